Context: an optimization exercise on an open-source flow, tuned for small area. The choices shown serve that exercise and are no tape-out recipe. The RTL was checked by simulation tests, not by an equivalence proof against the original design. The runs stand in the order in which they began. Some may have run side by side, so a run need not build on the results above it, and the first need not be the original design. The series may have gaps, and a smaller design here may also do less where the tests do not look. Power figures rest on the tool's default switching activity, not on a simulated workload.

<file path="flow/run.sh">
#!/bin/bash
# synth_recipe.tcl (not shown) runs the flow's synth.tcl, then flattens the netlist and writes it again
# the make line also repeats each setting of config.mk as NAME=value (left out here)
make -C /OpenROAD-flow-scripts/flow DESIGN_CONFIG=/design/flow/config.mk WORK_HOME=/design/flow/orfs CLKGATE_MAP_FILE= SYNTH_SCRIPT=/design/flow/synth_recipe.tcl finish
</file>
<file path="flow/config.mk">
export PLATFORM = sky130hd
export DESIGN_NAME = yx_cvt32
export DESIGN_NICKNAME = yx_cvt32
export VERILOG_FILES = /design/flow/design.v
export SDC_FILE = /design/flow/constraint.sdc
export NUM_CORES = 4
export LEC_CHECK = 0
export CAP_MARGIN = 20
export CORE_MARGIN = 2
export CORE_UTILIZATION = 40
export SETUP_SLACK_MARGIN = 1.0
export SLEW_MARGIN = 20
</file>
<file path="flow/constraint.sdc">
create_clock -name core_clock -period 16.0 [get_ports {clk}]
set_input_delay 3.2000 -clock core_clock [delete_from_list [all_inputs] [get_ports {clk}]]
set_output_delay 3.2000 -clock core_clock [all_outputs]
set_load 0.01 [all_outputs]
</file>
<file path="flow/design.v">
module yx_cvt32 (
  input  wire        clk,
  input  wire        rst,         
  input  wire        in_valid,
  input  wire [31:0] in_bits,     
  input  wire [3:0]  in_code,     
  input  wire        in_ftz,      
  input  wire        in_sat,      
  output reg         out_valid,
  output reg  [31:0] out_bits,    
  output reg         out_sat,     
  output reg         out_flush    
);
  localparam [3:0] C_I4 = 4'h0, C_U4 = 4'h1, C_I8 = 4'h2, C_U8 = 4'h3,
                   C_F4 = 4'h4, C_E4M3 = 4'h5, C_E5M2 = 4'h6,
                   C_I16 = 4'hA, C_F16 = 4'hB, C_BF16 = 4'hC, C_F32 = 4'hD,
                   C_I32 = 4'hE;
  wire        s      = in_bits[31];
  wire [7:0]  ex     = in_bits[30:23];
  wire [22:0] man    = in_bits[22:0];
  wire        is_nan = (ex == 8'hFF) && (man != 23'd0);
  wire        is_inf = (ex == 8'hFF) && (man == 23'd0);
  wire        is_sub = (ex == 8'h00) && (man != 23'd0);
  wire        in_flushed = in_ftz && is_sub;                  
  wire        is_zero = ((ex == 8'h00) && (man == 23'd0)) || in_flushed;
  wire [23:0] sig = {ex != 8'h00, man};
  wire [7:0]  exf = (ex == 8'h00) ? 8'd1 : ex;
  reg         tgt_float;
  reg  [4:0]  mb;           
  reg  [8:0]  emin_b;       
  reg  [31:0] maxcode;
  reg  [31:0] nancode;
  reg  [31:0] infcode;
  reg         has_inf;
  reg         no_special;   
  reg  [4:0]  sbit;         
  reg  [31:0] ilo_mag;      
  reg  [31:0] ihi;          
  reg  [5:0]  iw;           
  always @(*) begin
    tgt_float = 1'b1; mb = 5'd0; emin_b = 9'd0; maxcode = 32'd0; nancode = 32'd0;
    infcode = 32'd0; has_inf = 1'b0; no_special = 1'b0; sbit = 5'd0;
    ilo_mag = 32'd0; ihi = 32'd0; iw = 6'd0;
    case (in_code)
      C_F4:   begin mb = 5'd1;  emin_b = 9'd127; maxcode = 32'h7;  no_special = 1'b1; sbit = 5'd3; end
      C_E4M3: begin mb = 5'd3;  emin_b = 9'd121; maxcode = 32'h7E; nancode = 32'h7F; sbit = 5'd7; end
      C_E5M2: begin mb = 5'd2;  emin_b = 9'd113; maxcode = 32'h7B; nancode = 32'h7E;
                    infcode = 32'h7C; has_inf = 1'b1; sbit = 5'd7; end
      C_F16:  begin mb = 5'd10; emin_b = 9'd113; maxcode = 32'h7BFF; nancode = 32'h7E00;
                    infcode = 32'h7C00; has_inf = 1'b1; sbit = 5'd15; end
      C_BF16: begin mb = 5'd7;  emin_b = 9'd1;   maxcode = 32'h7F7F; nancode = 32'h7FC0;
                    infcode = 32'h7F80; has_inf = 1'b1; sbit = 5'd15; end
      C_F32:  begin mb = 5'd23; emin_b = 9'd1;   maxcode = 32'h7F7FFFFF; nancode = 32'h7FC00000;
                    infcode = 32'h7F800000; has_inf = 1'b1; sbit = 5'd31; end
      C_I4:   begin tgt_float = 1'b0; ilo_mag = 32'd8;      ihi = 32'd7;      iw = 6'd4;  end
      C_U4:   begin tgt_float = 1'b0; ilo_mag = 32'd0;      ihi = 32'd15;     iw = 6'd4;  end
      C_I8:   begin tgt_float = 1'b0; ilo_mag = 32'd128;    ihi = 32'd127;    iw = 6'd8;  end
      C_U8:   begin tgt_float = 1'b0; ilo_mag = 32'd0;      ihi = 32'd255;    iw = 6'd8;  end
      C_I16:  begin tgt_float = 1'b0; ilo_mag = 32'd32768;  ihi = 32'd32767;  iw = 6'd16; end
      default: begin tgt_float = 1'b0; ilo_mag = 32'h80000000; ihi = 32'h7FFFFFFF; iw = 6'd32; end
    endcase
  end
  function [24:0] rne_shr(input [23:0] x, input [7:0] sh);
    reg [23:0] q;
    reg        g, st;
    reg [47:0] wide;
    begin
      if (sh == 8'd0) begin
        rne_shr = {1'b0, x};
      end else if (sh > 8'd25) begin
        rne_shr = 25'd0;
      end else begin
        wide = {x, 24'd0} >> sh;
        q    = wide[47:24];
        g    = wide[23];
        st   = |wide[22:0];
        rne_shr = {1'b0, q} + {24'd0, g & (st | q[0])};
      end
    end
  endfunction
  wire [8:0]  e_b     = {1'b0, exf};                           
  wire [8:0]  emax_b  = (e_b > emin_b) ? e_b : emin_b;          
  wire [8:0]  f_sh9   = emax_b - e_b + 9'd23 - {4'd0, mb};
  wire [7:0]  f_sh    = f_sh9[7:0];
  wire [24:0] f_r     = rne_shr(sig, f_sh);
  wire [8:0]  f_eoff  = emax_b - emin_b;                        
  wire [40:0] f_code  = ({32'd0, f_eoff} << mb) + {16'd0, f_r};
  wire [31:0] minnorm = 32'd1 << mb;
  reg [31:0] f_out;
  reg        f_sat, f_flush;
  always @(*) begin
    f_sat = 1'b0;
    f_flush = 1'b0;
    if (is_nan) begin
      if (no_special) begin f_out = 32'd0; f_sat = 1'b1; end
      else f_out = nancode;
    end else if (is_inf) begin
      if (in_sat || no_special) begin f_out = ({31'd0, s} << sbit) | maxcode; f_sat = 1'b1; end
      else if (!has_inf) begin f_out = nancode; f_sat = 1'b1; end
      else f_out = ({31'd0, s} << sbit) | infcode;
    end else if (is_zero) begin
      f_out = {31'd0, s} << sbit;
    end else if (f_code > {9'd0, maxcode}) begin
      f_sat = 1'b1;
      if (in_sat || no_special) f_out = ({31'd0, s} << sbit) | maxcode;
      else if (!has_inf) f_out = nancode;
      else f_out = ({31'd0, s} << sbit) | infcode;
    end else if (f_code == 41'd0) begin
      f_out = {31'd0, s} << sbit;
    end else if (in_ftz && !no_special && f_code < {9'd0, minnorm}) begin
      f_out = {31'd0, s} << sbit;
      f_flush = 1'b1;
    end else begin
      f_out = ({31'd0, s} << sbit) | f_code[31:0];
    end
  end
  reg [32:0] i_mag;
  reg        i_big;
  always @(*) begin
    i_big = 1'b0;
    if (exf >= 8'd150) begin
      if (exf > 8'd159) begin
        i_big = 1'b1;
        i_mag = 33'd0;
      end else begin
        i_mag = {9'd0, sig} << (exf - 8'd150);
      end
    end else begin
      i_mag = {8'd0, rne_shr(sig, 8'd150 - exf)};
    end
  end
  reg [31:0] i_out;
  reg        i_sat;
  always @(*) begin
    i_sat = 1'b0;
    if (is_nan) begin
      i_out = 32'd0; i_sat = 1'b1;
    end else if (is_inf) begin
      i_out = s ? (32'd0 - ilo_mag) : ihi; i_sat = 1'b1;
    end else if (is_zero) begin
      i_out = 32'd0;
    end else if (!s) begin
      if (i_big || i_mag > {1'b0, ihi}) begin i_out = ihi; i_sat = 1'b1; end
      else i_out = i_mag[31:0];
    end else begin
      if (i_big || i_mag > {1'b0, ilo_mag}) begin i_out = 32'd0 - ilo_mag; i_sat = 1'b1; end
      else i_out = 32'd0 - i_mag[31:0];
    end
    if (iw != 6'd32) i_out = i_out & ((32'd1 << iw) - 32'd1);
  end
  always @(posedge clk) begin
    if (rst)
      out_valid <= 1'b0;
    else
      out_valid <= in_valid;
    out_bits  <= tgt_float ? f_out : i_out;
    out_sat   <= tgt_float ? f_sat : i_sat;
    out_flush <= in_flushed | (tgt_float & f_flush);
  end
endmodule
</file>
==> out/metrics.cfg, run 1 <==
[drt]
vias=22363
drt_pre_antenna_iters=9
initialDrtViolationCount=2695
drcViolationCount=0
ant_nets=0
wl_um=84400
vias_per_cell=6.94
post_drt_wl_per_cell_um=26.2

[critical_path]
worstSetupPathType=in2reg
crit_path_max_fanout=6
cp-startpoint=in_bits[26]
worstSetupStartpointType=input port
crit_slowest_cell=or4_4
crit_required_ns=16.17
arrival_ns=14.95
endpoint=out_bits[2]$_DFF_P_
critPathMostFrequentCell=a21oi_2
setup.worst_path.end_class=register
slowest_delay_ns=0.56

[finish]
fin_nets=2895
drive_above_1_share=0.157
post-route-util=0.479
final_cells=3222
fin_area_um2=20100
syn2layout_area_growth_pct=17.8

[die]
pin_count=76
initial_core_util=0.406
core-area_um2=42000
die_w_um=211
die_area_um2=44400
rows=75
fp.dieH_um=211

[worst_hold_path]
holdPathStages=2
worstHoldPathType=in2reg

[timing]
setup_viol=0
period_share=0.924
rsz0062_at_grt=false
tightest_slew_ns=1.16
post-route-min-period_ns=14.78
finalMaxSlewViolations=0
fmax_mhz=67.6
slew_headroom=0.225
hold_viol=0
finalSetupTns_ns=0

[synthesis]
syn_area_um2=17100
syn_inst=2571
yosysWarnings=1
syn-mean-instance-area_um2=6.64
yosysSeqAreaShare=0.0410
ys_ff_latch=35
synth_cell_types=102
synth_edf_count=0
ys_async_sr_fraction=0
synth-main-ff-cell=dfxtp_1

[clock_network]
numCtsBuffers=5
ctsLongestPathBuffers=2
cts_tree=built
path_clk_slew_ns=0.05
htreeDepth=2
hold_buffers=0
cts.sinks=35
root_buffer=clkbuf_16

[run_status]
status=complete, no violations

[place]
placed_area_um2=19000
gp_congestion=1.03
portBuffers=75
place_inst=3164
post-dp-hpwl_um=64700

[global_route]
grt_pass1_wl_um=126000
antenna_found_initial=1
grt_max_degree=65
grt.total_usage=0.362
grt_pass1_vias=20651
overflow=0

[pwr]
p_leak_nw=8.31
power_density_nw_per_um2=82.8
ir_drop_uv=125

[flow_run]
maxCapViolCount=0

## kinds of logic after synthesis
kind of cell | share of synthesized area
flip-flops | 0.0410
multiplexers | 0.0812
AO/OA/AOI/OAI | 0.350
AND/OR/NAND/NOR | 0.295
buffers and inverters | 0.0661
other | 0.000440
adder cells (fa/ha/maj) | 0.130
XOR/XNOR | 0.0364
## Yosys cell counts, types with 25 or more instances
cell type	count	area share
nand2_1	277	0.061
nor2_1	244	0.054
a21oi_1	191	0.056
o21ai_0	185	0.054
ha_1	166	0.12
clkbuf_1	137	0.030
inv_1	100	0.022
nand3_1	97	0.028
nor3_1	77	0.023
nand4_1	64	0.023
mux2i_1	52	0.030
a21o_1	51	0.022
a211oi_1	48	0.021
o21a_1	47	0.021
xnor2_1	45	0.023
nor4_1	43	0.016
a31oi_1	39	0.014
dfxtp_1	35	0.041
nor2b_1	34	0.012
or3_1	33	0.012
o22ai_1	30	0.011
o211ai_1	29	0.013
mux4_2	26	0.034
xor2_1	26	0.013
mux2_2	25	0.016
## what timing repair did
action | CTS | global route
setup buffers | 16 | 30
setup endpoints to repair | 33 | 33
pin swaps | 20 | 65
gates resized for setup | 39 | 125
cloned | 1 | 1
## sequential cells by signal, indices dropped and copies added, names as in the netlist
name and flops:
out_valid 1, out_sat 1, out_flush 1, out_bits 32
## layout by cell type, fill, tap and decap left out, types with 20 or more instances in the layout
cell             instances
and2_1                  22
dfxtp_1                 35
clkdlybuf4s50_1         64
o21a_1                  46
nand2b_1                21
o22ai_1                 29
a21oi_1                177
xor2_1                  24
nor2b_1                 29
nand3_1                 95
mux2i_1                 50
nand4_1                 64
ha_1                   156
nor4_1                  39
nor3_1                  72
nand2_1                272
nor2_1                 240
mux2_2                  25
a31oi_1                 34
a21o_1                  51
a211oi_1                42
conb_1                  20
mux4_2                  26
inv_1                   94
o21ai_0                167
xnor2_1                 44
o211ai_1                29
or3_1                   30
buf_4                  173
## cell type report
| cell class | count | area (µm²) |
|---|---|---|
| fill | 4288 | 21900 |
| multi-input combinational | 2270 | 16000 |
| timing repair buffer | 258 | 2150 |
| sequential | 35 | 701 |
| tap | 539 | 674 |
| inverter | 111 | 425 |
| clock buffer | 5 | 125 |
| clock inverter | 3 | 43.8 |
| antenna | 1 | 2.50 |
## report_power, final
| part | leakage, nW | internal, mW | switching [mW] |
|---|---|---|---|
| combinational | 7.94 | 0.551 | 0.897 |
| clock | 0.0838 | 0.0734 | 0.0368 |
| sequential | 0.288 | 0.102 | 0.00600 |
| total | 8.31 | 0.726 | 0.940 |
## routing by layer
metal  track usage  up-vias  share of wire
li1              -     9993              -
met1         0.482    10582           0.40
met2         0.573     1511           0.44
met3        0.0834      277           0.12
met4         0.127        0          0.046
met5             0        -              0
## through the flow
stage                     hold slack, ns  setup WS (ns)  power, mW
after floorplan                     3.27           1.01      0.970
after global placement              3.75          0.324       1.41
after detailed placement            3.77          0.142       1.41
after CTS                           3.48           1.00       1.55
after global routing                3.49          0.731       1.77
final                               3.48           1.22       1.67
## critical path, delay by kind of cell
| kind | cells | cell delay, ns |
|---|---|---|
| buffers and inverters | 9 | 0.98 |
| and+or+nand+nor | 16 | 3.12 |
| AOI/OAI and AO/OA | 28 | 4.69 |
| muxes | 1 | 0.53 |
| xor gates and xnor gates | 2 | 0.37 |
| adders and majority gates | 7 | 2.03 |
## worst min path at each step
stage	startpoint	end	slack, ns
finish	rst	out_valid$_SDFF_PP0_	3.48
global route	rst	out_valid$_SDFF_PP0_	3.49
CTS	rst	out_valid$_SDFF_PP0_	3.48
detailed placement	rst	out_valid$_SDFF_PP0_	3.77
global placement	rst	out_valid$_SDFF_PP0_	3.75
floorplan	rst	out_valid$_SDFF_PP0_	3.27
==> run 2: changes to the inputs <==
==> flow/design.v (replaced) <==
module yx_cvt32 (
  input  wire        clk,
  input  wire        rst,         
  input  wire        in_valid,
  input  wire [31:0] in_bits,     
  input  wire [3:0]  in_code,     
  input  wire        in_ftz,      
  input  wire        in_sat,      
  output reg         out_valid,
  output reg  [31:0] out_bits,    
  output reg         out_sat,     
  output reg         out_flush    
);
  wire [3:0] c = in_code;
  wire is_int  = c[3] ? (c[1] & ~c[0]) : ~c[2];
  wire i_uns   = c[0];                          
  wire w4      = ~c[3] & ~c[1];                 
  wire w8      = ~c[3] &  c[1];                 
  wire w16     =  c[3] & ~c[2];                 
  wire w32     =  c[3] &  c[2];                 
  wire f_f4    = ~c[3] & ~c[1] & ~c[0];
  wire f_e4m3  = ~c[3] & ~c[1] &  c[0];
  wire f_e5m2  = ~c[3] &  c[1];
  wire f_f16   =  c[3] & ~c[2];
  wire f_bf16  =  c[3] &  c[2] & ~c[0];
  wire f_f32   =  c[3] &  c[2] &  c[0];
  wire        s      = in_bits[31];
  wire [7:0]  ex     = in_bits[30:23];
  wire [22:0] man    = in_bits[22:0];
  wire        ex_z   = ~|ex;
  wire        ex_f   = &ex;
  wire        man_nz = |man;
  wire        is_nan = ex_f & man_nz;
  wire        is_inf = ex_f & ~man_nz;
  wire        in_flushed = in_ftz & ex_z & man_nz;
  wire [23:0] sig    = {~ex_z, man};
  wire [7:0]  exf    = {ex[7:1], ex[0] | ex_z};
  reg [8:0] kc;
  reg [7:0] eoff;    
  always @(*) begin
    if (is_int)      begin kc = 9'd158; eoff = 8'd0;   end
    else if (f_f4)   begin kc = 9'd157; eoff = 8'd126; end
    else if (f_e4m3) begin kc = 9'd149; eoff = 8'd120; end
    else if (f_e5m2) begin kc = 9'd142; eoff = 8'd112; end
    else if (f_f16)  begin kc = 9'd134; eoff = 8'd112; end
    else if (f_bf16) begin kc = 9'd25;  eoff = 8'd0;   end
    else             begin kc = 9'd9;   eoff = 8'd0;   end
  end
  function [8:0] add9(input [8:0] a, input [8:0] b, input ci);
    reg cy; integer j;
    begin
      cy = ci;
      for (j = 0; j < 9; j = j + 1) begin
        add9[j] = a[j] ^ b[j] ^ cy;
        cy = (a[j] & b[j]) | (cy & (a[j] ^ b[j]));
      end
    end
  endfunction
  wire [8:0] t_raw = add9(kc, {1'b1, ~exf}, 1'b1);
  wire       i_big = t_raw[8];                  
  wire       nt    = f_f4 ? (ex[7] | (&ex[6:0])) :
                     f_e4m3 ? (ex[7] | ((&ex[6:3]) & (|ex[2:0]))) :
                     (f_e5m2 | f_f16) ? (ex[7] | ((&ex[6:4]) & (|ex[3:0]))) : 1'b1;
  reg  [5:0] kmin;
  always @(*) begin
    if (f_f4)        kmin = 6'd30;
    else if (f_e4m3) kmin = 6'd28;
    else if (f_e5m2) kmin = 6'd29;
    else if (f_f16)  kmin = 6'd21;
    else if (f_bf16) kmin = 6'd24;
    else             kmin = 6'd8;
  end
  wire       kill  = ~t_raw[8] & (t_raw[7] | t_raw[6] | (t_raw[5] & (|t_raw[4:0])));
  wire [5:0] tsh   = (!is_int && nt) ? kmin : t_raw[5:0];
  reg [32:0] y;
  reg        st;
  integer k;
  always @(*) begin
    y  = {sig, 9'd0};
    st = 1'b0;
    if (tsh[0]) begin st = st | y[0];      y = {1'd0,  y[32:1]};  end
    if (tsh[1]) begin st = st | (|y[1:0]); y = {2'd0,  y[32:2]};  end
    if (tsh[2]) begin st = st | (|y[3:0]); y = {4'd0,  y[32:4]};  end
    if (tsh[3]) begin st = st | (|y[7:0]); y = {8'd0,  y[32:8]};  end
    if (tsh[4]) begin st = st | (|y[15:0]); y = {16'd0, y[32:16]}; end
    if (tsh[5]) begin st = st | (|y[31:0]); y = {32'd0, y[32]};    end
    if (kill) y = 33'd0;
  end
  wire [31:0] q   = y[32:1];
  wire        g   = y[0];
  wire        rnd = g & (st | q[0]);
  wire [8:0] ef9 = add9({1'b0, ex}, {1'b1, ~eoff}, 1'b1);
  wire [7:0] ef = nt ? ef9[7:0] : 8'd0;
  reg [31:0] v;
  always @(*) begin
    if (is_int)      v = q;
    else if (f_f4)   v = {23'd0, ef, q[0]};
    else if (f_e4m3) v = {21'd0, ef, q[2:0]};
    else if (f_e5m2) v = {22'd0, ef, q[1:0]};
    else if (f_f16)  v = {14'd0, ef, q[9:0]};
    else if (f_bf16) v = {17'd0, ef, q[6:0]};
    else             v = {1'd0,  ef, q[22:0]};
  end
  wire        neg = is_int & s;
  wire [31:0] vx  = v ^ {32{neg}};
  reg  [31:0] r;
  reg         cy;
  always @(*) begin
    cy = rnd ^ neg;
    for (k = 0; k < 32; k = k + 1) begin
      r[k] = vx[k] ^ cy;
      cy   = cy & vx[k];
    end
  end
  reg [31:0] any_ge, all_ge;
  always @(*) begin
    any_ge[31] = r[31]; all_ge[31] = r[31];
    for (k = 30; k >= 0; k = k - 1) begin
      any_ge[k] = any_ge[k+1] | r[k];
      all_ge[k] = all_ge[k+1] & r[k];
    end
  end
  wire nz = any_ge[0];
  reg f_ovf, f_sub;
  always @(*) begin
    if (f_f4)        begin f_ovf = any_ge[3];                  f_sub = 1'b0;        end
    else if (f_e4m3) begin f_ovf = any_ge[7] | (&r[6:0]);      f_sub = ~any_ge[3];  end
    else if (f_e5m2) begin f_ovf = any_ge[7] | (&r[6:2]);      f_sub = ~any_ge[2];  end
    else if (f_f16)  begin f_ovf = any_ge[15] | (&r[14:10]);   f_sub = ~any_ge[10]; end
    else if (f_bf16) begin f_ovf = any_ge[15] | (&r[14:7]);    f_sub = ~any_ge[7];  end
    else             begin f_ovf = &r[30:23];                  f_sub = ~any_ge[23]; end
  end
  wire f_flush = in_ftz & nz & f_sub;
  reg [31:0] maxcode, infcode, nancode, sgn;
  always @(*) begin
    if (f_f4)        begin maxcode = 32'h7;        infcode = 32'h7;        nancode = 32'h0;        sgn = 32'h8;        end
    else if (f_e4m3) begin maxcode = 32'h7E;       infcode = 32'h7F;       nancode = 32'h7F;       sgn = 32'h80;       end
    else if (f_e5m2) begin maxcode = 32'h7B;       infcode = 32'h7C;       nancode = 32'h7E;       sgn = 32'h80;       end
    else if (f_f16)  begin maxcode = 32'h7BFF;     infcode = 32'h7C00;     nancode = 32'h7E00;     sgn = 32'h8000;     end
    else if (f_bf16) begin maxcode = 32'h7F7F;     infcode = 32'h7F80;     nancode = 32'h7FC0;     sgn = 32'h8000;     end
    else             begin maxcode = 32'h7F7FFFFF; infcode = 32'h7F800000; nancode = 32'h7FC00000; sgn = 32'h80000000; end
  end
  wire [31:0] sbit = s ? sgn : 32'd0;
  reg [31:0] f_out;
  reg        f_sat;
  always @(*) begin
    f_sat = 1'b0;
    if (is_nan) begin
      f_out = nancode; f_sat = f_f4;
    end else if (is_inf | f_ovf) begin
      if (in_sat | f_f4) begin f_out = sbit | maxcode; f_sat = 1'b1; end
      else if (f_e4m3)   begin f_out = nancode;        f_sat = 1'b1; end
      else               begin f_out = sbit | infcode; f_sat = ~is_inf; end
    end else if (in_flushed | f_flush) begin
      f_out = sbit;
    end else begin
      f_out = sbit | r;
    end
  end
  reg [31:0] imask, ihi, ilo;
  reg        i_ovf_p, i_in_n;    
  always @(*) begin
    if (w4)       begin imask = 32'hF;    ihi = i_uns ? 32'hF  : 32'h7;  ilo = i_uns ? 32'h0 : 32'h8;
                        i_ovf_p = i_uns ? any_ge[4] : any_ge[3];  i_in_n = all_ge[3];  end
    else if (w8)  begin imask = 32'hFF;   ihi = i_uns ? 32'hFF : 32'h7F; ilo = i_uns ? 32'h0 : 32'h80;
                        i_ovf_p = i_uns ? any_ge[8] : any_ge[7];  i_in_n = all_ge[7];  end
    else if (w16) begin imask = 32'hFFFF; ihi = 32'h7FFF; ilo = 32'h8000;
                        i_ovf_p = any_ge[15]; i_in_n = all_ge[15]; end
    else          begin imask = 32'hFFFFFFFF; ihi = 32'h7FFFFFFF; ilo = 32'h80000000;
                        i_ovf_p = any_ge[31]; i_in_n = all_ge[31]; end
  end
  reg [31:0] i_out;
  reg        i_sat;
  always @(*) begin
    i_sat = 1'b1;
    if (is_nan) begin
      i_out = 32'd0;
    end else if (is_inf | i_big) begin
      i_out = s ? ilo : ihi;
    end else if (!s) begin
      if (i_ovf_p) i_out = ihi;
      else begin i_out = r & imask; i_sat = 1'b0; end
    end else if (!nz) begin
      i_out = 32'd0; i_sat = 1'b0;
    end else if (i_uns | ~i_in_n) begin
      i_out = ilo;
    end else begin
      i_out = r & imask; i_sat = 1'b0;
    end
  end
  always @(posedge clk) begin
    if (rst)
      out_valid <= 1'b0;
    else
      out_valid <= in_valid;
    out_bits  <= is_int ? i_out : f_out;
    out_sat   <= is_int ? i_sat : f_sat;
    out_flush <= in_flushed | (~is_int & f_flush);
  end
endmodule
--- a/flow/config.mk
+++ b/flow/config.mk
@@ -7,2 +7,3 @@
 export LEC_CHECK = 0
+export ABC_AREA = 1
 export CAP_MARGIN = 20
@@ -10,3 +11,2 @@
 export CORE_UTILIZATION = 40
-export SETUP_SLACK_MARGIN = 1.0
 export SLEW_MARGIN = 20
==> out/metrics.cfg, run 2 <==
[die]
pin_count=76
die_area_um2=17900
rows=47
die_w_um=134
initial_core_util=0.408
core-area_um2=16500
fp.dieH_um=134

[timing]
finalSetupTns_ns=0
post-route-min-period_ns=15.25
slew_headroom=0.331
tightest_slew_ns=1.00
finalMaxSlewViolations=0
hold_viol=0
setup_viol=0
period_share=0.953
fmax_mhz=65.6

[pwr]
pwr-share-seq=0.151
p_leak_nw=4.01
p_sw_mw=0.366
clockPowerShare=0.161
pwr-share-comb=0.688
swShare=0.514
power_density_nw_per_um2=86.0
ir_drop_uv=45.5
p_int_mw=0.346

[synthesis]
ys_async_sr_fraction=0
yosysWarnings=1
synth-main-ff-cell=dfxtp_1
synthTopCellsByArea=nand2_1 20%, dfxtp_1 10%, o21ai_0 10%
synth_common_cells=366 x nand2_1, 136 x o21ai_0, 120 x inv_1
syn_inst=1210
synth_edf_count=0
synth.most_common_cell=nand2_1
syn-mean-instance-area_um2=5.57
yosysSeqAreaShare=0.104
ys_ff_latch=35
synth_top_area_cell=nand2_1
syn_area_um2=6740
synth_top_cell_area_share=0.204
synth_cell_types=51

[clock_network]
htreeDepth=2
cts.sinks=35
ctsLongestPathBuffers=2
numCtsBuffers=5
cts_tree=built
path_clk_slew_ns=0.06
root_buffer=clkbuf_16

[place]
portBuffers=75
placed_area_um2=7760
gp_congestion=1.00
post-dp-hpwl_um=20200

[critical_path]
cp-startpoint=in_code[0]
path_buf_inv=8
crit_required_ns=16.15
arrival_ns=15.40
worstSetupPathType=in2reg
setup.worst_path.end_class=register
cp_top_family=adder cells
crit_slowest_cell=fa_1
worstSetupStartpointType=input port
critPathMostFrequentCell=ha_1
crit_path_max_fanout=9
slowest_delay_ns=0.50

[worst_hold_path]
hold_start=in_valid
worstHoldPathType=in2reg

[global_route]
overflow=0
grt_max_degree=37
grt.total_usage=0.284
grt_pass1_vias=7556
grt_pass1_wl_um=40600
antenna_found_initial=0

[finish]
post-route-util=0.501
layout_common_cells=362 x nand2_1, 135 x o21ai_0, 119 x inv_1
fin_nets=1376
fin_area_um2=8280
diodes=0
drive_above_1_share=0.105
syn2layout_area_growth_pct=22.9
largest_reg_flops=32
fillers=1779
mostFrequentLayoutCell=nand2_1
top_register=out_bits

[drt]
ant_nets=0
post_drt_wl_per_cell_um=17.3
drt_pre_antenna_iters=6
wl_um=26200
vias_per_cell=5.74
initialDrtViolationCount=1220
vias=8665
drcViolationCount=0

[run_status]
status=complete, no violations

[flow_run]
maxCapViolCount=0

run 2: changes by cell type after synthesis, moves of 59 or more:
cell / delta
nand2_1: +89
ha_1: -130
clkbuf_1: -104
nor2_1: -159
a21oi_1: -145
nor3_1: -59
run 2: final timing paths:
path	endpoint	slack [ns]	cells after the start
max	out_bits[28]$_DFF_P_	0.75	70
min	out_valid$_SDFF_PP0_	3.43	3
run 2: final cells by class:
cell class	instances	area, µm²	area share
Clock inverter	3	43.8	0.00529
Timing Repair Buffer	125	1160	0.140
Clock buffer	5	125	0.0151
Sequential cell	35	701	0.0846
Inverter	135	519	0.0627
Tap cell	220	275	0.0332
Multi-Input combinational cell	987	5460	0.659
run 2: power groups by stage:
stage / clock [mW] / combinational (mW) / sequential, mW
final: 0.115 / 0.490 / 0.108
after detailed placement: 0 / 0.462 / 0.110
after global routing: 0.120 / 0.541 / 0.109
after global placement: 0 / 0.465 / 0.110
after CTS: 0.116 / 0.463 / 0.108
after floorplan: 0 / 0.298 / 0.119
run 2: worst min-delay path: cells and delay by family:
kind | cells | cell delay [ns]
simple gates | 1 | 0.03
buf+inv | 2 | 0.44
run 2: per-stage QoR:
step           instances  total power [mW]  hold slack [ns]  worst slack [ns]
2_1_floorplan       1210             0.417             3.27             0.635
3_3_place_gp        1484             0.574             3.72             0.219
5_1_grt             1510             0.769             3.44           -0.0456
3_5_place_dp        1484             0.572             3.73            0.0468
4_1_cts             1492             0.688             3.42             0.328
6_report            1510             0.712             3.43             0.753
run 2: what timing repair did:
item,in CTS,in global routing
endpoints found under the setup margin,0,34
hold buffers,0,0
setup buffers,0,15
resized for setup,0,46
run 2: cells by family after synthesis:
logic type | synth area share
DFF | 0.104
and+or+nand+nor | 0.442
muxes | 0.00297
adders and majority gates | 0.0965
buffers and inverters | 0.115
AOI/OAI and AO/OA | 0.214
xor gates and xnor gates | 0.0260
run 2: routing by layer:
layer	GRT usage	up-vias	routed length, µm
met4	0.0532	0	415
met3	0.0707	43	2850
met2	0.420	468	11000
met5	0	-	0
li1	-	4237	-
met1	0.418	3917	11900
==> run 3: changes to the inputs <==
==> flow/design.v (replaced) <==
module yx_cvt32(clk, rst, in_valid, in_bits, in_code, in_ftz, in_sat, out_valid, out_bits, out_sat, out_flush);
  input clk;
  wire clk;
  input rst;
  wire rst;
  input in_valid;
  wire in_valid;
  input [31:0] in_bits;
  wire [31:0] in_bits;
  input [3:0] in_code;
  wire [3:0] in_code;
  input in_ftz;
  wire in_ftz;
  input in_sat;
  wire in_sat;
  output out_valid;
  reg out_valid;
  output [31:0] out_bits;
  reg [31:0] out_bits;
  output out_sat;
  reg out_sat;
  output out_flush;
  reg out_flush;
  wire [31:0] _0000_;
  wire _0001_;
  wire _0002_;
  wire _0003_;
  wire _0004_;
  wire _0005_;
  wire _0006_;
  wire _0007_;
  wire _0008_;
  wire _0009_;
  wire _0010_;
  wire _0011_;
  wire _0012_;
  wire _0013_;
  wire _0014_;
  wire _0015_;
  wire _0016_;
  wire _0017_;
  wire _0018_;
  wire _0019_;
  wire _0020_;
  wire _0021_;
  wire _0022_;
  wire _0023_;
  wire _0024_;
  wire _0025_;
  wire _0026_;
  wire _0027_;
  wire _0028_;
  wire _0029_;
  wire _0030_;
  wire _0031_;
  wire _0032_;
  wire _0033_;
  wire _0034_;
  wire _0035_;
  wire _0036_;
  wire _0037_;
  wire _0038_;
  wire _0039_;
  wire _0040_;
  wire _0041_;
  wire _0042_;
  wire _0043_;
  wire _0044_;
  wire _0045_;
  wire _0046_;
  wire _0047_;
  wire _0048_;
  wire _0049_;
  wire _0050_;
  wire _0051_;
  wire _0052_;
  wire _0053_;
  wire _0054_;
  wire _0055_;
  wire _0056_;
  wire _0057_;
  wire _0058_;
  wire _0059_;
  wire _0060_;
  wire _0061_;
  wire _0062_;
  wire _0063_;
  wire _0064_;
  wire _0065_;
  wire _0066_;
  wire _0067_;
  wire _0068_;
  wire _0069_;
  wire _0070_;
  wire _0071_;
  wire _0072_;
  wire _0073_;
  wire _0074_;
  wire _0075_;
  wire _0076_;
  wire _0077_;
  wire _0078_;
  wire _0079_;
  wire _0080_;
  wire _0081_;
  wire _0082_;
  wire _0083_;
  wire _0084_;
  wire _0085_;
  wire _0086_;
  wire _0087_;
  wire _0088_;
  wire _0089_;
  wire _0090_;
  wire _0091_;
  wire _0092_;
  wire _0093_;
  wire _0094_;
  wire _0095_;
  wire _0096_;
  wire _0097_;
  wire _0098_;
  wire _0099_;
  wire _0100_;
  wire _0101_;
  wire _0102_;
  wire _0103_;
  wire _0104_;
  wire _0105_;
  wire _0106_;
  wire _0107_;
  wire _0108_;
  wire _0109_;
  wire _0110_;
  wire _0111_;
  wire _0112_;
  wire _0113_;
  wire _0114_;
  wire _0115_;
  wire _0116_;
  wire _0117_;
  wire _0118_;
  wire _0119_;
  wire _0120_;
  wire _0121_;
  wire _0122_;
  wire _0123_;
  wire _0124_;
  wire _0125_;
  wire _0126_;
  wire _0127_;
  wire _0128_;
  wire _0129_;
  wire _0130_;
  wire _0131_;
  wire _0132_;
  wire _0133_;
  wire _0134_;
  wire _0135_;
  wire _0136_;
  wire _0137_;
  wire _0138_;
  wire _0139_;
  wire _0140_;
  wire _0141_;
  wire _0142_;
  wire _0143_;
  wire _0144_;
  wire _0145_;
  wire _0146_;
  wire _0147_;
  wire _0148_;
  wire _0149_;
  wire _0150_;
  wire _0151_;
  wire _0152_;
  wire _0153_;
  wire _0154_;
  wire _0155_;
  wire _0156_;
  wire _0157_;
  wire _0158_;
  wire _0159_;
  wire _0160_;
  wire _0161_;
  wire _0162_;
  wire _0163_;
  wire _0164_;
  wire _0165_;
  wire _0166_;
  wire _0167_;
  wire _0168_;
  wire _0169_;
  wire _0170_;
  wire _0171_;
  wire _0172_;
  wire _0173_;
  wire _0174_;
  wire _0175_;
  wire _0176_;
  wire _0177_;
  wire _0178_;
  wire _0179_;
  wire _0180_;
  wire _0181_;
  wire _0182_;
  wire _0183_;
  wire _0184_;
  wire _0185_;
  wire _0186_;
  wire _0187_;
  wire _0188_;
  wire _0189_;
  wire _0190_;
  wire _0191_;
  wire _0192_;
  wire _0193_;
  wire _0194_;
  wire _0195_;
  wire _0196_;
  wire _0197_;
  wire _0198_;
  wire _0199_;
  wire _0200_;
  wire _0201_;
  wire _0202_;
  wire _0203_;
  wire _0204_;
  wire _0205_;
  wire _0206_;
  wire _0207_;
  wire _0208_;
  wire _0209_;
  wire _0210_;
  wire _0211_;
  wire _0212_;
  wire _0213_;
  wire _0214_;
  wire _0215_;
  wire _0216_;
  wire _0217_;
  wire _0218_;
  wire _0219_;
  wire _0220_;
  wire _0221_;
  wire _0222_;
  wire _0223_;
  wire _0224_;
  wire _0225_;
  wire _0226_;
  wire _0227_;
  wire _0228_;
  wire _0229_;
  wire _0230_;
  wire _0231_;
  wire _0232_;
  wire _0233_;
  wire _0234_;
  wire _0235_;
  wire _0236_;
  wire _0237_;
  wire _0238_;
  wire _0239_;
  wire _0240_;
  wire _0241_;
  wire _0242_;
  wire _0243_;
  wire _0244_;
  wire _0245_;
  wire _0246_;
  wire _0247_;
  wire _0248_;
  wire _0249_;
  wire _0250_;
  wire _0251_;
  wire _0252_;
  wire _0253_;
  wire _0254_;
  wire _0255_;
  wire _0256_;
  wire _0257_;
  wire _0258_;
  wire _0259_;
  wire _0260_;
  wire _0261_;
  wire _0262_;
  wire _0263_;
  wire _0264_;
  wire _0265_;
  wire _0266_;
  wire _0267_;
  wire _0268_;
  wire _0269_;
  wire _0270_;
  wire _0271_;
  wire _0272_;
  wire _0273_;
  wire _0274_;
  wire _0275_;
  wire _0276_;
  wire _0277_;
  wire _0278_;
  wire _0279_;
  wire _0280_;
  wire _0281_;
  wire _0282_;
  wire _0283_;
  wire _0284_;
  wire _0285_;
  wire _0286_;
  wire _0287_;
  wire _0288_;
  wire _0289_;
  wire _0290_;
  wire _0291_;
  wire _0292_;
  wire _0293_;
  wire _0294_;
  wire _0295_;
  wire _0296_;
  wire _0297_;
  wire _0298_;
  wire _0299_;
  wire _0300_;
  wire _0301_;
  wire _0302_;
  wire _0303_;
  wire _0304_;
  wire _0305_;
  wire _0306_;
  wire _0307_;
  wire _0308_;
  wire _0309_;
  wire _0310_;
  wire _0311_;
  wire _0312_;
  wire _0313_;
  wire _0314_;
  wire _0315_;
  wire _0316_;
  wire _0317_;
  wire _0318_;
  wire _0319_;
  wire _0320_;
  wire _0321_;
  wire _0322_;
  wire _0323_;
  wire _0324_;
  wire _0325_;
  wire _0326_;
  wire _0327_;
  wire _0328_;
  wire _0329_;
  wire _0330_;
  wire _0331_;
  wire _0332_;
  wire _0333_;
  wire _0334_;
  wire _0335_;
  wire _0336_;
  wire _0337_;
  wire _0338_;
  wire _0339_;
  wire _0340_;
  wire _0341_;
  wire _0342_;
  wire _0343_;
  wire _0344_;
  wire _0345_;
  wire _0346_;
  wire _0347_;
  wire _0348_;
  wire _0349_;
  wire _0350_;
  wire _0351_;
  wire _0352_;
  wire _0353_;
  wire _0354_;
  wire _0355_;
  wire _0356_;
  wire _0357_;
  wire _0358_;
  wire _0359_;
  wire _0360_;
  wire _0361_;
  wire _0362_;
  wire _0363_;
  wire _0364_;
  wire _0365_;
  wire _0366_;
  wire _0367_;
  wire _0368_;
  wire _0369_;
  wire _0370_;
  wire _0371_;
  wire _0372_;
  wire _0373_;
  wire _0374_;
  wire _0375_;
  wire _0376_;
  wire _0377_;
  wire _0378_;
  wire _0379_;
  wire _0380_;
  wire _0381_;
  wire _0382_;
  wire _0383_;
  wire _0384_;
  wire _0385_;
  wire _0386_;
  wire _0387_;
  wire _0388_;
  wire _0389_;
  wire _0390_;
  wire _0391_;
  wire _0392_;
  wire _0393_;
  wire _0394_;
  wire _0395_;
  wire _0396_;
  wire _0397_;
  wire _0398_;
  wire _0399_;
  wire _0400_;
  wire _0401_;
  wire _0402_;
  wire _0403_;
  wire _0404_;
  wire _0405_;
  wire _0406_;
  wire _0407_;
  wire _0408_;
  wire _0409_;
  wire _0410_;
  wire _0411_;
  wire _0412_;
  wire _0413_;
  wire _0414_;
  wire _0415_;
  wire _0416_;
  wire _0417_;
  wire _0418_;
  wire _0419_;
  wire _0420_;
  wire _0421_;
  wire _0422_;
  wire _0423_;
  wire _0424_;
  wire _0425_;
  wire _0426_;
  wire _0427_;
  wire _0428_;
  wire _0429_;
  wire _0430_;
  wire _0431_;
  wire _0432_;
  wire _0433_;
  wire _0434_;
  wire _0435_;
  wire _0436_;
  wire _0437_;
  wire _0438_;
  wire _0439_;
  wire _0440_;
  wire _0441_;
  wire _0442_;
  wire _0443_;
  wire _0444_;
  wire _0445_;
  wire _0446_;
  wire _0447_;
  wire _0448_;
  wire _0449_;
  wire _0450_;
  wire _0451_;
  wire _0452_;
  wire _0453_;
  wire _0454_;
  wire _0455_;
  wire _0456_;
  wire _0457_;
  wire _0458_;
  wire _0459_;
  wire _0460_;
  wire _0461_;
  wire _0462_;
  wire _0463_;
  wire _0464_;
  wire _0465_;
  wire _0466_;
  wire _0467_;
  wire _0468_;
  wire _0469_;
  wire _0470_;
  wire _0471_;
  wire _0472_;
  wire _0473_;
  wire _0474_;
  wire _0475_;
  wire _0476_;
  wire _0477_;
  wire _0478_;
  wire _0479_;
  wire _0480_;
  wire _0481_;
  wire _0482_;
  wire _0483_;
  wire _0484_;
  wire _0485_;
  wire _0486_;
  wire _0487_;
  wire _0488_;
  wire _0489_;
  wire _0490_;
  wire _0491_;
  wire _0492_;
  wire _0493_;
  wire _0494_;
  wire _0495_;
  wire _0496_;
  wire _0497_;
  wire _0498_;
  wire _0499_;
  wire _0500_;
  wire _0501_;
  wire _0502_;
  wire _0503_;
  wire _0504_;
  wire _0505_;
  wire _0506_;
  wire _0507_;
  wire _0508_;
  wire _0509_;
  wire _0510_;
  wire _0511_;
  wire _0512_;
  wire _0513_;
  wire _0514_;
  wire _0515_;
  wire _0516_;
  wire _0517_;
  wire _0518_;
  wire _0519_;
  wire _0520_;
  wire _0521_;
  wire _0522_;
  wire _0523_;
  wire _0524_;
  wire _0525_;
  wire _0526_;
  wire _0527_;
  wire _0528_;
  wire _0529_;
  wire _0530_;
  wire _0531_;
  wire _0532_;
  wire _0533_;
  wire _0534_;
  wire _0535_;
  wire _0536_;
  wire _0537_;
  wire _0538_;
  wire _0539_;
  wire _0540_;
  wire _0541_;
  wire _0542_;
  wire _0543_;
  wire _0544_;
  wire _0545_;
  wire _0546_;
  wire _0547_;
  wire _0548_;
  wire _0549_;
  wire _0550_;
  wire _0551_;
  wire _0552_;
  wire _0553_;
  wire _0554_;
  wire _0555_;
  wire _0556_;
  wire _0557_;
  wire _0558_;
  wire _0559_;
  wire _0560_;
  wire _0561_;
  wire _0562_;
  wire _0563_;
  wire _0564_;
  wire _0565_;
  wire _0566_;
  wire _0567_;
  wire _0568_;
  wire _0569_;
  wire _0570_;
  wire _0571_;
  wire _0572_;
  wire _0573_;
  wire _0574_;
  wire _0575_;
  wire _0576_;
  wire _0577_;
  wire _0578_;
  wire _0579_;
  wire _0580_;
  wire _0581_;
  wire _0582_;
  wire _0583_;
  wire _0584_;
  wire _0585_;
  wire _0586_;
  wire _0587_;
  wire _0588_;
  wire _0589_;
  wire _0590_;
  wire _0591_;
  wire _0592_;
  wire _0593_;
  wire _0594_;
  wire _0595_;
  wire _0596_;
  wire _0597_;
  wire _0598_;
  wire _0599_;
  wire _0600_;
  wire _0601_;
  wire _0602_;
  wire _0603_;
  wire _0604_;
  wire _0605_;
  wire _0606_;
  wire _0607_;
  wire _0608_;
  wire _0609_;
  wire _0610_;
  wire _0611_;
  wire _0612_;
  wire _0613_;
  wire _0614_;
  wire _0615_;
  wire _0616_;
  wire _0617_;
  wire _0618_;
  wire _0619_;
  wire _0620_;
  wire _0621_;
  wire _0622_;
  wire _0623_;
  wire _0624_;
  wire _0625_;
  wire _0626_;
  wire _0627_;
  wire _0628_;
  wire _0629_;
  wire _0630_;
  wire _0631_;
  wire _0632_;
  wire _0633_;
  wire _0634_;
  wire _0635_;
  wire _0636_;
  wire _0637_;
  wire _0638_;
  wire _0639_;
  wire _0640_;
  wire _0641_;
  wire _0642_;
  wire _0643_;
  wire _0644_;
  wire _0645_;
  wire _0646_;
  wire _0647_;
  wire _0648_;
  wire _0649_;
  wire _0650_;
  wire _0651_;
  wire _0652_;
  wire _0653_;
  wire _0654_;
  wire _0655_;
  wire _0656_;
  wire _0657_;
  wire _0658_;
  wire _0659_;
  wire _0660_;
  wire _0661_;
  wire _0662_;
  wire _0663_;
  wire _0664_;
  wire _0665_;
  wire _0666_;
  wire _0667_;
  wire _0668_;
  wire _0669_;
  wire _0670_;
  wire _0671_;
  wire _0672_;
  wire _0673_;
  wire _0674_;
  wire _0675_;
  wire _0676_;
  wire _0677_;
  wire _0678_;
  wire _0679_;
  wire _0680_;
  wire _0681_;
  wire _0682_;
  wire _0683_;
  wire _0684_;
  wire _0685_;
  wire _0686_;
  wire _0687_;
  wire _0688_;
  wire _0689_;
  wire _0690_;
  wire _0691_;
  wire _0692_;
  wire _0693_;
  wire _0694_;
  wire _0695_;
  wire _0696_;
  wire _0697_;
  wire _0698_;
  wire _0699_;
  wire _0700_;
  wire _0701_;
  wire _0702_;
  wire _0703_;
  wire _0704_;
  wire _0705_;
  wire _0706_;
  wire _0707_;
  wire _0708_;
  wire _0709_;
  wire _0710_;
  wire _0711_;
  wire _0712_;
  wire _0713_;
  wire _0714_;
  wire _0715_;
  wire _0716_;
  wire _0717_;
  wire _0718_;
  wire _0719_;
  wire _0720_;
  wire _0721_;
  wire _0722_;
  wire _0723_;
  wire _0724_;
  wire _0725_;
  wire _0726_;
  wire _0727_;
  wire _0728_;
  wire _0729_;
  wire _0730_;
  wire _0731_;
  wire _0732_;
  wire _0733_;
  wire _0734_;
  wire _0735_;
  wire _0736_;
  wire _0737_;
  wire _0738_;
  wire _0739_;
  wire _0740_;
  wire _0741_;
  wire _0742_;
  wire _0743_;
  wire _0744_;
  wire _0745_;
  wire _0746_;
  wire _0747_;
  wire _0748_;
  wire _0749_;
  wire _0750_;
  wire _0751_;
  wire _0752_;
  wire _0753_;
  wire _0754_;
  wire _0755_;
  wire _0756_;
  wire _0757_;
  wire _0758_;
  wire _0759_;
  wire _0760_;
  wire _0761_;
  wire _0762_;
  wire _0763_;
  wire _0764_;
  wire _0765_;
  wire _0766_;
  wire _0767_;
  wire _0768_;
  wire _0769_;
  wire _0770_;
  wire _0771_;
  wire _0772_;
  wire _0773_;
  wire _0774_;
  wire _0775_;
  wire _0776_;
  wire _0777_;
  wire _0778_;
  wire _0779_;
  wire _0780_;
  wire _0781_;
  wire _0782_;
  wire _0783_;
  wire _0784_;
  wire _0785_;
  wire _0786_;
  wire _0787_;
  wire _0788_;
  wire _0789_;
  wire _0790_;
  wire _0791_;
  wire _0792_;
  wire _0793_;
  wire _0794_;
  wire _0795_;
  wire _0796_;
  wire _0797_;
  wire _0798_;
  wire _0799_;
  wire _0800_;
  wire _0801_;
  wire _0802_;
  wire _0803_;
  wire _0804_;
  wire _0805_;
  wire _0806_;
  wire _0807_;
  wire _0808_;
  wire _0809_;
  wire _0810_;
  wire _0811_;
  wire _0812_;
  wire _0813_;
  wire _0814_;
  wire _0815_;
  wire _0816_;
  wire _0817_;
  wire _0818_;
  wire _0819_;
  wire _0820_;
  wire _0821_;
  wire _0822_;
  wire _0823_;
  wire _0824_;
  wire _0825_;
  wire _0826_;
  wire _0827_;
  wire _0828_;
  wire _0829_;
  wire _0830_;
  wire _0831_;
  wire _0832_;
  wire _0833_;
  wire _0834_;
  wire _0835_;
  wire _0836_;
  wire _0837_;
  wire _0838_;
  wire _0839_;
  wire _0840_;
  wire _0841_;
  wire _0842_;
  wire _0843_;
  wire _0844_;
  wire _0845_;
  wire _0846_;
  wire _0847_;
  wire _0848_;
  wire _0849_;
  wire _0850_;
  wire _0851_;
  wire _0852_;
  wire _0853_;
  wire _0854_;
  wire _0855_;
  wire _0856_;
  wire _0857_;
  wire _0858_;
  wire _0859_;
  wire _0860_;
  wire _0861_;
  wire _0862_;
  wire _0863_;
  wire _0864_;
  wire _0865_;
  wire _0866_;
  wire _0867_;
  wire _0868_;
  wire _0869_;
  wire _0870_;
  wire _0871_;
  wire _0872_;
  assign _0627_ = ~(in_code[3] & in_code[2]);
  assign _0637_ = in_code[0] & ~(_0627_);
  assign _0648_ = in_code[2] & ~(in_code[1]);
  assign _0659_ = _0627_ & ~(_0648_);
  assign _0670_ = in_code[3] | ~(in_code[2]);
  assign _0680_ = ~in_code[3];
  assign _0691_ = in_code[0] ? in_code[2] : in_code[1];
  assign _0702_ = _0691_ | _0680_;
  assign _0713_ = in_code[0] & ~(_0659_);
  assign _0722_ = _0702_ & ~(_0713_);
  assign _0730_ = _0722_ & _0670_;
  assign _0739_ = ~_0730_;
  assign _0749_ = ~in_bits[30];
  assign _0760_ = ~_0627_;
  assign _0771_ = ~(in_bits[29] & in_bits[28]);
  assign _0780_ = in_bits[27] & ~(_0771_);
  assign _0789_ = ~in_bits[26];
  assign _0797_ = in_bits[24] | in_bits[25];
  assign _0808_ = _0797_ | in_bits[23];
  assign _0819_ = _0789_ & ~(_0808_);
  assign _0829_ = _0780_ & ~(_0819_);
  assign _0839_ = _0829_ | _0760_;
  assign _0848_ = in_code[0] & in_bits[26];
  assign _0857_ = ~(_0848_ & _0808_);
  assign _0865_ = in_bits[24] & in_bits[25];
  assign _0871_ = ~(in_bits[26] & in_bits[23]);
  assign _0872_ = _0865_ & ~(_0871_);
  assign _0003_ = in_code[3] | in_code[1];
  assign _0004_ = _0003_ | _0872_;
  assign _0005_ = _0857_ & ~(_0004_);
  assign _0006_ = _0839_ & ~(_0005_);
  assign _0007_ = _0749_ & ~(_0006_);
  assign _0008_ = _0007_ | ~(_0739_);
  assign _0009_ = _0008_ | ~(_0659_);
  assign _0010_ = ~in_code[2];
  assign _0011_ = _0008_ | _0010_;
  assign _0012_ = ~in_bits[23];
  assign _0013_ = _0648_ ^ _0012_;
  assign _0014_ = _0011_ & ~(_0013_);
  assign _0015_ = _0009_ & ~(_0014_);
  assign _0016_ = ~in_bits[24];
  assign _0017_ = _0012_ & ~(_0648_);
  assign _0018_ = _0017_ ^ _0016_;
  assign _0019_ = ~(in_code[3] | in_code[0]);
  assign _0020_ = _0019_ & ~(in_code[1]);
  assign _0021_ = ~_0020_;
  assign _0022_ = _0008_ ? _0018_ : _0021_;
  assign _0023_ = ~_0022_;
  assign _0024_ = _0015_ & ~(_0023_);
  assign _0025_ = ~_0024_;
  assign _0026_ = _0771_ & ~(in_bits[30]);
  assign _0027_ = ~in_bits[27];
  assign _0028_ = _0722_ | _0789_;
  assign _0029_ = _0017_ | _0016_;
  assign _0030_ = in_bits[25] & ~(_0029_);
  assign _0031_ = _0722_ ^ in_bits[26];
  assign _0032_ = _0030_ & ~(_0031_);
  assign _0033_ = _0028_ & ~(_0032_);
  assign _0034_ = _0033_ | _0027_;
  assign _0035_ = _0730_ | ~(_0003_);
  assign _0036_ = _0033_ ^ _0027_;
  assign _0037_ = _0036_ & ~(_0035_);
  assign _0038_ = _0034_ & ~(_0037_);
  assign _0039_ = _0038_ ^ in_bits[28];
  assign _0040_ = _0039_ & ~(_0026_);
  assign _0041_ = _0008_ & ~(_0040_);
  assign _0042_ = _0036_ ^ _0035_;
  assign _0043_ = _0008_ & ~(_0042_);
  assign _0044_ = ~(_0043_ | _0637_);
  assign _0045_ = ~(_0044_ | _0041_);
  assign _0046_ = ~(_0031_ ^ _0030_);
  assign _0047_ = ~_0046_;
  assign _0048_ = _0008_ ? _0047_ : in_code[2];
  assign _0049_ = _0045_ & ~(_0048_);
  assign _0050_ = ~in_bits[25];
  assign _0051_ = _0029_ ^ _0050_;
  assign _0052_ = ~_0051_;
  assign _0053_ = _0008_ ? _0052_ : _0627_;
  assign _0054_ = _0049_ & ~(_0053_);
  assign _0055_ = _0054_ & ~(_0025_);
  assign _0056_ = in_bits[29] | in_bits[28];
  assign _0057_ = _0056_ | _0872_;
  assign _0058_ = _0027_ & ~(_0056_);
  assign _0059_ = _0058_ | _0749_;
  assign _0060_ = _0057_ & ~(_0059_);
  assign _0061_ = ~(_0060_ | _0055_);
  assign _0062_ = in_bits[3] | in_bits[2];
  assign _0063_ = in_bits[10] | in_bits[9];
  assign _0064_ = ~(in_bits[21] | in_bits[22]);
  assign _0065_ = _0063_ | ~(_0064_);
  assign _0066_ = ~(_0065_ | _0062_);
  assign _0067_ = ~in_bits[20];
  assign _0068_ = in_bits[19] | in_bits[7];
  assign _0069_ = _0067_ & ~(_0068_);
  assign _0070_ = ~(in_bits[16] | in_bits[15]);
  assign _0071_ = in_bits[18] | in_bits[17];
  assign _0072_ = _0070_ & ~(_0071_);
  assign _0073_ = ~(_0072_ & _0069_);
  assign _0074_ = _0066_ & ~(_0073_);
  assign _0075_ = in_bits[1] | in_bits[0];
  assign _0076_ = ~in_bits[6];
  assign _0077_ = ~(in_bits[5] | in_bits[4]);
  assign _0078_ = ~(_0077_ & _0076_);
  assign _0079_ = _0078_ | _0075_;
  assign _0080_ = ~(in_bits[13] | in_bits[12]);
  assign _0081_ = ~in_bits[14];
  assign _0082_ = in_bits[11] | in_bits[8];
  assign _0083_ = _0081_ & ~(_0082_);
  assign _0084_ = ~(_0083_ & _0080_);
  assign _0085_ = _0084_ | _0079_;
  assign _0086_ = _0074_ & ~(_0085_);
  assign _0087_ = ~(_0780_ & in_bits[30]);
  assign _0088_ = _0087_ | ~(_0872_);
  assign _0089_ = ~(_0088_ | _0086_);
  assign _0090_ = ~in_bits[31];
  assign _0091_ = ~(_0730_ & _0090_);
  assign _0092_ = _0091_ | _0089_;
  assign _0093_ = _0092_ | _0010_;
  assign _0094_ = ~(_0093_ | _0061_);
  assign _0095_ = ~(_0094_ | _0637_);
  assign _0096_ = in_bits[30] & ~(_0095_);
  assign _0097_ = _0022_ & ~(_0015_);
  assign _0098_ = _0097_ & _0054_;
  assign _0099_ = ~_0053_;
  assign _0100_ = ~in_bits[19];
  assign _0101_ = ~in_bits[21];
  assign _0102_ = _0022_ ? _0100_ : _0101_;
  assign _0103_ = ~in_bits[18];
  assign _0104_ = _0022_ ? _0103_ : _0067_;
  assign _0105_ = _0015_ ? _0104_ : _0102_;
  assign _0106_ = ~in_bits[22];
  assign _0107_ = _0022_ & ~(_0106_);
  assign _0108_ = ~_0107_;
  assign _0109_ = _0108_ & ~(_0097_);
  assign _0110_ = _0099_ ? _0105_ : _0109_;
  assign _0111_ = _0110_ | ~(_0049_);
  assign _0112_ = ~_0109_;
  assign _0113_ = _0044_ | ~(_0048_);
  assign _0114_ = ~(_0113_ | _0041_);
  assign _0115_ = _0053_ | ~(_0114_);
  assign _0116_ = _0112_ & ~(_0115_);
  assign _0117_ = ~in_bits[16];
  assign _0118_ = _0022_ ? _0081_ : _0117_;
  assign _0119_ = ~_0118_;
  assign _0120_ = ~in_bits[15];
  assign _0121_ = ~in_bits[17];
  assign _0122_ = _0022_ ? _0120_ : _0121_;
  assign _0123_ = ~_0122_;
  assign _0124_ = _0015_ ? _0119_ : _0123_;
  assign _0125_ = ~_0124_;
  assign _0126_ = _0053_ ? _0105_ : _0125_;
  assign _0127_ = _0049_ & ~(_0126_);
  assign _0128_ = _0127_ | _0116_;
  assign _0129_ = _0022_ & ~(in_bits[21]);
  assign _0130_ = _0015_ ? _0129_ : _0108_;
  assign _0131_ = ~(_0130_ | _0115_);
  assign _0132_ = ~in_bits[13];
  assign _0133_ = _0022_ ? _0132_ : _0120_;
  assign _0134_ = ~_0133_;
  assign _0135_ = _0015_ ? _0134_ : _0119_;
  assign _0136_ = ~_0135_;
  assign _0137_ = _0022_ ? _0121_ : _0100_;
  assign _0138_ = _0015_ ? _0137_ : _0104_;
  assign _0139_ = _0099_ ? _0136_ : _0138_;
  assign _0140_ = _0049_ & ~(_0139_);
  assign _0141_ = ~(_0140_ | _0131_);
  assign _0142_ = _0022_ ? _0067_ : _0106_;
  assign _0143_ = _0015_ ? _0142_ : _0129_;
  assign _0144_ = ~(_0143_ | _0115_);
  assign _0145_ = ~in_bits[12];
  assign _0146_ = _0022_ ? _0145_ : _0081_;
  assign _0147_ = _0015_ ? _0146_ : _0133_;
  assign _0148_ = _0022_ ? _0117_ : _0103_;
  assign _0149_ = _0015_ ? _0148_ : _0137_;
  assign _0150_ = _0099_ ? _0147_ : _0149_;
  assign _0151_ = _0049_ & ~(_0150_);
  assign _0152_ = ~(_0151_ | _0144_);
  assign _0153_ = ~_0152_;
  assign _0154_ = _0015_ ? _0102_ : _0142_;
  assign _0155_ = _0053_ ? _0025_ : _0154_;
  assign _0156_ = _0155_ | ~(_0114_);
  assign _0157_ = ~in_bits[11];
  assign _0158_ = _0022_ ? _0157_ : _0132_;
  assign _0159_ = _0015_ ? _0158_ : _0146_;
  assign _0160_ = _0015_ ? _0122_ : _0148_;
  assign _0161_ = _0099_ ? _0159_ : _0160_;
  assign _0162_ = _0049_ & ~(_0161_);
  assign _0163_ = _0156_ & ~(_0162_);
  assign _0164_ = _0114_ & ~(_0110_);
  assign _0165_ = ~in_bits[10];
  assign _0166_ = _0022_ ? _0165_ : _0145_;
  assign _0167_ = _0015_ ? _0166_ : _0158_;
  assign _0168_ = _0053_ ? _0125_ : _0167_;
  assign _0169_ = _0049_ & ~(_0168_);
  assign _0170_ = ~(_0169_ | _0164_);
  assign _0171_ = _0053_ ? _0130_ : _0138_;
  assign _0172_ = _0171_ | ~(_0114_);
  assign _0173_ = ~in_bits[9];
  assign _0174_ = _0022_ ? _0173_ : _0157_;
  assign _0175_ = _0015_ ? _0174_ : _0166_;
  assign _0176_ = _0053_ ? _0136_ : _0175_;
  assign _0177_ = _0049_ & ~(_0176_);
  assign _0178_ = _0172_ & ~(_0177_);
  assign _0179_ = ~in_bits[8];
  assign _0180_ = _0022_ ? _0179_ : _0165_;
  assign _0181_ = _0015_ ? _0180_ : _0174_;
  assign _0182_ = _0053_ ? _0147_ : _0181_;
  assign _0183_ = _0049_ & ~(_0182_);
  assign _0184_ = _0053_ ? _0143_ : _0149_;
  assign _0185_ = _0114_ & ~(_0184_);
  assign _0186_ = _0185_ | _0183_;
  assign _0187_ = _0730_ & ~(_0090_);
  assign _0188_ = ~_0187_;
  assign _0189_ = in_bits[27] & ~(in_code[2]);
  assign _0190_ = _0189_ | _0749_;
  assign _0191_ = ~(_0190_ | _0702_);
  assign _0192_ = _0048_ | ~(_0044_);
  assign _0193_ = _0192_ | _0041_;
  assign _0194_ = _0193_ | _0053_;
  assign _0195_ = _0112_ & ~(_0194_);
  assign _0196_ = ~(_0195_ | _0191_);
  assign _0197_ = _0114_ & ~(_0126_);
  assign _0198_ = _0022_ ? _0076_ : _0179_;
  assign _0199_ = ~in_bits[7];
  assign _0200_ = _0022_ ? _0199_ : _0173_;
  assign _0201_ = _0015_ ? _0198_ : _0200_;
  assign _0202_ = _0053_ ? _0167_ : _0201_;
  assign _0203_ = _0049_ & ~(_0202_);
  assign _0204_ = _0203_ | _0197_;
  assign _0205_ = _0196_ & ~(_0204_);
  assign _0206_ = _0205_ ^ _0187_;
  assign _0207_ = in_bits[25] & ~(_0007_);
  assign _0208_ = _0010_ & ~(_0207_);
  assign _0209_ = in_code[2] & ~(in_bits[28]);
  assign _0210_ = _0209_ | _0702_;
  assign _0211_ = ~(_0210_ | _0208_);
  assign _0212_ = ~in_bits[5];
  assign _0213_ = _0022_ ? _0212_ : _0199_;
  assign _0214_ = ~in_bits[4];
  assign _0215_ = _0022_ ? _0214_ : _0076_;
  assign _0216_ = _0015_ ? _0215_ : _0213_;
  assign _0217_ = _0053_ ? _0181_ : _0216_;
  assign _0218_ = _0217_ | ~(_0049_);
  assign _0219_ = ~_0143_;
  assign _0220_ = _0219_ & ~(_0194_);
  assign _0221_ = _0114_ & ~(_0150_);
  assign _0222_ = _0221_ | _0220_;
  assign _0223_ = _0218_ & ~(_0222_);
  assign _0224_ = _0223_ ^ _0188_;
  assign _0225_ = ~(_0224_ | _0211_);
  assign _0226_ = ~in_code[1];
  assign _0227_ = _0670_ | _0226_;
  assign _0228_ = _0012_ & ~(_0227_);
  assign _0229_ = ~in_bits[1];
  assign _0230_ = _0023_ & ~(_0015_);
  assign _0231_ = _0230_ & ~(_0229_);
  assign _0232_ = ~(_0023_ & _0015_);
  assign _0233_ = in_bits[0] & ~(_0232_);
  assign _0234_ = ~(_0233_ | _0231_);
  assign _0235_ = _0049_ & ~(_0099_);
  assign _0236_ = _0235_ & ~(_0234_);
  assign _0237_ = ~in_bits[3];
  assign _0238_ = _0022_ ? _0237_ : _0212_;
  assign _0239_ = ~in_bits[2];
  assign _0240_ = _0022_ ? _0239_ : _0214_;
  assign _0241_ = _0015_ ? _0240_ : _0238_;
  assign _0242_ = _0053_ ? _0201_ : _0241_;
  assign _0243_ = _0114_ & ~(_0242_);
  assign _0244_ = ~(_0048_ & _0044_);
  assign _0245_ = _0244_ | _0041_;
  assign _0246_ = ~(_0245_ | _0110_);
  assign _0247_ = ~(_0193_ | _0168_);
  assign _0248_ = _0247_ | _0246_;
  assign _0249_ = _0248_ | _0243_;
  assign _0250_ = _0249_ | _0236_;
  assign _0251_ = ~in_code[0];
  assign _0252_ = _0020_ ^ _0016_;
  assign _0253_ = ~(_0252_ | _0007_);
  assign _0254_ = _0670_ | ~(_0253_);
  assign _0255_ = _0251_ & ~(_0254_);
  assign _0256_ = _0188_ & ~(_0255_);
  assign _0257_ = _0250_ ? _0187_ : _0256_;
  assign _0258_ = ~(_0257_ | _0228_);
  assign _0259_ = ~(in_code[1] | in_code[0]);
  assign _0260_ = _0670_ | in_bits[23];
  assign _0261_ = _0260_ | ~(_0259_);
  assign _0262_ = ~in_bits[0];
  assign _0263_ = _0230_ & ~(_0262_);
  assign _0264_ = ~(_0263_ & _0235_);
  assign _0265_ = _0015_ ? _0213_ : _0198_;
  assign _0266_ = _0022_ ? _0229_ : _0237_;
  assign _0267_ = _0015_ ? _0266_ : _0240_;
  assign _0268_ = _0053_ ? _0265_ : _0267_;
  assign _0269_ = _0114_ & ~(_0268_);
  assign _0270_ = ~(_0193_ | _0176_);
  assign _0271_ = ~(_0245_ | _0171_);
  assign _0272_ = _0271_ | _0270_;
  assign _0273_ = _0272_ | _0269_;
  assign _0274_ = _0264_ & ~(_0273_);
  assign _0275_ = _0261_ & ~(_0274_);
  assign _0276_ = _0022_ ? _0262_ : _0239_;
  assign _0277_ = _0015_ ? _0276_ : _0266_;
  assign _0278_ = _0053_ ? _0216_ : _0277_;
  assign _0279_ = _0114_ & ~(_0278_);
  assign _0280_ = ~_0184_;
  assign _0281_ = _0280_ & ~(_0245_);
  assign _0282_ = ~(_0193_ | _0182_);
  assign _0283_ = _0282_ | _0281_;
  assign _0284_ = _0283_ | _0279_;
  assign _0285_ = in_bits[8] & ~(_0022_);
  assign _0286_ = _0099_ & ~(_0285_);
  assign _0287_ = _0080_ | ~(_0230_);
  assign _0288_ = in_bits[13] & in_bits[12];
  assign _0289_ = _0288_ | in_bits[8];
  assign _0290_ = _0287_ & ~(_0289_);
  assign _0291_ = _0290_ | _0286_;
  assign _0292_ = _0245_ | _0053_;
  assign _0293_ = _0053_ ^ _0024_;
  assign _0294_ = _0293_ & ~(_0100_);
  assign _0295_ = _0072_ & ~(_0294_);
  assign _0296_ = _0292_ & ~(_0295_);
  assign _0297_ = ~(_0064_ | _0044_);
  assign _0298_ = in_bits[17] & ~(_0022_);
  assign _0299_ = _0298_ & ~(_0015_);
  assign _0300_ = _0022_ & ~(in_bits[16]);
  assign _0301_ = in_bits[15] & ~(_0300_);
  assign _0302_ = in_bits[16] & ~(_0022_);
  assign _0303_ = _0302_ | _0084_;
  assign _0304_ = _0303_ | _0301_;
  assign _0305_ = _0304_ | _0299_;
  assign _0306_ = _0305_ | _0297_;
  assign _0307_ = _0306_ | _0296_;
  assign _0308_ = _0099_ | _0024_;
  assign _0309_ = in_bits[11] & ~(_0308_);
  assign _0310_ = ~(_0309_ | _0192_);
  assign _0311_ = _0307_ & ~(_0310_);
  assign _0312_ = _0291_ & ~(_0311_);
  assign _0313_ = _0113_ & ~(_0312_);
  assign _0314_ = _0008_ & ~(_0039_);
  assign _0315_ = _0314_ | _0044_;
  assign _0316_ = in_bits[5] & in_bits[4];
  assign _0317_ = _0316_ | _0230_;
  assign _0318_ = _0077_ | ~(_0053_);
  assign _0319_ = _0317_ & ~(_0318_);
  assign _0320_ = _0319_ | _0315_;
  assign _0321_ = _0193_ | _0050_;
  assign _0322_ = _0024_ & ~(_0321_);
  assign _0323_ = _0322_ | _0199_;
  assign _0324_ = in_bits[9] & ~(_0015_);
  assign _0325_ = _0008_ & ~(_0052_);
  assign _0326_ = _0031_ | in_bits[28];
  assign _0327_ = _0325_ & ~(_0326_);
  assign _0328_ = _0063_ & ~(_0327_);
  assign _0329_ = _0328_ | _0079_;
  assign _0330_ = _0329_ | _0324_;
  assign _0331_ = _0022_ | ~(_0048_);
  assign _0332_ = _0331_ | _0099_;
  assign _0333_ = _0332_ & ~(_0314_);
  assign _0334_ = in_bits[20] & ~(_0333_);
  assign _0335_ = _0334_ | _0330_;
  assign _0336_ = _0323_ & ~(_0335_);
  assign _0337_ = _0320_ & ~(_0336_);
  assign _0338_ = in_bits[2] & ~(_0230_);
  assign _0339_ = _0338_ | _0075_;
  assign _0340_ = in_bits[1] & in_bits[0];
  assign _0341_ = in_bits[25] & ~(_0340_);
  assign _0342_ = _0341_ & ~(_0230_);
  assign _0343_ = _0339_ & ~(_0342_);
  assign _0344_ = ~(_0293_ | _0044_);
  assign _0345_ = _0062_ & ~(_0344_);
  assign _0346_ = _0345_ | _0343_;
  assign _0347_ = _0346_ | _0337_;
  assign _0348_ = _0347_ | _0313_;
  assign _0349_ = _0015_ ? _0238_ : _0215_;
  assign _0350_ = _0276_ | _0015_;
  assign _0351_ = in_bits[1] & ~(_0232_);
  assign _0352_ = _0350_ & ~(_0351_);
  assign _0353_ = _0053_ ? _0349_ : _0352_;
  assign _0354_ = _0353_ | _0113_;
  assign _0355_ = _0053_ ? _0154_ : _0160_;
  assign _0356_ = _0015_ ? _0200_ : _0180_;
  assign _0357_ = _0053_ ? _0159_ : _0356_;
  assign _0358_ = _0048_ ? _0355_ : _0357_;
  assign _0359_ = _0044_ & ~(_0358_);
  assign _0360_ = _0359_ | _0314_;
  assign _0361_ = _0354_ & ~(_0360_);
  assign _0362_ = ~(in_bits[30] | in_bits[29]);
  assign _0363_ = _0362_ | _0050_;
  assign _0364_ = _0363_ | _0031_;
  assign _0365_ = _0364_ | _0044_;
  assign _0366_ = _0024_ & ~(_0365_);
  assign _0367_ = _0041_ & ~(_0366_);
  assign _0368_ = _0367_ | _0361_;
  assign _0369_ = _0348_ & ~(_0368_);
  assign _0370_ = _0369_ | _0284_;
  assign _0371_ = _0284_ & ~(_0361_);
  assign _0372_ = ~(_0371_ | _0187_);
  assign _0373_ = _0370_ & ~(_0372_);
  assign _0374_ = _0373_ | _0275_;
  assign _0375_ = ~(_0373_ & _0275_);
  assign _0376_ = _0187_ ? _0374_ : _0375_;
  assign _0377_ = _0258_ & ~(_0376_);
  assign _0378_ = _0253_ & ~(_0227_);
  assign _0379_ = ~(_0378_ | _0187_);
  assign _0380_ = _0352_ | ~(_0235_);
  assign _0381_ = _0053_ ? _0356_ : _0349_;
  assign _0382_ = _0114_ & ~(_0381_);
  assign _0383_ = ~(_0193_ | _0161_);
  assign _0384_ = ~(_0245_ | _0155_);
  assign _0385_ = _0384_ | _0383_;
  assign _0386_ = _0385_ | _0382_;
  assign _0387_ = _0380_ & ~(_0386_);
  assign _0388_ = ~(_0379_ & _0260_);
  assign _0389_ = _0387_ ? _0379_ : _0388_;
  assign _0390_ = _0377_ & ~(_0389_);
  assign _0391_ = _0112_ & ~(_0292_);
  assign _0392_ = _0114_ & ~(_0202_);
  assign _0393_ = ~(_0193_ | _0126_);
  assign _0394_ = _0393_ | _0392_;
  assign _0395_ = _0394_ | _0391_;
  assign _0396_ = _0235_ & ~(_0241_);
  assign _0397_ = _0054_ & ~(_0234_);
  assign _0398_ = _0397_ | _0396_;
  assign _0399_ = _0398_ | _0395_;
  assign _0400_ = in_code[0] & ~(_0003_);
  assign _0401_ = ~(_0400_ & _0789_);
  assign _0402_ = _0401_ | _0008_;
  assign _0403_ = in_code[3] ^ in_bits[27];
  assign _0404_ = ~(_0403_ | _0007_);
  assign _0405_ = _0404_ & ~(_0227_);
  assign _0406_ = _0405_ | _0187_;
  assign _0407_ = _0402_ & ~(_0406_);
  assign _0408_ = _0407_ ^ _0399_;
  assign _0409_ = _0277_ | ~(_0235_);
  assign _0410_ = _0219_ & ~(_0292_);
  assign _0411_ = _0114_ & ~(_0217_);
  assign _0412_ = ~(_0193_ | _0150_);
  assign _0413_ = ~(_0400_ & in_code[2]);
  assign _0414_ = _0253_ & ~(_0413_);
  assign _0415_ = _0207_ & ~(_0227_);
  assign _0416_ = _0415_ | _0414_;
  assign _0417_ = _0416_ | _0412_;
  assign _0418_ = _0417_ | _0411_;
  assign _0419_ = _0418_ | _0410_;
  assign _0420_ = _0409_ & ~(_0419_);
  assign _0421_ = _0420_ ^ _0188_;
  assign _0422_ = _0053_ ? _0175_ : _0265_;
  assign _0423_ = _0422_ | ~(_0114_);
  assign _0424_ = ~(_0292_ | _0130_);
  assign _0425_ = ~(_0193_ | _0139_);
  assign _0426_ = _0007_ | _0789_;
  assign _0427_ = ~(_0426_ | _0227_);
  assign _0428_ = _0207_ & ~(_0413_);
  assign _0429_ = _0428_ | _0427_;
  assign _0430_ = _0429_ | _0425_;
  assign _0431_ = _0430_ | _0424_;
  assign _0432_ = _0423_ & ~(_0431_);
  assign _0433_ = _0235_ & ~(_0267_);
  assign _0434_ = _0207_ | _0262_;
  assign _0435_ = _0054_ & ~(_0434_);
  assign _0436_ = _0435_ | _0433_;
  assign _0437_ = _0432_ & ~(_0436_);
  assign _0438_ = _0437_ ^ _0187_;
  assign _0439_ = _0438_ | ~(_0421_);
  assign _0440_ = _0439_ | _0408_;
  assign _0441_ = _0390_ & ~(_0440_);
  assign _0442_ = _0259_ & ~(_0627_);
  assign _0443_ = ~(_0442_ & _0012_);
  assign _0444_ = _0292_ | ~(_0024_);
  assign _0445_ = _0049_ & ~(_0353_);
  assign _0446_ = _0114_ & ~(_0357_);
  assign _0447_ = ~(_0355_ | _0193_);
  assign _0448_ = _0447_ | _0446_;
  assign _0449_ = _0448_ | _0445_;
  assign _0450_ = _0444_ & ~(_0449_);
  assign _0451_ = _0443_ & ~(_0450_);
  assign _0452_ = _0451_ ^ _0187_;
  assign _0453_ = ~(_0452_ & _0441_);
  assign _0454_ = _0182_ | ~(_0114_);
  assign _0455_ = _0049_ & ~(_0278_);
  assign _0456_ = _0442_ & ~(_0016_);
  assign _0457_ = _0280_ & ~(_0193_);
  assign _0458_ = _0457_ | _0456_;
  assign _0459_ = _0458_ | _0455_;
  assign _0460_ = _0454_ & ~(_0459_);
  assign _0461_ = _0460_ ^ _0188_;
  assign _0462_ = ~_0461_;
  assign _0463_ = _0462_ | _0453_;
  assign _0464_ = _0176_ | ~(_0114_);
  assign _0465_ = _0049_ & ~(_0268_);
  assign _0466_ = ~_0442_;
  assign _0467_ = _0207_ & ~(_0466_);
  assign _0468_ = ~(_0193_ | _0171_);
  assign _0469_ = _0468_ | _0467_;
  assign _0470_ = _0469_ | _0465_;
  assign _0471_ = _0464_ & ~(_0470_);
  assign _0472_ = _0471_ ^ _0188_;
  assign _0473_ = _0463_ | ~(_0472_);
  assign _0474_ = _0114_ & ~(_0168_);
  assign _0475_ = ~(_0193_ | _0110_);
  assign _0476_ = _0049_ & ~(_0242_);
  assign _0477_ = _0476_ | _0475_;
  assign _0478_ = _0477_ | _0474_;
  assign _0479_ = _0012_ & ~(_0702_);
  assign _0480_ = ~(_0479_ | _0187_);
  assign _0481_ = ~(_0426_ | _0702_);
  assign _0482_ = _0481_ | _0187_;
  assign _0483_ = _0478_ ? _0480_ : _0482_;
  assign _0484_ = _0483_ & ~(_0473_);
  assign _0485_ = _0114_ & ~(_0161_);
  assign _0486_ = ~(_0193_ | _0155_);
  assign _0487_ = _0049_ & ~(_0381_);
  assign _0488_ = _0487_ | _0486_;
  assign _0489_ = _0488_ | _0485_;
  assign _0490_ = _0008_ | in_code[2];
  assign _0491_ = in_bits[24] & ~(_0490_);
  assign _0492_ = ~(_0491_ | _0187_);
  assign _0493_ = _0492_ & ~(_0442_);
  assign _0494_ = ~_0493_;
  assign _0495_ = ~_0404_;
  assign _0496_ = _0466_ ? _0492_ : _0495_;
  assign _0497_ = _0489_ ? _0494_ : _0496_;
  assign _0498_ = _0497_ | ~(_0484_);
  assign _0499_ = _0498_ | _0225_;
  assign _0500_ = _0321_ | _0130_;
  assign _0501_ = _0049_ & ~(_0422_);
  assign _0502_ = _0114_ & ~(_0139_);
  assign _0503_ = _0502_ | _0501_;
  assign _0504_ = _0500_ & ~(_0503_);
  assign _0505_ = _0490_ & ~(_0504_);
  assign _0506_ = _0442_ & in_bits[29];
  assign _0507_ = in_bits[26] & ~(_0490_);
  assign _0508_ = _0507_ | _0506_;
  assign _0509_ = ~(_0508_ | _0505_);
  assign _0510_ = _0509_ ^ _0188_;
  assign _0511_ = _0499_ | ~(_0510_);
  assign _0512_ = _0511_ | _0206_;
  assign _0513_ = _0045_ & ~(_0358_);
  assign _0514_ = _0513_ | _0322_;
  assign _0515_ = ~_0514_;
  assign _0516_ = _0512_ ? _0188_ : _0515_;
  assign _0517_ = _0516_ & ~(_0186_);
  assign _0518_ = _0186_ & ~(_0516_);
  assign _0519_ = _0188_ & ~(_0518_);
  assign _0520_ = ~(_0519_ | _0517_);
  assign _0521_ = _0178_ | ~(_0520_);
  assign _0522_ = _0178_ & ~(_0520_);
  assign _0523_ = _0187_ & ~(_0522_);
  assign _0524_ = _0521_ & ~(_0523_);
  assign _0525_ = _0524_ | _0170_;
  assign _0526_ = _0524_ & _0170_;
  assign _0527_ = _0187_ & ~(_0526_);
  assign _0528_ = _0525_ & ~(_0527_);
  assign _0529_ = ~(_0528_ | _0163_);
  assign _0530_ = _0528_ & _0163_;
  assign _0531_ = _0187_ & ~(_0530_);
  assign _0532_ = ~(_0531_ | _0529_);
  assign _0533_ = _0153_ & ~(_0532_);
  assign _0534_ = _0532_ & ~(_0153_);
  assign _0535_ = _0187_ & ~(_0534_);
  assign _0536_ = _0535_ | _0533_;
  assign _0537_ = _0536_ & ~(_0141_);
  assign _0538_ = _0141_ & ~(_0536_);
  assign _0539_ = _0187_ & ~(_0538_);
  assign _0540_ = ~(_0539_ | _0537_);
  assign _0541_ = _0540_ & ~(_0128_);
  assign _0542_ = _0049_ & ~(_0355_);
  assign _0543_ = _0024_ & ~(_0115_);
  assign _0544_ = _0543_ | _0542_;
  assign _0545_ = _0541_ & ~(_0544_);
  assign _0546_ = _0184_ & _0171_;
  assign _0547_ = _0045_ & ~(_0546_);
  assign _0548_ = _0547_ | ~(_0545_);
  assign _0549_ = _0111_ & ~(_0548_);
  assign _0550_ = _0404_ & _0637_;
  assign _0551_ = _0049_ & ~(_0155_);
  assign _0552_ = _0551_ | _0550_;
  assign _0553_ = _0549_ & ~(_0552_);
  assign _0554_ = _0049_ & ~(_0143_);
  assign _0555_ = _0554_ | ~(_0553_);
  assign _0556_ = ~(_0555_ & in_bits[31]);
  assign _0557_ = _0130_ | ~(_0049_);
  assign _0558_ = in_bits[31] & ~(_0557_);
  assign _0559_ = _0556_ & ~(_0558_);
  assign _0560_ = _0098_ | ~(_0559_);
  assign _0561_ = _0559_ | ~(_0098_);
  assign _0562_ = _0055_ & ~(_0086_);
  assign _0563_ = in_code[2] & ~(_0562_);
  assign _0564_ = _0473_ & ~(_0483_);
  assign _0565_ = ~(_0564_ | _0484_);
  assign _0566_ = _0497_ | _0206_;
  assign _0567_ = ~(_0566_ | _0225_);
  assign _0568_ = ~(_0567_ & _0510_);
  assign _0569_ = _0568_ | ~(_0565_);
  assign _0570_ = ~(_0472_ ^ _0463_);
  assign _0571_ = _0452_ ^ _0441_;
  assign _0572_ = _0571_ & ~(_0462_);
  assign _0573_ = ~(_0572_ & _0570_);
  assign _0574_ = ~(_0573_ | _0569_);
  assign _0575_ = _0680_ & ~(_0574_);
  assign _0576_ = _0511_ ? _0188_ : _0205_;
  assign _0577_ = _0576_ ^ _0514_;
  assign _0578_ = ~(_0577_ | _0575_);
  assign _0579_ = _0578_ & _0315_;
  assign _0580_ = _0579_ | _0563_;
  assign _0581_ = _0060_ | ~(_0730_);
  assign _0582_ = _0581_ | in_code[0];
  assign _0583_ = _0580_ & ~(_0582_);
  assign _0584_ = ~(_0389_ ^ _0377_);
  assign _0585_ = _0584_ & ~(_0440_);
  assign _0586_ = _0226_ & ~(_0585_);
  assign _0587_ = _0586_ | ~(_0583_);
  assign _0588_ = _0090_ & ~(_0581_);
  assign _0589_ = _0587_ & ~(_0588_);
  assign _0590_ = _0760_ & ~(_0589_);
  assign _0591_ = ~(_0590_ & _0561_);
  assign _0592_ = _0560_ & ~(_0591_);
  assign _0000_[30] = _0592_ | _0096_;
  assign _0593_ = _0094_ | in_bits[29];
  assign _0594_ = _0593_ & ~(_0095_);
  assign _0595_ = _0054_ & ~(_0130_);
  assign _0596_ = _0595_ ^ _0556_;
  assign _0597_ = _0590_ & ~(_0596_);
  assign _0000_[29] = _0597_ | _0594_;
  assign _0598_ = _0553_ | ~(_0187_);
  assign _0599_ = _0554_ & ~(_0053_);
  assign _0600_ = _0599_ ^ _0598_;
  assign _0601_ = _0590_ & ~(_0600_);
  assign _0602_ = _0094_ | in_bits[28];
  assign _0603_ = _0602_ & ~(_0095_);
  assign _0000_[28] = _0603_ | _0601_;
  assign _0604_ = ~_0095_;
  assign _0605_ = _0590_ | _0604_;
  assign _0606_ = _0187_ & ~(_0549_);
  assign _0607_ = ~(_0606_ ^ _0552_);
  assign _0608_ = _0607_ & ~(_0094_);
  assign _0000_[27] = _0605_ & ~(_0608_);
  assign _0609_ = _0548_ & _0187_;
  assign _0610_ = _0609_ ^ _0111_;
  assign _0611_ = _0590_ & ~(_0610_);
  assign _0612_ = _0637_ & ~(_0426_);
  assign _0613_ = _0612_ | _0094_;
  assign _0000_[26] = _0613_ | _0611_;
  assign _0614_ = _0171_ | ~(_0049_);
  assign _0615_ = _0545_ | _0188_;
  assign _0616_ = _0187_ & ~(_0184_);
  assign _0617_ = _0615_ & ~(_0616_);
  assign _0618_ = _0617_ | _0614_;
  assign _0619_ = _0555_ & ~(_0617_);
  assign _0620_ = _0614_ & ~(_0619_);
  assign _0621_ = _0620_ | ~(_0590_);
  assign _0622_ = _0207_ | _0094_;
  assign _0623_ = _0622_ & ~(_0095_);
  assign _0624_ = _0621_ & ~(_0623_);
  assign _0000_[25] = _0618_ & ~(_0624_);
  assign _0625_ = _0049_ & ~(_0184_);
  assign _0626_ = _0625_ ^ _0615_;
  assign _0628_ = _0590_ & ~(_0626_);
  assign _0629_ = _0253_ | _0094_;
  assign _0630_ = _0629_ & ~(_0095_);
  assign _0000_[24] = _0630_ | _0628_;
  assign _0631_ = _0187_ & ~(_0541_);
  assign _0632_ = _0128_ & ~(_0540_);
  assign _0633_ = _0632_ | _0544_;
  assign _0634_ = _0633_ | _0631_;
  assign _0635_ = _0631_ & _0544_;
  assign _0636_ = ~in_sat;
  assign _0638_ = _0569_ & ~(_0578_);
  assign _0639_ = _0010_ & ~(_0638_);
  assign _0640_ = _0574_ & ~(in_code[0]);
  assign _0641_ = _0284_ ? _0361_ : _0369_;
  assign _0642_ = _0641_ & _0275_;
  assign _0643_ = _0226_ & ~(_0642_);
  assign _0644_ = ~(_0376_ ^ _0258_);
  assign _0645_ = _0643_ | ~(_0644_);
  assign _0646_ = _0645_ | ~(_0585_);
  assign _0647_ = _0646_ & ~(_0571_);
  assign _0649_ = _0680_ & ~(_0647_);
  assign _0650_ = _0584_ & ~(_0021_);
  assign _0651_ = _0627_ & ~(_0059_);
  assign _0652_ = _0797_ & ~(in_code[0]);
  assign _0653_ = _0652_ | in_bits[26];
  assign _0654_ = _0003_ | _0749_;
  assign _0655_ = _0653_ & ~(_0654_);
  assign _0656_ = _0655_ | _0651_;
  assign _0657_ = _0656_ | _0650_;
  assign _0658_ = _0657_ | _0649_;
  assign _0660_ = _0658_ | _0640_;
  assign _0661_ = _0660_ | _0639_;
  assign _0662_ = _0086_ & ~(_0088_);
  assign _0663_ = ~(_0662_ | _0661_);
  assign _0664_ = _0663_ | _0636_;
  assign _0665_ = _0008_ | _0012_;
  assign _0666_ = _0664_ & ~(_0665_);
  assign _0667_ = ~(_0666_ | _0590_);
  assign _0668_ = _0667_ | _0635_;
  assign _0669_ = _0634_ & ~(_0668_);
  assign _0000_[23] = _0669_ | _0094_;
  assign _0671_ = _0058_ & ~(in_bits[30]);
  assign _0672_ = ~(_0671_ & _0819_);
  assign _0673_ = _0672_ | _0086_;
  assign _0674_ = ~(_0322_ | _0045_);
  assign _0675_ = _0576_ & _0674_;
  assign _0676_ = _0497_ & _0205_;
  assign _0677_ = _0676_ & _0509_;
  assign _0678_ = ~(_0677_ & _0225_);
  assign _0679_ = _0564_ & ~(_0678_);
  assign _0681_ = _0679_ | _0187_;
  assign _0682_ = ~(_0681_ & _0675_);
  assign _0683_ = _0010_ & ~(_0682_);
  assign _0684_ = _0462_ ^ _0453_;
  assign _0685_ = _0684_ | _0570_;
  assign _0686_ = _0685_ | _0682_;
  assign _0687_ = _0390_ & _0040_;
  assign _0688_ = ~(_0292_ & _0008_);
  assign _0689_ = _0688_ | _0687_;
  assign _0690_ = _0689_ | _0686_;
  assign _0692_ = ~(_0690_ | _0584_);
  assign _0693_ = _0226_ ? _0251_ : _0644_;
  assign _0694_ = _0692_ & ~(_0693_);
  assign _0695_ = _0694_ | _0683_;
  assign _0696_ = _0375_ & _0374_;
  assign _0697_ = _0696_ | _0641_;
  assign _0698_ = _0697_ | _0644_;
  assign _0699_ = _0692_ & ~(_0698_);
  assign _0700_ = _0699_ | _0656_;
  assign _0701_ = _0695_ & ~(_0700_);
  assign _0703_ = _0673_ & ~(_0701_);
  assign _0704_ = in_ftz & ~(_0703_);
  assign _0705_ = _0704_ | ~(_0663_);
  assign _0706_ = _0739_ & ~(_0705_);
  assign _0707_ = _0706_ | _0590_;
  assign _0708_ = _0632_ | _0541_;
  assign _0709_ = _0707_ & ~(_0708_);
  assign _0710_ = _0089_ & _0637_;
  assign _0711_ = _0664_ & ~(_0094_);
  assign _0712_ = _0604_ & ~(_0711_);
  assign _0714_ = _0712_ | _0710_;
  assign _0000_[22] = _0714_ | _0709_;
  assign _0715_ = _0704_ | ~(_0739_);
  assign _0716_ = ~(_0715_ | _0089_);
  assign _0717_ = _0716_ | _0590_;
  assign _0718_ = _0717_ & ~(_0537_);
  assign _0719_ = _0718_ & ~(_0538_);
  assign _0000_[21] = _0719_ | _0712_;
  assign _0720_ = _0534_ | _0533_;
  assign _0721_ = _0717_ & ~(_0720_);
  assign _0000_[20] = _0721_ | _0712_;
  assign _0723_ = _0529_ | _0089_;
  assign _0724_ = _0723_ | _0530_;
  assign _0725_ = _0707_ & ~(_0724_);
  assign _0000_[19] = _0725_ | _0712_;
  assign _0726_ = _0526_ | ~(_0525_);
  assign _0727_ = _0717_ & ~(_0726_);
  assign _0000_[18] = _0727_ | _0712_;
  assign _0728_ = _0522_ | ~(_0521_);
  assign _0729_ = _0717_ & ~(_0728_);
  assign _0000_[17] = _0729_ | _0712_;
  assign _0731_ = _0518_ | _0517_;
  assign _0732_ = _0717_ & ~(_0731_);
  assign _0000_[16] = _0732_ | _0712_;
  assign _0733_ = _0571_ & ~(in_code[0]);
  assign _0734_ = _0733_ | _0686_;
  assign _0735_ = _0010_ & ~(_0675_);
  assign _0736_ = in_code[3] & ~(_0735_);
  assign _0737_ = _0734_ & ~(_0736_);
  assign _0738_ = _0061_ & ~(_0737_);
  assign _0740_ = _0010_ & ~(_0738_);
  assign _0741_ = _0691_ & ~(_0740_);
  assign _0742_ = ~(in_code[3] & in_bits[31]);
  assign _0743_ = _0742_ | _0741_;
  assign _0744_ = _0707_ & ~(_0577_);
  assign _0745_ = _0743_ & ~(_0744_);
  assign _0746_ = ~(_0745_ | _0089_);
  assign _0000_[15] = _0746_ | _0712_;
  assign _0747_ = _0661_ | ~(_0088_);
  assign _0748_ = _0747_ & ~(_0702_);
  assign _0750_ = ~_0089_;
  assign _0751_ = _0245_ | _0636_;
  assign _0752_ = _0245_ & ~(in_sat);
  assign _0753_ = _0752_ | _0680_;
  assign _0754_ = _0751_ & ~(_0753_);
  assign _0755_ = _0750_ & ~(_0754_);
  assign _0756_ = _0747_ & ~(_0755_);
  assign _0757_ = _0690_ & ~(in_code[1]);
  assign _0758_ = _0757_ | _0650_;
  assign _0759_ = _0738_ & ~(_0758_);
  assign _0761_ = ~(_0759_ | _0092_);
  assign _0762_ = _0664_ & ~(_0761_);
  assign _0763_ = in_code[3] & ~(_0762_);
  assign _0764_ = _0763_ | _0756_;
  assign _0765_ = _0090_ & ~(_0759_);
  assign _0766_ = _0730_ & ~(_0765_);
  assign _0767_ = _0750_ & ~(_0766_);
  assign _0768_ = _0466_ & ~(_0767_);
  assign _0769_ = _0768_ & _0702_;
  assign _0770_ = _0764_ & ~(_0769_);
  assign _0772_ = _0770_ | _0748_;
  assign _0773_ = in_code[3] & ~(_0589_);
  assign _0774_ = _0716_ | _0773_;
  assign _0775_ = ~(_0511_ ^ _0206_);
  assign _0776_ = _0774_ & ~(_0775_);
  assign _0000_[14] = _0776_ | _0772_;
  assign _0777_ = _0510_ ^ _0499_;
  assign _0778_ = _0774_ & ~(_0777_);
  assign _0000_[13] = _0778_ | _0772_;
  assign _0779_ = ~(_0498_ ^ _0225_);
  assign _0781_ = _0774_ & ~(_0779_);
  assign _0000_[12] = _0781_ | _0772_;
  assign _0782_ = _0497_ ^ _0484_;
  assign _0783_ = _0774_ & ~(_0782_);
  assign _0000_[11] = _0783_ | _0772_;
  assign _0784_ = ~(_0715_ | _0747_);
  assign _0785_ = ~(_0784_ | _0773_);
  assign _0786_ = _0565_ & ~(_0785_);
  assign _0787_ = in_sat & ~(_0089_);
  assign _0788_ = _0761_ | ~(_0787_);
  assign _0790_ = _0010_ & ~(_0788_);
  assign _0791_ = _0772_ & ~(_0790_);
  assign _0000_[10] = _0791_ | _0786_;
  assign _0792_ = _0570_ & ~(_0785_);
  assign _0000_[9] = _0792_ | _0770_;
  assign _0793_ = _0764_ & ~(_0768_);
  assign _0794_ = _0684_ & ~(_0785_);
  assign _0000_[8] = _0794_ | _0793_;
  assign _0795_ = _0742_ & ~(_0759_);
  assign _0796_ = _0795_ | _0571_;
  assign _0798_ = _0089_ | ~(_0019_);
  assign _0799_ = _0798_ | ~(_0796_);
  assign _0800_ = ~(_0799_ & _0768_);
  assign _0801_ = _0705_ | ~(_0571_);
  assign _0802_ = in_code[1] & ~(in_code[3]);
  assign _0803_ = ~(_0003_ & _0636_);
  assign _0804_ = ~(_0803_ | _0089_);
  assign _0805_ = _0804_ | _0730_;
  assign _0806_ = _0747_ & ~(_0805_);
  assign _0807_ = _0400_ ? _0787_ : _0089_;
  assign _0809_ = _0806_ & ~(_0807_);
  assign _0810_ = _0809_ | ~(_0400_);
  assign _0811_ = _0810_ & ~(_0802_);
  assign _0812_ = in_bits[31] & ~(_0811_);
  assign _0813_ = _0812_ | _0756_;
  assign _0814_ = _0801_ & ~(_0813_);
  assign _0815_ = _0800_ & ~(_0814_);
  assign _0816_ = _0092_ & ~(_0583_);
  assign _0817_ = in_code[1] & ~(_0816_);
  assign _0818_ = _0019_ | ~(_0817_);
  assign _0820_ = _0796_ & ~(_0818_);
  assign _0000_[7] = _0820_ | _0815_;
  assign _0821_ = _0817_ | _0784_;
  assign _0822_ = _0390_ & ~(_0439_);
  assign _0823_ = _0408_ & ~(_0822_);
  assign _0824_ = _0823_ | _0441_;
  assign _0825_ = _0821_ & ~(_0824_);
  assign _0826_ = _0089_ & ~(_0466_);
  assign _0827_ = _0680_ & ~(_0259_);
  assign _0828_ = _0089_ & ~(_0827_);
  assign _0830_ = _0806_ & ~(_0828_);
  assign _0831_ = _0830_ | _0761_;
  assign _0832_ = ~(_0663_ | _0227_);
  assign _0833_ = _0832_ | _0831_;
  assign _0834_ = _0722_ & ~(in_code[1]);
  assign _0835_ = _0833_ & ~(_0834_);
  assign _0836_ = _0835_ | _0826_;
  assign _0000_[6] = _0836_ | _0825_;
  assign _0837_ = _0421_ & _0390_;
  assign _0838_ = _0837_ ^ _0438_;
  assign _0840_ = _0821_ & ~(_0838_);
  assign _0000_[5] = _0840_ | _0835_;
  assign _0841_ = ~(_0421_ ^ _0390_);
  assign _0842_ = _0821_ & ~(_0841_);
  assign _0000_[4] = _0842_ | _0835_;
  assign _0843_ = _0699_ & ~(_0581_);
  assign _0844_ = _0589_ & ~(_0843_);
  assign _0845_ = _0089_ | _0090_;
  assign _0846_ = _0844_ & ~(_0845_);
  assign _0847_ = _0020_ ? _0846_ : _0833_;
  assign _0849_ = ~(_0765_ | _0589_);
  assign _0850_ = ~(_0849_ | _0784_);
  assign _0851_ = _0584_ & ~(_0850_);
  assign _0000_[3] = _0851_ | _0847_;
  assign _0852_ = _0802_ & ~(_0788_);
  assign _0853_ = _0833_ & ~(_0852_);
  assign _0854_ = _0589_ & ~(_0784_);
  assign _0855_ = _0644_ & ~(_0854_);
  assign _0000_[2] = _0855_ | _0853_;
  assign _0856_ = _0696_ & ~(_0854_);
  assign _0000_[1] = _0856_ | _0831_;
  assign _0858_ = _0641_ & ~(_0854_);
  assign _0859_ = _0809_ | _0761_;
  assign _0000_[0] = _0859_ | _0858_;
  assign _0860_ = _0730_ & ~(_0362_);
  assign _0001_ = _0704_ & ~(_0860_);
  assign _0861_ = _0844_ | _0765_;
  assign _0862_ = ~(_0803_ & _0086_);
  assign _0863_ = _0088_ | _0020_;
  assign _0864_ = _0862_ & ~(_0863_);
  assign _0866_ = _0747_ & ~(_0864_);
  assign _0867_ = _0739_ & ~(_0866_);
  assign _0002_ = _0861_ & ~(_0867_);
  assign _0868_ = ~(_0730_ & in_bits[30]);
  assign _0869_ = ~(_0868_ & _0675_);
  assign _0870_ = _0845_ | _0010_;
  assign _0000_[31] = _0869_ & ~(_0870_);
  always @(posedge clk)
    if (rst) out_valid <= 1'h0;
    else out_valid <= in_valid;
  always @(posedge clk)
    out_bits[0] <= _0000_[0];
  always @(posedge clk)
    out_bits[1] <= _0000_[1];
  always @(posedge clk)
    out_bits[2] <= _0000_[2];
  always @(posedge clk)
    out_bits[3] <= _0000_[3];
  always @(posedge clk)
    out_bits[4] <= _0000_[4];
  always @(posedge clk)
    out_bits[5] <= _0000_[5];
  always @(posedge clk)
    out_bits[6] <= _0000_[6];
  always @(posedge clk)
    out_bits[7] <= _0000_[7];
  always @(posedge clk)
    out_bits[8] <= _0000_[8];
  always @(posedge clk)
    out_bits[9] <= _0000_[9];
  always @(posedge clk)
    out_bits[10] <= _0000_[10];
  always @(posedge clk)
    out_bits[11] <= _0000_[11];
  always @(posedge clk)
    out_bits[12] <= _0000_[12];
  always @(posedge clk)
    out_bits[13] <= _0000_[13];
  always @(posedge clk)
    out_bits[14] <= _0000_[14];
  always @(posedge clk)
    out_bits[15] <= _0000_[15];
  always @(posedge clk)
    out_bits[16] <= _0000_[16];
  always @(posedge clk)
    out_bits[17] <= _0000_[17];
  always @(posedge clk)
    out_bits[18] <= _0000_[18];
  always @(posedge clk)
    out_bits[19] <= _0000_[19];
  always @(posedge clk)
    out_bits[20] <= _0000_[20];
  always @(posedge clk)
    out_bits[21] <= _0000_[21];
  always @(posedge clk)
    out_bits[22] <= _0000_[22];
  always @(posedge clk)
    out_bits[23] <= _0000_[23];
  always @(posedge clk)
    out_bits[24] <= _0000_[24];
  always @(posedge clk)
    out_bits[25] <= _0000_[25];
  always @(posedge clk)
    out_bits[26] <= _0000_[26];
  always @(posedge clk)
    out_bits[27] <= _0000_[27];
  always @(posedge clk)
    out_bits[28] <= _0000_[28];
  always @(posedge clk)
    out_bits[29] <= _0000_[29];
  always @(posedge clk)
    out_bits[30] <= _0000_[30];
  always @(posedge clk)
    out_bits[31] <= _0000_[31];
  always @(posedge clk)
    out_sat <= _0002_;
  always @(posedge clk)
    out_flush <= _0001_;
endmodule
==> out/metrics.cfg, run 3 <==
[run_status]
status=complete, no violations

[drt]
initialDrtViolationCount=828
post_drt_wl_per_cell_um=18.6
wl_um=22000
drcViolationCount=0
vias=6646
drt_pre_antenna_iters=5
vias_per_cell=5.63
ant_nets=0

[die]
rows=42
initial_core_util=0.406
fp.dieH_um=120
pin_count=76
die_area_um2=14300
die_w_um=120
core-area_um2=13100

[clock_network]
ctsLongestPathBuffers=2
postCtsSetupBuffers=0
root_buffer=clkbuf_16
hold_buffers=0
numCtsBuffers=5
cts_resized=0
cts.sinks=35
path_clk_slew_ns=0.05
htreeDepth=2
cts_tree=built

[critical_path]
arrival_ns=13.60
crit_required_ns=16.16
worstSetupStartpointType=input port
endpoint=out_bits[30]$_DFF_P_
crit_path_max_fanout=13
worstSetupPathType=in2reg
crit_slowest_cell=clkdlybuf4s50_1
cp-startpoint=in_code[3]
setup.worst_path.end_class=register
slowest_delay_ns=0.83
critPathMostFrequentCell=ha_1

[timing]
fmax_mhz=74.4
post-route-min-period_ns=13.44
rsz0062_at_grt=false
slew_headroom=0.510
postLayoutSetupSlackWorst_ns=2.56
setup_viol=0
finalMaxSlewViolations=0
period_share=0.840
finalSetupTns_ns=0
hold_viol=0
tightest_slew_ns=0.730
hold_ws_ns=3.44

[synthesis]
syn_area_um2=5340
synth_top_area_cell=nand2_1
ys_ff_latch=35
synthTopCellsByArea=nand2_1 20%, nand3_1 15%, dfxtp_1 13%
syn_inst=943
syn-mean-instance-area_um2=5.66
yosysWarnings=1
synth-main-ff-cell=dfxtp_1
yosysSeqAreaShare=0.131
synth_top_cell_area_share=0.199
ys_async_sr_fraction=0
synth_cell_types=51
synth_common_cells=283 x nand2_1, 155 x nand3_1, 121 x inv_1
synth.most_common_cell=nand2_1
synth_edf_count=0

[finish]
top_register=out_bits
diodes=0
post-route-util=0.481
multiInputGateArea_um2=3940
mostFrequentLayoutCell=nand2_1
layout_common_cells=283 x nand2_1, 155 x nand3_1, 121 x inv_1
largest_reg_flops=32
syn2layout_area_growth_pct=18.5
drive_above_1_share=0.0796
fin_area_um2=6320
fillers=1474
seqCellArea_um2=701
fin_nets=1076

[place]
post-dp-hpwl_um=18200
pre_cts_ws_ns=2.42
placed_area_um2=6150
portBuffers=75
gp_congestion=1.05

[worst_hold_path]
hold_start=in_valid
worstHoldPathType=in2reg

[global_route]
grt_max_degree=30
overflow=0
grt_pass1_wl_um=34000
antenna_found_initial=0
grt.total_usage=0.310
grt_pass1_vias=5957

[pwr]
p_leak_nw=3.24
power_density_nw_per_um2=98.1
ir_drop_uv=38.0

[flow_run]
maxCapViolCount=0

==> run 3: changes by cell type after synthesis, moves of 16 or more <==
cell,before,now
a21oi_1,46,25
clkbuf_1,33,4
nand2_1,366,283
nand3_1,109,155
nand4_1,36,16
nor2_1,85,69
o21ai_0,136,42
o31ai_1,17,0
==> run 3: critical path: cells and delay by family <==
family,cells,cell delay [ns]
AOI/OAI and AO/OA,8,1.22
xor gates and xnor gates,2,0.30
adders and majority gates,17,3.58
buffers and inverters,14,1.73
and+or+nand+nor,32,3.57
==> run 3: cell families (layout without fill, tap and decap cells) <==
kind of cell / Yosys count / after routing / share of synthesized area
compound gates: 119 / 119 / 0.138
fa+ha+maj: 31 / 31 / 0.0755
simple gates: 586 / 586 / 0.506
flops: 35 / 35 / 0.131
buf+inv: 161 / 223 / 0.131
xor+xnor: 11 / 11 / 0.0181
==> run 3: final cells by class <==
class	instances	area share
tap	176	0.0348
timing repair buffer	79	0.123
clock inverter	3	0.00693
sequential	35	0.111
inverter	136	0.0815
multi-input combinational	747	0.623
clock buffer	5	0.0198
==> run 3: layer usage <==
layer  vias to the layer above  part of all wire  track usage
met2                       373              0.42        0.458
met5                         -                 0            0
met1                      3016              0.46        0.457
met3                        29              0.10       0.0699
li1                       3228                 -            -
met4                         0             0.017       0.0654
==> run 3: worst min path at each step <==
stage,to,slack [ns],depth (start not counted)
floorplan,out_valid$_SDFF_PP0_,3.27,1
global placement,out_valid$_SDFF_PP0_,3.72,3
detailed placement,out_valid$_SDFF_PP0_,3.74,3
CTS,out_valid$_SDFF_PP0_,3.44,3
global route,out_valid$_SDFF_PP0_,3.45,2
finish,out_valid$_SDFF_PP0_,3.44,3
==> run 3: through the flow <==
stage / total power, mW / instances
finish: 0.620 / 1181
global route: 0.667 / 1181
CTS: 0.615 / 1181
detailed placement: 0.502 / 1173
global placement: 0.505 / 1173
floorplan: 0.368 / 943
==> run 3: where the power goes <==
| group | switching, mW | internal (mW) | total, mW | leakage [nW] |
|---|---|---|---|---|
| combinational | 0.262 | 0.135 | 0.398 | 2.86 |
| sequential | 0.00437 | 0.107 | 0.111 | 0.291 |
| clock | 0.0380 | 0.0733 | 0.111 | 0.0838 |
| total | 0.305 | 0.316 | 0.620 | 3.24 |
==> run 4: changes to the inputs <==
==> flow/flow/run.sh (new file) <==
#!/bin/bash
# The standard layout, with the smallest buffer on every input and output port
# instead of the one ORFS picks. Each tool's full output stays in orfs/logs/;
# make's own output goes to make.log here.
set -euo pipefail
export BUFFER_PORTS_ARGS="-buffer_cell sky130_fd_sc_hd__buf_1"
bash standard.sh > make.log 2>&1
==> flow/standard.sh (new file) <==
#!/bin/bash
# synth_recipe.tcl (not shown) runs the flow's synth.tcl, then flattens the netlist and writes it again
# the make line also repeats each setting of config.mk as NAME=value (left out here)
make -C /OpenROAD-flow-scripts/flow DESIGN_CONFIG=/design/flow/config.mk WORK_HOME=/design/flow/orfs CLKGATE_MAP_FILE= SYNTH_SCRIPT=/design/flow/synth_recipe.tcl "${@:-finish}"
--- a/flow/config.mk
+++ b/flow/config.mk
@@ -11,2 +11,3 @@
 export CORE_UTILIZATION = 40
+export CTS_BUF_LIST = sky130_fd_sc_hd__clkbuf_4
 export SLEW_MARGIN = 20
removed: flow/run.sh
==> out/metrics.cfg, run 4 <==
[critical_path]
arrival_ns=13.67
cp-startpoint=in_code[3]
slowest_delay_ns=0.58
crit_slowest_cell=buf_1
crit_required_ns=16.24
worstSetupPathType=in2reg
crit_path_max_fanout=13
worstSetupStartpointType=input port
setup.worst_path.end_class=register
endpoint=out_bits[30]$_DFF_P_
critPathMostFrequentCell=ha_1

[die]
fp.dieH_um=120
pin_count=76
die_area_um2=14300
initial_core_util=0.406
core-area_um2=13100
die_w_um=120
rows=42

[synthesis]
synth.most_common_cell=nand2_1
synth_compound_area_frac=0.138
syn_inst=943
synth_top_cell_area_share=0.199
synthTopCellsByArea=nand2_1 20%, nand3_1 15%, dfxtp_1 13%
synth_top_area_cell=nand2_1
muxShareOfSynthArea=0
syn_area_um2=5340
synth_common_cells=283 x nand2_1, 155 x nand3_1, 121 x inv_1
synth-xor-area-share=0.0181
yosysSeqAreaShare=0.131
syn-mean-instance-area_um2=5.66
synth_cell_types=51
synth-adder-area-share=0.0755
yosysWarnings=1
synth_edf_count=0
synthSimpleGateAreaFrac=0.506
ys_async_sr_fraction=0
ys_ff_latch=35
synth-main-ff-cell=dfxtp_1
synth_comb_area_leader=simple AND/OR/NAND/NOR gates

[finish]
mostFrequentLayoutCell=nand2_1
top_register=out_bits
final_cells=1180
fillers=1526
largest_reg_flops=32
syn2layout_area_growth_pct=8.35
fin_nets=1075
layout_common_cells=283 x nand2_1, 155 x nand3_1, 121 x inv_1
drive_above_1_share=0.0787
diodes=0

[place]
post-dp-hpwl_um=17400
gp_congestion=1.06
pre_cts_ws_ns=2.38
portBuffers=75
place_inst=1172

[timing]
finalSetupTns_ns=0
hold_ws_ns=2.97
period_share=0.840
fmax_mhz=74.4
slew_headroom=0.471
setup_viol=0
postLayoutSetupSlackWorst_ns=2.57
tightest_slew_ns=0.794
rsz0062_at_grt=false
hold_viol=0
post-route-min-period_ns=13.43
finalMaxSlewViolations=0

[pwr]
ir_drop_uv=33.7
p_leak_nw=3.00
power_density_nw_per_um2=95.9
power_mw=0.555

[worst_hold_path]
worstHoldPathType=in2reg
holdPathStages=2

[global_route]
antenna_found_initial=0
grt_pass1_vias=6037
grt.total_usage=0.296
overflow=0
grt_max_degree=30
grt_pass1_wl_um=33000

[drt]
drcViolationCount=0
drt_pre_antenna_iters=7
ant_nets=0
wl_um=21200
vias=6583
initialDrtViolationCount=706
post_drt_wl_per_cell_um=18.0
vias_per_cell=5.58

[flow_run]
maxCapViolCount=0

[clock_network]
ctsLongestPathBuffers=2
cts_resized=0
cts.sinks=35
root_buffer=clkbuf_4
htreeDepth=2
postCtsSetupBuffers=0
cts_tree=built
numCtsBuffers=5
hold_buffers=0
path_clk_slew_ns=0.11

[run_status]
status=complete, no violations

[run 4: report_power, final]
part / switching (mW) / internal [mW] / leakage (nW)
registers: 0.00394 / 0.107 / 0.291
clock network: 0.0321 / 0.0485 / 0.0514
logic: 0.259 / 0.104 / 2.66
total: 0.295 / 0.260 / 3.00
[run 4: final cells by class]
cell class                      instances  area (µm²)  area share
Multi-Input combinational cell        747        3940       0.681
Clock inverter                          3        67.6      0.0117
Clock buffer                            5        37.5     0.00649
Inverter                              136         515      0.0892
Timing Repair Buffer                   78         304      0.0526
Sequential cell                        35         701       0.121
Tap cell                              176         220      0.0381
[run 4: worst max-delay path: cells and delay by family]
family          cells  cell delay, ns
simple gates       32            3.84
fa+ha+maj          17            3.48
buf+inv            14            1.50
compound gates      8            1.33
xor+xnor            2            0.29
[run 4: stage by stage]
step	util	instance area, µm²
finish	0.440	5780
global route	0.440	5780
CTS	0.440	5780
detailed placement	0.432	5680
global placement	0.432	5680
floorplan	-	5340
[run 4: cells by family after synthesis]
family / after synthesis
AOI/OAI and AO/OA: 119
xor gates and xnor gates: 11
adders and majority gates: 31
buffers and inverters: 161
DFF: 35
and+or+nand+nor: 586
[run 4: routing by layer]
metal  track usage  share of wire
met4        0.0794          0.025
met3        0.0746           0.10
met1         0.418           0.45
met2         0.448           0.42
met5             0              0
[run 4: worst min path at each step]
stage	to	slack, ns	startpoint
3_5_place_dp	out_valid$_SDFF_PP0_	3.36	rst
2_1_floorplan	out_valid$_SDFF_PP0_	3.27	rst
6_report	out_valid$_SDFF_PP0_	2.97	rst
3_3_place_gp	out_valid$_SDFF_PP0_	3.36	rst
4_1_cts	out_valid$_SDFF_PP0_	2.96	rst
5_1_grt	out_valid$_SDFF_PP0_	2.96	rst
==> run 5: changes to the inputs <==
==> flow/flow/run.sh (replaced) <==
#!/bin/bash
# The standard layout (bash standard.sh, the standard flow's own ORFS run) with three
# changes to how cells are chosen:
#  - the smallest buffer on every input and output port, not the one ORFS picks;
#  - the buffers ABC put in at synthesis are removed at floorplan (ORFS's
#    REMOVE_ABC_BUFFERS) instead of a timing repair there;
#  - after floorplan, flow/downsize.tcl swaps the cells ABC sized up for the
#    smallest cell of the same function; the later repair steps size up again
#    wherever slew or timing needs it.
# Each tool's full output stays in orfs/logs/; make's own output goes to make.log.
set -euo pipefail
here=$(pwd)
export BUFFER_PORTS_ARGS="-buffer_cell sky130_fd_sc_hd__buf_1"
export REMOVE_ABC_BUFFERS=1
export POST_FLOORPLAN_TCL="$here/flow/downsize.tcl"
bash standard.sh > make.log 2>&1
==> flow/flow/downsize.tcl (new file) <==
# Swap each combinational cell that synthesis sized up for the smallest cell
# of the same function (same name up to the drive-strength suffix) that the
# flow may use; the later repair steps size cells up again where timing or
# slew needs it. Registers, tie cells and tap cells are left alone.
set block [ord::get_db_block]
set db [ord::get_db]
set dont_use {}
if { [info exists ::env(DONT_USE_CELLS)] } { set dont_use $::env(DONT_USE_CELLS) }
array set best {}
foreach lib [$db getLibs] {
  foreach m [$lib getMasters] {
    set n [$m getName]
    if { ![regexp {^(sky130_fd_sc_hd__[a-z0-9]+)_([0-9]+)$} $n -> base drv] } { continue }
    if { [lsearch -exact $dont_use $n] >= 0 } { continue }
    if { [llength [get_lib_cells */$n]] == 0 } { continue }
    set a [expr { [$m getWidth] * [$m getHeight] }]
    if { ![info exists best($base)] || $a < [lindex $best($base) 1] } {
      set best($base) [list $n $a]
    }
  }
}
set swapped 0
foreach inst [$block getInsts] {
  set n [[$inst getMaster] getName]
  if { ![regexp {^(sky130_fd_sc_hd__[a-z0-9]+)_([0-9]+)$} $n -> base drv] } { continue }
  if { [regexp {__(df|dl|sdf|conb|tap|fill|decap|diode|clk)} $n] } { continue }
  if { ![info exists best($base)] } { continue }
  set to [lindex $best($base) 0]
  if { $to ne $n } {
    replace_cell [$inst getName] $to
    incr swapped
  }
}
puts "downsize: swapped $swapped cells for smaller ones of the same function"
==> out/metrics.cfg, run 5 <==
[critical_path]
cp-startpoint=in_code[0]
slowest_delay_ns=0.62
critPathMostFrequentCell=ha_1
worstSetupStartpointType=input port
crit_slowest_cell=o21ai_0
setup.worst_path.end_class=register
crit_path_max_fanout=28
arrival_ns=13.83
worstSetupPathType=in2reg
crit_required_ns=16.21

[synthesis]
yosysWarnings=1
syn_area_um2=5340
synth-main-ff-cell=dfxtp_1
synth_cell_types=51
synth_top_cell_area_share=0.199
ys_ff_latch=35
ys_async_sr_fraction=0
synth.most_common_cell=nand2_1
synth_common_cells=283 x nand2_1, 155 x nand3_1, 121 x inv_1
synth_edf_count=0
syn-mean-instance-area_um2=5.66
synthTopCellsByArea=nand2_1 20%, nand3_1 15%, dfxtp_1 13%
synth_top_area_cell=nand2_1
yosysSeqAreaShare=0.131
syn_inst=943

[drt]
vias_per_cell=5.59
vias=6615
drcViolationCount=0
ant_nets=0
wl_um=20100
drt_pre_antenna_iters=8
initialDrtViolationCount=1014
post_drt_wl_per_cell_um=17.0

[run_status]
status=complete, no violations

[timing]
post-route-min-period_ns=13.62
hold_ws_ns=2.97
finalMaxSlewViolations=0
fmax_mhz=73.4
setup_viol=0
tightest_slew_ns=0.864
postLayoutSetupSlackWorst_ns=2.38
slew_headroom=0.421
period_share=0.851
finalSetupTns_ns=0
hold_viol=0
rsz0062_at_grt=false

[global_route]
antenna_found_initial=0
grt_pass1_wl_um=31800
grt.total_usage=0.282
grt_max_degree=30
overflow=0
grt_pass1_vias=6008

[clock_network]
path_clk_slew_ns=0.12
cts.sinks=35
htreeDepth=2
ctsLongestPathBuffers=2
root_buffer=clkbuf_4
postCtsSetupBuffers=0
hold_buffers=0
cts_tree=built
cts_resized=0
numCtsBuffers=5

[finish]
diodes=0
final_cells=1184
fin_nets=1079
top_register=out_bits
post-route-util=0.421
drive_above_1_share=0.0149
layout_common_cells=303 x nand2_1, 165 x nand3_1, 135 x inv_1
largest_reg_flops=32
fin_area_um2=5530
syn2layout_area_growth_pct=3.66
mostFrequentLayoutCell=nand2_1

[die]
pin_count=76
core-area_um2=13100
rows=42
die_area_um2=14300
initial_core_util=0.406
fp.dieH_um=120
die_w_um=120

[place]
place_inst=1176
placed_area_um2=5450
pre_cts_ws_ns=2.26
gp_congestion=1.06
portBuffers=75
post-dp-hpwl_um=16400

[pwr]
ir_drop_uv=30.4
power_density_nw_per_um2=93.8
power_mw=0.519
p_leak_nw=2.97

[worst_hold_path]
worstHoldPathType=in2reg
hold_start=rst

[flow_run]
maxCapViolCount=0

-- run 5: cell counts after synthesis --
No cell type changed its count.
-- run 5: final cells by class --
class / count / area (µm²)
Fill cell: 1539 / 7610
Multi-Input combinational cell: 747 / 3680
Sequential cell: 35 / 701
Inverter: 136 / 510
Timing Repair Buffer: 82 / 334
Tap cell: 176 / 220
Clock inverter: 3 / 43.8
Clock buffer: 5 / 37.5
-- run 5: metal layers --
metal	part of all wire	global-route usage	wire length (µm)
met4	0.028	0.0801	566
met3	0.10	0.0537	2110
met2	0.43	0.438	8670
met5	0.0013	0	27
met1	0.44	0.396	8770
-- run 5: worst max-delay path, delay by kind of cell --
family | cells | cell delay, ns
and+or+nand+nor | 27 | 3.20
adders and majority gates | 16 | 3.11
buffers and inverters | 15 | 2.10
AOI/OAI and AO/OA | 9 | 2.03
xor gates and xnor gates | 1 | 0.16
-- run 5: final timing paths --
kind              endpoint  slack [ns]  depth (start not counted)
min   out_valid$_SDFF_PP0_        2.97                          2
max   out_bits[29]$_DFF_P_        2.38                         68
-- run 5: where the power goes --
part	total (mW)	internal [mW]	switching (mW)
sequential	0.111	0.107	0.00427
combinational	0.341	0.0993	0.242
clock	0.0670	0.0329	0.0341
total	0.519	0.239	0.280
-- run 5: kinds of logic after synthesis --
logic type	Yosys count	synth area share
AOI/OAI and AO/OA	119	0.138
buffers and inverters	161	0.131
DFF	35	0.131
xor gates and xnor gates	11	0.0181
adders and majority gates	31	0.0755
and+or+nand+nor	586	0.506
==> run 6: changes to the inputs <==
==> flow/flow/run.sh (replaced) <==
#!/bin/bash
# The standard layout (bash standard.sh, the standard flow's own ORFS run) with these
# changes to how cells are chosen:
#  - the smallest buffer on every input and output port, not the one ORFS picks;
#  - the buffers ABC put in at synthesis are removed at floorplan (ORFS's
#    REMOVE_ABC_BUFFERS) instead of a timing repair there;
#  - after floorplan, flow/post_floorplan.tcl re-maps the combinational logic
#    for area (OpenROAD's restructure) and swaps any cell still sized up for
#    the smallest of the same function; the later repair steps size up again
#    wherever slew or timing needs it.
# Each tool's full output stays in orfs/logs/; make's own output goes to make.log.
set -euo pipefail
here=$(pwd)
export BUFFER_PORTS_ARGS="-buffer_cell sky130_fd_sc_hd__buf_1"
export REMOVE_ABC_BUFFERS=1
export POST_FLOORPLAN_TCL="$here/flow/post_floorplan.tcl"
bash standard.sh > make.log 2>&1
==> flow/flow/post_floorplan.tcl (new file) <==
# Runs after ORFS's floorplan step (POST_FLOORPLAN_TCL). It only changes which
# cells implement the combinational logic; registers, ports and constraints
# stay as the standard synthesis left them.
#  1. remove the buffers ABC put in at synthesis;
#  2. re-map the combinational logic for area with OpenROAD's restructure
#     (ABC inside OpenROAD), which also checks the result against timing;
#  3. swap any cell that is still sized up for the smallest cell of the same
#     function (flow/downsize.tcl); later repair steps size up where needed.
remove_buffers
set rmp_dir [file join [pwd] rmp_work]
file mkdir $rmp_dir
set lib_file [lindex $::env(LIB_FILES) 0]
set tielo [lindex $::env(TIELO_CELL_AND_PORT) 0]/[lindex $::env(TIELO_CELL_AND_PORT) 1]
set tiehi [lindex $::env(TIEHI_CELL_AND_PORT) 0]/[lindex $::env(TIEHI_CELL_AND_PORT) 1]
report_design_area
restructure -target area -liberty_file $lib_file -tielo_port $tielo -tiehi_port $tiehi \
  -work_dir $rmp_dir -abc_logfile [file join $rmp_dir abc.log]
report_design_area
source [file join [file dirname [info script]] downsize.tcl]
report_design_area
==> out/metrics.cfg, run 6 <==
[synthesis]
syn-mean-instance-area_um2=5.66
ys_ff_latch=35
synth.most_common_cell=nand2_1
synth_common_cells=283 x nand2_1, 155 x nand3_1, 121 x inv_1
synth_top_area_cell=nand2_1
synth-main-ff-cell=dfxtp_1
synth_cell_types=51
synth_edf_count=0
yosysSeqAreaShare=0.131
synthTopCellsByArea=nand2_1 20%, nand3_1 15%, dfxtp_1 13%
syn_inst=943
synth_top_cell_area_share=0.199
yosysWarnings=1
ys_async_sr_fraction=0
syn_area_um2=5340

[die]
fp.dieH_um=120
initial_core_util=0.406
rows=42
die_w_um=120

[run_status]
stop_stage=floorplan (2_1_floorplan)
status=aborted with a tool error
error_line=Error: floorplan.tcl, 161 can't create directory "/OpenROAD-flow-scripts/flow/rmp_work": read-only file system

-- run 6: cell counts after synthesis --
No cell type changed its count.
-- run 6: cell families after synthesis --
family                   Yosys count  share of synthesized area
AND/OR/NAND/NOR                  586                      0.506
buffers and inverters            161                      0.131
AO/OA/AOI/OAI                    119                      0.138
flip-flops                        35                      0.131
adder cells (fa/ha/maj)           31                     0.0755
XOR/XNOR                          11                     0.0181
==> run 7: changes to the inputs <==
==> flow/flow/filter_lib.py (new file) <==
#!/usr/bin/env python3
"""Copy a Liberty file without the cells named on the command line, so that
OpenROAD's restructure (which maps with ABC straight from a Liberty file and
does not read set_dont_use) cannot pick cells the platform marks don't-use.
usage: filter_lib.py in.lib out.lib cell [cell ...]"""
import re
import sys

src, dst, drop = sys.argv[1], sys.argv[2], set(sys.argv[3:])
cell_re = re.compile(r'^\s*cell\s*\(\s*"?([^")\s]+)"?\s*\)\s*\{')
skipping, depth = False, 0
with open(src) as fin, open(dst, "w") as fout:
    for line in fin:
        if not skipping:
            m = cell_re.match(line)
            if m and m.group(1) in drop:
                skipping, depth = True, 0
        if skipping:
            depth += line.count("{") - line.count("}")
            if depth <= 0:
                skipping = False
            continue
        fout.write(line)
--- a/flow/flow/post_floorplan.tcl
+++ b/flow/flow/post_floorplan.tcl
@@ -9,5 +9,9 @@
 remove_buffers
-set rmp_dir [file join [pwd] rmp_work]
+set rmp_dir [file join $::env(OBJECTS_DIR) rmp_work]
 file mkdir $rmp_dir
-set lib_file [lindex $::env(LIB_FILES) 0]
+# restructure maps from a Liberty file and ignores set_dont_use: give it a
+# copy of the library without the don't-use cells.
+set lib_file [file join $rmp_dir rmp.lib]
+exec python3 [file join [file dirname [info script]] filter_lib.py] \
+  [lindex $::env(LIB_FILES) 0] $lib_file {*}$::env(DONT_USE_CELLS)
 set tielo [lindex $::env(TIELO_CELL_AND_PORT) 0]/[lindex $::env(TIELO_CELL_AND_PORT) 1]
--- a/flow/config.mk
+++ b/flow/config.mk
@@ -11,3 +11,3 @@
 export CORE_UTILIZATION = 40
-export CTS_BUF_LIST = sky130_fd_sc_hd__clkbuf_4
+export CTS_BUF_LIST = sky130_fd_sc_hd__clkbuf_8
 export SLEW_MARGIN = 20
==> out/metrics.cfg, run 7 <==
[synthesis]
synth_top_cell_area_share=0.199
syn_inst=943
ys_ff_latch=35
ys_async_sr_fraction=0
syn-mean-instance-area_um2=5.66
synth_common_cells=283 x nand2_1, 155 x nand3_1, 121 x inv_1
yosysSeqAreaShare=0.131
synthTopCellsByArea=nand2_1 20%, nand3_1 15%, dfxtp_1 13%
synth_edf_count=0
yosysWarnings=1
synth_top_area_cell=nand2_1
synth_cell_types=51
synth.most_common_cell=nand2_1
syn_area_um2=5340
synth-main-ff-cell=dfxtp_1

[clock_network]
path_clk_slew_ns=0.08
htreeDepth=2
numCtsBuffers=5
root_buffer=clkbuf_8
cts_resized=0
postCtsSetupBuffers=0
hold_buffers=0
cts.sinks=35
ctsLongestPathBuffers=2
cts_tree=built

[pwr]
ir_drop_uv=33.4
p_int_mw=0.231
p_sw_mw=0.238
swShare=0.507
p_leak_nw=1.49
pwr-share-comb=0.625
power_density_nw_per_um2=100
pwr-share-seq=0.233
clockPowerShare=0.142

[timing]
hold_viol=0
tightest_slew_ns=0.874
finalMaxSlewViolations=0
period_share=0.928
hold_ws_ns=3.04
slew_headroom=0.409
post-route-min-period_ns=14.84
rsz0062_at_grt=false
finalSetupTns_ns=0
setup_viol=0
postLayoutSetupSlackWorst_ns=1.16
fmax_mhz=67.4

[run_status]
status=complete, no violations

[critical_path]
crit_required_ns=16.18
path_buf_inv=6
crit_cells=52
worstSetupPathType=in2reg
setup.worst_path.end_class=register
slowest_delay_ns=0.59
arrival_ns=15.02
cp_top_family=simple AND/OR/NAND/NOR gates
crit_path_max_fanout=15
worstSetupStartpointType=input port
crit_slowest_cell=nor2_1

[global_route]
antenna_found_initial=0
grt_pass1_wl_um=26900
grt.total_usage=0.240
overflow=0
grt_pass1_vias=5015
grt_max_degree=32

[drt]
initialDrtViolationCount=778
vias_per_cell=6.17
vias=5568
ant_nets=0
post_drt_wl_per_cell_um=19.6
wl_um=17700
drcViolationCount=0
drt_pre_antenna_iters=8

[place]
place_inst=895
gp_congestion=1.01
pre_cts_ws_ns=1.11
portBuffers=75
post-dp-hpwl_um=14300

[die]
fp.dieH_um=120
core-area_um2=13100
initial_core_util=0.406
die_area_um2=14300
pin_count=76
die_w_um=120
rows=42

[finish]
fillers=1496
layout_common_cells=86 x clkinv_1, 78 x nor2_1, 77 x o22ai_1
fin_nets=767
mostFrequentLayoutCell=clkinv_1
multiInputGateArea_um2=2960
diodes=0
top_register=out_bits
post-route-util=0.358
largest_reg_flops=32
final_cells=903
syn2layout_area_growth_pct=-11.9
seqCellArea_um2=701
drive_above_1_share=0.0371

[worst_hold_path]
holdPathStages=2
worstHoldPathType=in2reg

[flow_run]
maxCapViolCount=0

run 7: routing by layer:
layer  vias up  GRT usage  routed length, µm
li1       2626          -                  -
met1      2501      0.325               7440
met2       387      0.381               7930
met3        54     0.0466               1770
met4         0     0.0787                583
met5         -          0                  0
run 7: area by class of cell:
class | count | area share
multi-input cells | 507 | 0.630
flip-flops and latches | 35 | 0.149
repair buffers | 91 | 0.0855
inverters | 86 | 0.0687
well taps | 176 | 0.0469
clock buffers | 5 | 0.0146
clock inverters | 3 | 0.00506
run 7: worst paths after layout:
kind / endpoint / startpoint
setup / recovery: out_bits[30]$_DFF_P_ / in_code[2]
hold / removal: out_valid$_SDFF_PP0_ / rst
run 7: cells by family (layout without fill, tap and decap cells):
kind of cell             after synthesis  count (layout)  synth area share
flip-flops                            35              35             0.131
adder cells (fa/ha/maj)               31               0            0.0755
XOR/XNOR                              11               8            0.0181
AND/OR/NAND/NOR                      586             199             0.506
buffers and inverters                161             185             0.131
AO/OA/AOI/OAI                        119             300             0.138
run 7: through the flow:
step | total power [mW] | cell area [µm²]
after floorplan | 0.356 | 5150
after global placement | 0.401 | 4600
after detailed placement | 0.395 | 4600
after CTS | 0.464 | 4700
after global routing | 0.502 | 4700
final | 0.470 | 4700
run 7: power groups by stage:
stage,registers [mW],clock network (mW),logic [mW]
final,0.109,0.0665,0.294
after global routing,0.111,0.0739,0.317
after CTS,0.110,0.0695,0.284
after detailed placement,0.112,0,0.283
after global placement,0.112,0,0.289
after floorplan,0.124,0,0.232
==> run 8: changes to the inputs <==
--- a/flow/config.mk
+++ b/flow/config.mk
@@ -8,3 +8,3 @@
 export ABC_AREA = 1
-export CAP_MARGIN = 20
+export CAP_MARGIN = 5
 export CORE_MARGIN = 2
@@ -12,2 +12,5 @@
 export CTS_BUF_LIST = sky130_fd_sc_hd__clkbuf_8
-export SLEW_MARGIN = 20
+export CTS_CLUSTER_DIAMETER = 100
+export CTS_CLUSTER_SIZE = 20
+export GPL_TIMING_DRIVEN = 0
+export SLEW_MARGIN = 5
==> out/metrics.cfg, run 8 <==
[run_status]
status=complete, no violations

[synthesis]
ys_async_sr_fraction=0
synth_cell_types=51
synth_compound_area_frac=0.138
synth_top_area_cell=nand2_1
syn_area_um2=5340
muxShareOfSynthArea=0
synth_top_cell_area_share=0.199
synth.most_common_cell=nand2_1
synthTopCellsByArea=nand2_1 20%, nand3_1 15%, dfxtp_1 13%
syn-mean-instance-area_um2=5.66
synth_edf_count=0
yosysSeqAreaShare=0.131
yosysWarnings=1
synth_common_cells=283 x nand2_1, 155 x nand3_1, 121 x inv_1
synth_comb_area_leader=simple AND/OR/NAND/NOR gates
synthSimpleGateAreaFrac=0.506
synth-xor-area-share=0.0181
syn_inst=943
ys_ff_latch=35
synth-main-ff-cell=dfxtp_1
synth-adder-area-share=0.0755

[critical_path]
setup.worst_path.end_class=register
crit_required_ns=16.18
worstSetupStartpointType=input port
crit_slowest_cell=o32ai_1
crit_path_max_fanout=24
cp-startpoint=in_code[3]
worstSetupPathType=in2reg
endpoint=out_bits[30]$_DFF_P_
slowest_delay_ns=0.73
critPathMostFrequentCell=nor2_1
arrival_ns=15.06

[clock_network]
ctsLongestPathBuffers=2
numCtsBuffers=5
cts_tree=built
hold_buffers=0
cts.sinks=35
htreeDepth=2
path_clk_slew_ns=0.07
root_buffer=clkbuf_8

[finish]
mostFrequentLayoutCell=clkinv_1
fillers=1529
syn2layout_area_growth_pct=-11.8
drive_above_1_share=0.0405
post-route-util=0.358
largest_reg_flops=32
diodes=0
layout_common_cells=80 x clkinv_1, 77 x o22ai_1, 76 x nor2_1
top_register=out_bits
fin_nets=756

[drt]
wl_um=17100
initialDrtViolationCount=771
vias=5498
ant_nets=0
post_drt_wl_per_cell_um=19.1
drt_pre_antenna_iters=6
vias_per_cell=6.16
drcViolationCount=0

[global_route]
antenna_found_initial=0
grt_pass1_wl_um=26400
overflow=0
grt_max_degree=31
grt_pass1_vias=4870
grt.total_usage=0.234

[flow_run]
maxCapViolCount=0

[pwr]
power_density_nw_per_um2=99.4
ir_drop_uv=42.2
p_leak_nw=1.46

[die]
core-area_um2=13100
initial_core_util=0.406
die_area_um2=14300
rows=42
pin_count=76
fp.dieH_um=120
die_w_um=120

[timing]
post-route-min-period_ns=14.88
slew_headroom=0.333
finalMaxSlewViolations=0
hold_viol=0
setup_viol=0
period_share=0.930
fmax_mhz=67.2
tightest_slew_ns=0.990
rsz0062_at_grt=false
finalSetupTns_ns=0

[place]
gp_congestion=1.03
post-dp-hpwl_um=13700
portBuffers=75

[worst_hold_path]
worstHoldPathType=in2reg

==> run 8: cells by family (layout without fill, tap and decap cells) <==
group                    after synthesis  after routing
XOR/XNOR                              11              8
AND/OR/NAND/NOR                      586            199
buffers and inverters                161            174
flip-flops                            35             35
AO/OA/AOI/OAI                        119            300
adder cells (fa/ha/maj)               31              0
==> run 8: worst min path at each step <==
stage | startpoint | end | slack (ns) | cells after the start
floorplan | rst | out_valid$_SDFF_PP0_ | 3.27 | 1
CTS | rst | out_valid$_SDFF_PP0_ | 3.03 | 2
finish | rst | out_valid$_SDFF_PP0_ | 3.04 | 2
global placement | rst | out_valid$_SDFF_PP0_ | 3.35 | 2
global route | rst | out_valid$_SDFF_PP0_ | 3.06 | 2
detailed placement | rst | out_valid$_SDFF_PP0_ | 3.36 | 2
==> run 8: area by class of cell <==
type,instances,area (µm²),area share
clock inverters,3,23.8,0.00505
repair inverters,1,5.00,0.00106
repair buffers,79,357,0.0758
inverters,86,338,0.0718
multi-input cells,507,2990,0.636
flip-flops and latches,35,701,0.149
well taps,176,220,0.0468
clock buffers,5,68.8,0.0146
==> run 8: per-layer routing <==
| metal | wire, µm | track usage |
|---|---|---|
| met4 | 533 | 0.0765 |
| met2 | 7570 | 0.368 |
| met5 | 0 | 0 |
| met3 | 1470 | 0.0504 |
| met1 | 7500 | 0.318 |
==> run 8: timing repair <==
| item | in CTS | in global routing |
|---|---|---|
| resized for setup | 0 | 15 |
| hold endpoints to repair | 0 | 0 |
| setup endpoints to repair | 0 | 33 |
| setup buffers | 0 | 0 |
==> run 8: through the flow <==
stage	hold WS, ns	setup WS, ns	std cells	cell area, µm²	power, mW
finish	3.04	1.12	892	4710	0.468
global route	3.06	0.0342	892	4710	0.503
CTS	3.03	0.0235	891	4660	0.459
detailed placement	3.36	-0.252	883	4560	0.390
global placement	3.35	-2.79	879	4470	0.387
floorplan	3.27	4.30	918	5150	0.356
==> run 8: critical path: cells and delay by family <==
kind | cells | cell delay (ns)
AND/OR/NAND/NOR | 24 | 4.73
AO/OA/AOI/OAI | 19 | 5.03
buffers and inverters | 6 | 2.06
==> run 8: where the power goes <==
part           total (mW)  switching (mW)  internal [mW]
clock network      0.0665          0.0355         0.0311
logic               0.292           0.197         0.0947
registers           0.109         0.00411          0.105
==> run 9: changes to the inputs <==
--- a/flow/config.mk
+++ b/flow/config.mk
@@ -8,3 +8,3 @@
 export ABC_AREA = 1
-export CAP_MARGIN = 5
+export CAP_MARGIN = 20
 export CORE_MARGIN = 2
@@ -12,5 +12,3 @@
 export CTS_BUF_LIST = sky130_fd_sc_hd__clkbuf_8
-export CTS_CLUSTER_DIAMETER = 100
-export CTS_CLUSTER_SIZE = 20
 export GPL_TIMING_DRIVEN = 0
-export SLEW_MARGIN = 5
+export SLEW_MARGIN = 20
==> out/metrics.cfg, run 9 <==
[die]
initial_core_util=0.406
fp.dieH_um=120
pin_count=76
die_area_um2=14300
die_w_um=120
core-area_um2=13100
rows=42

[global_route]
grt_pass1_wl_um=26400
grt_max_degree=33
antenna_found_initial=0
overflow=0
grt_pass1_vias=4955
grt.total_usage=0.233

[pwr]
pwr-share-comb=0.621
p_leak_nw=1.46
ir_drop_uv=36.2
p_sw_mw=0.238
swShare=0.508
power_density_nw_per_um2=99.9
clockPowerShare=0.146
pwr-share-seq=0.233
p_int_mw=0.231

[timing]
rsz0062_at_grt=false
slew_headroom=0.352
post-route-min-period_ns=14.92
tightest_slew_ns=0.970
finalMaxSlewViolations=0
hold_viol=0
setup_viol=0
finalSetupTns_ns=0
postLayoutSetupSlackWorst_ns=1.08
fmax_mhz=67.0
period_share=0.933

[synthesis]
synth_edf_count=0
yosysWarnings=1
ys_async_sr_fraction=0
synth_common_cells=283 x nand2_1, 155 x nand3_1, 121 x inv_1
syn-mean-instance-area_um2=5.66
synth-main-ff-cell=dfxtp_1
synth.most_common_cell=nand2_1
synthTopCellsByArea=nand2_1 20%, nand3_1 15%, dfxtp_1 13%
syn_inst=943
yosysSeqAreaShare=0.131
syn_area_um2=5340
synth_top_area_cell=nand2_1
synth_cell_types=51
synth_top_cell_area_share=0.199
ys_ff_latch=35

[critical_path]
slowest_delay_ns=0.74
critPathMostFrequentCell=nor2_1
path_buf_inv=7
cp_top_family=simple AND/OR/NAND/NOR gates
worstSetupPathType=in2reg
setup.worst_path.end_class=register
crit_slowest_cell=o32ai_1
crit_path_max_fanout=32
arrival_ns=15.09
crit_required_ns=16.17
worstSetupStartpointType=input port

[clock_network]
cts.sinks=35
cts_tree=built
root_buffer=clkbuf_8
htreeDepth=2
ctsLongestPathBuffers=2
numCtsBuffers=5
path_clk_slew_ns=0.08

[finish]
fillers=1525
multiInputGateArea_um2=3000
largest_reg_flops=32
fin_nets=755
syn2layout_area_growth_pct=-12.0
mostFrequentLayoutCell=clkinv_1
seqCellArea_um2=701
diodes=0
drive_above_1_share=0.0392
layout_common_cells=81 x clkinv_1, 77 x o22ai_1, 76 x nor2_1
top_register=out_bits

[flow_run]
maxCapViolCount=0

[place]
post-dp-hpwl_um=13700
portBuffers=75
pre_cts_ws_ns=-0.387
gp_congestion=1.03

[run_status]
status=complete, no violations

[drt]
drt_pre_antenna_iters=6
wl_um=17100
ant_nets=0
drcViolationCount=0
initialDrtViolationCount=691
vias=5445
post_drt_wl_per_cell_um=19.2
vias_per_cell=6.11

[worst_hold_path]
worstHoldPathType=in2reg

run 9: power by group through the flow:
stage,clock (mW),combinational (mW),sequential [mW]
2_1_floorplan,0,0.232,0.124
3_3_place_gp,0,0.276,0.111
3_5_place_dp,0,0.279,0.111
4_1_cts,0.0710,0.281,0.110
5_1_grt,0.0746,0.319,0.111
6_report,0.0683,0.292,0.109
run 9: per-layer routing:
metal,global-route usage,vias to the layer above,share of wire
li1,-,2616,-
met5,0,-,0
met1,0.319,2443,0.43
met4,0.0772,0,0.029
met2,0.366,346,0.44
met3,0.0456,40,0.10
run 9: cell type report:
type,instances,area share
clock inverters,3,0.00506
repair buffers,79,0.0752
well taps,176,0.0469
multi-input cells,507,0.639
inverters,86,0.0701
flip-flops and latches,35,0.149
clock buffers,5,0.0147
run 9: timing repair:
action                                  CTS  global route
pin swaps                                 0             0
hold buffers                              0             0
setup buffers                             0             0
endpoints found under the setup margin    3            32
cloned                                    0             0
resized for setup                         3            12
run 9: logic make-up after synthesis:
group	share of synthesized area
simple gates	0.506
fa+ha+maj	0.0755
buf+inv	0.131
xor+xnor	0.0181
flops	0.131
compound gates	0.138
run 9: metrics by stage:
step / total power [mW] / util / std cells / cell area, µm² / hold slack [ns]
global placement: 0.387 / 0.340 / 879 / 4470 / 3.35
global route: 0.505 / 0.357 / 891 / 4690 / 3.07
floorplan: 0.356 / - / 918 / 5150 / 3.27
detailed placement: 0.391 / 0.348 / 883 / 4570 / 3.36
CTS: 0.462 / 0.355 / 891 / 4660 / 3.04
finish: 0.469 / 0.357 / 891 / 4690 / 3.05
run 9: worst paths after layout:
kind,start,depth (start not counted),slack (ns),endpoint
min,rst,2,3.05,out_valid$_SDFF_PP0_
max,in_code[3],50,1.08,out_bits[30]$_DFF_P_
==> run 10: too many edits to list; what changed since run 9 <==
flow/design.v: 1872 -> 2054 lines; modules unchanged: 0
  yx_cvt32: edited, 1872 -> 2054 lines, shown in part
==> module yx_cvt32 as of run 10, first 109 of 2054 lines <==
module yx_cvt32(clk, rst, in_valid, in_bits, in_code, in_ftz, in_sat, out_valid, out_bits, out_sat, out_flush);
  input clk;
  wire clk;
  input rst;
  wire rst;
  input in_valid;
  wire in_valid;
  input [31:0] in_bits;
  wire [31:0] in_bits;
  input [3:0] in_code;
  wire [3:0] in_code;
  input in_ftz;
  wire in_ftz;
  input in_sat;
  wire in_sat;
  output out_valid;
  reg out_valid;
  output [31:0] out_bits;
  reg [31:0] out_bits;
  output out_sat;
  reg out_sat;
  output out_flush;
  reg out_flush;
  wire _0000_;
  wire _0001_;
  wire _0002_;
  wire _0003_;
  wire _0004_;
  wire _0005_;
  wire _0006_;
  wire _0007_;
  wire _0008_;
  wire _0009_;
  wire _0010_;
  wire _0011_;
  wire _0012_;
  wire _0013_;
  wire _0014_;
  wire _0015_;
  wire _0016_;
  wire _0017_;
  wire _0018_;
  wire _0019_;
  wire _0020_;
  wire _0021_;
  wire _0022_;
  wire _0023_;
  wire _0024_;
  wire _0025_;
  wire _0026_;
  wire _0027_;
  wire _0028_;
  wire _0029_;
  wire _0030_;
  wire _0031_;
  wire _0032_;
  wire _0033_;
  wire _0034_;
  wire _0035_;
  wire _0036_;
  wire _0037_;
  wire _0038_;
  wire _0039_;
  wire _0040_;
  wire _0041_;
  wire _0042_;
  wire _0043_;
  wire _0044_;
  wire _0045_;
  wire _0046_;
  wire _0047_;
  wire _0048_;
  wire _0049_;
  wire _0050_;
  wire _0051_;
  wire _0052_;
  wire _0053_;
  wire _0054_;
  wire _0055_;
  wire _0056_;
  wire _0057_;
  wire _0058_;
  wire _0059_;
  wire _0060_;
  wire _0061_;
  wire _0062_;
  wire _0063_;
  wire _0064_;
  wire _0065_;
  wire _0066_;
  wire _0067_;
  wire _0068_;
  wire _0069_;
  wire _0070_;
  wire _0071_;
  wire _0072_;
  wire _0073_;
  wire _0074_;
  wire _0075_;
  wire _0076_;
  wire _0077_;
  wire _0078_;
  wire _0079_;
  wire _0080_;
  wire _0081_;
  wire _0082_;
  wire _0083_;
  wire _0084_;
  wire _0085_;
--- a/flow/config.mk
+++ b/flow/config.mk
@@ -12,3 +12,2 @@
 export CTS_BUF_LIST = sky130_fd_sc_hd__clkbuf_8
-export GPL_TIMING_DRIVEN = 0
 export SLEW_MARGIN = 20
==> out/metrics.cfg, run 10 <==
[synthesis]
synth_top_cell_area_share=0.143
synth_cell_types=52
yosysSeqAreaShare=0.135
syn-mean-instance-area_um2=5.96
synth-main-ff-cell=dfxtp_1
synth_common_cells=197 x nand2_1, 143 x inv_1, 84 x nand3_1
ys_ff_latch=35
synth_top_area_cell=nand2_1
ys_async_sr_fraction=0
synth.most_common_cell=nand2_1
yosysWarnings=1
syn_area_um2=5180
syn_inst=870
synthTopCellsByArea=nand2_1 14%, dfxtp_1 14%, ha_1 12%
synth_edf_count=0

[critical_path]
cp-startpoint=in_bits[25]
crit_path_max_fanout=25
setup.worst_path.end_class=register
crit_required_ns=16.16
worstSetupStartpointType=input port
slowest_delay_ns=0.38
crit_slowest_cell=o32a_1
critPathMostFrequentCell=nor2_1
arrival_ns=14.98
worstSetupPathType=in2reg

[clock_network]
cts_tree=built
cts.sinks=35
ctsLongestPathBuffers=2
htreeDepth=2
path_clk_slew_ns=0.06
root_buffer=clkbuf_8
numCtsBuffers=5
hold_buffers=0

[drt]
wl_um=16300
vias=5382
dr.max_layer_used=met4
m1WireLength_um=7200
drt_pre_antenna_iters=5
wl_met2_um=6960
post_drt_wl_per_cell_um=17.8
route.met3.wl_um=1530
drcViolationCount=0
vias_per_cell=5.88
ant_nets=0
initialDrtViolationCount=728

[global_route]
antenna_found_initial=0
grt_pass1_vias=4792
grt.total_usage=0.225
overflow=0
grt_max_degree=26
grt_pass1_wl_um=25300

[timing]
post-route-min-period_ns=14.82
fmax_mhz=67.5
tightest_slew_ns=1.02
postLayoutSetupSlackWorst_ns=1.18
period_share=0.926
finalMaxSlewViolations=0
finalSetupTns_ns=0
setup_viol=0
hold_viol=0
hold_ws_ns=3.06
slew_headroom=0.314

[finish]
syn2layout_area_growth_pct=-3.50
layout_common_cells=87 x buf_4, 74 x buf_1, 74 x o21ai_0
drive_above_1_share=0.153
final_cells=916
fin_nets=784
mostFrequentLayoutCell=buf_4
diodes=0
largest_reg_flops=32
top_register=out_bits
fin_area_um2=5000
post-route-util=0.396

[place]
placed_area_um2=4820
pre_cts_ws_ns=-0.281
post-dp-hpwl_um=13200
portBuffers=75
place_inst=907
gp_congestion=1.01

[die]
die_w_um=118
die_area_um2=13900
pin_count=76
rows=41
core-area_um2=12600
initial_core_util=0.411
fp.dieH_um=118

[flow_run]
maxCapViolCount=0

[run_status]
status=complete, no violations

[pwr]
power_density_nw_per_um2=83.6
power_mw=0.418
ir_drop_uv=24.4
p_leak_nw=1.73

[worst_hold_path]
hold_start=rst
worstHoldPathType=in2reg

[run 10: cell types whose count changed in the layout (fill, tap and decap cells not counted), moves of 7 or more]
cell       change
o22ai_1       -21
a21oi_1       -11
o21ai_1       +15
a22oi_1       +10
buf_4         +87
a2bb2oi_1      -8
a31oi_1        -7
clkinv_1       -9
nand2_1       -11
[run 10: logic make-up after synthesis]
group,share of synthesized area
AO/OA/AOI/OAI,0.173
AND/OR/NAND/NOR,0.404
adder cells (fa/ha/maj),0.124
flip-flops,0.135
XOR/XNOR,0.0118
buffers and inverters,0.152
[run 10: cell type report]
cell class                 instances  area (µm²)
clock buffer                       7        96.3
timing repair buffer             165         987
clock inverter                     1        3.75
fill                            1437        7620
multi-input combinational        461        2720
sequential                        35         701
inverter                          75         282
tap                              172         215
[run 10: worst paths after layout]
kind,slack [ns],endpoint,cells past startpoint
worst max-delay path,1.18,out_bits[13]$_DFF_P_,81
worst min-delay path,3.06,out_valid$_SDFF_PP0_,2
[run 10: worst max-delay path, delay by kind of cell]
kind            cells  cell delay [ns]
compound gates     40             7.32
buf+inv             8             1.14
simple gates       33             3.30
[run 10: routing by layer]
| layer | track usage | vias up |
|---|---|---|
| met2 | 0.347 | 306 |
| met4 | 0.0843 | 0 |
| met5 | 0 | - |
| met3 | 0.0451 | 55 |
| li1 | - | 2548 |
| met1 | 0.308 | 2473 |
[run 10: where the power goes]
group / internal, mW / switching [mW] / total, mW / leakage (nW)
clock: 0.0386 / 0.0310 / 0.0696 / 0.0557
sequential: 0.101 / 0.00302 / 0.104 / 0.289
combinational: 0.0913 / 0.153 / 0.244 / 1.38
total: 0.231 / 0.187 / 0.418 / 1.73
[run 10: what timing repair did]
item / 4_1_cts / 5_1_grt
gates resized for setup: 1 / 36
pin swaps: 0 / 1
setup buffers: 0 / 1
setup endpoints to repair: 5 / 33
==> run 11: changes to the inputs <==
--- a/flow/config.mk
+++ b/flow/config.mk
@@ -11,3 +11,5 @@
 export CORE_UTILIZATION = 40
-export CTS_BUF_LIST = sky130_fd_sc_hd__clkbuf_8
+export CTS_BUF_LIST = sky130_fd_sc_hd__clkbuf_16
+export CTS_CLUSTER_DIAMETER = 500
+export CTS_CLUSTER_SIZE = 40
 export SLEW_MARGIN = 20
==> out/metrics.cfg, run 11 <==
[worst_hold_path]
worstHoldPathType=in2reg
holdPathStages=2

[global_route]
grt.total_usage=0.224
overflow=0
antenna_found_initial=0
grt_pass1_vias=4818
grt_pass1_wl_um=25200
grt_max_degree=26

[critical_path]
crit_path_max_fanout=24
critPathMostFrequentCell=nor2_1
worstSetupPathType=in2reg
arrival_ns=14.95
slowest_delay_ns=0.38
setup.worst_path.end_class=register
cp-startpoint=in_bits[25]
crit_required_ns=16.15
endpoint=out_bits[12]$_DFF_P_
crit_slowest_cell=o32a_1
worstSetupStartpointType=input port

[place]
pre_cts_ws_ns=-0.281
post-dp-hpwl_um=13200
gp_congestion=1.01
portBuffers=75

[die]
rows=41
core-area_um2=12600
die_area_um2=13900
initial_core_util=0.411
die_w_um=118
pin_count=76
fp.dieH_um=118

[finish]
drive_above_1_share=0.151
layout_common_cells=87 x buf_4, 74 x clkinv_1, 74 x buf_1
mostFrequentLayoutCell=buf_4
top_register=out_bits
fin_nets=784
largest_reg_flops=32
syn2layout_area_growth_pct=-2.80
diodes=0

[clock_network]
cts.sinks=35
root_buffer=clkbuf_16
cts_tree=built
htreeDepth=2
path_clk_slew_ns=0.05
ctsLongestPathBuffers=2
numCtsBuffers=5
hold_buffers=0

[drt]
vias_per_cell=5.85
drt_pre_antenna_iters=7
wl_um=16300
initialDrtViolationCount=690
vias=5356
post_drt_wl_per_cell_um=17.8
ant_nets=0
drcViolationCount=0

[run_status]
status=complete, no violations

[synthesis]
yosysWarnings=1
syn-mean-instance-area_um2=5.96
syn_inst=870
synthTopCellsByArea=nand2_1 14%, dfxtp_1 14%, ha_1 12%
ys_async_sr_fraction=0
syn_area_um2=5180
synth_common_cells=197 x nand2_1, 143 x inv_1, 84 x nand3_1
synth.most_common_cell=nand2_1
synth_top_cell_area_share=0.143
synth_top_area_cell=nand2_1
synth_edf_count=0
yosysSeqAreaShare=0.135
ys_ff_latch=35
synth_cell_types=52
synth-main-ff-cell=dfxtp_1

[pwr]
ir_drop_uv=30.4
power_density_nw_per_um2=87.1
power_mw=0.439
p_leak_nw=1.74

[timing]
fmax_mhz=67.6
finalSetupTns_ns=0
postLayoutSetupSlackWorst_ns=1.20
tightest_slew_ns=1.03
slew_headroom=0.309
period_share=0.925
setup_viol=0
finalMaxSlewViolations=0
post-route-min-period_ns=14.80
hold_viol=0

[flow_run]
maxCapViolCount=0

[run 11: cell count changes in the layout (fill, tap and decap cells not counted), sizes merged]
cell    change
clkbuf      -2
clkinv      +2
[run 11: through the flow]
stage,instance area (µm²),hold slack [ns],util,std cells
after floorplan,5030,3.27,-,844
final,5040,3.08,0.399,916
after CTS,4960,3.08,0.393,915
after global placement,4820,3.36,0.382,907
after detailed placement,4820,3.37,0.382,907
after global routing,5040,3.09,0.399,916
[run 11: routing by layer]
layer	global-route usage	routed length, µm	share of wire	vias to the layer above
li1	-	-	-	2551
met1	0.304	7160	0.44	2453
met2	0.337	6910	0.42	301
met3	0.0533	1600	0.098	51
met4	0.0964	609	0.037	0
met5	0	0	0	-
[run 11: final cells by class]
class / count / area (µm²)
well taps: 172 / 215
flip-flops and latches: 35 / 701
repair buffers: 165 / 987
clock inverters: 3 / 11.3
fillers: 1427 / 7580
clock buffers: 5 / 125
inverters: 75 / 282
multi-input cells: 461 / 2720
[run 11: how the worst min path moves through the flow]
stage	startpoint	endpoint	slack, ns
6_report	rst	out_valid$_SDFF_PP0_	3.08
2_1_floorplan	rst	out_valid$_SDFF_PP0_	3.27
3_5_place_dp	rst	out_valid$_SDFF_PP0_	3.37
5_1_grt	rst	out_valid$_SDFF_PP0_	3.09
3_3_place_gp	rst	out_valid$_SDFF_PP0_	3.36
4_1_cts	rst	out_valid$_SDFF_PP0_	3.08
[run 11: timing repair]
action | in CTS | in global routing
setup buffers | 0 | 1
setup endpoints to repair | 5 | 33
resized for setup | 1 | 37
pin swaps | 0 | 1
[run 11: where the power goes]
part	switching, mW	internal [mW]	leakage (nW)
Clock	0.0335	0.0559	0.0701
Sequential	0.00302	0.101	0.289
Combinational	0.154	0.0914	1.38
[run 11: cells by family after synthesis]
logic type               count (synthesis)  synth area share
flip-flops                              35             0.135
AND/OR/NAND/NOR                        444             0.404
XOR/XNOR                                 7            0.0118
buffers and inverters                  193             0.152
adder cells (fa/ha/maj)                 50             0.124
AO/OA/AOI/OAI                          141             0.173
[run 11: critical path: cells and delay by family]
kind	cells	cell delay [ns]
AOI/OAI and AO/OA	39	7.22
buffers and inverters	9	1.10
and+or+nand+nor	34	3.40
==> run 12: changes to the inputs <==
--- a/flow/config.mk
+++ b/flow/config.mk
@@ -11,5 +11,4 @@
 export CORE_UTILIZATION = 40
-export CTS_BUF_LIST = sky130_fd_sc_hd__clkbuf_16
-export CTS_CLUSTER_DIAMETER = 500
-export CTS_CLUSTER_SIZE = 40
+export CTS_BUF_LIST = sky130_fd_sc_hd__clkbuf_8
+export GPL_TIMING_DRIVEN = 0
 export SLEW_MARGIN = 20
==> out/metrics.cfg, run 12 <==
[drt]
ant_nets=0
post_drt_wl_per_cell_um=18.1
vias=5036
drt_pre_antenna_iters=8
drcViolationCount=0
vias_per_cell=5.95
wl_um=15300
initialDrtViolationCount=607

[critical_path]
critPathMostFrequentCell=nor2_1
worstSetupStartpointType=input port
crit_required_ns=16.24
path_buf_inv=5
crit_path_max_fanout=25
worstSetupPathType=in2reg
setup.worst_path.end_class=register
arrival_ns=15.27
crit_slowest_cell=or3_4
slowest_delay_ns=0.47
cp_top_family=compound AO/OA/AOI/OAI gates

[finish]
largest_reg_flops=32
mostFrequentLayoutCell=nor2_1
drive_above_1_share=0.147
top_register=out_bits
layout_common_cells=67 x nor2_1, 66 x buf_1, 63 x o21ai_0
fin_area_um2=4740
syn2layout_area_growth_pct=-8.45
final_cells=847
fin_nets=715
fillers=1372
diodes=0

[synthesis]
synth_common_cells=197 x nand2_1, 143 x inv_1, 84 x nand3_1
syn_area_um2=5180
yosysSeqAreaShare=0.135
syn_inst=870
synth_top_cell_area_share=0.143
synth_top_area_cell=nand2_1
synth-main-ff-cell=dfxtp_1
synth.most_common_cell=nand2_1
synth_edf_count=0
ys_ff_latch=35
synthTopCellsByArea=nand2_1 14%, dfxtp_1 14%, ha_1 12%
yosysWarnings=1
ys_async_sr_fraction=0
syn-mean-instance-area_um2=5.96
synth_cell_types=52

[worst_hold_path]
worstHoldPathType=in2reg

[timing]
postLayoutSetupSlackWorst_ns=0.965
slew_headroom=0.329
fmax_mhz=66.5
period_share=0.940
tightest_slew_ns=1.00
setup_viol=0
hold_viol=0
finalMaxSlewViolations=0
post-route-min-period_ns=15.03

[die]
core-area_um2=12600
die_w_um=118
rows=41
die_area_um2=13900
pin_count=76
initial_core_util=0.411
fp.dieH_um=118

[place]
placed_area_um2=4180
portBuffers=75
pre_cts_ws_ns=-3.28
place_inst=821
gp_congestion=1.01
post-dp-hpwl_um=11900

[global_route]
grt_pass1_vias=4346
antenna_found_initial=0
grt.total_usage=0.208
overflow=0
grt_pass1_wl_um=23300
grt_max_degree=30

[flow_run]
maxCapViolCount=0

[pwr]
p_leak_nw=1.49
power_density_nw_per_um2=84.4
ir_drop_uv=28.2

[clock_network]
root_buffer=clkbuf_8
ctsLongestPathBuffers=2
hold_buffers=0
cts_tree=built
path_clk_slew_ns=0.07
htreeDepth=2
cts.sinks=35
numCtsBuffers=5

[run_status]
status=complete, no violations

## run 12: cell type report
class	count	area (µm²)	area share
timing repair buffer	96	487	0.103
sequential	35	701	0.148
clock inverter	3	12.5	0.00264
multi-input combinational	461	2940	0.620
tap	172	215	0.0454
clock buffer	5	68.8	0.0145
inverter	75	319	0.0673
## run 12: worst paths after layout
| kind | start | to | slack (ns) | cells after the start |
|---|---|---|---|---|
| setup / recovery | in_bits[29] | out_bits[23]$_DFF_P_ | 0.97 | 78 |
| hold / removal | rst | out_valid$_SDFF_PP0_ | 3.06 | 2 |
## run 12: what timing repair did
item,in CTS,in global routing
setup endpoints to repair,33,33
resized for setup,58,60
setup buffers,2,16
pin swaps,2,11
## run 12: through the flow
step | setup TNS (ns) | power (mW) | hold WS, ns | util
2_1_floorplan | -34.22 | 0.300 | 3.27 | -
3_3_place_gp | -164.35 | 0.303 | 3.36 | 0.327
3_5_place_dp | -95.56 | 0.305 | 3.37 | 0.331
4_1_cts | 0 | 0.374 | 3.05 | 0.351
5_1_grt | -0.0708 | 0.427 | 3.05 | 0.376
6_report | 0 | 0.400 | 3.06 | 0.376
## run 12: logic make-up after synthesis
logic type | count (synthesis) | share of synthesized area
buffers and inverters | 193 | 0.152
flip-flops | 35 | 0.135
AND/OR/NAND/NOR | 444 | 0.404
adder cells (fa/ha/maj) | 50 | 0.124
XOR/XNOR | 7 | 0.0118
AO/OA/AOI/OAI | 141 | 0.173
## run 12: power breakdown
group	internal [mW]	total (mW)	switching, mW
combinational	0.0793	0.237	0.158
sequential	0.101	0.104	0.00282
clock	0.0292	0.0593	0.0301
total	0.209	0.400	0.191
## run 12: layer usage
| metal | global-route usage | vias up | routed length [µm] |
|---|---|---|---|
| met1 | 0.286 | 2294 | 6750 |
| li1 | - | 2418 | - |
| met3 | 0.0300 | 44 | 1290 |
| met5 | 0 | - | 0 |
| met4 | 0.0904 | 0 | 546 |
| met2 | 0.324 | 280 | 6730 |
==> run 13: changes to the inputs <==
==> flow/design.v (replaced) <==
module yx_cvt32(clk, rst, in_valid, in_bits, in_code, in_ftz, in_sat, out_valid, out_bits, out_sat, out_flush);
  input clk;
  wire clk;
  input rst;
  wire rst;
  input in_valid;
  wire in_valid;
  input [31:0] in_bits;
  wire [31:0] in_bits;
  input [3:0] in_code;
  wire [3:0] in_code;
  input in_ftz;
  wire in_ftz;
  input in_sat;
  wire in_sat;
  output out_valid;
  reg out_valid;
  output [31:0] out_bits;
  reg [31:0] out_bits;
  output out_sat;
  reg out_sat;
  output out_flush;
  reg out_flush;
  wire _0000_;
  wire _0001_;
  wire _0002_;
  wire _0003_;
  wire _0004_;
  wire _0005_;
  wire _0006_;
  wire _0007_;
  wire _0008_;
  wire _0009_;
  wire _0010_;
  wire _0011_;
  wire _0012_;
  wire _0013_;
  wire _0014_;
  wire _0015_;
  wire _0016_;
  wire _0017_;
  wire _0018_;
  wire _0019_;
  wire _0020_;
  wire _0021_;
  wire _0022_;
  wire _0023_;
  wire _0024_;
  wire _0025_;
  wire _0026_;
  wire _0027_;
  wire _0028_;
  wire _0029_;
  wire _0030_;
  wire _0031_;
  wire _0032_;
  wire _0033_;
  wire _0034_;
  wire _0035_;
  wire _0036_;
  wire _0037_;
  wire _0038_;
  wire _0039_;
  wire _0040_;
  wire _0041_;
  wire _0042_;
  wire _0043_;
  wire _0044_;
  wire _0045_;
  wire _0046_;
  wire _0047_;
  wire _0048_;
  wire _0049_;
  wire _0050_;
  wire _0051_;
  wire _0052_;
  wire _0053_;
  wire _0054_;
  wire _0055_;
  wire _0056_;
  wire _0057_;
  wire _0058_;
  wire _0059_;
  wire _0060_;
  wire _0061_;
  wire _0062_;
  wire _0063_;
  wire _0064_;
  wire _0065_;
  wire _0066_;
  wire _0067_;
  wire _0068_;
  wire _0069_;
  wire _0070_;
  wire _0071_;
  wire _0072_;
  wire _0073_;
  wire _0074_;
  wire _0075_;
  wire _0076_;
  wire _0077_;
  wire _0078_;
  wire _0079_;
  wire _0080_;
  wire _0081_;
  wire _0082_;
  wire _0083_;
  wire _0084_;
  wire _0085_;
  wire _0086_;
  wire _0087_;
  wire _0088_;
  wire _0089_;
  wire _0090_;
  wire _0091_;
  wire _0092_;
  wire _0093_;
  wire _0094_;
  wire _0095_;
  wire _0096_;
  wire _0097_;
  wire _0098_;
  wire _0099_;
  wire _0100_;
  wire _0101_;
  wire _0102_;
  wire _0103_;
  wire _0104_;
  wire _0105_;
  wire _0106_;
  wire _0107_;
  wire _0108_;
  wire _0109_;
  wire _0110_;
  wire _0111_;
  wire _0112_;
  wire _0113_;
  wire _0114_;
  wire _0115_;
  wire _0116_;
  wire _0117_;
  wire _0118_;
  wire _0119_;
  wire _0120_;
  wire _0121_;
  wire _0122_;
  wire _0123_;
  wire _0124_;
  wire _0125_;
  wire _0126_;
  wire _0127_;
  wire _0128_;
  wire _0129_;
  wire _0130_;
  wire _0131_;
  wire _0132_;
  wire _0133_;
  wire _0134_;
  wire _0135_;
  wire _0136_;
  wire _0137_;
  wire _0138_;
  wire _0139_;
  wire _0140_;
  wire _0141_;
  wire _0142_;
  wire _0143_;
  wire _0144_;
  wire _0145_;
  wire _0146_;
  wire _0147_;
  wire _0148_;
  wire _0149_;
  wire _0150_;
  wire _0151_;
  wire _0152_;
  wire _0153_;
  wire _0154_;
  wire _0155_;
  wire _0156_;
  wire _0157_;
  wire _0158_;
  wire _0159_;
  wire _0160_;
  wire _0161_;
  wire _0162_;
  wire _0163_;
  wire _0164_;
  wire _0165_;
  wire _0166_;
  wire _0167_;
  wire _0168_;
  wire _0169_;
  wire _0170_;
  wire _0171_;
  wire _0172_;
  wire _0173_;
  wire _0174_;
  wire _0175_;
  wire _0176_;
  wire _0177_;
  wire _0178_;
  wire _0179_;
  wire _0180_;
  wire _0181_;
  wire _0182_;
  wire _0183_;
  wire _0184_;
  wire _0185_;
  wire _0186_;
  wire _0187_;
  wire _0188_;
  wire _0189_;
  wire _0190_;
  wire _0191_;
  wire _0192_;
  wire _0193_;
  wire _0194_;
  wire _0195_;
  wire _0196_;
  wire _0197_;
  wire _0198_;
  wire _0199_;
  wire _0200_;
  wire _0201_;
  wire _0202_;
  wire _0203_;
  wire _0204_;
  wire _0205_;
  wire _0206_;
  wire _0207_;
  wire _0208_;
  wire _0209_;
  wire _0210_;
  wire _0211_;
  wire _0212_;
  wire _0213_;
  wire _0214_;
  wire _0215_;
  wire _0216_;
  wire _0217_;
  wire _0218_;
  wire _0219_;
  wire _0220_;
  wire _0221_;
  wire _0222_;
  wire _0223_;
  wire _0224_;
  wire _0225_;
  wire _0226_;
  wire _0227_;
  wire _0228_;
  wire _0229_;
  wire _0230_;
  wire _0231_;
  wire _0232_;
  wire _0233_;
  wire _0234_;
  wire _0235_;
  wire _0236_;
  wire _0237_;
  wire _0238_;
  wire _0239_;
  wire _0240_;
  wire _0241_;
  wire _0242_;
  wire _0243_;
  wire _0244_;
  wire _0245_;
  wire _0246_;
  wire _0247_;
  wire _0248_;
  wire _0249_;
  wire _0250_;
  wire _0251_;
  wire _0252_;
  wire _0253_;
  wire _0254_;
  wire _0255_;
  wire _0256_;
  wire _0257_;
  wire _0258_;
  wire _0259_;
  wire _0260_;
  wire _0261_;
  wire _0262_;
  wire _0263_;
  wire _0264_;
  wire _0265_;
  wire _0266_;
  wire _0267_;
  wire _0268_;
  wire _0269_;
  wire _0270_;
  wire _0271_;
  wire _0272_;
  wire _0273_;
  wire _0274_;
  wire _0275_;
  wire _0276_;
  wire _0277_;
  wire _0278_;
  wire _0279_;
  wire _0280_;
  wire _0281_;
  wire _0282_;
  wire _0283_;
  wire _0284_;
  wire _0285_;
  wire _0286_;
  wire _0287_;
  wire _0288_;
  wire _0289_;
  wire _0290_;
  wire _0291_;
  wire _0292_;
  wire _0293_;
  wire _0294_;
  wire _0295_;
  wire _0296_;
  wire _0297_;
  wire _0298_;
  wire _0299_;
  wire _0300_;
  wire _0301_;
  wire _0302_;
  wire _0303_;
  wire _0304_;
  wire _0305_;
  wire _0306_;
  wire _0307_;
  wire _0308_;
  wire _0309_;
  wire _0310_;
  wire _0311_;
  wire _0312_;
  wire _0313_;
  wire _0314_;
  wire _0315_;
  wire _0316_;
  wire _0317_;
  wire _0318_;
  wire _0319_;
  wire _0320_;
  wire _0321_;
  wire _0322_;
  wire _0323_;
  wire _0324_;
  wire _0325_;
  wire _0326_;
  wire _0327_;
  wire _0328_;
  wire _0329_;
  wire _0330_;
  wire _0331_;
  wire _0332_;
  wire _0333_;
  wire _0334_;
  wire _0335_;
  wire _0336_;
  wire _0337_;
  wire _0338_;
  wire _0339_;
  wire _0340_;
  wire _0341_;
  wire _0342_;
  wire _0343_;
  wire _0344_;
  wire _0345_;
  wire _0346_;
  wire _0347_;
  wire _0348_;
  wire _0349_;
  wire _0350_;
  wire _0351_;
  wire _0352_;
  wire _0353_;
  wire _0354_;
  wire _0355_;
  wire _0356_;
  wire _0357_;
  wire _0358_;
  wire _0359_;
  wire _0360_;
  wire _0361_;
  wire _0362_;
  wire _0363_;
  wire _0364_;
  wire _0365_;
  wire _0366_;
  wire _0367_;
  wire _0368_;
  wire _0369_;
  wire _0370_;
  wire _0371_;
  wire _0372_;
  wire _0373_;
  wire _0374_;
  wire _0375_;
  wire _0376_;
  wire _0377_;
  wire _0378_;
  wire _0379_;
  wire _0380_;
  wire _0381_;
  wire _0382_;
  wire _0383_;
  wire _0384_;
  wire _0385_;
  wire _0386_;
  wire _0387_;
  wire _0388_;
  wire _0389_;
  wire _0390_;
  wire _0391_;
  wire _0392_;
  wire _0393_;
  wire _0394_;
  wire _0395_;
  wire _0396_;
  wire _0397_;
  wire _0398_;
  wire _0399_;
  wire _0400_;
  wire _0401_;
  wire _0402_;
  wire _0403_;
  wire _0404_;
  wire _0405_;
  wire _0406_;
  wire _0407_;
  wire _0408_;
  wire _0409_;
  wire _0410_;
  wire _0411_;
  wire _0412_;
  wire _0413_;
  wire _0414_;
  wire _0415_;
  wire _0416_;
  wire _0417_;
  wire _0418_;
  wire _0419_;
  wire _0420_;
  wire _0421_;
  wire _0422_;
  wire _0423_;
  wire _0424_;
  wire _0425_;
  wire _0426_;
  wire _0427_;
  wire _0428_;
  wire _0429_;
  wire _0430_;
  wire _0431_;
  wire _0432_;
  wire _0433_;
  wire _0434_;
  wire _0435_;
  wire _0436_;
  wire _0437_;
  wire _0438_;
  wire _0439_;
  wire _0440_;
  wire _0441_;
  wire _0442_;
  wire _0443_;
  wire _0444_;
  wire _0445_;
  wire _0446_;
  wire _0447_;
  wire _0448_;
  wire _0449_;
  wire _0450_;
  wire _0451_;
  wire _0452_;
  wire _0453_;
  wire _0454_;
  wire _0455_;
  wire _0456_;
  wire _0457_;
  wire _0458_;
  wire _0459_;
  wire _0460_;
  wire _0461_;
  wire _0462_;
  wire _0463_;
  wire _0464_;
  wire _0465_;
  wire _0466_;
  wire _0467_;
  wire _0468_;
  wire _0469_;
  wire _0470_;
  wire _0471_;
  wire _0472_;
  wire _0473_;
  wire _0474_;
  wire _0475_;
  wire _0476_;
  wire _0477_;
  wire _0478_;
  wire _0479_;
  wire _0480_;
  wire _0481_;
  wire _0482_;
  wire _0483_;
  wire _0484_;
  wire _0485_;
  wire _0486_;
  wire _0487_;
  wire _0488_;
  wire _0489_;
  wire _0490_;
  wire _0491_;
  wire _0492_;
  wire _0493_;
  wire _0494_;
  wire _0495_;
  wire _0496_;
  wire _0497_;
  wire _0498_;
  wire _0499_;
  wire _0500_;
  wire _0501_;
  wire _0502_;
  wire _0503_;
  wire _0504_;
  wire _0505_;
  wire _0506_;
  wire _0507_;
  wire _0508_;
  wire _0509_;
  wire _0510_;
  wire _0511_;
  wire _0512_;
  wire _0513_;
  wire _0514_;
  wire _0515_;
  wire _0516_;
  wire _0517_;
  wire _0518_;
  wire _0519_;
  wire _0520_;
  wire _0521_;
  wire _0522_;
  wire _0523_;
  wire _0524_;
  wire _0525_;
  wire _0526_;
  wire _0527_;
  wire _0528_;
  wire _0529_;
  wire _0530_;
  wire _0531_;
  wire _0532_;
  wire _0533_;
  wire _0534_;
  wire _0535_;
  wire _0536_;
  wire _0537_;
  wire _0538_;
  wire _0539_;
  wire _0540_;
  wire _0541_;
  wire _0542_;
  wire _0543_;
  wire _0544_;
  wire _0545_;
  wire _0546_;
  wire _0547_;
  wire _0548_;
  wire _0549_;
  wire _0550_;
  wire _0551_;
  wire _0552_;
  wire _0553_;
  wire _0554_;
  wire _0555_;
  wire _0556_;
  wire _0557_;
  wire _0558_;
  wire _0559_;
  wire _0560_;
  wire _0561_;
  wire _0562_;
  wire _0563_;
  wire _0564_;
  wire _0565_;
  wire _0566_;
  wire _0567_;
  wire _0568_;
  wire _0569_;
  wire _0570_;
  wire _0571_;
  wire _0572_;
  wire _0573_;
  wire _0574_;
  wire _0575_;
  wire _0576_;
  wire _0577_;
  wire _0578_;
  wire _0579_;
  wire _0580_;
  wire _0581_;
  wire _0582_;
  wire _0583_;
  wire _0584_;
  wire _0585_;
  wire _0586_;
  wire _0587_;
  wire _0588_;
  wire _0589_;
  wire _0590_;
  wire _0591_;
  wire _0592_;
  wire _0593_;
  wire _0594_;
  wire _0595_;
  wire _0596_;
  wire _0597_;
  wire _0598_;
  wire _0599_;
  wire _0600_;
  wire _0601_;
  wire _0602_;
  wire _0603_;
  wire _0604_;
  wire _0605_;
  wire _0606_;
  wire _0607_;
  wire _0608_;
  wire _0609_;
  wire _0610_;
  wire _0611_;
  wire _0612_;
  wire _0613_;
  wire _0614_;
  wire _0615_;
  wire _0616_;
  wire _0617_;
  wire _0618_;
  wire _0619_;
  wire _0620_;
  wire _0621_;
  wire _0622_;
  wire _0623_;
  wire _0624_;
  wire _0625_;
  wire _0626_;
  wire _0627_;
  wire _0628_;
  wire _0629_;
  wire _0630_;
  wire _0631_;
  wire _0632_;
  wire _0633_;
  wire _0634_;
  wire _0635_;
  wire _0636_;
  wire _0637_;
  wire _0638_;
  wire _0639_;
  wire _0640_;
  wire _0641_;
  wire _0642_;
  wire _0643_;
  wire _0644_;
  wire _0645_;
  wire _0646_;
  wire _0647_;
  wire _0648_;
  wire _0649_;
  wire _0650_;
  wire _0651_;
  wire _0652_;
  wire _0653_;
  wire _0654_;
  wire _0655_;
  wire _0656_;
  wire _0657_;
  wire _0658_;
  wire _0659_;
  wire _0660_;
  wire _0661_;
  wire _0662_;
  wire _0663_;
  wire _0664_;
  wire _0665_;
  wire _0666_;
  wire _0667_;
  wire _0668_;
  wire _0669_;
  wire _0670_;
  wire _0671_;
  wire _0672_;
  wire _0673_;
  wire _0674_;
  wire _0675_;
  wire _0676_;
  wire _0677_;
  wire _0678_;
  wire _0679_;
  wire _0680_;
  wire _0681_;
  wire _0682_;
  wire _0683_;
  wire _0684_;
  wire _0685_;
  wire _0686_;
  wire _0687_;
  wire _0688_;
  wire _0689_;
  wire _0690_;
  wire _0691_;
  wire _0692_;
  wire _0693_;
  wire _0694_;
  wire _0695_;
  wire _0696_;
  wire _0697_;
  wire _0698_;
  wire _0699_;
  wire _0700_;
  wire _0701_;
  wire _0702_;
  wire _0703_;
  wire _0704_;
  wire _0705_;
  wire _0706_;
  wire _0707_;
  wire _0708_;
  wire _0709_;
  wire _0710_;
  wire _0711_;
  wire _0712_;
  wire _0713_;
  wire _0714_;
  wire _0715_;
  wire _0716_;
  wire _0717_;
  wire _0718_;
  wire _0719_;
  wire _0720_;
  wire _0721_;
  wire _0722_;
  wire _0723_;
  wire _0724_;
  wire _0725_;
  wire _0726_;
  wire _0727_;
  wire _0728_;
  wire _0729_;
  wire _0730_;
  wire _0731_;
  wire _0732_;
  wire _0733_;
  wire _0734_;
  wire _0735_;
  wire _0736_;
  wire _0737_;
  wire _0738_;
  wire _0739_;
  wire _0740_;
  wire _0741_;
  wire _0742_;
  wire _0743_;
  wire _0744_;
  wire _0745_;
  wire _0746_;
  wire _0747_;
  wire _0748_;
  wire _0749_;
  wire _0750_;
  wire _0751_;
  wire _0752_;
  wire _0753_;
  wire _0754_;
  wire _0755_;
  wire _0756_;
  wire _0757_;
  wire _0758_;
  wire _0759_;
  wire _0760_;
  wire _0761_;
  wire _0762_;
  wire _0763_;
  wire _0764_;
  wire _0765_;
  wire _0766_;
  wire _0767_;
  wire _0768_;
  wire _0769_;
  wire _0770_;
  wire _0771_;
  wire _0772_;
  wire _0773_;
  wire _0774_;
  wire _0775_;
  wire _0776_;
  wire _0777_;
  wire _0778_;
  wire _0779_;
  wire _0780_;
  wire _0781_;
  wire _0782_;
  wire _0783_;
  wire _0784_;
  wire _0785_;
  wire _0786_;
  wire _0787_;
  wire _0788_;
  wire _0789_;
  wire _0790_;
  wire _0791_;
  wire _0792_;
  wire _0793_;
  wire _0794_;
  wire _0795_;
  wire _0796_;
  wire _0797_;
  wire _0798_;
  wire _0799_;
  wire _0800_;
  wire _0801_;
  wire _0802_;
  wire _0803_;
  wire _0804_;
  wire _0805_;
  wire _0806_;
  wire _0807_;
  wire _0808_;
  wire _0809_;
  wire _0810_;
  wire _0811_;
  wire _0812_;
  wire _0813_;
  wire _0814_;
  wire _0815_;
  wire _0816_;
  wire _0817_;
  wire _0818_;
  wire _0819_;
  wire _0820_;
  wire _0821_;
  wire _0822_;
  wire _0823_;
  wire _0824_;
  wire _0825_;
  wire _0826_;
  wire _0827_;
  wire _0828_;
  wire _0829_;
  wire _0830_;
  wire _0831_;
  wire _0832_;
  wire _0833_;
  wire _0834_;
  wire _0835_;
  wire _0836_;
  wire _0837_;
  wire _0838_;
  wire _0839_;
  wire _0840_;
  wire _0841_;
  wire _0842_;
  wire _0843_;
  wire _0844_;
  wire _0845_;
  wire _0846_;
  wire _0847_;
  wire _0848_;
  wire _0849_;
  wire _0850_;
  wire _0851_;
  wire _0852_;
  wire _0853_;
  wire _0854_;
  wire _0855_;
  wire _0856_;
  wire _0857_;
  wire _0858_;
  wire _0859_;
  wire _0860_;
  wire _0861_;
  wire _0862_;
  wire _0863_;
  wire _0864_;
  wire _0865_;
  wire _0866_;
  wire _0867_;
  wire _0868_;
  wire _0869_;
  wire _0870_;
  wire _0871_;
  wire _0872_;
  wire _0873_;
  wire _0874_;
  wire _0875_;
  wire _0876_;
  wire _0877_;
  wire _0878_;
  wire _0879_;
  wire _0880_;
  wire _0881_;
  wire _0882_;
  wire _0883_;
  wire _0884_;
  wire _0885_;
  wire _0886_;
  wire _0887_;
  wire _0888_;
  wire _0889_;
  wire _0890_;
  wire _0891_;
  wire _0892_;
  wire _0893_;
  wire _0894_;
  wire _0895_;
  wire _0896_;
  wire _0897_;
  wire _0898_;
  wire _0899_;
  wire _0900_;
  wire _0901_;
  wire _0902_;
  wire _0903_;
  wire _0904_;
  wire _0905_;
  wire _0906_;
  wire _0907_;
  wire _0908_;
  wire _0909_;
  wire _0910_;
  wire _0911_;
  wire _0912_;
  wire _0913_;
  wire _0914_;
  wire _0915_;
  wire _0916_;
  wire _0917_;
  wire _0918_;
  wire _0919_;
  wire _0920_;
  wire _0921_;
  wire _0922_;
  wire _0923_;
  wire _0924_;
  wire _0925_;
  wire _0926_;
  wire _0927_;
  wire _0928_;
  wire _0929_;
  wire _0930_;
  wire _0931_;
  wire _0932_;
  wire _0933_;
  wire _0934_;
  wire _0935_;
  wire _0936_;
  wire _0937_;
  wire _0938_;
  wire _0939_;
  wire _0940_;
  wire _0941_;
  wire _0942_;
  wire _0943_;
  wire _0944_;
  wire _0945_;
  wire _0946_;
  wire _0947_;
  wire _0948_;
  wire _0949_;
  wire _0950_;
  wire _0951_;
  wire _0952_;
  wire _0953_;
  wire [31:0] out_d;
  wire sat_d;
  assign _0679_ = ~in_code[1];
  assign _0690_ = ~in_code[3];
  assign _0701_ = ~in_code[2];
  assign _0712_ = ~in_code[0];
  assign _0723_ = ~in_bits[28];
  assign _0734_ = ~in_bits[27];
  assign _0745_ = ~in_bits[25];
  assign _0756_ = ~in_bits[24];
  assign _0767_ = ~in_bits[23];
  assign _0778_ = ~in_bits[26];
  assign _0789_ = ~in_bits[29];
  assign _0800_ = ~in_bits[22];
  assign _0811_ = ~in_bits[20];
  assign _0822_ = ~in_bits[18];
  assign _0833_ = ~in_bits[16];
  assign _0844_ = ~in_bits[1];
  assign _0854_ = ~in_bits[2];
  assign _0863_ = ~in_bits[3];
  assign _0872_ = ~in_bits[5];
  assign _0881_ = ~in_bits[7];
  assign _0890_ = ~in_bits[9];
  assign _0897_ = ~in_bits[11];
  assign _0906_ = ~in_bits[12];
  assign _0917_ = ~in_bits[14];
  assign _0925_ = in_bits[31] | ~(in_code[2]);
  assign _0934_ = in_code[0] | ~(in_code[1]);
  assign _0943_ = _0690_ | ~(_0934_);
  assign _0001_ = _0701_ | ~(_0690_);
  assign _0009_ = ~(_0943_ & _0001_);
  assign _0017_ = ~_0009_;
  assign _0027_ = _0822_ & ~(in_bits[19]);
  assign _0038_ = in_bits[17] | ~(_0811_);
  assign _0046_ = _0027_ & ~(_0038_);
  assign _0055_ = in_bits[4] | ~(_0863_);
  assign _0056_ = in_bits[21] | ~(_0800_);
  assign _0057_ = _0055_ | _0056_;
  assign _0058_ = _0046_ & ~(_0057_);
  assign _0059_ = _0890_ & ~(in_bits[8]);
  assign _0060_ = in_bits[10] | ~(_0881_);
  assign _0061_ = _0059_ & ~(_0060_);
  assign _0062_ = _0872_ & ~(in_bits[15]);
  assign _0063_ = in_bits[6] | ~(_0833_);
  assign _0064_ = _0063_ | ~(_0061_);
  assign _0065_ = _0062_ & ~(_0064_);
  assign _0066_ = in_bits[0] | ~(_0854_);
  assign _0067_ = _0844_ & ~(_0066_);
  assign _0068_ = in_bits[13] | ~(_0906_);
  assign _0069_ = _0068_ | ~(_0897_);
  assign _0070_ = _0069_ | ~(_0917_);
  assign _0071_ = _0070_ | ~(_0067_);
  assign _0072_ = _0071_ | ~(_0058_);
  assign _0073_ = _0072_ | ~(_0065_);
  assign _0074_ = _0789_ | ~(in_bits[28]);
  assign _0075_ = in_bits[27] & ~(_0074_);
  assign _0076_ = _0756_ | ~(in_bits[25]);
  assign _0077_ = _0778_ | ~(in_bits[23]);
  assign _0078_ = _0077_ | ~(in_bits[30]);
  assign _0079_ = ~(_0076_ | _0078_);
  assign _0080_ = ~(_0075_ & _0079_);
  assign _0081_ = _0080_ | ~(_0073_);
  assign _0082_ = ~_0081_;
  assign _0083_ = _0712_ | ~(in_code[2]);
  assign _0084_ = ~_0083_;
  assign _0085_ = _0701_ | ~(in_code[3]);
  assign _0086_ = _0083_ | ~(in_code[3]);
  assign _0087_ = in_bits[24] | ~(_0745_);
  assign _0088_ = _0087_ | ~(_0767_);
  assign _0089_ = _0778_ & ~(_0088_);
  assign _0090_ = _0075_ & ~(_0089_);
  assign _0091_ = in_bits[30] | _0090_;
  assign _0092_ = in_code[3] | ~(_0679_);
  assign _0093_ = _0017_ | ~(_0092_);
  assign _0094_ = ~_0093_;
  assign _0095_ = in_code[2] & ~(in_code[1]);
  assign _0096_ = _0095_ & ~(_0712_);
  assign _0097_ = _0096_ | ~(_0943_);
  assign _0098_ = _0778_ | ~(_0097_);
  assign _0099_ = _0088_ & ~(_0098_);
  assign _0100_ = _0093_ & ~(_0099_);
  assign _0101_ = _0100_ | ~(_0091_);
  assign _0102_ = in_bits[30] & ~(_0001_);
  assign _0103_ = _0101_ & ~(_0102_);
  assign _0104_ = _0943_ | ~(in_code[2]);
  assign _0105_ = ~(_0103_ & _0104_);
  assign _0106_ = ~_0105_;
  assign _0107_ = _0093_ | ~(in_bits[27]);
  assign _0108_ = ~(_0734_ ^ _0093_);
  assign _0109_ = _0097_ | ~(_0778_);
  assign _0110_ = ~(_0098_ & _0109_);
  assign _0111_ = ~_0110_;
  assign _0112_ = _0095_ | ~(_0767_);
  assign _0113_ = ~_0112_;
  assign _0114_ = _0113_ | ~(in_bits[24]);
  assign _0115_ = in_bits[25] & ~(_0114_);
  assign _0116_ = _0111_ & ~(_0115_);
  assign _0117_ = _0116_ | ~(_0109_);
  assign _0118_ = ~(_0108_ | _0117_);
  assign _0119_ = ~(_0108_ ^ _0117_);
  assign _0120_ = _0106_ & ~(_0119_);
  assign _0121_ = _0120_ | ~(_0086_);
  assign _0122_ = ~_0121_;
  assign _0123_ = in_bits[30] & ~(in_bits[28]);
  assign _0124_ = _0106_ & ~(_0123_);
  assign _0125_ = _0124_ | ~(_0121_);
  assign _0126_ = ~_0125_;
  assign _0127_ = _0104_ | ~(_0088_);
  assign _0128_ = _0118_ | ~(_0107_);
  assign _0129_ = _0128_ | ~(_0127_);
  assign _0130_ = in_bits[30] | ~(_0789_);
  assign _0131_ = _0723_ | ~(_0130_);
  assign _0132_ = _0129_ & ~(_0131_);
  assign _0133_ = _0129_ | ~(_0123_);
  assign _0134_ = _0132_ | ~(_0106_);
  assign _0135_ = _0133_ & ~(_0134_);
  assign _0136_ = _0122_ & ~(_0135_);
  assign _0137_ = in_code[0] | ~(_0679_);
  assign _0138_ = ~_0137_;
  assign _0139_ = _0137_ | ~(_0102_);
  assign _0140_ = _0112_ | ~(in_bits[24]);
  assign _0141_ = ~(in_bits[24] ^ _0113_);
  assign _0142_ = _0106_ & ~(_0141_);
  assign _0143_ = _0142_ | ~(_0139_);
  assign _0144_ = ~_0143_;
  assign _0145_ = ~(in_bits[23] ^ _0095_);
  assign _0146_ = _0745_ | ~(_0145_);
  assign _0147_ = _0146_ | ~(_0106_);
  assign _0148_ = _0147_ | ~(_0144_);
  assign _0149_ = _0148_ | ~(_0111_);
  assign _0150_ = _0149_ | ~(_0136_);
  assign _0151_ = _0150_ & ~(_0126_);
  assign _0152_ = _0009_ | ~(in_bits[31]);
  assign _0153_ = ~_0152_;
  assign _0154_ = _0101_ | ~(_0701_);
  assign _0155_ = _0110_ ^ _0115_;
  assign _0156_ = _0106_ & ~(_0155_);
  assign _0157_ = _0156_ | ~(_0154_);
  assign _0158_ = ~_0157_;
  assign _0159_ = _0157_ | ~(_0148_);
  assign _0160_ = ~(_0745_ ^ _0114_);
  assign _0161_ = _0103_ & ~(_0160_);
  assign _0162_ = _0161_ | ~(_0104_);
  assign _0163_ = ~_0162_;
  assign _0164_ = in_code[3] | ~(in_code[1]);
  assign _0165_ = _0164_ | ~(_0105_);
  assign _0166_ = _0106_ & ~(_0145_);
  assign _0167_ = _0166_ | ~(_0154_);
  assign _0168_ = _0167_ | ~(_0165_);
  assign _0169_ = ~_0168_;
  assign _0170_ = _0169_ | ~(_0833_);
  assign _0171_ = _0169_ & ~(in_bits[15]);
  assign _0172_ = _0170_ & ~(_0171_);
  assign _0173_ = _0172_ | ~(_0144_);
  assign _0174_ = _0169_ | ~(_0822_);
  assign _0175_ = _0169_ & ~(in_bits[17]);
  assign _0176_ = _0174_ & ~(_0175_);
  assign _0177_ = _0143_ & ~(_0176_);
  assign _0178_ = _0173_ & ~(_0177_);
  assign _0179_ = _0178_ | ~(_0162_);
  assign _0180_ = _0169_ | ~(_0811_);
  assign _0181_ = _0169_ & ~(in_bits[19]);
  assign _0182_ = _0180_ & ~(_0181_);
  assign _0183_ = _0182_ | ~(_0144_);
  assign _0184_ = _0169_ | ~(_0800_);
  assign _0185_ = _0169_ & ~(in_bits[21]);
  assign _0186_ = _0185_ | ~(_0184_);
  assign _0187_ = _0186_ & ~(_0144_);
  assign _0188_ = _0183_ & ~(_0187_);
  assign _0189_ = _0163_ & ~(_0188_);
  assign _0190_ = _0179_ & ~(_0189_);
  assign _0191_ = _0157_ & ~(_0190_);
  assign _0192_ = _0191_ | ~(_0159_);
  assign _0193_ = _0192_ | ~(_0136_);
  assign _0194_ = _0158_ & ~(_0125_);
  assign _0195_ = in_bits[8] | ~(_0168_);
  assign _0196_ = _0169_ & ~(in_bits[7]);
  assign _0197_ = _0195_ & ~(_0196_);
  assign _0198_ = _0197_ | ~(_0144_);
  assign _0199_ = in_bits[10] | ~(_0168_);
  assign _0200_ = _0169_ & ~(in_bits[9]);
  assign _0201_ = _0199_ & ~(_0200_);
  assign _0202_ = _0143_ & ~(_0201_);
  assign _0203_ = _0198_ & ~(_0202_);
  assign _0204_ = _0203_ | ~(_0162_);
  assign _0205_ = _0169_ | ~(_0906_);
  assign _0206_ = _0169_ & ~(in_bits[11]);
  assign _0207_ = _0205_ & ~(_0206_);
  assign _0208_ = _0207_ | ~(_0144_);
  assign _0209_ = _0169_ | ~(_0917_);
  assign _0210_ = _0169_ & ~(in_bits[13]);
  assign _0211_ = _0209_ & ~(_0210_);
  assign _0212_ = _0143_ & ~(_0211_);
  assign _0213_ = _0208_ & ~(_0212_);
  assign _0214_ = _0163_ & ~(_0213_);
  assign _0215_ = _0214_ | ~(_0204_);
  assign _0216_ = _0215_ | ~(_0194_);
  assign _0217_ = _0158_ | ~(_0126_);
  assign _0218_ = ~_0217_;
  assign _0219_ = _0169_ | ~(in_bits[0]);
  assign _0220_ = _0143_ | ~(_0219_);
  assign _0221_ = _0169_ | ~(_0854_);
  assign _0222_ = _0169_ & ~(in_bits[1]);
  assign _0223_ = _0221_ & ~(_0222_);
  assign _0224_ = _0143_ & ~(_0223_);
  assign _0225_ = _0220_ & ~(_0224_);
  assign _0226_ = _0225_ | ~(_0162_);
  assign _0227_ = in_bits[4] | ~(_0168_);
  assign _0228_ = _0169_ & ~(in_bits[3]);
  assign _0229_ = _0227_ & ~(_0228_);
  assign _0230_ = _0229_ | ~(_0144_);
  assign _0231_ = in_bits[6] | ~(_0168_);
  assign _0232_ = _0169_ & ~(in_bits[5]);
  assign _0233_ = _0231_ & ~(_0232_);
  assign _0234_ = _0143_ & ~(_0233_);
  assign _0235_ = _0230_ & ~(_0234_);
  assign _0236_ = _0163_ & ~(_0235_);
  assign _0237_ = _0236_ | ~(_0226_);
  assign _0238_ = _0237_ | ~(_0218_);
  assign _0239_ = _0085_ | ~(_0138_);
  assign _0240_ = in_bits[23] & ~(_0239_);
  assign _0241_ = _0240_ | ~(_0216_);
  assign _0242_ = _0241_ | ~(_0238_);
  assign _0243_ = _0193_ & ~(_0242_);
  assign _0244_ = ~(_0152_ ^ _0243_);
  assign _0245_ = _0168_ | ~(_0142_);
  assign _0246_ = _0144_ & ~(_0186_);
  assign _0247_ = _0245_ & ~(_0246_);
  assign _0248_ = _0247_ | ~(_0163_);
  assign _0249_ = _0176_ | ~(_0144_);
  assign _0250_ = _0143_ & ~(_0182_);
  assign _0251_ = _0250_ | ~(_0249_);
  assign _0252_ = _0162_ & ~(_0251_);
  assign _0253_ = _0252_ | ~(_0248_);
  assign _0254_ = ~_0253_;
  assign _0255_ = _0253_ | ~(_0158_);
  assign _0256_ = _0211_ | ~(_0144_);
  assign _0257_ = _0143_ & ~(_0172_);
  assign _0258_ = _0257_ | ~(_0256_);
  assign _0259_ = _0258_ | ~(_0163_);
  assign _0260_ = _0201_ | ~(_0144_);
  assign _0261_ = _0143_ & ~(_0207_);
  assign _0262_ = _0261_ | ~(_0260_);
  assign _0263_ = _0162_ & ~(_0262_);
  assign _0264_ = _0263_ | ~(_0259_);
  assign _0265_ = _0157_ & ~(_0264_);
  assign _0266_ = _0265_ | ~(_0255_);
  assign _0267_ = _0266_ | ~(_0136_);
  assign _0268_ = _0223_ | ~(_0144_);
  assign _0269_ = _0143_ & ~(_0229_);
  assign _0270_ = _0268_ & ~(_0269_);
  assign _0271_ = _0270_ | ~(_0162_);
  assign _0272_ = _0233_ | ~(_0144_);
  assign _0273_ = _0143_ & ~(_0197_);
  assign _0274_ = _0272_ & ~(_0273_);
  assign _0275_ = _0163_ & ~(_0274_);
  assign _0276_ = _0275_ | ~(_0271_);
  assign _0277_ = _0139_ | ~(in_bits[23]);
  assign _0278_ = _0143_ & ~(_0219_);
  assign _0279_ = _0162_ | ~(_0157_);
  assign _0280_ = _0279_ | ~(_0278_);
  assign _0281_ = _0276_ | ~(_0158_);
  assign _0282_ = ~(_0280_ & _0281_);
  assign _0283_ = _0125_ | ~(_0282_);
  assign _0284_ = ~(_0267_ & _0277_);
  assign _0285_ = _0284_ | ~(_0283_);
  assign _0286_ = ~(_0152_ ^ _0285_);
  assign _0287_ = _0136_ & ~(_0158_);
  assign _0288_ = _0169_ | ~(_0890_);
  assign _0289_ = _0169_ & ~(in_bits[8]);
  assign _0290_ = _0288_ & ~(_0289_);
  assign _0291_ = _0290_ | ~(_0144_);
  assign _0292_ = _0169_ | ~(_0897_);
  assign _0293_ = _0169_ & ~(in_bits[10]);
  assign _0294_ = _0292_ & ~(_0293_);
  assign _0295_ = _0143_ & ~(_0294_);
  assign _0296_ = _0295_ | ~(_0291_);
  assign _0297_ = ~_0296_;
  assign _0298_ = _0297_ | ~(_0162_);
  assign _0299_ = in_bits[13] | ~(_0168_);
  assign _0300_ = _0169_ & ~(in_bits[12]);
  assign _0301_ = _0299_ & ~(_0300_);
  assign _0302_ = _0301_ | ~(_0144_);
  assign _0303_ = in_bits[15] | ~(_0168_);
  assign _0304_ = _0169_ & ~(in_bits[14]);
  assign _0305_ = _0303_ & ~(_0304_);
  assign _0306_ = _0143_ & ~(_0305_);
  assign _0307_ = _0306_ | ~(_0302_);
  assign _0308_ = _0307_ & ~(_0162_);
  assign _0309_ = _0308_ | ~(_0298_);
  assign _0310_ = _0309_ | ~(_0287_);
  assign _0311_ = in_bits[21] | ~(_0168_);
  assign _0312_ = _0169_ & ~(in_bits[20]);
  assign _0313_ = _0312_ | ~(_0311_);
  assign _0314_ = _0313_ | ~(_0144_);
  assign _0315_ = _0800_ & ~(_0166_);
  assign _0316_ = _0315_ | ~(_0165_);
  assign _0317_ = _0143_ & ~(_0316_);
  assign _0318_ = _0314_ & ~(_0317_);
  assign _0319_ = _0318_ | ~(_0163_);
  assign _0320_ = in_bits[17] | ~(_0168_);
  assign _0321_ = _0169_ & ~(in_bits[16]);
  assign _0322_ = _0320_ & ~(_0321_);
  assign _0323_ = _0322_ | ~(_0144_);
  assign _0324_ = in_bits[19] | ~(_0168_);
  assign _0325_ = _0169_ & ~(in_bits[18]);
  assign _0326_ = _0324_ & ~(_0325_);
  assign _0327_ = _0143_ & ~(_0326_);
  assign _0328_ = _0327_ | ~(_0323_);
  assign _0329_ = ~_0328_;
  assign _0330_ = _0329_ & ~(_0163_);
  assign _0331_ = _0319_ & ~(_0330_);
  assign _0332_ = _0331_ | ~(_0136_);
  assign _0333_ = _0169_ | ~(_0872_);
  assign _0334_ = _0169_ & ~(in_bits[4]);
  assign _0335_ = _0333_ & ~(_0334_);
  assign _0336_ = _0335_ | ~(_0144_);
  assign _0337_ = _0169_ | ~(_0881_);
  assign _0338_ = _0169_ & ~(in_bits[6]);
  assign _0339_ = _0337_ & ~(_0338_);
  assign _0340_ = _0143_ & ~(_0339_);
  assign _0341_ = _0340_ | ~(_0336_);
  assign _0342_ = _0162_ | ~(_0341_);
  assign _0343_ = _0169_ | ~(_0844_);
  assign _0344_ = _0169_ & ~(in_bits[0]);
  assign _0345_ = _0344_ | ~(_0343_);
  assign _0346_ = _0143_ | ~(_0345_);
  assign _0347_ = _0169_ | ~(_0863_);
  assign _0348_ = _0169_ & ~(in_bits[2]);
  assign _0349_ = _0347_ & ~(_0348_);
  assign _0350_ = _0143_ & ~(_0349_);
  assign _0351_ = _0346_ & ~(_0350_);
  assign _0352_ = _0162_ & ~(_0351_);
  assign _0353_ = _0352_ | ~(_0126_);
  assign _0354_ = _0342_ & ~(_0353_);
  assign _0355_ = _0332_ & ~(_0354_);
  assign _0356_ = _0158_ & ~(_0355_);
  assign _0357_ = _0356_ | ~(_0310_);
  assign _0358_ = _0237_ | ~(_0123_);
  assign _0359_ = _0130_ & ~(_0149_);
  assign _0360_ = _0358_ & ~(_0359_);
  assign _0361_ = _0360_ | ~(_0121_);
  assign _0362_ = _0190_ | ~(_0158_);
  assign _0363_ = _0215_ & ~(_0158_);
  assign _0364_ = _0363_ | ~(_0362_);
  assign _0365_ = _0136_ & ~(_0364_);
  assign _0366_ = _0365_ | ~(_0361_);
  assign _0367_ = _0276_ | ~(_0157_);
  assign _0368_ = _0264_ & ~(_0157_);
  assign _0369_ = _0367_ & ~(_0368_);
  assign _0370_ = _0274_ | ~(_0162_);
  assign _0371_ = _0262_ & ~(_0162_);
  assign _0372_ = _0370_ & ~(_0371_);
  assign _0373_ = _0372_ | ~(_0157_);
  assign _0374_ = _0163_ | ~(_0258_);
  assign _0375_ = _0251_ & ~(_0162_);
  assign _0376_ = _0374_ & ~(_0375_);
  assign _0377_ = _0158_ & ~(_0376_);
  assign _0378_ = _0377_ | ~(_0373_);
  assign _0379_ = _0339_ | ~(_0144_);
  assign _0380_ = _0143_ & ~(_0290_);
  assign _0381_ = _0379_ & ~(_0380_);
  assign _0382_ = _0381_ | ~(_0162_);
  assign _0383_ = _0294_ | ~(_0144_);
  assign _0384_ = _0143_ & ~(_0301_);
  assign _0385_ = _0383_ & ~(_0384_);
  assign _0386_ = _0163_ & ~(_0385_);
  assign _0387_ = _0386_ | ~(_0382_);
  assign _0388_ = _0157_ | ~(_0387_);
  assign _0389_ = _0143_ & ~(_0345_);
  assign _0390_ = _0389_ | ~(_0162_);
  assign _0391_ = _0349_ | ~(_0144_);
  assign _0392_ = _0143_ & ~(_0335_);
  assign _0393_ = _0391_ & ~(_0392_);
  assign _0394_ = _0163_ & ~(_0393_);
  assign _0395_ = _0394_ | ~(_0390_);
  assign _0396_ = _0395_ & ~(_0158_);
  assign _0397_ = _0396_ | ~(_0388_);
  assign _0398_ = _0305_ | ~(_0144_);
  assign _0399_ = _0143_ & ~(_0322_);
  assign _0400_ = _0398_ & ~(_0399_);
  assign _0401_ = _0400_ | ~(_0162_);
  assign _0402_ = _0326_ | ~(_0144_);
  assign _0403_ = _0313_ & ~(_0144_);
  assign _0404_ = _0402_ & ~(_0403_);
  assign _0405_ = _0163_ & ~(_0404_);
  assign _0406_ = _0405_ | ~(_0401_);
  assign _0407_ = _0406_ | ~(_0158_);
  assign _0408_ = _0157_ & ~(_0387_);
  assign _0409_ = _0408_ | ~(_0407_);
  assign _0410_ = _0329_ | ~(_0307_);
  assign _0411_ = _0410_ | ~(_0215_);
  assign _0412_ = _0385_ | ~(_0162_);
  assign _0413_ = _0163_ & ~(_0400_);
  assign _0414_ = _0413_ | ~(_0412_);
  assign _0415_ = _0411_ | ~(_0276_);
  assign _0416_ = _0414_ & ~(_0415_);
  assign _0417_ = _0158_ & ~(_0416_);
  assign _0418_ = _0279_ | ~(_0225_);
  assign _0419_ = _0235_ | ~(_0162_);
  assign _0420_ = _0163_ & ~(_0203_);
  assign _0421_ = _0420_ | ~(_0419_);
  assign _0422_ = _0158_ & ~(_0421_);
  assign _0423_ = _0418_ & ~(_0422_);
  assign _0424_ = _0213_ | ~(_0162_);
  assign _0425_ = _0163_ & ~(_0178_);
  assign _0426_ = _0425_ | ~(_0424_);
  assign _0427_ = _0426_ | ~(_0158_);
  assign _0428_ = _0157_ & ~(_0421_);
  assign _0429_ = _0428_ | ~(_0427_);
  assign _0430_ = _0423_ & ~(_0429_);
  assign _0431_ = _0270_ | ~(_0163_);
  assign _0432_ = _0278_ | ~(_0162_);
  assign _0433_ = _0431_ & _0432_;
  assign _0434_ = _0433_ | ~(_0157_);
  assign _0435_ = _0158_ & ~(_0372_);
  assign _0436_ = _0435_ | ~(_0434_);
  assign _0437_ = _0393_ | ~(_0162_);
  assign _0438_ = _0163_ & ~(_0381_);
  assign _0439_ = _0438_ | ~(_0437_);
  assign _0440_ = _0055_ & ~(_0144_);
  assign _0441_ = _0440_ | ~(_0067_);
  assign _0442_ = _0441_ | ~(_0341_);
  assign _0443_ = _0296_ & ~(_0442_);
  assign _0444_ = ~(_0237_ & _0443_);
  assign _0445_ = _0444_ | ~(_0439_);
  assign _0446_ = ~(_0397_ & _0436_);
  assign _0447_ = _0446_ | ~(_0430_);
  assign _0448_ = _0445_ | ~(_0369_);
  assign _0449_ = _0409_ | ~(_0378_);
  assign _0450_ = ~(_0448_ | _0449_);
  assign _0451_ = _0417_ | ~(_0450_);
  assign _0452_ = ~(_0447_ | _0451_);
  assign _0453_ = _0452_ | ~(_0122_);
  assign _0454_ = _0432_ & _0441_;
  assign _0455_ = _0395_ & ~(_0454_);
  assign _0456_ = _0455_ | ~(_0158_);
  assign _0457_ = _0105_ | ~(in_bits[28]);
  assign _0458_ = _0128_ | _0457_;
  assign _0459_ = _0073_ & ~(_0458_);
  assign _0460_ = _0459_ | ~(_0456_);
  assign _0461_ = _0453_ & ~(_0460_);
  assign _0462_ = _0366_ & ~(_0461_);
  assign _0463_ = _0357_ | _0462_;
  assign _0464_ = _0463_ | ~(_0153_);
  assign _0465_ = _0357_ & _0366_;
  assign _0466_ = _0465_ & ~(_0153_);
  assign _0467_ = _0464_ & ~(_0466_);
  assign _0468_ = _0467_ | ~(_0286_);
  assign _0469_ = _0414_ | ~(_0287_);
  assign _0470_ = _0217_ | ~(_0163_);
  assign _0471_ = _0389_ & ~(_0470_);
  assign _0472_ = _0469_ & ~(_0471_);
  assign _0473_ = _0316_ | ~(_0144_);
  assign _0474_ = _0473_ | ~(_0154_);
  assign _0475_ = _0162_ | ~(_0474_);
  assign _0476_ = _0162_ & ~(_0404_);
  assign _0477_ = _0476_ | ~(_0475_);
  assign _0478_ = ~_0477_;
  assign _0479_ = _0477_ | ~(_0136_);
  assign _0480_ = _0479_ | ~(_0158_);
  assign _0481_ = _0194_ & ~(_0439_);
  assign _0482_ = _0481_ | ~(_0472_);
  assign _0483_ = _0482_ | ~(_0480_);
  assign _0484_ = _0165_ | ~(in_bits[23]);
  assign _0485_ = _0756_ & ~(_0139_);
  assign _0486_ = _0485_ | ~(_0152_);
  assign _0487_ = _0484_ & ~(_0486_);
  assign _0488_ = _0483_ ^ _0487_;
  assign _0489_ = ~(_0468_ | _0488_);
  assign _0490_ = _0423_ | ~(_0126_);
  assign _0491_ = _0162_ | ~(_0140_);
  assign _0492_ = _0162_ & ~(_0188_);
  assign _0493_ = _0492_ | ~(_0491_);
  assign _0494_ = _0493_ | ~(_0158_);
  assign _0495_ = _0157_ & ~(_0426_);
  assign _0496_ = _0494_ & ~(_0495_);
  assign _0497_ = _0136_ & ~(_0496_);
  assign _0498_ = _0490_ & ~(_0497_);
  assign _0499_ = _0094_ | ~(in_code[0]);
  assign _0500_ = _0499_ | ~(_0105_);
  assign _0501_ = in_bits[23] & ~(_0500_);
  assign _0502_ = in_bits[24] & ~(_0165_);
  assign _0503_ = _0152_ & ~(_0502_);
  assign _0504_ = _0498_ & ~(_0501_);
  assign _0505_ = _0504_ | ~(_0152_);
  assign _0506_ = _0498_ & ~(_0503_);
  assign _0507_ = _0505_ & ~(_0506_);
  assign _0508_ = _0507_ | ~(_0489_);
  assign _0509_ = _0397_ | ~(_0126_);
  assign _0510_ = _0406_ | ~(_0157_);
  assign _0511_ = _0474_ | ~(_0162_);
  assign _0512_ = _0158_ & ~(_0511_);
  assign _0513_ = _0510_ & ~(_0512_);
  assign _0514_ = _0136_ & ~(_0513_);
  assign _0515_ = _0509_ & ~(_0514_);
  assign _0516_ = _0778_ & ~(_0500_);
  assign _0517_ = _0734_ & ~(_0165_);
  assign _0518_ = _0152_ & ~(_0517_);
  assign _0519_ = _0515_ & ~(_0516_);
  assign _0520_ = _0519_ | ~(_0152_);
  assign _0521_ = _0515_ & ~(_0518_);
  assign _0522_ = _0521_ | ~(_0520_);
  assign _0523_ = _0328_ | ~(_0163_);
  assign _0524_ = _0162_ & ~(_0307_);
  assign _0525_ = _0523_ & ~(_0524_);
  assign _0526_ = _0525_ | ~(_0157_);
  assign _0527_ = _0318_ | ~(_0162_);
  assign _0528_ = ~_0527_;
  assign _0529_ = _0528_ & ~(_0157_);
  assign _0530_ = _0526_ & ~(_0529_);
  assign _0531_ = _0530_ | ~(_0136_);
  assign _0532_ = _0470_ | ~(_0351_);
  assign _0533_ = _0297_ | ~(_0163_);
  assign _0534_ = _0341_ & ~(_0163_);
  assign _0535_ = _0534_ | ~(_0533_);
  assign _0536_ = _0194_ & ~(_0535_);
  assign _0537_ = _0536_ | ~(_0531_);
  assign _0538_ = _0532_ & ~(_0537_);
  assign _0539_ = in_bits[25] & ~(_0165_);
  assign _0540_ = in_bits[24] & ~(_0500_);
  assign _0541_ = _0152_ & ~(_0540_);
  assign _0542_ = _0538_ & ~(_0539_);
  assign _0543_ = _0542_ | ~(_0152_);
  assign _0544_ = _0538_ & ~(_0541_);
  assign _0545_ = _0544_ | ~(_0543_);
  assign _0546_ = _0436_ | ~(_0126_);
  assign _0547_ = _0247_ | ~(_0162_);
  assign _0548_ = _0157_ | ~(_0547_);
  assign _0549_ = _0157_ & ~(_0376_);
  assign _0550_ = _0549_ | ~(_0548_);
  assign _0551_ = _0136_ & ~(_0550_);
  assign _0552_ = _0546_ & ~(_0551_);
  assign _0553_ = in_bits[25] & ~(_0500_);
  assign _0554_ = in_bits[26] & ~(_0165_);
  assign _0555_ = _0152_ & ~(_0554_);
  assign _0556_ = _0552_ & ~(_0553_);
  assign _0557_ = _0556_ | ~(_0152_);
  assign _0558_ = _0552_ & ~(_0555_);
  assign _0559_ = _0558_ | ~(_0557_);
  assign _0560_ = ~_0559_;
  assign _0561_ = _0560_ | ~(_0545_);
  assign _0562_ = _0522_ & ~(_0561_);
  assign _0563_ = _0508_ | ~(_0545_);
  assign _0564_ = _0563_ | ~(_0559_);
  assign _0565_ = _0564_ | ~(_0522_);
  assign _0566_ = ~(_0244_ | _0565_);
  assign _0567_ = ~_0566_;
  assign _0568_ = _0309_ | ~(_0194_);
  assign _0569_ = _0157_ & ~(_0355_);
  assign _0570_ = _0568_ & ~(_0569_);
  assign _0571_ = in_bits[24] & ~(_0239_);
  assign _0572_ = _0571_ | ~(_0152_);
  assign _0573_ = ~(_0570_ ^ _0572_);
  assign _0574_ = ~_0573_;
  assign _0575_ = _0574_ | ~(_0566_);
  assign _0576_ = _0369_ | ~(_0126_);
  assign _0577_ = _0239_ | ~(in_bits[25]);
  assign _0578_ = _0287_ & ~(_0254_);
  assign _0579_ = _0578_ | ~(_0577_);
  assign _0580_ = _0576_ & ~(_0579_);
  assign _0581_ = ~(_0152_ ^ _0580_);
  assign _0582_ = _0575_ | _0581_;
  assign _0583_ = _0414_ | ~(_0194_);
  assign _0584_ = _0479_ | ~(_0157_);
  assign _0585_ = _0218_ & ~(_0439_);
  assign _0586_ = _0585_ | ~(_0583_);
  assign _0587_ = _0586_ | ~(_0584_);
  assign _0588_ = _0154_ | ~(in_bits[23]);
  assign _0589_ = in_bits[26] & ~(_0239_);
  assign _0590_ = _0589_ | ~(_0152_);
  assign _0591_ = _0588_ & ~(_0590_);
  assign _0592_ = ~(_0587_ ^ _0591_);
  assign _0593_ = _0592_ | ~(_0582_);
  assign _0594_ = _0125_ | ~(_0409_);
  assign _0595_ = _0287_ & ~(_0511_);
  assign _0596_ = _0595_ | ~(_0594_);
  assign _0597_ = _0154_ | ~(_0734_);
  assign _0598_ = in_bits[30] & ~(_0239_);
  assign _0599_ = _0598_ | ~(_0152_);
  assign _0600_ = _0597_ & ~(_0599_);
  assign _0601_ = ~(_0596_ ^ _0600_);
  assign _0602_ = _0378_ | ~(_0126_);
  assign _0603_ = _0287_ & ~(_0547_);
  assign _0604_ = _0603_ | ~(_0602_);
  assign _0605_ = _0154_ | ~(in_bits[26]);
  assign _0606_ = in_bits[29] & ~(_0239_);
  assign _0607_ = _0606_ | ~(_0152_);
  assign _0608_ = _0605_ & ~(_0607_);
  assign _0609_ = _0604_ ^ _0608_;
  assign _0610_ = _0525_ | ~(_0194_);
  assign _0611_ = _0527_ | ~(_0287_);
  assign _0612_ = _0218_ & ~(_0535_);
  assign _0613_ = _0612_ | ~(_0610_);
  assign _0614_ = _0613_ | ~(_0611_);
  assign _0615_ = _0154_ | ~(in_bits[25]);
  assign _0616_ = in_bits[28] & ~(_0239_);
  assign _0617_ = _0616_ | ~(_0152_);
  assign _0618_ = _0615_ & ~(_0617_);
  assign _0619_ = ~(_0614_ ^ _0618_);
  assign _0620_ = ~_0619_;
  assign _0621_ = _0493_ | ~(_0287_);
  assign _0622_ = _0429_ & ~(_0125_);
  assign _0623_ = _0621_ & ~(_0622_);
  assign _0624_ = _0154_ | ~(in_bits[24]);
  assign _0625_ = in_bits[27] & ~(_0239_);
  assign _0626_ = _0625_ | ~(_0624_);
  assign _0627_ = _0626_ | ~(_0152_);
  assign _0628_ = _0627_ | ~(_0623_);
  assign _0629_ = _0628_ | ~(_0620_);
  assign _0630_ = _0629_ | ~(_0609_);
  assign _0631_ = _0601_ | _0630_;
  assign _0632_ = ~(_0593_ | _0631_);
  assign _0633_ = _0152_ & ~(_0632_);
  assign _0634_ = _0633_ | ~(_0151_);
  assign _0635_ = ~(_0575_ ^ _0581_);
  assign _0636_ = _0567_ ^ _0574_;
  assign _0637_ = _0634_ | _0636_;
  assign _0638_ = _0635_ & ~(_0637_);
  assign _0639_ = _0508_ & ~(_0545_);
  assign _0640_ = _0559_ | ~(_0244_);
  assign _0641_ = _0522_ | _0640_;
  assign _0642_ = _0639_ & ~(_0641_);
  assign _0643_ = _0567_ & ~(_0642_);
  assign _0644_ = _0638_ & ~(_0643_);
  assign _0645_ = ~(_0489_ ^ _0507_);
  assign _0646_ = _0645_ & ~(in_code[0]);
  assign _0647_ = _0646_ | ~(_0644_);
  assign _0648_ = _0619_ & ~(_0609_);
  assign _0649_ = _0153_ & ~(_0623_);
  assign _0650_ = _0649_ | ~(_0628_);
  assign _0651_ = _0650_ | ~(_0648_);
  assign _0652_ = _0651_ | ~(_0601_);
  assign _0653_ = _0581_ | ~(_0592_);
  assign _0654_ = _0652_ | _0653_;
  assign _0655_ = _0654_ | ~(_0573_);
  assign _0656_ = _0655_ | ~(_0566_);
  assign _0657_ = ~_0656_;
  assign _0658_ = _0657_ | ~(_0151_);
  assign _0659_ = _0925_ & _0658_;
  assign _0660_ = _0659_ | ~(in_code[3]);
  assign _0661_ = ~(_0244_ ^ _0565_);
  assign _0662_ = _0661_ | ~(_0712_);
  assign _0663_ = _0679_ | ~(_0662_);
  assign _0664_ = _0638_ & ~(_0663_);
  assign _0665_ = _0664_ | ~(_0660_);
  assign _0666_ = _0665_ | ~(_0647_);
  assign _0667_ = _0666_ | ~(in_code[2]);
  assign _0668_ = _0331_ | ~(_0194_);
  assign _0669_ = _0218_ & ~(_0309_);
  assign _0670_ = _0668_ & ~(_0669_);
  assign _0671_ = _0657_ | ~(_0153_);
  assign _0672_ = _0126_ & ~(_0364_);
  assign _0673_ = _0150_ & ~(_0672_);
  assign _0674_ = _0657_ & ~(_0673_);
  assign _0675_ = _0674_ | ~(_0671_);
  assign _0676_ = _0670_ | ~(_0675_);
  assign _0677_ = _0670_ & ~(_0675_);
  assign _0678_ = _0153_ & ~(_0677_);
  assign _0680_ = _0678_ | ~(_0676_);
  assign _0681_ = _0680_ | ~(_0125_);
  assign _0682_ = _0153_ | ~(_0149_);
  assign _0683_ = _0152_ | ~(_0126_);
  assign _0684_ = _0149_ | ~(_0073_);
  assign _0685_ = ~(_0683_ | _0684_);
  assign _0686_ = _0685_ | ~(_0681_);
  assign _0687_ = _0682_ & ~(_0686_);
  assign _0688_ = ~(_0655_ | _0662_);
  assign _0689_ = _0688_ | ~(_0690_);
  assign _0691_ = _0657_ & ~(_0150_);
  assign _0692_ = _0691_ | ~(_0658_);
  assign _0693_ = _0562_ & _0645_;
  assign _0694_ = _0679_ & ~(_0693_);
  assign _0695_ = _0694_ | ~(_0689_);
  assign _0696_ = _0692_ & ~(_0695_);
  assign _0697_ = _0696_ | ~(_0687_);
  assign _0698_ = _0697_ | ~(_0667_);
  assign _0699_ = _0666_ | _0687_;
  assign _0700_ = in_bits[29] | ~(_0723_);
  assign _0702_ = ~(_0129_ | _0700_);
  assign _0703_ = in_bits[30] & ~(_0702_);
  assign _0704_ = _0703_ | ~(_0699_);
  assign _0705_ = _0704_ | ~(_0698_);
  assign _0706_ = _0705_ | ~(_0017_);
  assign _0707_ = _0082_ | ~(_0706_);
  assign _0708_ = _0707_ | ~(_0017_);
  assign _0709_ = in_bits[31] | _0708_;
  assign _0710_ = _0709_ | ~(in_code[2]);
  assign _0711_ = _0081_ & ~(_0017_);
  assign _0713_ = _0094_ | ~(_0083_);
  assign _0714_ = _0713_ | ~(_0705_);
  assign _0715_ = _0652_ | ~(_0701_);
  assign _0716_ = _0715_ | ~(_0593_);
  assign _0717_ = ~(_0468_ ^ _0488_);
  assign _0718_ = ~_0717_;
  assign _0719_ = _0465_ | ~(_0463_);
  assign _0720_ = _0285_ & ~(_0719_);
  assign _0721_ = _0679_ & ~(_0720_);
  assign _0722_ = _0721_ | ~(_0718_);
  assign _0724_ = _0693_ & ~(_0722_);
  assign _0725_ = _0661_ & ~(_0724_);
  assign _0726_ = _0725_ | ~(_0690_);
  assign _0727_ = _0734_ & ~(_0700_);
  assign _0728_ = _0727_ | ~(_0085_);
  assign _0729_ = _0137_ | ~(_0690_);
  assign _0730_ = _0729_ | ~(_0087_);
  assign _0731_ = in_bits[26] & ~(_0092_);
  assign _0732_ = _0731_ | ~(_0730_);
  assign _0733_ = _0728_ & ~(_0732_);
  assign _0735_ = in_bits[30] & ~(_0733_);
  assign _0736_ = ~(_0073_ | _0080_);
  assign _0737_ = ~(_0688_ | _0735_);
  assign _0738_ = _0736_ | ~(_0726_);
  assign _0739_ = _0738_ | ~(_0716_);
  assign _0740_ = _0739_ | ~(_0737_);
  assign _0741_ = _0714_ & ~(_0740_);
  assign _0742_ = _0741_ | ~(_0711_);
  assign _0743_ = ~_0742_;
  assign _0744_ = _0742_ | ~(in_sat);
  assign _0746_ = ~_0744_;
  assign _0747_ = _0746_ & ~(_0086_);
  assign _0748_ = _0710_ & ~(_0747_);
  assign _0749_ = _0081_ | ~(_0713_);
  assign _0750_ = _0743_ & ~(in_sat);
  assign _0751_ = _0750_ | ~(_0749_);
  assign _0752_ = _0751_ & ~(_0086_);
  assign _0753_ = _0748_ & ~(_0752_);
  assign _0754_ = _0192_ | ~(_0126_);
  assign _0755_ = in_bits[23] & ~(_0086_);
  assign _0757_ = _0755_ | ~(_0754_);
  assign _0758_ = _0513_ | ~(_0126_);
  assign _0759_ = _0550_ | ~(_0126_);
  assign _0760_ = _0530_ | ~(_0126_);
  assign _0761_ = _0496_ | ~(_0126_);
  assign _0762_ = _0477_ | ~(_0194_);
  assign _0763_ = _0218_ & ~(_0414_);
  assign _0764_ = _0762_ & ~(_0763_);
  assign _0765_ = _0266_ & ~(_0153_);
  assign _0766_ = _0765_ | ~(_0680_);
  assign _0768_ = _0266_ | ~(_0153_);
  assign _0769_ = in_bits[30] & ~(_0768_);
  assign _0770_ = _0769_ | ~(_0766_);
  assign _0771_ = _0764_ | ~(_0770_);
  assign _0772_ = _0764_ & ~(_0770_);
  assign _0773_ = _0153_ & ~(_0772_);
  assign _0774_ = _0773_ | ~(_0771_);
  assign _0775_ = _0774_ | ~(_0761_);
  assign _0776_ = _0774_ & ~(_0761_);
  assign _0777_ = _0152_ & ~(_0776_);
  assign _0779_ = _0775_ & ~(_0777_);
  assign _0780_ = _0760_ | ~(_0779_);
  assign _0781_ = _0760_ & ~(_0779_);
  assign _0782_ = _0153_ & ~(_0781_);
  assign _0783_ = _0782_ | ~(_0780_);
  assign _0784_ = _0759_ | ~(_0783_);
  assign _0785_ = _0759_ & ~(_0783_);
  assign _0786_ = _0153_ & ~(_0785_);
  assign _0787_ = _0786_ | ~(_0784_);
  assign _0788_ = _0758_ | ~(_0787_);
  assign _0790_ = _0787_ | ~(_0758_);
  assign _0791_ = _0790_ & ~(_0152_);
  assign _0792_ = _0788_ & ~(_0791_);
  assign _0793_ = _0757_ | ~(_0792_);
  assign _0794_ = _0152_ | ~(_0793_);
  assign _0795_ = _0331_ | ~(_0218_);
  assign _0796_ = in_bits[24] & ~(_0086_);
  assign _0797_ = _0796_ | ~(_0795_);
  assign _0798_ = _0797_ | ~(_0794_);
  assign _0799_ = _0152_ | ~(_0798_);
  assign _0801_ = _0254_ | ~(_0218_);
  assign _0802_ = in_bits[25] & ~(_0086_);
  assign _0803_ = _0802_ | ~(_0801_);
  assign _0804_ = _0803_ | ~(_0799_);
  assign _0805_ = _0152_ | ~(_0804_);
  assign _0806_ = _0478_ & ~(_0683_);
  assign _0807_ = _0806_ | ~(_0805_);
  assign _0808_ = _0493_ | ~(_0218_);
  assign _0809_ = in_bits[27] & ~(_0086_);
  assign _0810_ = _0808_ & ~(_0809_);
  assign _0812_ = _0807_ | ~(_0810_);
  assign _0813_ = _0152_ | ~(_0812_);
  assign _0814_ = _0528_ & ~(_0683_);
  assign _0815_ = _0814_ | ~(_0813_);
  assign _0816_ = _0547_ | ~(_0218_);
  assign _0817_ = in_bits[29] & ~(_0086_);
  assign _0818_ = _0816_ & ~(_0817_);
  assign _0819_ = _0815_ | ~(_0818_);
  assign _0820_ = _0818_ | ~(_0815_);
  assign _0821_ = _0634_ | ~(_0701_);
  assign _0823_ = _0644_ & ~(_0645_);
  assign _0824_ = _0718_ & ~(_0679_);
  assign _0825_ = _0824_ | ~(_0137_);
  assign _0826_ = _0823_ & ~(_0825_);
  assign _0827_ = _0826_ | ~(_0821_);
  assign _0828_ = ~(_0286_ ^ _0467_);
  assign _0829_ = _0828_ | ~(_0719_);
  assign _0830_ = _0829_ | ~(_0717_);
  assign _0831_ = _0830_ | ~(_0823_);
  assign _0832_ = _0735_ | ~(in_ftz);
  assign _0834_ = _0832_ | ~(_0831_);
  assign _0835_ = _0834_ | ~(_0827_);
  assign _0836_ = in_bits[30] | ~(in_ftz);
  assign _0837_ = _0836_ | ~(_0727_);
  assign _0838_ = _0837_ | ~(_0089_);
  assign _0839_ = _0838_ | ~(_0073_);
  assign _0840_ = ~(_0711_ & _0839_);
  assign _0841_ = _0840_ | ~(_0835_);
  assign _0842_ = _0741_ & ~(_0841_);
  assign _0843_ = _0842_ | ~(_0706_);
  assign _0845_ = ~_0843_;
  assign _0846_ = _0845_ | ~(in_code[3]);
  assign _0847_ = ~_0846_;
  assign _0848_ = _0846_ | ~(in_code[2]);
  assign _0849_ = ~_0848_;
  assign _0850_ = _0848_ | ~(_0820_);
  assign _0851_ = _0819_ & ~(_0850_);
  assign out_d[29] = _0851_ | ~(_0753_);
  assign _0852_ = _0528_ & ~(_0158_);
  assign _0853_ = _0723_ & ~(_0852_);
  assign _0855_ = _0853_ | ~(_0126_);
  assign _0856_ = ~(_0813_ ^ _0855_);
  assign _0857_ = _0849_ & ~(_0856_);
  assign out_d[28] = _0857_ | ~(_0753_);
  assign _0858_ = _0810_ | ~(_0807_);
  assign _0859_ = _0848_ | ~(_0812_);
  assign _0860_ = _0858_ & ~(_0859_);
  assign out_d[27] = _0860_ | ~(_0753_);
  assign _0861_ = _0086_ & ~(_0478_);
  assign _0862_ = _0861_ | ~(in_bits[26]);
  assign _0864_ = _0126_ & ~(_0862_);
  assign _0865_ = _0864_ & ~(_0805_);
  assign _0866_ = _0864_ | ~(_0805_);
  assign _0867_ = _0865_ | ~(_0849_);
  assign _0868_ = _0866_ & ~(_0867_);
  assign out_d[26] = _0868_ | ~(_0753_);
  assign _0869_ = _0799_ | ~(_0803_);
  assign _0870_ = _0848_ | ~(_0804_);
  assign _0871_ = _0869_ & ~(_0870_);
  assign out_d[25] = _0871_ | ~(_0753_);
  assign _0873_ = _0794_ | ~(_0797_);
  assign _0874_ = _0848_ | ~(_0798_);
  assign _0875_ = _0873_ & ~(_0874_);
  assign out_d[24] = _0875_ | ~(_0753_);
  assign _0876_ = _0792_ | ~(_0757_);
  assign _0877_ = ~(_0092_ & _0736_);
  assign _0878_ = ~(in_sat | _0877_);
  assign _0879_ = _0743_ & ~(_0878_);
  assign sat_d = _0879_ | ~(_0714_);
  assign _0880_ = sat_d | ~(_0793_);
  assign _0882_ = _0876_ & ~(_0880_);
  assign _0883_ = _0709_ & ~(_0882_);
  assign out_d[23] = in_code[2] & ~(_0883_);
  assign _0884_ = _0848_ | ~(_0788_);
  assign _0885_ = _0884_ | ~(_0790_);
  assign _0886_ = _0126_ & ~(_0749_);
  assign _0887_ = _0886_ | ~(_0748_);
  assign out_d[22] = _0887_ | ~(_0885_);
  assign _0888_ = _0785_ | ~(_0784_);
  assign _0889_ = _0849_ & ~(_0888_);
  assign out_d[21] = _0889_ | ~(_0748_);
  assign _0891_ = _0781_ | ~(_0780_);
  assign _0892_ = _0849_ & ~(_0891_);
  assign out_d[20] = _0892_ | ~(_0748_);
  assign _0893_ = _0776_ | ~(_0775_);
  assign _0894_ = _0849_ & ~(_0893_);
  assign out_d[19] = _0894_ | ~(_0748_);
  assign _0895_ = _0772_ | ~(_0771_);
  assign _0896_ = _0849_ & ~(_0895_);
  assign out_d[18] = _0896_ | ~(_0748_);
  assign _0898_ = _0126_ & ~(_0266_);
  assign _0899_ = ~(_0680_ ^ _0898_);
  assign _0900_ = _0849_ & ~(_0899_);
  assign out_d[17] = _0900_ | ~(_0748_);
  assign _0901_ = _0677_ | ~(_0676_);
  assign _0902_ = _0849_ & ~(_0901_);
  assign out_d[16] = _0902_ | ~(_0748_);
  assign _0903_ = _0751_ | ~(_0709_);
  assign _0904_ = ~_0903_;
  assign _0905_ = _0903_ & ~(_0084_);
  assign _0907_ = _0744_ & ~(_0905_);
  assign _0908_ = _0907_ | ~(in_code[3]);
  assign _0909_ = ~_0908_;
  assign _0910_ = _0592_ & ~(_0582_);
  assign _0911_ = _0650_ | ~(_0910_);
  assign _0912_ = _0619_ & ~(_0911_);
  assign _0913_ = _0609_ | ~(_0912_);
  assign _0914_ = _0913_ & ~(_0601_);
  assign _0915_ = _0914_ | ~(_0656_);
  assign _0916_ = _0847_ & ~(_0915_);
  assign out_d[14] = _0916_ | ~(_0908_);
  assign _0918_ = _0609_ & ~(_0912_);
  assign _0919_ = _0918_ | ~(_0913_);
  assign _0920_ = _0847_ & ~(_0919_);
  assign out_d[13] = _0920_ | ~(_0908_);
  assign _0921_ = ~(_0620_ ^ _0911_);
  assign _0922_ = _0847_ & ~(_0921_);
  assign out_d[12] = _0922_ | ~(_0908_);
  assign _0923_ = _0650_ ^ _0910_;
  assign _0924_ = _0847_ & ~(_0923_);
  assign out_d[11] = _0924_ | ~(_0908_);
  assign _0926_ = _0904_ & ~(in_code[2]);
  assign _0927_ = _0926_ | ~(_0909_);
  assign _0928_ = _0910_ | ~(_0593_);
  assign _0929_ = _0847_ & ~(_0928_);
  assign out_d[10] = _0929_ | ~(_0927_);
  assign _0930_ = _0746_ | ~(_0709_);
  assign _0931_ = ~_0930_;
  assign _0932_ = _0239_ & ~(_0930_);
  assign _0933_ = _0932_ | ~(_0909_);
  assign _0935_ = _0749_ | ~(_0701_);
  assign _0936_ = _0847_ & ~(_0635_);
  assign _0937_ = _0936_ | ~(_0935_);
  assign out_d[9] = _0937_ | ~(_0933_);
  assign _0938_ = _0636_ & ~(_0846_);
  assign out_d[8] = _0938_ | ~(_0933_);
  assign _0939_ = in_code[3] | ~(_0751_);
  assign _0940_ = _0939_ & ~(_0930_);
  assign _0941_ = _0940_ | ~(_0729_);
  assign _0942_ = _0743_ & ~(in_code[1]);
  assign _0944_ = _0942_ | ~(_0749_);
  assign _0945_ = _0679_ & ~(_0944_);
  assign _0946_ = _0941_ | _0945_;
  assign _0947_ = _0239_ | ~(_0082_);
  assign _0948_ = _0679_ & ~(_0842_);
  assign _0949_ = _0843_ & ~(_0948_);
  assign _0950_ = _0564_ & ~(_0522_);
  assign _0951_ = _0950_ | ~(_0565_);
  assign _0952_ = _0949_ & ~(_0951_);
  assign _0953_ = _0952_ | ~(_0947_);
  assign out_d[6] = _0953_ | ~(_0946_);
  assign _0002_ = ~(_0560_ ^ _0563_);
  assign _0003_ = _0949_ & ~(_0002_);
  assign out_d[5] = _0003_ | ~(_0946_);
  assign _0004_ = _0639_ | ~(_0563_);
  assign _0005_ = _0949_ & ~(_0004_);
  assign out_d[4] = _0005_ | ~(_0946_);
  assign _0006_ = _0165_ & ~(_0931_);
  assign _0007_ = _0845_ | ~(_0718_);
  assign _0008_ = _0006_ | ~(_0939_);
  assign out_d[2] = _0008_ | ~(_0007_);
  assign _0010_ = _0944_ & ~(in_code[3]);
  assign _0011_ = _0845_ | ~(_0828_);
  assign _0012_ = _0010_ | ~(_0931_);
  assign out_d[1] = _0012_ | ~(_0011_);
  assign _0013_ = _0904_ | ~(_0093_);
  assign _0014_ = _0719_ | ~(_0843_);
  assign _0015_ = _0499_ & ~(_0931_);
  assign _0016_ = _0015_ | ~(_0013_);
  assign out_d[0] = _0016_ | ~(_0014_);
  assign _0018_ = ~(_0656_ ^ _0673_);
  assign _0019_ = ~(_0152_ ^ _0018_);
  assign _0020_ = _0847_ & ~(_0019_);
  assign _0021_ = _0707_ | ~(in_bits[31]);
  assign _0022_ = in_code[3] & ~(_0021_);
  assign _0023_ = _0138_ | ~(in_code[2]);
  assign _0024_ = ~(_0022_ & _0023_);
  assign _0025_ = _0020_ | ~(_0748_);
  assign out_d[15] = _0025_ | ~(_0024_);
  assign _0026_ = ~(_0239_ ^ _0744_);
  assign _0028_ = _0026_ | ~(_0909_);
  assign _0029_ = _0661_ | ~(_0949_);
  assign _0030_ = in_code[2] & ~(_0751_);
  assign _0031_ = _0030_ | ~(_0679_);
  assign _0032_ = _0934_ & ~(_0084_);
  assign _0033_ = _0032_ | ~(_0690_);
  assign _0034_ = _0033_ | ~(_0021_);
  assign _0035_ = _0709_ & _0033_;
  assign _0036_ = _0035_ | ~(_0034_);
  assign _0037_ = _0031_ & ~(_0036_);
  assign _0039_ = _0037_ | ~(_0029_);
  assign out_d[7] = _0039_ | ~(_0028_);
  assign _0040_ = _0729_ | _0021_;
  assign _0041_ = _0645_ & ~(_0845_);
  assign _0042_ = _0041_ | ~(_0040_);
  assign out_d[3] = _0042_ | ~(_0941_);
  assign _0043_ = _0009_ & ~(_0835_);
  assign _0000_ = _0043_ | ~(_0839_);
  assign _0044_ = _0023_ | ~(_0022_);
  assign _0045_ = _0687_ & ~(_0848_);
  assign out_d[31] = _0045_ | ~(_0044_);
  assign _0047_ = _0819_ & ~(_0152_);
  assign _0048_ = _0511_ | ~(_0218_);
  assign _0049_ = in_bits[30] & ~(_0086_);
  assign _0050_ = _0048_ & ~(_0049_);
  assign _0051_ = _0050_ & ~(_0047_);
  assign _0052_ = _0050_ | ~(_0047_);
  assign _0053_ = _0051_ | ~(_0849_);
  assign _0054_ = _0052_ & ~(_0053_);
  assign out_d[30] = _0054_ | ~(_0753_);
  always @(posedge clk)
    if (rst) out_valid <= 1'h0;
    else out_valid <= in_valid;
  always @(posedge clk)
    out_bits[0] <= out_d[0];
  always @(posedge clk)
    out_bits[1] <= out_d[1];
  always @(posedge clk)
    out_bits[2] <= out_d[2];
  always @(posedge clk)
    out_bits[3] <= out_d[3];
  always @(posedge clk)
    out_bits[4] <= out_d[4];
  always @(posedge clk)
    out_bits[5] <= out_d[5];
  always @(posedge clk)
    out_bits[6] <= out_d[6];
  always @(posedge clk)
    out_bits[7] <= out_d[7];
  always @(posedge clk)
    out_bits[8] <= out_d[8];
  always @(posedge clk)
    out_bits[9] <= out_d[9];
  always @(posedge clk)
    out_bits[10] <= out_d[10];
  always @(posedge clk)
    out_bits[11] <= out_d[11];
  always @(posedge clk)
    out_bits[12] <= out_d[12];
  always @(posedge clk)
    out_bits[13] <= out_d[13];
  always @(posedge clk)
    out_bits[14] <= out_d[14];
  always @(posedge clk)
    out_bits[15] <= out_d[15];
  always @(posedge clk)
    out_bits[16] <= out_d[16];
  always @(posedge clk)
    out_bits[17] <= out_d[17];
  always @(posedge clk)
    out_bits[18] <= out_d[18];
  always @(posedge clk)
    out_bits[19] <= out_d[19];
  always @(posedge clk)
    out_bits[20] <= out_d[20];
  always @(posedge clk)
    out_bits[21] <= out_d[21];
  always @(posedge clk)
    out_bits[22] <= out_d[22];
  always @(posedge clk)
    out_bits[23] <= out_d[23];
  always @(posedge clk)
    out_bits[24] <= out_d[24];
  always @(posedge clk)
    out_bits[25] <= out_d[25];
  always @(posedge clk)
    out_bits[26] <= out_d[26];
  always @(posedge clk)
    out_bits[27] <= out_d[27];
  always @(posedge clk)
    out_bits[28] <= out_d[28];
  always @(posedge clk)
    out_bits[29] <= out_d[29];
  always @(posedge clk)
    out_bits[30] <= out_d[30];
  always @(posedge clk)
    out_bits[31] <= out_d[31];
  always @(posedge clk)
    out_sat <= sat_d;
  always @(posedge clk)
    out_flush <= _0000_;
endmodule
==> out/metrics.cfg, run 13 <==
[run_status]
status=complete, no violations

[finish]
syn2layout_area_growth_pct=-13.9
layout_common_cells=89 x nor2_1, 75 x buf_1, 75 x clkinv_1
fin_nets=712
drive_above_1_share=0.0268
largest_reg_flops=32
post-route-util=0.352
top_register=out_bits
seqCellArea_um2=701
multiInputGateArea_um2=2810
diodes=0
fillers=1426
mostFrequentLayoutCell=nor2_1
final_cells=844

[global_route]
grt_util_met3=0.0320
met2_usage=0.319
grt.busiest_layer=met2
antenna_found_initial=0
grt_pass1_wl_um=23200
grt_max_degree=28
overflow=0
grt_pass1_vias=4462
use_met1=0.286
grt.total_usage=0.205

[clock_network]
htreeDepth=2
postCtsSetupBuffers=0
ctsLongestPathBuffers=2
numCtsBuffers=5
cts.sinks=35
cts_resized=0
root_buffer=clkbuf_8
hold_buffers=0
path_clk_slew_ns=0.07
cts_tree=built

[flow_run]
maxCapViolCount=0

[die]
fp.dieH_um=118
rows=41
die_w_um=118
pin_count=76
initial_core_util=0.409
core-area_um2=12600
die_area_um2=13800

[drt]
initialDrtViolationCount=610
wl_um=14800
drt_pre_antenna_iters=6
ant_nets=0
vias_per_cell=5.93
post_drt_wl_per_cell_um=17.5
drcViolationCount=0
vias=5004

[timing]
finalSetupTns_ns=0
setup_viol=0
tightest_slew_ns=0.966
rsz0062_at_grt=false
post-route-min-period_ns=14.86
finalMaxSlewViolations=0
hold_ws_ns=3.05
hold_viol=0
slew_headroom=0.351
fmax_mhz=67.3
period_share=0.929

[pwr]
ir_drop_uv=27.8
power_mw=0.422
power_density_nw_per_um2=95.0
p_leak_nw=1.38

[critical_path]
setup.worst_path.end_class=register
crit_required_ns=16.21
arrival_ns=15.07
crit_slowest_cell=a221oi_1
worstSetupStartpointType=input port
cp-startpoint=in_code[1]
worstSetupPathType=in2reg
crit_path_max_fanout=22
slowest_delay_ns=0.61

[synthesis]
synth_edf_count=0
yosysWarnings=1
synth_top_area_cell=nand2_1
syn_inst=897
synth-main-ff-cell=dfxtp_1
synth_common_cells=259 x nand2_1, 155 x nand3_1, 115 x inv_1
synth_cell_types=55
yosysSeqAreaShare=0.136
syn-mean-instance-area_um2=5.75
synthTopCellsByArea=nand2_1 19%, nand3_1 15%, dfxtp_1 14%
ys_ff_latch=35
synth.most_common_cell=nand2_1
syn_area_um2=5160
synth_top_cell_area_share=0.189
ys_async_sr_fraction=0

[place]
place_inst=836
gp_congestion=0.986
post-dp-hpwl_um=11800
portBuffers=75

[worst_hold_path]
hold_start=rst
holdPathStages=2
min_to=out_valid$_SDFF_PP0_
worstHoldPathType=in2reg

==> run 13: cell types whose count changed in the layout (fill, tap and decap cells not counted), moves of 10 or more <==
cell	previous run	this run
nor2_1	67	89
buf_4	17	1
a21oi_1	12	22
o21ai_2	12	2
a2bb2oi_1	0	10
o21ai_1	16	0
clkinv_1	61	75
==> run 13: layout make-up <==
type	instances	area share
inverter	75	0.0634
clock buffer	5	0.0155
tap	172	0.0485
multi-input combinational	474	0.633
sequential	35	0.158
clock inverter	3	0.00986
timing repair buffer	80	0.0718
==> run 13: metrics by stage <==
stage | cell area, µm² | setup slack [ns]
after detailed placement | 4330 | 1.33
after global placement | 4270 | -1.69
after global routing | 4440 | 0.272
after floorplan | 5000 | 4.09
final | 4440 | 1.14
after CTS | 4440 | 1.59
==> run 13: critical path: cells and delay by family <==
family / cells / cell delay, ns
buffers and inverters: 10 / 2.56
and+or+nand+nor: 15 / 4.48
AOI/OAI and AO/OA: 18 / 4.81
==> run 13: metal layers <==
layer / share of wire / routed length (µm) / vias up
met5: 0 / 0 / -
met4: 0.026 / 386 / 0
met3: 0.10 / 1540 / 35
met2: 0.44 / 6530 / 311
met1: 0.43 / 6330 / 2226
li1: - / - / 2432
==> run 13: where the power goes <==
group | leakage, nW | internal, mW | switching (mW)
clock | 0.0581 | 0.0464 | 0.0341
sequential | 0.290 | 0.0999 | 0.00267
combinational | 1.04 | 0.0798 | 0.159
==> run 13: kinds of logic after synthesis <==
| logic type | after synthesis | synth area share |
|---|---|---|
| AO/OA/AOI/OAI | 96 | 0.118 |
| adder cells (fa/ha/maj) | 33 | 0.0830 |
| XOR/XNOR | 7 | 0.0119 |
| flip-flops | 35 | 0.136 |
| AND/OR/NAND/NOR | 569 | 0.526 |
| buffers and inverters | 157 | 0.125 |
==> run 13: worst max-delay path by stage <==
stage / end / slack, ns
global route: out_bits[27]$_DFF_P_ / 0.27
floorplan: out_bits[30]$_DFF_P_ / 4.09
finish: out_bits[27]$_DFF_P_ / 1.14
global placement: out_bits[30]$_DFF_P_ / -1.69
CTS: out_bits[30]$_DFF_P_ / 1.59
detailed placement: out_bits[30]$_DFF_P_ / 1.33
==> run 14: changes to the inputs <==
==> flow/flow/run.sh (replaced) <==
#!/bin/bash
# The standard layout (bash standard.sh) with the combinational logic
# re-mapped for area between synthesis and floorplan:
#  1. the standard synthesis, unchanged (bash standard.sh synth);
#  2. Yosys re-maps its combinational cells with ABC's area mapper
#     (flow/remap.ys) from a copy of the platform library without the cells
#     it marks don't-use; the registers stay the synthesis's own instances;
#  3. the rest of the standard flow from that netlist, with the smallest
#     buffer on every input and output port and the synthesis buffers removed
#     at floorplan (ORFS's REMOVE_ABC_BUFFERS) instead of a timing repair.
# Each tool's full output is kept: ORFS's in orfs/logs/, make's in
# make_synth.log and make.log, Yosys's re-map in remap/yosys.log.
set -euo pipefail
here=$(pwd)
export BUFFER_PORTS_ARGS="-buffer_cell sky130_fd_sc_hd__buf_1"
export REMOVE_ABC_BUFFERS=1

bash standard.sh synth > make_synth.log 2>&1

res="$here/orfs/results/$FLOW_PLATFORM/yx_cvt32/base"
query() {
  make -s -C "$FLOW_HOME" DESIGN_CONFIG="$here/config.mk" WORK_HOME="$here/orfs" "print-$1" \
    | sed -n "s/^$1: //p"
}
lib=$(query LIB_FILES)
dont_use=$(query DONT_USE_CELLS)
mkdir -p remap
python3 flow/filter_lib.py $lib remap/remap.lib $dont_use
cp "$res/1_2_yosys.v" remap/standard_synth.v
yosys -l remap/yosys.log -q -s flow/remap.ys > /dev/null 2>&1
rm -f abc.history
cp remap/remapped.v "$res/1_2_yosys.v"

bash standard.sh > make.log 2>&1
==> flow/flow/remap.ys (new file) <==
# Re-map the combinational logic of the standard synthesis netlist for area,
# with ABC's area-oriented mapper (amap) at a higher effort than ORFS uses.
# The registers stay the very instances the standard synthesis made: their
# cell is read as a black box, so they keep their names and cell type.
read_liberty -ignore_miss_func remap/remap.lib
blackbox sky130_fd_sc_hd__dfxtp_1
read_verilog -overwrite remap/standard_synth.v
hierarchy -top yx_cvt32
flatten
opt_clean -purge
abc -liberty remap/remap.lib -script +strash;dch,-f;amap,-F,100,-A,400,-C,5000
opt_clean -purge
hilomap -singleton -hicell sky130_fd_sc_hd__conb_1 HI -locell sky130_fd_sc_hd__conb_1 LO
opt_clean -purge
stat -liberty remap/remap.lib
select yx_cvt32
write_verilog -noattr -noexpr -nohex -nodec -selected remap/remapped.v
removed: flow/flow/downsize.tcl
removed: flow/flow/post_floorplan.tcl
==> out/metrics.cfg, run 14 <==
[critical_path]
crit_required_ns=16.21
cp-startpoint=in_code[1]
setup.worst_path.end_class=register
worstSetupPathType=in2reg
critPathMostFrequentCell=nor2_1
endpoint=out_bits[21]$_DFF_P_
slowest_delay_ns=0.49
crit_path_max_fanout=22
crit_slowest_cell=or4_1
arrival_ns=15.02
worstSetupStartpointType=input port

[die]
die_w_um=99.9
initial_core_util=0.417
die_area_um2=9970
pin_count=76
fp.dieH_um=99.9
core-area_um2=8810
rows=34

[synthesis]
syn-mean-instance-area_um2=6.20
yosysWarnings=1
syn_area_um2=3680
syn_inst=593

[timing]
period_share=0.926
tightest_slew_ns=1.06
finalSetupTns_ns=0
fmax_mhz=67.5
finalMaxSlewViolations=0
slew_headroom=0.285
hold_viol=0
post-route-min-period_ns=14.81
setup_viol=0

[place]
gp_congestion=1.05
placed_area_um2=4180
place_inst=780
portBuffers=75
post-dp-hpwl_um=12500

[clock_network]
path_clk_slew_ns=0.08
cts.sinks=35
root_buffer=clkbuf_8
hold_buffers=0
htreeDepth=2
ctsLongestPathBuffers=2
cts_tree=built
numCtsBuffers=5

[pwr]
swShare=0.480
p_leak_nw=1.42
clockPowerShare=0.191
power_mw=0.430
pwr-share-comb=0.569
power_density_nw_per_um2=98.7
p_int_mw=0.223
ir_drop_uv=37.9
p_sw_mw=0.207
pwr-share-seq=0.240

[finish]
final_cells=794
mostFrequentLayoutCell=nor2_1
syn2layout_area_growth_pct=18.5
top_register=out_bits
largest_reg_flops=32
post-route-util=0.495
layout_common_cells=88 x nor2_1, 79 x o21ai_0, 74 x buf_1
drive_above_1_share=0.0423
fin_nets=726
diodes=0
fin_area_um2=4360

[drt]
vias_per_cell=6.54
wl_um=15900
vias=5189
drt_pre_antenna_iters=6
ant_nets=0
drcViolationCount=0
post_drt_wl_per_cell_um=20.0
initialDrtViolationCount=578

[flow_run]
maxCapViolCount=0

[global_route]
overflow=0
antenna_found_initial=0
grt_max_degree=31
grt.total_usage=0.315
grt_pass1_wl_um=24800
grt_pass1_vias=4607

[worst_hold_path]
holdPathStages=2
worstHoldPathType=in2reg

[run_status]
status=complete, no violations

run 14: repair_timing:
item                                    4_1_cts  5_1_grt
setup buffers                                 0        6
gates resized for setup                       0        8
endpoints found under the setup margin        0       32
run 14: area by class of cell:
type / instances / area, µm²
fill: 955 / 4450
multi-input combinational: 495 / 2790
sequential: 35 / 701
timing repair buffer: 85 / 373
inverter: 63 / 244
tap: 108 / 135
clock buffer: 5 / 68.8
clock inverter: 3 / 43.8
run 14: through the flow:
stage	setup slack, ns	hold WS (ns)
final	1.19	3.05
after global routing	-0.0293	3.05
after CTS	0.151	3.05
after detailed placement	-0.0919	3.36
after global placement	-2.32	3.35
after floorplan	1.42	3.27
run 14: worst min path at each step:
stage          start                    to
3_5_place_dp     rst  out_valid$_SDFF_PP0_
5_1_grt          rst  out_valid$_SDFF_PP0_
4_1_cts          rst  out_valid$_SDFF_PP0_
3_3_place_gp     rst  out_valid$_SDFF_PP0_
6_report         rst  out_valid$_SDFF_PP0_
2_1_floorplan    rst  out_valid$_SDFF_PP0_
run 14: layer usage:
metal | track usage | wire [µm] | up-vias
met5 | 0 | 0 | -
met4 | 0.0738 | 292 | 0
met3 | 0.0662 | 1700 | 33
met2 | 0.477 | 6720 | 322
met1 | 0.458 | 7150 | 2363
li1 | - | - | 2471
run 14: worst max-delay path, delay by kind of cell:
kind                   cells  cell delay, ns
AOI/OAI and AO/OA         19            4.41
buffers and inverters      9            2.03
and+or+nand+nor           24            5.38
run 14: power by group through the flow:
stage	Sequential, mW	Combinational, mW	Clock (mW)
after floorplan	0.112	0.149	0
after global routing	0.105	0.266	0.0873
final	0.103	0.245	0.0821
after detailed placement	0.105	0.231	0
after global placement	0.105	0.230	0
after CTS	0.103	0.232	0.0831
--- run 15: outline of the changes from run 14 ---
flow/design.v: 2038 -> 2056 lines; modules unchanged: 0
  yx_cvt32: edited, 2038 -> 2056 lines, shown in part
==> module yx_cvt32, changes in run 15, first 56 of 1984 lines <==
@@ -977,813 +977,815 @@
   wire _0953_;
+  wire _0954_;
+  wire _0955_;
+  wire _0956_;
+  wire _0957_;
+  wire _0958_;
+  wire _0959_;
+  wire _0960_;
+  wire _0961_;
+  wire _0962_;
   wire [31:0] out_d;
   wire sat_d;
-  assign _0679_ = ~in_code[1];
-  assign _0690_ = ~in_code[3];
-  assign _0701_ = ~in_code[2];
-  assign _0712_ = ~in_code[0];
-  assign _0723_ = ~in_bits[28];
-  assign _0734_ = ~in_bits[27];
-  assign _0745_ = ~in_bits[25];
-  assign _0756_ = ~in_bits[24];
-  assign _0767_ = ~in_bits[23];
-  assign _0778_ = ~in_bits[26];
-  assign _0789_ = ~in_bits[29];
-  assign _0800_ = ~in_bits[22];
-  assign _0811_ = ~in_bits[20];
-  assign _0822_ = ~in_bits[18];
-  assign _0833_ = ~in_bits[16];
-  assign _0844_ = ~in_bits[1];
-  assign _0854_ = ~in_bits[2];
-  assign _0863_ = ~in_bits[3];
-  assign _0872_ = ~in_bits[5];
-  assign _0881_ = ~in_bits[7];
-  assign _0890_ = ~in_bits[9];
-  assign _0897_ = ~in_bits[11];
-  assign _0906_ = ~in_bits[12];
-  assign _0917_ = ~in_bits[14];
-  assign _0925_ = in_bits[31] | ~(in_code[2]);
-  assign _0934_ = in_code[0] | ~(in_code[1]);
-  assign _0943_ = _0690_ | ~(_0934_);
-  assign _0001_ = _0701_ | ~(_0690_);
-  assign _0009_ = ~(_0943_ & _0001_);
-  assign _0017_ = ~_0009_;
-  assign _0027_ = _0822_ & ~(in_bits[19]);
-  assign _0038_ = in_bits[17] | ~(_0811_);
-  assign _0046_ = _0027_ & ~(_0038_);
-  assign _0055_ = in_bits[4] | ~(_0863_);
-  assign _0056_ = in_bits[21] | ~(_0800_);
-  assign _0057_ = _0055_ | _0056_;
-  assign _0058_ = _0046_ & ~(_0057_);
-  assign _0059_ = _0890_ & ~(in_bits[8]);
-  assign _0060_ = in_bits[10] | ~(_0881_);
-  assign _0061_ = _0059_ & ~(_0060_);
-  assign _0062_ = _0872_ & ~(in_bits[15]);
-  assign _0063_ = in_bits[6] | ~(_0833_);
-  assign _0064_ = _0063_ | ~(_0061_);
removed: flow/flow/remap.ys
==> flow/flow/run.sh (replaced) <==
#!/bin/bash
# The standard layout (bash standard.sh, the standard flow's own ORFS run) with these
# changes to how cells are chosen:
#  - the smallest buffer on every input and output port, not the one ORFS picks;
#  - the buffers ABC put in at synthesis are removed at floorplan (ORFS's
#    REMOVE_ABC_BUFFERS) instead of a timing repair there;
#  - after floorplan, flow/post_floorplan.tcl re-maps the combinational logic
#    for area (OpenROAD's restructure) and swaps any cell still sized up for
#    the smallest of the same function; the later repair steps size up again
#    wherever slew or timing needs it.
# Each tool's full output stays in orfs/logs/; make's own output goes to make.log.
set -euo pipefail
here=$(pwd)
export BUFFER_PORTS_ARGS="-buffer_cell sky130_fd_sc_hd__buf_1"
export REMOVE_ABC_BUFFERS=1
export POST_FLOORPLAN_TCL="$here/flow/post_floorplan.tcl"
# CTS as ORFS runs it, without the dummy loads it adds to balance the tree
export CTS_ARGS="-sink_clustering_enable -repair_clock_nets -buf_list sky130_fd_sc_hd__clkbuf_8 -dont_use_dummy_load"
bash standard.sh > make.log 2>&1
==> flow/flow/downsize.tcl (new file) <==
# Swap each combinational cell that synthesis sized up for the smallest cell
# of the same function (same name up to the drive-strength suffix) that the
# flow may use; the later repair steps size cells up again where timing or
# slew needs it. Registers, tie cells and tap cells are left alone.
set block [ord::get_db_block]
set db [ord::get_db]
set dont_use {}
if { [info exists ::env(DONT_USE_CELLS)] } { set dont_use $::env(DONT_USE_CELLS) }
array set best {}
foreach lib [$db getLibs] {
  foreach m [$lib getMasters] {
    set n [$m getName]
    if { ![regexp {^(sky130_fd_sc_hd__[a-z0-9]+)_([0-9]+)$} $n -> base drv] } { continue }
    if { [lsearch -exact $dont_use $n] >= 0 } { continue }
    if { [llength [get_lib_cells */$n]] == 0 } { continue }
    set a [expr { [$m getWidth] * [$m getHeight] }]
    if { ![info exists best($base)] || $a < [lindex $best($base) 1] } {
      set best($base) [list $n $a]
    }
  }
}
set swapped 0
foreach inst [$block getInsts] {
  set n [[$inst getMaster] getName]
  if { ![regexp {^(sky130_fd_sc_hd__[a-z0-9]+)_([0-9]+)$} $n -> base drv] } { continue }
  if { [regexp {__(df|dl|sdf|conb|tap|fill|decap|diode|clk)} $n] } { continue }
  if { ![info exists best($base)] } { continue }
  set to [lindex $best($base) 0]
  if { $to ne $n } {
    replace_cell [$inst getName] $to
    incr swapped
  }
}
puts "downsize: swapped $swapped cells for smaller ones of the same function"
==> flow/flow/post_floorplan.tcl (new file) <==
# Runs after ORFS's floorplan step (POST_FLOORPLAN_TCL). It only changes which
# cells implement the combinational logic; registers, ports and constraints
# stay as the standard synthesis left them.
#  1. remove the buffers ABC put in at synthesis;
#  2. re-map the combinational logic for area with OpenROAD's restructure
#     (ABC inside OpenROAD), which also checks the result against timing;
#  3. swap any cell that is still sized up for the smallest cell of the same
#     function (flow/downsize.tcl); later repair steps size up where needed.
remove_buffers
set rmp_dir [file join $::env(OBJECTS_DIR) rmp_work]
file mkdir $rmp_dir
# restructure maps from a Liberty file and ignores set_dont_use: give it a
# copy of the library without the don't-use cells.
set lib_file [file join $rmp_dir rmp.lib]
exec python3 [file join [file dirname [info script]] filter_lib.py] \
  [lindex $::env(LIB_FILES) 0] $lib_file {*}$::env(DONT_USE_CELLS)
set tielo [lindex $::env(TIELO_CELL_AND_PORT) 0]/[lindex $::env(TIELO_CELL_AND_PORT) 1]
set tiehi [lindex $::env(TIEHI_CELL_AND_PORT) 0]/[lindex $::env(TIEHI_CELL_AND_PORT) 1]
report_design_area
restructure -target area -liberty_file $lib_file -tielo_port $tielo -tiehi_port $tiehi \
  -work_dir $rmp_dir -abc_logfile [file join $rmp_dir abc.log]
report_design_area
source [file join [file dirname [info script]] downsize.tcl]
report_design_area
--- a/flow/config.mk
+++ b/flow/config.mk
@@ -8,3 +8,3 @@
 export ABC_AREA = 1
-export CAP_MARGIN = 20
+export CAP_MARGIN = 10
 export CORE_MARGIN = 2
@@ -13,2 +13,2 @@
 export GPL_TIMING_DRIVEN = 0
-export SLEW_MARGIN = 20
+export SLEW_MARGIN = 10
==> out/metrics.cfg, run 15 <==
[pwr]
ir_drop_uv=27.1
p_leak_nw=1.44
power_density_nw_per_um2=86.6
power_mw=0.399

[timing]
finalSetupTns_ns=0
setup_viol=0
slew_headroom=0.138
period_share=0.909
post-route-min-period_ns=14.54
rsz0062_at_grt=false
tightest_slew_ns=1.28
fmax_mhz=68.8
finalMaxSlewViolations=0
hold_viol=0

[drt]
drcViolationCount=0
post_drt_wl_per_cell_um=18.0
drt_pre_antenna_iters=6
ant_nets=0
initialDrtViolationCount=557
wl_um=15100
vias_per_cell=5.98
vias=5029

[finish]
diodes=0
syn2layout_area_growth_pct=-9.49
fillers=1419
largest_reg_flops=32
mostFrequentLayoutCell=nor2_1
fin_nets=712
post-route-util=0.368
seqCellArea_um2=701
multiInputGateArea_um2=2840
layout_common_cells=72 x nor2_1, 70 x buf_1, 69 x o21ai_0
top_register=out_bits
drive_above_1_share=0.100

[clock_network]
cts.sinks=35
numCtsBuffers=5
htreeDepth=2
path_clk_slew_ns=0.07
ctsLongestPathBuffers=2
cts_tree=built
root_buffer=clkbuf_8
hold_buffers=0

[die]
die_w_um=117
fp.dieH_um=117
pin_count=76
rows=41
core-area_um2=12500
initial_core_util=0.407
die_area_um2=13600

[synthesis]
synth_common_cells=239 x nand2_1, 176 x nand3_1, 94 x inv_1
yosysSeqAreaShare=0.138
synthTopCellsByArea=nand2_1 18%, nand3_1 17%, dfxtp_1 14%
synth_edf_count=0
syn-mean-instance-area_um2=5.78
synth.most_common_cell=nand2_1
ys_ff_latch=35
synth_top_cell_area_share=0.176
synth-main-ff-cell=dfxtp_1
synth_top_area_cell=nand2_1
yosysWarnings=1
syn_inst=881
syn_area_um2=5090
synth_cell_types=51
ys_async_sr_fraction=0

[critical_path]
cp_top_family=simple AND/OR/NAND/NOR gates
crit_path_max_fanout=8
path_buf_inv=7
setup.worst_path.end_class=register
arrival_ns=14.75
critPathMostFrequentCell=nor2_1
worstSetupPathType=in2reg
worstSetupStartpointType=input port
crit_slowest_cell=or3_4
crit_required_ns=16.21
slowest_delay_ns=0.50

[place]
gp_congestion=1.03
post-dp-hpwl_um=11800
portBuffers=75

[global_route]
grt_pass1_vias=4370
antenna_found_initial=0
overflow=0
grt_pass1_wl_um=23600
grt.total_usage=0.220
grt_max_degree=29

[worst_hold_path]
worstHoldPathType=in2reg
min_to=out_valid$_SDFF_PP0_
hold_start=rst
holdPathStages=2

[flow_run]
maxCapViolCount=0

[run_status]
status=complete, no violations

==> run 15: routing by layer <==
layer,vias to the layer above,GRT usage,part of all wire
li1,2409,-,-
met1,2269,0.313,0.44
met2,291,0.342,0.43
met3,60,0.0232,0.082
met4,0,0.0816,0.044
met5,-,0,0
==> run 15: power breakdown <==
part	total [mW]	internal (mW)	switching [mW]
clock network	0.0556	0.0280	0.0276
registers	0.103	0.100	0.00284
logic	0.240	0.0804	0.160
total	0.399	0.209	0.190
==> run 15: area by class of cell <==
type / count / area share
Tap cell: 172 / 0.0467
Inverter: 73 / 0.0671
Clock buffer: 5 / 0.0149
Multi-Input combinational cell: 459 / 0.615
Timing Repair Buffer: 95 / 0.102
Timing Repair inverter: 2 / 0.00217
Sequential cell: 35 / 0.152
==> run 15: worst max path at each step <==
stage                     cells past startpoint  slack (ns)        from                    to
after floorplan                              68        3.21  in_code[1]  out_bits[30]$_DFF_P_
after CTS                                    61        0.02  in_code[2]  out_bits[30]$_DFF_P_
after global placement                       59       -2.06  in_code[2]  out_bits[30]$_DFF_P_
after global routing                         60       0.004  in_code[3]  out_bits[30]$_DFF_P_
after detailed placement                     58       -0.72  in_code[2]  out_bits[30]$_DFF_P_
final                                        60        1.46  in_code[3]  out_bits[30]$_DFF_P_
==> run 15: timing repair <==
action	CTS	global route
setup buffers	0	17
setup endpoints to repair	3	10
gates cloned	0	2
pin swaps	0	3
gates resized for setup	5	46
endpoints found under the hold margin	0	0
==> run 15: through the flow <==
step                instance area, µm²  setup WS [ns]  hold slack [ns]  std cells
floorplan                         4920           3.21             3.27        856
global placement                  4180          -2.06             3.36        814
detailed placement                4230         -0.717             3.36        817
CTS                               4310         0.0226             3.06        822
global route                      4610        0.00422             3.12        841
finish                            4610           1.46             3.08        841
==> run 15: kinds of logic after synthesis <==
family          share of synthesized area
xor+xnor                           0.0258
buf+inv                             0.121
flops                               0.138
fa+ha+maj                          0.0845
compound gates                      0.120
simple gates                        0.511
==> run 16: changes to the inputs <==
--- a/flow/config.mk
+++ b/flow/config.mk
@@ -10,5 +10,6 @@
 export CORE_MARGIN = 2
-export CORE_UTILIZATION = 40
+export CORE_UTILIZATION = 65
 export CTS_BUF_LIST = sky130_fd_sc_hd__clkbuf_8
 export GPL_TIMING_DRIVEN = 0
+export PLACE_DENSITY = 0.8
 export SLEW_MARGIN = 10
==> out/metrics.cfg, run 16 <==
[run_status]
status=complete, no violations

[synthesis]
synth_top_cell_area_share=0.176
synth.most_common_cell=nand2_1
syn_inst=881
synth_cell_types=51
syn-mean-instance-area_um2=5.78
ys_ff_latch=35
synth_edf_count=0
synth_top_area_cell=nand2_1
synth_common_cells=239 x nand2_1, 176 x nand3_1, 94 x inv_1
syn_area_um2=5090
synth-main-ff-cell=dfxtp_1
synthTopCellsByArea=nand2_1 18%, nand3_1 17%, dfxtp_1 14%
ys_async_sr_fraction=0
yosysSeqAreaShare=0.138
yosysWarnings=1

[critical_path]
slowest_delay_ns=0.54
setup.worst_path.end_class=register
crit_slowest_cell=or3_1
crit_required_ns=16.15
cp_top_family=simple AND/OR/NAND/NOR gates
crit_path_max_fanout=15
arrival_ns=15.11
path_buf_inv=8
worstSetupStartpointType=input port
worstSetupPathType=in2reg

[worst_hold_path]
worstHoldPathType=in2reg

[clock_network]
cts.sinks=35
hold_buffers=0
numCtsBuffers=5
path_clk_slew_ns=0.07
htreeDepth=2
ctsLongestPathBuffers=2
root_buffer=clkbuf_8
cts_tree=built

[drt]
drt_pre_antenna_iters=8
ant_nets=0
post_drt_wl_per_cell_um=21.4
drcViolationCount=0
vias=5374
initialDrtViolationCount=630
wl_um=16400
vias_per_cell=7.00

[pwr]
p_leak_nw=1.42
p_sw_mw=0.196
p_int_mw=0.208
clockPowerShare=0.138
ir_drop_uv=35.4
swShare=0.486
pwr-share-seq=0.256
power_density_nw_per_um2=90.2
pwr-share-comb=0.607
power_mw=0.404

[timing]
finalSetupTns_ns=0
fmax_mhz=66.8
finalMaxSlewViolations=0
hold_viol=0
slew_headroom=0.172
post-route-min-period_ns=14.96
setup_viol=0
period_share=0.935
hold_ws_ns=3.06
tightest_slew_ns=1.23

[place]
portBuffers=75
post-dp-hpwl_um=12100
gp_congestion=1.02
place_inst=744

[global_route]
overflow=0
grt.total_usage=0.359
antenna_found_initial=0
grt_pass1_wl_um=24500
grt_max_degree=29
grt_pass1_vias=4692

[die]
core-area_um2=7650
die_area_um2=8560
pin_count=76
rows=32
initial_core_util=0.666
fp.dieH_um=92.5
die_w_um=92.5

[finish]
drive_above_1_share=0.0931
post-route-util=0.586
diodes=0
fillers=789
mostFrequentLayoutCell=nor2_1
multiInputGateArea_um2=2860
syn2layout_area_growth_pct=-12.0
top_register=out_bits
largest_reg_flops=32
seqCellArea_um2=701
layout_common_cells=71 x nor2_1, 69 x buf_1, 69 x o21ai_0
final_cells=768
fin_nets=709

[flow_run]
maxCapViolCount=0

run 16: final timing paths:
path                       start                   end  slack (ns)  depth (start not counted)
worst max-delay path  in_code[3]  out_bits[30]$_DFF_P_        1.04                         60
worst min-delay path         rst  out_valid$_SDFF_PP0_        3.06                          2
run 16: logic make-up (layout without fill, tap and decap cells):
logic type      Yosys count  count (layout)  share of synthesized area
simple gates            553             178                      0.511
buf+inv                 143             169                      0.121
flops                    35              35                      0.138
compound gates          101             276                      0.120
fa+ha+maj                34               0                     0.0845
xor+xnor                 15               8                     0.0258
run 16: per-layer routing:
| metal | part of all wire | vias up | track usage |
|---|---|---|---|
| met5 | 0 | - | 0 |
| met2 | 0.45 | 438 | 0.583 |
| met3 | 0.10 | 92 | 0.0561 |
| met1 | 0.37 | 2433 | 0.445 |
| met4 | 0.070 | 0 | 0.215 |
| li1 | - | 2411 | - |
run 16: timing repair:
action,in CTS,in global routing
pin swaps,1,4
setup buffers,0,14
cloned,1,4
gates resized for setup,11,41
endpoints found under the setup margin,6,8
run 16: cell type report:
type                    count  area share
flip-flops and latches     35       0.156
repair buffers             89      0.0908
repair inverters            2     0.00224
inverters                  73      0.0682
well taps                 102      0.0285
multi-input cells         462       0.638
clock buffers               5      0.0154
run 16: power groups by stage:
stage | Clock, mW | Combinational (mW) | Sequential [mW]
6_report | 0.0556 | 0.245 | 0.103
5_1_grt | 0.0594 | 0.260 | 0.104
4_1_cts | 0.0566 | 0.217 | 0.103
3_5_place_dp | 0 | 0.212 | 0.105
3_3_place_gp | 0 | 0.211 | 0.105
2_1_floorplan | 0 | 0.181 | 0.114
run 16: metrics by stage:
step	worst slack, ns	cell area (µm²)
global placement	-1.56	4090
finish	1.04	4480
CTS	0.163	4220
floorplan	3.21	4920
global route	-0.0269	4480
detailed placement	-1.34	4110
==> run 17: changes to the inputs <==
==> flow/design.v: back to that of run 13 <==
==> out/metrics.cfg, run 17 <==
[run_status]
status=complete, no violations

[synthesis]
syn_area_um2=5160
synth.most_common_cell=nand2_1
syn-mean-instance-area_um2=5.75
synthTopCellsByArea=nand2_1 19%, nand3_1 15%, dfxtp_1 14%
ys_async_sr_fraction=0
syn_inst=897
ys_ff_latch=35
synth_common_cells=259 x nand2_1, 155 x nand3_1, 115 x inv_1
synth_cell_types=55
synth-main-ff-cell=dfxtp_1
synth_top_area_cell=nand2_1
synth_top_cell_area_share=0.189
synth_edf_count=0
yosysWarnings=1
yosysSeqAreaShare=0.136

[global_route]
use_met1=0.500
grt_pass1_vias=4596
antenna_found_initial=0
grt_pass1_wl_um=23700
grt.total_usage=0.347
grt.busiest_layer=met2
grt_util_met3=0.0709
met2_usage=0.520
overflow=0
grt_max_degree=28

[timing]
setup_viol=0
finalSetupTns_ns=0
rsz0062_at_grt=false
finalMaxSlewViolations=0
period_share=0.939
hold_ws_ns=3.05
tightest_slew_ns=1.21
hold_viol=0
slew_headroom=0.192
fmax_mhz=66.6
postLayoutSetupSlackWorst_ns=0.981
post-route-min-period_ns=15.02

[drt]
drcViolationCount=0
post_drt_wl_per_cell_um=19.7
vias=5211
ant_nets=0
initialDrtViolationCount=736
drt_pre_antenna_iters=8
wl_um=15200
vias_per_cell=6.75

[finish]
mostFrequentLayoutCell=nor2_1
largest_reg_flops=32
top_register=out_bits
syn2layout_area_growth_pct=-16.3
drive_above_1_share=0.0239
layout_common_cells=90 x nor2_1, 75 x buf_1, 73 x clkinv_1
fin_nets=713
fin_area_um2=4320
diodes=0

[critical_path]
slowest_delay_ns=0.63
worstSetupPathType=in2reg
cp-startpoint=in_code[1]
crit_required_ns=16.20
arrival_ns=15.22
crit_slowest_cell=a221oi_1
setup.worst_path.end_class=register
crit_path_max_fanout=22
critPathMostFrequentCell=nor2_1
worstSetupStartpointType=input port

[die]
fp.dieH_um=93.1
core-area_um2=7690
pin_count=76
die_area_um2=8660
initial_core_util=0.671
rows=32
die_w_um=93.1

[clock_network]
numCtsBuffers=5
ctsLongestPathBuffers=2
cts_tree=built
path_clk_slew_ns=0.08
root_buffer=clkbuf_8
htreeDepth=2
cts.sinks=35

[pwr]
p_leak_nw=1.36
ir_drop_uv=43.0
power_density_nw_per_um2=93.4

[place]
pre_cts_ws_ns=1.32
placed_area_um2=4240
post-dp-hpwl_um=12100
portBuffers=75
gp_congestion=0.992

[worst_hold_path]
hold_start=rst
worstHoldPathType=in2reg

[flow_run]
maxCapViolCount=0

==> run 17: changes by cell type in the layout (fill, tap and decap cells not counted), moves of 5 or more <==
cell | previous run | this run
nor2_1 | 71 | 90
clkinv_1 | 59 | 73
buf_4 | 13 | 3
o21ai_0 | 69 | 60
or4_1 | 1 | 9
buf_1 | 69 | 75
clkbuf_2 | 6 | 0
nor2_2 | 6 | 0
inv_2 | 5 | 0
==> run 17: logic make-up (layout without fill, tap and decap cells) <==
family,after synthesis,in the layout,synth area share
flip-flops,35,35,0.136
buffers and inverters,157,161,0.125
XOR/XNOR,7,5,0.0119
AO/OA/AOI/OAI,96,259,0.118
adder cells (fa/ha/maj),33,0,0.0830
AND/OR/NAND/NOR,569,210,0.526
==> run 17: timing repair <==
action,in CTS,in global routing
hold buffers,0,0
endpoints found under the setup margin,0,1
resized for setup,0,2
setup buffers,0,0
==> run 17: worst paths after layout <==
kind / endpoint / slack, ns / cells after the start
hold / removal: out_valid$_SDFF_PP0_ / 3.05 / 2
setup / recovery: out_bits[29]$_DFF_P_ / 0.98 / 43
==> run 17: layout make-up <==
type,instances,area [µm²]
Fill cell,791,3370
Multi-Input combinational cell,474,2810
Tap cell,102,128
Clock buffer,5,68.8
Inverter,75,289
Timing Repair Buffer,81,325
Sequential cell,35,701
==> run 17: worst max-delay path: cells and delay by family <==
family | cells | cell delay (ns)
AOI/OAI and AO/OA | 18 | 4.85
buffers and inverters | 10 | 2.53
and+or+nand+nor | 15 | 4.59
==> run 17: power breakdown <==
part	internal, mW	switching [mW]
clock	0.0280	0.0296
sequential	0.100	0.00313
combinational	0.0803	0.162
total	0.208	0.195
==> run 17: per-layer routing <==
metal / part of all wire / vias up / wire length (µm)
li1: - / 2428 / -
met3: 0.12 / 42 / 1890
met2: 0.43 / 373 / 6470
met1: 0.42 / 2368 / 6450
met5: 0 / - / 0
met4: 0.026 / 0 / 388
==> run 17: per-stage QoR <==
step           power (mW)  instances  utilization
5_1_grt             0.428        772        0.562
3_5_place_dp        0.337        767        0.552
3_3_place_gp        0.334        761        0.544
4_1_cts             0.395        772        0.561
2_1_floorplan       0.318        869            -
6_report            0.403        772        0.562
==> run 18: changes to the inputs <==
--- a/flow/config.mk
+++ b/flow/config.mk
@@ -10,6 +10,5 @@
 export CORE_MARGIN = 2
-export CORE_UTILIZATION = 65
+export CORE_UTILIZATION = 40
 export CTS_BUF_LIST = sky130_fd_sc_hd__clkbuf_8
 export GPL_TIMING_DRIVEN = 0
-export PLACE_DENSITY = 0.8
 export SLEW_MARGIN = 10
==> out/metrics.cfg, run 18 <==
[clock_network]
path_clk_slew_ns=0.06
root_buffer=clkbuf_8
numCtsBuffers=5
postCtsSetupBuffers=0
cts_resized=0
hold_buffers=0
ctsLongestPathBuffers=2
htreeDepth=2
cts_tree=built
cts.sinks=35

[synthesis]
synth_cell_types=55
synth-main-ff-cell=dfxtp_1
synth_top_cell_area_share=0.189
syn-mean-instance-area_um2=5.75
synth_common_cells=259 x nand2_1, 155 x nand3_1, 115 x inv_1
ys_ff_latch=35
synth.most_common_cell=nand2_1
syn_area_um2=5160
yosysWarnings=1
ys_async_sr_fraction=0
yosysSeqAreaShare=0.136
synth_edf_count=0
syn_inst=897
synth_top_area_cell=nand2_1
synthTopCellsByArea=nand2_1 19%, nand3_1 15%, dfxtp_1 14%

[die]
die_w_um=118
rows=41
fp.dieH_um=118
core-area_um2=12600
die_area_um2=13800
pin_count=76
initial_core_util=0.409

[timing]
slew_headroom=0.207
post-route-min-period_ns=14.70
hold_viol=0
hold_ws_ns=3.06
period_share=0.919
finalMaxSlewViolations=0
rsz0062_at_grt=false
fmax_mhz=68.0
setup_viol=0
tightest_slew_ns=1.19
postLayoutSetupSlackWorst_ns=1.30

[finish]
layout_common_cells=90 x nor2_1, 75 x buf_1, 75 x clkinv_1
top_register=out_bits
fin_nets=713
largest_reg_flops=32
diodes=0
seqCellArea_um2=701
multiInputGateArea_um2=2810
mostFrequentLayoutCell=nor2_1
fillers=1415
syn2layout_area_growth_pct=-14.5
drive_above_1_share=0.0209

[drt]
ant_nets=0
drcViolationCount=0
initialDrtViolationCount=535
vias=5045
drt_pre_antenna_iters=6
wl_um=14800
post_drt_wl_per_cell_um=17.5
vias_per_cell=5.99

[critical_path]
setup.worst_path.end_class=register
crit_required_ns=16.21
arrival_ns=14.91
cp-startpoint=in_code[1]
crit_path_max_fanout=22
endpoint=out_bits[27]$_DFF_P_
worstSetupPathType=in2reg
worstSetupStartpointType=input port
slowest_delay_ns=0.55
crit_slowest_cell=a221oi_1

[run_status]
status=complete, no violations

[place]
post-dp-hpwl_um=11800
gp_congestion=0.986
portBuffers=75
pre_cts_ws_ns=1.40

[pwr]
p_leak_nw=1.37
power_density_nw_per_um2=90.8
ir_drop_uv=31.1

[flow_run]
maxCapViolCount=0

[global_route]
overflow=0
grt_pass1_vias=4471
grt.total_usage=0.204
grt_max_degree=28
antenna_found_initial=0
grt_pass1_wl_um=23100

[worst_hold_path]
worstHoldPathType=in2reg
hold_start=rst

run 18: cell types whose count changed in the layout (fill, tap and decap cells not counted), sizes merged:
| cell | before | now |
|---|---|---|
| clkinvlp | 2 | 0 |
| clkinv | 73 | 75 |
run 18: how the worst min path moves through the flow:
stage,to,slack [ns],depth (start not counted)
5_1_grt,out_valid$_SDFF_PP0_,3.07,2
6_report,out_valid$_SDFF_PP0_,3.06,2
4_1_cts,out_valid$_SDFF_PP0_,3.06,2
3_5_place_dp,out_valid$_SDFF_PP0_,3.36,2
2_1_floorplan,out_valid$_SDFF_PP0_,3.27,1
3_3_place_gp,out_valid$_SDFF_PP0_,3.35,2
run 18: worst max-delay path: cells and delay by family:
family / cells / cell delay, ns
simple gates: 15 / 4.45
buf+inv: 10 / 2.56
compound gates: 18 / 4.67
run 18: cells by family (layout without fill, tap and decap cells):
logic type / Yosys count / count (layout) / synth area share
buf+inv: 157 / 161 / 0.125
flops: 35 / 35 / 0.136
simple gates: 569 / 210 / 0.526
xor+xnor: 7 / 5 / 0.0119
compound gates: 96 / 259 / 0.118
fa+ha+maj: 33 / 0 / 0.0830
run 18: final cells by class:
type,count,area share
Clock buffer,5,0.0156
Timing Repair Buffer,81,0.0761
Tap cell,172,0.0488
Inverter,75,0.0639
Multi-Input combinational cell,474,0.637
Sequential cell,35,0.159
run 18: power by group:
group | switching, mW | internal (mW) | total (mW)
sequential | 0.00274 | 0.100 | 0.103
clock | 0.0286 | 0.0280 | 0.0566
combinational | 0.160 | 0.0808 | 0.241
run 18: metal layers:
layer | global-route usage | up-vias | part of all wire
met5 | 0 | - | 0
met4 | 0.0730 | 0 | 0.032
met3 | 0.0363 | 43 | 0.096
met2 | 0.323 | 317 | 0.43
met1 | 0.277 | 2258 | 0.44
li1 | - | 2427 | -
run 18: stage by stage:
stage / std cells / util / TNS [ns] / total power [mW] / cell area, µm²
detailed placement: 837 / 0.344 / 0 / 0.337 / 4340
global placement: 831 / 0.338 / -40.93 / 0.336 / 4270
CTS: 842 / 0.349 / 0 / 0.395 / 4410
finish: 842 / 0.349 / 0 / 0.400 / 4410
floorplan: 869 / - / 0 / 0.318 / 5000
global route: 842 / 0.349 / 0 / 0.426 / 4410
--- run 19: outline of the changes from run 18 ---
flow/design.v: 2038 -> 2076 lines; modules unchanged: 0
  yx_cvt32: edited, 2038 -> 2076 lines, shown in part
==> module yx_cvt32, changes in run 19, first 65 of 2113 lines <==
@@ -23,3 +23,2 @@
   reg out_flush;
-  wire _0000_;
   wire _0001_;
@@ -977,991 +976,1030 @@
   wire _0953_;
+  wire _0954_;
+  wire _0955_;
+  wire _0956_;
+  wire _0957_;
+  wire _0958_;
+  wire _0959_;
+  wire _0960_;
+  wire _0961_;
+  wire _0962_;
+  wire _0963_;
+  wire _0964_;
+  wire _0965_;
+  wire _0966_;
+  wire _0967_;
+  wire _0968_;
+  wire _0969_;
+  wire _0970_;
+  wire _0971_;
+  wire _0972_;
+  wire _0000_;
   wire [31:0] out_d;
   wire sat_d;
-  assign _0679_ = ~in_code[1];
-  assign _0690_ = ~in_code[3];
-  assign _0701_ = ~in_code[2];
-  assign _0712_ = ~in_code[0];
-  assign _0723_ = ~in_bits[28];
-  assign _0734_ = ~in_bits[27];
-  assign _0745_ = ~in_bits[25];
-  assign _0756_ = ~in_bits[24];
-  assign _0767_ = ~in_bits[23];
-  assign _0778_ = ~in_bits[26];
-  assign _0789_ = ~in_bits[29];
-  assign _0800_ = ~in_bits[22];
-  assign _0811_ = ~in_bits[20];
-  assign _0822_ = ~in_bits[18];
-  assign _0833_ = ~in_bits[16];
-  assign _0844_ = ~in_bits[1];
-  assign _0854_ = ~in_bits[2];
-  assign _0863_ = ~in_bits[3];
-  assign _0872_ = ~in_bits[5];
-  assign _0881_ = ~in_bits[7];
-  assign _0890_ = ~in_bits[9];
-  assign _0897_ = ~in_bits[11];
-  assign _0906_ = ~in_bits[12];
-  assign _0917_ = ~in_bits[14];
-  assign _0925_ = in_bits[31] | ~(in_code[2]);
-  assign _0934_ = in_code[0] | ~(in_code[1]);
-  assign _0943_ = _0690_ | ~(_0934_);
-  assign _0001_ = _0701_ | ~(_0690_);
-  assign _0009_ = ~(_0943_ & _0001_);
-  assign _0017_ = ~_0009_;
-  assign _0027_ = _0822_ & ~(in_bits[19]);
-  assign _0038_ = in_bits[17] | ~(_0811_);
-  assign _0046_ = _0027_ & ~(_0038_);
-  assign _0055_ = in_bits[4] | ~(_0863_);
-  assign _0056_ = in_bits[21] | ~(_0800_);
-  assign _0057_ = _0055_ | _0056_;
-  assign _0058_ = _0046_ & ~(_0057_);
==> out/metrics.cfg, run 19 <==
[finish]
fin_nets=697
final_cells=826
top_register=out_bits
drive_above_1_share=0.0306
layout_common_cells=81 x clkinv_1, 75 x buf_1, 75 x o21ai_0
fin_area_um2=4340
diodes=0
largest_reg_flops=32
mostFrequentLayoutCell=clkinv_1
syn2layout_area_growth_pct=-17.8

[critical_path]
crit_slowest_cell=o21ai_0
slowest_delay_ns=0.68
crit_required_ns=16.17
worstSetupPathType=in2reg
arrival_ns=15.02
worstSetupStartpointType=input port
setup.worst_path.end_class=register
critPathMostFrequentCell=clkinv_1
crit_path_max_fanout=20

[global_route]
antenna_found_initial=0
grt_max_degree=27
use_met1=0.284
grt.busiest_layer=met2
met2_usage=0.330
grt_util_met3=0.0383
grt_pass1_vias=4522
grt_pass1_wl_um=23800
grt.total_usage=0.212
overflow=0

[drt]
wl_um=15400
initialDrtViolationCount=643
post_drt_wl_per_cell_um=18.7
drt_pre_antenna_iters=8
vias_per_cell=6.02
drcViolationCount=0
ant_nets=0
vias=4973

[synthesis]
yosysSeqAreaShare=0.133
synth_comb_area_leader=simple AND/OR/NAND/NOR gates
synth-adder-area-share=0.0740
muxShareOfSynthArea=0
syn-mean-instance-area_um2=6.05
synth_compound_area_frac=0.134
synthSimpleGateAreaFrac=0.512
synth_common_cells=234 x nand2_1, 141 x nand3_1, 98 x inv_1
synth-xor-area-share=0.0315
synthTopCellsByArea=nand2_1 17%, nand3_1 13%, dfxtp_1 13%
synth-main-ff-cell=dfxtp_1
syn_area_um2=5280
yosysWarnings=1
ys_async_sr_fraction=0
syn_inst=872
synth_top_area_cell=nand2_1
ys_ff_latch=35
synth_cell_types=54
synth.most_common_cell=nand2_1
synth_edf_count=0
synth_top_cell_area_share=0.166

[run_status]
status=complete, no violations

[worst_hold_path]
worstHoldPathType=in2reg

[timing]
setup_viol=0
post-route-min-period_ns=14.85
tightest_slew_ns=1.19
finalMaxSlewViolations=0
hold_viol=0
rsz0062_at_grt=false
period_share=0.928
slew_headroom=0.184
fmax_mhz=67.3

[flow_run]
maxCapViolCount=0

[die]
fp.dieH_um=119
die_area_um2=14100
initial_core_util=0.413
rows=41
core-area_um2=12800
pin_count=76
die_w_um=119

[pwr]
p_leak_nw=1.32
ir_drop_uv=29.2
power_density_nw_per_um2=87.5

[clock_network]
numCtsBuffers=5
path_clk_slew_ns=0.07
ctsLongestPathBuffers=2
htreeDepth=2
root_buffer=clkbuf_8
cts_tree=built
cts.sinks=35
postCtsSetupBuffers=0

[place]
portBuffers=75
post-dp-hpwl_um=12200
placed_area_um2=4240
gp_congestion=1.01
place_inst=821

## run 19: changes by cell type in the layout (fill, tap and decap cells not counted), sizes merged, moves of 6 or more
| cell | previous run | this run |
|---|---|---|
| a21oi | 22 | 15 |
| a22oi | 23 | 17 |
| o32ai | 9 | 3 |
| clkinv | 75 | 81 |
| nor3 | 24 | 17 |
| nor2 | 90 | 73 |
| o21ai | 62 | 81 |
| o22ai | 47 | 62 |
## run 19: cells by family after synthesis
group / after synthesis
AND/OR/NAND/NOR: 545
buffers and inverters: 137
AO/OA/AOI/OAI: 106
flip-flops: 35
adder cells (fa/ha/maj): 30
XOR/XNOR: 19
## run 19: what timing repair did
| item | 4_1_cts | 5_1_grt |
|---|---|---|
| gates resized for setup | 1 | 14 |
| hold buffers | 0 | 0 |
| setup endpoints to repair | 3 | 32 |
## run 19: final timing paths
| kind | startpoint | end | slack [ns] | cells after the start |
|---|---|---|---|---|
| worst max-delay path | in_code[2] | out_bits[25]$_DFF_P_ | 1.15 | 43 |
| worst min-delay path | rst | out_valid$_SDFF_PP0_ | 3.06 | 2 |
## run 19: cell type report
cell class	instances	area [µm²]
Fill cell	1432	8440
Multi-Input combinational cell	453	2720
Tap cell	172	215
Inverter	84	323
Sequential cell	35	701
Timing Repair Buffer	77	312
Clock buffer	5	68.8
## run 19: metrics by stage
step / utilization / setup slack [ns] / hold slack [ns] / power [mW] / TNS, ns
global placement: 0.329 / -1.63 / 3.36 / 0.314 / -32.77
detailed placement: 0.332 / -0.327 / 3.36 / 0.314 / -1.29
finish: 0.340 / 1.15 / 3.06 / 0.379 / 0
CTS: 0.337 / 0.0870 / 3.05 / 0.374 / 0
global route: 0.340 / 0.0773 / 3.08 / 0.406 / 0
floorplan: - / 5.49 / 3.27 / 0.311 / 0
## run 19: report_power, final
part           total, mW  switching [mW]  internal, mW  leakage, nW
logic              0.217           0.147        0.0697        0.989
registers          0.105         0.00342         0.101        0.291
clock network     0.0579          0.0299        0.0280       0.0359
## run 19: critical path: cells and delay by family
family	cells	cell delay (ns)
simple gates	16	4.86
compound gates	16	4.32
buf+inv	11	2.64
## run 19: metal layers
| metal | part of all wire | vias up |
|---|---|---|
| met1 | 0.43 | 2221 |
| met5 | 0 | - |
| met3 | 0.092 | 47 |
| met4 | 0.040 | 0 |
| li1 | - | 2400 |
| met2 | 0.44 | 305 |
==> run 20: changes to the inputs <==
==> flow/design.v: back to that of run 13 <==
--- a/flow/flow/run.sh
+++ b/flow/flow/run.sh
@@ -17,3 +17,3 @@
 # CTS as ORFS runs it, without the dummy loads it adds to balance the tree
-export CTS_ARGS="-sink_clustering_enable -repair_clock_nets -buf_list sky130_fd_sc_hd__clkbuf_8 -dont_use_dummy_load"
+export CTS_ARGS="-sink_clustering_enable -repair_clock_nets -buf_list sky130_fd_sc_hd__clkbuf_4 -root_buf sky130_fd_sc_hd__clkbuf_8 -sink_clustering_size 10 -dont_use_dummy_load"
 bash standard.sh > make.log 2>&1
--- a/flow/config.mk
+++ b/flow/config.mk
@@ -8,3 +8,3 @@
 export ABC_AREA = 1
-export CAP_MARGIN = 10
+export CAP_MARGIN = 0
 export CORE_MARGIN = 2
@@ -13,2 +13,2 @@
 export GPL_TIMING_DRIVEN = 0
-export SLEW_MARGIN = 10
+export SLEW_MARGIN = 0
==> out/metrics.cfg, run 20 <==
[run_status]
status=complete, no violations

[finish]
syn2layout_area_growth_pct=-14.9
drive_above_1_share=0.0180
seqCellArea_um2=701
multiInputGateArea_um2=2810
fin_area_um2=4390
fin_nets=711
diodes=0
mostFrequentLayoutCell=nor2_1
largest_reg_flops=32
top_register=out_bits
fillers=1440
layout_common_cells=90 x nor2_1, 75 x buf_1, 75 x clkinv_1

[die]
fp.dieH_um=118
initial_core_util=0.409
core-area_um2=12600
die_w_um=118
die_area_um2=13800
rows=41
pin_count=76

[synthesis]
synth_common_cells=259 x nand2_1, 155 x nand3_1, 115 x inv_1
synth-main-ff-cell=dfxtp_1
synthTopCellsByArea=nand2_1 19%, nand3_1 15%, dfxtp_1 14%
synth_top_cell_area_share=0.189
ys_async_sr_fraction=0
ys_ff_latch=35
syn_inst=897
synth_cell_types=55
synth.most_common_cell=nand2_1
syn-mean-instance-area_um2=5.75
synth_edf_count=0
synth_top_area_cell=nand2_1
yosysWarnings=1
yosysSeqAreaShare=0.136
syn_area_um2=5160

[flow_run]
maxCapViolCount=0

[timing]
post-route-min-period_ns=14.57
slew_headroom=0.187
fmax_mhz=68.6
setup_viol=0
rsz0062_at_grt=false
hold_viol=0
hold_ws_ns=3.07
finalMaxSlewViolations=0
tightest_slew_ns=1.21
period_share=0.911

[pwr]
p_int_mw=0.208
ir_drop_uv=26.5
pwr-share-comb=0.600
power_density_nw_per_um2=90.8
p_sw_mw=0.191
pwr-share-seq=0.258
clockPowerShare=0.142
swShare=0.478
p_leak_nw=1.36

[global_route]
grt_pass1_vias=4510
overflow=0
grt_pass1_wl_um=23100
grt_max_degree=28
grt.total_usage=0.204
antenna_found_initial=0

[critical_path]
crit_path_max_fanout=22
path_buf_inv=10
arrival_ns=14.76
cp-startpoint=in_code[1]
crit_slowest_cell=a221oi_1
crit_required_ns=16.19
cp_top_family=compound AO/OA/AOI/OAI gates
setup.worst_path.end_class=register
worstSetupStartpointType=input port
slowest_delay_ns=0.58
worstSetupPathType=in2reg

[place]
gp_congestion=0.986
placed_area_um2=4320
post-dp-hpwl_um=11700
portBuffers=75

[drt]
wl_um=14700
initialDrtViolationCount=633
drt_pre_antenna_iters=7
vias=4929
vias_per_cell=5.87
ant_nets=0
post_drt_wl_per_cell_um=17.5
drcViolationCount=0

[worst_hold_path]
worstHoldPathType=in2reg
hold_start=rst

[clock_network]
htreeDepth=2
hold_buffers=0
cts_resized=0
numCtsBuffers=5
cts.sinks=35
cts_tree=built
postCtsSetupBuffers=0
ctsLongestPathBuffers=2
root_buffer=clkbuf_8
path_clk_slew_ns=0.06

run 20: cell types whose count changed after synthesis, sizes merged, moves of 4 or more:
cell,before,now
nand4,7,43
nor2,77,60
inv,118,128
o22ai,17,8
xor2,15,6
clkbuf,1,9
nand3,155,163
nor3,11,4
o221ai,2,7
o211ai,10,6
run 20: cell families after synthesis:
logic type / share of synthesized area
buffers and inverters: 0.125
AOI/OAI and AO/OA: 0.118
and+or+nand+nor: 0.526
adders and majority gates: 0.0830
xor gates and xnor gates: 0.0119
DFF: 0.136
run 20: final cells by class:
cell class / instances / share of cell area
Clock buffer: 5 / 0.0157
Inverter: 75 / 0.0642
Multi-Input combinational cell: 474 / 0.640
Sequential cell: 35 / 0.160
Tap cell: 172 / 0.0490
Timing Repair Buffer: 79 / 0.0719
run 20: worst paths after layout:
| path | slack, ns | cells past startpoint | endpoint |
|---|---|---|---|
| min | 3.07 | 2 | out_valid$_SDFF_PP0_ |
| max | 1.43 | 43 | out_bits[27]$_DFF_P_ |
run 20: through the flow:
| step | setup WS (ns) | std cells | power, mW | util | TNS, ns |
|---|---|---|---|---|---|
| 2_1_floorplan | 4.09 | 869 | 0.318 | - | 0 |
| 3_3_place_gp | -1.69 | 831 | 0.336 | 0.338 | -40.93 |
| 3_5_place_dp | 1.59 | 835 | 0.336 | 0.342 | 0 |
| 4_1_cts | 1.83 | 840 | 0.394 | 0.348 | 0 |
| 5_1_grt | 0.434 | 840 | 0.425 | 0.348 | 0 |
| 6_report | 1.43 | 840 | 0.398 | 0.348 | 0 |
run 20: layer usage:
metal / vias to the layer above / part of all wire / track usage
met5: - / 0 / 0
met4: 0 / 0.035 / 0.0904
met2: 256 / 0.44 / 0.320
li1: 2438 / - / -
met3: 45 / 0.088 / 0.0359
met1: 2190 / 0.44 / 0.272
run 20: power groups by stage:
stage	clock, mW	combinational [mW]	sequential [mW]
2_1_floorplan	0	0.204	0.114
3_3_place_gp	0	0.231	0.105
3_5_place_dp	0	0.231	0.105
4_1_cts	0.0590	0.232	0.103
5_1_grt	0.0616	0.259	0.104
6_report	0.0567	0.239	0.103
==> run 21: changes to the inputs <==
==> flow/design.v: back to that of run 19 <==
==> flow/flow/run.sh (replaced) <==
#!/bin/bash
# The standard layout (bash standard.sh) with the combinational logic
# re-mapped for area between synthesis and floorplan:
#  1. the standard synthesis, unchanged (bash standard.sh synth);
#  2. Yosys re-maps its combinational cells with ABC's area mapper
#     (flow/remap.ys) from a copy of the platform library without the cells
#     it marks don't-use; the registers stay the synthesis's own instances;
#  3. the rest of the standard flow from that netlist, with the smallest
#     buffer on every input and output port and the synthesis buffers removed
#     at floorplan (ORFS's REMOVE_ABC_BUFFERS) instead of a timing repair,
#     and no dummy loads in the clock tree.
# Each tool's full output is kept: ORFS's in orfs/logs/, make's in
# make_synth.log and make.log, Yosys's re-map in remap/yosys.log.
set -euo pipefail
here=$(pwd)
export BUFFER_PORTS_ARGS="-buffer_cell sky130_fd_sc_hd__buf_1"
export REMOVE_ABC_BUFFERS=1
# CTS as ORFS runs it, without the dummy loads it adds to balance the tree
export CTS_ARGS="-sink_clustering_enable -repair_clock_nets -buf_list sky130_fd_sc_hd__clkbuf_8 -dont_use_dummy_load"

bash standard.sh synth > make_synth.log 2>&1

res="$here/orfs/results/$FLOW_PLATFORM/yx_cvt32/base"
query() {
  make -s -C "$FLOW_HOME" DESIGN_CONFIG="$here/config.mk" WORK_HOME="$here/orfs" "print-$1" \
    | sed -n "s/^$1: //p"
}
lib=$(query LIB_FILES)
dont_use=$(query DONT_USE_CELLS)
mkdir -p remap
python3 flow/filter_lib.py $lib remap/remap.lib $dont_use
cp "$res/1_2_yosys.v" remap/standard_synth.v
yosys -l remap/yosys.log -q -s flow/remap.ys > /dev/null 2>&1
rm -f abc.history
cp remap/remapped.v "$res/1_2_yosys.v"

bash standard.sh > make.log 2>&1
==> flow/flow/remap.ys (new file) <==
# Re-map the combinational logic of the standard synthesis netlist for area,
# with ABC's area-oriented mapper (amap) at a higher effort than ORFS uses.
# The registers stay the very instances the standard synthesis made: their
# cell is read as a black box, so they keep their names and cell type.
read_liberty -ignore_miss_func remap/remap.lib
blackbox sky130_fd_sc_hd__dfxtp_1
read_verilog -overwrite remap/standard_synth.v
hierarchy -top yx_cvt32
flatten
opt_clean -purge
abc -liberty remap/remap.lib -script +strash;dch,-f;amap,-F,100,-A,400,-C,5000
opt_clean -purge
hilomap -singleton -hicell sky130_fd_sc_hd__conb_1 HI -locell sky130_fd_sc_hd__conb_1 LO
opt_clean -purge
stat -liberty remap/remap.lib
select yx_cvt32
write_verilog -noattr -noexpr -nohex -nodec -selected remap/remapped.v
--- a/flow/config.mk
+++ b/flow/config.mk
@@ -8,3 +8,3 @@
 export ABC_AREA = 1
-export CAP_MARGIN = 0
+export CAP_MARGIN = 10
 export CORE_MARGIN = 2
@@ -13,2 +13,2 @@
 export GPL_TIMING_DRIVEN = 0
-export SLEW_MARGIN = 0
+export SLEW_MARGIN = 10
removed: flow/flow/downsize.tcl
removed: flow/flow/post_floorplan.tcl
==> out/metrics.cfg, run 21 <==
[run_status]
status=complete, no violations

[clock_network]
numCtsBuffers=5
path_clk_slew_ns=0.08
htreeDepth=2
cts_tree=built
root_buffer=clkbuf_8
ctsLongestPathBuffers=2
cts.sinks=35
postCtsSetupBuffers=0

[die]
pin_count=76
core-area_um2=8810
fp.dieH_um=99.6
die_area_um2=9910
die_w_um=99.6
initial_core_util=0.415
rows=34

[place]
place_inst=786
gp_congestion=1.08
post-dp-hpwl_um=13200
portBuffers=75

[critical_path]
cp-startpoint=in_code[2]
worstSetupStartpointType=input port
worstSetupPathType=in2reg
slowest_delay_ns=1.08
setup.worst_path.end_class=register
crit_cells=41
arrival_ns=14.92
path_buf_inv=8
crit_path_max_fanout=24
endpoint=out_bits[29]$_DFF_P_
crit_slowest_cell=a2111oi_0
crit_required_ns=16.20
cp_top_family=compound AO/OA/AOI/OAI gates

[drt]
vias_per_cell=6.66
drt_pre_antenna_iters=9
drcViolationCount=0
post_drt_wl_per_cell_um=21.0
ant_nets=0
vias=5272
wl_um=16600
initialDrtViolationCount=678

[synthesis]
syn-mean-instance-area_um2=6.07
syn_area_um2=3650
yosysWarnings=1
syn_inst=602

[timing]
fmax_mhz=67.9
period_share=0.920
slew_headroom=0.0773
hold_viol=0
setup_viol=0
tightest_slew_ns=1.35
rsz0062_at_grt=false
post-route-min-period_ns=14.72
finalMaxSlewViolations=0

[finish]
mostFrequentLayoutCell=o21ai_0
drive_above_1_share=0.0205
syn2layout_area_growth_pct=14.5
final_cells=791
fin_nets=726
largest_reg_flops=32
diodes=0
fillers=959
layout_common_cells=87 x o21ai_0, 86 x nor2_1, 80 x clkinv_1
top_register=out_bits

[global_route]
grt_pass1_vias=4787
overflow=0
grt.total_usage=0.331
grt_pass1_wl_um=25800
grt_max_degree=28
antenna_found_initial=0

[flow_run]
maxCapViolCount=0

[pwr]
power_mw=0.380
power_density_nw_per_um2=90.9
p_leak_nw=1.32
ir_drop_uv=44.9

[worst_hold_path]
worstHoldPathType=in2reg

-- run 21: worst min path at each step --
stage | start | to | slack [ns] | depth (start not counted)
2_1_floorplan | rst | out_valid$_SDFF_PP0_ | 3.27 | 1
6_report | rst | out_valid$_SDFF_PP0_ | 3.06 | 2
5_1_grt | rst | out_valid$_SDFF_PP0_ | 3.06 | 2
3_5_place_dp | rst | out_valid$_SDFF_PP0_ | 3.38 | 2
4_1_cts | rst | out_valid$_SDFF_PP0_ | 3.06 | 2
3_3_place_gp | rst | out_valid$_SDFF_PP0_ | 3.36 | 2
-- run 21: timing repair --
action | 4_1_cts | 5_1_grt
endpoints found under the setup margin | 0 | 15
hold endpoints to repair | 0 | 0
hold buffers | 0 | 0
resized for setup | 0 | 7
-- run 21: layout make-up --
cell class              instances  area [µm²]  area share
clock buffers                   5        68.8      0.0165
inverters                      82         315      0.0754
multi-input cells             485        2670       0.638
flip-flops and latches         35         701       0.168
well taps                     108         135      0.0323
repair buffers                 76         293      0.0700
-- run 21: power by group --
part | internal, mW | leakage [nW] | switching (mW)
Combinational | 0.0620 | 0.998 | 0.156
Clock | 0.0280 | 0.0359 | 0.0296
Sequential | 0.101 | 0.291 | 0.00336
Total | 0.191 | 1.32 | 0.189
-- run 21: through the flow --
stage          hold slack, ns   util  TNS, ns  setup slack, ns  area (µm²)
2_1_floorplan            3.27      -        0             3.35        3650
3_3_place_gp             3.36  0.462    -6.26           -0.801        4070
3_5_place_dp             3.38  0.465        0            0.650        4090
4_1_cts                  3.06  0.472        0            0.882        4160
5_1_grt                  3.06  0.475        0            0.182        4180
6_report                 3.06  0.475        0             1.28        4180
-- run 21: routing by layer --
metal / vias up / part of all wire / GRT usage
met3: 52 / 0.12 / 0.0745
li1: 2460 / - / -
met5: - / 0 / 0
met1: 2385 / 0.41 / 0.452
met2: 375 / 0.44 / 0.522
met4: 0 / 0.029 / 0.0927
==> run 22: changes to the inputs <==
==> flow/design.v (replaced) <==
module yx_cvt32(clk, rst, in_valid, in_bits, in_code, in_ftz, in_sat, out_valid, out_bits, out_sat, out_flush);
  input clk;
  wire clk;
  input rst;
  wire rst;
  input in_valid;
  wire in_valid;
  input [31:0] in_bits;
  wire [31:0] in_bits;
  input [3:0] in_code;
  wire [3:0] in_code;
  input in_ftz;
  wire in_ftz;
  input in_sat;
  wire in_sat;
  output out_valid;
  reg out_valid;
  output [31:0] out_bits;
  reg [31:0] out_bits;
  output out_sat;
  reg out_sat;
  output out_flush;
  reg out_flush;
  wire _0001_;
  wire _0002_;
  wire _0003_;
  wire _0004_;
  wire _0005_;
  wire _0006_;
  wire _0007_;
  wire _0008_;
  wire _0009_;
  wire _0010_;
  wire _0011_;
  wire _0012_;
  wire _0013_;
  wire _0014_;
  wire _0015_;
  wire _0016_;
  wire _0017_;
  wire _0018_;
  wire _0019_;
  wire _0020_;
  wire _0021_;
  wire _0022_;
  wire _0023_;
  wire _0024_;
  wire _0025_;
  wire _0026_;
  wire _0027_;
  wire _0028_;
  wire _0029_;
  wire _0030_;
  wire _0031_;
  wire _0032_;
  wire _0033_;
  wire _0034_;
  wire _0035_;
  wire _0036_;
  wire _0037_;
  wire _0038_;
  wire _0039_;
  wire _0040_;
  wire _0041_;
  wire _0042_;
  wire _0043_;
  wire _0044_;
  wire _0045_;
  wire _0046_;
  wire _0047_;
  wire _0048_;
  wire _0049_;
  wire _0050_;
  wire _0051_;
  wire _0052_;
  wire _0053_;
  wire _0054_;
  wire _0055_;
  wire _0056_;
  wire _0057_;
  wire _0058_;
  wire _0059_;
  wire _0060_;
  wire _0061_;
  wire _0062_;
  wire _0063_;
  wire _0064_;
  wire _0065_;
  wire _0066_;
  wire _0067_;
  wire _0068_;
  wire _0069_;
  wire _0070_;
  wire _0071_;
  wire _0072_;
  wire _0073_;
  wire _0074_;
  wire _0075_;
  wire _0076_;
  wire _0077_;
  wire _0078_;
  wire _0079_;
  wire _0080_;
  wire _0081_;
  wire _0082_;
  wire _0083_;
  wire _0084_;
  wire _0085_;
  wire _0086_;
  wire _0087_;
  wire _0088_;
  wire _0089_;
  wire _0090_;
  wire _0091_;
  wire _0092_;
  wire _0093_;
  wire _0094_;
  wire _0095_;
  wire _0096_;
  wire _0097_;
  wire _0098_;
  wire _0099_;
  wire _0100_;
  wire _0101_;
  wire _0102_;
  wire _0103_;
  wire _0104_;
  wire _0105_;
  wire _0106_;
  wire _0107_;
  wire _0108_;
  wire _0109_;
  wire _0110_;
  wire _0111_;
  wire _0112_;
  wire _0113_;
  wire _0114_;
  wire _0115_;
  wire _0116_;
  wire _0117_;
  wire _0118_;
  wire _0119_;
  wire _0120_;
  wire _0121_;
  wire _0122_;
  wire _0123_;
  wire _0124_;
  wire _0125_;
  wire _0126_;
  wire _0127_;
  wire _0128_;
  wire _0129_;
  wire _0130_;
  wire _0131_;
  wire _0132_;
  wire _0133_;
  wire _0134_;
  wire _0135_;
  wire _0136_;
  wire _0137_;
  wire _0138_;
  wire _0139_;
  wire _0140_;
  wire _0141_;
  wire _0142_;
  wire _0143_;
  wire _0144_;
  wire _0145_;
  wire _0146_;
  wire _0147_;
  wire _0148_;
  wire _0149_;
  wire _0150_;
  wire _0151_;
  wire _0152_;
  wire _0153_;
  wire _0154_;
  wire _0155_;
  wire _0156_;
  wire _0157_;
  wire _0158_;
  wire _0159_;
  wire _0160_;
  wire _0161_;
  wire _0162_;
  wire _0163_;
  wire _0164_;
  wire _0165_;
  wire _0166_;
  wire _0167_;
  wire _0168_;
  wire _0169_;
  wire _0170_;
  wire _0171_;
  wire _0172_;
  wire _0173_;
  wire _0174_;
  wire _0175_;
  wire _0176_;
  wire _0177_;
  wire _0178_;
  wire _0179_;
  wire _0180_;
  wire _0181_;
  wire _0182_;
  wire _0183_;
  wire _0184_;
  wire _0185_;
  wire _0186_;
  wire _0187_;
  wire _0188_;
  wire _0189_;
  wire _0190_;
  wire _0191_;
  wire _0192_;
  wire _0193_;
  wire _0194_;
  wire _0195_;
  wire _0196_;
  wire _0197_;
  wire _0198_;
  wire _0199_;
  wire _0200_;
  wire _0201_;
  wire _0202_;
  wire _0203_;
  wire _0204_;
  wire _0205_;
  wire _0206_;
  wire _0207_;
  wire _0208_;
  wire _0209_;
  wire _0210_;
  wire _0211_;
  wire _0212_;
  wire _0213_;
  wire _0214_;
  wire _0215_;
  wire _0216_;
  wire _0217_;
  wire _0218_;
  wire _0219_;
  wire _0220_;
  wire _0221_;
  wire _0222_;
  wire _0223_;
  wire _0224_;
  wire _0225_;
  wire _0226_;
  wire _0227_;
  wire _0228_;
  wire _0229_;
  wire _0230_;
  wire _0231_;
  wire _0232_;
  wire _0233_;
  wire _0234_;
  wire _0235_;
  wire _0236_;
  wire _0237_;
  wire _0238_;
  wire _0239_;
  wire _0240_;
  wire _0241_;
  wire _0242_;
  wire _0243_;
  wire _0244_;
  wire _0245_;
  wire _0246_;
  wire _0247_;
  wire _0248_;
  wire _0249_;
  wire _0250_;
  wire _0251_;
  wire _0252_;
  wire _0253_;
  wire _0254_;
  wire _0255_;
  wire _0256_;
  wire _0257_;
  wire _0258_;
  wire _0259_;
  wire _0260_;
  wire _0261_;
  wire _0262_;
  wire _0263_;
  wire _0264_;
  wire _0265_;
  wire _0266_;
  wire _0267_;
  wire _0268_;
  wire _0269_;
  wire _0270_;
  wire _0271_;
  wire _0272_;
  wire _0273_;
  wire _0274_;
  wire _0275_;
  wire _0276_;
  wire _0277_;
  wire _0278_;
  wire _0279_;
  wire _0280_;
  wire _0281_;
  wire _0282_;
  wire _0283_;
  wire _0284_;
  wire _0285_;
  wire _0286_;
  wire _0287_;
  wire _0288_;
  wire _0289_;
  wire _0290_;
  wire _0291_;
  wire _0292_;
  wire _0293_;
  wire _0294_;
  wire _0295_;
  wire _0296_;
  wire _0297_;
  wire _0298_;
  wire _0299_;
  wire _0300_;
  wire _0301_;
  wire _0302_;
  wire _0303_;
  wire _0304_;
  wire _0305_;
  wire _0306_;
  wire _0307_;
  wire _0308_;
  wire _0309_;
  wire _0310_;
  wire _0311_;
  wire _0312_;
  wire _0313_;
  wire _0314_;
  wire _0315_;
  wire _0316_;
  wire _0317_;
  wire _0318_;
  wire _0319_;
  wire _0320_;
  wire _0321_;
  wire _0322_;
  wire _0323_;
  wire _0324_;
  wire _0325_;
  wire _0326_;
  wire _0327_;
  wire _0328_;
  wire _0329_;
  wire _0330_;
  wire _0331_;
  wire _0332_;
  wire _0333_;
  wire _0334_;
  wire _0335_;
  wire _0336_;
  wire _0337_;
  wire _0338_;
  wire _0339_;
  wire _0340_;
  wire _0341_;
  wire _0342_;
  wire _0343_;
  wire _0344_;
  wire _0345_;
  wire _0346_;
  wire _0347_;
  wire _0348_;
  wire _0349_;
  wire _0350_;
  wire _0351_;
  wire _0352_;
  wire _0353_;
  wire _0354_;
  wire _0355_;
  wire _0356_;
  wire _0357_;
  wire _0358_;
  wire _0359_;
  wire _0360_;
  wire _0361_;
  wire _0362_;
  wire _0363_;
  wire _0364_;
  wire _0365_;
  wire _0366_;
  wire _0367_;
  wire _0368_;
  wire _0369_;
  wire _0370_;
  wire _0371_;
  wire _0372_;
  wire _0373_;
  wire _0374_;
  wire _0375_;
  wire _0376_;
  wire _0377_;
  wire _0378_;
  wire _0379_;
  wire _0380_;
  wire _0381_;
  wire _0382_;
  wire _0383_;
  wire _0384_;
  wire _0385_;
  wire _0386_;
  wire _0387_;
  wire _0388_;
  wire _0389_;
  wire _0390_;
  wire _0391_;
  wire _0392_;
  wire _0393_;
  wire _0394_;
  wire _0395_;
  wire _0396_;
  wire _0397_;
  wire _0398_;
  wire _0399_;
  wire _0400_;
  wire _0401_;
  wire _0402_;
  wire _0403_;
  wire _0404_;
  wire _0405_;
  wire _0406_;
  wire _0407_;
  wire _0408_;
  wire _0409_;
  wire _0410_;
  wire _0411_;
  wire _0412_;
  wire _0413_;
  wire _0414_;
  wire _0415_;
  wire _0416_;
  wire _0417_;
  wire _0418_;
  wire _0419_;
  wire _0420_;
  wire _0421_;
  wire _0422_;
  wire _0423_;
  wire _0424_;
  wire _0425_;
  wire _0426_;
  wire _0427_;
  wire _0428_;
  wire _0429_;
  wire _0430_;
  wire _0431_;
  wire _0432_;
  wire _0433_;
  wire _0434_;
  wire _0435_;
  wire _0436_;
  wire _0437_;
  wire _0438_;
  wire _0439_;
  wire _0440_;
  wire _0441_;
  wire _0442_;
  wire _0443_;
  wire _0444_;
  wire _0445_;
  wire _0446_;
  wire _0447_;
  wire _0448_;
  wire _0449_;
  wire _0450_;
  wire _0451_;
  wire _0452_;
  wire _0453_;
  wire _0454_;
  wire _0455_;
  wire _0456_;
  wire _0457_;
  wire _0458_;
  wire _0459_;
  wire _0460_;
  wire _0461_;
  wire _0462_;
  wire _0463_;
  wire _0464_;
  wire _0465_;
  wire _0466_;
  wire _0467_;
  wire _0468_;
  wire _0469_;
  wire _0470_;
  wire _0471_;
  wire _0472_;
  wire _0473_;
  wire _0474_;
  wire _0475_;
  wire _0476_;
  wire _0477_;
  wire _0478_;
  wire _0479_;
  wire _0480_;
  wire _0481_;
  wire _0482_;
  wire _0483_;
  wire _0484_;
  wire _0485_;
  wire _0486_;
  wire _0487_;
  wire _0488_;
  wire _0489_;
  wire _0490_;
  wire _0491_;
  wire _0492_;
  wire _0493_;
  wire _0494_;
  wire _0495_;
  wire _0496_;
  wire _0497_;
  wire _0498_;
  wire _0499_;
  wire _0500_;
  wire _0501_;
  wire _0502_;
  wire _0503_;
  wire _0504_;
  wire _0505_;
  wire _0506_;
  wire _0507_;
  wire _0508_;
  wire _0509_;
  wire _0510_;
  wire _0511_;
  wire _0512_;
  wire _0513_;
  wire _0514_;
  wire _0515_;
  wire _0516_;
  wire _0517_;
  wire _0518_;
  wire _0519_;
  wire _0520_;
  wire _0521_;
  wire _0522_;
  wire _0523_;
  wire _0524_;
  wire _0525_;
  wire _0526_;
  wire _0527_;
  wire _0528_;
  wire _0529_;
  wire _0530_;
  wire _0531_;
  wire _0532_;
  wire _0533_;
  wire _0534_;
  wire _0535_;
  wire _0536_;
  wire _0537_;
  wire _0538_;
  wire _0539_;
  wire _0540_;
  wire _0541_;
  wire _0542_;
  wire _0543_;
  wire _0544_;
  wire _0545_;
  wire _0546_;
  wire _0547_;
  wire _0548_;
  wire _0549_;
  wire _0550_;
  wire _0551_;
  wire _0552_;
  wire _0553_;
  wire _0554_;
  wire _0555_;
  wire _0556_;
  wire _0557_;
  wire _0558_;
  wire _0559_;
  wire _0560_;
  wire _0561_;
  wire _0562_;
  wire _0563_;
  wire _0564_;
  wire _0565_;
  wire _0566_;
  wire _0567_;
  wire _0568_;
  wire _0569_;
  wire _0570_;
  wire _0571_;
  wire _0572_;
  wire _0573_;
  wire _0574_;
  wire _0575_;
  wire _0576_;
  wire _0577_;
  wire _0578_;
  wire _0579_;
  wire _0580_;
  wire _0581_;
  wire _0582_;
  wire _0583_;
  wire _0584_;
  wire _0585_;
  wire _0586_;
  wire _0587_;
  wire _0588_;
  wire _0589_;
  wire _0590_;
  wire _0591_;
  wire _0592_;
  wire _0593_;
  wire _0594_;
  wire _0595_;
  wire _0596_;
  wire _0597_;
  wire _0598_;
  wire _0599_;
  wire _0600_;
  wire _0601_;
  wire _0602_;
  wire _0603_;
  wire _0604_;
  wire _0605_;
  wire _0606_;
  wire _0607_;
  wire _0608_;
  wire _0609_;
  wire _0610_;
  wire _0611_;
  wire _0612_;
  wire _0613_;
  wire _0614_;
  wire _0615_;
  wire _0616_;
  wire _0617_;
  wire _0618_;
  wire _0619_;
  wire _0620_;
  wire _0621_;
  wire _0622_;
  wire _0623_;
  wire _0624_;
  wire _0625_;
  wire _0626_;
  wire _0627_;
  wire _0628_;
  wire _0629_;
  wire _0630_;
  wire _0631_;
  wire _0632_;
  wire _0633_;
  wire _0634_;
  wire _0635_;
  wire _0636_;
  wire _0637_;
  wire _0638_;
  wire _0639_;
  wire _0640_;
  wire _0641_;
  wire _0642_;
  wire _0643_;
  wire _0644_;
  wire _0645_;
  wire _0646_;
  wire _0647_;
  wire _0648_;
  wire _0649_;
  wire _0650_;
  wire _0651_;
  wire _0652_;
  wire _0653_;
  wire _0654_;
  wire _0655_;
  wire _0656_;
  wire _0657_;
  wire _0658_;
  wire _0659_;
  wire _0660_;
  wire _0661_;
  wire _0662_;
  wire _0663_;
  wire _0664_;
  wire _0665_;
  wire _0666_;
  wire _0667_;
  wire _0668_;
  wire _0669_;
  wire _0670_;
  wire _0671_;
  wire _0672_;
  wire _0673_;
  wire _0674_;
  wire _0675_;
  wire _0676_;
  wire _0677_;
  wire _0678_;
  wire _0679_;
  wire _0680_;
  wire _0681_;
  wire _0682_;
  wire _0683_;
  wire _0684_;
  wire _0685_;
  wire _0686_;
  wire _0687_;
  wire _0688_;
  wire _0689_;
  wire _0690_;
  wire _0691_;
  wire _0692_;
  wire _0693_;
  wire _0694_;
  wire _0695_;
  wire _0696_;
  wire _0697_;
  wire _0698_;
  wire _0699_;
  wire _0700_;
  wire _0701_;
  wire _0702_;
  wire _0703_;
  wire _0704_;
  wire _0705_;
  wire _0706_;
  wire _0707_;
  wire _0708_;
  wire _0709_;
  wire _0710_;
  wire _0711_;
  wire _0712_;
  wire _0713_;
  wire _0714_;
  wire _0715_;
  wire _0716_;
  wire _0717_;
  wire _0718_;
  wire _0719_;
  wire _0720_;
  wire _0721_;
  wire _0722_;
  wire _0723_;
  wire _0724_;
  wire _0725_;
  wire _0726_;
  wire _0727_;
  wire _0728_;
  wire _0729_;
  wire _0730_;
  wire _0731_;
  wire _0732_;
  wire _0733_;
  wire _0734_;
  wire _0735_;
  wire _0736_;
  wire _0737_;
  wire _0738_;
  wire _0739_;
  wire _0740_;
  wire _0741_;
  wire _0742_;
  wire _0743_;
  wire _0744_;
  wire _0745_;
  wire _0746_;
  wire _0747_;
  wire _0748_;
  wire _0749_;
  wire _0750_;
  wire _0751_;
  wire _0752_;
  wire _0753_;
  wire _0754_;
  wire _0755_;
  wire _0756_;
  wire _0757_;
  wire _0758_;
  wire _0759_;
  wire _0760_;
  wire _0761_;
  wire _0762_;
  wire _0763_;
  wire _0764_;
  wire _0765_;
  wire _0766_;
  wire _0767_;
  wire _0768_;
  wire _0769_;
  wire _0770_;
  wire _0771_;
  wire _0772_;
  wire _0773_;
  wire _0774_;
  wire _0775_;
  wire _0776_;
  wire _0777_;
  wire _0778_;
  wire _0779_;
  wire _0780_;
  wire _0781_;
  wire _0782_;
  wire _0783_;
  wire _0784_;
  wire _0785_;
  wire _0786_;
  wire _0787_;
  wire _0788_;
  wire _0789_;
  wire _0790_;
  wire _0791_;
  wire _0792_;
  wire _0793_;
  wire _0794_;
  wire _0795_;
  wire _0796_;
  wire _0797_;
  wire _0798_;
  wire _0799_;
  wire _0800_;
  wire _0801_;
  wire _0802_;
  wire _0803_;
  wire _0804_;
  wire _0805_;
  wire _0806_;
  wire _0807_;
  wire _0808_;
  wire _0809_;
  wire _0810_;
  wire _0811_;
  wire _0812_;
  wire _0813_;
  wire _0814_;
  wire _0815_;
  wire _0816_;
  wire _0817_;
  wire _0818_;
  wire _0819_;
  wire _0820_;
  wire _0821_;
  wire _0822_;
  wire _0823_;
  wire _0824_;
  wire _0825_;
  wire _0826_;
  wire _0827_;
  wire _0828_;
  wire _0829_;
  wire _0830_;
  wire _0831_;
  wire _0832_;
  wire _0833_;
  wire _0834_;
  wire _0835_;
  wire _0836_;
  wire _0837_;
  wire _0838_;
  wire _0839_;
  wire _0840_;
  wire _0841_;
  wire _0842_;
  wire _0843_;
  wire _0844_;
  wire _0845_;
  wire _0846_;
  wire _0847_;
  wire _0848_;
  wire _0849_;
  wire _0850_;
  wire _0851_;
  wire _0852_;
  wire _0853_;
  wire _0854_;
  wire _0855_;
  wire _0856_;
  wire _0857_;
  wire _0858_;
  wire _0859_;
  wire _0860_;
  wire _0861_;
  wire _0862_;
  wire _0863_;
  wire _0864_;
  wire _0865_;
  wire _0866_;
  wire _0867_;
  wire _0868_;
  wire _0869_;
  wire _0870_;
  wire _0871_;
  wire _0872_;
  wire _0873_;
  wire _0874_;
  wire _0875_;
  wire _0876_;
  wire _0877_;
  wire _0878_;
  wire _0879_;
  wire _0880_;
  wire _0881_;
  wire _0882_;
  wire _0883_;
  wire _0884_;
  wire _0885_;
  wire _0886_;
  wire _0887_;
  wire _0888_;
  wire _0889_;
  wire _0890_;
  wire _0891_;
  wire _0892_;
  wire _0893_;
  wire _0894_;
  wire _0895_;
  wire _0896_;
  wire _0897_;
  wire _0898_;
  wire _0899_;
  wire _0900_;
  wire _0901_;
  wire _0902_;
  wire _0903_;
  wire _0904_;
  wire _0905_;
  wire _0906_;
  wire _0907_;
  wire _0908_;
  wire _0909_;
  wire _0910_;
  wire _0911_;
  wire _0912_;
  wire _0913_;
  wire _0914_;
  wire _0915_;
  wire _0916_;
  wire _0917_;
  wire _0918_;
  wire _0919_;
  wire _0920_;
  wire _0921_;
  wire _0922_;
  wire _0923_;
  wire _0924_;
  wire _0925_;
  wire _0926_;
  wire _0927_;
  wire _0928_;
  wire _0929_;
  wire _0930_;
  wire _0931_;
  wire _0932_;
  wire _0933_;
  wire _0934_;
  wire _0935_;
  wire _0936_;
  wire _0937_;
  wire _0938_;
  wire _0939_;
  wire _0940_;
  wire _0941_;
  wire _0942_;
  wire _0943_;
  wire _0944_;
  wire _0945_;
  wire _0946_;
  wire _0947_;
  wire _0948_;
  wire _0949_;
  wire _0950_;
  wire _0951_;
  wire _0952_;
  wire _0953_;
  wire _0954_;
  wire _0955_;
  wire _0956_;
  wire _0957_;
  wire _0958_;
  wire _0959_;
  wire _0960_;
  wire _0961_;
  wire _0962_;
  wire _0000_;
  wire [31:0] out_d;
  wire sat_d;
  assign _0688_ = ~in_bits[25];
  assign _0699_ = ~in_bits[24];
  assign _0710_ = ~in_bits[23];
  assign _0721_ = ~in_code[3];
  assign _0732_ = ~in_code[1];
  assign _0743_ = ~in_code[0];
  assign _0754_ = ~in_bits[26];
  assign _0765_ = ~in_bits[27];
  assign _0776_ = ~in_bits[29];
  assign _0787_ = ~in_bits[28];
  assign _0798_ = ~in_bits[30];
  assign _0808_ = ~in_bits[10];
  assign _0819_ = ~in_bits[13];
  assign _0828_ = ~in_bits[21];
  assign _0839_ = ~in_bits[17];
  assign _0849_ = ~in_bits[16];
  assign _0859_ = ~in_bits[11];
  assign _0869_ = ~in_bits[22];
  assign _0879_ = ~in_bits[9];
  assign _0888_ = ~in_bits[19];
  assign _0898_ = ~in_bits[2];
  assign _0907_ = ~in_bits[1];
  assign _0916_ = ~in_bits[0];
  assign _0926_ = ~in_bits[4];
  assign _0935_ = ~in_bits[6];
  assign _0944_ = ~in_bits[31];
  assign _0954_ = ~in_code[2];
  assign _0001_ = in_bits[5] | ~(_0907_);
  assign _0010_ = _0926_ & ~(_0001_);
  assign _0020_ = _0935_ & ~(in_bits[0]);
  assign _0030_ = in_bits[3] | ~(_0898_);
  assign _0039_ = _0030_ | ~(_0020_);
  assign _0048_ = _0010_ & ~(_0039_);
  assign _0059_ = _0849_ & ~(in_bits[14]);
  assign _0066_ = in_bits[15] | ~(_0839_);
  assign _0067_ = _0059_ & ~(_0066_);
  assign _0068_ = in_bits[20] | ~(_0819_);
  assign _0069_ = _0068_ | ~(_0808_);
  assign _0070_ = _0069_ | ~(_0067_);
  assign _0071_ = _0828_ & ~(_0070_);
  assign _0072_ = _0888_ & ~(in_bits[7]);
  assign _0073_ = in_bits[8] | ~(_0879_);
  assign _0074_ = _0072_ & ~(_0073_);
  assign _0075_ = _0869_ & ~(in_bits[12]);
  assign _0076_ = in_bits[18] | ~(_0859_);
  assign _0077_ = _0076_ | ~(_0075_);
  assign _0078_ = _0077_ | ~(_0074_);
  assign _0079_ = _0078_ | ~(_0071_);
  assign _0080_ = _0079_ | ~(_0048_);
  assign _0081_ = in_bits[24] | ~(_0688_);
  assign _0082_ = _0081_ | ~(_0710_);
  assign _0083_ = _0082_ | ~(_0754_);
  assign _0084_ = in_bits[28] | ~(_0776_);
  assign _0085_ = _0084_ | ~(_0765_);
  assign _0086_ = _0083_ | ~(_0080_);
  assign _0087_ = _0085_ | _0086_;
  assign _0088_ = _0743_ & ~(_0732_);
  assign _0089_ = _0088_ | ~(in_code[3]);
  assign _0090_ = _0954_ | ~(_0721_);
  assign _0091_ = ~(_0089_ & _0090_);
  assign _0092_ = ~_0091_;
  assign _0093_ = _0091_ | ~(in_bits[31]);
  assign _0094_ = ~_0093_;
  assign _0095_ = in_code[1] | ~(_0721_);
  assign _0096_ = ~_0095_;
  assign _0097_ = _0082_ & ~(_0754_);
  assign _0098_ = _0097_ | ~(_0096_);
  assign _0099_ = _0776_ | ~(in_bits[27]);
  assign _0100_ = _0099_ | ~(in_bits[28]);
  assign _0101_ = _0083_ & ~(_0100_);
  assign _0102_ = in_code[0] | ~(_0732_);
  assign _0103_ = _0102_ | ~(_0721_);
  assign _0104_ = ~_0103_;
  assign _0105_ = _0710_ | ~(in_bits[25]);
  assign _0106_ = in_bits[24] & ~(_0105_);
  assign _0107_ = _0104_ & ~(_0106_);
  assign _0108_ = _0107_ | ~(_0098_);
  assign _0109_ = _0101_ & ~(_0108_);
  assign _0110_ = _0109_ | ~(_0798_);
  assign _0111_ = ~_0110_;
  assign _0112_ = _0089_ | ~(_0954_);
  assign _0113_ = ~_0112_;
  assign _0114_ = _0112_ | ~(_0110_);
  assign _0115_ = _0954_ | ~(in_code[3]);
  assign _0116_ = ~_0115_;
  assign _0117_ = _0089_ | ~(in_code[2]);
  assign _0118_ = _0111_ | ~(_0091_);
  assign _0119_ = ~(_0117_ & _0118_);
  assign _0120_ = ~_0119_;
  assign _0121_ = in_code[2] & ~(_0743_);
  assign _0122_ = _0954_ | ~(_0732_);
  assign _0123_ = _0121_ & ~(in_code[1]);
  assign _0124_ = _0123_ | ~(_0089_);
  assign _0125_ = _0117_ | ~(_0082_);
  assign _0126_ = in_bits[23] | ~(_0122_);
  assign _0127_ = ~_0126_;
  assign _0128_ = _0127_ | ~(in_bits[24]);
  assign _0129_ = in_bits[25] & ~(_0128_);
  assign _0130_ = _0125_ & ~(_0129_);
  assign _0131_ = _0130_ | ~(in_bits[26]);
  assign _0132_ = ~(_0754_ ^ _0130_);
  assign _0133_ = _0124_ & ~(_0132_);
  assign _0134_ = _0124_ ^ _0132_;
  assign _0135_ = _0120_ & ~(_0134_);
  assign _0136_ = _0135_ | ~(_0114_);
  assign _0137_ = ~_0136_;
  assign _0138_ = _0721_ | ~(_0121_);
  assign _0139_ = ~_0138_;
  assign _0140_ = _0096_ | ~(_0091_);
  assign _0141_ = ~_0140_;
  assign _0142_ = _0141_ | ~(_0765_);
  assign _0143_ = _0133_ | ~(_0131_);
  assign _0144_ = _0142_ | _0143_;
  assign _0145_ = _0140_ | ~(in_bits[27]);
  assign _0146_ = _0143_ | ~(_0145_);
  assign _0147_ = _0142_ & _0146_;
  assign _0148_ = _0119_ | ~(_0144_);
  assign _0149_ = ~(_0147_ | _0148_);
  assign _0150_ = _0149_ | ~(_0138_);
  assign _0151_ = ~_0150_;
  assign _0152_ = _0147_ | ~(in_bits[30]);
  assign _0153_ = _0787_ & ~(_0152_);
  assign _0154_ = in_bits[30] | ~(_0776_);
  assign _0155_ = _0787_ | ~(_0154_);
  assign _0156_ = _0155_ | ~(_0147_);
  assign _0157_ = _0153_ | ~(_0120_);
  assign _0158_ = _0156_ & ~(_0157_);
  assign _0159_ = _0158_ | ~(_0151_);
  assign _0160_ = ~_0159_;
  assign _0161_ = _0160_ & ~(_0137_);
  assign _0162_ = ~(_0688_ ^ _0128_);
  assign _0163_ = _0118_ & ~(_0162_);
  assign _0164_ = _0163_ | ~(_0117_);
  assign _0165_ = ~_0164_;
  assign _0166_ = _0126_ | ~(_0699_);
  assign _0167_ = _0128_ & _0166_;
  assign _0168_ = _0167_ | ~(_0120_);
  assign _0169_ = ~_0168_;
  assign _0170_ = _0120_ | ~(_0104_);
  assign _0171_ = _0169_ | ~(_0170_);
  assign _0172_ = ~_0171_;
  assign _0173_ = _0139_ | ~(_0122_);
  assign _0174_ = _0120_ & ~(in_bits[23]);
  assign _0175_ = ~(_0173_ ^ _0174_);
  assign _0176_ = ~_0175_;
  assign _0177_ = _0176_ | ~(_0879_);
  assign _0178_ = _0176_ & ~(in_bits[8]);
  assign _0179_ = _0177_ & ~(_0178_);
  assign _0180_ = _0179_ | ~(_0172_);
  assign _0181_ = _0176_ | ~(_0859_);
  assign _0182_ = _0176_ & ~(in_bits[10]);
  assign _0183_ = _0181_ & ~(_0182_);
  assign _0184_ = _0171_ & ~(_0183_);
  assign _0185_ = _0184_ | ~(_0180_);
  assign _0186_ = _0165_ | ~(_0185_);
  assign _0187_ = _0176_ | ~(_0819_);
  assign _0188_ = _0176_ & ~(in_bits[12]);
  assign _0189_ = _0187_ & ~(_0188_);
  assign _0190_ = _0189_ | ~(_0172_);
  assign _0191_ = in_bits[15] | ~(_0175_);
  assign _0192_ = _0176_ & ~(in_bits[14]);
  assign _0193_ = _0191_ & ~(_0192_);
  assign _0194_ = _0171_ & ~(_0193_);
  assign _0195_ = _0194_ | ~(_0190_);
  assign _0196_ = _0195_ & ~(_0164_);
  assign _0197_ = _0196_ | ~(_0186_);
  assign _0198_ = _0197_ | ~(_0161_);
  assign _0199_ = _0159_ | ~(_0137_);
  assign _0200_ = ~_0199_;
  assign _0201_ = _0176_ | ~(_0839_);
  assign _0202_ = _0176_ & ~(in_bits[16]);
  assign _0203_ = _0201_ & ~(_0202_);
  assign _0204_ = _0203_ | ~(_0172_);
  assign _0205_ = _0176_ | ~(_0888_);
  assign _0206_ = _0176_ & ~(in_bits[18]);
  assign _0207_ = _0205_ & ~(_0206_);
  assign _0208_ = _0171_ & ~(_0207_);
  assign _0209_ = _0204_ & ~(_0208_);
  assign _0210_ = _0209_ | ~(_0164_);
  assign _0211_ = _0176_ | ~(_0828_);
  assign _0212_ = _0176_ & ~(in_bits[20]);
  assign _0213_ = _0211_ & ~(_0212_);
  assign _0214_ = _0213_ | ~(_0172_);
  assign _0215_ = _0175_ | ~(_0869_);
  assign _0216_ = _0171_ & ~(_0215_);
  assign _0217_ = _0214_ & ~(_0216_);
  assign _0218_ = _0165_ & ~(_0217_);
  assign _0219_ = _0218_ | ~(_0210_);
  assign _0220_ = ~_0219_;
  assign _0221_ = _0219_ | ~(_0200_);
  assign _0222_ = _0158_ | ~(_0150_);
  assign _0223_ = ~_0222_;
  assign _0224_ = _0222_ | ~(_0137_);
  assign _0225_ = ~_0224_;
  assign _0226_ = in_bits[5] | ~(_0175_);
  assign _0227_ = _0176_ & ~(in_bits[4]);
  assign _0228_ = _0226_ & ~(_0227_);
  assign _0229_ = _0228_ | ~(_0172_);
  assign _0230_ = in_bits[7] | ~(_0175_);
  assign _0231_ = _0176_ & ~(in_bits[6]);
  assign _0232_ = _0230_ & ~(_0231_);
  assign _0233_ = _0171_ & ~(_0232_);
  assign _0234_ = _0233_ | ~(_0229_);
  assign _0235_ = _0234_ | ~(_0165_);
  assign _0236_ = _0175_ & ~(_0907_);
  assign _0237_ = _0916_ & ~(_0236_);
  assign _0238_ = _0176_ | ~(_0907_);
  assign _0239_ = _0238_ & ~(_0237_);
  assign _0240_ = _0239_ | ~(_0172_);
  assign _0241_ = in_bits[3] | ~(_0175_);
  assign _0242_ = _0176_ & ~(in_bits[2]);
  assign _0243_ = _0241_ & ~(_0242_);
  assign _0244_ = _0171_ & ~(_0243_);
  assign _0245_ = _0240_ & ~(_0244_);
  assign _0246_ = _0245_ & ~(_0165_);
  assign _0247_ = _0246_ | ~(_0235_);
  assign _0248_ = _0247_ & ~(_0224_);
  assign _0249_ = _0248_ | ~(_0198_);
  assign _0250_ = _0221_ & ~(_0249_);
  assign _0251_ = _0169_ | ~(_0164_);
  assign _0252_ = _0251_ | ~(_0120_);
  assign _0253_ = _0252_ | ~(_0176_);
  assign _0254_ = _0253_ | ~(_0136_);
  assign _0255_ = _0254_ | ~(_0150_);
  assign _0256_ = _0255_ | ~(_0154_);
  assign _0257_ = _0176_ | ~(_0935_);
  assign _0258_ = _0176_ & ~(in_bits[5]);
  assign _0259_ = _0257_ & ~(_0258_);
  assign _0260_ = _0259_ | ~(_0171_);
  assign _0261_ = _0176_ | ~(_0926_);
  assign _0262_ = _0176_ & ~(in_bits[3]);
  assign _0263_ = _0261_ & ~(_0262_);
  assign _0264_ = _0172_ & ~(_0263_);
  assign _0265_ = _0260_ & ~(_0264_);
  assign _0266_ = _0164_ | ~(_0265_);
  assign _0267_ = _0175_ & ~(_0916_);
  assign _0268_ = _0267_ | ~(_0172_);
  assign _0269_ = _0176_ | ~(_0898_);
  assign _0270_ = _0176_ & ~(in_bits[1]);
  assign _0271_ = _0269_ & ~(_0270_);
  assign _0272_ = _0171_ & ~(_0271_);
  assign _0273_ = _0272_ | ~(_0268_);
  assign _0274_ = _0273_ | ~(_0164_);
  assign _0275_ = ~(_0266_ & _0274_);
  assign _0276_ = _0222_ | ~(_0275_);
  assign _0277_ = _0176_ | ~(_0849_);
  assign _0278_ = _0176_ & ~(in_bits[15]);
  assign _0279_ = _0277_ & ~(_0278_);
  assign _0280_ = _0279_ | ~(_0172_);
  assign _0281_ = in_bits[18] | ~(_0175_);
  assign _0282_ = _0176_ & ~(in_bits[17]);
  assign _0283_ = _0281_ & ~(_0282_);
  assign _0284_ = _0171_ & ~(_0283_);
  assign _0285_ = _0280_ & ~(_0284_);
  assign _0286_ = _0285_ | ~(_0164_);
  assign _0287_ = in_bits[20] | ~(_0175_);
  assign _0288_ = _0176_ & ~(in_bits[19]);
  assign _0289_ = _0287_ & ~(_0288_);
  assign _0290_ = _0289_ | ~(_0172_);
  assign _0291_ = _0176_ | ~(_0869_);
  assign _0292_ = _0176_ & ~(in_bits[21]);
  assign _0293_ = _0292_ | ~(_0291_);
  assign _0294_ = _0293_ & ~(_0172_);
  assign _0295_ = _0290_ & ~(_0294_);
  assign _0296_ = _0165_ & ~(_0295_);
  assign _0297_ = _0296_ | ~(_0286_);
  assign _0298_ = ~_0297_;
  assign _0299_ = _0298_ & ~(_0199_);
  assign _0300_ = in_bits[14] | ~(_0175_);
  assign _0301_ = _0176_ & ~(in_bits[13]);
  assign _0302_ = _0300_ & ~(_0301_);
  assign _0303_ = _0302_ | ~(_0171_);
  assign _0304_ = in_bits[12] | ~(_0175_);
  assign _0305_ = _0176_ & ~(in_bits[11]);
  assign _0306_ = _0304_ & ~(_0305_);
  assign _0307_ = _0172_ & ~(_0306_);
  assign _0308_ = _0303_ & ~(_0307_);
  assign _0309_ = _0308_ | ~(_0165_);
  assign _0310_ = _0176_ | ~(_0808_);
  assign _0311_ = _0176_ & ~(in_bits[9]);
  assign _0312_ = _0310_ & ~(_0311_);
  assign _0313_ = _0312_ | ~(_0171_);
  assign _0314_ = in_bits[8] | ~(_0175_);
  assign _0315_ = _0176_ & ~(in_bits[7]);
  assign _0316_ = _0314_ & ~(_0315_);
  assign _0317_ = _0172_ & ~(_0316_);
  assign _0318_ = _0317_ | ~(_0313_);
  assign _0319_ = _0318_ & ~(_0165_);
  assign _0320_ = _0319_ | ~(_0309_);
  assign _0321_ = ~_0320_;
  assign _0322_ = _0161_ & ~(_0320_);
  assign _0323_ = _0256_ & ~(_0299_);
  assign _0324_ = _0322_ | ~(_0276_);
  assign _0325_ = _0324_ | ~(_0323_);
  assign _0326_ = _0250_ | ~(_0325_);
  assign _0327_ = _0326_ | ~(_0093_);
  assign _0328_ = _0165_ | ~(_0195_);
  assign _0329_ = _0165_ & ~(_0209_);
  assign _0330_ = _0329_ | ~(_0328_);
  assign _0331_ = _0213_ | ~(_0171_);
  assign _0332_ = _0172_ & ~(_0207_);
  assign _0333_ = _0331_ & ~(_0332_);
  assign _0334_ = _0333_ | ~(_0165_);
  assign _0335_ = _0193_ | ~(_0172_);
  assign _0336_ = _0171_ & ~(_0203_);
  assign _0337_ = _0335_ & ~(_0336_);
  assign _0338_ = _0164_ & ~(_0337_);
  assign _0339_ = _0338_ | ~(_0334_);
  assign _0340_ = _0279_ | ~(_0171_);
  assign _0341_ = _0172_ & ~(_0302_);
  assign _0342_ = _0340_ & ~(_0341_);
  assign _0343_ = _0342_ | ~(_0164_);
  assign _0344_ = _0289_ | ~(_0171_);
  assign _0345_ = _0172_ & ~(_0283_);
  assign _0346_ = _0344_ & ~(_0345_);
  assign _0347_ = _0165_ & ~(_0346_);
  assign _0348_ = _0347_ | ~(_0343_);
  assign _0349_ = ~(_0330_ & _0348_);
  assign _0350_ = _0339_ & ~(_0349_);
  assign _0351_ = _0342_ | ~(_0165_);
  assign _0352_ = _0312_ | ~(_0172_);
  assign _0353_ = _0171_ & ~(_0306_);
  assign _0354_ = _0352_ & ~(_0353_);
  assign _0355_ = _0164_ & ~(_0354_);
  assign _0356_ = _0355_ | ~(_0351_);
  assign _0357_ = _0308_ | ~(_0164_);
  assign _0358_ = _0165_ & ~(_0285_);
  assign _0359_ = _0358_ | ~(_0357_);
  assign _0360_ = _0189_ | ~(_0171_);
  assign _0361_ = _0172_ & ~(_0183_);
  assign _0362_ = _0361_ | ~(_0360_);
  assign _0363_ = ~_0362_;
  assign _0364_ = _0363_ | ~(_0164_);
  assign _0365_ = _0165_ & ~(_0337_);
  assign _0366_ = _0365_ | ~(_0364_);
  assign _0367_ = ~_0366_;
  assign _0368_ = _0359_ & ~(_0321_);
  assign _0369_ = _0367_ | ~(_0356_);
  assign _0370_ = _0369_ | ~(_0368_);
  assign _0371_ = _0350_ & ~(_0370_);
  assign _0372_ = _0371_ | ~(_0137_);
  assign _0373_ = _0354_ | ~(_0318_);
  assign _0374_ = _0373_ | ~(_0195_);
  assign _0375_ = _0362_ & ~(_0374_);
  assign _0376_ = _0375_ | ~(_0165_);
  assign _0377_ = _0079_ & ~(_0151_);
  assign _0378_ = _0377_ | ~(_0048_);
  assign _0379_ = _0179_ | ~(_0171_);
  assign _0380_ = _0172_ & ~(_0232_);
  assign _0381_ = _0380_ | ~(_0379_);
  assign _0382_ = ~_0381_;
  assign _0383_ = _0259_ | ~(_0172_);
  assign _0384_ = _0171_ & ~(_0316_);
  assign _0385_ = _0384_ | ~(_0383_);
  assign _0386_ = ~_0385_;
  assign _0387_ = _0185_ & ~(_0378_);
  assign _0388_ = _0386_ | ~(_0234_);
  assign _0389_ = _0388_ | ~(_0387_);
  assign _0390_ = _0389_ | ~(_0381_);
  assign _0391_ = _0390_ | ~(_0376_);
  assign _0392_ = _0391_ | ~(_0372_);
  assign _0393_ = _0228_ | ~(_0171_);
  assign _0394_ = _0172_ & ~(_0243_);
  assign _0395_ = _0393_ & ~(_0394_);
  assign _0396_ = _0263_ | ~(_0171_);
  assign _0397_ = _0172_ & ~(_0271_);
  assign _0398_ = _0397_ | ~(_0396_);
  assign _0399_ = ~_0398_;
  assign _0400_ = _0395_ | ~(_0273_);
  assign _0401_ = _0398_ & ~(_0400_);
  assign _0402_ = _0401_ | ~(_0165_);
  assign _0403_ = _0243_ | ~(_0237_);
  assign _0404_ = _0403_ | ~(_0402_);
  assign _0405_ = _0136_ | ~(_0251_);
  assign _0406_ = _0405_ | ~(_0404_);
  assign _0407_ = _0151_ | ~(_0787_);
  assign _0408_ = _0406_ & ~(_0407_);
  assign _0409_ = _0408_ | ~(_0325_);
  assign _0410_ = _0392_ & ~(_0409_);
  assign _0411_ = _0410_ | ~(_0250_);
  assign _0412_ = _0094_ & ~(_0411_);
  assign _0413_ = _0327_ & ~(_0412_);
  assign _0414_ = _0346_ | ~(_0164_);
  assign _0415_ = _0293_ | ~(_0172_);
  assign _0416_ = _0176_ & ~(_0168_);
  assign _0417_ = _0416_ | ~(_0415_);
  assign _0418_ = _0165_ & ~(_0417_);
  assign _0419_ = _0418_ | ~(_0414_);
  assign _0420_ = _0419_ | ~(_0137_);
  assign _0421_ = _0136_ & ~(_0356_);
  assign _0422_ = _0421_ | ~(_0420_);
  assign _0423_ = ~_0422_;
  assign _0424_ = _0423_ | ~(_0160_);
  assign _0425_ = _0385_ | ~(_0165_);
  assign _0426_ = _0399_ & ~(_0165_);
  assign _0427_ = _0426_ | ~(_0425_);
  assign _0428_ = _0224_ | ~(_0427_);
  assign _0429_ = _0222_ | ~(_0136_);
  assign _0430_ = ~_0429_;
  assign _0431_ = _0429_ | ~(_0165_);
  assign _0432_ = ~_0431_;
  assign _0433_ = _0432_ & ~(_0916_);
  assign _0434_ = _0433_ | ~(_0120_);
  assign _0435_ = _0172_ | ~(in_bits[23]);
  assign _0436_ = _0434_ & ~(_0435_);
  assign _0437_ = _0436_ | ~(_0424_);
  assign _0438_ = _0428_ & ~(_0437_);
  assign _0439_ = ~(_0094_ ^ _0438_);
  assign _0440_ = _0413_ | ~(_0439_);
  assign _0441_ = _0381_ | ~(_0165_);
  assign _0442_ = _0395_ & ~(_0165_);
  assign _0443_ = _0441_ & ~(_0442_);
  assign _0444_ = _0443_ | ~(_0225_);
  assign _0445_ = _0166_ | ~(in_bits[0]);
  assign _0446_ = in_bits[1] & ~(_0128_);
  assign _0447_ = _0446_ | ~(_0445_);
  assign _0448_ = _0447_ & ~(_0431_);
  assign _0449_ = _0170_ | ~(_0699_);
  assign _0450_ = _0333_ | ~(_0164_);
  assign _0451_ = _0215_ & ~(_0171_);
  assign _0452_ = _0451_ | ~(_0165_);
  assign _0453_ = _0175_ & ~(_0126_);
  assign _0454_ = _0453_ | ~(_0450_);
  assign _0455_ = _0454_ | ~(_0452_);
  assign _0456_ = _0455_ | ~(_0200_);
  assign _0457_ = _0161_ & ~(_0366_);
  assign _0458_ = _0444_ & ~(_0448_);
  assign _0459_ = _0457_ | ~(_0449_);
  assign _0460_ = _0459_ | ~(_0458_);
  assign _0461_ = _0456_ & ~(_0460_);
  assign _0462_ = _0094_ ^ _0461_;
  assign _0463_ = ~(_0440_ | _0462_);
  assign _0464_ = ~_0463_;
  assign _0465_ = _0127_ & ~(_0699_);
  assign _0466_ = _0465_ | ~(_0165_);
  assign _0467_ = _0164_ & ~(_0295_);
  assign _0468_ = _0467_ | ~(_0466_);
  assign _0469_ = _0468_ | ~(_0137_);
  assign _0470_ = _0136_ & ~(_0359_);
  assign _0471_ = _0470_ | ~(_0469_);
  assign _0472_ = ~_0471_;
  assign _0473_ = _0472_ | ~(_0160_);
  assign _0474_ = _0164_ | ~(_0318_);
  assign _0475_ = _0164_ & ~(_0265_);
  assign _0476_ = _0475_ | ~(_0474_);
  assign _0477_ = _0476_ | ~(_0225_);
  assign _0478_ = _0111_ | ~(_0721_);
  assign _0479_ = _0478_ | ~(_0141_);
  assign _0480_ = ~_0479_;
  assign _0481_ = _0479_ | ~(in_bits[24]);
  assign _0482_ = _0478_ | ~(_0123_);
  assign _0483_ = ~_0482_;
  assign _0484_ = _0483_ & ~(_0710_);
  assign _0485_ = _0484_ | ~(_0481_);
  assign _0486_ = _0432_ & ~(_0273_);
  assign _0487_ = _0486_ | ~(_0477_);
  assign _0488_ = _0485_ | _0487_;
  assign _0489_ = _0473_ & ~(_0488_);
  assign _0490_ = _0094_ ^ _0489_;
  assign _0491_ = _0490_ | ~(_0463_);
  assign _0492_ = _0199_ | ~(_0164_);
  assign _0493_ = _0492_ | ~(_0217_);
  assign _0494_ = _0431_ | ~(_0245_);
  assign _0495_ = _0483_ & ~(_0699_);
  assign _0496_ = _0480_ & ~(_0688_);
  assign _0497_ = _0493_ & ~(_0495_);
  assign _0498_ = _0496_ | ~(_0494_);
  assign _0499_ = _0497_ & ~(_0498_);
  assign _0500_ = _0330_ | ~(_0161_);
  assign _0501_ = _0185_ | ~(_0165_);
  assign _0502_ = _0164_ & ~(_0234_);
  assign _0503_ = _0501_ & ~(_0502_);
  assign _0504_ = _0225_ & ~(_0503_);
  assign _0505_ = _0504_ | ~(_0499_);
  assign _0506_ = _0505_ | ~(_0500_);
  assign _0507_ = _0093_ ^ _0506_;
  assign _0508_ = ~(_0491_ | _0507_);
  assign _0509_ = _0429_ | ~(_0164_);
  assign _0510_ = _0916_ | ~(_0688_);
  assign _0511_ = _0509_ | _0510_;
  assign _0512_ = _0431_ | ~(_0399_);
  assign _0513_ = _0482_ | ~(in_bits[25]);
  assign _0514_ = _0480_ & ~(_0754_);
  assign _0515_ = _0514_ | ~(_0513_);
  assign _0516_ = _0515_ | ~(_0512_);
  assign _0517_ = _0516_ | ~(_0511_);
  assign _0518_ = _0386_ | ~(_0164_);
  assign _0519_ = _0165_ & ~(_0354_);
  assign _0520_ = _0519_ | ~(_0518_);
  assign _0521_ = _0520_ | ~(_0225_);
  assign _0522_ = _0161_ & ~(_0348_);
  assign _0523_ = _0417_ & ~(_0492_);
  assign _0524_ = _0523_ | ~(_0521_);
  assign _0525_ = ~(_0522_ | _0524_);
  assign _0526_ = _0517_ | ~(_0525_);
  assign _0527_ = _0093_ ^ _0526_;
  assign _0528_ = _0527_ | ~(_0508_);
  assign _0529_ = _0362_ | ~(_0225_);
  assign _0530_ = _0509_ | ~(_0447_);
  assign _0531_ = _0161_ & ~(_0339_);
  assign _0532_ = _0224_ | ~(_0164_);
  assign _0533_ = _0532_ | ~(_0382_);
  assign _0534_ = _0251_ | ~(_0215_);
  assign _0535_ = _0534_ | ~(_0200_);
  assign _0536_ = _0479_ | ~(_0765_);
  assign _0537_ = _0483_ & ~(in_bits[26]);
  assign _0538_ = _0537_ | ~(_0536_);
  assign _0539_ = _0538_ | ~(_0535_);
  assign _0540_ = _0539_ | ~(_0530_);
  assign _0541_ = _0540_ | ~(_0533_);
  assign _0542_ = _0429_ | ~(_0395_);
  assign _0543_ = ~(_0529_ & _0542_);
  assign _0544_ = _0164_ | ~(_0543_);
  assign _0545_ = _0531_ | ~(_0544_);
  assign _0546_ = ~(_0541_ | _0545_);
  assign _0547_ = _0094_ ^ _0546_;
  assign _0548_ = ~(_0528_ | _0547_);
  assign _0549_ = _0297_ | ~(_0161_);
  assign _0550_ = _0253_ | ~(_0200_);
  assign _0551_ = _0102_ | ~(_0116_);
  assign _0552_ = ~_0551_;
  assign _0553_ = _0552_ & ~(_0710_);
  assign _0554_ = _0321_ & ~(_0224_);
  assign _0555_ = _0553_ | ~(_0550_);
  assign _0556_ = _0276_ & ~(_0555_);
  assign _0557_ = _0556_ | ~(_0224_);
  assign _0558_ = _0554_ | ~(_0549_);
  assign _0559_ = _0557_ & ~(_0558_);
  assign _0560_ = _0094_ ^ _0559_;
  assign _0561_ = _0560_ | ~(_0548_);
  assign _0562_ = _0219_ | ~(_0161_);
  assign _0563_ = _0551_ | ~(in_bits[24]);
  assign _0564_ = _0225_ & ~(_0197_);
  assign _0565_ = _0247_ & ~(_0429_);
  assign _0566_ = _0562_ & ~(_0564_);
  assign _0567_ = _0565_ | ~(_0563_);
  assign _0568_ = _0567_ | ~(_0566_);
  assign _0569_ = ~(_0094_ ^ _0568_);
  assign _0570_ = ~(_0561_ | _0569_);
  assign _0571_ = _0419_ | ~(_0161_);
  assign _0572_ = _0552_ & ~(_0688_);
  assign _0573_ = _0571_ & ~(_0572_);
  assign _0574_ = _0429_ | ~(_0427_);
  assign _0575_ = _0225_ & ~(_0356_);
  assign _0576_ = _0575_ | ~(_0573_);
  assign _0577_ = _0576_ | ~(_0574_);
  assign _0578_ = _0093_ ^ _0577_;
  assign _0579_ = _0578_ | ~(_0570_);
  assign _0580_ = ~_0579_;
  assign _0581_ = _0440_ | ~(_0710_);
  assign _0582_ = _0581_ | ~(_0721_);
  assign _0583_ = _0411_ | ~(_0158_);
  assign _0584_ = _0104_ | ~(_0583_);
  assign _0585_ = _0584_ | ~(_0115_);
  assign _0586_ = _0585_ | ~(_0582_);
  assign _0587_ = _0579_ & ~(_0586_);
  assign _0588_ = _0087_ & ~(_0587_);
  assign _0589_ = _0588_ | ~(in_ftz);
  assign _0590_ = _0589_ | ~(_0111_);
  assign _0000_ = ~_0590_;
  assign _0591_ = _0429_ | ~(_0220_);
  assign _0592_ = _0139_ & ~(_0699_);
  assign _0593_ = _0591_ & ~(_0592_);
  assign _0594_ = _0298_ | ~(_0136_);
  assign _0595_ = _0350_ & ~(_0594_);
  assign _0596_ = _0595_ | ~(_0223_);
  assign _0597_ = ~(_0568_ | _0577_);
  assign _0598_ = _0348_ | ~(_0225_);
  assign _0599_ = _0520_ | ~(_0430_);
  assign _0600_ = _0165_ | ~(_0161_);
  assign _0601_ = _0600_ | ~(_0417_);
  assign _0602_ = _0552_ & ~(_0776_);
  assign _0603_ = in_bits[26] & ~(_0114_);
  assign _0604_ = _0602_ | ~(_0601_);
  assign _0605_ = _0598_ & ~(_0604_);
  assign _0606_ = _0603_ | ~(_0599_);
  assign _0607_ = _0606_ | ~(_0605_);
  assign _0608_ = _0551_ | ~(in_bits[26]);
  assign _0609_ = _0455_ | ~(_0161_);
  assign _0610_ = _0367_ & ~(_0224_);
  assign _0611_ = _0430_ & ~(_0443_);
  assign _0612_ = _0608_ & ~(_0610_);
  assign _0613_ = _0611_ | ~(_0609_);
  assign _0614_ = _0613_ | ~(_0612_);
  assign _0615_ = ~_0614_;
  assign _0616_ = _0476_ | ~(_0430_);
  assign _0617_ = _0114_ | ~(in_bits[24]);
  assign _0618_ = _0552_ & ~(_0765_);
  assign _0619_ = _0617_ & ~(_0618_);
  assign _0620_ = _0161_ & ~(_0468_);
  assign _0621_ = _0225_ & ~(_0359_);
  assign _0622_ = _0616_ & ~(_0620_);
  assign _0623_ = _0621_ | ~(_0619_);
  assign _0624_ = _0622_ & ~(_0623_);
  assign _0625_ = _0330_ | ~(_0225_);
  assign _0626_ = _0503_ | ~(_0430_);
  assign _0627_ = _0600_ | ~(_0217_);
  assign _0628_ = _0552_ & ~(_0787_);
  assign _0629_ = in_bits[25] & ~(_0114_);
  assign _0630_ = _0628_ | ~(_0627_);
  assign _0631_ = _0625_ & ~(_0630_);
  assign _0632_ = _0629_ | ~(_0626_);
  assign _0633_ = _0632_ | ~(_0631_);
  assign _0634_ = ~_0633_;
  assign _0635_ = _0607_ | ~(_0634_);
  assign _0636_ = _0624_ & ~(_0635_);
  assign _0637_ = _0614_ | ~(_0597_);
  assign _0638_ = _0637_ | ~(_0636_);
  assign _0639_ = _0339_ | ~(_0225_);
  assign _0640_ = _0431_ | ~(_0363_);
  assign _0641_ = _0509_ | ~(_0382_);
  assign _0642_ = _0161_ & ~(_0534_);
  assign _0643_ = _0113_ & ~(in_bits[27]);
  assign _0644_ = _0551_ & ~(_0643_);
  assign _0645_ = in_bits[30] & ~(_0644_);
  assign _0646_ = _0641_ & ~(_0642_);
  assign _0647_ = _0645_ | ~(_0640_);
  assign _0648_ = _0647_ | ~(_0639_);
  assign _0649_ = _0648_ | ~(_0646_);
  assign _0650_ = ~(_0638_ | _0649_);
  assign _0651_ = _0472_ | ~(_0223_);
  assign _0652_ = _0224_ | ~(_0220_);
  assign _0653_ = _0430_ & ~(_0197_);
  assign _0654_ = _0653_ | ~(_0652_);
  assign _0655_ = ~_0654_;
  assign _0656_ = _0455_ | ~(_0225_);
  assign _0657_ = _0430_ & ~(_0366_);
  assign _0658_ = _0656_ & ~(_0657_);
  assign _0659_ = _0658_ & ~(_0654_);
  assign _0660_ = _0297_ | ~(_0225_);
  assign _0661_ = _0253_ | ~(_0161_);
  assign _0662_ = _0430_ & ~(_0320_);
  assign _0663_ = _0662_ | ~(_0660_);
  assign _0664_ = _0663_ | ~(_0661_);
  assign _0665_ = _0422_ & ~(_0222_);
  assign _0666_ = _0651_ & ~(_0664_);
  assign _0667_ = _0665_ | ~(_0659_);
  assign _0668_ = _0667_ | ~(_0666_);
  assign _0669_ = _0668_ | ~(_0650_);
  assign _0670_ = _0669_ | ~(_0596_);
  assign _0671_ = _0670_ | ~(_0580_);
  assign _0672_ = _0671_ | ~(_0593_);
  assign _0673_ = _0419_ | ~(_0430_);
  assign _0674_ = _0672_ | ~(_0673_);
  assign _0675_ = _0455_ | ~(_0430_);
  assign _0676_ = _0139_ & ~(_0754_);
  assign _0677_ = _0676_ | ~(_0675_);
  assign _0678_ = ~(_0674_ | _0677_);
  assign _0679_ = _0468_ | ~(_0430_);
  assign _0680_ = _0139_ & ~(_0765_);
  assign _0681_ = _0680_ | ~(_0679_);
  assign _0682_ = _0681_ | ~(_0678_);
  assign _0683_ = _0509_ | ~(_0217_);
  assign _0684_ = _0682_ | ~(_0683_);
  assign _0685_ = _0509_ | ~(_0417_);
  assign _0686_ = _0139_ & ~(_0776_);
  assign _0687_ = _0686_ | ~(_0685_);
  assign _0689_ = ~(_0684_ | _0687_);
  assign _0690_ = _0534_ & _0689_;
  assign _0691_ = _0255_ | _0690_;
  assign _0692_ = _0579_ | ~(_0650_);
  assign _0693_ = ~(_0668_ & _0692_);
  assign _0694_ = _0223_ | ~(in_code[3]);
  assign _0695_ = _0693_ & ~(_0694_);
  assign _0696_ = _0954_ & ~(_0695_);
  assign _0697_ = _0696_ | ~(_0691_);
  assign _0698_ = _0464_ & ~(_0489_);
  assign _0700_ = _0492_ & ~(_0698_);
  assign _0701_ = _0732_ & ~(_0700_);
  assign _0702_ = _0701_ | ~(_0743_);
  assign _0703_ = _0702_ | ~(_0548_);
  assign _0704_ = _0548_ | ~(_0702_);
  assign _0705_ = ~(_0559_ & _0704_);
  assign _0706_ = _0705_ | ~(_0703_);
  assign _0707_ = _0703_ | ~(in_bits[31]);
  assign _0708_ = _0944_ & ~(_0704_);
  assign _0709_ = _0708_ | ~(_0707_);
  assign _0711_ = _0709_ | ~(_0706_);
  assign _0712_ = _0669_ | ~(_0222_);
  assign _0713_ = _0711_ & ~(_0712_);
  assign _0714_ = _0713_ | ~(_0697_);
  assign _0715_ = ~(_0084_ | _0147_);
  assign _0716_ = _0715_ | ~(in_bits[30]);
  assign _0717_ = _0615_ | ~(_0580_);
  assign _0718_ = ~_0717_;
  assign _0719_ = _0615_ | ~(_0577_);
  assign _0720_ = _0719_ | ~(_0548_);
  assign _0722_ = _0568_ & ~(_0720_);
  assign _0723_ = _0722_ | ~(in_code[2]);
  assign _0724_ = _0624_ | ~(_0607_);
  assign _0725_ = _0724_ | ~(_0633_);
  assign _0726_ = _0725_ | ~(_0649_);
  assign _0727_ = _0726_ | ~(_0723_);
  assign _0728_ = _0727_ | ~(_0718_);
  assign _0729_ = ~(_0692_ & _0728_);
  assign _0730_ = ~_0729_;
  assign _0731_ = _0730_ | ~(_0954_);
  assign _0733_ = _0464_ | ~(_0104_);
  assign _0734_ = _0798_ | ~(in_bits[26]);
  assign _0735_ = _0100_ | _0734_;
  assign _0736_ = _0735_ | ~(_0106_);
  assign _0737_ = _0116_ | ~(_0085_);
  assign _0738_ = _0081_ & ~(in_code[0]);
  assign _0739_ = _0754_ & ~(_0738_);
  assign _0740_ = _0096_ & ~(_0739_);
  assign _0741_ = _0737_ & ~(_0740_);
  assign _0742_ = in_bits[30] & ~(_0741_);
  assign _0744_ = _0742_ | ~(_0733_);
  assign _0745_ = _0736_ & ~(_0744_);
  assign _0746_ = _0491_ & _0492_;
  assign _0747_ = _0732_ & ~(_0746_);
  assign _0748_ = _0747_ | ~(_0745_);
  assign _0749_ = _0731_ & ~(_0748_);
  assign _0750_ = _0944_ & ~(_0749_);
  assign _0751_ = _0750_ | ~(_0714_);
  assign _0752_ = _0751_ | ~(_0716_);
  assign _0753_ = _0091_ | ~(_0752_);
  assign _0755_ = _0736_ | ~(_0080_);
  assign _0756_ = _0753_ | ~(_0755_);
  assign _0757_ = _0756_ | ~(_0944_);
  assign _0758_ = _0757_ | ~(in_code[2]);
  assign _0759_ = _0615_ & ~(_0580_);
  assign _0760_ = ~(_0727_ | _0759_);
  assign _0761_ = ~(_0461_ & _0581_);
  assign _0762_ = _0411_ & ~(_0438_);
  assign _0763_ = _0762_ | ~(_0732_);
  assign _0764_ = _0546_ | ~(_0485_);
  assign _0766_ = _0764_ | ~(_0506_);
  assign _0767_ = _0766_ | ~(_0763_);
  assign _0768_ = _0767_ | ~(_0761_);
  assign _0769_ = _0768_ | ~(_0526_);
  assign _0770_ = _0760_ | ~(_0745_);
  assign _0771_ = _0770_ | ~(_0769_);
  assign _0772_ = _0092_ | ~(_0771_);
  assign _0773_ = _0772_ | ~(_0755_);
  assign _0774_ = in_sat & ~(_0773_);
  assign _0775_ = _0774_ & ~(_0138_);
  assign _0777_ = _0758_ & ~(_0775_);
  assign _0778_ = _0752_ | ~(_0092_);
  assign _0779_ = _0771_ | ~(_0091_);
  assign _0780_ = _0590_ & ~(_0779_);
  assign _0781_ = _0780_ | ~(_0778_);
  assign _0782_ = _0954_ | ~(_0781_);
  assign _0783_ = ~_0782_;
  assign _0784_ = _0532_ | ~(_0217_);
  assign _0785_ = _0430_ & ~(_0330_);
  assign _0786_ = _0784_ & ~(_0785_);
  assign _0788_ = _0730_ | ~(_0664_);
  assign _0789_ = _0730_ & ~(_0093_);
  assign _0790_ = _0789_ | ~(_0788_);
  assign _0791_ = _0655_ | ~(_0790_);
  assign _0792_ = _0655_ & ~(_0790_);
  assign _0793_ = _0094_ & ~(_0792_);
  assign _0794_ = _0793_ | ~(_0791_);
  assign _0795_ = ~_0794_;
  assign _0796_ = _0795_ | ~(_0422_);
  assign _0797_ = _0658_ | ~(_0471_);
  assign _0799_ = _0796_ | _0797_;
  assign _0800_ = _0729_ & ~(_0668_);
  assign _0801_ = _0094_ & ~(_0800_);
  assign _0802_ = _0801_ | ~(_0799_);
  assign _0803_ = _0786_ | ~(_0802_);
  assign _0804_ = _0802_ | ~(_0786_);
  assign _0805_ = ~(_0803_ & _0804_);
  assign _0806_ = _0783_ & ~(_0805_);
  assign out_d[20] = _0806_ | ~(_0777_);
  assign _0807_ = _0781_ & ~(_0721_);
  assign _0809_ = _0789_ | ~(_0728_);
  assign _0810_ = ~(_0664_ ^ _0809_);
  assign _0811_ = _0807_ & ~(_0810_);
  assign _0812_ = _0944_ | ~(_0778_);
  assign _0813_ = _0812_ | ~(_0755_);
  assign _0814_ = ~_0813_;
  assign _0815_ = _0115_ | ~(_0102_);
  assign _0816_ = _0721_ | ~(_0815_);
  assign _0817_ = _0816_ | ~(_0814_);
  assign _0818_ = _0811_ | ~(_0777_);
  assign out_d[15] = _0818_ | ~(_0817_);
  assign _0820_ = _0665_ ^ _0795_;
  assign _0821_ = _0783_ & ~(_0820_);
  assign out_d[17] = _0821_ | ~(_0777_);
  assign _0822_ = _0757_ & ~(_0774_);
  assign _0823_ = in_code[2] & ~(in_code[0]);
  assign _0824_ = in_sat | _0773_;
  assign _0825_ = _0091_ & ~(_0755_);
  assign _0826_ = _0825_ | ~(_0824_);
  assign _0827_ = ~_0826_;
  assign _0829_ = _0823_ & ~(_0827_);
  assign _0830_ = _0822_ & ~(_0829_);
  assign _0831_ = _0830_ | ~(in_code[3]);
  assign _0832_ = _0826_ & ~(in_code[2]);
  assign _0833_ = _0832_ | ~(_0831_);
  assign _0834_ = ~_0833_;
  assign _0835_ = _0579_ & ~(_0093_);
  assign _0836_ = _0835_ | ~(_0717_);
  assign _0837_ = _0624_ | ~(_0836_);
  assign _0838_ = _0624_ & ~(_0836_);
  assign _0840_ = _0094_ & ~(_0838_);
  assign _0841_ = _0840_ | ~(_0837_);
  assign _0842_ = _0841_ | ~(_0634_);
  assign _0843_ = _0634_ | ~(_0841_);
  assign _0844_ = ~(_0842_ & _0843_);
  assign _0845_ = _0807_ & ~(_0844_);
  assign out_d[12] = _0845_ | ~(_0834_);
  assign _0846_ = _0842_ & ~(_0093_);
  assign _0847_ = _0843_ & ~(_0846_);
  assign _0848_ = _0607_ ^ _0847_;
  assign _0850_ = _0807_ & ~(_0848_);
  assign out_d[13] = _0850_ | ~(_0834_);
  assign _0851_ = _0755_ | ~(_0517_);
  assign _0852_ = _0095_ & ~(in_sat);
  assign _0853_ = ~(_0773_ | _0852_);
  assign _0854_ = ~_0853_;
  assign _0855_ = _0853_ | ~(_0851_);
  assign _0856_ = _0855_ | ~(_0757_);
  assign _0857_ = _0413_ ^ _0439_;
  assign _0858_ = _0781_ & ~(_0857_);
  assign out_d[1] = _0856_ | _0858_;
  assign _0860_ = _0826_ & ~(in_code[3]);
  assign _0861_ = _0822_ & ~(_0860_);
  assign _0862_ = _0861_ | ~(_0103_);
  assign _0863_ = _0732_ & ~(_0757_);
  assign _0864_ = _0862_ | _0863_;
  assign _0865_ = _0732_ & ~(_0780_);
  assign _0866_ = _0781_ & ~(_0865_);
  assign _0867_ = ~(_0491_ ^ _0507_);
  assign _0868_ = _0866_ & ~(_0867_);
  assign out_d[4] = _0868_ | ~(_0864_);
  assign _0870_ = _0823_ & ~(_0826_);
  assign _0871_ = _0831_ | _0870_;
  assign _0872_ = _0548_ ^ _0560_;
  assign _0873_ = _0872_ | ~(_0866_);
  assign _0874_ = in_code[2] | ~(in_code[0]);
  assign _0875_ = in_code[3] | ~(_0874_);
  assign _0876_ = ~(_0757_ & _0875_);
  assign _0877_ = _0875_ | ~(_0813_);
  assign _0878_ = _0121_ & _0824_;
  assign _0880_ = _0732_ & ~(_0878_);
  assign _0881_ = _0880_ | ~(_0876_);
  assign _0882_ = _0877_ & ~(_0881_);
  assign _0883_ = _0882_ | ~(_0871_);
  assign out_d[7] = _0883_ | ~(_0873_);
  assign _0884_ = _0813_ | ~(_0104_);
  assign _0885_ = ~(_0464_ ^ _0490_);
  assign _0886_ = _0781_ & ~(_0885_);
  assign _0887_ = _0886_ | ~(_0884_);
  assign out_d[3] = _0887_ | ~(_0862_);
  assign _0889_ = _0480_ & ~(_0773_);
  assign _0890_ = ~(_0856_ ^ _0889_);
  assign _0891_ = ~(_0440_ ^ _0462_);
  assign _0892_ = _0781_ & ~(_0891_);
  assign out_d[2] = _0892_ | ~(_0890_);
  assign _0893_ = ~(_0326_ & _0411_);
  assign _0894_ = _0893_ | ~(_0781_);
  assign _0895_ = _0826_ | ~(_0483_);
  assign _0896_ = _0854_ & ~(_0483_);
  assign _0897_ = _0895_ & ~(_0896_);
  assign _0899_ = _0897_ | ~(_0757_);
  assign out_d[0] = _0899_ | ~(_0894_);
  assign _0900_ = _0725_ | ~(_0718_);
  assign _0901_ = _0638_ | ~(_0559_);
  assign _0902_ = _0548_ & ~(_0901_);
  assign _0903_ = _0094_ & ~(_0902_);
  assign _0904_ = _0903_ | ~(_0900_);
  assign _0905_ = ~(_0649_ ^ _0904_);
  assign _0906_ = _0807_ & ~(_0905_);
  assign out_d[14] = _0906_ | ~(_0834_);
  assign _0908_ = _0508_ ^ _0527_;
  assign _0909_ = _0866_ & ~(_0908_);
  assign out_d[5] = _0909_ | ~(_0864_);
  assign _0910_ = _0736_ | ~(_0104_);
  assign _0911_ = _0736_ & ~(_0772_);
  assign _0912_ = _0911_ | ~(_0910_);
  assign _0913_ = _0912_ | ~(_0854_);
  assign sat_d = _0913_ | ~(_0753_);
  assign _0914_ = _0532_ | ~(_0417_);
  assign _0915_ = _0430_ & ~(_0348_);
  assign _0917_ = _0914_ & ~(_0915_);
  assign _0918_ = _0803_ & ~(_0094_);
  assign _0919_ = _0918_ | ~(_0804_);
  assign _0920_ = ~_0919_;
  assign _0921_ = _0920_ & ~(_0917_);
  assign _0922_ = _0920_ | ~(_0917_);
  assign _0923_ = _0921_ | ~(_0783_);
  assign _0924_ = _0922_ & ~(_0923_);
  assign out_d[21] = _0924_ | ~(_0777_);
  assign _0925_ = _0838_ | ~(_0837_);
  assign _0927_ = _0807_ & ~(_0925_);
  assign out_d[11] = _0927_ | ~(_0834_);
  assign _0928_ = _0782_ | ~(_0094_);
  assign _0929_ = _0928_ | ~(_0583_);
  assign _0930_ = _0814_ & ~(_0815_);
  assign out_d[31] = _0930_ | ~(_0929_);
  assign _0931_ = _0774_ & ~(in_code[2]);
  assign _0932_ = _0931_ | ~(_0833_);
  assign _0933_ = _0759_ | ~(_0717_);
  assign _0934_ = ~(_0093_ ^ _0933_);
  assign _0936_ = _0807_ & ~(_0934_);
  assign out_d[10] = _0936_ | ~(_0932_);
  assign _0937_ = _0783_ | ~(_0138_);
  assign _0938_ = _0678_ | ~(_0094_);
  assign _0939_ = _0681_ ^ _0938_;
  assign _0940_ = _0937_ & ~(_0939_);
  assign out_d[27] = _0940_ | ~(_0777_);
  assign _0941_ = _0138_ | ~(in_bits[30]);
  assign _0942_ = _0430_ & ~(_0534_);
  assign _0943_ = _0941_ & ~(_0942_);
  assign _0945_ = ~(_0689_ ^ _0943_);
  assign _0946_ = ~(_0777_ & _0928_);
  assign _0947_ = _0945_ | ~(_0946_);
  assign _0948_ = _0782_ & ~(out_d[27]);
  assign _0949_ = _0783_ & ~(_0094_);
  assign _0950_ = _0948_ | ~(_0093_);
  assign _0951_ = _0945_ & ~(_0950_);
  assign out_d[30] = _0951_ | ~(_0947_);
  assign _0952_ = _0755_ | ~(_0552_);
  assign _0953_ = ~(_0528_ ^ _0547_);
  assign _0955_ = _0866_ & ~(_0953_);
  assign _0956_ = _0955_ | ~(_0952_);
  assign out_d[6] = _0956_ | ~(_0864_);
  assign _0957_ = _0755_ | ~(_0113_);
  assign _0958_ = _0570_ ^ _0578_;
  assign _0959_ = _0807_ & ~(_0958_);
  assign _0960_ = _0959_ | ~(_0957_);
  assign out_d[9] = _0960_ | ~(_0831_);
  assign _0961_ = _0093_ | ~(_0671_);
  assign _0962_ = ~(_0593_ ^ _0961_);
  assign _0002_ = _0937_ & ~(_0962_);
  assign out_d[24] = _0002_ | ~(_0777_);
  assign _0003_ = _0792_ | ~(_0791_);
  assign _0004_ = _0783_ & ~(_0003_);
  assign out_d[16] = _0004_ | ~(_0777_);
  assign _0005_ = _0949_ | ~(_0672_);
  assign _0006_ = _0139_ & ~(_0688_);
  assign _0007_ = _0006_ | ~(_0005_);
  assign _0008_ = _0007_ | ~(_0673_);
  assign _0009_ = _0007_ & ~(_0673_);
  assign _0011_ = _0783_ & ~(_0009_);
  assign _0012_ = _0950_ & ~(_0011_);
  assign out_d[25] = _0008_ & ~(_0012_);
  assign _0013_ = _0794_ | ~(_0423_);
  assign _0014_ = _0919_ | ~(_0013_);
  assign _0015_ = ~(_0796_ & _0014_);
  assign _0016_ = _0658_ | ~(_0015_);
  assign _0017_ = _0015_ | ~(_0658_);
  assign _0018_ = _0017_ & ~(_0093_);
  assign _0019_ = _0018_ | ~(_0016_);
  assign _0021_ = _0651_ ^ _0019_;
  assign _0022_ = _0783_ & ~(_0021_);
  assign out_d[19] = _0022_ | ~(_0777_);
  assign _0023_ = _0339_ | ~(_0430_);
  assign _0024_ = _0225_ & ~(_0534_);
  assign _0025_ = _0024_ | ~(_0023_);
  assign _0026_ = _0093_ & ~(_0921_);
  assign _0027_ = _0026_ | ~(_0922_);
  assign _0028_ = _0027_ | ~(_0025_);
  assign _0029_ = _0025_ | ~(_0027_);
  assign _0031_ = _0782_ | ~(_0028_);
  assign _0032_ = _0031_ | ~(_0029_);
  assign _0033_ = _0139_ & ~(_0755_);
  assign _0034_ = _0033_ | ~(_0777_);
  assign out_d[22] = _0034_ | ~(_0032_);
  assign _0035_ = ~(_0674_ ^ _0677_);
  assign _0036_ = ~(_0950_ & _0035_);
  assign _0037_ = ~(_0946_ | _0035_);
  assign out_d[26] = _0036_ & ~(_0037_);
  assign _0038_ = _0950_ | ~(_0687_);
  assign _0040_ = ~(_0684_ ^ _0687_);
  assign _0041_ = _0946_ & ~(_0040_);
  assign out_d[29] = _0041_ | ~(_0038_);
  assign _0042_ = _0139_ & ~(_0787_);
  assign _0043_ = _0683_ & ~(_0042_);
  assign _0044_ = _0682_ & ~(_0043_);
  assign _0045_ = _0044_ | ~(_0684_);
  assign _0046_ = _0950_ | ~(_0045_);
  assign _0047_ = _0946_ & ~(_0045_);
  assign out_d[28] = _0047_ | ~(_0046_);
  assign _0049_ = _0429_ | ~(_0298_);
  assign _0050_ = _0253_ | ~(_0225_);
  assign _0051_ = _0139_ & ~(_0710_);
  assign _0052_ = _0051_ | ~(_0049_);
  assign _0053_ = _0052_ | ~(_0050_);
  assign _0054_ = _0029_ & ~(_0093_);
  assign _0055_ = _0028_ & ~(_0054_);
  assign _0056_ = _0053_ | ~(_0055_);
  assign _0057_ = _0055_ | ~(_0053_);
  assign _0058_ = _0827_ & ~(_0783_);
  assign _0060_ = _0058_ | ~(_0056_);
  assign _0061_ = _0057_ & ~(_0060_);
  assign out_d[23] = _0061_ | ~(_0758_);
  assign _0062_ = ~(_0561_ ^ _0569_);
  assign _0063_ = _0807_ & ~(_0062_);
  assign out_d[8] = _0063_ | ~(_0831_);
  assign _0064_ = _0782_ | ~(_0016_);
  assign _0065_ = _0017_ & ~(_0064_);
  assign out_d[18] = _0065_ | ~(_0777_);
  always @(posedge clk)
    if (rst) out_valid <= 1'h0;
    else out_valid <= in_valid;
  always @(posedge clk)
    out_bits[0] <= out_d[0];
  always @(posedge clk)
    out_bits[1] <= out_d[1];
  always @(posedge clk)
    out_bits[2] <= out_d[2];
  always @(posedge clk)
    out_bits[3] <= out_d[3];
  always @(posedge clk)
    out_bits[4] <= out_d[4];
  always @(posedge clk)
    out_bits[5] <= out_d[5];
  always @(posedge clk)
    out_bits[6] <= out_d[6];
  always @(posedge clk)
    out_bits[7] <= out_d[7];
  always @(posedge clk)
    out_bits[8] <= out_d[8];
  always @(posedge clk)
    out_bits[9] <= out_d[9];
  always @(posedge clk)
    out_bits[10] <= out_d[10];
  always @(posedge clk)
    out_bits[11] <= out_d[11];
  always @(posedge clk)
    out_bits[12] <= out_d[12];
  always @(posedge clk)
    out_bits[13] <= out_d[13];
  always @(posedge clk)
    out_bits[14] <= out_d[14];
  always @(posedge clk)
    out_bits[15] <= out_d[15];
  always @(posedge clk)
    out_bits[16] <= out_d[16];
  always @(posedge clk)
    out_bits[17] <= out_d[17];
  always @(posedge clk)
    out_bits[18] <= out_d[18];
  always @(posedge clk)
    out_bits[19] <= out_d[19];
  always @(posedge clk)
    out_bits[20] <= out_d[20];
  always @(posedge clk)
    out_bits[21] <= out_d[21];
  always @(posedge clk)
    out_bits[22] <= out_d[22];
  always @(posedge clk)
    out_bits[23] <= out_d[23];
  always @(posedge clk)
    out_bits[24] <= out_d[24];
  always @(posedge clk)
    out_bits[25] <= out_d[25];
  always @(posedge clk)
    out_bits[26] <= out_d[26];
  always @(posedge clk)
    out_bits[27] <= out_d[27];
  always @(posedge clk)
    out_bits[28] <= out_d[28];
  always @(posedge clk)
    out_bits[29] <= out_d[29];
  always @(posedge clk)
    out_bits[30] <= out_d[30];
  always @(posedge clk)
    out_bits[31] <= out_d[31];
  always @(posedge clk)
    out_sat <= sat_d;
  always @(posedge clk)
    out_flush <= _0000_;
endmodule
==> out/metrics.cfg, run 22 <==
[run_status]
status=complete, no violations

[finish]
multiInputGateArea_um2=2600
syn2layout_area_growth_pct=14.9
largest_reg_flops=32
fin_area_um2=4140
layout_common_cells=88 x o21ai_0, 85 x clkinv_1, 77 x nor2_1
final_cells=783
fin_nets=717
fillers=969
mostFrequentLayoutCell=o21ai_0
top_register=out_bits
seqCellArea_um2=701
post-route-util=0.474
drive_above_1_share=0.0193

[critical_path]
crit_required_ns=16.22
crit_slowest_cell=nor2_1
worstSetupPathType=in2reg
worstSetupStartpointType=input port
setup.worst_path.end_class=register
arrival_ns=15.31
slowest_delay_ns=0.54
crit_path_max_fanout=25

[pwr]
p_leak_nw=1.31
power_density_nw_per_um2=94.4
ir_drop_uv=48.1

[synthesis]
syn-mean-instance-area_um2=6.08
syn_area_um2=3600
yosysWarnings=1
syn_inst=592

[place]
placed_area_um2=4060
gp_congestion=1.10
post-dp-hpwl_um=13700
portBuffers=75
place_inst=777
pre_cts_ws_ns=0.526

[die]
die_w_um=98.9
core-area_um2=8720
initial_core_util=0.413
die_area_um2=9780
pin_count=76
rows=34
fp.dieH_um=98.9

[timing]
postLayoutSetupSlackWorst_ns=0.902
tightest_slew_ns=1.23
post-route-min-period_ns=15.10
hold_viol=0
finalMaxSlewViolations=0
slew_headroom=0.174
setup_viol=0
fmax_mhz=66.2
period_share=0.944
rsz0062_at_grt=false

[drt]
ant_nets=0
vias_per_cell=6.81
initialDrtViolationCount=623
drcViolationCount=0
drt_pre_antenna_iters=9
post_drt_wl_per_cell_um=21.8
wl_um=17100
vias=5329

[clock_network]
ctsLongestPathBuffers=2
cts_tree=built
htreeDepth=2
path_clk_slew_ns=0.07
root_buffer=clkbuf_8
cts.sinks=35
numCtsBuffers=5

[flow_run]
maxCapViolCount=0

[global_route]
overflow=0
antenna_found_initial=0
grt_max_degree=27
grt.total_usage=0.342
grt_pass1_wl_um=26200
grt_pass1_vias=4760

[worst_hold_path]
worstHoldPathType=in2reg

-- run 22: report_power, final --
part	leakage, nW	internal, mW	switching [mW]
combinational	0.987	0.0644	0.162
sequential	0.291	0.102	0.00338
clock	0.0360	0.0281	0.0314
total	1.31	0.194	0.197
-- run 22: path summary, 6_finish.rpt --
path                  slack, ns  startpoint                    to  depth (start not counted)
worst max-delay path       0.90  in_code[2]  out_bits[25]$_DFF_P_                         50
worst min-delay path       3.05         rst  out_valid$_SDFF_PP0_                          2
-- run 22: area by class of cell --
| class | instances | area share |
|---|---|---|
| antenna | 1 | 0.000605 |
| inverter | 86 | 0.0789 |
| sequential | 35 | 0.169 |
| multi-input combinational | 471 | 0.627 |
| timing repair buffer | 77 | 0.0744 |
| tap | 108 | 0.0327 |
| clock buffer | 5 | 0.0166 |
-- run 22: what timing repair did --
| action | in CTS | in global routing |
|---|---|---|
| gates resized for setup | 0 | 4 |
| setup buffers | 0 | 0 |
| endpoints found under the hold margin | 0 | 0 |
| setup endpoints to repair | 0 | 14 |
| hold buffers | 0 | 0 |
-- run 22: through the flow --
step                      hold WS, ns  power (mW)  setup TNS, ns
after global placement           3.36       0.321          -4.27
final                            3.05       0.391              0
after detailed placement         3.36       0.322              0
after CTS                        3.05       0.381              0
after floorplan                  3.27       0.247              0
after global routing             3.06       0.411              0
-- run 22: critical path: cells and delay by family --
family | cells | cell delay [ns]
simple gates | 23 | 4.96
compound gates | 15 | 3.88
buf+inv | 12 | 3.24
-- run 22: per-layer routing --
layer	wire (µm)	GRT usage
met1	7010	0.460
met2	7520	0.540
met3	1950	0.0759
met4	618	0.122
met5	0	0
==> run 23: changes to the inputs <==
--- a/flow/flow/run.sh
+++ b/flow/flow/run.sh
@@ -18,3 +18,3 @@
 # CTS as ORFS runs it, without the dummy loads it adds to balance the tree
-export CTS_ARGS="-sink_clustering_enable -repair_clock_nets -buf_list sky130_fd_sc_hd__clkbuf_8 -dont_use_dummy_load"
+export CTS_ARGS="-sink_clustering_enable -repair_clock_nets -buf_list sky130_fd_sc_hd__clkbuf_4 -root_buf sky130_fd_sc_hd__clkbuf_4 -tree_buf sky130_fd_sc_hd__clkbuf_4 -sink_clustering_size 8 -dont_use_dummy_load"
 
--- a/flow/config.mk
+++ b/flow/config.mk
@@ -11,3 +11,3 @@
 export CORE_UTILIZATION = 40
-export CTS_BUF_LIST = sky130_fd_sc_hd__clkbuf_8
+export CTS_BUF_LIST = sky130_fd_sc_hd__clkbuf_4
 export GPL_TIMING_DRIVEN = 0
==> out/metrics.cfg, run 23 <==
[die]
pin_count=76
initial_core_util=0.413
die_area_um2=9780
rows=34
fp.dieH_um=98.9
die_w_um=98.9
core-area_um2=8720

[finish]
mostFrequentLayoutCell=o21ai_0
multiInputGateArea_um2=2600
fin_nets=717
diodes=0
final_cells=782
fillers=974
drive_above_1_share=0.0223
syn2layout_area_growth_pct=14.1
layout_common_cells=89 x o21ai_0, 84 x clkinv_1, 76 x nor2_1
fin_area_um2=4110
post-route-util=0.471
largest_reg_flops=32
top_register=out_bits
seqCellArea_um2=701

[flow_run]
maxCapViolCount=0

[place]
portBuffers=75
gp_congestion=1.10
place_inst=777
post-dp-hpwl_um=13700
placed_area_um2=4060
pre_cts_ws_ns=0.526

[critical_path]
critPathMostFrequentCell=nor2_1
worstSetupStartpointType=input port
worstSetupPathType=in2reg
slowest_delay_ns=0.93
arrival_ns=15.24
cp-startpoint=in_code[1]
crit_slowest_cell=nor2_1
endpoint=out_bits[29]$_DFF_P_
setup.worst_path.end_class=register
crit_path_max_fanout=13
crit_required_ns=16.26

[clock_network]
ctsLongestPathBuffers=2
htreeDepth=2
cts_tree=built
postCtsSetupBuffers=0
cts.sinks=35
root_buffer=clkbuf_4
path_clk_slew_ns=0.11
numCtsBuffers=5

[global_route]
grt_pass1_vias=4787
grt_pass1_wl_um=26200
grt.total_usage=0.342
overflow=0
antenna_found_initial=0
grt_max_degree=27

[timing]
hold_viol=0
period_share=0.936
rsz0062_at_grt=false
postLayoutSetupSlackWorst_ns=1.02
slew_headroom=0.195
hold_ws_ns=2.99
finalSetupTns_ns=0
fmax_mhz=66.7
post-route-min-period_ns=14.98
finalMaxSlewViolations=0
tightest_slew_ns=1.20
setup_viol=0

[pwr]
power_density_nw_per_um2=91.1
ir_drop_uv=46.3
p_leak_nw=1.30
power_mw=0.374

[synthesis]
syn_area_um2=3600
yosysWarnings=1
syn-mean-instance-area_um2=6.08
syn_inst=592

[drt]
ant_nets=0
vias_per_cell=6.64
post_drt_wl_per_cell_um=21.7
vias=5196
drt_pre_antenna_iters=8
wl_um=17000
initialDrtViolationCount=704
drcViolationCount=0

[run_status]
status=complete, no violations

[worst_hold_path]
worstHoldPathType=in2reg

run 23: changes by cell type in the layout (fill, tap and decap cells not counted):
cell / delta
clkinvlp_4: +1
nor2_2: +1
clkbuf_8: -5
o21ai_0: +1
clkinv_1: -1
o21ai_1: -1
nor2_1: -1
clkbuf_4: +5
diode_2: -1
run 23: area by class of cell:
class | count | area share
multi-input combinational | 471 | 0.632
sequential | 35 | 0.170
inverter | 86 | 0.0804
timing repair buffer | 77 | 0.0749
tap | 108 | 0.0329
clock buffer | 5 | 0.00913
run 23: layer usage:
layer  GRT usage  vias to the layer above  part of all wire
met2       0.540                      360              0.44
met1       0.459                     2351              0.40
met3      0.0766                       59              0.12
met5           0                        -                 0
met4       0.124                        0             0.036
li1            -                     2426                 -
run 23: how the worst min path moves through the flow:
stage / from / end / slack (ns) / cells after the start
5_1_grt: rst / out_valid$_SDFF_PP0_ / 2.99 / 2
6_report: rst / out_valid$_SDFF_PP0_ / 2.99 / 2
4_1_cts: rst / out_valid$_SDFF_PP0_ / 2.98 / 2
3_3_place_gp: rst / out_valid$_SDFF_PP0_ / 3.36 / 2
2_1_floorplan: rst / out_valid$_SDFF_PP0_ / 3.27 / 1
3_5_place_dp: rst / out_valid$_SDFF_PP0_ / 3.36 / 2
run 23: critical path, delay by kind of cell:
kind / cells / cell delay [ns]
AO/OA/AOI/OAI: 13 / 3.97
buffers and inverters: 9 / 2.29
AND/OR/NAND/NOR: 23 / 5.72
run 23: where the power goes:
group          leakage, nW  switching [mW]  internal (mW)
Clock               0.0230          0.0297         0.0147
Sequential           0.291         0.00339          0.101
Combinational        0.986           0.161         0.0645
run 23: repair_timing:
item / in CTS / in global routing
hold endpoints to repair: 0 / 0
setup endpoints to repair: 0 / 14
hold buffers: 0 / 0
gates resized for setup: 0 / 5

[static timing again, ports no longer ideal]
How much do the figures lean on ideal ports? The routed layouts below were timed once more, with nothing changed but the port constraints.
Step 1 assumes that a clkbuf_16 drives the clock port and a buf_2 every other input.
Step 2 adds t to the input delays and takes it off the output delays; t is the mean of the earliest and latest rising clock arrival at the registers after step 1. Input paths then give back, and output paths get back, about the clock's delay inside the block.
a / b / c = ideal / step 1 / step 2; a / b = the first two.
run | shift t [ns] | setup slack, ns | hold slack, ns | worst slew at a driven data input, ns | cell pins on the clock port's net
run 1 | 0.316 | 1.217 / 1.227 / 0.911 | 3.475 / 3.457 / 3.773 | 0.04 | 1
run 2 | 0.323 | 0.753 / 0.765 / 0.442 | 3.426 / 3.411 / 3.734 | 0.04 | 1
run 3 | 0.329 | 2.557 / 2.575 / 2.246 | 3.435 / 3.414 / 3.743 | 0.04 | 1
run 4 | 0.391 | 2.566 / 2.568 / 2.177 | 2.973 / 2.966 / 3.357 | 0.03 | 1
run 5 | 0.382 | 2.381 / 2.386 / 2.005 | 2.970 / 2.962 / 3.343 | 0.03 | 1
run 7 | 0.329 | 1.160 / 1.168 / 0.839 | 3.044 / 3.037 / 3.366 | 0.03 | 1
run 8 | 0.332 | 1.118 / 1.128 / 0.797 | 3.041 / 3.033 / 3.365 | 0.03 | 1
run 9 | 0.324 | 1.079 / 1.091 / 0.767 | 3.050 / 3.041 / 3.365 | 0.03 | 1
run 10 | 0.330 | 1.180 / 1.194 / 0.864 | 3.059 / 3.045 / 3.375 | 0.03 | 1
run 11 | 0.314 | 1.200 / 1.215 / 0.902 | 3.077 / 3.064 / 3.377 | 0.03 | 1
run 12 | 0.324 | 0.965 / 0.979 / 0.655 | 3.058 / 3.046 / 3.370 | 0.03 | 1
run 13 | 0.321 | 1.144 / 1.153 / 0.833 | 3.051 / 3.040 / 3.361 | 0.04 | 1
run 14 | 0.327 | 1.187 / 1.199 / 0.872 | 3.050 / 3.038 / 3.365 | 0.04 | 1
run 15 | 0.312 | 1.456 / 1.465 / 1.153 | 3.078 / 3.067 / 3.379 | 0.03 | 1
run 16 | 0.302 | 1.041 / 1.042 / 0.739 | 3.060 / 3.056 / 3.358 | 0.04 | 1
run 17 | 0.309 | 0.981 / 0.990 / 0.681 | 3.054 / 3.047 / 3.356 | 0.04 | 1
run 18 | 0.315 | 1.295 / 1.306 / 0.991 | 3.061 / 3.050 / 3.365 | 0.04 | 1
run 19 | 0.319 | 1.152 / 1.159 / 0.840 | 3.060 / 3.047 / 3.366 | 0.03 | 1
run 20 | 0.312 | 1.432 / 1.440 / 1.128 | 3.066 / 3.057 / 3.369 | 0.04 | 1
run 21 | 0.319 | 1.280 / 1.291 / 0.972 | 3.061 / 3.053 / 3.371 | 0.04 | 1
run 22 | 0.316 | 0.902 / 0.907 / 0.591 | 3.052 / 3.047 / 3.363 | 0.04 | 1
run 23 | 0.367 | 1.017 / 1.015 / 0.647 | 2.988 / 2.985 / 3.353 | 0.04 | 1
After both steps every run listed still meets setup and hold. The setup slack of run 4, which loses most, moves by +0.002 ns with the drivers and by -0.389 ns with both steps.
